Context: an optimization exercise on an open-source flow, tuned for small area, a short achievable clock period and few clock cycles per item. The choices shown serve that exercise and are no tape-out recipe.
RTL that was checked went through simulation tests only; none was proved equivalent to the original.
Order is by start time. A run may have started before the one above it ended, and the first run may already hold edits.
Some runs may be left out. An edit can pass the tests and still lose a function that they never use.
Only the layout flow was run in runs 4 to 10, 14 to 17, 19, 20, 27, 32, 34 and 36; the RTL was not checked for function there.

==> design/flow/design.v <==
module winnow_dec (
    input  wire        clk,
    input  wire        rst,
    input  wire        in_valid,
    output wire        in_ready,
    input  wire [7:0]  in_data,
    input  wire [6:0]  in_n,
    output wire        out_valid,
    input  wire        out_ready,
    output wire [31:0] out_data,
    output wire        out_last
);
    localparam S_HDR   = 3'd0;     
    localparam S_RAW   = 3'd1;     
    localparam S_FLAG  = 3'd2;     
    localparam S_WARM  = 3'd3;     
    localparam S_UNARY = 3'd4;     
    localparam S_LOWK  = 3'd5;     
    localparam S_ESC   = 3'd6;     
    localparam S_OUT   = 3'd7;     
    reg [2:0]  state;
    reg        out_raw;            
    reg [6:0]  n;
    reg [4:0]  kk;
    reg        fc;
    reg [1:0]  mode;
    reg [6:0]  idx;                
    reg [1:0]  bi;                 
    reg [7:0]  flags [0:63];
    reg [7:0]  flag_c;
    reg [7:0]  cur;                
    reg [3:0]  bits_left;          
    reg [5:0]  q;                  
    reg [4:0]  cnt;                
    reg [26:0] field;
    reg [23:0] x1, x2;             
    reg [31:0] out_word;
    wire       last_word = (idx == n - 7'd1);
    wire       bit_state = (state == S_WARM) || (state == S_UNARY) ||
                           (state == S_LOWK) || (state == S_ESC);
    wire       need_byte = bit_state && (bits_left == 4'd0);
    assign in_ready  = (state == S_HDR) || (state == S_RAW) || (state == S_FLAG) || need_byte;
    assign out_valid = (state == S_OUT);
    assign out_data  = out_word;
    assign out_last  = last_word;
    wire in_fire  = in_valid && in_ready;
    wire out_fire = out_valid && out_ready;
    wire bit_in   = cur[0];
    wire take_bit = bit_state && (bits_left != 4'd0);
    wire signed [26:0] sx1 = {{3{x1[23]}}, x1};
    wire signed [26:0] sx2 = {{3{x2[23]}}, x2};
    wire signed [26:0] pred = (mode == 2'd0) ? 27'sd0 :
                              (mode == 2'd1) ? sx1 :
                                               (sx1 <<< 1) - sx2;
    function [26:0] unzigzag;
        input [26:0] u;
        begin
            unzigzag = {1'b0, u[26:1]} ^ {27{u[0]}};
        end
    endfunction
    wire [26:0] field_now = field | ({26'd0, bit_in} << cnt);
    wire [26:0] u_rice = ({21'd0, q} << kk) | field_now;
    wire [26:0] u_k0   = {21'd0, q};
    wire [7:0]  flag_i = fc ? flag_c : flags[idx[5:0]];
    task automatic emit_value(input [23:0] xv);
        begin
            out_word <= {xv, flag_i};
            out_raw  <= 1'b0;
            state    <= S_OUT;
        end
    endtask
    wire [26:0] x_rice = unzigzag(u_rice) + pred;
    wire [26:0] x_k0   = unzigzag(u_k0) + pred;
    wire [26:0] x_esc  = unzigzag(field_now) + pred;
    always @(posedge clk) begin
        if (in_fire && state == S_FLAG)
            flags[idx[5:0]] <= in_data;
    end
    always @(posedge clk) begin
        if (rst) begin
            state           <= S_HDR;
            out_raw         <= 1'b0;
            n               <= 7'd1;
            kk              <= 5'd0;
            fc              <= 1'b0;
            mode            <= 2'd0;
            idx             <= 7'd0;
            bi              <= 2'd0;
            flag_c          <= 8'd0;
            cur             <= 8'd0;
            bits_left       <= 4'd0;
            q               <= 6'd0;
            cnt             <= 5'd0;
            field           <= 27'd0;
            x1              <= 24'd0;
            x2              <= 24'd0;
            out_word        <= 32'd0;
        end else begin
            if (need_byte && in_valid) begin
                cur       <= in_data;
                bits_left <= 4'd8;
            end else if (take_bit) begin
                cur       <= cur >> 1;
                bits_left <= bits_left - 4'd1;
            end
            case (state)
                S_HDR: begin
                    if (in_fire) begin
                        n     <= in_n;
                        kk    <= in_data[7:3];
                        fc    <= in_data[2];
                        mode  <= in_data[1:0];
                        idx   <= 7'd0;
                        bi    <= 2'd0;
                        state <= (in_data[1:0] == 2'd3) ? S_RAW : S_FLAG;
                    end
                end
                S_RAW: begin
                    if (in_fire) begin
                        out_word[8*bi +: 8] <= in_data;
                        bi <= bi + 2'd1;
                        if (bi == 2'd3) begin
                            out_raw <= 1'b1;
                            state <= S_OUT;
                        end
                    end
                end
                S_FLAG: begin
                    if (in_fire) begin
                        flag_c <= in_data;
                        if (fc || last_word) begin
                            idx       <= 7'd0;
                            bits_left <= 4'd0;
                            q         <= 6'd0;
                            cnt       <= 5'd0;
                            field     <= 27'd0;
                            state     <= (mode != 2'd0) ? S_WARM : S_UNARY;
                        end else begin
                            idx <= idx + 7'd1;
                        end
                    end
                end
                S_WARM: begin
                    if (take_bit) begin
                        if (cnt == 5'd23) begin
                            emit_value(field_now[23:0]);
                        end else begin
                            field <= field_now;
                            cnt   <= cnt + 5'd1;
                        end
                    end
                end
                S_UNARY: begin
                    if (take_bit) begin
                        if (bit_in) begin
                            if (q == 6'd31) begin
                                q     <= 6'd32;
                                state <= S_ESC;
                            end else begin
                                q <= q + 6'd1;
                            end
                        end else if (kk == 5'd0) begin
                            emit_value(x_k0[23:0]);
                        end else begin
                            state <= S_LOWK;
                        end
                    end
                end
                S_LOWK: begin
                    if (take_bit) begin
                        if (cnt == kk - 5'd1) begin
                            emit_value(x_rice[23:0]);
                        end else begin
                            field <= field_now;
                            cnt   <= cnt + 5'd1;
                        end
                    end
                end
                S_ESC: begin
                    if (take_bit) begin
                        if (cnt == 5'd26) begin
                            emit_value(x_esc[23:0]);
                        end else begin
                            field <= field_now;
                            cnt   <= cnt + 5'd1;
                        end
                    end
                end
                default: begin  
                    if (out_fire) begin
                        if (out_raw) begin
                            bi <= 2'd0;
                            if (last_word) begin
                                state <= S_HDR;
                            end else begin
                                idx   <= idx + 7'd1;
                                state <= S_RAW;
                            end
                        end else begin
                            x1    <= out_word[31:8];
                            x2    <= x1;
                            q     <= 6'd0;
                            cnt   <= 5'd0;
                            field <= 27'd0;
                            if (last_word) begin
                                bits_left <= 4'd0;    
                                state     <= S_HDR;
                            end else begin
                                idx   <= idx + 7'd1;
                                state <= (idx + 7'd1 < {5'd0, mode}) ? S_WARM : S_UNARY;
                            end
                        end
                    end
                end
            endcase
        end
    end
endmodule
==> design/flow/run.sh <==
#!/bin/bash
# synth_recipe.tcl (not shown) runs the flow's synth.tcl, then flattens the netlist and writes it again
# the make line also repeats each setting of config.mk as NAME=value (left out here)
make -C /OpenROAD-flow-scripts/flow DESIGN_CONFIG=/design/flow/config.mk WORK_HOME=/design/flow/orfs CLKGATE_MAP_FILE= SYNTH_SCRIPT=/design/flow/synth_recipe.tcl finish
==> design/flow/config.mk <==
export PLATFORM = sky130hd
export DESIGN_NAME = winnow_dec
export DESIGN_NICKNAME = winnow_dec
export VERILOG_FILES = /design/flow/design.v
export SDC_FILE = /design/flow/constraint.sdc
export NUM_CORES = 4
export LEC_CHECK = 0
export CAP_MARGIN = 20
export CORE_MARGIN = 2
export CORE_UTILIZATION = 40
export SLEW_MARGIN = 20
==> design/flow/constraint.sdc <==
create_clock -name core_clock -period 10.0 [get_ports {clk}]
set_input_delay 2.0000 -clock core_clock [delete_from_list [all_inputs] [get_ports {clk}]]
set_output_delay 2.0000 -clock core_clock [all_outputs]
set_load 0.01 [all_outputs]
==> impl_metrics.yaml, run 1 <==
placed_design:
  place_inst: 3510
  gp_congestion: 0.9377
  dp_hpwl_mm: 59.24
  port_buffers: 53
cts:
  clock_sinks: 682
  cts_resized: 0
  clk_pin_slew_ns: 0.06
  cts_root_buf: "clkbuf_16"
  cts_buffer_depth: 3
  numCtsBuffers: 74
  hold_buffers: 0
  postCtsSetupBuffers: 0
  cts_tree: "built"
  htree_levels: 3
  clock_latency_ns: 0.64
sta:
  setup_tns_ns: 0
  slew_headroom: 0.3118
  hold_viol: 0
  finalSetupViolCount: 0
  min_period_ns: 5.528
  max_freq_mhz: 180.9
  holdWs_ns: 0.4589
  post-route-period-util: 0.5528
  rsz0062_at_grt: "false"
  maxSlewViolCount: 0
  worst_slew_pin_slew_ns: 1.030
  skew_ns: 0.04748
finish:
  fin_cells: 3644
  drive_above_1_share: 0.1421
  area_delta_synth_final_pct: 12.52
  num-fill-cells: 7140
  final_net_count: 2605
route:
  drc: 0
  antenna_left: 0
  wire_per_inst_um: 24.29
  viasPerCell: 5.921
  drtIter0Drc: 2177
  firstDrtPassIters: 8
  wl_mm: 88.50
  vias: 21576
synthesis:
  synth_compound_area_frac: 0.1123
  yosys.area_share.simple: 0.1013
  synth-seq-cells: 682
  ys.flop_type: "edfxtp_1"
  synth_edf_count: 512
  synth_xor_area_frac: 0.02668
  synth_comb_area_leader: "multiplexers"
  syn_inst: 2532
  synthTopCellsByCount: "512 x edfxtp_1, 274 x nand2_1, 238 x nor2_1, 179 x a21oi_1, 170 x dfxtp_1"
  yosys_warnings: 1
  ys_seq_area_frac: 0.5829
  yosysUniqueCellTypes: 95
  synthAdderAreaFrac: 0.02338
  netlist_area_um2: 32210
  synthMuxAreaShare: 0.1246
  synth_most_common_cell: "edfxtp_1"
  syn_avg_cell_area_um2: 12.72
  synthesis.nets: 2610
  ys_top_cells_by_area: "edfxtp_1 48%, mux4_2 12%, dfxtp_1 11%"
  yosysTopAreaCell: "edfxtp_1"
  ys_async_sr_fraction: 0
  yosysTopAreaCellShare: 0.4773
floorplanning:
  initial_core_util: 0.4019
  core_area_um2: 80160
  die_area_um2: 82820
  ioPinCount: 54
  die_w_um: 287.8
  die_y_um: 287.8
  core.rowCount: 104
worst_setup_path:
  worst_ep_arrival_time_ns: 6.02
  cp_max_fo: 26
  criticalPathCategory: "reg -> reg"
  critPathCaptureType: "register"
  crit_path_start_kind: "register"
  required_ns: 10.49
global_routing:
  grt_pass1_vias: 20986
  grt_max_degree: 66
  track_usage: 0.2129
  grt-ovfl-total: 0
  antenna_found_initial: 3
  grt_pass1_wl_mm: 133.3
flow_run:
  max-cap-violations: 0
min_path:
  hold_path.class: "reg -> reg"
status:
  status: "finished clean"
cell families (layout without fill, tap and decap cells):
family,count (synthesis),in the layout
muxes,190,190
adders and majority gates,59,59
buffers and inverters,228,279
xor gates and xnor gates,96,96
AOI/OAI and AO/OA,557,557
and+or+nand+nor,720,720
DFF,682,682
other,0,1
layout make-up:
| class | count | area, µm² | share of cell area |
|---|---|---|---|
| antenna | 1 | 2.502 | 0.00006904 |
| clock buffer | 94 | 1967 | 0.05427 |
| clock inverter | 38 | 638.1 | 0.01761 |
| inverter | 60 | 225.2 | 0.006214 |
| multi-input combinational | 1622 | 12530 | 0.3458 |
| sequential | 682 | 18790 | 0.5184 |
| tap | 1060 | 1326 | 0.03659 |
| timing repair buffer | 87 | 763.2 | 0.02106 |
per-layer routing:
layer / part of all wire / global-route usage / vias to the layer above
met5: 0 / 0 / -
met4: 0.024 / 0.06153 / 0
met3: 0.074 / 0.03114 / 141
met2: 0.47 / 0.3372 / 922
met1: 0.43 / 0.3053 / 10886
li1: - / - / 9627
registers in the layout, indices dropped and copies added, names as in the netlist, 8 cells and up, named ones only:
name and count:
x2 24, cur 8, field 25, flag_c 8, x1 24, out_word 32, flags 512
through the flow:
step / utilization / instance area [µm²] / worst slack [ns]
2_1_floorplan: - / 32210 / 5.390
3_3_place_gp: 0.4192 / 33600 / 4.495
3_5_place_dp: 0.4192 / 33600 / 4.464
4_1_cts: 0.4517 / 36210 / 4.410
5_1_grt: 0.4522 / 36240 / 3.963
6_report: 0.4522 / 36240 / 4.472
worst paths after layout:
check | start | endpoint | slack [ns] | cells after the start
max | cnt[2] | out_word[31] | 4.47 | 16
min | cur[5] | cur[5] | 0.46 | 2
max reg2reg | cnt[2] | out_word[31] | 4.47 | 16
min reg2reg | cur[5] | cur[5] | 0.46 | 2
critical path, cell delays in order (launching register included):
cell and delay (ns):
dfxtp_1 0.63, nor4b_4 0.14, a21oi_4 0.83, a21boi_2 0.28, buf_4 0.37, xnor2_1 0.13, a221oi_1 0.31, nor2_1 0.09
ha_1 0.33, o21ai_0 0.14, a21oi_1 0.22, o2111ai_1 0.23, a2111oi_0 0.76, nor2_1 0.17, o221a_2 0.29, and4b_1 0.19
or3_1 0.30
layout by cell type (no fill, tap or decap), types with 12 or more instances in the layout:
master	count
a21oi_1	179
o21ai_1	18
clkdlybuf4s50_1	44
o22ai_1	13
o211ai_1	13
clkbuf_1	16
clkbuf_16	74
edfxtp_1	512
xnor2_1	45
nand3_1	40
and3_1	15
mux4_2	168
inv_1	57
o21a_1	15
dfxtp_1	166
a22oi_1	42
a31oi_1	24
a21o_1	21
nor3_1	27
a221oi_1	33
o21ai_0	76
mux2i_1	14
xor2_1	50
ha_1	57
nor2b_1	25
a211oi_1	35
nand2_1	273
buf_4	34
nor2_1	238
bufinv_16	12
Testbench counts, summed over its fixed seeds: cycles 240,322, blocks 320.
Power of run 1 is not shown: the default activity estimate is doubtful for this run.
==> inputs of run 2 (changes only) <==
==> design/flow/design.v (replaced) <==
module winnow_dec (
    input  wire        clk,
    input  wire        rst,
    input  wire        in_valid,
    output wire        in_ready,
    input  wire [7:0]  in_data,
    input  wire [6:0]  in_n,
    output wire        out_valid,
    input  wire        out_ready,
    output wire [31:0] out_data,
    output wire        out_last
);
    localparam S_HDR  = 2'd0;      
    localparam S_FLAG = 2'd1;      
    localparam S_RAW  = 2'd2;      
    localparam S_BITS = 2'd3;      
    localparam D_CODE = 3'd0;      
    localparam D_KBIT = 3'd1;      
    localparam D_ESC  = 3'd2;      
    localparam D_ONES = 3'd3;      
    localparam D_SKIP = 3'd4;      
    reg [1:0]  st;
    reg [2:0]  ds;
    reg [6:0]  n;
    reg [4:0]  kk;
    reg [2:0]  lgk;                
    reg        fc;
    reg [1:0]  mode;
    reg [6:0]  cnt;                
    reg [1:0]  wc;                 
    reg [1:0]  bi;                 
    reg [511:0] ring;              
    reg [5:0]  s;                  
    reg [7:0]  flag_c;
    reg [31:0] W;                  
    reg [5:0]  bcnt;
    reg        le24;               
    reg [7:0]  ib;                 
    reg        ibv;
    reg        rdyb;               
    reg        more;               
    reg [4:0]  qr;                 
    reg        uv;
    reg [24:0] u;                  
    reg        uwarm;
    reg [1:0]  upsel;              
    reg [7:0]  uflag;
    reg        ulast;
    reg        ov;
    reg [31:0] out_word;
    reg        olast;
    reg [23:0] x2;
    wire [23:0] x1 = out_word[31:8];
    assign out_valid = ov;
    assign out_data  = out_word;
    assign out_last  = olast;
    wire s2go    = uv && (!ov || out_ready);
    wire s1_free = !uv || s2go;
    wire in_bits = (st == S_BITS);
    assign in_ready = (st == S_HDR) ||
                      (st == S_FLAG && (fc || s == 6'd0)) ||
                      (st == S_RAW && !uv && (bi != 2'd3 || !ov)) ||
                      (in_bits && rdyb && (!ibv || le24));
    wire in_fire = in_valid && in_ready;
    wire fetch   = in_fire && in_bits;
    wire merge   = ibv && le24;
    reg [5:0] t;                   
    integer i;
    always @(*) begin
        t = 6'd32;
        for (i = 31; i >= 0; i = i - 1)
            if (!W[i]) t = i[5:0];
    end
    wire        warm    = (wc != 2'd0);
    wire        zero_in = (t != bcnt);               
    wire [6:0]  bk      = {1'b0, bcnt} - {2'd0, kk};
    wire        fits    = !bk[6] && (t < bk[5:0]);   
    wire [5:0]  tot     = t + {1'b0, kk} + 6'd1;
    wire [5:0]  t1      = t + 6'd1;
    wire        ones8   = &W[7:0];
    wire [31:0] wsh    = (W >> 1) >> t[4:0];
    wire [22:0] kmask  = ~(23'h7FFFFF << kk);
    wire [22:0] low    = ((ds == D_KBIT) ? W[22:0] : wsh[22:0]) & kmask;
    wire [4:0]  qsel   = (ds == D_KBIT) ? qr :
                         (ds == D_ONES) ? {2'b11, t[2:0]} : t[4:0];
    wire [24:0] u_rice = ({20'd0, qsel} << kk) | {2'd0, low};
    reg        emit;
    reg        wait_bits;          
    reg [5:0]  c;                  
    reg [24:0] u_n;
    reg        warm_n;
    reg [2:0]  ds_n;
    reg [4:0]  qr_n;
    always @(*) begin
        emit      = 1'b0;
        wait_bits = 1'b0;
        c         = 6'd0;
        u_n       = u_rice;
        warm_n    = 1'b0;
        ds_n      = ds;
        qr_n      = qr;
        case (ds)
            D_CODE: begin
                if (warm) begin
                    if (bcnt >= 6'd24) begin
                        emit   = 1'b1;
                        c      = 6'd24;
                        u_n    = {1'b0, W[23:0]};
                        warm_n = 1'b1;
                    end else
                        wait_bits = 1'b1;
                end else if (zero_in) begin
                    if (fits) begin
                        emit = 1'b1;
                        c    = tot;
                    end else begin
                        c    = t1;
                        ds_n = D_KBIT;
                        qr_n = t[4:0];
                    end
                end else if (bcnt >= 6'd25) begin
                    c    = 6'd24;
                    ds_n = D_ONES;
                end else
                    wait_bits = 1'b1;
            end
            D_ONES: begin
                if (ones8 && bcnt >= 6'd8) begin
                    c    = 6'd8;
                    ds_n = D_ESC;
                end else if (zero_in) begin
                    if (fits) begin
                        emit = 1'b1;
                        c    = tot;
                        ds_n = D_CODE;
                    end else begin
                        c    = t1;
                        ds_n = D_KBIT;
                        qr_n = {2'b11, t[2:0]};
                    end
                end else
                    wait_bits = 1'b1;
            end
            D_KBIT: begin
                if (bcnt >= {1'b0, kk}) begin
                    emit = 1'b1;
                    c    = {1'b0, kk};
                    ds_n = D_CODE;
                end else
                    wait_bits = 1'b1;
            end
            D_ESC: begin
                if (bcnt >= 6'd25) begin
                    emit = 1'b1;
                    u_n  = W[24:0];
                    if (bcnt >= 6'd27) begin
                        c    = 6'd27;
                        ds_n = D_CODE;
                    end else begin
                        c    = 6'd25;
                        ds_n = D_SKIP;
                    end
                end else
                    wait_bits = 1'b1;
            end
            default: begin  
                if (bcnt >= 6'd2) begin
                    c    = 6'd2;
                    ds_n = D_CODE;
                end else
                    wait_bits = 1'b1;
            end
        endcase
        if (!in_bits) begin
            emit      = 1'b0;
            wait_bits = 1'b0;
            c         = 6'd0;
            ds_n      = ds;
            qr_n      = qr;
        end
    end
    wire stall = emit && !s1_free;
    wire do_emit = emit && s1_free;
    wire [39:0] W_ins  = {8'd0, W} | (merge ? ({32'd0, ib} << bcnt) : 40'd0);
    wire [31:0] W_sh   = W_ins >> c;
    wire [31:0] W_next = stall ? W_ins[31:0] : W_sh;
    wire [5:0]  c_eff  = stall ? 6'd0 : c;
    wire [5:0]  bcnt_n = bcnt + (merge ? 6'd8 : 6'd0) - c_eff;
    wire [4:0]  cur_lb  = (ds == D_KBIT) ? kk :
                          (ds == D_ESC)  ? 5'd27 :
                          (ds == D_SKIP) ? 5'd2 :
                          (ds == D_CODE && warm) ? 5'd24 : (kk + 5'd1);
    wire [10:0] rest_sh = {4'd0, cnt} << lgk;
    wire [5:0]  rest_lb = (rest_sh[10:6] != 5'd0) ? 6'd63 : rest_sh[5:0];
    wire [6:0]  lb      = {2'd0, cur_lb} + {1'b0, rest_lb};
    wire [6:0]  held    = {1'b0, bcnt} + (ibv ? 7'd8 : 7'd0);
    wire        lb_a0   = held < lb;
    wire        lb_a1   = (held + 7'd8) < lb;
    wire        more_n  = wait_bits && !ibv && !fetch;
    wire last_code = (cnt == 7'd0);
    wire [23:0] e  = uwarm ? u[23:0] : (u[24:1] ^ {24{u[0]}});
    wire [23:0] pa = (upsel == 2'd0) ? 24'd0 :
                     (upsel == 2'd1) ? x1 : {x1[22:0], 1'b0};
    wire [23:0] pb = (upsel == 2'd2) ? ~x2 : 24'd0;
    wire        pc = (upsel == 2'd2);
    wire [23:0] cs_s = e ^ pa ^ pb;
    wire [23:0] cs_c = (e & pa) | (e & pb) | (pa & pb);
    wire [23:0] x    = cs_s + {cs_c[22:0], pc};
    always @(posedge clk) begin
        ring <= {ring[503:0], (in_fire && st == S_FLAG) ? in_data : ring[511:504]};
    end
    always @(posedge clk) begin
        if (fetch)
            ib <= in_data;
        if (s2go) begin
            out_word <= {x, uflag};
            olast    <= ulast;
            x2       <= x1;
        end else if (in_fire && st == S_RAW && bi == 2'd3) begin
            out_word <= {in_data, u[23:0]};
            olast    <= last_code;
        end
        if (do_emit) begin
            u     <= u_n;
            uwarm <= warm_n;
            upsel <= warm_n ? 2'd0 : mode;
            uflag <= fc ? flag_c : ring[8*s +: 8];
            ulast <= last_code;
        end else if (in_fire && st == S_RAW) begin
            u[8*bi +: 8] <= in_data;
        end
        if (!stall)
            qr <= qr_n;
    end
    always @(posedge clk) begin
        if (rst) begin
            st    <= S_HDR;
            ds    <= D_CODE;
            n     <= 7'd1;
            kk    <= 5'd0;
            lgk   <= 3'd0;
            fc    <= 1'b0;
            mode  <= 2'd0;
            cnt   <= 7'd0;
            wc    <= 2'd0;
            bi    <= 2'd0;
            s     <= 6'd0;
            flag_c <= 8'd0;
            W     <= 32'd0;
            bcnt  <= 6'd0;
            le24  <= 1'b1;
            ibv   <= 1'b0;
            rdyb  <= 1'b0;
            more  <= 1'b0;
            uv    <= 1'b0;
            ov    <= 1'b0;
        end else begin
            if (s2go || (in_fire && st == S_RAW && bi == 2'd3))
                ov <= 1'b1;
            else if (out_ready)
                ov <= 1'b0;
            if (do_emit)
                uv <= 1'b1;
            else if (s2go)
                uv <= 1'b0;
            W    <= in_bits ? W_next : 32'd0;
            bcnt <= in_bits ? bcnt_n : 6'd0;
            le24 <= in_bits ? (bcnt_n <= 6'd24) : 1'b1;
            ibv  <= in_bits && (fetch || (ibv && !merge));
            more <= in_bits && more_n;
            rdyb <= in_bits && (more_n || (fetch ? lb_a1 : lb_a0));
            if (!stall)
                ds <= ds_n;
            case (st)
                S_HDR: begin
                    s <= 6'd0;
                    if (in_fire) begin
                        n    <= in_n;
                        cnt  <= in_n - 7'd1;
                        kk   <= in_data[7:3];
                        lgk  <= (in_data[7:3] >= 5'd15) ? 3'd4 :
                                (in_data[7:3] >= 5'd7)  ? 3'd3 :
                                (in_data[7:3] >= 5'd3)  ? 3'd2 :
                                (in_data[7:3] >= 5'd1)  ? 3'd1 : 3'd0;
                        fc   <= in_data[2];
                        mode <= in_data[1:0];
                        wc   <= (in_data[1:0] == 2'd3) ? 2'd0 : in_data[1:0];
                        bi   <= 2'd0;
                        ds   <= D_CODE;
                        st   <= (in_data[1:0] == 2'd3) ? S_RAW : S_FLAG;
                    end
                end
                S_FLAG: begin
                    if (in_fire) begin
                        flag_c <= in_data;
                        cnt    <= cnt - 7'd1;
                        if (fc || cnt == 7'd0) begin
                            st   <= S_BITS;
                            cnt  <= n - 7'd1;
                            s    <= n[5:0] - 6'd1;
                            rdyb <= 1'b1;
                        end
                    end else begin
                        s <= s + 6'd1;
                    end
                end
                S_RAW: begin
                    if (in_fire) begin
                        bi <= bi + 2'd1;
                        if (bi == 2'd3) begin
                            cnt <= cnt - 7'd1;
                            if (last_code)
                                st <= S_HDR;
                        end
                    end
                end
                default: begin  
                    s <= s + (do_emit ? 6'd0 : 6'd1);
                    if (do_emit) begin
                        cnt <= cnt - 7'd1;
                        if (warm_n)
                            wc <= wc - 2'd1;
                        if (last_code)
                            st <= S_HDR;
                    end
                end
            endcase
        end
    end
endmodule
==> impl_metrics.yaml, run 2 <==
worst_setup_path:
  slowest_delay_ns: 0.86
  rrSetupSlack_ns: 2.65
  cp_slowest_cell: "dfxtp_1"
  critPathCaptureType: "register"
  crit_top_cell: "ha_1"
  worst_ep_arrival_time_ns: 7.84
  required_ns: 10.49
  reg2reg_to: "le24"
  crit_path_start_kind: "register"
  r2r_start: "kk[2]"
  cp_max_fo: 23
  criticalPathCategory: "reg -> reg"
  r2r_cells: 28
route:
  wl_met1_mm: 41.03
  wl_mm: 95.20
  topRoutingLayerUsed: "met5"
  wl_met2_mm: 43.24
  viasPerCell: 5.884
  antenna_left: 0
  drc: 0
  drtIter0Drc: 2821
  vias: 24914
  wire_per_inst_um: 22.49
  met3RoutedLength_mm: 6.732
  firstDrtPassIters: 7
global_routing:
  grt_pass1_vias: 23923
  grt-ovfl-total: 0
  antenna_found_initial: 2
  grt_max_degree: 92
  grt_pass1_wl_mm: 147.5
  track_usage: 0.2190
min_path:
  hold_path_end: "ring[411]"
  holdPathStages: 0
  hp-start: "ring[403]"
  hold_path.class: "reg -> reg"
cts:
  cts_root_buf: "clkbuf_16"
  numCtsBuffers: 70
  clock_sinks: 710
  hold_buffers: 0
  postCtsSetupBuffers: 0
  cts_buffer_depth: 3
  clock_latency_ns: 0.63
  clk_pin_slew_ns: 0.06
  htree_levels: 3
  cts_tree: "built"
  cts_resized: 0
floorplanning:
  die_area_um2: 86330
  die_y_um: 293.8
  core_area_um2: 83420
  ioPinCount: 54
  core.rowCount: 106
  die_w_um: 293.8
  initial_core_util: 0.4027
synthesis:
  synth_most_common_cell: "dfxtp_1"
  synth_edf_count: 107
  synthTopCellsByCount: "603 x dfxtp_1, 269 x nand2_1, 221 x a21oi_1, 202 x nor2_1, 176 x mux4_2"
  synthesis.nets: 3286
  yosys_warnings: 1
  syn_inst: 3153
  ys_seq_area_frac: 0.4549
  yosysTopAreaCell: "dfxtp_1"
  yosysUniqueCellTypes: 90
  syn_avg_cell_area_um2: 10.66
  ys_async_sr_fraction: 0
  synth-seq-cells: 710
  netlist_area_um2: 33600
  yosysTopAreaCellShare: 0.3593
  ys.flop_type: "dfxtp_1"
  ys_top_cells_by_area: "dfxtp_1 36%, mux4_2 12%, edfxtp_1 9.6%"
flow_run:
  max-cap-violations: 0
finish:
  layout_common_cells: "599 x dfxtp_1, 268 x nand2_1, 220 x a21oi_1"
  layout_commonest_cell: "dfxtp_1"
  largest_reg_flops: 512
  drive_above_1_share: 0.1373
  area_delta_synth_final_pct: 11.50
  num_antenna_cells: 0
  final_net_count: 3231
sta:
  hold_viol: 0
  slew_headroom: 0.2643
  min_period_ns: 7.353
  post-route-period-util: 0.7353
  worst_slew_pin_slew_ns: 1.104
  finalSetupViolCount: 0
  setup_tns_ns: 0
  skew_ns: 0.01792
  rsz0062_at_grt: "false"
  holdWs_ns: 0.3386
  max_freq_mhz: 136.0
  maxSlewViolCount: 0
placed_design:
  dp_hpwl_mm: 66.46
  gp_congestion: 1.012
  port_buffers: 53
status:
  status: "finished clean"
[run 2: changes by cell type after synthesis, moves of 26 or more]
cell	delta
mux2i_1	+139
a21oi_1	+42
ha_1	+28
fa_1	+27
clkbuf_1	+41
edfxtp_1	-405
mux2_2	+45
nor2_1	-36
inv_1	+55
o21ai_0	+71
nand2b_1	+32
dfxtp_1	+433
a22oi_1	+26
[run 2: how the worst max path moves through the flow]
stage                from  slack [ns]  endpoint
floorplan           kk[1]        3.76      le24
global placement    kk[2]        2.87      le24
detailed placement  kk[2]        2.73      le24
CTS                 kk[2]        2.70      le24
global route        kk[2]        2.12      le24
finish              kk[2]        2.65      le24
[run 2: cell type report]
type,instances,area [µm²]
fill,7662,45960
inverter,120,450.4
multi-input combinational,2097,17020
tap,1080,1351
clock inverter,32,431.7
clock buffer,96,2021
sequential,710,15300
timing repair buffer,99,890.9
[run 2: metal layers]
metal / GRT usage / vias to the layer above
li1: - / 11549
met1: 0.2977 / 12100
met2: 0.3423 / 1028
met3: 0.03897 / 235
met4: 0.09582 / 2
met5: 0 / -
[run 2: through the flow]
stage / cell area [µm²] / instances / util / worst slack (ns)
after global routing: 37460 / 4234 / 0.4491 / 2.116
after global placement: 34990 / 4105 / 0.4195 / 2.869
final: 37460 / 4234 / 0.4491 / 2.647
after detailed placement: 34990 / 4105 / 0.4195 / 2.730
after floorplan: 33600 / 3153 / - / 3.763
after CTS: 37450 / 4233 / 0.4489 / 2.704
[run 2: cells by family (layout without fill, tap and decap cells)]
| logic type | after synthesis | after routing | synth area share |
|---|---|---|---|
| flip-flops | 710 | 710 | 0.4549 |
| AND/OR/NAND/NOR | 744 | 744 | 0.1027 |
| AO/OA/AOI/OAI | 772 | 772 | 0.1493 |
| multiplexers | 384 | 384 | 0.1822 |
| buffers and inverters | 346 | 347 | 0.04029 |
| XOR/XNOR | 83 | 83 | 0.02164 |
| adder cells (fa/ha/maj) | 114 | 114 | 0.04893 |
[run 2: worst max-delay path: cells and delay by family, from the launching register on]
kind	cells	cell delay, ns
DFF	1	0.86
buffers and inverters	4	0.45
AOI/OAI and AO/OA	8	1.37
and+or+nand+nor	9	2.74
adders and majority gates	5	1.53
xor gates and xnor gates	2	0.27
Testbench counts for the RTL of run 2, summed over its fixed seeds: cycles 36,728, blocks 320.
Power of run 2 is not shown: the default activity estimate is doubtful for this run.
==> inputs of run 3 (changes only) <==
--- a/design/flow/config.mk
+++ b/design/flow/config.mk
@@ -6,6 +6,8 @@
 export NUM_CORES = 4
 export LEC_CHECK = 0
+export ABC_CLOCK_PERIOD_IN_PS = 3000
 export CAP_MARGIN = 20
 export CORE_MARGIN = 2
 export CORE_UTILIZATION = 40
+export SETUP_SLACK_MARGIN = 5
 export SLEW_MARGIN = 20
==> impl_metrics.yaml, run 3 <==
finish:
  area_delta_synth_final_pct: 16.57
  final_area_um2: 39170
  largest_reg_flops: 512
  num_antenna_cells: 0
  num-fill-cells: 7580
  layout_commonest_cell: "dfxtp_1"
  drive_above_1_share: 0.2012
  final_net_count: 3310
  layout_common_cells: "560 x dfxtp_1, 262 x nand2_1, 212 x a21oi_1"
  final_util: 0.4695
sta:
  min_period_ns: 5.274
  post-route-period-util: 0.5274
  max_freq_mhz: 189.6
  worst_slew_pin_slew_ns: 1.087
  setup_tns_ns: 0
  holdWs_ns: 0.3329
  slew_headroom: 0.2659
  rsz0062_at_grt: "true"
  skew_ns: 0.03355
  hold_viol: 0
  finalSetupViolCount: 0
  maxSlewViolCount: 0
route:
  drc: 0
  firstDrtPassIters: 8
  vias: 25685
  viasPerCell: 5.959
  drtIter0Drc: 2794
  wl_mm: 100.5
  antenna_left: 0
  wire_per_inst_um: 23.31
worst_setup_path:
  cp_max_fo: 10
  cp_slowest_cell: "dfxtp_2"
  criticalPathCategory: "reg -> reg"
  required_ns: 10.49
  crit_family: "simple AND/OR/NAND/NOR gates"
  crit_buf_inv: 4
  worst_ep_arrival_time_ns: 5.77
  slowest_delay_ns: 0.49
  critPathCaptureType: "register"
  crit_chain: "nand4_1 > nor4_4 > buf_4 > and2_1 > ha_1 > and2_4 > a32o_1 > or3_4 > buf_4 > o31ai_4 > o221a_4 > nand2_1 > ha_1 > ha_2 > inv_2 > fa_2 > inv_2 > a21o_1 > a21oi_2 > xnor2_1 > or3_1 > a21oi_2 > a31oi_1"
  crit_path_start_kind: "register"
synthesis:
  ys_seq_area_frac: 0.4549
  ys_async_sr_fraction: 0
  synth_edf_count: 107
  yosysTopAreaCellShare: 0.3593
  yosys_warnings: 1
  ys_top_cells_by_area: "dfxtp_1 36%, mux4_2 12%, edfxtp_1 9.6%"
  synth-seq-cells: 710
  synthTopCellsByCount: "603 x dfxtp_1, 269 x nand2_1, 221 x a21oi_1, 202 x nor2_1, 176 x mux4_2"
  synth_most_common_cell: "dfxtp_1"
  syn_avg_cell_area_um2: 10.66
  synthesis.nets: 3286
  syn_inst: 3153
  yosysUniqueCellTypes: 90
  yosysTopAreaCell: "dfxtp_1"
  ys.flop_type: "dfxtp_1"
  netlist_area_um2: 33600
floorplanning:
  ioPinCount: 54
  initial_core_util: 0.4027
  die_area_um2: 86330
  die_w_um: 293.8
  die_y_um: 293.8
  core.rowCount: 106
  core_area_um2: 83420
cts:
  cts_root_buf: "clkbuf_16"
  numCtsBuffers: 72
  htree_levels: 3
  clock_latency_ns: 0.63
  clk_pin_slew_ns: 0.07
  clock_sinks: 710
  cts_buffer_depth: 3
  hold_buffers: 0
  cts_tree: "built"
flow_run:
  max-cap-violations: 0
placed_design:
  gp_congestion: 0.9929
  port_buffers: 53
  placed_cell_area_um2: 35120
  dp_hpwl_mm: 67.14
global_routing:
  grt_max_degree: 64
  track_usage: 0.2276
  grt_pass1_wl_mm: 152.3
  grt-ovfl-total: 0
  grt_pass1_vias: 24622
  antenna_found_initial: 6
status:
  status: "finished clean"
min_path:
  hold_path.class: "reg -> reg"
-- run 3: logic make-up after synthesis --
group                      synth area share
AOI/OAI and AO/OA                    0.1493
xor gates and xnor gates            0.02164
adders and majority gates           0.04893
buffers and inverters               0.04029
DFF                                  0.4549
muxes                                0.1822
and+or+nand+nor                      0.1027
-- run 3: cell type report --
class	count	area, µm²	area share
inverters	120	494.2	0.01262
clock buffers	97	2048	0.05230
multi-input cells	2099	17630	0.4501
repair buffers	174	1889	0.04824
well taps	1080	1351	0.03450
flip-flops and latches	710	15370	0.3924
clock inverters	30	385.4	0.009840
-- run 3: routing by layer --
metal  global-route usage  up-vias  routed length (µm)
met5                    0        -                  46
met4              0.09445        8                4428
met3              0.04139      296                8022
met2               0.3482     1191               44360
met1               0.3172    12442               43620
li1                     -    11748                   -
-- run 3: stage by stage --
| stage | setup WS (ns) | cells |
|---|---|---|
| global route | 4.533 | 4310 |
| global placement | 3.192 | 4109 |
| detailed placement | 3.117 | 4109 |
| CTS | 4.860 | 4284 |
| floorplan | 4.663 | 3153 |
| finish | 4.726 | 4310 |
-- run 3: final timing paths --
path | start | end | slack (ns) | cells after the start
worst max-delay path | W[16] | le24 | 4.73 | 23
worst min-delay path | ring[165] | ring[173] | 0.33 | 0
worst max register to register | W[16] | le24 | 4.73 | 23
worst min register to register | ring[165] | ring[173] | 0.33 | 0
-- run 3: repair_timing --
action	4_1_cts	5_1_grt
endpoints found under the setup margin	125	80
gates resized for setup	130	95
pin swaps	18	27
setup buffers	39	20
gates cloned	9	6
Power of run 3 is not shown: the default activity estimate is doubtful for this run.
==> inputs of run 4 (changes only) <==
--- a/design/flow/design.v
+++ b/design/flow/design.v
@@ -16,8 +16,10 @@
     localparam S_BITS = 2'd3;      
     localparam D_CODE = 3'd0;      
-    localparam D_KBIT = 3'd1;      
-    localparam D_ESC  = 3'd2;      
-    localparam D_ONES = 3'd3;      
-    localparam D_SKIP = 3'd4;      
+    localparam D_PART = 3'd1;      
+    localparam D_O24  = 3'd2;      
+    localparam D_E8   = 3'd3;      
+    localparam D_KBIT = 3'd4;      
+    localparam D_ESC  = 3'd5;      
+    localparam D_SKIP = 3'd6;      
     reg [1:0]  st;
     reg [2:0]  ds;
@@ -33,7 +35,7 @@
     reg [5:0]  s;                  
     reg [7:0]  flag_c;
-    reg [31:0] W;                  
+    reg [39:0] W;                  
     reg [5:0]  bcnt;
-    reg        le24;               
+    reg        le32;               
     reg [7:0]  ib;                 
     reg        ibv;
@@ -41,4 +43,6 @@
     reg        more;               
     reg [4:0]  qr;                 
+    reg        qhi;                
+    reg [4:0]  kp1;                
     reg        uv;
     reg [24:0] u;                  
@@ -61,8 +65,8 @@
                       (st == S_FLAG && (fc || s == 6'd0)) ||
                       (st == S_RAW && !uv && (bi != 2'd3 || !ov)) ||
-                      (in_bits && rdyb && (!ibv || le24));
+                      (in_bits && rdyb && (!ibv || le32));
     wire in_fire = in_valid && in_ready;
     wire fetch   = in_fire && in_bits;
-    wire merge   = ibv && le24;
+    wire merge   = ibv && le32;
     reg [5:0] t;                   
     integer i;
@@ -73,77 +77,82 @@
     end
     wire        warm    = (wc != 2'd0);
-    wire        zero_in = (t != bcnt);               
+    wire        zero_in = (t != bcnt) && !t[5];      
     wire [6:0]  bk      = {1'b0, bcnt} - {2'd0, kk};
     wire        fits    = !bk[6] && (t < bk[5:0]);   
-    wire [5:0]  tot     = t + {1'b0, kk} + 6'd1;
-    wire [5:0]  t1      = t + 6'd1;
     wire        ones8   = &W[7:0];
-    wire [31:0] wsh    = (W >> 1) >> t[4:0];
+    wire        use_t = (ds == D_CODE && !warm) || (ds == D_PART);
+    reg  [5:0]  a;
+    always @(*) begin
+        case (ds)
+            D_CODE:  a = warm ? 6'd24 : {1'b0, kp1};
+            D_PART:  a = 6'd1;
+            D_O24:   a = 6'd24;
+            D_E8:    a = 6'd8;
+            D_KBIT:  a = {1'b0, kk};
+            D_ESC:   a = (bcnt >= 6'd27) ? 6'd27 : 6'd25;
+            default: a = 6'd2;
+        endcase
+    end
+    wire [5:0]  c = (use_t ? t : 6'd0) + a;
+    wire [4:0]  qt     = qhi ? {2'b11, t[2:0]} : t[4:0];
+    wire [39:0] wsh    = (W >> 1) >> t[4:0];
     wire [22:0] kmask  = ~(23'h7FFFFF << kk);
     wire [22:0] low    = ((ds == D_KBIT) ? W[22:0] : wsh[22:0]) & kmask;
-    wire [4:0]  qsel   = (ds == D_KBIT) ? qr :
-                         (ds == D_ONES) ? {2'b11, t[2:0]} : t[4:0];
+    wire [4:0]  qsel   = (ds == D_KBIT) ? qr : qt;
     wire [24:0] u_rice = ({20'd0, qsel} << kk) | {2'd0, low};
+    reg        go;                 
     reg        emit;
     reg        wait_bits;          
-    reg [5:0]  c;                  
     reg [24:0] u_n;
     reg        warm_n;
     reg [2:0]  ds_n;
-    reg [4:0]  qr_n;
     always @(*) begin
+        go        = 1'b0;
         emit      = 1'b0;
         wait_bits = 1'b0;
-        c         = 6'd0;
         u_n       = u_rice;
         warm_n    = 1'b0;
         ds_n      = ds;
-        qr_n      = qr;
         case (ds)
             D_CODE: begin
                 if (warm) begin
                     if (bcnt >= 6'd24) begin
+                        go     = 1'b1;
                         emit   = 1'b1;
-                        c      = 6'd24;
                         u_n    = {1'b0, W[23:0]};
                         warm_n = 1'b1;
                     end else
                         wait_bits = 1'b1;
+                end else if (qhi && ones8 && bcnt >= 6'd8) begin
+                    ds_n = D_E8;
                 end else if (zero_in) begin
                     if (fits) begin
+                        go   = 1'b1;
                         emit = 1'b1;
-                        c    = tot;
-                    end else begin
-                        c    = t1;
-                        ds_n = D_KBIT;
-                        qr_n = t[4:0];
-                    end
+                    end else if (bcnt >= 6'd33)
+                        ds_n = D_PART;
+                    else
+                        wait_bits = 1'b1;
                 end else if (bcnt >= 6'd25) begin
-                    c    = 6'd24;
-                    ds_n = D_ONES;
+                    ds_n = D_O24;
                 end else
                     wait_bits = 1'b1;
             end
-            D_ONES: begin
-                if (ones8 && bcnt >= 6'd8) begin
-                    c    = 6'd8;
-                    ds_n = D_ESC;
-                end else if (zero_in) begin
-                    if (fits) begin
-                        emit = 1'b1;
-                        c    = tot;
-                        ds_n = D_CODE;
-                    end else begin
-                        c    = t1;
-                        ds_n = D_KBIT;
-                        qr_n = {2'b11, t[2:0]};
-                    end
-                end else
-                    wait_bits = 1'b1;
+            D_PART: begin
+                go   = 1'b1;
+                ds_n = D_KBIT;
+            end
+            D_O24: begin
+                go   = 1'b1;
+                ds_n = D_CODE;
+            end
+            D_E8: begin
+                go   = 1'b1;
+                ds_n = D_ESC;
             end
             D_KBIT: begin
                 if (bcnt >= {1'b0, kk}) begin
+                    go   = 1'b1;
                     emit = 1'b1;
-                    c    = {1'b0, kk};
                     ds_n = D_CODE;
                 end else
@@ -152,13 +161,8 @@
             D_ESC: begin
                 if (bcnt >= 6'd25) begin
+                    go   = 1'b1;
                     emit = 1'b1;
                     u_n  = W[24:0];
-                    if (bcnt >= 6'd27) begin
-                        c    = 6'd27;
-                        ds_n = D_CODE;
-                    end else begin
-                        c    = 6'd25;
-                        ds_n = D_SKIP;
-                    end
+                    ds_n = (bcnt >= 6'd27) ? D_CODE : D_SKIP;
                 end else
                     wait_bits = 1'b1;
@@ -166,5 +170,5 @@
             default: begin  
                 if (bcnt >= 6'd2) begin
-                    c    = 6'd2;
+                    go   = 1'b1;
                     ds_n = D_CODE;
                 end else
@@ -172,19 +176,18 @@
             end
         endcase
-        if (!in_bits) begin
-            emit      = 1'b0;
-            wait_bits = 1'b0;
-            c         = 6'd0;
-            ds_n      = ds;
-            qr_n      = qr;
+        if (!in_bits || (emit && !s1_free)) begin
+            go   = 1'b0;
+            emit = 1'b0;
+            ds_n = ds;
         end
+        if (!in_bits)
+            wait_bits = 1'b0;
     end
-    wire stall = emit && !s1_free;
-    wire do_emit = emit && s1_free;
-    wire [39:0] W_ins  = {8'd0, W} | (merge ? ({32'd0, ib} << bcnt) : 40'd0);
-    wire [31:0] W_sh   = W_ins >> c;
-    wire [31:0] W_next = stall ? W_ins[31:0] : W_sh;
-    wire [5:0]  c_eff  = stall ? 6'd0 : c;
-    wire [5:0]  bcnt_n = bcnt + (merge ? 6'd8 : 6'd0) - c_eff;
+    wire do_emit = emit;
+    wire [39:0] W_ins  = W | (merge ? ({32'd0, ib} << bcnt) : 40'd0);
+    wire [39:0] W_sh   = W_ins >> c;
+    wire [39:0] W_next = go ? W_sh : W_ins;
+    wire [5:0]  bcnt_m = bcnt + (merge ? 6'd8 : 6'd0);
+    wire [5:0]  bcnt_n = go ? (bcnt_m - c) : bcnt_m;
     wire [4:0]  cur_lb  = (ds == D_KBIT) ? kk :
                           (ds == D_ESC)  ? 5'd27 :
@@ -230,6 +233,6 @@
             u[8*bi +: 8] <= in_data;
         end
-        if (!stall)
-            qr <= qr_n;
+        if (ds == D_PART)
+            qr <= qt;
     end
     always @(posedge clk) begin
@@ -239,4 +242,6 @@
             n     <= 7'd1;
             kk    <= 5'd0;
+            kp1   <= 5'd1;
+            qhi   <= 1'b0;
             lgk   <= 3'd0;
             fc    <= 1'b0;
@@ -247,7 +252,7 @@
             s     <= 6'd0;
             flag_c <= 8'd0;
-            W     <= 32'd0;
+            W     <= 40'd0;
             bcnt  <= 6'd0;
-            le24  <= 1'b1;
+            le32  <= 1'b1;
             ibv   <= 1'b0;
             rdyb  <= 1'b0;
@@ -264,12 +269,15 @@
             else if (s2go)
                 uv <= 1'b0;
-            W    <= in_bits ? W_next : 32'd0;
+            W    <= in_bits ? W_next : 40'd0;
             bcnt <= in_bits ? bcnt_n : 6'd0;
-            le24 <= in_bits ? (bcnt_n <= 6'd24) : 1'b1;
+            le32 <= in_bits ? (bcnt_n <= 6'd32) : 1'b1;
             ibv  <= in_bits && (fetch || (ibv && !merge));
             more <= in_bits && more_n;
             rdyb <= in_bits && (more_n || (fetch ? lb_a1 : lb_a0));
-            if (!stall)
-                ds <= ds_n;
+            ds <= ds_n;
+            if (go && ds != D_CODE)
+                qhi <= (ds == D_O24);
+            else if (go)
+                qhi <= 1'b0;
             case (st)
                 S_HDR: begin
@@ -279,4 +287,6 @@
                         cnt  <= in_n - 7'd1;
                         kk   <= in_data[7:3];
+                        kp1  <= in_data[7:3] + 5'd1;
+                        qhi  <= 1'b0;
                         lgk  <= (in_data[7:3] >= 5'd15) ? 3'd4 :
                                 (in_data[7:3] >= 5'd7)  ? 3'd3 :
--- a/design/flow/config.mk
+++ b/design/flow/config.mk
@@ -6,5 +6,4 @@
 export NUM_CORES = 4
 export LEC_CHECK = 0
-export ABC_CLOCK_PERIOD_IN_PS = 3000
 export CAP_MARGIN = 20
 export CORE_MARGIN = 2
==> impl_metrics.yaml, run 4 <==
status:
  status: "finished clean"
placed_design:
  port_buffers: 53
  dp_hpwl_mm: 72.93
  pre_cts_slack_ns: 3.893
  gp_congestion: 1.002
synthesis:
  syn_avg_cell_area_um2: 10.52
  yosysTopAreaCell: "dfxtp_1"
  ys_top_cells_by_area: "dfxtp_1 35%, mux4_2 12%, edfxtp_1 9.1%"
  yosys_warnings: 1
  ys_async_sr_fraction: 0
  synth-seq-cells: 724
  yosysTopAreaCellShare: 0.3498
  ys.flop_type: "dfxtp_1"
  synthTopCellsByCount: "617 x dfxtp_1, 303 x nand2_1, 221 x nor2_1, 202 x a21oi_1, 195 x mux4_2"
  synth_most_common_cell: "dfxtp_1"
  synthesis.nets: 3489
  netlist_area_um2: 35310
  yosysUniqueCellTypes: 100
  ys_seq_area_frac: 0.4408
  syn_inst: 3355
  synth_edf_count: 107
finish:
  area_delta_synth_final_pct: 12.76
  largest_reg_flops: 512
  num_antenna_cells: 0
  final_util: 0.4568
  layout_common_cells: "583 x dfxtp_1, 302 x nand2_1, 218 x nor2_1"
  drive_above_1_share: 0.1636
  final_net_count: 3450
  layout_commonest_cell: "dfxtp_1"
min_path:
  hold_path.class: "reg -> reg"
cts:
  numCtsBuffers: 74
  hold_buffers: 0
  cts_tree: "built"
  clock_sinks: 724
  clock_latency_ns: 0.64
  cts_root_buf: "clkbuf_16"
  clk_pin_slew_ns: 0.06
  cts_buffer_depth: 3
  htree_levels: 3
worst_setup_path:
  slowest_delay_ns: 0.63
  worst_ep_arrival_time_ns: 5.39
  cp_slowest_cell: "dfxtp_1"
  crit_chain: "nand4_4 > or4_4 > nand2_2 > clkinv_2 > ha_1 > and4_1 > a21oi_1 > o311a_1 > and2_1 > a31o_4 > a22oi_4 > clkbuf_8 > nor2_1 > xnor2_1 > or4_1"
  crit_buf_inv: 2
  cp_max_fo: 63
  required_ns: 10.49
  critPathCaptureType: "register"
  crit_path_start_kind: "register"
  crit_family: "simple AND/OR/NAND/NOR gates"
  criticalPathCategory: "reg -> reg"
global_routing:
  grt_pass1_vias: 26343
  track_usage: 0.2307
  antenna_found_initial: 2
  grt-ovfl-total: 0
  grt_max_degree: 69
  grt_pass1_wl_mm: 162.5
floorplanning:
  ioPinCount: 54
  initial_core_util: 0.4051
  core_area_um2: 87160
  die_area_um2: 90670
  die_w_um: 301.1
  core.rowCount: 108
  die_y_um: 301.1
sta:
  slew_headroom: 0.3328
  hold_viol: 0
  rsz0062_at_grt: "true"
  setup_tns_ns: 0
  min_period_ns: 4.902
  post-route-period-util: 0.4902
  maxSlewViolCount: 0
  skew_ns: 0.03051
  finalSetupViolCount: 0
  fin_ws_ns: 5.098
  holdWs_ns: 0.3384
  max_freq_mhz: 204.0
  worst_slew_pin_slew_ns: 0.9987
route:
  antenna_left: 0
  drc: 0
  viasPerCell: 5.917
  wl_mm: 105.6
  firstDrtPassIters: 8
  wire_per_inst_um: 23.31
  drtIter0Drc: 2774
  vias: 26796
flow_run:
  max-cap-violations: 0
[run 4: layout make-up]
class                      instances  area (µm²)
fill                            8051       47340
multi-input combinational       2256       18350
sequential                       724       15640
clock buffer                      95        2073
tap                             1155        1445
timing repair buffer             137        1363
inverter                         122       489.2
clock inverter                    39       454.2
timing repair inverter             1       5.005
[run 4: through the flow]
step	instances	area, µm²
after detailed placement	4367	36700
after global placement	4367	36700
after global routing	4529	39820
final	4529	39820
after CTS	4505	39350
after floorplan	3355	35340
[run 4: logic make-up (layout without fill, tap and decap cells)]
family,count (synthesis),after routing,share of synthesized area
multiplexers,392,392,0.1819
AO/OA/AOI/OAI,798,798,0.1517
flip-flops,724,724,0.4408
adder cells (fa/ha/maj),115,115,0.04670
XOR/XNOR,86,86,0.02154
AND/OR/NAND/NOR,865,865,0.1142
buffers and inverters,375,394,0.04309
[run 4: timing repair]
action / 4_1_cts / 5_1_grt
endpoints found under the setup margin: 102 / 95
gates cloned: 1 / 5
pin swaps: 0 / 8
setup buffers: 3 / 18
gates resized for setup: 27 / 66
[run 4: path summary, 6_finish.rpt]
path	from	end	slack, ns	cells after the start
max	W[19]	le32	5.10	15
max reg2reg	W[19]	le32	5.10	15
min reg2reg	ring[5]	ring[13]	0.34	0
min	ring[5]	ring[13]	0.34	0
[run 4: layer usage]
metal	up-vias	part of all wire	global-route usage
met5	-	0.00023	0
met4	4	0.045	0.09488
met3	291	0.078	0.04978
met2	1140	0.45	0.3602
met1	13003	0.43	0.3109
li1	12358	-	-
Power of run 4 is not shown: the default activity estimate is doubtful for this run.
==> inputs of run 5 (changes only) <==
--- a/design/flow/config.mk
+++ b/design/flow/config.mk
@@ -8,5 +8,5 @@
 export CAP_MARGIN = 20
 export CORE_MARGIN = 2
-export CORE_UTILIZATION = 40
+export CORE_UTILIZATION = 65
 export SETUP_SLACK_MARGIN = 5
 export SLEW_MARGIN = 20
==> impl_metrics.yaml, run 5 <==
floorplanning:
  initial_core_util: 0.6561
  core.rowCount: 85
  die_y_um: 237.1
  die_w_um: 237.1
  ioPinCount: 54
sta:
  endpoint_type: "register data pin"
  worst_endpoint: "rdyb$_SDFF_PP0_/D"
cts:
  htree_levels: 3
  numCtsBuffers: 69
  clock_sinks: 724
  cts_root_buf: "clkbuf_16"
  cts_buffer_depth: 3
synthesis:
  syn_inst: 3355
  synthTopCellsByCount: "617 x dfxtp_1, 303 x nand2_1, 221 x nor2_1, 202 x a21oi_1, 195 x mux4_2"
  synthesis.nets: 3489
  yosysUniqueCellTypes: 100
  synth_edf_count: 107
  syn_avg_cell_area_um2: 10.52
  netlist_area_um2: 35310
  yosys_warnings: 1
  ys_async_sr_fraction: 0
  ys.flop_type: "dfxtp_1"
  synth_most_common_cell: "dfxtp_1"
  ys_seq_area_frac: 0.4408
  yosysTopAreaCell: "dfxtp_1"
  ys_top_cells_by_area: "dfxtp_1 35%, mux4_2 12%, edfxtp_1 9.1%"
  yosysTopAreaCellShare: 0.3498
  synth-seq-cells: 724
global_routing:
  track_usage: 0.7356
  grt-ovfl-total: 104
  antenna_found_initial: 53
  grt_max_degree: 102
placed_design:
  gp_congestion: 1.010
  port_buffers: 53
  dp_hpwl_mm: 85.92
status:
  status: "did not finish"
  lastStage: "global routing"
  tool.error: "[ERROR GRT-0232] Routing congestion too high. Check the congestion heatmap in the GUI."
-- run 5: per-stage QoR --
step	setup WS [ns]	hold slack [ns]	util	instances	area, µm²
CTS	4.957	0.3378	0.7187	4037	38680
floorplan	5.024	0.3259	-	3355	35340
global placement	4.536	0.3286	0.6705	3901	36080
detailed placement	4.443	0.3309	0.6705	3901	36080
-- run 5: worst max-delay path by stage --
stage,start,endpoint,slack (ns),depth (start not counted)
detailed placement,W[24],le32,4.44,19
floorplan,W[30],le32,5.02,25
global placement,W[24],W[0],4.54,20
CTS,lgk[1],rdyb,4.96,19
-- run 5: logic make-up after synthesis --
family	count (synthesis)	share of synthesized area
xor gates and xnor gates	86	0.02154
and+or+nand+nor	865	0.1142
muxes	392	0.1819
DFF	724	0.4408
adders and majority gates	115	0.04670
AOI/OAI and AO/OA	798	0.1517
buffers and inverters	375	0.04309
-- run 5: routing by layer --
layer | GRT overflow | track usage
met1 | 5 | 0.7723
met2 | 47 | 0.8763
met3 | 8 | 0.6029
met4 | 44 | 0.6442
met5 | 0 | 0.3645
-- run 5: what timing repair did --
item / 4_1_cts
pin swaps: 5
setup endpoints to repair: 110
setup buffers: 10
hold buffers: 0
gates resized for setup: 60
hold endpoints to repair: 0
==> inputs of run 6 (changes only) <==
==> design/flow/flow/run.sh (new file) <==
#!/bin/bash
set -euo pipefail
sed 's/CLKGATE_MAP_FILE= /CLKGATE_MAP_FILE= SETUP_SLACK_MARGIN=6.0 /' standard.sh > standard_margin.sh
bash standard_margin.sh > make_flow.log 2>&1
==> design/flow/standard.sh (new file) <==
#!/bin/bash
# synth_recipe.tcl (not shown) runs the flow's synth.tcl, then flattens the netlist and writes it again
# the make line also repeats each setting of config.mk as NAME=value (left out here)
make -C /OpenROAD-flow-scripts/flow DESIGN_CONFIG=/design/flow/config.mk WORK_HOME=/design/flow/orfs CLKGATE_MAP_FILE= SYNTH_SCRIPT=/design/flow/synth_recipe.tcl "${@:-finish}"
--- a/design/flow/config.mk
+++ b/design/flow/config.mk
@@ -8,5 +8,4 @@
 export CAP_MARGIN = 20
 export CORE_MARGIN = 2
-export CORE_UTILIZATION = 65
-export SETUP_SLACK_MARGIN = 5
+export CORE_UTILIZATION = 40
 export SLEW_MARGIN = 20
removed: design/flow/run.sh
==> impl_metrics.yaml, run 6 <==
cts:
  hold_buffers: 0
  cts_buffer_depth: 3
  cts_root_buf: "clkbuf_16"
  clock_sinks: 724
  clock_latency_ns: 0.62
  clk_pin_slew_ns: 0.06
  htree_levels: 3
  numCtsBuffers: 73
  cts_tree: "built"
synthesis:
  ys_async_sr_fraction: 0
  netlist_area_um2: 35310
  synth-seq-cells: 724
  synthTopCellsByCount: "617 x dfxtp_1, 303 x nand2_1, 221 x nor2_1, 202 x a21oi_1, 195 x mux4_2"
  synthAdderAreaFrac: 0.04670
  yosysTopAreaCellShare: 0.3498
  ys_seq_area_frac: 0.4408
  synth_most_common_cell: "dfxtp_1"
  ys_top_cells_by_area: "dfxtp_1 35%, mux4_2 12%, edfxtp_1 9.1%"
  yosys.area_share.simple: 0.1142
  yosysTopAreaCell: "dfxtp_1"
  synth_edf_count: 107
  yosys_warnings: 1
  syn_inst: 3355
  synth_comb_area_leader: "multiplexers"
  synthesis.nets: 3489
  ys.flop_type: "dfxtp_1"
  synth_compound_area_frac: 0.1517
  syn_avg_cell_area_um2: 10.52
  synth_xor_area_frac: 0.02154
  yosysUniqueCellTypes: 100
  synthMuxAreaShare: 0.1819
floorplanning:
  core.rowCount: 108
  die_w_um: 301.1
  ioPinCount: 54
  die_y_um: 301.1
  die_area_um2: 90670
  core_area_um2: 87160
  initial_core_util: 0.4051
worst_setup_path:
  required_ns: 10.49
  crit_chain: "nor2b_4 > o221ai_2 > a211o_1 > a211oi_4 > buf_6 > and2_4 > ha_4 > inv_2 > fa_2 > buf_12 > ha_4 > nor2b_4 > o21ai_2 > nand2b_1 > a21o_1 > a21oi_2 > xor2_1 > nor2_1 > xnor2_1 > or4_1"
  worst_ep_arrival_time_ns: 4.65
  cp_slowest_cell: "fa_2"
  r2r_cells: 20
  criticalPathCategory: "reg -> reg"
  slowest_delay_ns: 0.60
  crit_path_start_kind: "register"
  cp_max_fo: 4
  crit_buf_inv: 3
  critPathCaptureType: "register"
  crit_family: "compound AO/OA/AOI/OAI gates"
  path_depth: 20
finish:
  num-fill-cells: 7864
  largest_reg_flops: 512
  layout_commonest_cell: "dfxtp_1"
  seqCellArea_um2: 15730
  final_net_count: 3570
  layout_common_cells: "566 x dfxtp_1, 291 x nand2_1, 208 x nor2_1"
  num_antenna_cells: 0
  multi_input_area_um2: 19360
  area_delta_synth_final_pct: 19.92
  drive_above_1_share: 0.2431
route:
  drc: 0
  wire_per_inst_um: 23.75
  viasPerCell: 6.015
  firstDrtPassIters: 8
  drtIter0Drc: 2818
  antenna_left: 0
  vias: 27953
  wl_mm: 110.4
sta:
  post-route-period-util: 0.4162
  holdWs_ns: 0.3337
  skew_ns: 0.01821
  slew_headroom: 0.08855
  setup_tns_ns: 0
  max_freq_mhz: 240.2
  maxSlewViolCount: 0
  hold_viol: 0
  rsz0062_at_grt: "true"
  worst_slew_pin_slew_ns: 1.353
  finalSetupViolCount: 0
  min_period_ns: 4.162
global_routing:
  grt_pass1_vias: 27092
  grt_max_degree: 64
  antenna_found_initial: 2
  grt_pass1_wl_mm: 166.1
  grt-ovfl-total: 0
  track_usage: 0.2353
flow_run:
  max-cap-violations: 0
placed_design:
  port_buffers: 53
  dp_hpwl_mm: 71.59
  gp_congestion: 1.014
status:
  status: "finished clean"
min_path:
  holdPathStages: 0
  hold_path.class: "reg -> reg"
[run 6: what timing repair did]
action                                  4_1_cts  5_1_grt
gates cloned                                 12        7
endpoints found under the setup margin      151      127
pin swaps                                    25       81
resized for setup                           227      206
setup buffers                                59       80
[run 6: worst reg2reg max path, delay by kind of cell, from the launching register on]
family | cells | cell delay [ns]
compound gates | 6 | 1.16
xor+xnor | 2 | 0.29
fa+ha+maj | 3 | 0.92
buf+inv | 3 | 0.30
flops | 1 | 0.36
simple gates | 6 | 1.02
[run 6: through the flow]
stage,std cells,worst slack (ns),cell area (µm²),utilization
6_report,4647,5.838,42340,0.4858
5_1_grt,4647,5.693,42340,0.4858
3_3_place_gp,4358,4.499,36730,0.4215
3_5_place_dp,4358,4.464,36740,0.4215
4_1_cts,4560,5.826,40820,0.4683
2_1_floorplan,3355,5.361,35570,-
[run 6: cell families (layout without fill, tap and decap cells)]
kind of cell,count (synthesis),after routing
AO/OA/AOI/OAI,798,798
XOR/XNOR,86,86
adder cells (fa/ha/maj),115,115
buffers and inverters,375,512
flip-flops,724,724
multiplexers,392,392
AND/OR/NAND/NOR,865,865
[run 6: final cells by class]
class	count	share of cell area
Clock inverter	31	0.008687
Tap cell	1155	0.03413
Clock buffer	100	0.05011
Timing Repair inverter	5	0.001359
Sequential cell	724	0.3714
Multi-Input combinational cell	2256	0.4572
Timing Repair Buffer	254	0.06365
Inverter	122	0.01347
[run 6: worst paths after layout]
kind | start | end | slack (ns)
worst min register to register | ring[242] | ring[250] | 0.33
worst max-delay path | W[30] | le32 | 5.84
worst max register to register | W[30] | le32 | 5.84
worst min-delay path | ring[242] | ring[250] | 0.33
[run 6: routing by layer]
metal,up-vias,GRT usage,share of wire,wire (µm)
met2,1232,0.3724,0.46,50900
met1,13797,0.3150,0.42,46070
met4,4,0.09974,0.042,4677
li1,12622,-,-,-
met3,298,0.04546,0.079,8715
met5,-,0,0.00024,27
Power of run 6 is not shown: the default activity estimate is doubtful for this run.
==> inputs of run 7 (changes only) <==
==> design/flow/flow/run.sh (replaced) <==
#!/bin/bash
set -euo pipefail
sed 's/CLKGATE_MAP_FILE= /CLKGATE_MAP_FILE= SETUP_SLACK_MARGIN=6.5 /' standard.sh > standard_margin.sh
bash standard_margin.sh > make_flow.log 2>&1
==> impl_metrics.yaml, run 7 <==
synthesis:
  synth-seq-cells: 724
  yosysTopAreaCell: "dfxtp_1"
  ys.flop_type: "dfxtp_1"
  synth_most_common_cell: "dfxtp_1"
  syn_inst: 3355
  ys_seq_area_frac: 0.4408
  ys_top_cells_by_area: "dfxtp_1 35%, mux4_2 12%, edfxtp_1 9.1%"
  syn_avg_cell_area_um2: 10.52
  netlist_area_um2: 35310
  yosysUniqueCellTypes: 100
  synthesis.nets: 3489
  synthTopCellsByCount: "617 x dfxtp_1, 303 x nand2_1, 221 x nor2_1, 202 x a21oi_1, 195 x mux4_2"
  ys_async_sr_fraction: 0
  yosysTopAreaCellShare: 0.3498
  yosys_warnings: 1
  synth_edf_count: 107
sta:
  slew_headroom: 0.3237
  post-route-period-util: 0.4109
  fin_ws_ns: 5.891
  skew_ns: 0.03209
  maxSlewViolCount: 0
  worst_slew_pin_slew_ns: 1.004
  max_freq_mhz: 243.4
  hold_viol: 0
  min_period_ns: 4.109
  holdWs_ns: 0.3282
  rsz0062_at_grt: "true"
  finalSetupViolCount: 0
  setup_tns_ns: 0
floorplanning:
  die_w_um: 301.1
  core.rowCount: 108
  initial_core_util: 0.4051
  die_y_um: 301.1
  core_area_um2: 87160
  die_area_um2: 90670
  ioPinCount: 54
worst_setup_path:
  path_depth: 20
  r2r_cells: 20
  crit_family: "compound AO/OA/AOI/OAI gates"
  cp_slowest_cell: "fa_2"
  crit_path_start_kind: "register"
  criticalPathCategory: "reg -> reg"
  cp_max_fo: 6
  rrSetupSlack_ns: 5.89
  reg2reg_to: "W[0]"
  r2r_start: "W[30]"
  crit_buf_inv: 6
  required_ns: 10.47
  critPathCaptureType: "register"
  worst_ep_arrival_time_ns: 4.58
  slowest_delay_ns: 0.40
  crit_chain: "nor2b_2 > o221ai_2 > a211o_1 > a211oi_4 > and2_4 > ha_4 > inv_2 > fa_2 > xnor2_4 > buf_12 > buf_4 > buf_12 > buf_8 > o211ai_1 > o21ai_4 > o21ai_2 > mux2i_1 > buf_4 > a221oi_4 > a211oi_2"
min_path:
  hold_path.class: "reg -> reg"
  holdPathStages: 0
  hold_path_end: "ring[206]"
  hp-start: "ring[198]"
placed_design:
  port_buffers: 53
  pre_cts_slack_ns: 4.639
  dp_hpwl_mm: 72.95
  gp_congestion: 0.9999
cts:
  clk_pin_slew_ns: 0.06
  clock_sinks: 724
  numCtsBuffers: 76
  clock_latency_ns: 0.64
  cts_root_buf: "clkbuf_16"
  hold_buffers: 0
  htree_levels: 3
  cts_tree: "built"
  cts_buffer_depth: 3
finish:
  layout_common_cells: "561 x dfxtp_1, 266 x nand2_1, 236 x buf_4"
  drive_above_1_share: 0.3466
  area_delta_synth_final_pct: 31.84
  num_antenna_cells: 0
  layout_commonest_cell: "dfxtp_1"
  largest_reg_flops: 512
  final_net_count: 3761
global_routing:
  grt-ovfl-total: 0
  grt_pass1_vias: 28699
  grt_max_degree: 75
  track_usage: 0.2560
  antenna_found_initial: 2
  grt_pass1_wl_mm: 179.1
route:
  antenna_left: 0
  firstDrtPassIters: 8
  wire_per_inst_um: 24.69
  drtIter0Drc: 3231
  wl_mm: 119.6
  drc: 0
  viasPerCell: 6.094
  vias: 29506
status:
  status: "finished clean"
flow_run:
  max-cap-violations: 0
-- run 7: cell types whose count changed in the layout (fill, tap and decap cells not counted), sizes merged, moves of 4 or more --
cell           previous run  this run
buf                     193       367
clkdlybuf4s50            49        13
dlygate4sd2               0        35
inv                     119       127
bufbuf                    6        11
clkbuf                  104       109
nand2                   305       310
clkinv                   28        24
-- run 7: logic make-up (layout without fill, tap and decap cells) --
kind of cell             Yosys count  after routing  synth area share
buffers and inverters            375            700           0.04309
multiplexers                     392            392            0.1819
adder cells (fa/ha/maj)          115            115           0.04670
flip-flops                       724            724            0.4408
AND/OR/NAND/NOR                  865            871            0.1142
XOR/XNOR                          86             86           0.02154
AO/OA/AOI/OAI                    798            799            0.1517
-- run 7: per-layer routing --
layer / vias to the layer above / track usage / routed length (µm) / share of wire
li1: 13040 / - / - / -
met1: 14382 / 0.3354 / 47590 / 0.40
met2: 1646 / 0.4027 / 54700 / 0.46
met3: 434 / 0.06015 / 11330 / 0.095
met4: 4 / 0.1148 / 5934 / 0.050
met5: - / 0 / 23 / 0.00019
-- run 7: how the worst max path moves through the flow --
stage | endpoint | startpoint
after floorplan | le32 | W[30]
after global placement | le32 | W[17]
after detailed placement | W[4] | W[17]
after CTS | le32 | W[30]
after global routing | le32 | W[30]
final | W[0] | W[30]
-- run 7: cell type report --
type | count | area [µm²]
multi-input combinational | 2263 | 21250
fill | 7376 | 40610
clock buffer | 106 | 2260
tap | 1155 | 1445
timing repair buffer | 430 | 4686
clock inverter | 32 | 414.1
inverter | 122 | 594.3
sequential | 724 | 15750
timing repair inverter | 10 | 152.6
-- run 7: metrics by stage --
stage / instances / cell area, µm² / utilization
2_1_floorplan: 3355 / 35990 / -
5_1_grt: 4842 / 46550 / 0.5341
3_5_place_dp: 4361 / 37010 / 0.4246
3_3_place_gp: 4361 / 37000 / 0.4245
6_report: 4842 / 46550 / 0.5341
4_1_cts: 4758 / 44760 / 0.5135
-- run 7: repair_timing --
item,CTS,global route
endpoints found under the setup margin,240,192
pin swaps,154,130
setup buffers,227,79
gates resized for setup,661,242
hold endpoints to repair,0,0
cloned,32,5
Power of run 7 is not shown: the default activity estimate is doubtful for this run.
==> inputs of run 8 (changes only) <==
==> design/flow/design.v (replaced) <==
module winnow_dec (
    input  wire        clk,
    input  wire        rst,
    input  wire        in_valid,
    output wire        in_ready,
    input  wire [7:0]  in_data,
    input  wire [6:0]  in_n,
    output wire        out_valid,
    input  wire        out_ready,
    output wire [31:0] out_data,
    output wire        out_last
);
    localparam S_HDR  = 2'd0;      
    localparam S_FLAG = 2'd1;      
    localparam S_RAW  = 2'd2;      
    localparam S_BITS = 2'd3;      
    localparam D_CODE = 1'b0;      
    localparam D_ESC  = 1'b1;      
    reg [1:0]  st;
    reg        ds;
    reg [6:0]  n;
    reg [4:0]  kk;
    reg [4:0]  kp1;                
    reg [2:0]  lgk;                
    reg        fc;
    reg [1:0]  mode;
    reg [6:0]  cnt;                
    reg [1:0]  wc;                 
    reg [1:0]  bi;                 
    reg        irdy;               
    reg [511:0] ring;              
    reg [5:0]  s;                  
    reg [7:0]  flag_c;
    reg [39:0] W;                  
    reg [5:0]  bcnt;
    reg        le32;               
    reg [7:0]  ib;                 
    reg        ibv;
    reg        rdyb;               
    reg        more;               
    reg [6:0]  lbr;                
    reg [4:0]  qacc;               
    reg        uv;
    reg [24:0] u;                  
    reg        uwarm;
    reg [1:0]  upsel;              
    reg [7:0]  uflag;
    reg        ulast;
    reg        ov;
    reg [31:0] out_word;
    reg        olast;
    reg [23:0] x2;
    wire [23:0] x1 = out_word[31:8];
    assign in_ready  = irdy;
    assign out_valid = ov;
    assign out_data  = out_word;
    assign out_last  = olast;
    wire s2go    = uv && (!ov || out_ready);
    wire s1_free = !uv || s2go;
    wire in_hdr  = (st == S_HDR);
    wire in_flag = (st == S_FLAG);
    wire in_raw  = (st == S_RAW);
    wire in_bits = (st == S_BITS);
    wire in_fire = in_valid && irdy;
    wire fetch   = in_fire && in_bits;
    wire merge   = ibv && le32;
    wire raw4    = in_fire && in_raw && (bi == 2'd3);
    wire        warm    = (wc != 2'd0);
    wire        ones8   = &W[7:0];                   
    wire        ones4   = &W[3:0];                   
    wire [1:0]  t2      = !W[0] ? 2'd0 : !W[1] ? 2'd1 : !W[2] ? 2'd2 : 2'd3;
    wire        zero_in = !ones4 && ({4'd0, t2} < bcnt);
    wire [6:0]  bk      = {1'b0, bcnt} - {2'd0, kp1};
    wire        fits    = !bk[6] && ({4'd0, t2} <= bk[5:0]);   
    wire        take8   = ones8 && (qacc <= 5'd24);
    wire        take4   = ones4 && (qacc <= 5'd28);
    wire        code_st = (ds == D_CODE) && !warm;
    wire [5:0]  a       = (ds == D_ESC) ? 6'd27 : warm ? 6'd24 : {1'b0, kp1};
    wire [1:0]  tsel    = code_st ? t2 : 2'd0;
    wire [5:0]  c_code  = a + {4'd0, tsel};
    wire [4:0]  q      = qacc + {3'd0, t2};
    wire [25:0] wsh    = W[26:1] >> t2;
    wire [22:0] kmask  = ~(23'h7FFFFF << kk);
    wire [22:0] low    = wsh[22:0] & kmask;
    wire [24:0] u_rice = ({20'd0, q} << kk) | {2'd0, low};
    reg        go;                 
    reg        emit;
    reg        wait_bits;          
    reg [1:0]  csel;               
    reg [24:0] u_n;
    reg        warm_n;
    reg        ds_n;
    reg [4:0]  qacc_n;
    always @(*) begin
        go        = 1'b0;
        emit      = 1'b0;
        wait_bits = 1'b0;
        csel      = 2'd0;
        u_n       = u_rice;
        warm_n    = 1'b0;
        ds_n      = ds;
        qacc_n    = qacc;
        if (ds == D_ESC) begin
            if (bcnt >= 6'd27) begin
                go     = 1'b1;
                emit   = 1'b1;
                u_n    = W[24:0];
                ds_n   = D_CODE;
            end else
                wait_bits = 1'b1;
        end else if (warm) begin
            if (bcnt >= 6'd24) begin
                go     = 1'b1;
                emit   = 1'b1;
                u_n    = {1'b0, W[23:0]};
                warm_n = 1'b1;
            end else
                wait_bits = 1'b1;
        end else if (take8) begin
            go     = 1'b1;
            csel   = 2'd2;
            qacc_n = qacc + 5'd8;
            ds_n   = (qacc == 5'd24) ? D_ESC : D_CODE;
        end else if (take4) begin
            go     = 1'b1;
            csel   = 2'd1;
            qacc_n = qacc + 5'd4;
            ds_n   = (qacc == 5'd28) ? D_ESC : D_CODE;
        end else if (zero_in && fits) begin
            go     = 1'b1;
            emit   = 1'b1;
            qacc_n = 5'd0;
        end else
            wait_bits = 1'b1;
        if (!in_bits || (emit && !s1_free)) begin
            go     = 1'b0;
            emit   = 1'b0;
            ds_n   = ds;
            qacc_n = qacc;
        end
        if (!in_bits)
            wait_bits = 1'b0;
    end
    wire [5:0]  c = (csel == 2'd2) ? 6'd8 : (csel == 2'd1) ? 6'd4 : c_code;
    wire last_code = (cnt == 7'd0);
    wire end_bits  = emit && last_code;
    wire [39:0] W_ins  = W | (merge ? ({32'd0, ib} << bcnt) : 40'd0);
    wire [39:0] W_sh   = (csel == 2'd2) ? (W_ins >> 8) :
                         (csel == 2'd1) ? (W_ins >> 4) : ((W_ins >> a) >> tsel);
    wire [39:0] W_next = go ? W_sh : W_ins;
    wire [5:0]  bcnt_m = bcnt + (merge ? 6'd8 : 6'd0);
    wire [5:0]  bcnt_n = go ? (bcnt_m - c) : bcnt_m;
    wire        le32_n = (bcnt_m <= 6'd32) || (go && c >= bcnt_m - 6'd32);
    wire [6:0]  cnt1    = (cnt == 7'd0) ? 7'd0 : cnt - 7'd1;
    wire [10:0] rest_sh = {4'd0, cnt1} << lgk;
    wire [5:0]  rest_lb = (rest_sh[10:6] != 5'd0) ? 6'd63 : rest_sh[5:0];
    wire [6:0]  held    = {1'b0, bcnt} + (ibv ? 7'd8 : 7'd0);
    wire        lb_a0   = held < lbr;
    wire        lb_a1   = (held + 7'd8) < lbr;
    wire        more_n  = wait_bits && !ibv && !fetch;
    wire        ibv_n  = in_bits && (fetch || (ibv && !merge));
    wire        rdyb_n = in_bits ? (more_n || (fetch ? lb_a1 : lb_a0)) : 1'b1;
    wire        le32_x = in_bits ? le32_n : 1'b1;
    wire        uv_n   = emit || (uv && !s2go);
    wire        ov_n   = s2go || raw4 || (ov && !out_ready);
    wire [1:0]  bi_n   = (in_fire && in_raw) ? bi + 2'd1 : (in_hdr ? 2'd0 : bi);
    reg  [1:0]  st_n;
    always @(*) begin
        st_n = st;
        case (st)
            S_HDR:  if (in_fire) st_n = (in_data[1:0] == 2'd3) ? S_RAW : S_FLAG;
            S_FLAG: if (in_fire && (fc || last_code)) st_n = S_BITS;
            S_RAW:  if (raw4 && last_code) st_n = S_HDR;
            default: if (end_bits) st_n = S_HDR;
        endcase
    end
    wire        fc_n   = in_hdr ? in_data[2] : fc;
    wire        s0_n   = in_hdr || (in_flag && (in_fire || s == 6'd63));
    reg         irdy_n;
    always @(*) begin
        case (st_n)
            S_HDR:   irdy_n = 1'b1;
            S_FLAG:  irdy_n = fc_n || s0_n;
            S_RAW:   irdy_n = !uv_n && (bi_n != 2'd3 || !ov_n);
            default: irdy_n = rdyb_n && (!ibv_n || le32_x);
        endcase
    end
    wire [23:0] e  = uwarm ? u[23:0] : (u[24:1] ^ {24{u[0]}});
    wire [23:0] pa = (upsel == 2'd0) ? 24'd0 :
                     (upsel == 2'd1) ? x1 : {x1[22:0], 1'b0};
    wire [23:0] pb = (upsel == 2'd2) ? ~x2 : 24'd0;
    wire        pc = (upsel == 2'd2);
    wire [23:0] cs_s = e ^ pa ^ pb;
    wire [23:0] cs_c = (e & pa) | (e & pb) | (pa & pb);
    wire [23:0] x    = cs_s + {cs_c[22:0], pc};
    always @(posedge clk) begin
        ring <= {ring[503:0], (in_fire && in_flag) ? in_data : ring[511:504]};
    end
    always @(posedge clk) begin
        if (fetch)
            ib <= in_data;
        if (s2go) begin
            out_word <= {x, uflag};
            olast    <= ulast;
            x2       <= x1;
        end else if (raw4) begin
            out_word <= {in_data, u[23:0]};
            olast    <= last_code;
        end
        if (emit) begin
            u     <= u_n;
            uwarm <= warm_n;
            upsel <= warm_n ? 2'd0 : mode;
            uflag <= fc ? flag_c : ring[8*s +: 8];
            ulast <= last_code;
        end else if (in_fire && in_raw) begin
            u[8*bi +: 8] <= in_data;
        end
    end
    always @(posedge clk) begin
        if (rst) begin
            st    <= S_HDR;
            irdy  <= 1'b1;
            ds    <= D_CODE;
            n     <= 7'd1;
            kk    <= 5'd0;
            kp1   <= 5'd1;
            lgk   <= 3'd0;
            fc    <= 1'b0;
            mode  <= 2'd0;
            cnt   <= 7'd0;
            wc    <= 2'd0;
            bi    <= 2'd0;
            s     <= 6'd0;
            flag_c <= 8'd0;
            W     <= 40'd0;
            bcnt  <= 6'd0;
            le32  <= 1'b1;
            ibv   <= 1'b0;
            rdyb  <= 1'b0;
            lbr   <= 7'd0;
            more  <= 1'b0;
            qacc  <= 5'd0;
            uv    <= 1'b0;
            ov    <= 1'b0;
        end else begin
            st   <= st_n;
            irdy <= irdy_n;
            ov   <= ov_n;
            uv   <= uv_n;
            bi   <= bi_n;
            W    <= in_bits ? W_next : 40'd0;
            bcnt <= in_bits ? bcnt_n : 6'd0;
            le32 <= le32_x;
            ibv  <= ibv_n;
            more <= in_bits && more_n;
            rdyb <= rdyb_n;
            lbr  <= {2'd0, kp1} + {1'b0, rest_lb};
            ds   <= ds_n;
            qacc <= qacc_n;
            case (st)
                S_HDR: begin
                    s <= 6'd0;
                    if (in_fire) begin
                        n    <= in_n;
                        cnt  <= in_n - 7'd1;
                        kk   <= in_data[7:3];
                        kp1  <= in_data[7:3] + 5'd1;
                        lgk  <= (in_data[7:3] >= 5'd15) ? 3'd4 :
                                (in_data[7:3] >= 5'd7)  ? 3'd3 :
                                (in_data[7:3] >= 5'd3)  ? 3'd2 :
                                (in_data[7:3] >= 5'd1)  ? 3'd1 : 3'd0;
                        fc   <= in_data[2];
                        mode <= in_data[1:0];
                        wc   <= (in_data[1:0] == 2'd3) ? 2'd0 : in_data[1:0];
                        ds   <= D_CODE;
                        qacc <= 5'd0;
                    end
                end
                S_FLAG: begin
                    if (in_fire) begin
                        flag_c <= in_data;
                        cnt    <= cnt - 7'd1;
                        if (fc || last_code) begin
                            cnt <= n - 7'd1;
                            s   <= n[5:0] - 6'd1;
                        end
                    end else begin
                        s <= s + 6'd1;
                    end
                end
                S_RAW: begin
                    if (raw4)
                        cnt <= cnt - 7'd1;
                end
                default: begin  
                    s <= emit ? s : s + 6'd1;
                    if (emit) begin
                        cnt <= cnt - 7'd1;
                        if (warm_n)
                            wc <= wc - 2'd1;
                    end
                end
            endcase
        end
    end
endmodule
==> design/flow/flow/run.sh (replaced) <==
#!/bin/bash
set -euo pipefail
sed 's/CLKGATE_MAP_FILE= /CLKGATE_MAP_FILE= SETUP_SLACK_MARGIN=6.0 /' standard.sh > standard_margin.sh
bash standard_margin.sh > make_flow.log 2>&1
==> impl_metrics.yaml, run 8 <==
status:
  status: "finished clean"
finish:
  drive_above_1_share: 0.2136
  area_delta_synth_final_pct: 19.20
  largest_reg_flops: 512
  num_antenna_cells: 0
  layout_common_cells: "606 x dfxtp_1, 322 x nand2_1, 203 x a21oi_1"
  fin_cells: 4552
  layout_commonest_cell: "dfxtp_1"
  final_net_count: 3485
cts:
  numCtsBuffers: 72
  clk_pin_slew_ns: 0.06
  hold_buffers: 0
  cts_tree: "built"
  clock_sinks: 728
  cts_buffer_depth: 3
  clock_latency_ns: 0.63
  htree_levels: 3
  cts_root_buf: "clkbuf_16"
synthesis:
  yosys_warnings: 1
  ys_seq_area_frac: 0.4578
  synthTopCellsByCount: "626 x dfxtp_1, 334 x nand2_1, 226 x a21oi_1, 207 x nor2_1, 182 x mux4_2"
  ys.flop_type: "dfxtp_1"
  synth-seq-cells: 728
  netlist_area_um2: 34060
  syn_inst: 3265
  synth_edf_count: 102
  ys_top_cells_by_area: "dfxtp_1 37%, mux4_2 12%, edfxtp_1 9.0%"
  synthesis.nets: 3401
  ys_async_sr_fraction: 0
  synth_most_common_cell: "dfxtp_1"
  yosysTopAreaCell: "dfxtp_1"
  yosysTopAreaCellShare: 0.3679
  yosysUniqueCellTypes: 98
  syn_avg_cell_area_um2: 10.43
sta:
  skew_ns: 0.04135
  rsz0062_at_grt: "true"
  hold_viol: 0
  maxSlewViolCount: 0
  finalSetupViolCount: 0
  slew_headroom: 0.2516
  setup_tns_ns: 0
  min_period_ns: 4.119
  max_freq_mhz: 242.8
  post-route-period-util: 0.4119
  worst_slew_pin_slew_ns: 1.119
route:
  antenna_left: 0
  wl_mm: 106.5
  wire_per_inst_um: 23.39
  vias: 27447
  drtIter0Drc: 3420
  firstDrtPassIters: 7
  drc: 0
  viasPerCell: 6.030
min_path:
  hold_path.class: "reg -> reg"
worst_setup_path:
  cp_max_fo: 36
  crit_path_start_kind: "register"
  required_ns: 10.42
  criticalPathCategory: "reg -> reg"
  worst_ep_arrival_time_ns: 4.54
  critPathCaptureType: "register"
floorplanning:
  die_y_um: 295.8
  die_area_um2: 87500
  die_w_um: 295.8
  ioPinCount: 54
  initial_core_util: 0.4019
  core_area_um2: 84750
  core.rowCount: 107
global_routing:
  antenna_found_initial: 1
  grt_pass1_wl_mm: 160.9
  grt_pass1_vias: 26511
  track_usage: 0.2369
  grt-ovfl-total: 0
  grt_max_degree: 68
placed_design:
  port_buffers: 53
  dp_hpwl_mm: 69.18
  gp_congestion: 0.9882
  place_inst: 4302
flow_run:
  max-cap-violations: 0
-- run 8: layout make-up --
cell class / instances / area, µm²
Clock inverter: 31 / 420.4
Multi-Input combinational cell: 2189 / 18130
Clock buffer: 102 / 2116
Inverter: 130 / 509.2
Timing Repair inverter: 2 / 10.01
Sequential cell: 728 / 15640
Fill cell: 7655 / 44140
Tap cell: 1144 / 1431
Timing Repair Buffer: 226 / 2349
-- run 8: cells by family (layout without fill, tap and decap cells) --
logic type / after synthesis / in the layout / share of synthesized area
compound gates: 874 / 874 / 0.1688
mux: 279 / 279 / 0.1504
xor+xnor: 80 / 80 / 0.02057
simple gates: 839 / 839 / 0.1131
buf+inv: 348 / 491 / 0.03993
fa+ha+maj: 117 / 117 / 0.04937
flops: 728 / 728 / 0.4578
-- run 8: worst max-delay path, stage by stage, from the launching register on --
cell	delay (ns)
dfxtp_1	0.35
buf_12	0.21
mux2i_1	0.38
or3_1	0.38
a21oi_1	0.28
o311ai_0	0.59
o211ai_1	0.27
a211oi_2	0.35
a221oi_2	0.10
nand2_1	0.08
o21ai_0	0.16
a211oi_1	0.52
o22ai_1	0.21
-- run 8: per-stage QoR --
stage	setup WS, ns	hold WS, ns	area (µm²)	util
finish	5.881	0.3312	40600	0.4791
global route	5.701	0.3416	40600	0.4791
CTS	5.853	0.3335	39480	0.4659
detailed placement	4.585	0.3309	35660	0.4208
global placement	4.623	0.3265	35640	0.4206
floorplan	5.855	0.3259	34130	-
-- run 8: what timing repair did --
action,in CTS,in global routing
pin swaps,35,51
setup buffers,61,40
endpoints found under the setup margin,154,129
resized for setup,156,147
gates cloned,10,6
-- run 8: routing by layer --
metal | share of wire | GRT usage | routed length (µm) | up-vias
li1 | - | - | - | 12317
met1 | 0.41 | 0.3201 | 43710 | 13170
met2 | 0.44 | 0.3594 | 46370 | 1574
met3 | 0.10 | 0.05606 | 10860 | 384
met4 | 0.052 | 0.1097 | 5518 | 2
met5 | 0.00010 | 0 | 11 | -
-- run 8: worst paths after layout --
path | start | cells after the start | slack (ns) | to
max | bcnt[1] | 12 | 5.88 | W[1]
max reg2reg | bcnt[1] | 12 | 5.88 | W[1]
min | ring[298] | 0 | 0.33 | ring[306]
min reg2reg | ring[298] | 0 | 0.33 | ring[306]
Power of run 8 is not shown: the default activity estimate is doubtful for this run.
==> inputs of run 9 (changes only) <==
==> design/flow/flow/run.sh (replaced) <==
#!/bin/bash
set -euo pipefail
sed 's/CLKGATE_MAP_FILE= /CLKGATE_MAP_FILE= SETUP_SLACK_MARGIN=6.5 /' standard.sh > standard_margin.sh
bash standard_margin.sh > make_flow.log 2>&1
==> impl_metrics.yaml, run 9 <==
synthesis:
  ys_async_sr_fraction: 0
  yosysTopAreaCell: "dfxtp_1"
  synth_edf_count: 102
  yosys_warnings: 1
  synth_xor_area_frac: 0.02057
  yosys.area_share.simple: 0.1131
  syn_avg_cell_area_um2: 10.43
  synthAdderAreaFrac: 0.04937
  synth_most_common_cell: "dfxtp_1"
  synthesis.nets: 3401
  syn_inst: 3265
  ys_top_cells_by_area: "dfxtp_1 37%, mux4_2 12%, edfxtp_1 9.0%"
  ys_seq_area_frac: 0.4578
  synth_comb_area_leader: "compound AO/OA/AOI/OAI gates"
  synth_compound_area_frac: 0.1688
  yosysUniqueCellTypes: 98
  yosysTopAreaCellShare: 0.3679
  ys.flop_type: "dfxtp_1"
  synth-seq-cells: 728
  netlist_area_um2: 34060
  synthTopCellsByCount: "626 x dfxtp_1, 334 x nand2_1, 226 x a21oi_1, 207 x nor2_1, 182 x mux4_2"
  synthMuxAreaShare: 0.1504
finish:
  drive_above_1_share: 0.3237
  layout_commonest_cell: "dfxtp_1"
  largest_reg_flops: 512
  fin_cells: 4716
  layout_common_cells: "599 x dfxtp_1, 295 x nand2_1, 219 x buf_4"
  final_net_count: 3649
  num-fill-cells: 7300
  area_delta_synth_final_pct: 29.89
global_routing:
  grt_max_degree: 79
  track_usage: 0.2546
  grt-ovfl-total: 0
  grtUsageMet2: 0.3829
  grt_pass1_wl_mm: 170.1
  busiest_layer: "met2"
  use_met3: 0.06011
  grt_pass1_vias: 27414
  antenna_found_initial: 9
  grt_util_met1: 0.3407
flow_run:
  max-cap-violations: 0
cts:
  cts_tree: "built"
  hold_buffers: 0
  numCtsBuffers: 71
  clock_sinks: 728
  clk_pin_slew_ns: 0.07
  cts_buffer_depth: 3
  htree_levels: 3
  clock_latency_ns: 0.64
  cts_root_buf: "clkbuf_16"
floorplanning:
  die_w_um: 295.8
  ioPinCount: 54
  initial_core_util: 0.4019
  die_y_um: 295.8
  core.rowCount: 107
  die_area_um2: 87500
  core_area_um2: 84750
route:
  wl_mm: 117.2
  firstDrtPassIters: 6
  vias: 28704
  wire_per_inst_um: 24.85
  drtIter0Drc: 3345
  viasPerCell: 6.087
  drc: 0
  antenna_left: 0
placed_design:
  dp_hpwl_mm: 71.67
  pre_cts_slack_ns: 4.485
  port_buffers: 53
  gp_congestion: 0.9954
  place_inst: 4292
status:
  status: "finished clean"
sta:
  slew_headroom: 0.06258
  setup_tns_ns: 0
  max_freq_mhz: 241.2
  skew_ns: 0.04786
  hold_viol: 0
  rsz0062_at_grt: "true"
  min_period_ns: 4.146
  post-route-period-util: 0.4146
  fin_ws_ns: 5.854
  maxSlewViolCount: 0
  finalSetupViolCount: 0
  worst_slew_pin_slew_ns: 1.395
worst_setup_path:
  cp_max_fo: 4
  rrSetupSlack_ns: 5.85
  criticalPathCategory: "reg -> reg"
  r2r_start: "upsel[1]"
  critPathCaptureType: "register"
  crit_path_start_kind: "register"
  worst_ep_arrival_time_ns: 4.51
  required_ns: 10.36
  reg2reg_to: "out_word[30]"
  r2r_cells: 20
min_path:
  hold_path.class: "reg -> reg"
  hold_path_end: "ring[364]"
  hp-start: "ring[356]"
  holdPathStages: 0
==> run 9: layout make-up <==
class / instances / area (µm²) / share of cell area
flip-flops and latches: 728 / 15660 / 0.3540
multi-input cells: 2200 / 20060 / 0.4534
well taps: 1144 / 1431 / 0.03235
clock inverters: 37 / 511.7 / 0.01157
repair buffers: 376 / 3872 / 0.08753
inverters: 130 / 585.6 / 0.01324
clock buffers: 94 / 2024 / 0.04576
diodes: 1 / 2.502 / 0.00005656
repair inverters: 6 / 91.34 / 0.002064
==> run 9: worst max-delay path by stage <==
stage | startpoint | cells past startpoint | endpoint
after CTS | upsel[1] | 16 | out_word[30]
final | upsel[1] | 20 | out_word[30]
after detailed placement | W[0] | 22 | irdy
after floorplan | upsel[1] | 20 | out_word[30]
after global routing | upsel[1] | 20 | out_word[24]
after global placement | W[0] | 22 | irdy
==> run 9: cell families (layout without fill, tap and decap cells) <==
family,Yosys count,in the layout
AND/OR/NAND/NOR,839,850
AO/OA/AOI/OAI,874,874
adder cells (fa/ha/maj),117,117
buffers and inverters,348,643
other,0,1
XOR/XNOR,80,80
flip-flops,728,728
multiplexers,279,279
==> run 9: critical path, cell delays in order, from the launching register on <==
cell and delay [ns]:
edfxtp_1 0.43, buf_12 0.16, nor2b_4 0.24, buf_6 0.14, nand2_2 0.04, fa_1 0.48
inv_1 0.04, ha_2 0.18, inv_2 0.05, fa_2 0.19, nor2b_1 0.05, o21ai_2 0.18
a21oi_2 0.10, o21ai_2 0.16, a21oi_2 0.08, o2111a_2 0.28, o211ai_1 0.33, a21boi_2 0.13
o41ai_2 0.28, mux2i_1 0.22, o311ai_1 0.10
==> run 9: layer usage <==
metal / part of all wire / up-vias / wire length [µm]
li1: - / 12698 / -
met1: 0.41 / 13948 / 47700
met2: 0.43 / 1561 / 50750
met3: 0.096 / 485 / 11280
met4: 0.063 / 12 / 7371
met5: 0.00068 / - / 80
==> run 9: what timing repair did <==
item,CTS,global route
gates resized for setup,416,311
cloned,19,11
pin swaps,115,146
setup endpoints to repair,261,183
setup buffers,181,81
==> run 9: through the flow <==
stage	hold slack, ns	area [µm²]	utilization
CTS	0.3373	42020	0.4959
global placement	0.3263	36030	0.4252
global route	0.3379	44240	0.5220
finish	0.3367	44240	0.5221
detailed placement	0.3309	36030	0.4252
floorplan	0.3259	34820	-
Power of run 9 is not shown: the default activity estimate is doubtful for this run.
==> inputs of run 10 (changes only) <==
==> design/flow/flow/run.sh (replaced) <==
#!/bin/bash
set -euo pipefail
sed 's/CLKGATE_MAP_FILE= /CLKGATE_MAP_FILE= SETUP_SLACK_MARGIN=6.0 /' standard.sh > standard_margin.sh
bash standard_margin.sh > make_flow.log 2>&1
--- a/design/flow/config.mk
+++ b/design/flow/config.mk
@@ -9,3 +9,4 @@
 export CORE_MARGIN = 2
 export CORE_UTILIZATION = 40
+export CTS_BUF_LIST = sky130_fd_sc_hd__clkbuf_4 sky130_fd_sc_hd__clkbuf_8
 export SLEW_MARGIN = 20
==> impl_metrics.yaml, run 10 <==
synthesis:
  yosysTopAreaCellShare: 0.3679
  ys_top_cells_by_area: "dfxtp_1 37%, mux4_2 12%, edfxtp_1 9.0%"
  synthTopCellsByCount: "626 x dfxtp_1, 334 x nand2_1, 226 x a21oi_1, 207 x nor2_1, 182 x mux4_2"
  synthesis.nets: 3401
  yosysUniqueCellTypes: 98
  syn_inst: 3265
  yosysTopAreaCell: "dfxtp_1"
  ys_async_sr_fraction: 0
  netlist_area_um2: 34060
  ys_seq_area_frac: 0.4578
  synth-seq-cells: 728
  yosys_warnings: 1
  synth_edf_count: 102
  ys.flop_type: "dfxtp_1"
  syn_avg_cell_area_um2: 10.43
  synth_most_common_cell: "dfxtp_1"
global_routing:
  grt_pass1_wl_mm: 161.7
  grt_pass1_vias: 26846
  grt-ovfl-total: 0
  track_usage: 0.2378
  grt_max_degree: 68
  antenna_found_initial: 2
worst_setup_path:
  cp_max_fo: 4
  worst_ep_arrival_time_ns: 4.58
  criticalPathCategory: "reg -> reg"
  required_ns: 10.46
  critPathCaptureType: "register"
  crit_path_start_kind: "register"
sta:
  post-route-period-util: 0.4117
  setup_tns_ns: 0
  max_freq_mhz: 242.9
  slew_headroom: 0.2510
  min_period_ns: 4.117
  hold_viol: 0
  rsz0062_at_grt: "true"
  holdWs_ns: 0.3327
  finalSetupViolCount: 0
  skew_ns: 0.02724
  maxSlewViolCount: 0
  worst_slew_pin_slew_ns: 1.120
route:
  antenna_left: 0
  wire_per_inst_um: 23.16
  viasPerCell: 6.010
  wl_mm: 107.2
  drc: 0
  drtIter0Drc: 3301
  vias: 27814
  firstDrtPassIters: 9
cts:
  cts_root_buf: "clkbuf_8"
  cts_tree: "built"
  numCtsBuffers: 109
  clock_sinks: 728
  clock_latency_ns: 0.73
  htree_levels: 3
  clk_pin_slew_ns: 0.07
  cts_buffer_depth: 3
  hold_buffers: 0
finish:
  layout_common_cells: "608 x dfxtp_1, 322 x nand2_1, 206 x a21oi_1"
  layout_commonest_cell: "dfxtp_1"
  drive_above_1_share: 0.2283
  num-fill-cells: 7733
  area_delta_synth_final_pct: 18.98
  final_net_count: 3530
  largest_reg_flops: 512
  final_area_um2: 40530
  fin_cells: 4628
placed_design:
  place_inst: 4302
  placed_cell_area_um2: 35660
  dp_hpwl_mm: 69.18
  port_buffers: 53
  gp_congestion: 0.9882
floorplanning:
  die_area_um2: 87500
  core.rowCount: 107
  die_w_um: 295.8
  die_y_um: 295.8
  ioPinCount: 54
  core_area_um2: 84750
  initial_core_util: 0.4019
status:
  status: "finished clean"
min_path:
  hold_path.class: "reg -> reg"
flow_run:
  max-cap-violations: 0
run 10: worst max-delay path: stages, from the launching register on:
cell and delay (ns):
edfxtp_1 0.40, buf_4 0.15, nor2b_4 0.13, buf_12 0.13, a22oi_2 0.17, fa_1 0.48
buf_4 0.16, buf_6 0.10, fa_2 0.35, nor2b_1 0.14, o21ai_2 0.08, a21oi_2 0.20
o21ai_2 0.09, a21oi_2 0.17, o2111a_2 0.27, nor3_2 0.06, o21bai_2 0.16, a21oi_2 0.09
buf_4 0.14, buf_4 0.12, buf_4 0.12, nand4b_1 0.10, nand3_2 0.07
run 10: worst paths after layout:
kind	startpoint	slack (ns)	to	cells after the start
setup / recovery	upsel[0]	5.88	out_word[24]	22
setup reg to reg	upsel[0]	5.88	out_word[24]	22
hold / removal	ring[207]	0.33	ring[215]	0
hold reg to reg	ring[207]	0.33	ring[215]	0
run 10: routing by layer:
metal	track usage	wire [µm]
met4	0.1130	5626
met5	0	13
met2	0.3581	46510
met1	0.3217	44070
met3	0.05703	10940
run 10: repair_timing:
item / 4_1_cts / 5_1_grt
resized for setup: 167 / 118
cloned: 11 / 5
pin swaps: 31 / 56
setup buffers: 64 / 45
setup endpoints to repair: 155 / 87
run 10: logic make-up (layout without fill, tap and decap cells):
| group | count (synthesis) | after routing | share of synthesized area |
|---|---|---|---|
| AND/OR/NAND/NOR | 839 | 839 | 0.1131 |
| other | 0 | 1 | 0 |
| multiplexers | 279 | 279 | 0.1504 |
| buffers and inverters | 348 | 566 | 0.03993 |
| AO/OA/AOI/OAI | 874 | 874 | 0.1688 |
| XOR/XNOR | 80 | 80 | 0.02057 |
| flip-flops | 728 | 728 | 0.4578 |
| adder cells (fa/ha/maj) | 117 | 117 | 0.04937 |
run 10: area by class of cell:
cell class                 count  area (µm²)  area share
antenna                        1       2.502  0.00006175
clock buffer                 170        2146     0.05295
clock inverter                30       367.9    0.009077
inverter                     130       505.5     0.01247
multi-input combinational   2189       18010      0.4443
sequential                   728       15640      0.3858
tap                         1144        1431     0.03532
timing repair buffer         234        2422     0.05977
timing repair inverter         2       10.01   0.0002470
run 10: per-stage QoR:
step	setup WS (ns)	utilization
2_1_floorplan	5.855	-
3_3_place_gp	4.623	0.4206
3_5_place_dp	4.585	0.4208
4_1_cts	5.867	0.4669
5_1_grt	5.703	0.4782
6_report	5.883	0.4782
Power of run 10 is not shown: the default activity estimate is doubtful for this run.
==> inputs of run 11 (changes only) <==
--- a/design/flow/design.v
+++ b/design/flow/design.v
@@ -27,4 +27,6 @@
     reg [6:0]  cnt;                
     reg [1:0]  wc;                 
+    reg        warm;               
+    reg [5:0]  ar;                 
     reg [1:0]  bi;                 
     reg        irdy;               
@@ -42,6 +44,5 @@
     reg [4:0]  qacc;               
     reg        uv;
-    reg [24:0] u;                  
-    reg        uwarm;
+    reg [23:0] u;                  
     reg [1:0]  upsel;              
     reg [7:0]  uflag;
@@ -66,5 +67,4 @@
     wire merge   = ibv && le32;
     wire raw4    = in_fire && in_raw && (bi == 2'd3);
-    wire        warm    = (wc != 2'd0);
     wire        ones8   = &W[7:0];                   
     wire        ones4   = &W[3:0];                   
@@ -76,7 +76,6 @@
     wire        take4   = ones4 && (qacc <= 5'd28);
     wire        code_st = (ds == D_CODE) && !warm;
-    wire [5:0]  a       = (ds == D_ESC) ? 6'd27 : warm ? 6'd24 : {1'b0, kp1};
     wire [1:0]  tsel    = code_st ? t2 : 2'd0;
-    wire [5:0]  c_code  = a + {4'd0, tsel};
+    wire [5:0]  c_code  = ar + {4'd0, tsel};
     wire [4:0]  q      = qacc + {3'd0, t2};
     wire [25:0] wsh    = W[26:1] >> t2;
@@ -88,5 +87,5 @@
     reg        wait_bits;          
     reg [1:0]  csel;               
-    reg [24:0] u_n;
+    reg [23:0] u_n;
     reg        warm_n;
     reg        ds_n;
@@ -97,5 +96,5 @@
         wait_bits = 1'b0;
         csel      = 2'd0;
-        u_n       = u_rice;
+        u_n       = u_rice[24:1] ^ {24{u_rice[0]}};
         warm_n    = 1'b0;
         ds_n      = ds;
@@ -105,5 +104,5 @@
                 go     = 1'b1;
                 emit   = 1'b1;
-                u_n    = W[24:0];
+                u_n    = W[24:1] ^ {24{W[0]}};
                 ds_n   = D_CODE;
             end else
@@ -113,5 +112,5 @@
                 go     = 1'b1;
                 emit   = 1'b1;
-                u_n    = {1'b0, W[23:0]};
+                u_n    = W[23:0];
                 warm_n = 1'b1;
             end else
@@ -146,6 +145,8 @@
     wire end_bits  = emit && last_code;
     wire [39:0] W_ins  = W | (merge ? ({32'd0, ib} << bcnt) : 40'd0);
+    wire [5:0]  bpos   = bcnt - ar;
+    wire [39:0] W_a    = (W >> ar) | (merge ? ({32'd0, ib} << bpos) : 40'd0);
     wire [39:0] W_sh   = (csel == 2'd2) ? (W_ins >> 8) :
-                         (csel == 2'd1) ? (W_ins >> 4) : ((W_ins >> a) >> tsel);
+                         (csel == 2'd1) ? (W_ins >> 4) : (W_a >> tsel);
     wire [39:0] W_next = go ? W_sh : W_ins;
     wire [5:0]  bcnt_m = bcnt + (merge ? 6'd8 : 6'd0);
@@ -165,4 +166,10 @@
     wire        ov_n   = s2go || raw4 || (ov && !out_ready);
     wire [1:0]  bi_n   = (in_fire && in_raw) ? bi + 2'd1 : (in_hdr ? 2'd0 : bi);
+    wire        hdr_fire = in_hdr && in_fire;
+    wire [1:0]  wc_n   = hdr_fire ? ((in_data[1:0] == 2'd3) ? 2'd0 : in_data[1:0]) :
+                         (emit && warm_n) ? wc - 2'd1 : wc;
+    wire [4:0]  kp1_n  = hdr_fire ? in_data[7:3] + 5'd1 : kp1;
+    wire        ds_x   = hdr_fire ? D_CODE : ds_n;
+    wire [5:0]  ar_n   = (ds_x == D_ESC) ? 6'd27 : (wc_n != 2'd0) ? 6'd24 : {1'b0, kp1_n};
     reg  [1:0]  st_n;
     always @(*) begin
@@ -186,5 +193,5 @@
         endcase
     end
-    wire [23:0] e  = uwarm ? u[23:0] : (u[24:1] ^ {24{u[0]}});
+    wire [23:0] e  = u;
     wire [23:0] pa = (upsel == 2'd0) ? 24'd0 :
                      (upsel == 2'd1) ? x1 : {x1[22:0], 1'b0};
@@ -210,5 +217,4 @@
         if (emit) begin
             u     <= u_n;
-            uwarm <= warm_n;
             upsel <= warm_n ? 2'd0 : mode;
             uflag <= fc ? flag_c : ring[8*s +: 8];
@@ -231,4 +237,6 @@
             cnt   <= 7'd0;
             wc    <= 2'd0;
+            warm  <= 1'b0;
+            ar    <= 6'd1;
             bi    <= 2'd0;
             s     <= 6'd0;
@@ -258,4 +266,7 @@
             lbr  <= {2'd0, kp1} + {1'b0, rest_lb};
             ds   <= ds_n;
+            wc   <= wc_n;
+            warm <= (wc_n != 2'd0);
+            ar   <= ar_n;
             qacc <= qacc_n;
             case (st)
@@ -273,5 +284,4 @@
                         fc   <= in_data[2];
                         mode <= in_data[1:0];
-                        wc   <= (in_data[1:0] == 2'd3) ? 2'd0 : in_data[1:0];
                         ds   <= D_CODE;
                         qacc <= 5'd0;
@@ -298,6 +308,4 @@
                     if (emit) begin
                         cnt <= cnt - 7'd1;
-                        if (warm_n)
-                            wc <= wc - 2'd1;
                     end
                 end
--- a/design/flow/config.mk
+++ b/design/flow/config.mk
@@ -9,4 +9,3 @@
 export CORE_MARGIN = 2
 export CORE_UTILIZATION = 40
-export CTS_BUF_LIST = sky130_fd_sc_hd__clkbuf_4 sky130_fd_sc_hd__clkbuf_8
 export SLEW_MARGIN = 20
==> impl_metrics.yaml, run 11 <==
synthesis:
  ys_top_cells_by_area: "dfxtp_1 36%, mux4_2 14%, edfxtp_1 8.6%"
  synth-seq-cells: 732
  ys.flop_type: "dfxtp_1"
  yosysUniqueCellTypes: 90
  netlist_area_um2: 34950
  synth_most_common_cell: "dfxtp_1"
  yosysTopAreaCell: "dfxtp_1"
  yosysTopAreaCellShare: 0.3620
  synth_edf_count: 100
  synthesis.nets: 3321
  syn_avg_cell_area_um2: 10.98
  ys_async_sr_fraction: 0
  yosys_warnings: 1
  syn_inst: 3184
  ys_seq_area_frac: 0.4479
  synthTopCellsByCount: "632 x dfxtp_1, 284 x nand2_1, 219 x mux4_2, 204 x nor2_1, 200 x a21oi_1"
worst_setup_path:
  required_ns: 10.51
  critPathCaptureType: "register"
  critical_path.startpoint: "in_valid"
  crit_top_cell: "nor2_1"
  slowest_delay_ns: 0.58
  cp_slowest_cell: "clkdlybuf4s50_1"
  r2r_start: "bcnt[0]"
  crit_chain: "clkdlybuf4s50_1 > nand2_1 > buf_4 > nor2_1 > nand3_1 > nand2_8 > nor2_1 > o21ai_0 > nor2_1 > o31ai_1 > o41ai_1"
  crit_path_start_kind: "primary input"
  crit_family: "simple AND/OR/NAND/NOR gates"
  worst_ep_arrival_time_ns: 4.50
  cp_max_fo: 34
  criticalPathCategory: "in -> reg"
  crit_buf_inv: 2
sta:
  setup_tns_ns: 0
  slew_headroom: 0.2365
  maxSlewViolCount: 0
  skew_ns: 0.03617
  min_period_ns: 3.992
  rsz0062_at_grt: "true"
  max_freq_mhz: 250.5
  hold_viol: 0
  post-route-period-util: 0.3992
  holdWs_ns: 0.3342
  worst_slew_pin_slew_ns: 1.145
  finalSetupViolCount: 0
floorplanning:
  initial_core_util: 0.4035
  core.rowCount: 108
  die_area_um2: 89760
  ioPinCount: 54
  core_area_um2: 86620
  die_y_um: 299.6
  die_w_um: 299.6
min_path:
  hold_path.class: "reg -> reg"
  hp-start: "ring[34]"
cts:
  htree_levels: 3
  clock_latency_ns: 0.64
  cts_tree: "built"
  clk_pin_slew_ns: 0.06
  hold_buffers: 0
  cts_buffer_depth: 3
  numCtsBuffers: 75
  clock_sinks: 732
  cts_root_buf: "clkbuf_16"
status:
  status: "finished clean"
finish:
  layout_commonest_cell: "dfxtp_1"
  drive_above_1_share: 0.1865
  final_area_um2: 39870
  largest_reg_flops: 512
  final_net_count: 3296
  layout_common_cells: "622 x dfxtp_1, 280 x nand2_1, 219 x mux4_2"
  area_delta_synth_final_pct: 14.08
  num_antenna_cells: 0
placed_design:
  gp_congestion: 0.9562
  placed_cell_area_um2: 36360
  dp_hpwl_mm: 69.26
  port_buffers: 53
route:
  firstDrtPassIters: 7
  drtIter0Drc: 2846
  antenna_left: 0
  wire_per_inst_um: 23.37
  viasPerCell: 5.989
  wl_mm: 102.2
  drc: 0
  vias: 26191
global_routing:
  grt_pass1_wl_mm: 155.4
  grt_max_degree: 77
  track_usage: 0.2217
  antenna_found_initial: 1
  grt_pass1_vias: 25289
  grt-ovfl-total: 0
flow_run:
  max-cap-violations: 0
## run 11: changes by cell type after synthesis, sizes merged, moves of 24 or more
cell   before  now
xor2       26   53
mux2i      70  110
a21oi     227  202
mux2       26   58
o21ai     176  128
nand2     334  284
o22ai      69   45
mux4      183  219
inv       128   75
## run 11: metrics by stage
stage,util,std cells,worst slack (ns)
4_1_cts,0.4539,4355,5.820
2_1_floorplan,-,3184,6.037
6_report,0.4603,4373,6.008
5_1_grt,0.4603,4373,5.819
3_5_place_dp,0.4197,4206,4.313
3_3_place_gp,0.4197,4206,4.361
## run 11: area by class of cell
type                            instances  area (µm²)
Multi-Input combinational cell       2131       18450
Inverter                               85       352.8
Clock buffer                          100        2122
Fill cell                            7942       46750
Clock inverter                         36       505.5
Tap cell                             1155        1445
Timing Repair Buffer                  134        1321
Sequential cell                       732       15680
## run 11: cells by family after synthesis
family,Yosys count,synth area share
AO/OA/AOI/OAI,783,0.1539
AND/OR/NAND/NOR,747,0.09723
flip-flops,732,0.4479
multiplexers,387,0.1913
buffers and inverters,323,0.03744
adder cells (fa/ha/maj),118,0.04868
XOR/XNOR,94,0.02355
## run 11: layer usage
metal / GRT usage / wire [µm] / vias up
met5: 0 / 0 / -
met4: 0.08202 / 3770 / 0
met3: 0.03421 / 7465 / 255
met2: 0.3333 / 44730 / 1125
met1: 0.3223 / 46230 / 12909
li1: - / - / 11902
## run 11: what timing repair did
action                                  4_1_cts  5_1_grt
endpoints found under the setup margin      185       99
pin swaps                                     4       12
cloned                                        1        4
gates resized for setup                      56       86
setup buffers                                12       13
## run 11: path summary, 6_finish.rpt
check	cells after the start	end	slack, ns
max reg2reg	15	irdy	6.05
min	0	ring[42]	0.33
min reg2reg	0	ring[42]	0.33
max	11	irdy	6.01
Testbench counts for the RTL of run 11, summed over its fixed seeds: cycles 36,056, blocks 320.
Power of run 11 is not shown: the default activity estimate is doubtful for this run.
==> inputs of run 12 (changes only) <==
==> design/flow/flow/run.sh (replaced) <==
#!/bin/bash
set -euo pipefail
sed 's/CLKGATE_MAP_FILE= /CLKGATE_MAP_FILE= SETUP_SLACK_MARGIN=6.3 /' standard.sh > standard_margin.sh
bash standard_margin.sh > make_flow.log 2>&1
==> impl_metrics.yaml, run 12 <==
status:
  status: "finished clean"
worst_setup_path:
  crit_path_start_kind: "primary input"
  crit_buf_inv: 1
  critPathCaptureType: "register"
  worst_ep_arrival_time_ns: 4.35
  critical_path.startpoint: "in_valid"
  cp_max_fo: 17
  required_ns: 10.51
  cp_slowest_cell: "clkdlybuf4s50_1"
  criticalPathCategory: "in -> reg"
  rrSetupSlack_ns: 6.22
  crit_chain: "clkdlybuf4s50_1 > nand2_2 > nor2_1 > nand3_4 > nand2_8 > nor2_1 > o21ai_0 > nor2_1 > o31ai_2 > o41ai_1"
  r2r_start: "upsel[1]"
  slowest_delay_ns: 0.54
  crit_family: "simple AND/OR/NAND/NOR gates"
  crit_top_cell: "nor2_1"
synthesis:
  ys_seq_area_frac: 0.4479
  yosys.area_share.simple: 0.09723
  synth_compound_area_frac: 0.1539
  synthMuxAreaShare: 0.1913
  yosysTopAreaCellShare: 0.3620
  synthAdderAreaFrac: 0.04868
  synth_comb_area_leader: "multiplexers"
  ys_top_cells_by_area: "dfxtp_1 36%, mux4_2 14%, edfxtp_1 8.6%"
  synth_xor_area_frac: 0.02355
  syn_inst: 3184
  yosysTopAreaCell: "dfxtp_1"
  netlist_area_um2: 34950
  ys.flop_type: "dfxtp_1"
  synthTopCellsByCount: "632 x dfxtp_1, 284 x nand2_1, 219 x mux4_2, 204 x nor2_1, 200 x a21oi_1"
  synth_most_common_cell: "dfxtp_1"
  synth-seq-cells: 732
  synthesis.nets: 3321
  syn_avg_cell_area_um2: 10.98
  ys_async_sr_fraction: 0
  yosys_warnings: 1
  yosysUniqueCellTypes: 90
  synth_edf_count: 100
route:
  antenna_left: 0
  firstDrtPassIters: 7
  wire_per_inst_um: 23.24
  wl_mm: 103.1
  drc: 0
  viasPerCell: 5.959
  drtIter0Drc: 2950
  vias: 26441
cts:
  clock_latency_ns: 0.65
  cts_root_buf: "clkbuf_16"
  htree_levels: 3
  cts_buffer_depth: 3
  clock_sinks: 732
  numCtsBuffers: 77
  clk_pin_slew_ns: 0.06
  hold_buffers: 0
  cts_tree: "built"
global_routing:
  grt_pass1_vias: 25248
  grt_max_degree: 66
  grt-ovfl-total: 0
  track_usage: 0.2240
  grt_pass1_wl_mm: 157.0
  antenna_found_initial: 2
sta:
  post-route-period-util: 0.3836
  slew_headroom: 0.2803
  skew_ns: 0.04702
  setup_tns_ns: 0
  rsz0062_at_grt: "true"
  max_freq_mhz: 260.7
  worst_slew_pin_slew_ns: 1.071
  hold_viol: 0
  maxSlewViolCount: 0
  min_period_ns: 3.836
  finalSetupViolCount: 0
finish:
  drive_above_1_share: 0.2313
  largest_reg_flops: 512
  layout_commonest_cell: "dfxtp_1"
  num-fill-cells: 7784
  final_net_count: 3360
  num_antenna_cells: 0
  area_delta_synth_final_pct: 17.78
  layout_common_cells: "608 x dfxtp_1, 278 x nand2_1, 219 x mux4_2"
floorplanning:
  ioPinCount: 54
  die_w_um: 299.6
  initial_core_util: 0.4035
  die_area_um2: 89760
  die_y_um: 299.6
  core_area_um2: 86620
  core.rowCount: 108
placed_design:
  gp_congestion: 0.9569
  port_buffers: 53
  dp_hpwl_mm: 68.84
flow_run:
  max-cap-violations: 0
min_path:
  hold_path.class: "reg -> reg"
  hp-start: "ring[421]"
[run 12: stage by stage]
stage / setup slack (ns) / area [µm²] / utilization / cells / hold slack, ns
finish: 6.164 / 41170 / 0.4753 / 4437 / 0.3297
global placement: 4.558 / 36390 / 0.4202 / 4209 / 0.3281
detailed placement: 4.304 / 36390 / 0.4202 / 4209 / 0.3309
floorplan: 6.302 / 34980 / - / 3184 / 0.3259
CTS: 6.159 / 40120 / 0.4631 / 4385 / 0.3229
global route: 6.071 / 41170 / 0.4753 / 4437 / 0.3321
[run 12: worst paths after layout]
| path | endpoint | depth (start not counted) |
|---|---|---|
| worst max-delay path | irdy | 10 |
| worst min-delay path | ring[429] | 0 |
| worst max register to register | out_word[26] | 19 |
| worst min register to register | ring[429] | 0 |
[run 12: kinds of logic after synthesis]
| logic type | count (synthesis) |
|---|---|
| muxes | 387 |
| buffers and inverters | 323 |
| DFF | 732 |
| AOI/OAI and AO/OA | 783 |
| xor gates and xnor gates | 94 |
| and+or+nand+nor | 747 |
| adders and majority gates | 118 |
[run 12: final cells by class]
cell class	instances	area [µm²]	share of cell area
clock inverter	34	431.7	0.01049
clock buffer	104	2222	0.05398
tap	1155	1445	0.03511
multi-input combinational	2132	18930	0.4598
sequential	732	15710	0.3816
inverter	85	387.9	0.009422
timing repair buffer	195	2042	0.04960
[run 12: timing repair]
| action | 4_1_cts | 5_1_grt |
|---|---|---|
| setup endpoints to repair | 221 | 131 |
| cloned | 7 | 5 |
| gates resized for setup | 147 | 156 |
| pin swaps | 28 | 72 |
| setup buffers | 31 | 47 |
[run 12: routing by layer]
layer / vias to the layer above / part of all wire / track usage
li1: 12023 / - / -
met1: 12954 / 0.45 / 0.3249
met2: 1205 / 0.44 / 0.3402
met4: 2 / 0.039 / 0.07536
met3: 257 / 0.072 / 0.03617
met5: - / 0.00014 / 0
Power of run 12 is not shown: the default activity estimate is doubtful for this run.
==> inputs of run 13 (changes only) <==
==> design/flow/flow/run.sh (replaced) <==
#!/bin/bash
set -euo pipefail
sed 's/CLKGATE_MAP_FILE= /CLKGATE_MAP_FILE= SETUP_SLACK_MARGIN=6.0 /' standard.sh > standard_margin.sh
bash standard_margin.sh > make_flow.log 2>&1
--- a/design/flow/config.mk
+++ b/design/flow/config.mk
@@ -9,3 +9,5 @@
 export CORE_MARGIN = 2
 export CORE_UTILIZATION = 40
+export CTS_CLUSTER_DIAMETER = 80
+export CTS_CLUSTER_SIZE = 24
 export SLEW_MARGIN = 20
==> impl_metrics.yaml, run 13 <==
worst_setup_path:
  cp_max_fo: 61
  worst_ep_arrival_time_ns: 4.47
  crit_chain: "inv_1 > ha_1 > inv_1 > fa_1 > inv_1 > ha_1 > nor2b_1 > o21ai_1 > a2111oi_4 > o31ai_4 > nand2_1 > clkinv_8 > nor2_1 > o31ai_1 > o41ai_1"
  criticalPathCategory: "reg -> reg"
  rrSetupSlack_ns: 5.98
  crit_top_cell: "inv_1"
  required_ns: 10.45
  critPathCaptureType: "register"
  reg2reg_to: "irdy"
  critical_path.startpoint: "bcnt[0]"
  slowest_delay_ns: 0.48
  r2r_cells: 15
  r2r_start: "bcnt[0]"
  crit_buf_inv: 4
  crit_family: "compound AO/OA/AOI/OAI gates"
  cp_slowest_cell: "fa_1"
  crit_path_start_kind: "register"
cts:
  cts_tree: "built"
  hold_buffers: 0
  clock_sinks: 732
  clock_latency_ns: 0.65
  numCtsBuffers: 44
  htree_levels: 2
  cts_buffer_depth: 3
  cts_root_buf: "clkbuf_16"
  clk_pin_slew_ns: 0.10
route:
  wl_mm: 101.2
  viasPerCell: 6.052
  firstDrtPassIters: 9
  drc: 0
  wire_per_inst_um: 23.54
  antenna_left: 0
  drtIter0Drc: 2726
  vias: 26025
global_routing:
  grt-ovfl-total: 0
  grt_pass1_vias: 24921
  track_usage: 0.2190
  grt_max_degree: 77
  antenna_found_initial: 1
  grt_pass1_wl_mm: 154.1
floorplanning:
  core_area_um2: 86620
  die_w_um: 299.6
  die_area_um2: 89760
  ioPinCount: 54
  core.rowCount: 108
  die_y_um: 299.6
  initial_core_util: 0.4035
finish:
  num-fill-cells: 8067
  final_area_um2: 38610
  layout_common_cells: "623 x dfxtp_1, 281 x nand2_1, 219 x mux4_2"
  area_delta_synth_final_pct: 10.46
  layout_commonest_cell: "dfxtp_1"
  multi_input_area_um2: 18430
  largest_reg_flops: 512
  fin_cells: 4300
  num_antenna_cells: 0
  final_net_count: 3263
  seqCellArea_um2: 15670
  drive_above_1_share: 0.1701
placed_design:
  dp_hpwl_mm: 69.26
  place_inst: 4206
  gp_congestion: 0.9562
  placed_cell_area_um2: 36360
  port_buffers: 53
synthesis:
  netlist_area_um2: 34950
  yosysTopAreaCell: "dfxtp_1"
  synthesis.nets: 3321
  ys_top_cells_by_area: "dfxtp_1 36%, mux4_2 14%, edfxtp_1 8.6%"
  yosys_warnings: 1
  syn_avg_cell_area_um2: 10.98
  yosysUniqueCellTypes: 90
  ys.flop_type: "dfxtp_1"
  synthTopCellsByCount: "632 x dfxtp_1, 284 x nand2_1, 219 x mux4_2, 204 x nor2_1, 200 x a21oi_1"
  synth_edf_count: 100
  yosysTopAreaCellShare: 0.3620
  synth-seq-cells: 732
  syn_inst: 3184
  ys_seq_area_frac: 0.4479
  ys_async_sr_fraction: 0
  synth_most_common_cell: "dfxtp_1"
sta:
  max_freq_mhz: 248.8
  skew_ns: 0.07563
  slew_headroom: 0.2664
  rsz0062_at_grt: "true"
  post-route-period-util: 0.4019
  finalSetupViolCount: 0
  min_period_ns: 4.019
  setup_tns_ns: 0
  maxSlewViolCount: 0
  worst_slew_pin_slew_ns: 1.100
  hold_viol: 0
min_path:
  hold_path.class: "reg -> reg"
  hold_path_end: "ring[296]"
  holdPathStages: 0
  hp-start: "ring[288]"
flow_run:
  max-cap-violations: 0
status:
  status: "finished clean"
run 13: cell count changes in the layout (fill, tap and decap cells not counted), sizes merged, moves of 2 or more:
cell and delta:
buf -57, bufbuf -5, bufinv -3, clkbuf -58, clkdlybuf4s50 +8, clkinv -18
dlygate4sd2 -3, dlymetal6s2s -5, inv +4, nand2b +2
run 13: cell type report:
class,count,share of cell area
inverter,85,0.009042
tap,1155,0.03743
multi-input combinational,2132,0.4773
clock buffer,48,0.02998
clock inverter,17,0.006255
sequential,732,0.4060
timing repair buffer,131,0.03403
run 13: worst max-delay path by stage:
stage          endpoint  slack (ns)  cells after the start
4_1_cts            irdy        5.74                     13
5_1_grt            irdy        5.84                     15
2_1_floorplan      u[0]        6.04                     14
3_5_place_dp       irdy        4.31                      9
6_report           irdy        5.98                     15
3_3_place_gp       irdy        4.36                      9
run 13: cells by family (layout without fill, tap and decap cells):
group | count (synthesis) | in the layout | synth area share
and+or+nand+nor | 747 | 750 | 0.09723
buffers and inverters | 323 | 281 | 0.03744
AOI/OAI and AO/OA | 783 | 783 | 0.1539
adders and majority gates | 118 | 118 | 0.04868
muxes | 387 | 387 | 0.1913
DFF | 732 | 732 | 0.4479
xor gates and xnor gates | 94 | 94 | 0.02355
run 13: through the flow:
| stage | utilization | setup WS, ns | hold WS [ns] |
|---|---|---|---|
| final | 0.4457 | 5.981 | 0.3274 |
| after CTS | 0.4396 | 5.737 | 0.3336 |
| after floorplan | - | 6.037 | 0.3259 |
| after detailed placement | 0.4197 | 4.313 | 0.3314 |
| after global routing | 0.4457 | 5.836 | 0.3318 |
| after global placement | 0.4197 | 4.361 | 0.3273 |
run 13: worst register-to-register path, stage by stage, from the launching register on:
cell and delay, ns:
dfxtp_1 0.31, inv_1 0.19, ha_1 0.21, inv_1 0.05, fa_1 0.48, inv_1 0.06
ha_1 0.28, nor2b_1 0.13, o21ai_1 0.33, a2111oi_4 0.11, o31ai_4 0.46, nand2_1 0.35
clkinv_8 0.31, nor2_1 0.09, o31ai_1 0.38, o41ai_1 0.14
run 13: repair_timing:
action | 4_1_cts | 5_1_grt
resized for setup | 55 | 82
setup buffers | 11 | 12
pin swaps | 3 | 15
gates cloned | 1 | 4
endpoints found under the hold margin | 0 | 0
endpoints found under the setup margin | 171 | 116
run 13: layer usage:
layer | GRT usage | part of all wire | vias to the layer above
li1 | - | - | 11801
met1 | 0.3215 | 0.45 | 12862
met2 | 0.3292 | 0.44 | 1130
met3 | 0.03240 | 0.077 | 232
met4 | 0.07571 | 0.035 | 0
met5 | 0 | 0 | -
Power of run 13 is not shown: the default activity estimate is doubtful for this run.
==> inputs of run 14 (changes only) <==
--- a/design/flow/design.v
+++ b/design/flow/design.v
@@ -29,4 +29,5 @@
     reg        warm;               
     reg [5:0]  ar;                 
+    reg [5:0]  bpos;               
     reg [1:0]  bi;                 
     reg        irdy;               
@@ -145,12 +146,14 @@
     wire end_bits  = emit && last_code;
     wire [39:0] W_ins  = W | (merge ? ({32'd0, ib} << bcnt) : 40'd0);
-    wire [5:0]  bpos   = bcnt - ar;
     wire [39:0] W_a    = (W >> ar) | (merge ? ({32'd0, ib} << bpos) : 40'd0);
     wire [39:0] W_sh   = (csel == 2'd2) ? (W_ins >> 8) :
                          (csel == 2'd1) ? (W_ins >> 4) : (W_a >> tsel);
-    wire [39:0] W_next = go ? W_sh : W_ins;
+    wire        direct = fetch && !ibv && wait_bits;
+    wire [39:0] W_dir  = {32'd0, in_data} << bcnt;
+    wire [39:0] W_next = go ? W_sh : (direct ? (W_ins | W_dir) : W_ins);
     wire [5:0]  bcnt_m = bcnt + (merge ? 6'd8 : 6'd0);
-    wire [5:0]  bcnt_n = go ? (bcnt_m - c) : bcnt_m;
-    wire        le32_n = (bcnt_m <= 6'd32) || (go && c >= bcnt_m - 6'd32);
+    wire [5:0]  bcnt_n = go ? (bcnt_m - c) : (direct ? bcnt + 6'd8 : bcnt_m);
+    wire        le32_n = direct ? (bcnt <= 6'd24) :
+                         ((bcnt_m <= 6'd32) || (go && c >= bcnt_m - 6'd32));
     wire [6:0]  cnt1    = (cnt == 7'd0) ? 7'd0 : cnt - 7'd1;
     wire [10:0] rest_sh = {4'd0, cnt1} << lgk;
@@ -160,5 +163,5 @@
     wire        lb_a1   = (held + 7'd8) < lbr;
     wire        more_n  = wait_bits && !ibv && !fetch;
-    wire        ibv_n  = in_bits && (fetch || (ibv && !merge));
+    wire        ibv_n  = in_bits && ((fetch && !direct) || (ibv && !merge));
     wire        rdyb_n = in_bits ? (more_n || (fetch ? lb_a1 : lb_a0)) : 1'b1;
     wire        le32_x = in_bits ? le32_n : 1'b1;
@@ -172,4 +175,6 @@
     wire        ds_x   = hdr_fire ? D_CODE : ds_n;
     wire [5:0]  ar_n   = (ds_x == D_ESC) ? 6'd27 : (wc_n != 2'd0) ? 6'd24 : {1'b0, kp1_n};
+    wire [5:0]  bm_ar  = (in_bits ? bcnt_m : 6'd0) - ar_n;
+    wire [5:0]  bd_ar  = bcnt + 6'd8 - ar_n;
     reg  [1:0]  st_n;
     always @(*) begin
@@ -182,15 +187,35 @@
         endcase
     end
-    wire        fc_n   = in_hdr ? in_data[2] : fc;
-    wire        s0_n   = in_hdr || (in_flag && (in_fire || s == 6'd63));
-    reg         irdy_n;
+    reg  [1:0]  irdy_v;
+    reg         fire_v, fetch_v, raw4_v, ibv_v, rdyb_v, s0_v;
+    reg  [1:0]  bi_v, st_v;
+    reg         ov_v;
+    integer     vv;
     always @(*) begin
-        case (st_n)
-            S_HDR:   irdy_n = 1'b1;
-            S_FLAG:  irdy_n = fc_n || s0_n;
-            S_RAW:   irdy_n = !uv_n && (bi_n != 2'd3 || !ov_n);
-            default: irdy_n = rdyb_n && (!ibv_n || le32_x);
-        endcase
+        for (vv = 0; vv < 2; vv = vv + 1) begin
+            fire_v  = (vv == 1) && irdy;
+            fetch_v = fire_v && in_bits;
+            raw4_v  = fire_v && in_raw && (bi == 2'd3);
+            ibv_v   = in_bits && ((fetch_v && !(!ibv && wait_bits)) || (ibv && !merge));
+            rdyb_v  = in_bits ? ((wait_bits && !ibv && !fetch_v) || (fetch_v ? lb_a1 : lb_a0)) : 1'b1;
+            ov_v    = s2go || raw4_v || (ov && !out_ready);
+            bi_v    = (fire_v && in_raw) ? bi + 2'd1 : (in_hdr ? 2'd0 : bi);
+            s0_v    = in_hdr || (in_flag && (fire_v || s == 6'd63));
+            st_v    = st;
+            case (st)
+                S_HDR:  if (fire_v) st_v = (in_data[1:0] == 2'd3) ? S_RAW : S_FLAG;
+                S_FLAG: if (fire_v && (fc || last_code)) st_v = S_BITS;
+                S_RAW:  if (raw4_v && last_code) st_v = S_HDR;
+                default: if (end_bits) st_v = S_HDR;
+            endcase
+            case (st_v)
+                S_HDR:   irdy_v[vv] = 1'b1;
+                S_FLAG:  irdy_v[vv] = (in_hdr ? in_data[2] : fc) || s0_v;
+                S_RAW:   irdy_v[vv] = !uv_n && (bi_v != 2'd3 || !ov_v);
+                default: irdy_v[vv] = rdyb_v && (!ibv_v || le32_x);
+            endcase
+        end
     end
+    wire irdy_n = in_valid ? irdy_v[1] : irdy_v[0];
     wire [23:0] e  = u;
     wire [23:0] pa = (upsel == 2'd0) ? 24'd0 :
@@ -205,5 +230,5 @@
     end
     always @(posedge clk) begin
-        if (fetch)
+        if (fetch && !direct)
             ib <= in_data;
         if (s2go) begin
@@ -239,4 +264,5 @@
             warm  <= 1'b0;
             ar    <= 6'd1;
+            bpos  <= 6'd63;
             bi    <= 2'd0;
             s     <= 6'd0;
@@ -269,4 +295,5 @@
             warm <= (wc_n != 2'd0);
             ar   <= ar_n;
+            bpos <= go ? bm_ar - c : (direct ? bd_ar : bm_ar);
             qacc <= qacc_n;
             case (st)
==> design/flow/flow/run.sh (replaced) <==
#!/bin/bash
set -euo pipefail
sed 's/CLKGATE_MAP_FILE= /CLKGATE_MAP_FILE= SETUP_SLACK_MARGIN=6.3 /' standard.sh > standard_margin.sh
bash standard_margin.sh > make_flow.log 2>&1
==> impl_metrics.yaml, run 14 <==
route:
  wire_per_inst_um: 24.35
  drtIter0Drc: 3353
  wl_mm: 116.8
  viasPerCell: 6.102
  vias: 29276
  firstDrtPassIters: 8
  drc: 0
  antenna_left: 0
synthesis:
  synthTopCellsByCount: "638 x dfxtp_1, 337 x nand2_1, 229 x mux4_2, 218 x nor2_1, 208 x a21oi_1"
  ys_top_cells_by_area: "dfxtp_1 34%, mux4_2 14%, edfxtp_1 8.1%"
  ys_async_sr_fraction: 0
  netlist_area_um2: 37060
  ys_seq_area_frac: 0.4256
  ys.flop_type: "dfxtp_1"
  synth-seq-cells: 738
  yosysTopAreaCell: "dfxtp_1"
  yosys_warnings: 1
  yosysUniqueCellTypes: 95
  synth_most_common_cell: "dfxtp_1"
  synth_edf_count: 100
  syn_inst: 3479
  syn_avg_cell_area_um2: 10.65
  synthesis.nets: 3629
  yosysTopAreaCellShare: 0.3446
finish:
  final_net_count: 3681
  num-fill-cells: 8432
  final_util: 0.4688
  drive_above_1_share: 0.2313
  area_delta_synth_final_pct: 16.11
  layout_commonest_cell: "dfxtp_1"
  largest_reg_flops: 512
  layout_common_cells: "606 x dfxtp_1, 328 x nand2_1, 229 x mux4_2"
floorplanning:
  core_area_um2: 91800
  core.rowCount: 111
  initial_core_util: 0.4037
  die_y_um: 308.4
  die_w_um: 308.4
  die_area_um2: 95110
  ioPinCount: 54
cts:
  cts_root_buf: "clkbuf_16"
  htree_levels: 2
  clk_pin_slew_ns: 0.09
  cts_tree: "built"
  clock_latency_ns: 0.64
  clock_sinks: 738
  hold_buffers: 0
  numCtsBuffers: 43
  cts_buffer_depth: 3
worst_setup_path:
  slowest_delay_ns: 0.45
  required_ns: 10.51
  crit_path_start_kind: "primary input"
  crit_family: "compound AO/OA/AOI/OAI gates"
  cp_slowest_cell: "clkdlybuf4s50_1"
  critPathCaptureType: "register"
  criticalPathCategory: "in -> reg"
  crit_buf_inv: 3
  crit_chain: "clkdlybuf4s50_1 > buf_4 > xnor2_1 > nand2_1 > o31a_1 > nor2_1 > o21ai_2 > and2_4 > ha_1 > a21o_1 > a21oi_2 > xnor2_2 > ha_2 > buf_4 > a21oi_2 > xor2_1 > o22ai_1 > a311o_1"
  cp_max_fo: 17
  worst_ep_arrival_time_ns: 5.78
min_path:
  hold_path.class: "reg -> reg"
flow_run:
  max-cap-violations: 0
sta:
  slew_headroom: 0.2867
  skew_ns: 0.05713
  post-route-period-util: 0.5273
  min_period_ns: 5.273
  hold_viol: 0
  maxSlewViolCount: 0
  holdWs_ns: 0.3245
  setup_tns_ns: 0
  max_freq_mhz: 189.7
  finalSetupViolCount: 0
  rsz0062_at_grt: "true"
  worst_slew_pin_slew_ns: 1.062
placed_design:
  dp_hpwl_mm: 77.01
  gp_congestion: 0.9850
  port_buffers: 53
global_routing:
  grt_pass1_vias: 27654
  track_usage: 0.2334
  grt-ovfl-total: 0
  antenna_found_initial: 4
  grt_max_degree: 75
  grt_pass1_wl_mm: 172.3
status:
  status: "finished clean"
[run 14: cells by family (layout without fill, tap and decap cells)]
group	Yosys count	count (layout)	share of synthesized area
XOR/XNOR	106	106	0.02505
flip-flops	738	738	0.4256
AND/OR/NAND/NOR	896	898	0.1119
buffers and inverters	365	438	0.04014
multiplexers	381	381	0.1882
AO/OA/AOI/OAI	862	862	0.1584
other	0	1	0
adder cells (fa/ha/maj)	131	131	0.05070
[run 14: timing repair]
action                                 4_1_cts  5_1_grt
gates resized for setup                    174      194
setup buffers                               79       68
gates cloned                                 6        9
endpoints found under the hold margin        0        0
setup endpoints to repair                  240      115
pin swaps                                   69       67
[run 14: cell type report]
cell class / instances / area, µm² / area share
Sequential cell: 738 / 15850 / 0.3683
Timing Repair Buffer: 269 / 2699 / 0.06271
Inverter: 101 / 457.9 / 0.01064
Clock buffer: 51 / 1127 / 0.02620
Multi-Input combinational cell: 2378 / 21080 / 0.4897
Antenna cell: 1 / 2.502 / 0.00005815
Tap cell: 1243 / 1555 / 0.03614
Clock inverter: 17 / 267.8 / 0.006222
[run 14: worst reg2reg max path, delay by kind of cell, from the launching register on]
kind	cells	cell delay, ns
mux	1	0.37
fa+ha+maj	6	1.79
xor+xnor	2	0.28
compound gates	11	1.81
simple gates	2	0.20
buf+inv	5	0.31
flops	1	0.36
[run 14: through the flow]
stage | std cells | area, µm² | setup slack [ns]
3_3_place_gp | 4566 | 38630 | 3.397
6_report | 4798 | 43040 | 4.727
5_1_grt | 4797 | 43030 | 4.550
4_1_cts | 4720 | 41430 | 4.794
3_5_place_dp | 4567 | 38650 | 3.275
2_1_floorplan | 3479 | 37260 | 4.821
[run 14: routing by layer]
| metal | share of wire | global-route usage | vias to the layer above | wire length (µm) |
|---|---|---|---|---|
| met4 | 0.041 | 0.08656 | 4 | 4772 |
| li1 | - | - | 13142 | - |
| met3 | 0.085 | 0.03841 | 277 | 9937 |
| met5 | 0.00022 | 0 | - | 26 |
| met2 | 0.44 | 0.3542 | 1410 | 51760 |
| met1 | 0.43 | 0.3341 | 14443 | 50320 |
[run 14: worst paths after layout]
kind | end | cells after the start | from | slack [ns]
setup / recovery | bpos[4] | 18 | in_data[0] | 4.73
setup reg to reg | bpos[5] | 27 | bcnt[0] | 4.76
hold / removal | ring[490] | 0 | ring[482] | 0.32
hold reg to reg | ring[490] | 0 | ring[482] | 0.32
Power of run 14 is not shown: the default activity estimate is doubtful for this run.
==> inputs of run 15 (changes only) <==
--- a/design/flow/design.v
+++ b/design/flow/design.v
@@ -29,5 +29,4 @@
     reg        warm;               
     reg [5:0]  ar;                 
-    reg [5:0]  bpos;               
     reg [1:0]  bi;                 
     reg        irdy;               
@@ -35,4 +34,7 @@
     reg [5:0]  s;                  
     reg [7:0]  flag_c;
+    reg [31:0] fbuf;               
+    reg [1:0]  c2;                 
+    reg        fok;                
     reg [39:0] W;                  
     reg [5:0]  bcnt;
@@ -60,4 +62,7 @@
     wire s2go    = uv && (!ov || out_ready);
     wire s1_free = !uv || s2go;
+    wire [7:0] tap     = ring[32*s[5:2] +: 8];
+    wire       tap_cur = (s[1:0] == 2'd0);
+    wire       flag_ok = fc || fok || tap_cur;
     wire in_hdr  = (st == S_HDR);
     wire in_flag = (st == S_FLAG);
@@ -133,5 +138,5 @@
         end else
             wait_bits = 1'b1;
-        if (!in_bits || (emit && !s1_free)) begin
+        if (!in_bits || (emit && !(s1_free && flag_ok))) begin
             go     = 1'b0;
             emit   = 1'b0;
@@ -146,4 +151,5 @@
     wire end_bits  = emit && last_code;
     wire [39:0] W_ins  = W | (merge ? ({32'd0, ib} << bcnt) : 40'd0);
+    wire [5:0]  bpos   = bcnt - ar;
     wire [39:0] W_a    = (W >> ar) | (merge ? ({32'd0, ib} << bpos) : 40'd0);
     wire [39:0] W_sh   = (csel == 2'd2) ? (W_ins >> 8) :
@@ -175,6 +181,4 @@
     wire        ds_x   = hdr_fire ? D_CODE : ds_n;
     wire [5:0]  ar_n   = (ds_x == D_ESC) ? 6'd27 : (wc_n != 2'd0) ? 6'd24 : {1'b0, kp1_n};
-    wire [5:0]  bm_ar  = (in_bits ? bcnt_m : 6'd0) - ar_n;
-    wire [5:0]  bd_ar  = bcnt + 6'd8 - ar_n;
     reg  [1:0]  st_n;
     always @(*) begin
@@ -230,4 +234,5 @@
     end
     always @(posedge clk) begin
+        fbuf[8*(c2 + s[1:0]) +: 8] <= tap;
         if (fetch && !direct)
             ib <= in_data;
@@ -243,5 +248,5 @@
             u     <= u_n;
             upsel <= warm_n ? 2'd0 : mode;
-            uflag <= fc ? flag_c : ring[8*s +: 8];
+            uflag <= fc ? flag_c : tap_cur ? tap : fbuf[8*c2 +: 8];
             ulast <= last_code;
         end else if (in_fire && in_raw) begin
@@ -264,8 +269,9 @@
             warm  <= 1'b0;
             ar    <= 6'd1;
-            bpos  <= 6'd63;
             bi    <= 2'd0;
             s     <= 6'd0;
             flag_c <= 8'd0;
+            c2    <= 2'd0;
+            fok   <= 1'b0;
             W     <= 40'd0;
             bcnt  <= 6'd0;
@@ -295,5 +301,4 @@
             warm <= (wc_n != 2'd0);
             ar   <= ar_n;
-            bpos <= go ? bm_ar - c : (direct ? bd_ar : bm_ar);
             qacc <= qacc_n;
             case (st)
@@ -316,4 +321,6 @@
                 end
                 S_FLAG: begin
+                    c2  <= 2'd0;
+                    fok <= 1'b0;
                     if (in_fire) begin
                         flag_c <= in_data;
@@ -333,4 +340,8 @@
                 default: begin  
                     s <= emit ? s : s + 6'd1;
+                    if (tap_cur)
+                        fok <= 1'b1;
+                    if (emit)
+                        c2 <= c2 + 2'd1;
                     if (emit) begin
                         cnt <= cnt - 7'd1;
==> impl_metrics.yaml, run 15 <==
route:
  wl_mm: 107.2
  drtIter0Drc: 3085
  met3RoutedLength_mm: 8.844
  topRoutingLayerUsed: "met5"
  wl_met1_mm: 46.58
  wire_per_inst_um: 23.60
  viasPerCell: 5.942
  antenna_left: 0
  firstDrtPassIters: 6
  vias: 26984
  drc: 0
  wl_met2_mm: 46.81
min_path:
  hold_path.class: "reg -> reg"
synthesis:
  syn_avg_cell_area_um2: 10.32
  synth_edf_count: 100
  ys_top_cells_by_area: "dfxtp_1 39%, edfxtp_1 8.7%, mux4_2 7.1%"
  ys_seq_area_frac: 0.4757
  syn_inst: 3331
  ys.flop_type: "dfxtp_1"
  synthesis.nets: 3476
  yosysUniqueCellTypes: 107
  yosys_warnings: 1
  ys_async_sr_fraction: 0
  synth-seq-cells: 767
  yosysTopAreaCellShare: 0.3884
  netlist_area_um2: 34380
  yosysTopAreaCell: "dfxtp_1"
  synth_most_common_cell: "dfxtp_1"
  synthTopCellsByCount: "667 x dfxtp_1, 354 x nand2_1, 218 x nor2_1, 207 x a21oi_1"
sta:
  slew_headroom: 0.2892
  finalSetupViolCount: 0
  holdWs_ns: 0.3057
  maxSlewViolCount: 0
  hold_viol: 0
  min_period_ns: 3.805
  post-route-period-util: 0.3805
  skew_ns: 0.05435
  rsz0062_at_grt: "true"
  max_freq_mhz: 262.8
  setup_tns_ns: 0
  worst_slew_pin_slew_ns: 1.062
cts:
  clk_pin_slew_ns: 0.09
  cts_buffer_depth: 3
  cts_root_buf: "clkbuf_16"
  htree_levels: 2
  hold_buffers: 0
  clock_latency_ns: 0.62
  cts_tree: "built"
  numCtsBuffers: 45
  clock_sinks: 767
worst_setup_path:
  crit_path_start_kind: "register"
  crit_chain: "buf_6 > nand2b_4 > buf_12 > buf_4 > nor2_1 > fa_1 > ha_2 > or4_4 > o22ai_4 > o41ai_4 > a221oi_2 > o211ai_1 > mux2_4 > nand3_2"
  worst_ep_arrival_time_ns: 4.19
  crit_family: "compound AO/OA/AOI/OAI gates"
  criticalPathCategory: "reg -> reg"
  cp_slowest_cell: "or4_4"
  crit_buf_inv: 3
  cp_max_fo: 7
  critPathCaptureType: "register"
  required_ns: 10.38
  slowest_delay_ns: 0.53
finish:
  drive_above_1_share: 0.1714
  largest_reg_flops: 512
  final_net_count: 3524
  layout_common_cells: "649 x dfxtp_1, 341 x nand2_1, 207 x nor2_1"
  num-fill-cells: 7994
  layout_commonest_cell: "dfxtp_1"
  fin_cells: 4541
  area_delta_synth_final_pct: 15.35
floorplanning:
  core_area_um2: 85150
  initial_core_util: 0.4038
  die_w_um: 297.2
  die_y_um: 297.2
  ioPinCount: 54
  die_area_um2: 88320
  core.rowCount: 107
global_routing:
  grt_pass1_vias: 25214
  track_usage: 0.2293
  antenna_found_initial: 3
  grt_pass1_wl_mm: 157.6
  grt_max_degree: 67
  grt-ovfl-total: 0
placed_design:
  gp_congestion: 1.006
  place_inst: 4363
  port_buffers: 53
  dp_hpwl_mm: 72.04
flow_run:
  max-cap-violations: 0
status:
  status: "finished clean"
run 15: cell types whose count changed after synthesis, moves of 10 or more:
| cell | change |
|---|---|
| and2_1 | -13 |
| mux4_1 | -14 |
| mux2i_1 | +25 |
| dfxtp_1 | +29 |
| mux2_2 | -19 |
| clkbuf_1 | -37 |
| o221ai_1 | +10 |
| nand3_1 | +11 |
| mux4_2 | -120 |
| nand2_1 | +17 |
| nor2b_1 | -12 |
| a22o_1 | +28 |
run 15: timing repair:
item                       CTS  global route
pin swaps                   28            49
resized for setup          165           155
gates cloned                 9             6
setup endpoints to repair  191            99
setup buffers               51            47
run 15: layout make-up:
type,instances,area [µm²],area share
diodes,1,2.502,0.00006310
multi-input cells,2233,17590,0.4434
clock buffers,48,1169,0.02947
repair buffers,222,2336,0.05890
repair inverters,2,20.02,0.0005048
well taps,1144,1431,0.03609
flip-flops and latches,767,16390,0.4133
inverters,108,475.5,0.01199
clock inverters,16,247.7,0.006247
run 15: path summary, 6_finish.rpt:
| check | startpoint | endpoint | slack (ns) | depth (start not counted) |
|---|---|---|---|---|
| worst max-delay path | upsel[0] | out_word[30] | 6.19 | 14 |
| worst min-delay path | ring[284] | ring[292] | 0.31 | 0 |
| worst max register to register | upsel[0] | out_word[30] | 6.19 | 14 |
| worst min register to register | ring[284] | ring[292] | 0.31 | 0 |
run 15: routing by layer:
metal,GRT usage,up-vias
met3,0.03455,301
met1,0.3249,13091
li1,-,12259
met5,0,-
met2,0.3512,1329
met4,0.09139,4
run 15: kinds of logic after synthesis:
kind of cell,after synthesis,share of synthesized area
adders and majority gates,126,0.05262
muxes,254,0.1151
xor gates and xnor gates,100,0.02547
and+or+nand+nor,891,0.1185
buffers and inverters,332,0.04021
DFF,767,0.4757
AOI/OAI and AO/OA,861,0.1724
run 15: worst register-to-register path: cells and delay by family (launching register included):
kind            cells  cell delay [ns]
compound gates      4             0.89
simple gates        4             0.88
fa+ha+maj           2             0.64
flops               1             0.46
buf+inv             3             0.45
mux                 1             0.24
run 15: metrics by stage:
stage            util  setup WS (ns)  area, µm²
3_3_place_gp   0.4217          4.174      35910
4_1_cts        0.4524          6.102      38520
2_1_floorplan       -          6.255      34460
3_5_place_dp   0.4217          4.094      35910
6_report       0.4658          6.195      39660
5_1_grt        0.4657          6.068      39660
Power of run 15 is not shown: the default activity estimate is doubtful for this run.
==> inputs of run 16 (changes only) <==
==> design/flow/flow/run.sh (replaced) <==
#!/bin/bash
set -euo pipefail
sed 's/CLKGATE_MAP_FILE= /CLKGATE_MAP_FILE= SETUP_SLACK_MARGIN=6.0 /' standard.sh > standard_margin.sh
bash standard_margin.sh > make_flow.log 2>&1
==> impl_metrics.yaml, run 16 <==
worst_setup_path:
  crit_path_start_kind: "register"
  required_ns: 10.48
  cp_max_fo: 7
  criticalPathCategory: "reg -> reg"
  r2r_start: "bcnt[0]"
  critPathCaptureType: "register"
  worst_ep_arrival_time_ns: 4.46
  critical_path.startpoint: "bcnt[0]"
sta:
  post-route-period-util: 0.3976
  max_freq_mhz: 251.5
  holdWs_ns: 0.3231
  slew_headroom: 0.3076
  maxSlewViolCount: 0
  rsz0062_at_grt: "true"
  min_period_ns: 3.976
  skew_ns: 0.03865
  hold_viol: 0
  setup_tns_ns: 0
  worst_slew_pin_slew_ns: 1.037
  finalSetupViolCount: 0
min_path:
  hold_path.class: "reg -> reg"
  hp-start: "ring[462]"
route:
  firstDrtPassIters: 8
  viasPerCell: 5.941
  drc: 0
  wire_per_inst_um: 23.43
  wl_mm: 104.9
  vias: 26598
  antenna_left: 0
  drtIter0Drc: 3042
cts:
  clock_sinks: 767
  clk_pin_slew_ns: 0.09
  htree_levels: 2
  hold_buffers: 0
  cts_tree: "built"
  clock_latency_ns: 0.63
  numCtsBuffers: 43
  cts_root_buf: "clkbuf_16"
  cts_buffer_depth: 3
global_routing:
  track_usage: 0.2276
  antenna_found_initial: 6
  use_met3: 0.03484
  grt_util_met1: 0.3240
  grtUsageMet2: 0.3428
  grt_pass1_wl_mm: 157.0
  busiest_layer: "met2"
  grt-ovfl-total: 0
  grt_max_degree: 69
  grt_pass1_vias: 24929
synthesis:
  syn_inst: 3331
  yosysTopAreaCellShare: 0.3884
  synth_edf_count: 100
  synth_most_common_cell: "dfxtp_1"
  netlist_area_um2: 34380
  syn_avg_cell_area_um2: 10.32
  yosysUniqueCellTypes: 107
  synth-seq-cells: 767
  ys.flop_type: "dfxtp_1"
  yosysTopAreaCell: "dfxtp_1"
  ys_async_sr_fraction: 0
  ys_top_cells_by_area: "dfxtp_1 39%, edfxtp_1 8.7%, mux4_2 7.1%"
  synthTopCellsByCount: "667 x dfxtp_1, 354 x nand2_1, 218 x nor2_1, 207 x a21oi_1"
  yosys_warnings: 1
  synthesis.nets: 3476
  ys_seq_area_frac: 0.4757
finish:
  area_delta_synth_final_pct: 11.16
  final_area_um2: 38220
  layout_common_cells: "658 x dfxtp_1, 348 x nand2_1, 214 x nor2_1"
  drive_above_1_share: 0.1306
  final_util: 0.4489
  largest_reg_flops: 512
  layout_commonest_cell: "dfxtp_1"
  num-fill-cells: 8083
  final_net_count: 3459
status:
  status: "finished clean"
floorplanning:
  die_y_um: 297.2
  die_area_um2: 88320
  core.rowCount: 107
  ioPinCount: 54
  die_w_um: 297.2
  core_area_um2: 85150
  initial_core_util: 0.4038
placed_design:
  placed_cell_area_um2: 35860
  dp_hpwl_mm: 72.00
  port_buffers: 53
  gp_congestion: 1.020
flow_run:
  max-cap-violations: 0
## run 16: cell counts after synthesis
No cell type changed its count.
## run 16: what timing repair did
action,CTS,global route
resized for setup,70,79
endpoints found under the hold margin,0,0
setup buffers,19,21
pin swaps,11,17
gates cloned,2,6
setup endpoints to repair,142,82
## run 16: path summary, 6_finish.rpt
check | slack, ns | depth (start not counted) | endpoint
max | 6.02 | 13 | W[5]
min reg2reg | 0.32 | 0 | ring[470]
min | 0.32 | 0 | ring[470]
max reg2reg | 6.02 | 13 | W[5]
## run 16: logic make-up (layout without fill, tap and decap cells)
family,Yosys count,after routing,synth area share
buffers and inverters,332,333,0.04021
DFF,767,767,0.4757
xor gates and xnor gates,100,100,0.02547
other,0,1,0
AOI/OAI and AO/OA,861,861,0.1724
adders and majority gates,126,126,0.05262
and+or+nand+nor,891,891,0.1185
muxes,254,254,0.1151
## run 16: worst max-delay path, stage by stage, from the launching register on
cell	delay [ns]
dfxtp_2	0.35
buf_12	0.13
clkinvlp_4	0.12
ha_1	0.21
inv_1	0.07
fa_2	0.65
mux4_2	0.60
mux2i_2	0.30
mux2i_1	0.24
a211o_1	0.38
or3_1	0.32
nand3_1	0.09
a21oi_1	0.06
o311a_1	0.35
## run 16: routing by layer
metal / vias to the layer above / part of all wire / routed length [µm]
met5: - / 0.00050 / 52
met3: 270 / 0.081 / 8521
met4: 8 / 0.044 / 4637
met2: 1269 / 0.44 / 46140
li1: 12139 / - / -
met1: 12912 / 0.43 / 45560
## run 16: area by class of cell
type / instances / area, µm² / share of cell area
antenna: 1 / 2.502 / 0.00006547
clock buffer: 48 / 1126 / 0.02946
clock inverter: 15 / 219.0 / 0.005729
inverter: 108 / 440.4 / 0.01152
multi-input combinational: 2232 / 17030 / 0.4456
sequential: 767 / 16370 / 0.4283
tap: 1144 / 1431 / 0.03745
timing repair buffer: 162 / 1599 / 0.04184
## run 16: stage by stage
step	setup slack, ns	std cells
after floorplan	6.054	3331
after global placement	4.445	4365
after global routing	5.935	4476
after detailed placement	4.335	4365
after CTS	5.944	4449
final	6.024	4477
Power of run 16 is not shown: the default activity estimate is doubtful for this run.
==> inputs of run 17 (changes only) <==
==> design/flow/flow/run.sh (replaced) <==
#!/bin/bash
set -euo pipefail
sed 's/CLKGATE_MAP_FILE= /CLKGATE_MAP_FILE= SETUP_SLACK_MARGIN=6.3 /' standard.sh > standard_margin.sh
bash standard_margin.sh > make_flow.log 2>&1
--- a/design/flow/config.mk
+++ b/design/flow/config.mk
@@ -8,5 +8,5 @@
 export CAP_MARGIN = 20
 export CORE_MARGIN = 2
-export CORE_UTILIZATION = 40
+export CORE_UTILIZATION = 50
 export CTS_CLUSTER_DIAMETER = 80
 export CTS_CLUSTER_SIZE = 24
==> impl_metrics.yaml, run 17 <==
floorplanning:
  ioPinCount: 54
  initial_core_util: 0.5031
  die_area_um2: 70880
  die_y_um: 266.2
  die_w_um: 266.2
  core.rowCount: 96
  core_area_um2: 68350
min_path:
  hold_path.class: "reg -> reg"
  hp-start: "ring[49]"
synthesis:
  ys.flop_type: "dfxtp_1"
  syn_inst: 3331
  synthMuxAreaShare: 0.1151
  ys_async_sr_fraction: 0
  ys_seq_area_frac: 0.4757
  syn_avg_cell_area_um2: 10.32
  netlist_area_um2: 34380
  synthAdderAreaFrac: 0.05262
  yosysUniqueCellTypes: 107
  synth_comb_area_leader: "compound AO/OA/AOI/OAI gates"
  yosys_warnings: 1
  synthTopCellsByCount: "667 x dfxtp_1, 354 x nand2_1, 218 x nor2_1, 207 x a21oi_1"
  synth_xor_area_frac: 0.02547
  synthesis.nets: 3476
  yosys.area_share.simple: 0.1185
  synth_edf_count: 100
  synth_compound_area_frac: 0.1724
  yosysTopAreaCellShare: 0.3884
  synth_most_common_cell: "dfxtp_1"
  yosysTopAreaCell: "dfxtp_1"
  synth-seq-cells: 767
  ys_top_cells_by_area: "dfxtp_1 39%, edfxtp_1 8.7%, mux4_2 7.1%"
route:
  drtIter0Drc: 3157
  wl_mm: 115.9
  wire_per_inst_um: 26.91
  firstDrtPassIters: 7
  drc: 0
  vias: 27971
  viasPerCell: 6.496
  antenna_left: 0
worst_setup_path:
  worst_ep_arrival_time_ns: 4.34
  cp_slowest_cell: "edfxtp_1"
  cp-endpoint: "out_word[30]"
  critical_path.startpoint: "upsel[0]"
  crit_path_start_kind: "register"
  cp_max_fo: 3
  slowest_delay_ns: 0.52
  criticalPathCategory: "reg -> reg"
  required_ns: 10.50
  r2r_cells: 16
  rrSetupSlack_ns: 6.16
  crit_chain: "nor2b_4 > and2_4 > fa_1 > ha_2 > inv_2 > fa_2 > nor2b_2 > o21ai_2 > a21oi_2 > o22ai_4 > o41ai_4 > a221oi_2 > buf_4 > o211ai_1 > mux2_4 > nand3_2"
  critPathCaptureType: "register"
  r2r_start: "upsel[0]"
  reg2reg_to: "out_word[30]"
cts:
  clock_sinks: 767
  cts_tree: "built"
  hold_buffers: 0
  cts_root_buf: "clkbuf_16"
  cts_buffer_depth: 3
  numCtsBuffers: 44
  clk_pin_slew_ns: 0.10
  clock_latency_ns: 0.63
  htree_levels: 2
sta:
  slew_headroom: 0.1740
  maxSlewViolCount: 0
  rsz0062_at_grt: "true"
  hold_viol: 0
  setup_tns_ns: 0
  min_period_ns: 3.842
  worst_slew_pin_slew_ns: 1.230
  max_freq_mhz: 260.3
  skew_ns: 0.03238
  finalSetupViolCount: 0
  post-route-period-util: 0.3842
placed_design:
  gp_congestion: 0.9684
  placed_cell_area_um2: 35550
  dp_hpwl_mm: 78.50
  port_buffers: 53
finish:
  final_area_um2: 40120
  num-fill-cells: 5695
  drive_above_1_share: 0.1995
  largest_reg_flops: 512
  layout_commonest_cell: "dfxtp_1"
  final_net_count: 3551
  multi_input_area_um2: 18060
  final_util: 0.5871
  num_antenna_cells: 0
  layout_common_cells: "647 x dfxtp_1, 340 x nand2_1, 207 x nor2_1"
  area_delta_synth_final_pct: 16.70
  seqCellArea_um2: 16400
global_routing:
  antenna_found_initial: 2
  grt_max_degree: 69
  grt_pass1_wl_mm: 168.9
  track_usage: 0.3131
  grt_pass1_vias: 26457
  grt-ovfl-total: 0
flow_run:
  max-cap-violations: 0
status:
  status: "finished clean"
-- run 17: cell counts after synthesis --
No cell type changed its count.
-- run 17: logic make-up (layout without fill, tap and decap cells) --
| group | Yosys count | count (layout) |
|---|---|---|
| xor+xnor | 100 | 100 |
| simple gates | 891 | 892 |
| buf+inv | 332 | 424 |
| mux | 254 | 254 |
| compound gates | 861 | 861 |
| fa+ha+maj | 126 | 126 |
| flops | 767 | 767 |
-- run 17: worst max-delay path, delay by kind of cell, from the launching register on --
family	cells	cell delay [ns]
mux	1	0.33
fa+ha+maj	3	1.02
flops	1	0.52
buf+inv	2	0.22
simple gates	4	0.57
compound gates	6	1.03
-- run 17: cell type report --
class | instances | area share
Sequential cell | 767 | 0.4087
Tap cell | 882 | 0.02750
Clock inverter | 18 | 0.007889
Timing Repair inverter | 2 | 0.0004366
Inverter | 108 | 0.01169
Clock buffer | 46 | 0.02763
Multi-Input combinational cell | 2233 | 0.4502
Timing Repair Buffer | 250 | 0.06595
-- run 17: how the worst min path moves through the flow --
stage               depth (start not counted)   endpoint  slack [ns]
finish                                      0   ring[57]        0.31
global route                                0  ring[472]        0.33
CTS                                         0  ring[508]        0.32
detailed placement                          0   ring[20]        0.31
global placement                            0  ring[252]        0.31
floorplan                                   0  ring[100]        0.31
-- run 17: repair_timing --
action | CTS | global route
gates cloned | 8 | 8
pin swaps | 35 | 84
setup buffers | 60 | 70
resized for setup | 195 | 217
setup endpoints to repair | 194 | 109
-- run 17: per-layer routing --
metal | up-vias | wire (µm) | track usage
met5 | - | 39 | 0
met4 | 6 | 4898 | 0.1172
met3 | 281 | 10040 | 0.04797
met2 | 1440 | 51420 | 0.4794
met1 | 13906 | 49480 | 0.4480
li1 | 12338 | - | -
-- run 17: per-stage QoR --
step / hold WS (ns) / std cells / worst slack [ns]
final: 0.3147 / 4306 / 6.158
after global routing: 0.3267 / 4306 / 6.074
after CTS: 0.3205 / 4228 / 6.084
after detailed placement: 0.3121 / 4096 / 4.207
after global placement: 0.3102 / 4096 / 4.409
after floorplan: 0.3096 / 3331 / 6.255
Power of run 17 is not shown: the default activity estimate is doubtful for this run.
==> inputs of run 18 (changes only) <==
--- a/design/flow/design.v
+++ b/design/flow/design.v
@@ -65,4 +65,5 @@
     wire       tap_cur = (s[1:0] == 2'd0);
     wire       flag_ok = fc || fok || tap_cur;
+    wire [1:0] fslot   = c2 + s[1:0];
     wire in_hdr  = (st == S_HDR);
     wire in_flag = (st == S_FLAG);
@@ -234,5 +235,5 @@
     end
     always @(posedge clk) begin
-        fbuf[8*(c2 + s[1:0]) +: 8] <= tap;
+        fbuf[8*fslot +: 8] <= tap;
         if (fetch && !direct)
             ib <= in_data;
--- a/design/flow/config.mk
+++ b/design/flow/config.mk
@@ -8,5 +8,5 @@
 export CAP_MARGIN = 20
 export CORE_MARGIN = 2
-export CORE_UTILIZATION = 50
+export CORE_UTILIZATION = 40
 export CTS_CLUSTER_DIAMETER = 80
 export CTS_CLUSTER_SIZE = 24
==> impl_metrics.yaml, run 18 <==
status:
  status: "finished clean"
cts:
  cts_root_buf: "clkbuf_16"
  clock_sinks: 767
  htree_levels: 2
  cts_buffer_depth: 3
  numCtsBuffers: 44
  clock_latency_ns: 0.64
  clk_pin_slew_ns: 0.10
  cts_tree: "built"
  hold_buffers: 0
worst_setup_path:
  r2r_start: "upsel[1]"
  crit_buf_inv: 2
  cp_slowest_cell: "fa_1"
  critPathCaptureType: "register"
  crit_path_start_kind: "register"
  crit_family: "compound AO/OA/AOI/OAI gates"
  worst_ep_arrival_time_ns: 4.37
  reg2reg_to: "out_word[31]"
  cp_max_fo: 11
  crit_chain: "buf_12 > nor2b_4 > buf_12 > a22o_1 > fa_1 > ha_4 > a211oi_2 > o21bai_2 > o2111ai_4 > a2111oi_4 > o41a_1 > or4_4 > a31oi_4 > xnor2_1 > o21ai_1"
  criticalPathCategory: "reg -> reg"
  r2r_cells: 15
  rrSetupSlack_ns: 6.01
  slowest_delay_ns: 0.47
  crit_top_cell: "buf_12"
  required_ns: 10.38
synthesis:
  syn_avg_cell_area_um2: 10.10
  yosysTopAreaCell: "dfxtp_1"
  yosysTopAreaCellShare: 0.3836
  synth-seq-cells: 767
  synthesis.nets: 3591
  yosysUniqueCellTypes: 90
  synth_edf_count: 100
  ys.flop_type: "dfxtp_1"
  ys_seq_area_frac: 0.4699
  ys_async_sr_fraction: 0
  ys_top_cells_by_area: "dfxtp_1 38%, edfxtp_1 8.6%, mux4_2 6.8%"
  yosys_warnings: 1
  syn_inst: 3447
  synthTopCellsByCount: "667 x dfxtp_1, 362 x nand2_1, 217 x nor2_1, 201 x a21oi_1, 197 x o21ai_0"
  netlist_area_um2: 34810
  synth_most_common_cell: "dfxtp_1"
global_routing:
  grt_pass1_vias: 26566
  antenna_found_initial: 5
  track_usage: 0.2372
  grt_max_degree: 70
  grt_pass1_wl_mm: 164.8
  grt-ovfl-total: 0
placed_design:
  port_buffers: 53
  dp_hpwl_mm: 73.23
  gp_congestion: 1.004
sta:
  slew_headroom: 0.2466
  max_freq_mhz: 250.7
  rsz0062_at_grt: "true"
  skew_ns: 0.04963
  min_period_ns: 3.988
  worst_slew_pin_slew_ns: 1.126
  maxSlewViolCount: 0
  post-route-period-util: 0.3988
  finalSetupViolCount: 0
  hold_viol: 0
  setup_tns_ns: 0
min_path:
  hold_path_end: "ring[470]"
  hp-start: "ring[462]"
  holdPathStages: 0
  hold_path.class: "reg -> reg"
finish:
  area_delta_synth_final_pct: 17.00
  num_antenna_cells: 0
  layout_common_cells: "640 x dfxtp_1, 351 x nand2_1, 207 x nor2_1"
  drive_above_1_share: 0.1858
  final_net_count: 3664
  layout_commonest_cell: "dfxtp_1"
  largest_reg_flops: 512
route:
  drtIter0Drc: 3144
  firstDrtPassIters: 9
  antenna_left: 0
  drc: 0
  viasPerCell: 6.011
  wl_mm: 111.9
  wire_per_inst_um: 23.86
  vias: 28202
floorplanning:
  initial_core_util: 0.4025
  die_w_um: 299.0
  ioPinCount: 54
  die_y_um: 299.0
  die_area_um2: 89390
  core_area_um2: 86480
  core.rowCount: 108
flow_run:
  max-cap-violations: 0
run 18: routing by layer:
| metal | vias up | global-route usage | wire [µm] |
|---|---|---|---|
| li1 | 12735 | - | - |
| met1 | 13651 | 0.3258 | 47190 |
| met2 | 1448 | 0.3550 | 48660 |
| met3 | 358 | 0.05314 | 10570 |
| met4 | 10 | 0.1108 | 5454 |
| met5 | - | 0 | 58 |
run 18: cell families (layout without fill, tap and decap cells):
family                   count (synthesis)  after routing  share of synthesized area
AO/OA/AOI/OAI                          924            925                     0.1787
AND/OR/NAND/NOR                        901            903                     0.1172
flip-flops                             767            767                     0.4699
buffers and inverters                  361            448                    0.04091
multiplexers                           256            256                     0.1133
adder cells (fa/ha/maj)                126            126                    0.05169
XOR/XNOR                               112            112                    0.02840
run 18: worst max-delay path by stage:
| stage | startpoint | endpoint | slack, ns | cells past startpoint |
|---|---|---|---|---|
| after detailed placement | W[0] | irdy | 4.70 | 18 |
| after global routing | upsel[1] | out_word[31] | 5.84 | 15 |
| after floorplan | upsel[1] | out_word[31] | 6.30 | 15 |
| after CTS | upsel[0] | out_word[31] | 6.04 | 14 |
| after global placement | W[0] | irdy | 4.74 | 18 |
| final | upsel[1] | out_word[31] | 6.01 | 15 |
run 18: per-stage QoR:
stage,hold WS [ns],cell area (µm²),util,std cells,setup WS (ns)
floorplan,0.3096,34960,-,3447,6.301
global placement,0.3097,36430,0.4212,4478,4.737
detailed placement,0.3121,36430,0.4213,4479,4.703
CTS,0.3196,39570,0.4576,4623,6.037
global route,0.3203,40720,0.4709,4692,5.844
finish,0.3179,40720,0.4709,4692,6.012
run 18: repair_timing:
item | CTS | global route
pin swaps | 36 | 51
setup buffers | 69 | 64
gates resized for setup | 195 | 151
endpoints found under the setup margin | 235 | 219
cloned | 12 | 5
run 18: area by class of cell:
cell class / count / area (µm²)
fill: 8017 / 45760
multi-input combinational: 2322 / 18260
sequential: 767 / 16420
timing repair buffer: 256 / 2681
tap: 1155 / 1445
clock buffer: 47 / 1134
inverter: 128 / 528.0
clock inverter: 16 / 255.2
timing repair inverter: 1 / 5.005
Testbench counts for the RTL of run 18, summed over its fixed seeds: cycles 35,752, blocks 320.
Power of run 18 is not shown: the default activity estimate is doubtful for this run.
==> inputs of run 19 (changes only) <==
--- a/design/flow/design.v
+++ b/design/flow/design.v
@@ -21,6 +21,4 @@
     reg [6:0]  n;
     reg [4:0]  kk;
-    reg [4:0]  kp1;                
-    reg [2:0]  lgk;                
     reg        fc;
     reg [1:0]  mode;
@@ -78,5 +76,5 @@
     wire [1:0]  t2      = !W[0] ? 2'd0 : !W[1] ? 2'd1 : !W[2] ? 2'd2 : 2'd3;
     wire        zero_in = !ones4 && ({4'd0, t2} < bcnt);
-    wire [6:0]  bk      = {1'b0, bcnt} - {2'd0, kp1};
+    wire [6:0]  bk      = {1'b0, bcnt} + {2'b11, ~kk};   
     wire        fits    = !bk[6] && ({4'd0, t2} <= bk[5:0]);   
     wire        take8   = ones8 && (qacc <= 5'd24);
@@ -85,9 +83,11 @@
     wire [1:0]  tsel    = code_st ? t2 : 2'd0;
     wire [5:0]  c_code  = ar + {4'd0, tsel};
-    wire [4:0]  q      = qacc + {3'd0, t2};
     wire [25:0] wsh    = W[26:1] >> t2;
     wire [22:0] kmask  = ~(23'h7FFFFF << kk);
     wire [22:0] low    = wsh[22:0] & kmask;
-    wire [24:0] u_rice = ({20'd0, q} << kk) | {2'd0, low};
+    wire [24:0] k1     = 25'd1 << kk;
+    wire [24:0] qaccK  = {20'd0, qacc} << kk;
+    wire [24:0] u_rice = qaccK | (t2[0] ? k1 : 25'd0) | (t2[1] ? {k1[23:0], 1'b0} : 25'd0) |
+                         {2'd0, low};
     reg        go;                 
     reg        emit;
@@ -164,4 +164,8 @@
                          ((bcnt_m <= 6'd32) || (go && c >= bcnt_m - 6'd32));
     wire [6:0]  cnt1    = (cnt == 7'd0) ? 7'd0 : cnt - 7'd1;
+    wire [2:0]  lgk     = (kk >= 5'd15) ? 3'd4 :        
+                          (kk >= 5'd7)  ? 3'd3 :
+                          (kk >= 5'd3)  ? 3'd2 :
+                          (kk >= 5'd1)  ? 3'd1 : 3'd0;
     wire [10:0] rest_sh = {4'd0, cnt1} << lgk;
     wire [5:0]  rest_lb = (rest_sh[10:6] != 5'd0) ? 6'd63 : rest_sh[5:0];
@@ -179,5 +183,5 @@
     wire [1:0]  wc_n   = hdr_fire ? ((in_data[1:0] == 2'd3) ? 2'd0 : in_data[1:0]) :
                          (emit && warm_n) ? wc - 2'd1 : wc;
-    wire [4:0]  kp1_n  = hdr_fire ? in_data[7:3] + 5'd1 : kp1;
+    wire [4:0]  kp1_n  = (hdr_fire ? in_data[7:3] : kk) + 5'd1;
     wire        ds_x   = hdr_fire ? D_CODE : ds_n;
     wire [5:0]  ar_n   = (ds_x == D_ESC) ? 6'd27 : (wc_n != 2'd0) ? 6'd24 : {1'b0, kp1_n};
@@ -262,6 +266,4 @@
             n     <= 7'd1;
             kk    <= 5'd0;
-            kp1   <= 5'd1;
-            lgk   <= 3'd0;
             fc    <= 1'b0;
             mode  <= 2'd0;
@@ -297,5 +299,5 @@
             more <= in_bits && more_n;
             rdyb <= rdyb_n;
-            lbr  <= {2'd0, kp1} + {1'b0, rest_lb};
+            lbr  <= {2'd0, kk} + {1'b0, rest_lb} + 7'd1;
             ds   <= ds_n;
             wc   <= wc_n;
@@ -310,9 +312,4 @@
                         cnt  <= in_n - 7'd1;
                         kk   <= in_data[7:3];
-                        kp1  <= in_data[7:3] + 5'd1;
-                        lgk  <= (in_data[7:3] >= 5'd15) ? 3'd4 :
-                                (in_data[7:3] >= 5'd7)  ? 3'd3 :
-                                (in_data[7:3] >= 5'd3)  ? 3'd2 :
-                                (in_data[7:3] >= 5'd1)  ? 3'd1 : 3'd0;
                         fc   <= in_data[2];
                         mode <= in_data[1:0];
==> impl_metrics.yaml, run 19 <==
global_routing:
  grt-ovfl-total: 0
  grt_pass1_vias: 25482
  use_met3: 0.03827
  grt_max_degree: 63
  grt_util_met1: 0.3345
  busiest_layer: "met2"
  track_usage: 0.2367
  grt_pass1_wl_mm: 162.7
  antenna_found_initial: 3
  grtUsageMet2: 0.3652
floorplanning:
  die_area_um2: 88240
  core.rowCount: 107
  die_y_um: 297.1
  initial_core_util: 0.4035
  die_w_um: 297.1
  core_area_um2: 85150
  ioPinCount: 54
worst_setup_path:
  rrSetupSlack_ns: 6.15
  r2r_cells: 14
  criticalPathCategory: "reg -> reg"
  required_ns: 10.35
  critPathCaptureType: "register"
  worst_ep_arrival_time_ns: 4.20
  cp_max_fo: 6
  r2r_start: "upsel[1]"
  reg2reg_to: "out_word[29]"
  crit_path_start_kind: "register"
  critical_path.startpoint: "upsel[1]"
route:
  antenna_left: 0
  wire_per_inst_um: 24.10
  drtIter0Drc: 2928
  firstDrtPassIters: 6
  vias: 27052
  wl_mm: 110.0
  drc: 0
  viasPerCell: 5.926
cts:
  hold_buffers: 0
  htree_levels: 2
  numCtsBuffers: 43
  cts_tree: "built"
  cts_root_buf: "clkbuf_16"
  clock_sinks: 759
  clock_latency_ns: 0.63
  cts_buffer_depth: 3
  clk_pin_slew_ns: 0.09
finish:
  layout_common_cells: "634 x dfxtp_1, 306 x nand2_1, 236 x nor2_1"
  multi_input_area_um2: 18030
  fin_cells: 4565
  num_antenna_cells: 0
  final_net_count: 3542
  area_delta_synth_final_pct: 17.19
  drive_above_1_share: 0.1941
  layout_commonest_cell: "dfxtp_1"
  num-fill-cells: 7905
  largest_reg_flops: 512
  seqCellArea_um2: 16260
synthesis:
  yosysUniqueCellTypes: 107
  yosys_warnings: 1
  ys_top_cells_by_area: "dfxtp_1 38%, edfxtp_1 8.7%, mux4_2 6.2%"
  synthTopCellsByCount: "659 x dfxtp_1, 317 x nand2_1, 249 x nor2_1, 220 x a21oi_1, 166 x o21ai_0"
  syn_avg_cell_area_um2: 10.34
  synthesis.nets: 3462
  ys_seq_area_frac: 0.4714
  netlist_area_um2: 34350
  synth_edf_count: 100
  synth-seq-cells: 759
  synth_most_common_cell: "dfxtp_1"
  ys.flop_type: "dfxtp_1"
  syn_inst: 3323
  yosysTopAreaCellShare: 0.3840
  yosysTopAreaCell: "dfxtp_1"
  ys_async_sr_fraction: 0
min_path:
  hold_path_end: "ring[406]"
  hp-start: "ring[398]"
  holdPathStages: 0
  hold_path.class: "reg -> reg"
placed_design:
  dp_hpwl_mm: 73.76
  place_inst: 4360
  port_buffers: 53
  gp_congestion: 1.006
sta:
  worst_slew_pin_slew_ns: 1.165
  skew_ns: 0.04314
  hold_viol: 0
  slew_headroom: 0.2219
  rsz0062_at_grt: "true"
  maxSlewViolCount: 0
  min_period_ns: 3.845
  max_freq_mhz: 260.1
  finalSetupViolCount: 0
  post-route-period-util: 0.3845
  setup_tns_ns: 0
flow_run:
  max-cap-violations: 0
status:
  status: "finished clean"
-- run 19: changes by cell type after synthesis, moves of 15 or more --
cell	delta
nand2_1	-45
clkbuf_1	-43
nor2_1	+32
mux2i_1	+31
o21ai_0	-31
a21oi_1	+19
xnor2_1	+17
mux2_2	-15
-- run 19: routing by layer --
layer / vias up / share of wire / wire [µm]
met1: 13200 / 0.44 / 48110
li1: 12277 / - / -
met4: 6 / 0.044 / 4809
met5: - / 0.00036 / 40
met3: 301 / 0.079 / 8695
met2: 1268 / 0.44 / 48370
-- run 19: worst max-delay path by stage --
stage | cells past startpoint | end
floorplan | 14 | out_word[29]
global placement | 18 | irdy
detailed placement | 16 | irdy
CTS | 17 | irdy
global route | 16 | irdy
finish | 14 | out_word[29]
-- run 19: critical path: stages, from the launching register on --
cell and delay, ns:
edfxtp_1 0.44, buf_12 0.17, nor2b_4 0.20, buf_8 0.16, a22o_1 0.14, fa_1 0.45, ha_4 0.19, or3_4 0.37
o221ai_4 0.23, o21ai_4 0.10, a211o_1 0.32, a221o_1 0.35, a31oi_1 0.18, xor2_1 0.19, o21ai_1 0.07
-- run 19: metrics by stage --
stage	worst slack [ns]	util	hold WS, ns	cell area [µm²]
floorplan	6.306	-	0.3096	34450
global placement	4.115	0.4208	0.3095	35830
detailed placement	4.048	0.4208	0.3121	35830
CTS	6.179	0.4567	0.2960	38890
global route	5.959	0.4728	0.3110	40260
finish	6.155	0.4728	0.2927	40260
-- run 19: kinds of logic after synthesis --
| kind of cell | count (synthesis) | share of synthesized area |
|---|---|---|
| AND/OR/NAND/NOR | 840 | 0.1102 |
| adder cells (fa/ha/maj) | 122 | 0.05063 |
| buffers and inverters | 340 | 0.04178 |
| multiplexers | 272 | 0.1196 |
| flip-flops | 759 | 0.4714 |
| AO/OA/AOI/OAI | 873 | 0.1765 |
| XOR/XNOR | 117 | 0.02983 |
-- run 19: repair_timing --
item,in CTS,in global routing
setup buffers,60,61
setup endpoints to repair,221,153
gates resized for setup,235,155
cloned,12,9
pin swaps,42,47
-- run 19: area by class of cell --
cell class                 instances  area share
timing repair buffer             243     0.06408
clock buffer                      45     0.02716
tap                             1144     0.03555
multi-input combinational       2228      0.4479
timing repair inverter             2   0.0004662
sequential                       759      0.4039
clock inverter                    18    0.007428
inverter                         126     0.01358
Power of run 19 is not shown: the default activity estimate is doubtful for this run.
==> inputs of run 20 (changes only) <==
--- a/design/flow/config.mk
+++ b/design/flow/config.mk
@@ -12,2 +12,3 @@
 export CTS_CLUSTER_SIZE = 24
 export SLEW_MARGIN = 20
+export TNS_END_PERCENT = 5
==> impl_metrics.yaml, run 20 <==
status:
  status: "finished clean"
route:
  antenna_left: 0
  wl_mm: 109.0
  firstDrtPassIters: 8
  wire_per_inst_um: 23.99
  viasPerCell: 5.942
  drtIter0Drc: 3109
  vias: 26989
  drc: 0
finish:
  drive_above_1_share: 0.1784
  final_net_count: 3516
  final_util: 0.4645
  final_area_um2: 39550
  largest_reg_flops: 512
  layout_common_cells: "632 x dfxtp_1, 308 x nand2_1, 234 x nor2_1"
  fin_cells: 4542
  layout_commonest_cell: "dfxtp_1"
  area_delta_synth_final_pct: 15.14
sta:
  max_freq_mhz: 259.2
  skew_ns: 0.03589
  setup_tns_ns: 0
  hold_viol: 0
  finalSetupViolCount: 0
  worst_slew_pin_slew_ns: 1.120
  rsz0062_at_grt: "true"
  maxSlewViolCount: 0
  post-route-period-util: 0.3857
  min_period_ns: 3.857
  slew_headroom: 0.2517
cts:
  cts_tree: "built"
  numCtsBuffers: 45
  cts_buffer_depth: 3
  clock_latency_ns: 0.64
  cts_root_buf: "clkbuf_16"
  htree_levels: 2
  hold_buffers: 0
  clock_sinks: 759
  clk_pin_slew_ns: 0.10
worst_setup_path:
  critPathCaptureType: "register"
  crit_chain: "buf_12 > nor2b_4 > buf_8 > buf_8 > a22o_1 > fa_2 > ha_4 > or3_4 > o221ai_4 > o21ai_2 > a211o_1 > a221o_1 > a31oi_1 > xor2_1 > o21ai_1"
  crit_top_cell: "buf_8"
  worst_ep_arrival_time_ns: 4.24
  required_ns: 10.38
  criticalPathCategory: "reg -> reg"
  crit_path_start_kind: "register"
  cp_max_fo: 6
  crit_buf_inv: 3
  slowest_delay_ns: 0.45
  crit_family: "compound AO/OA/AOI/OAI gates"
  cp_slowest_cell: "fa_2"
synthesis:
  synth_most_common_cell: "dfxtp_1"
  synth_comb_area_leader: "compound AO/OA/AOI/OAI gates"
  yosysUniqueCellTypes: 107
  synth_compound_area_frac: 0.1765
  yosys_warnings: 1
  ys_async_sr_fraction: 0
  syn_inst: 3323
  yosysTopAreaCellShare: 0.3840
  synth_edf_count: 100
  yosysTopAreaCell: "dfxtp_1"
  synth-seq-cells: 759
  netlist_area_um2: 34350
  synth_xor_area_frac: 0.02983
  yosys.area_share.simple: 0.1102
  synthAdderAreaFrac: 0.05063
  syn_avg_cell_area_um2: 10.34
  ys_top_cells_by_area: "dfxtp_1 38%, edfxtp_1 8.7%, mux4_2 6.2%"
  synthMuxAreaShare: 0.1196
  synthTopCellsByCount: "659 x dfxtp_1, 317 x nand2_1, 249 x nor2_1, 220 x a21oi_1, 166 x o21ai_0"
  ys_seq_area_frac: 0.4714
  synthesis.nets: 3462
  ys.flop_type: "dfxtp_1"
placed_design:
  placed_cell_area_um2: 35820
  gp_congestion: 1.029
  dp_hpwl_mm: 74.46
  port_buffers: 53
  place_inst: 4362
global_routing:
  grt_pass1_vias: 25629
  grt-ovfl-total: 0
  grt_max_degree: 63
  track_usage: 0.2357
  grt_pass1_wl_mm: 162.3
  antenna_found_initial: 4
floorplanning:
  core.rowCount: 107
  die_y_um: 297.1
  die_area_um2: 88240
  die_w_um: 297.1
  ioPinCount: 54
  initial_core_util: 0.4035
  core_area_um2: 85150
flow_run:
  max-cap-violations: 0
min_path:
  hold_path.class: "reg -> reg"
## run 20: layer usage
layer,up-vias,wire length (µm),GRT usage
li1,12214,-,-
met4,4,4437,0.08454
met2,1352,48170,0.3639
met1,13157,46950,0.3314
met3,262,9378,0.04126
met5,-,27,0
## run 20: logic make-up after synthesis
family / after synthesis
and+or+nand+nor: 840
buffers and inverters: 340
AOI/OAI and AO/OA: 873
DFF: 759
xor gates and xnor gates: 117
adders and majority gates: 122
muxes: 272
## run 20: worst reg2reg max path, cell delays in order (launching register included)
cell and delay, ns:
edfxtp_1 0.44, buf_12 0.18, nor2b_4 0.13, buf_8 0.15, buf_8 0.14, a22o_1 0.15
fa_2 0.45, ha_4 0.17, or3_4 0.37, o221ai_4 0.18, o21ai_2 0.10, a211o_1 0.29
a221o_1 0.39, a31oi_1 0.22, xor2_1 0.17, o21ai_1 0.07
## run 20: through the flow
step | hold slack [ns] | setup slack, ns
floorplan | 0.3096 | 6.187
global placement | 0.3095 | 4.090
detailed placement | 0.3121 | 4.012
CTS | 0.3155 | 6.146
global route | 0.3190 | 6.018
finish | 0.3089 | 6.143
## run 20: final timing paths
kind	depth (start not counted)	slack [ns]	to	from
worst min-delay path	0	0.31	ring[319]	ring[311]
worst min register to register	0	0.31	ring[319]	ring[311]
worst max-delay path	15	6.14	out_word[29]	upsel[1]
worst max register to register	15	6.14	out_word[29]	upsel[1]
## run 20: timing repair
item,CTS,global route
endpoints found under the setup margin,244,203
pin swaps,28,44
resized for setup,171,141
gates cloned,10,6
setup buffers,46,50
## run 20: layout make-up
cell class / count / area, µm²
fillers: 7998 / 45590
multi-input cells: 2229 / 17740
flip-flops and latches: 759 / 16260
repair buffers: 215 / 2136
well taps: 1144 / 1431
clock buffers: 48 / 1159
inverters: 126 / 515.5
clock inverters: 19 / 306.5
repair inverters: 1 / 5.005
diodes: 1 / 2.502
Power of run 20 is not shown: the default activity estimate is doubtful for this run.
==> inputs of run 21 (changes only) <==
--- a/design/flow/design.v
+++ b/design/flow/design.v
@@ -46,5 +46,5 @@
     reg        uv;
     reg [23:0] u;                  
-    reg [1:0]  upsel;              
+    reg        up1, up2;           
     reg [7:0]  uflag;
     reg        ulast;
@@ -228,8 +228,7 @@
     wire irdy_n = in_valid ? irdy_v[1] : irdy_v[0];
     wire [23:0] e  = u;
-    wire [23:0] pa = (upsel == 2'd0) ? 24'd0 :
-                     (upsel == 2'd1) ? x1 : {x1[22:0], 1'b0};
-    wire [23:0] pb = (upsel == 2'd2) ? ~x2 : 24'd0;
-    wire        pc = (upsel == 2'd2);
+    wire [23:0] pa = (x1 & {24{up1}}) | ({x1[22:0], 1'b0} & {24{up2}});
+    wire [23:0] pb = ~x2 & {24{up2}};
+    wire        pc = up2;
     wire [23:0] cs_s = e ^ pa ^ pb;
     wire [23:0] cs_c = (e & pa) | (e & pb) | (pa & pb);
@@ -252,5 +251,6 @@
         if (emit) begin
             u     <= u_n;
-            upsel <= warm_n ? 2'd0 : mode;
+            up1   <= !warm_n && (mode == 2'd1);
+            up2   <= !warm_n && (mode == 2'd2);
             uflag <= fc ? flag_c : tap_cur ? tap : fbuf[8*c2 +: 8];
             ulast <= last_code;
--- a/design/flow/config.mk
+++ b/design/flow/config.mk
@@ -12,3 +12,2 @@
 export CTS_CLUSTER_SIZE = 24
 export SLEW_MARGIN = 20
-export TNS_END_PERCENT = 5
==> impl_metrics.yaml, run 21 <==
synthesis:
  yosysTopAreaCell: "dfxtp_1"
  syn_inst: 3346
  ys.flop_type: "dfxtp_1"
  synth-seq-cells: 759
  synth_edf_count: 100
  yosys.area_share.simple: 0.1132
  syn_avg_cell_area_um2: 10.20
  synthMuxAreaShare: 0.1172
  yosys_warnings: 1
  netlist_area_um2: 34120
  yosysTopAreaCellShare: 0.3867
  synth_xor_area_frac: 0.02842
  synthAdderAreaFrac: 0.05068
  ys_async_sr_fraction: 0
  ys_seq_area_frac: 0.4747
  synthesis.nets: 3485
  synth_comb_area_leader: "compound AO/OA/AOI/OAI gates"
  synthTopCellsByCount: "659 x dfxtp_1, 315 x nand2_1, 198 x a21oi_1, 195 x nor2_1, 194 x o21ai_0"
  synth_compound_area_frac: 0.1698
  ys_top_cells_by_area: "dfxtp_1 39%, edfxtp_1 8.8%, mux4_2 7.5%"
  yosysUniqueCellTypes: 92
  synth_most_common_cell: "dfxtp_1"
sta:
  rsz0062_at_grt: "true"
  hold_viol: 0
  setup_tns_ns: 0
  post-route-period-util: 0.3734
  max_freq_mhz: 267.8
  slew_headroom: 0.2214
  fin_ws_ns: 6.266
  maxSlewViolCount: 0
  min_period_ns: 3.734
  skew_ns: 0.05538
  worst_slew_pin_slew_ns: 1.156
  finalSetupViolCount: 0
min_path:
  hold_path.class: "reg -> reg"
  hold_path_end: "ring[292]"
  hp-start: "ring[284]"
  holdPathStages: 0
finish:
  area_delta_synth_final_pct: 19.06
  layout_common_cells: "633 x dfxtp_1, 302 x nand2_1, 185 x a21oi_1"
  num-fill-cells: 7847
  largest_reg_flops: 512
  layout_commonest_cell: "dfxtp_1"
  drive_above_1_share: 0.2011
  final_net_count: 3594
floorplanning:
  core.rowCount: 107
  die_w_um: 296.1
  ioPinCount: 54
  die_y_um: 296.1
  core_area_um2: 84880
  initial_core_util: 0.4020
  die_area_um2: 87650
route:
  drtIter0Drc: 2963
  antenna_left: 0
  firstDrtPassIters: 6
  vias: 27545
  wire_per_inst_um: 23.81
  wl_mm: 110.0
  drc: 0
  viasPerCell: 5.961
global_routing:
  track_usage: 0.2393
  antenna_found_initial: 2
  grtUsageMet2: 0.3692
  grt_max_degree: 61
  busiest_layer: "met2"
  use_met3: 0.03642
  grt-ovfl-total: 0
  grt_pass1_wl_mm: 160.3
  grt_util_met1: 0.3320
  grt_pass1_vias: 25592
flow_run:
  max-cap-violations: 0
worst_setup_path:
  rrSetupSlack_ns: 6.27
  criticalPathCategory: "reg -> reg"
  r2r_cells: 20
  r2r_start: "W[2]"
  required_ns: 10.52
  reg2reg_to: "irdy"
  cp_max_fo: 24
  crit_path_start_kind: "register"
  critPathCaptureType: "register"
  worst_ep_arrival_time_ns: 4.26
cts:
  cts_tree: "built"
  numCtsBuffers: 45
  cts_buffer_depth: 3
  hold_buffers: 0
  clock_sinks: 759
  clk_pin_slew_ns: 0.08
  clock_latency_ns: 0.65
  htree_levels: 2
  cts_root_buf: "clkbuf_16"
placed_design:
  pre_cts_slack_ns: 4.619
  dp_hpwl_mm: 71.25
  port_buffers: 53
  gp_congestion: 1.020
status:
  status: "finished clean"
-- run 21: cell count changes in the layout (fill, tap and decap cells not counted), moves of 16 or more --
cell	before	now
a21oi_1	205	185
a221oi_1	54	32
a222oi_1	1	27
a22o_1	37	21
buf_4	127	162
inv_1	106	148
mux2i_1	118	91
mux4_2	94	114
nand2b_1	23	52
nor2_1	234	179
o21ai_0	149	171
xnor2_1	68	51
-- run 21: cell type report --
class / count / area, µm² / area share
repair buffers: 283 / 3105 / 0.07645
clock inverters: 15 / 247.7 / 0.006099
clock buffers: 53 / 1187 / 0.02923
inverters: 168 / 694.4 / 0.01709
multi-input cells: 2198 / 17690 / 0.4355
flip-flops and latches: 759 / 16260 / 0.4003
diodes: 1 / 2.502 / 0.00006160
well taps: 1144 / 1431 / 0.03524
-- run 21: worst max-delay path, stage by stage (launching register included) --
cell      delay (ns)
dfxtp_4         0.39
nand2b_4        0.15
and2_4          0.16
nand2_4         0.11
buf_12          0.15
inv_1           0.06
buf_8           0.17
ha_2            0.21
fa_1            0.40
xor2_1          0.17
o21ai_1         0.18
inv_1           0.10
ha_4            0.28
inv_1           0.05
o21bai_1        0.13
a21oi_1         0.09
o21ai_1         0.17
o21ai_2         0.11
o211ai_1        0.26
a21oi_1         0.13
a31oi_1         0.16
-- run 21: how the worst max path moves through the flow --
| stage | from | endpoint | slack, ns | depth (start not counted) |
|---|---|---|---|---|
| 2_1_floorplan | out_ready | W[10] | 6.10 | 9 |
| 3_3_place_gp | W[0] | irdy | 4.71 | 19 |
| 3_5_place_dp | W[0] | irdy | 4.62 | 19 |
| 4_1_cts | W[1] | irdy | 6.21 | 19 |
| 5_1_grt | kk[4] | lbr[4] | 6.14 | 19 |
| 6_report | W[2] | irdy | 6.27 | 20 |
-- run 21: per-stage QoR --
step           instance area, µm²  hold slack, ns  instances  utilization
6_report                    40620          0.3121       4621       0.4786
5_1_grt                     40620          0.3075       4620       0.4786
4_1_cts                     38910          0.3124       4520       0.4584
3_5_place_dp                35730          0.3121       4369       0.4209
3_3_place_gp                35720          0.3099       4368       0.4208
2_1_floorplan               34340          0.3096       3346            -
-- run 21: logic make-up after synthesis --
group	Yosys count
AOI/OAI and AO/OA	873
xor gates and xnor gates	109
adders and majority gates	121
buffers and inverters	397
DFF	759
muxes	253
and+or+nand+nor	834
-- run 21: what timing repair did --
item	in CTS	in global routing
setup buffers	70	86
gates resized for setup	221	178
setup endpoints to repair	250	101
cloned	13	14
pin swaps	36	53
-- run 21: layer usage --
| layer | up-vias | share of wire | routed length (µm) |
|---|---|---|---|
| met5 | - | 0.00021 | 23 |
| met4 | 4 | 0.054 | 5906 |
| met3 | 345 | 0.091 | 9968 |
| met2 | 1434 | 0.44 | 48070 |
| met1 | 13376 | 0.42 | 46070 |
| li1 | 12386 | - | - |
Testbench counts for the RTL of run 21, summed over its fixed seeds: cycles 35,752, blocks 320.
Power of run 21 is not shown: the default activity estimate is doubtful for this run.
==> inputs of run 22 (changes only) <==
--- a/design/flow/config.mk
+++ b/design/flow/config.mk
@@ -12,2 +12,3 @@
 export CTS_CLUSTER_SIZE = 24
 export SLEW_MARGIN = 20
+export TNS_END_PERCENT = 5
==> impl_metrics.yaml, run 22 <==
synthesis:
  synthTopCellsByCount: "659 x dfxtp_1, 315 x nand2_1, 198 x a21oi_1, 195 x nor2_1, 194 x o21ai_0"
  synth_edf_count: 100
  yosysTopAreaCell: "dfxtp_1"
  yosys_warnings: 1
  ys.flop_type: "dfxtp_1"
  ys_seq_area_frac: 0.4747
  syn_avg_cell_area_um2: 10.20
  synthesis.nets: 3485
  synth_most_common_cell: "dfxtp_1"
  synth-seq-cells: 759
  syn_inst: 3346
  ys_async_sr_fraction: 0
  netlist_area_um2: 34120
  yosysUniqueCellTypes: 92
  ys_top_cells_by_area: "dfxtp_1 39%, edfxtp_1 8.8%, mux4_2 7.5%"
  yosysTopAreaCellShare: 0.3867
cts:
  clock_latency_ns: 0.63
  htree_levels: 2
  cts_root_buf: "clkbuf_16"
  cts_tree: "built"
  cts_buffer_depth: 3
  hold_buffers: 0
  clock_sinks: 759
  clk_pin_slew_ns: 0.09
  numCtsBuffers: 45
sta:
  skew_ns: 0.04079
  slew_headroom: 0.2407
  max_freq_mhz: 260.9
  min_period_ns: 3.833
  setup_tns_ns: 0
  worst_slew_pin_slew_ns: 1.130
  hold_viol: 0
  post-route-period-util: 0.3833
  maxSlewViolCount: 0
  rsz0062_at_grt: "true"
  finalSetupViolCount: 0
placed_design:
  port_buffers: 53
  gp_congestion: 1.007
  dp_hpwl_mm: 74.05
  placed_cell_area_um2: 35650
finish:
  num-fill-cells: 8107
  layout_common_cells: "634 x dfxtp_1, 300 x nand2_1, 188 x a21oi_1"
  seqCellArea_um2: 16240
  layout_commonest_cell: "dfxtp_1"
  drive_above_1_share: 0.1706
  largest_reg_flops: 512
  final_area_um2: 39400
  area_delta_synth_final_pct: 15.49
  final_net_count: 3514
  num_antenna_cells: 0
  multi_input_area_um2: 17370
route:
  wl_mm: 109.9
  drtIter0Drc: 2883
  wl_met2_mm: 48.70
  drc: 0
  wire_per_inst_um: 24.22
  wl_met1_mm: 47.47
  vias: 26935
  met3RoutedLength_mm: 8.104
  firstDrtPassIters: 9
  viasPerCell: 5.935
  topRoutingLayerUsed: "met5"
  antenna_left: 0
worst_setup_path:
  required_ns: 10.47
  critPathCaptureType: "register"
  cp_max_fo: 6
  worst_ep_arrival_time_ns: 4.30
  r2r_cells: 12
  rrSetupSlack_ns: 6.17
  crit_path_start_kind: "register"
  r2r_start: "ar[0]"
  criticalPathCategory: "reg -> reg"
  critical_path.startpoint: "ar[0]"
  reg2reg_to: "W[20]"
floorplanning:
  ioPinCount: 54
  die_area_um2: 87650
  die_y_um: 296.1
  core.rowCount: 107
  die_w_um: 296.1
  core_area_um2: 84880
  initial_core_util: 0.4020
global_routing:
  antenna_found_initial: 2
  grt_pass1_vias: 25385
  track_usage: 0.2415
  grt-ovfl-total: 0
  grt_pass1_wl_mm: 160.9
  grt_max_degree: 67
min_path:
  holdPathStages: 0
  hold_path.class: "reg -> reg"
  hp-start: "ring[245]"
  hold_path_end: "ring[253]"
status:
  status: "finished clean"
flow_run:
  max-cap-violations: 0
[run 22: timing repair]
item | in CTS | in global routing
gates cloned | 6 | 11
endpoints found under the hold margin | 0 | 0
setup buffers | 27 | 51
endpoints found under the setup margin | 219 | 174
pin swaps | 11 | 40
gates resized for setup | 124 | 220
[run 22: area by class of cell]
cell class                 count  area share
timing repair buffer         211     0.05871
multi-input combinational   2190      0.4407
inverter                     168     0.01673
sequential                   759      0.4123
clock buffer                  48     0.02940
tap                         1144     0.03633
clock inverter                18    0.005811
[run 22: per-layer routing]
| layer | vias to the layer above | track usage |
|---|---|---|
| li1 | 12226 | - |
| met1 | 13181 | 0.3329 |
| met2 | 1215 | 0.3720 |
| met3 | 309 | 0.03770 |
| met4 | 4 | 0.1135 |
| met5 | - | 0 |
[run 22: critical path, stage by stage, from the launching register on]
cell and delay (ns):
dfxtp_4 0.46, ha_1 0.20, inv_1 0.06, fa_2 0.61, buf_4 0.15, mux2_2 0.32, a22o_1 0.28, mux2i_4 0.30
nor3_1 0.09, o21ai_1 0.41, a22oi_2 0.22, a211oi_1 0.40, o22ai_1 0.17
[run 22: worst max path at each step]
stage | endpoint | slack (ns) | cells past startpoint
after CTS | lbr[5] | 6.01 | 17
after detailed placement | s[3] | 4.84 | 15
after global routing | out_word[31] | 6.03 | 15
after floorplan | W[10] | 5.95 | 9
final | W[20] | 6.17 | 12
after global placement | W[36] | 4.94 | 11
[run 22: kinds of logic (layout without fill, tap and decap cells)]
group / Yosys count / after routing / synth area share
xor gates and xnor gates: 109 / 109 / 0.02842
muxes: 253 / 253 / 0.1172
AOI/OAI and AO/OA: 873 / 873 / 0.1698
buffers and inverters: 397 / 445 / 0.04602
and+or+nand+nor: 834 / 834 / 0.1132
adders and majority gates: 121 / 121 / 0.05068
DFF: 759 / 759 / 0.4747
[run 22: stage by stage]
step	hold slack [ns]	utilization	instances	setup slack [ns]
finish	0.3193	0.4642	4538	6.167
global route	0.3157	0.4642	4538	6.031
CTS	0.3222	0.4464	4476	6.013
detailed placement	0.3121	0.4200	4377	4.839
global placement	0.3098	0.4199	4376	4.942
floorplan	0.3096	-	3346	5.953
Power of run 22 is not shown: the default activity estimate is doubtful for this run.
==> inputs of run 23 (changes only) <==
==> design/flow/flow/run.sh (replaced) <==
#!/bin/bash
set -euo pipefail
sed "s/CLKGATE_MAP_FILE= /CLKGATE_MAP_FILE= SETUP_SLACK_MARGIN=6.5 'BUFFER_PORTS_ARGS=-buffer_cell sky130_fd_sc_hd__buf_2' /" standard.sh > standard_margin.sh
bash standard_margin.sh > make_flow.log 2>&1
==> impl_metrics.yaml, run 23 <==
status:
  status: "finished clean"
cts:
  htree_levels: 2
  cts_root_buf: "clkbuf_16"
  numCtsBuffers: 44
  cts_tree: "built"
  cts_buffer_depth: 3
  clk_pin_slew_ns: 0.09
  clock_sinks: 759
  clock_latency_ns: 0.64
synthesis:
  yosysUniqueCellTypes: 92
  yosysTopAreaCell: "dfxtp_1"
  ys_seq_area_frac: 0.4747
  synth-seq-cells: 759
  yosys_warnings: 1
  synthTopCellsByCount: "659 x dfxtp_1, 315 x nand2_1, 198 x a21oi_1, 195 x nor2_1, 194 x o21ai_0"
  synth_edf_count: 100
  synthesis.nets: 3485
  yosysTopAreaCellShare: 0.3867
  ys_async_sr_fraction: 0
  netlist_area_um2: 34120
  synth_most_common_cell: "dfxtp_1"
  syn_inst: 3346
  ys.flop_type: "dfxtp_1"
  ys_top_cells_by_area: "dfxtp_1 39%, edfxtp_1 8.8%, mux4_2 7.5%"
  syn_avg_cell_area_um2: 10.20
floorplanning:
  die_y_um: 296.1
  die_area_um2: 87650
  core_area_um2: 84880
  die_w_um: 296.1
  initial_core_util: 0.4020
  ioPinCount: 54
  core.rowCount: 107
route:
  firstDrtPassIters: 9
  drtIter0Drc: 2883
  wl_mm: 110.7
  wire_per_inst_um: 24.07
  vias: 27416
  antenna_left: 0
  drc: 0
  viasPerCell: 5.961
sta:
  min_period_ns: 3.790
  setup_tns_ns: 0
  skew_ns: 0.05586
  post-route-period-util: 0.3790
  max_freq_mhz: 263.9
  rsz0062_at_grt: "true"
  slew_headroom: 0.2364
  hold_viol: 0
  maxSlewViolCount: 0
  worst_slew_pin_slew_ns: 1.143
  finalSetupViolCount: 0
global_routing:
  grt_pass1_vias: 25800
  track_usage: 0.2439
  antenna_found_initial: 12
  grt-ovfl-total: 0
  grtUsageMet2: 0.3680
  grt_util_met1: 0.3365
  busiest_layer: "met2"
  grt_max_degree: 61
  use_met3: 0.04886
  grt_pass1_wl_mm: 163.3
flow_run:
  max-cap-violations: 0
min_path:
  hold_path.class: "reg -> reg"
  holdPathStages: 0
  hp-start: "ring[20]"
  hold_path_end: "ring[28]"
finish:
  num-fill-cells: 8009
  drive_above_1_share: 0.2060
  layout_commonest_cell: "dfxtp_1"
  fin_cells: 4599
  final_net_count: 3572
  area_delta_synth_final_pct: 17.29
  layout_common_cells: "633 x dfxtp_1, 303 x nand2_1, 192 x a21oi_1"
  largest_reg_flops: 512
worst_setup_path:
  reg2reg_to: "out_word[30]"
  r2r_cells: 16
  critPathCaptureType: "register"
  slowest_delay_ns: 0.49
  crit_chain: "buf_2 > nor2b_1 > nor3_1 > a21oi_1 > mux2i_1 > nor2_2 > nand3_1 > a311oi_1"
  rrSetupSlack_ns: 6.30
  crit_path_start_kind: "primary input"
  criticalPathCategory: "in -> reg"
  cp_max_fo: 9
  worst_ep_arrival_time_ns: 4.28
  r2r_start: "up2"
  cp_slowest_cell: "buf_2"
  required_ns: 10.49
placed_design:
  place_inst: 4371
  gp_congestion: 0.9743
  port_buffers: 53
  dp_hpwl_mm: 72.08
-- run 23: per-layer routing --
layer  routed length (µm)  vias to the layer above  share of wire
li1                     -                    12360              -
met1                47260                    13357           0.43
met2                47640                     1356           0.43
met3                 9766                      335          0.088
met4                 5960                        8          0.054
met5                   45                        -        0.00041
-- run 23: layout make-up --
type,instances,area (µm²),area share
inverter,168,701.9,0.01754
clock inverter,18,280.3,0.007004
sequential,759,16270,0.4065
multi-input combinational,2195,17640,0.4408
clock buffer,46,1109,0.02770
antenna,4,10.01,0.0002501
tap,1144,1431,0.03577
timing repair buffer,265,2577,0.06441
-- run 23: what timing repair did --
item	in CTS	in global routing
endpoints found under the setup margin	178	172
pin swaps	46	49
gates cloned	18	7
setup buffers	73	61
hold buffers	0	0
hold endpoints to repair	0	0
resized for setup	231	145
-- run 23: how the worst max path moves through the flow --
stage | from | endpoint | slack (ns) | cells after the start
after global placement | kk[0] | cnt[5] | 4.92 | 16
after CTS | up2 | out_word[31] | 6.28 | 15
after floorplan | out_ready | W[5] | 6.09 | 8
after detailed placement | kk[0] | cnt[3] | 4.80 | 16
final | in_data[3] | W[7] | 6.21 | 8
after global routing | up2 | out_word[30] | 6.15 | 16
-- run 23: metrics by stage --
step	area (µm²)	hold WS (ns)	util	setup WS (ns)
after detailed placement	35380	0.3121	0.4168	4.800
after global placement	35370	0.3098	0.4167	4.919
final	40020	0.3109	0.4715	6.210
after global routing	40010	0.3101	0.4714	6.146
after CTS	38740	0.3023	0.4564	6.279
after floorplan	34220	0.3096	-	6.087
-- run 23: worst max-delay path, delay by kind of cell --
kind	cells	cell delay [ns]
AO/OA/AOI/OAI	2	0.76
buffers and inverters	1	0.49
multiplexers	1	0.28
AND/OR/NAND/NOR	4	0.73
-- run 23: cell families after synthesis --
logic type,after synthesis,synth area share
buffers and inverters,397,0.04602
muxes,253,0.1172
xor gates and xnor gates,109,0.02842
DFF,759,0.4747
adders and majority gates,121,0.05068
and+or+nand+nor,834,0.1132
AOI/OAI and AO/OA,873,0.1698
Power of run 23 is not shown: the default activity estimate is doubtful for this run.
==> inputs of run 24 (changes only) <==
==> design/flow/flow/run.sh (replaced) <==
#!/bin/bash
set -euo pipefail
sed "s/CLKGATE_MAP_FILE= /CLKGATE_MAP_FILE= SETUP_SLACK_MARGIN=6.3 'BUFFER_PORTS_ARGS=-buffer_cell sky130_fd_sc_hd__buf_2' /" standard.sh > standard_margin.sh
bash standard_margin.sh > make_flow.log 2>&1
==> impl_metrics.yaml, run 24 <==
finish:
  layout_common_cells: "638 x dfxtp_1, 303 x nand2_1, 186 x a21oi_1"
  final_area_um2: 39100
  layout_commonest_cell: "dfxtp_1"
  area_delta_synth_final_pct: 14.61
  final_net_count: 3509
  drive_above_1_share: 0.1811
  largest_reg_flops: 512
  num-fill-cells: 7989
  fin_cells: 4538
sta:
  worst_slew_pin_slew_ns: 1.100
  setup_tns_ns: 0
  finalSetupViolCount: 0
  max_freq_mhz: 260.6
  hold_viol: 0
  holdWs_ns: 0.3116
  skew_ns: 0.06370
  min_period_ns: 3.838
  slew_headroom: 0.2668
  maxSlewViolCount: 0
  rsz0062_at_grt: "true"
  post-route-period-util: 0.3838
synthesis:
  synth_most_common_cell: "dfxtp_1"
  yosysUniqueCellTypes: 92
  netlist_area_um2: 34120
  syn_inst: 3346
  synth_xor_area_frac: 0.02842
  synthMuxAreaShare: 0.1172
  yosys.area_share.simple: 0.1132
  synth-seq-cells: 759
  synthTopCellsByCount: "659 x dfxtp_1, 315 x nand2_1, 198 x a21oi_1, 195 x nor2_1, 194 x o21ai_0"
  synthesis.nets: 3485
  ys.flop_type: "dfxtp_1"
  yosysTopAreaCell: "dfxtp_1"
  syn_avg_cell_area_um2: 10.20
  synth_edf_count: 100
  synthAdderAreaFrac: 0.05068
  ys_top_cells_by_area: "dfxtp_1 39%, edfxtp_1 8.8%, mux4_2 7.5%"
  ys_seq_area_frac: 0.4747
  synth_comb_area_leader: "compound AO/OA/AOI/OAI gates"
  synth_compound_area_frac: 0.1698
  yosys_warnings: 1
  yosysTopAreaCellShare: 0.3867
  ys_async_sr_fraction: 0
worst_setup_path:
  r2r_cells: 15
  crit_path_start_kind: "register"
  crit_buf_inv: 3
  cp_max_fo: 12
  worst_ep_arrival_time_ns: 4.21
  reg2reg_to: "out_word[31]"
  critPathCaptureType: "register"
  required_ns: 10.38
  r2r_start: "up2"
  crit_chain: "buf_4 > buf_12 > a22oi_2 > fa_1 > inv_1 > ha_1 > a211oi_2 > o211ai_1 > nor4bb_4 > o2111ai_2 > a41oi_2 > or4_1 > a31oi_1 > xnor2_1 > o21ai_1"
  criticalPathCategory: "reg -> reg"
  cp_slowest_cell: "fa_1"
  slowest_delay_ns: 0.46
  crit_family: "compound AO/OA/AOI/OAI gates"
  rrSetupSlack_ns: 6.16
cts:
  clk_pin_slew_ns: 0.09
  cts_buffer_depth: 3
  htree_levels: 2
  clock_sinks: 759
  numCtsBuffers: 46
  cts_tree: "built"
  cts_root_buf: "clkbuf_16"
  clock_latency_ns: 0.64
min_path:
  holdPathStages: 0
  hold_path.class: "reg -> reg"
  hold_path_end: "ring[413]"
  hp-start: "ring[405]"
placed_design:
  dp_hpwl_mm: 72.34
  gp_congestion: 1.011
  port_buffers: 53
  place_inst: 4370
  placed_cell_area_um2: 35340
flow_run:
  max-cap-violations: 0
route:
  viasPerCell: 5.896
  vias: 26758
  drtIter0Drc: 3117
  wl_mm: 107.5
  drc: 0
  firstDrtPassIters: 7
  antenna_left: 0
  wire_per_inst_um: 23.68
floorplanning:
  die_y_um: 296.1
  core.rowCount: 107
  core_area_um2: 84880
  die_area_um2: 87650
  initial_core_util: 0.4020
  ioPinCount: 54
  die_w_um: 296.1
global_routing:
  grt_pass1_wl_mm: 157.8
  grt_pass1_vias: 24880
  grt_max_degree: 61
  track_usage: 0.2351
  antenna_found_initial: 6
  grt-ovfl-total: 0
status:
  status: "finished clean"
## run 24: cell counts after synthesis
No cell type changed its count.
## run 24: worst reg2reg max path: stages (launching register included)
cell and delay (ns):
edfxtp_1 0.41, buf_4 0.16, buf_12 0.14, a22oi_2 0.18, fa_1 0.46, inv_1 0.07
ha_1 0.24, a211oi_2 0.22, o211ai_1 0.14, nor4bb_4 0.22, o2111ai_2 0.24, a41oi_2 0.18
or4_1 0.42, a31oi_1 0.24, xnor2_1 0.17, o21ai_1 0.08
## run 24: layout make-up
class | count | area (µm²) | area share
Multi-Input combinational cell | 2191 | 17310 | 0.4426
Sequential cell | 759 | 16240 | 0.4152
Timing Repair Buffer | 204 | 1982 | 0.05068
Tap cell | 1144 | 1431 | 0.03661
Clock buffer | 49 | 1162 | 0.02973
Inverter | 168 | 675.6 | 0.01728
Clock inverter | 20 | 301.5 | 0.007712
Antenna cell | 3 | 7.507 | 0.0001920
## run 24: how the worst max path moves through the flow
stage	from	endpoint	slack, ns	depth (start not counted)
after global placement	kk[0]	cnt[4]	4.67	16
after detailed placement	kk[0]	cnt[0]	4.51	16
after CTS	kk[0]	W[12]	6.22	14
after floorplan	out_ready	W[10]	5.95	9
after global routing	up2	out_word[31]	6.07	15
final	up2	out_word[31]	6.16	15
## run 24: metal layers
layer / track usage / wire length (µm) / share of wire / vias up
met2: 0.3556 / 47140 / 0.44 / 1261
met1: 0.3301 / 46270 / 0.43 / 12993
met3: 0.03500 / 8817 / 0.082 / 267
met4: 0.1120 / 5235 / 0.049 / 4
met5: 0 / 18 / 0.00017 / -
li1: - / - / - / 12233
## run 24: kinds of logic (layout without fill, tap and decap cells)
kind of cell	Yosys count	count (layout)
xor+xnor	109	109
flops	759	759
simple gates	834	834
compound gates	873	874
mux	253	253
fa+ha+maj	121	121
other cells	0	3
buf+inv	397	441
## run 24: metrics by stage
step,worst slack [ns],utilization
finish,6.162,0.4607
global route,6.068,0.4607
CTS,6.217,0.4471
detailed placement,4.510,0.4164
global placement,4.675,0.4163
floorplan,5.953,-
## run 24: repair_timing
| action | 4_1_cts | 5_1_grt |
|---|---|---|
| resized for setup | 171 | 141 |
| endpoints found under the hold margin | 0 | 0 |
| endpoints found under the setup margin | 166 | 135 |
| pin swaps | 16 | 31 |
| setup buffers | 28 | 52 |
| cloned | 8 | 8 |
| hold buffers | 0 | 0 |
Power of run 24 is not shown: the default activity estimate is doubtful for this run.
==> inputs of run 25 (changes only) <==
--- a/design/flow/config.mk
+++ b/design/flow/config.mk
@@ -9,6 +9,6 @@
 export CORE_MARGIN = 2
 export CORE_UTILIZATION = 40
-export CTS_CLUSTER_DIAMETER = 80
-export CTS_CLUSTER_SIZE = 24
+export CTS_CLUSTER_DIAMETER = 100
+export CTS_CLUSTER_SIZE = 30
 export SLEW_MARGIN = 20
 export TNS_END_PERCENT = 5
==> impl_metrics.yaml, run 25 <==
status:
  status: "finished clean"
global_routing:
  track_usage: 0.2335
  antenna_found_initial: 6
  grt_pass1_wl_mm: 156.8
  grt-ovfl-total: 0
  grt_max_degree: 61
  grt_pass1_vias: 24729
floorplanning:
  die_area_um2: 87650
  core.rowCount: 107
  die_w_um: 296.1
  initial_core_util: 0.4020
  die_y_um: 296.1
  ioPinCount: 54
  core_area_um2: 84880
synthesis:
  ys.flop_type: "dfxtp_1"
  synth_edf_count: 100
  yosysTopAreaCell: "dfxtp_1"
  ys_top_cells_by_area: "dfxtp_1 39%, edfxtp_1 8.8%, mux4_2 7.5%"
  netlist_area_um2: 34120
  syn_inst: 3346
  synthesis.nets: 3485
  yosysTopAreaCellShare: 0.3867
  ys_async_sr_fraction: 0
  synth-seq-cells: 759
  synthTopCellsByCount: "659 x dfxtp_1, 315 x nand2_1, 198 x a21oi_1, 195 x nor2_1, 194 x o21ai_0"
  ys_seq_area_frac: 0.4747
  syn_avg_cell_area_um2: 10.20
  synth_most_common_cell: "dfxtp_1"
  yosys_warnings: 1
  yosysUniqueCellTypes: 92
worst_setup_path:
  required_ns: 10.36
  critPathCaptureType: "register"
  criticalPathCategory: "reg -> reg"
  worst_ep_arrival_time_ns: 4.20
  cp_slowest_cell: "fa_1"
  crit_top_cell: "o2111ai_2"
  cp_max_fo: 12
  crit_path_start_kind: "register"
  crit_chain: "buf_4 > buf_12 > a22oi_1 > fa_1 > inv_1 > ha_1 > o21a_1 > o2111ai_2 > nor4bb_4 > o2111ai_2 > a41oi_2 > or4_1 > a31oi_1 > xnor2_1 > o21ai_1"
  slowest_delay_ns: 0.44
min_path:
  hold_path.class: "reg -> reg"
placed_design:
  port_buffers: 53
  pre_cts_slack_ns: 4.510
  dp_hpwl_mm: 72.34
  placed_cell_area_um2: 35340
  gp_congestion: 1.011
sta:
  max_freq_mhz: 260.6
  finalSetupViolCount: 0
  maxSlewViolCount: 0
  hold_viol: 0
  min_period_ns: 3.837
  setup_tns_ns: 0
  skew_ns: 0.04544
  worst_slew_pin_slew_ns: 1.097
  fin_ws_ns: 6.163
  rsz0062_at_grt: "true"
  slew_headroom: 0.2689
  post-route-period-util: 0.3837
cts:
  clock_latency_ns: 0.62
  cts_root_buf: "clkbuf_16"
  hold_buffers: 0
  numCtsBuffers: 36
  clk_pin_slew_ns: 0.12
  cts_tree: "built"
  cts_buffer_depth: 3
  clock_sinks: 759
  htree_levels: 2
route:
  antenna_left: 0
  firstDrtPassIters: 8
  wire_per_inst_um: 23.67
  drtIter0Drc: 2863
  viasPerCell: 5.906
  drc: 0
  wl_mm: 107.0
  vias: 26691
finish:
  layout_commonest_cell: "dfxtp_1"
  final_util: 0.4564
  drive_above_1_share: 0.1732
  largest_reg_flops: 512
  area_delta_synth_final_pct: 13.53
  num-fill-cells: 8064
  multi_input_area_um2: 17170
  final_area_um2: 38730
  layout_common_cells: "636 x dfxtp_1, 304 x nand2_1, 189 x a21oi_1"
  final_net_count: 3497
  seqCellArea_um2: 16240
flow_run:
  max-cap-violations: 0
run 25: cell count changes in the layout (fill, tap and decap cells not counted), sizes merged, moves of 2 or more:
cell      change
clkinvlp      -4
bufbuf        -2
clkbuf        -8
clkinv        -4
inv           +3
buf           -3
run 25: final timing paths:
check | startpoint | endpoint | slack, ns | depth (start not counted)
worst min register to register | ring[476] | ring[484] | 0.31 | 0
worst max register to register | up2 | out_word[31] | 6.16 | 15
worst max-delay path | up2 | out_word[31] | 6.16 | 15
worst min-delay path | ring[476] | ring[484] | 0.31 | 0
run 25: cell families after synthesis:
family                     synth area share
DFF                                  0.4747
and+or+nand+nor                      0.1132
muxes                                0.1172
buffers and inverters               0.04602
AOI/OAI and AO/OA                    0.1698
adders and majority gates           0.05068
xor gates and xnor gates            0.02842
run 25: area by class of cell:
| cell class | instances | share of cell area |
|---|---|---|
| Tap cell | 1144 | 0.03695 |
| Inverter | 168 | 0.01757 |
| Multi-Input combinational cell | 2191 | 0.4432 |
| Clock buffer | 38 | 0.02371 |
| Clock inverter | 14 | 0.006848 |
| Sequential cell | 759 | 0.4192 |
| Timing Repair Buffer | 202 | 0.05223 |
| Antenna cell | 3 | 0.0001938 |
run 25: repair_timing:
action / in CTS / in global routing
gates resized for setup: 152 / 151
cloned: 6 / 11
pin swaps: 17 / 31
endpoints found under the setup margin: 170 / 126
setup buffers: 27 / 50
run 25: through the flow:
| stage | instances | hold slack, ns |
|---|---|---|
| after floorplan | 3346 | 0.3096 |
| after global placement | 4370 | 0.3096 |
| after detailed placement | 4370 | 0.3121 |
| after CTS | 4455 | 0.3153 |
| after global routing | 4519 | 0.3324 |
| final | 4519 | 0.3147 |
run 25: routing by layer:
metal	track usage	routed length [µm]	up-vias	share of wire
li1	-	-	12192	-
met1	0.3290	46390	13039	0.43
met2	0.3537	47040	1199	0.44
met3	0.03462	8244	257	0.077
met4	0.1074	5278	4	0.049
met5	0	18	-	0.00017
run 25: critical path, delay by kind of cell, from the launching register on:
kind | cells | cell delay, ns
compound gates | 7 | 1.45
xor+xnor | 1 | 0.16
simple gates | 2 | 0.52
buf+inv | 3 | 0.37
fa+ha+maj | 2 | 0.70
flops | 1 | 0.40
Power of run 25 is not shown: the default activity estimate is doubtful for this run.
==> inputs of run 26 (changes only) <==
--- a/design/flow/design.v
+++ b/design/flow/design.v
@@ -21,4 +21,5 @@
     reg [6:0]  n;
     reg [4:0]  kk;
+    reg [2:0]  lgk;                
     reg        fc;
     reg [1:0]  mode;
@@ -164,8 +165,4 @@
                          ((bcnt_m <= 6'd32) || (go && c >= bcnt_m - 6'd32));
     wire [6:0]  cnt1    = (cnt == 7'd0) ? 7'd0 : cnt - 7'd1;
-    wire [2:0]  lgk     = (kk >= 5'd15) ? 3'd4 :        
-                          (kk >= 5'd7)  ? 3'd3 :
-                          (kk >= 5'd3)  ? 3'd2 :
-                          (kk >= 5'd1)  ? 3'd1 : 3'd0;
     wire [10:0] rest_sh = {4'd0, cnt1} << lgk;
     wire [5:0]  rest_lb = (rest_sh[10:6] != 5'd0) ? 6'd63 : rest_sh[5:0];
@@ -266,4 +263,5 @@
             n     <= 7'd1;
             kk    <= 5'd0;
+            lgk   <= 3'd0;
             fc    <= 1'b0;
             mode  <= 2'd0;
@@ -312,4 +310,8 @@
                         cnt  <= in_n - 7'd1;
                         kk   <= in_data[7:3];
+                        lgk  <= (in_data[7:3] >= 5'd15) ? 3'd4 :
+                                (in_data[7:3] >= 5'd7)  ? 3'd3 :
+                                (in_data[7:3] >= 5'd3)  ? 3'd2 :
+                                (in_data[7:3] >= 5'd1)  ? 3'd1 : 3'd0;
                         fc   <= in_data[2];
                         mode <= in_data[1:0];
--- a/design/flow/config.mk
+++ b/design/flow/config.mk
@@ -9,6 +9,6 @@
 export CORE_MARGIN = 2
 export CORE_UTILIZATION = 40
-export CTS_CLUSTER_DIAMETER = 100
-export CTS_CLUSTER_SIZE = 30
+export CTS_CLUSTER_DIAMETER = 80
+export CTS_CLUSTER_SIZE = 24
 export SLEW_MARGIN = 20
-export TNS_END_PERCENT = 5
+export TNS_END_PERCENT = 0
==> impl_metrics.yaml, run 26 <==
cts:
  cts_root_buf: "clkbuf_16"
  clock_sinks: 762
  clk_pin_slew_ns: 0.09
  htree_levels: 2
  cts_tree: "built"
  hold_buffers: 0
  clock_latency_ns: 0.64
  numCtsBuffers: 45
  cts_buffer_depth: 3
synthesis:
  yosys_warnings: 1
  netlist_area_um2: 34580
  yosysUniqueCellTypes: 98
  synthTopCellsByCount: "662 x dfxtp_1, 366 x nand2_1, 233 x a21oi_1, 203 x nor2_1, 197 x o21ai_0"
  yosysTopAreaCell: "dfxtp_1"
  ys_async_sr_fraction: 0
  ys_top_cells_by_area: "dfxtp_1 38%, edfxtp_1 8.7%, mux4_2 6.4%"
  yosysTopAreaCellShare: 0.3832
  synth-seq-cells: 762
  synth_most_common_cell: "dfxtp_1"
  ys_seq_area_frac: 0.4700
  ys.flop_type: "dfxtp_1"
  syn_avg_cell_area_um2: 10.07
  synth_edf_count: 100
  synthesis.nets: 3574
  syn_inst: 3435
global_routing:
  use_met3: 0.04200
  grtUsageMet2: 0.3540
  grt_util_met1: 0.3274
  busiest_layer: "met2"
  track_usage: 0.2350
  grt_pass1_vias: 25745
  grt_pass1_wl_mm: 162.0
  grt-ovfl-total: 0
  antenna_found_initial: 6
  grt_max_degree: 70
route:
  vias: 27371
  wl_mm: 109.7
  drc: 0
  viasPerCell: 5.936
  firstDrtPassIters: 8
  antenna_left: 0
  drtIter0Drc: 2977
  wire_per_inst_um: 23.79
placed_design:
  port_buffers: 53
  place_inst: 4453
  gp_congestion: 1.038
  dp_hpwl_mm: 74.49
  placed_cell_area_um2: 35680
worst_setup_path:
  r2r_start: "kk[0]"
  critPathCaptureType: "register"
  critical_path.startpoint: "in_data[6]"
  cp_max_fo: 15
  reg2reg_to: "W[18]"
  rrSetupSlack_ns: 6.25
  required_ns: 10.52
  crit_path_start_kind: "primary input"
  cp-endpoint: "W[6]"
  r2r_cells: 14
  criticalPathCategory: "in -> reg"
  worst_ep_arrival_time_ns: 4.27
sta:
  skew_ns: 0.05019
  slew_headroom: 0.1656
  post-route-period-util: 0.3748
  maxSlewViolCount: 0
  worst_slew_pin_slew_ns: 1.240
  setup_tns_ns: 0
  min_period_ns: 3.748
  finalSetupViolCount: 0
  rsz0062_at_grt: "true"
  hold_viol: 0
  max_freq_mhz: 266.8
finish:
  final_util: 0.4578
  largest_reg_flops: 512
  area_delta_synth_final_pct: 13.06
  final_area_um2: 39100
  seqCellArea_um2: 16310
  multi_input_area_um2: 17320
  layout_commonest_cell: "dfxtp_1"
  layout_common_cells: "639 x dfxtp_1, 357 x nand2_1, 218 x a21oi_1"
  fin_cells: 4611
  num-fill-cells: 8197
  drive_above_1_share: 0.1665
  final_net_count: 3584
min_path:
  hold_path.class: "reg -> reg"
  hp-start: "ring[50]"
flow_run:
  max-cap-violations: 0
status:
  status: "finished clean"
floorplanning:
  die_y_um: 298.0
  die_w_um: 298.0
  core_area_um2: 85410
  initial_core_util: 0.4049
  die_area_um2: 88830
  ioPinCount: 54
  core.rowCount: 107
run 26: changes by cell type after synthesis, moves of 12 or more:
cell / before / now
xor2_1: 56 / 70
inv_1: 152 / 174
a21oi_1: 198 / 233
nand3_1: 47 / 67
nand2_1: 315 / 366
nor3_1: 87 / 69
mux2i_1: 109 / 93
mux4_1: 0 / 14
a211oi_1: 61 / 44
o22ai_1: 36 / 48
mux4_2: 114 / 99
run 26: cell families (layout without fill, tap and decap cells):
family                     count (synthesis)  after routing  synth area share
and+or+nand+nor                          893            893            0.1179
muxes                                    229            229            0.1095
buffers and inverters                    418            449           0.05032
AOI/OAI and AO/OA                        895            895            0.1724
DFF                                      762            762            0.4700
xor gates and xnor gates                 117            117           0.02985
adders and majority gates                121            121           0.05000
other                                      0              1                 0
run 26: what timing repair did:
action	in CTS	in global routing
pin swaps	7	36
endpoints found under the hold margin	0	0
gates cloned	3	14
resized for setup	98	166
endpoints found under the setup margin	164	140
setup buffers	17	55
run 26: critical path: stages:
cell	delay [ns]
buf_2	0.30
mux2i_1	0.28
mux2i_1	0.14
nand2_1	0.10
a21boi_0	0.75
o21ai_0	0.25
o21ai_0	0.35
a21oi_1	0.08
run 26: how the worst min path moves through the flow:
stage | endpoint | slack [ns] | cells past startpoint
floorplan | ring[100] | 0.31 | 0
global placement | ring[144] | 0.31 | 0
detailed placement | ring[127] | 0.31 | 0
CTS | ring[58] | 0.31 | 0
global route | ring[146] | 0.31 | 0
finish | ring[58] | 0.30 | 0
run 26: metrics by stage:
| step | setup slack (ns) | hold WS, ns |
|---|---|---|
| finish | 6.252 | 0.3004 |
| global route | 6.186 | 0.3127 |
| CTS | 6.089 | 0.3054 |
| detailed placement | 4.678 | 0.3121 |
| global placement | 4.707 | 0.3100 |
| floorplan | 5.986 | 0.3096 |
run 26: cell type report:
class	instances	share of cell area
clock inverters	18	0.006464
multi-input cells	2255	0.4430
well taps	1144	0.03661
flip-flops and latches	762	0.4171
clock buffers	50	0.03034
inverters	183	0.01862
repair buffers	198	0.04777
diodes	1	0.00006400
run 26: routing by layer:
| layer | wire, µm | share of wire |
|---|---|---|
| met5 | 60 | 0.00055 |
| met4 | 6001 | 0.055 |
| met3 | 9318 | 0.085 |
| met2 | 47140 | 0.43 |
| met1 | 47190 | 0.43 |
Testbench counts for the RTL of run 26, summed over its fixed seeds: cycles 35,752, blocks 320.
Power of run 26 is not shown: the default activity estimate is doubtful for this run.
==> inputs of run 27 (changes only) <==
--- a/design/flow/design.v
+++ b/design/flow/design.v
@@ -153,5 +153,5 @@
     wire end_bits  = emit && last_code;
     wire [39:0] W_ins  = W | (merge ? ({32'd0, ib} << bcnt) : 40'd0);
-    wire [5:0]  bpos   = bcnt - ar;
+    wire [5:0]  bpos   = (ds == D_ESC) ? bcnt - 6'd27 : warm ? bcnt - 6'd24 : bk[5:0];
     wire [39:0] W_a    = (W >> ar) | (merge ? ({32'd0, ib} << bpos) : 40'd0);
     wire [39:0] W_sh   = (csel == 2'd2) ? (W_ins >> 8) :
@@ -161,7 +161,19 @@
     wire [39:0] W_next = go ? W_sh : (direct ? (W_ins | W_dir) : W_ins);
     wire [5:0]  bcnt_m = bcnt + (merge ? 6'd8 : 6'd0);
-    wire [5:0]  bcnt_n = go ? (bcnt_m - c) : (direct ? bcnt + 6'd8 : bcnt_m);
-    wire        le32_n = direct ? (bcnt <= 6'd24) :
-                         ((bcnt_m <= 6'd32) || (go && c >= bcnt_m - 6'd32));
+    wire [5:0]  xm     = bpos + (merge ? 6'd8 : 6'd0);      
+    wire [5:0]  xm_t   = xm - {4'd0, tsel};
+    reg         le_x;                                     
+    always @(*) begin
+        case (tsel)
+            2'd0:    le_x = !xm[5] || (xm == 6'd32);
+            2'd1:    le_x = !xm[5] || (xm <= 6'd33);
+            2'd2:    le_x = !xm[5] || (xm <= 6'd34);
+            default: le_x = !xm[5] || (xm <= 6'd35);
+        endcase
+    end
+    wire [5:0]  bcnt_g = (csel == 2'd2) ? bcnt_m - 6'd8 : (csel == 2'd1) ? bcnt_m - 6'd4 : xm_t;
+    wire        le32_g = (csel == 2'd2) ? 1'b1 : (csel == 2'd1) ? (bcnt_m <= 6'd36) : le_x;
+    wire [5:0]  bcnt_n = go ? bcnt_g : (direct ? bcnt + 6'd8 : bcnt_m);
+    wire        le32_n = go ? le32_g : (direct ? (bcnt <= 6'd24) : (bcnt_m <= 6'd32));
     wire [6:0]  cnt1    = (cnt == 7'd0) ? 7'd0 : cnt - 7'd1;
     wire [10:0] rest_sh = {4'd0, cnt1} << lgk;
--- a/design/flow/config.mk
+++ b/design/flow/config.mk
@@ -12,3 +12,3 @@
 export CTS_CLUSTER_SIZE = 24
 export SLEW_MARGIN = 20
-export TNS_END_PERCENT = 0
+export TNS_END_PERCENT = 5
==> impl_metrics.yaml, run 27 <==
synthesis:
  yosysTopAreaCell: "dfxtp_1"
  synth_most_common_cell: "dfxtp_1"
  synthTopCellsByCount: "662 x dfxtp_1, 378 x nand2_1, 237 x a21oi_1, 235 x nor2_1, 204 x o21ai_0"
  ys_seq_area_frac: 0.4652
  yosys_warnings: 1
  synth-seq-cells: 762
  ys_top_cells_by_area: "dfxtp_1 38%, edfxtp_1 8.6%, mux4_2 6.1%"
  yosysTopAreaCellShare: 0.3793
  syn_avg_cell_area_um2: 9.840
  syn_inst: 3551
  yosysUniqueCellTypes: 93
  ys_async_sr_fraction: 0
  ys.flop_type: "dfxtp_1"
  netlist_area_um2: 34940
  synthesis.nets: 3680
  synth_edf_count: 100
worst_setup_path:
  path_depth: 8
  cp-endpoint: "W[8]"
  r2r_start: "up2"
  crit_path_start_kind: "primary input"
  crit_family: "compound AO/OA/AOI/OAI gates"
  r2r_cells: 16
  critical_path.startpoint: "in_data[3]"
  cp_max_fo: 13
  critPathCaptureType: "register"
  rrSetupSlack_ns: 6.27
  crit_chain: "buf_2 > mux2_2 > nor2_1 > a21oi_1 > mux2i_1 > o21ai_0 > a211oi_1 > a211oi_1"
  crit_top_cell: "a211oi_1"
  required_ns: 10.55
  reg2reg_to: "out_word[24]"
  criticalPathCategory: "in -> reg"
  slowest_delay_ns: 0.59
  worst_ep_arrival_time_ns: 4.29
  cp_slowest_cell: "o21ai_0"
  crit_buf_inv: 1
min_path:
  hold_path.class: "reg -> reg"
finish:
  seqCellArea_um2: 16290
  drive_above_1_share: 0.1614
  layout_commonest_cell: "dfxtp_1"
  multi_input_area_um2: 17970
  fin_cells: 4694
  layout_common_cells: "647 x dfxtp_1, 373 x nand2_1, 226 x nor2_1"
  area_delta_synth_final_pct: 12.46
  num-fill-cells: 8150
  final_net_count: 3651
  largest_reg_flops: 512
cts:
  clk_pin_slew_ns: 0.09
  clock_sinks: 762
  cts_root_buf: "clkbuf_16"
  clock_latency_ns: 0.63
  numCtsBuffers: 43
  htree_levels: 2
  cts_buffer_depth: 3
  cts_tree: "built"
route:
  drtIter0Drc: 3344
  firstDrtPassIters: 8
  drc: 0
  viasPerCell: 5.919
  wl_mm: 110.6
  wire_per_inst_um: 23.56
  antenna_left: 0
  vias: 27784
floorplanning:
  core_area_um2: 86620
  initial_core_util: 0.4034
  core.rowCount: 108
  ioPinCount: 54
  die_area_um2: 89730
  die_y_um: 299.6
  die_w_um: 299.6
sta:
  worst_slew_pin_slew_ns: 1.113
  slew_headroom: 0.2549
  hold_viol: 0
  setup_tns_ns: 0
  rsz0062_at_grt: "true"
  max_freq_mhz: 266.9
  finalSetupViolCount: 0
  maxSlewViolCount: 0
  post-route-period-util: 0.3747
  skew_ns: 0.03318
  min_period_ns: 3.747
  holdWs_ns: 0.3115
placed_design:
  gp_congestion: 1.016
  dp_hpwl_mm: 74.22
  place_inst: 4558
  port_buffers: 53
status:
  status: "finished clean"
global_routing:
  grt-ovfl-total: 0
  grt_max_degree: 73
  track_usage: 0.2351
  antenna_found_initial: 9
  grt_pass1_wl_mm: 163.2
  grt_pass1_vias: 26005
flow_run:
  max-cap-violations: 0
[run 27: repair_timing]
item / 4_1_cts / 5_1_grt
setup buffers: 37 / 26
gates resized for setup: 129 / 138
endpoints found under the setup margin: 162 / 107
gates cloned: 6 / 5
hold buffers: 0 / 0
pin swaps: 18 / 33
[run 27: cell type report]
cell class | instances | area share
Timing Repair Buffer | 171 | 0.03767
Sequential cell | 762 | 0.4147
Antenna cell | 1 | 0.00006368
Clock inverter | 16 | 0.006973
Multi-Input combinational cell | 2368 | 0.4573
Tap cell | 1155 | 0.03678
Timing Repair inverter | 1 | 0.0001274
Inverter | 175 | 0.01780
Clock buffer | 45 | 0.02866
[run 27: cell families after synthesis]
kind of cell / after synthesis / synth area share
AO/OA/AOI/OAI: 954 / 0.1816
AND/OR/NAND/NOR: 931 / 0.1204
flip-flops: 762 / 0.4652
buffers and inverters: 424 / 0.04945
multiplexers: 252 / 0.1085
XOR/XNOR: 116 / 0.02908
adder cells (fa/ha/maj): 112 / 0.04576
[run 27: worst min-delay path by stage]
stage | start | to | slack, ns | cells after the start
finish | ring[458] | ring[466] | 0.31 | 0
global route | ring[306] | ring[314] | 0.33 | 0
CTS | ring[458] | ring[466] | 0.32 | 0
detailed placement | ring[154] | ring[162] | 0.31 | 0
global placement | ring[491] | ring[499] | 0.31 | 0
floorplan | ring[92] | ring[100] | 0.31 | 0
[run 27: metrics by stage]
| step | cell area, µm² | worst slack, ns | utilization |
|---|---|---|---|
| after floorplan | 34940 | 6.156 | - |
| after global placement | 35970 | 4.684 | 0.4153 |
| after detailed placement | 35970 | 4.581 | 0.4153 |
| after CTS | 38310 | 6.224 | 0.4422 |
| after global routing | 39300 | 6.116 | 0.4537 |
| final | 39300 | 6.253 | 0.4537 |
[run 27: per-layer routing]
metal  GRT usage  vias to the layer above  wire length, µm
met5           0                        -               91
met4      0.1106                       14             5807
met3     0.04226                      339             9347
met2      0.3571                     1363            48120
met1      0.3249                    13338            47250
li1            -                    12730                -
Power of run 27 is not shown: the default activity estimate is doubtful for this run.
==> inputs of run 28 (changes only) <==
--- a/design/flow/design.v
+++ b/design/flow/design.v
@@ -153,5 +153,5 @@
     wire end_bits  = emit && last_code;
     wire [39:0] W_ins  = W | (merge ? ({32'd0, ib} << bcnt) : 40'd0);
-    wire [5:0]  bpos   = (ds == D_ESC) ? bcnt - 6'd27 : warm ? bcnt - 6'd24 : bk[5:0];
+    wire [5:0]  bpos   = bcnt - ar;
     wire [39:0] W_a    = (W >> ar) | (merge ? ({32'd0, ib} << bpos) : 40'd0);
     wire [39:0] W_sh   = (csel == 2'd2) ? (W_ins >> 8) :
@@ -161,19 +161,7 @@
     wire [39:0] W_next = go ? W_sh : (direct ? (W_ins | W_dir) : W_ins);
     wire [5:0]  bcnt_m = bcnt + (merge ? 6'd8 : 6'd0);
-    wire [5:0]  xm     = bpos + (merge ? 6'd8 : 6'd0);      
-    wire [5:0]  xm_t   = xm - {4'd0, tsel};
-    reg         le_x;                                     
-    always @(*) begin
-        case (tsel)
-            2'd0:    le_x = !xm[5] || (xm == 6'd32);
-            2'd1:    le_x = !xm[5] || (xm <= 6'd33);
-            2'd2:    le_x = !xm[5] || (xm <= 6'd34);
-            default: le_x = !xm[5] || (xm <= 6'd35);
-        endcase
-    end
-    wire [5:0]  bcnt_g = (csel == 2'd2) ? bcnt_m - 6'd8 : (csel == 2'd1) ? bcnt_m - 6'd4 : xm_t;
-    wire        le32_g = (csel == 2'd2) ? 1'b1 : (csel == 2'd1) ? (bcnt_m <= 6'd36) : le_x;
-    wire [5:0]  bcnt_n = go ? bcnt_g : (direct ? bcnt + 6'd8 : bcnt_m);
-    wire        le32_n = go ? le32_g : (direct ? (bcnt <= 6'd24) : (bcnt_m <= 6'd32));
+    wire [5:0]  bcnt_n = go ? (bcnt_m - c) : (direct ? bcnt + 6'd8 : bcnt_m);
+    wire        le32_n = direct ? (bcnt <= 6'd24) :
+                         ((bcnt_m <= 6'd32) || (go && c >= bcnt_m - 6'd32));
     wire [6:0]  cnt1    = (cnt == 7'd0) ? 7'd0 : cnt - 7'd1;
     wire [10:0] rest_sh = {4'd0, cnt1} << lgk;
==> impl_metrics.yaml, run 28 <==
status:
  status: "finished clean"
route:
  viasPerCell: 5.943
  vias: 27399
  wire_per_inst_um: 23.89
  drtIter0Drc: 2912
  drc: 0
  wl_mm: 110.1
  firstDrtPassIters: 10
  antenna_left: 0
sta:
  post-route-period-util: 0.3701
  skew_ns: 0.04979
  setup_tns_ns: 0
  max_freq_mhz: 270.2
  worst_slew_pin_slew_ns: 1.154
  hold_viol: 0
  maxSlewViolCount: 0
  rsz0062_at_grt: "true"
  finalSetupViolCount: 0
  slew_headroom: 0.2238
  min_period_ns: 3.701
synthesis:
  yosysTopAreaCell: "dfxtp_1"
  synth-seq-cells: 762
  synthesis.nets: 3574
  syn_avg_cell_area_um2: 10.07
  ys_async_sr_fraction: 0
  netlist_area_um2: 34580
  ys.flop_type: "dfxtp_1"
  ys_seq_area_frac: 0.4700
  ys_top_cells_by_area: "dfxtp_1 38%, edfxtp_1 8.7%, mux4_2 6.4%"
  yosysTopAreaCellShare: 0.3832
  syn_inst: 3435
  yosys_warnings: 1
  synthTopCellsByCount: "662 x dfxtp_1, 366 x nand2_1, 233 x a21oi_1, 203 x nor2_1, 197 x o21ai_0"
  synth_edf_count: 100
  synth_most_common_cell: "dfxtp_1"
  yosysUniqueCellTypes: 98
cts:
  cts_tree: "built"
  hold_buffers: 0
  numCtsBuffers: 45
  clock_latency_ns: 0.64
  clock_sinks: 762
  htree_levels: 2
  cts_buffer_depth: 3
  clk_pin_slew_ns: 0.09
  cts_root_buf: "clkbuf_16"
finish:
  seqCellArea_um2: 16310
  final_net_count: 3583
  num-fill-cells: 8195
  drive_above_1_share: 0.1648
  layout_common_cells: "639 x dfxtp_1, 357 x nand2_1, 219 x a21oi_1"
  multi_input_area_um2: 17260
  largest_reg_flops: 512
  layout_commonest_cell: "dfxtp_1"
  area_delta_synth_final_pct: 13.04
global_routing:
  antenna_found_initial: 8
  grt_pass1_wl_mm: 165.2
  grt_pass1_vias: 26020
  grt_max_degree: 70
  grt-ovfl-total: 0
  track_usage: 0.2405
floorplanning:
  ioPinCount: 54
  die_w_um: 298.0
  die_area_um2: 88830
  initial_core_util: 0.4049
  core.rowCount: 107
  core_area_um2: 85410
  die_y_um: 298.0
worst_setup_path:
  cp_slowest_cell: "a21boi_0"
  crit_buf_inv: 1
  crit_chain: "buf_2 > mux2i_1 > mux2i_1 > nand2_1 > a21boi_0 > o22ai_1 > nand2_1 > a21oi_1 > a31oi_1 > nor2_1"
  criticalPathCategory: "in -> reg"
  rrSetupSlack_ns: 6.31
  slowest_delay_ns: 0.70
  required_ns: 10.49
  cp_max_fo: 15
  worst_ep_arrival_time_ns: 4.20
  crit_family: "compound AO/OA/AOI/OAI gates"
  critPathCaptureType: "register"
  crit_path_start_kind: "primary input"
placed_design:
  port_buffers: 53
  dp_hpwl_mm: 74.49
  gp_congestion: 1.038
flow_run:
  max-cap-violations: 0
min_path:
  hold_path.class: "reg -> reg"
-- run 28: metrics by stage --
stage / setup WS, ns / util / cells / cell area [µm²] / hold slack (ns)
2_1_floorplan: 5.986 / - / 3435 / 34590 / 0.3096
3_3_place_gp: 4.707 / 0.4177 / 4453 / 35680 / 0.3100
3_5_place_dp: 4.678 / 0.4177 / 4453 / 35680 / 0.3121
4_1_cts: 6.107 / 0.4475 / 4565 / 38220 / 0.3054
5_1_grt: 6.195 / 0.4577 / 4610 / 39090 / 0.3127
6_report: 6.299 / 0.4577 / 4610 / 39090 / 0.3007
-- run 28: cells by family (layout without fill, tap and decap cells) --
kind of cell             Yosys count  in the layout  share of synthesized area
other                              0              1                          0
buffers and inverters            418            448                    0.05032
flip-flops                       762            762                     0.4700
AO/OA/AOI/OAI                    895            895                     0.1724
XOR/XNOR                         117            117                    0.02985
multiplexers                     229            229                     0.1095
adder cells (fa/ha/maj)          121            121                    0.05000
AND/OR/NAND/NOR                  893            893                     0.1179
-- run 28: final timing paths --
| path | start | endpoint | cells past startpoint |
|---|---|---|---|
| setup / recovery | in_data[6] | W[38] | 10 |
| hold / removal | ring[154] | ring[162] | 0 |
| setup reg to reg | bcnt[0] | W[18] | 14 |
| hold reg to reg | ring[154] | ring[162] | 0 |
-- run 28: area by class of cell --
type / instances / share of cell area
inverters: 183 / 0.01882
repair buffers: 197 / 0.04916
clock inverters: 18 / 0.006465
well taps: 1144 / 0.03661
clock buffers: 50 / 0.03034
flip-flops and latches: 762 / 0.4171
multi-input cells: 2255 / 0.4414
diodes: 1 / 0.00006401
-- run 28: worst reg2reg max path: stages (launching register included) --
cell and delay (ns):
dfxtp_2 0.33, buf_12 0.14, ha_1 0.19, inv_1 0.07, fa_1 0.41, ha_1 0.29, nor2b_2 0.16, o2111ai_2 0.23
nor4_4 0.08, or4_4 0.49, a221o_1 0.33, buf_6 0.24, a221o_1 0.35, nor2_2 0.21, nor3_1 0.08
-- run 28: layer usage --
layer  track usage  vias up  wire length, µm
met5             0        -               77
met4        0.1097       12             5899
met1        0.3311    13285            47310
met2        0.3642     1330            47330
li1              -    12440                -
met3       0.04798      332             9525
-- run 28: timing repair --
| action | 4_1_cts | 5_1_grt |
|---|---|---|
| setup endpoints to repair | 164 | 92 |
| cloned | 12 | 5 |
| resized for setup | 127 | 116 |
| hold endpoints to repair | 0 | 0 |
| pin swaps | 11 | 28 |
| setup buffers | 32 | 39 |
Testbench counts for the RTL of run 28, summed over its fixed seeds: cycles 35,752, blocks 320.
Power of run 28 is not shown: the default activity estimate is doubtful for this run.
==> inputs of run 29 (changes only) <==
--- a/design/flow/config.mk
+++ b/design/flow/config.mk
@@ -11,4 +11,5 @@
 export CTS_CLUSTER_DIAMETER = 80
 export CTS_CLUSTER_SIZE = 24
+export PLACE_DENSITY = 0.75
 export SLEW_MARGIN = 20
 export TNS_END_PERCENT = 5
==> impl_metrics.yaml, run 29 <==
global_routing:
  grt_pass1_vias: 25369
  track_usage: 0.2329
  grt-ovfl-total: 0
  grt_util_met1: 0.3173
  grt_max_degree: 70
  grt_pass1_wl_mm: 160.3
  antenna_found_initial: 2
  grtUsageMet2: 0.3676
  busiest_layer: "met2"
  use_met3: 0.03201
floorplanning:
  ioPinCount: 54
  initial_core_util: 0.4049
  core_area_um2: 85410
  die_y_um: 298.0
  die_area_um2: 88830
  core.rowCount: 107
  die_w_um: 298.0
sta:
  worst_slew_pin_slew_ns: 1.125
  post-route-period-util: 0.3753
  setup_tns_ns: 0
  skew_ns: 0.02461
  maxSlewViolCount: 0
  max_freq_mhz: 266.5
  rsz0062_at_grt: "true"
  hold_viol: 0
  finalSetupViolCount: 0
  min_period_ns: 3.753
  holdWs_ns: 0.3144
  slew_headroom: 0.2503
finish:
  num-fill-cells: 7899
  num_antenna_cells: 0
  layout_common_cells: "644 x dfxtp_1, 359 x nand2_1, 222 x a21oi_1"
  final_net_count: 3564
  seqCellArea_um2: 16290
  drive_above_1_share: 0.1572
  largest_reg_flops: 512
  multi_input_area_um2: 17370
  area_delta_synth_final_pct: 12.35
  final_area_um2: 38850
  final_util: 0.4549
  layout_commonest_cell: "dfxtp_1"
synthesis:
  yosysTopAreaCellShare: 0.3832
  synthTopCellsByCount: "662 x dfxtp_1, 366 x nand2_1, 233 x a21oi_1, 203 x nor2_1, 197 x o21ai_0"
  syn_avg_cell_area_um2: 10.07
  synth-seq-cells: 762
  yosysTopAreaCell: "dfxtp_1"
  synth_most_common_cell: "dfxtp_1"
  ys_seq_area_frac: 0.4700
  synthesis.nets: 3574
  syn_inst: 3435
  netlist_area_um2: 34580
  ys_top_cells_by_area: "dfxtp_1 38%, edfxtp_1 8.7%, mux4_2 6.4%"
  synth_edf_count: 100
  ys.flop_type: "dfxtp_1"
  yosys_warnings: 1
  yosysUniqueCellTypes: 98
  ys_async_sr_fraction: 0
route:
  firstDrtPassIters: 9
  viasPerCell: 5.950
  wire_per_inst_um: 23.81
  drtIter0Drc: 3159
  vias: 27285
  antenna_left: 0
  drc: 0
  wl_mm: 109.2
cts:
  clk_pin_slew_ns: 0.10
  cts_tree: "built"
  clock_sinks: 762
  cts_buffer_depth: 3
  clock_latency_ns: 0.63
  numCtsBuffers: 43
  htree_levels: 2
  cts_root_buf: "clkbuf_16"
status:
  status: "finished clean"
flow_run:
  max-cap-violations: 0
worst_setup_path:
  crit_path_start_kind: "primary input"
  criticalPathCategory: "in -> reg"
  cp_max_fo: 14
  worst_ep_arrival_time_ns: 4.29
  required_ns: 10.53
  critPathCaptureType: "register"
placed_design:
  gp_congestion: 1.024
  placed_cell_area_um2: 35640
  dp_hpwl_mm: 73.92
  port_buffers: 53
min_path:
  hold_path.class: "reg -> reg"
==> run 29: worst max-delay path, stage by stage <==
cell and delay [ns]:
buf_2 0.21, nand2_1 0.42, nor2_1 0.41, and4_2 0.54, nand2_1 0.15, o21ai_0 0.21
o21ai_0 0.15, nor2_1 0.19
==> run 29: metal layers <==
layer  wire length (µm)  vias up
li1                   -    12374
met1              45550    13263
met2              49130     1343
met3               8575      301
met4               5921        4
met5                 24        -
==> run 29: per-stage QoR <==
stage | instances | worst slack, ns
after global routing | 4586 | 6.113
after detailed placement | 4448 | 4.639
after CTS | 4536 | 6.225
after floorplan | 3435 | 5.986
after global placement | 4448 | 4.613
final | 4586 | 6.247
==> run 29: final timing paths <==
path	start	endpoint	slack (ns)	cells after the start
max	in_valid	W[7]	6.25	8
min	ring[254]	ring[262]	0.31	0
max reg2reg	ar[0]	W[1]	6.25	10
min reg2reg	ring[254]	ring[262]	0.31	0
==> run 29: repair_timing <==
action / in CTS / in global routing
setup buffers: 21 / 40
pin swaps: 12 / 30
endpoints found under the setup margin: 164 / 138
cloned: 5 / 10
hold buffers: 0 / 0
gates resized for setup: 134 / 115
==> run 29: cell families after synthesis <==
family | synth area share
flip-flops | 0.4700
buffers and inverters | 0.05032
adder cells (fa/ha/maj) | 0.05000
XOR/XNOR | 0.02985
AND/OR/NAND/NOR | 0.1179
AO/OA/AOI/OAI | 0.1724
multiplexers | 0.1095
==> run 29: area by class of cell <==
type / instances / area share
Multi-Input combinational cell: 2255 / 0.4470
Clock inverter: 17 / 0.006408
Tap cell: 1144 / 0.03684
Sequential cell: 762 / 0.4193
Timing Repair Buffer: 180 / 0.04383
Clock buffer: 45 / 0.02789
Inverter: 183 / 0.01881
Power of run 29 is not shown: the default activity estimate is doubtful for this run.
==> inputs of run 30 (changes only) <==
--- a/design/flow/config.mk
+++ b/design/flow/config.mk
@@ -9,7 +9,6 @@
 export CORE_MARGIN = 2
 export CORE_UTILIZATION = 40
-export CTS_CLUSTER_DIAMETER = 80
-export CTS_CLUSTER_SIZE = 24
-export PLACE_DENSITY = 0.75
+export CTS_CLUSTER_DIAMETER = 90
+export CTS_CLUSTER_SIZE = 27
 export SLEW_MARGIN = 20
 export TNS_END_PERCENT = 5
==> impl_metrics.yaml, run 30 <==
min_path:
  hold_path.class: "reg -> reg"
worst_setup_path:
  rrSetupSlack_ns: 6.17
  critPathCaptureType: "register"
  crit_path_start_kind: "register"
  r2r_start: "kk[0]"
  critical_path.startpoint: "kk[0]"
  cp_max_fo: 42
  crit_chain: "clkinvlp_4 > ha_4 > inv_2 > fa_1 > ha_1 > nor2b_4 > o2111ai_2 > nor4_4 > or4_4 > a221o_1 > buf_12 > a221oi_1 > o221ai_1 > and3_1"
  crit_family: "simple AND/OR/NAND/NOR gates"
  r2r_cells: 14
  path_depth: 14
  worst_ep_arrival_time_ns: 4.32
  reg2reg_to: "W[19]"
  cp-endpoint: "W[19]"
  slowest_delay_ns: 0.59
  crit_buf_inv: 3
  cp_slowest_cell: "or4_4"
  required_ns: 10.49
  criticalPathCategory: "reg -> reg"
finish:
  layout_common_cells: "643 x dfxtp_1, 357 x nand2_1, 219 x a21oi_1"
  area_delta_synth_final_pct: 12.67
  drive_above_1_share: 0.1611
  final_net_count: 3576
  largest_reg_flops: 512
  layout_commonest_cell: "dfxtp_1"
floorplanning:
  core_area_um2: 85410
  initial_core_util: 0.4049
  die_w_um: 298.0
  die_y_um: 298.0
  ioPinCount: 54
  die_area_um2: 88830
  core.rowCount: 107
sta:
  skew_ns: 0.05561
  maxSlewViolCount: 0
  post-route-period-util: 0.3826
  max_freq_mhz: 261.4
  setup_tns_ns: 0
  finalSetupViolCount: 0
  slew_headroom: 0.1652
  min_period_ns: 3.826
  worst_slew_pin_slew_ns: 1.241
  rsz0062_at_grt: "true"
  hold_viol: 0
route:
  wl_mm: 110.1
  wl_met1_mm: 47.53
  vias: 27279
  drtIter0Drc: 3151
  viasPerCell: 5.934
  met3RoutedLength_mm: 9.576
  antenna_left: 0
  wire_per_inst_um: 23.95
  topRoutingLayerUsed: "met5"
  drc: 0
  wl_met2_mm: 47.39
  firstDrtPassIters: 8
cts:
  clock_latency_ns: 0.63
  cts_buffer_depth: 3
  numCtsBuffers: 40
  cts_root_buf: "clkbuf_16"
  clk_pin_slew_ns: 0.11
  htree_levels: 2
  cts_tree: "built"
  clock_sinks: 762
synthesis:
  ys.flop_type: "dfxtp_1"
  ys_top_cells_by_area: "dfxtp_1 38%, edfxtp_1 8.7%, mux4_2 6.4%"
  synth_most_common_cell: "dfxtp_1"
  ys_async_sr_fraction: 0
  yosysTopAreaCellShare: 0.3832
  yosysTopAreaCell: "dfxtp_1"
  synth_edf_count: 100
  ys_seq_area_frac: 0.4700
  syn_avg_cell_area_um2: 10.07
  yosys_warnings: 1
  synthTopCellsByCount: "662 x dfxtp_1, 366 x nand2_1, 233 x a21oi_1, 203 x nor2_1, 197 x o21ai_0"
  synthesis.nets: 3574
  syn_inst: 3435
  netlist_area_um2: 34580
  synth-seq-cells: 762
  yosysUniqueCellTypes: 98
placed_design:
  dp_hpwl_mm: 74.49
  gp_congestion: 1.038
  port_buffers: 53
status:
  status: "finished clean"
global_routing:
  grt-ovfl-total: 0
  track_usage: 0.2397
  antenna_found_initial: 8
  grt_max_degree: 70
  grt_pass1_wl_mm: 164.8
  grt_pass1_vias: 26013
flow_run:
  max-cap-violations: 0
==> run 30: kinds of logic (layout without fill, tap and decap cells) <==
logic type / Yosys count / in the layout / synth area share
AOI/OAI and AO/OA: 895 / 895 / 0.1724
xor gates and xnor gates: 117 / 117 / 0.02985
adders and majority gates: 121 / 121 / 0.05000
buffers and inverters: 418 / 434 / 0.05032
DFF: 762 / 762 / 0.4700
muxes: 229 / 229 / 0.1095
other: 0 / 2 / 0
and+or+nand+nor: 893 / 893 / 0.1179
==> run 30: metal layers <==
metal  track usage  vias up
met3       0.04798      311
met2        0.3643     1315
met4        0.1046       12
met1        0.3306    13227
li1              -    12414
met5             0        -
==> run 30: repair_timing <==
item | 4_1_cts | 5_1_grt
setup buffers | 32 | 34
hold buffers | 0 | 0
setup endpoints to repair | 164 | 103
cloned | 12 | 7
resized for setup | 145 | 111
pin swaps | 14 | 37
==> run 30: through the flow <==
step	instance area (µm²)	hold slack, ns	std cells	worst slack (ns)	utilization
after global routing	38960	0.3180	4596	6.113	0.4562
after CTS	38090	0.3086	4553	6.196	0.4460
after detailed placement	35680	0.3121	4453	4.678	0.4177
after floorplan	34590	0.3096	3435	5.986	-
final	38970	0.3142	4597	6.174	0.4562
after global placement	35680	0.3100	4453	4.707	0.4177
==> run 30: how the worst min path moves through the flow <==
stage / startpoint / to / slack [ns] / depth (start not counted)
floorplan: ring[92] / ring[100] / 0.31 / 0
global placement: ring[136] / ring[144] / 0.31 / 0
detailed placement: ring[119] / ring[127] / 0.31 / 0
CTS: ring[279] / ring[287] / 0.31 / 0
global route: ring[172] / ring[180] / 0.32 / 0
finish: ring[489] / ring[497] / 0.31 / 0
==> run 30: area by class of cell <==
type | count | area, µm²
clock inverters | 15 | 249.0
well taps | 1144 | 1431
multi-input cells | 2255 | 17310
inverters | 183 | 737.0
repair buffers | 195 | 1932
fillers | 8202 | 46450
diodes | 2 | 5.005
flip-flops and latches | 762 | 16300
clock buffers | 41 | 1005
Power of run 30 is not shown: the default activity estimate is doubtful for this run.
==> inputs of run 31 (changes only) <==
--- a/design/flow/config.mk
+++ b/design/flow/config.mk
@@ -6,9 +6,10 @@
 export NUM_CORES = 4
 export LEC_CHECK = 0
+export ABC_AREA = 1
 export CAP_MARGIN = 20
 export CORE_MARGIN = 2
 export CORE_UTILIZATION = 40
-export CTS_CLUSTER_DIAMETER = 90
-export CTS_CLUSTER_SIZE = 27
+export CTS_CLUSTER_DIAMETER = 80
+export CTS_CLUSTER_SIZE = 24
 export SLEW_MARGIN = 20
 export TNS_END_PERCENT = 5
==> impl_metrics.yaml, run 31 <==
global_routing:
  antenna_found_initial: 8
  grt_pass1_wl_mm: 167.3
  track_usage: 0.2380
  grt_pass1_vias: 28156
  grt_max_degree: 76
  grt-ovfl-total: 0
finish:
  drive_above_1_share: 0.08699
  layout_common_cells: "960 x nand2_1, 651 x dfxtp_1, 440 x inv_1"
  fin_cells: 5628
  final_net_count: 4594
  largest_reg_flops: 512
  area_delta_synth_final_pct: 10.59
  layout_commonest_cell: "nand2_1"
  num-fill-cells: 8709
floorplanning:
  initial_core_util: 0.4032
  core_area_um2: 86620
  ioPinCount: 54
  die_w_um: 299.5
  core.rowCount: 108
  die_area_um2: 89690
  die_y_um: 299.5
route:
  wire_per_inst_um: 19.98
  drc: 0
  drtIter0Drc: 3688
  firstDrtPassIters: 6
  antenna_left: 0
  vias: 31045
  viasPerCell: 5.516
  wl_mm: 112.5
worst_setup_path:
  criticalPathCategory: "in -> reg"
  cp_max_fo: 5
  slowest_delay_ns: 0.37
  critPathCaptureType: "register"
  worst_ep_arrival_time_ns: 4.40
  crit_chain: "buf_2 > inv_1 > o21ai_0 > o21ai_0 > mux2i_1 > nand2_1 > o22ai_1 > a22oi_1 > a21oi_1"
  crit_top_cell: "o21ai_0"
  required_ns: 10.55
  cp_slowest_cell: "o22ai_1"
  crit_path_start_kind: "primary input"
synthesis:
  ys.flop_type: "dfxtp_1"
  synth_most_common_cell: "nand2_1"
  synthesis.nets: 4607
  syn_inst: 4468
  synthTopCellsByCount: "965 x nand2_1, 662 x dfxtp_1, 450 x inv_1, 445 x o21ai_0, 330 x nor2_1"
  ys_top_cells_by_area: "dfxtp_1 38%, nand2_1 10%, edfxtp_1 8.6%"
  synth-seq-cells: 762
  syn_avg_cell_area_um2: 7.816
  yosys_warnings: 1
  yosysTopAreaCellShare: 0.3795
  ys_seq_area_frac: 0.4655
  yosysUniqueCellTypes: 65
  ys_async_sr_fraction: 0
  yosysTopAreaCell: "dfxtp_1"
  synth_edf_count: 100
  netlist_area_um2: 34920
sta:
  holdWs_ns: 0.3132
  worst_slew_pin_slew_ns: 1.138
  maxSlewViolCount: 0
  post-route-period-util: 0.3853
  min_period_ns: 3.853
  skew_ns: 0.03326
  hold_viol: 0
  finalSetupViolCount: 0
  setup_tns_ns: 0
  rsz0062_at_grt: "true"
  slew_headroom: 0.2406
  max_freq_mhz: 259.6
cts:
  numCtsBuffers: 43
  cts_tree: "built"
  htree_levels: 2
  clock_sinks: 762
  cts_buffer_depth: 3
  hold_buffers: 0
  clock_latency_ns: 0.62
  cts_root_buf: "clkbuf_16"
  clk_pin_slew_ns: 0.09
min_path:
  hold_path.class: "reg -> reg"
placed_design:
  dp_hpwl_mm: 78.27
  place_inst: 5487
  port_buffers: 53
  gp_congestion: 1.031
flow_run:
  max-cap-violations: 0
status:
  status: "finished clean"
-- run 31: cell count changes in the layout (fill, tap and decap cells not counted), sizes merged, moves of 34 or more --
cell / before / now
a221oi: 48 / 9
inv: 180 / 464
mux2i: 93 / 10
mux4: 113 / 0
nand2: 367 / 971
nand2b: 54 / 0
nand3: 67 / 332
nor2: 205 / 346
nor3: 70 / 27
o211ai: 24 / 66
o21ai: 204 / 460
o22ai: 50 / 96
or2: 7 / 41
xor2: 71 / 35
-- run 31: final timing paths --
kind,from,end,slack [ns],depth (start not counted)
max,in_data[2],W[22],6.15,9
min,ring[93],ring[101],0.31,0
max reg2reg,up2,out_word[26],6.38,17
min reg2reg,ring[93],ring[101],0.31,0
-- run 31: stage by stage --
step,util,setup WS [ns],instance area (µm²)
finish,0.4459,6.147,38620
global route,0.4458,6.118,38620
floorplan,-,6.102,34930
global placement,0.4155,5.040,35990
CTS,0.4349,6.108,37670
detailed placement,0.4155,4.908,35990
-- run 31: layer usage --
layer | global-route usage | share of wire | vias up
met5 | 0 | 0.00094 | -
met4 | 0.09440 | 0.048 | 12
met3 | 0.03776 | 0.084 | 321
met2 | 0.3654 | 0.43 | 1380
met1 | 0.3348 | 0.44 | 14486
li1 | - | - | 14846
-- run 31: worst max-delay path: cells and delay by family --
family	cells	cell delay, ns
compound gates	5	1.29
buf+inv	2	0.56
simple gates	1	0.20
mux	1	0.33
-- run 31: layout make-up --
type / instances / area [µm²] / share of cell area
diodes: 1 / 2.502 / 0.00006479
clock buffers: 45 / 1084 / 0.02806
clock inverters: 17 / 301.5 / 0.007808
inverters: 475 / 1877 / 0.04860
multi-input cells: 3007 / 16230 / 0.4203
flip-flops and latches: 762 / 16280 / 0.4216
well taps: 1155 / 1445 / 0.03742
repair buffers: 160 / 1358 / 0.03515
repair inverters: 6 / 38.79 / 0.001004
-- run 31: timing repair --
action,4_1_cts,5_1_grt
cloned,6,13
pin swaps,4,18
gates resized for setup,54,102
setup buffers,12,47
endpoints found under the setup margin,197,159
-- run 31: kinds of logic (layout without fill, tap and decap cells) --
family | Yosys count | count (layout) | share of synthesized area
xor gates and xnor gates | 77 | 77 | 0.01931
muxes | 10 | 10 | 0.002866
AOI/OAI and AO/OA | 1049 | 1049 | 0.1740
DFF | 762 | 762 | 0.4655
other | 0 | 1 | 0
adders and majority gates | 120 | 120 | 0.04923
buffers and inverters | 704 | 703 | 0.07911
and+or+nand+nor | 1746 | 1751 | 0.2100
Power of run 31 is not shown: the default activity estimate is doubtful for this run.
==> inputs of run 32 (changes only) <==
--- a/design/flow/design.v
+++ b/design/flow/design.v
@@ -152,16 +152,28 @@
     wire last_code = (cnt == 7'd0);
     wire end_bits  = emit && last_code;
-    wire [39:0] W_ins  = W | (merge ? ({32'd0, ib} << bcnt) : 40'd0);
-    wire [5:0]  bpos   = bcnt - ar;
+    wire        direct = fetch && !ibv && wait_bits;
+    wire [7:0]  ins_b  = ibv ? ib : in_data;
+    wire [39:0] W_ins  = W | ((merge || direct) ? ({32'd0, ins_b} << bcnt) : 40'd0);
+    wire [5:0]  bpos   = (ds == D_ESC) ? bcnt - 6'd27 : warm ? bcnt - 6'd24 : bk[5:0];   
     wire [39:0] W_a    = (W >> ar) | (merge ? ({32'd0, ib} << bpos) : 40'd0);
     wire [39:0] W_sh   = (csel == 2'd2) ? (W_ins >> 8) :
                          (csel == 2'd1) ? (W_ins >> 4) : (W_a >> tsel);
-    wire        direct = fetch && !ibv && wait_bits;
-    wire [39:0] W_dir  = {32'd0, in_data} << bcnt;
-    wire [39:0] W_next = go ? W_sh : (direct ? (W_ins | W_dir) : W_ins);
+    wire [39:0] W_next = go ? W_sh : W_ins;
     wire [5:0]  bcnt_m = bcnt + (merge ? 6'd8 : 6'd0);
-    wire [5:0]  bcnt_n = go ? (bcnt_m - c) : (direct ? bcnt + 6'd8 : bcnt_m);
-    wire        le32_n = direct ? (bcnt <= 6'd24) :
-                         ((bcnt_m <= 6'd32) || (go && c >= bcnt_m - 6'd32));
+    wire [5:0]  xm     = bpos + (merge ? 6'd8 : 6'd0);      
+    wire [5:0]  xm_t   = xm - {4'd0, tsel};
+    reg         le_x;                                     
+    always @(*) begin
+        case (tsel)
+            2'd0:    le_x = !xm[5] || (xm == 6'd32);
+            2'd1:    le_x = !xm[5] || (xm <= 6'd33);
+            2'd2:    le_x = !xm[5] || (xm <= 6'd34);
+            default: le_x = !xm[5] || (xm <= 6'd35);
+        endcase
+    end
+    wire [5:0]  bcnt_g = (csel == 2'd2) ? bcnt_m - 6'd8 : (csel == 2'd1) ? bcnt_m - 6'd4 : xm_t;
+    wire        le32_g = (csel == 2'd2) ? 1'b1 : (csel == 2'd1) ? (bcnt_m <= 6'd36) : le_x;
+    wire [5:0]  bcnt_n = go ? bcnt_g : (direct ? bcnt + 6'd8 : bcnt_m);
+    wire        le32_n = go ? le32_g : (direct ? (bcnt <= 6'd24) : (bcnt_m <= 6'd32));
     wire [6:0]  cnt1    = (cnt == 7'd0) ? 7'd0 : cnt - 7'd1;
     wire [10:0] rest_sh = {4'd0, cnt1} << lgk;
--- a/design/flow/config.mk
+++ b/design/flow/config.mk
@@ -6,5 +6,4 @@
 export NUM_CORES = 4
 export LEC_CHECK = 0
-export ABC_AREA = 1
 export CAP_MARGIN = 20
 export CORE_MARGIN = 2
==> impl_metrics.yaml, run 32 <==
synthesis:
  yosysTopAreaCell: "dfxtp_1"
  yosysTopAreaCellShare: 0.3831
  yosys_warnings: 1
  ys_seq_area_frac: 0.4700
  synthesis.nets: 3485
  synth_most_common_cell: "dfxtp_1"
  yosysUniqueCellTypes: 102
  synth_edf_count: 100
  syn_avg_cell_area_um2: 10.31
  netlist_area_um2: 34590
  ys.flop_type: "dfxtp_1"
  synthTopCellsByCount: "662 x dfxtp_1, 310 x nand2_1, 194 x a21oi_1, 177 x o21ai_0, 174 x nor2_1"
  ys_async_sr_fraction: 0
  synth-seq-cells: 762
  syn_inst: 3356
  ys_top_cells_by_area: "dfxtp_1 38%, edfxtp_1 8.7%, mux4_2 7.9%"
sta:
  maxSlewViolCount: 0
  slew_headroom: 0.1647
  setup_tns_ns: 0
  skew_ns: 0.05638
  worst_slew_pin_slew_ns: 1.237
  finalSetupViolCount: 0
  min_period_ns: 3.787
  post-route-period-util: 0.3787
  max_freq_mhz: 264.1
  rsz0062_at_grt: "true"
  hold_viol: 0
finish:
  num-fill-cells: 8127
  final_util: 0.4517
  final_area_um2: 38590
  drive_above_1_share: 0.1704
  largest_reg_flops: 512
  final_net_count: 3455
  area_delta_synth_final_pct: 11.55
  layout_common_cells: "643 x dfxtp_1, 301 x nand2_1, 183 x a21oi_1"
  fin_cells: 4490
  layout_commonest_cell: "dfxtp_1"
route:
  firstDrtPassIters: 8
  vias: 26699
  met3RoutedLength_mm: 8.537
  drtIter0Drc: 3173
  wire_per_inst_um: 22.95
  antenna_left: 0
  viasPerCell: 5.946
  topRoutingLayerUsed: "met5"
  wl_met2_mm: 45.93
  wl_mm: 103.0
  drc: 0
  wl_met1_mm: 44.34
placed_design:
  dp_hpwl_mm: 70.06
  port_buffers: 53
  place_inst: 4373
  placed_cell_area_um2: 35720
  gp_congestion: 1.013
worst_setup_path:
  required_ns: 10.52
  cp_max_fo: 20
  critPathCaptureType: "register"
  worst_ep_arrival_time_ns: 4.30
  crit_path_start_kind: "register"
  criticalPathCategory: "reg -> reg"
floorplanning:
  die_w_um: 298.1
  initial_core_util: 0.4050
  ioPinCount: 54
  core.rowCount: 107
  die_area_um2: 88840
  die_y_um: 298.1
  core_area_um2: 85410
cts:
  clk_pin_slew_ns: 0.10
  clock_sinks: 762
  clock_latency_ns: 0.64
  cts_root_buf: "clkbuf_16"
  hold_buffers: 0
  htree_levels: 2
  cts_tree: "built"
  numCtsBuffers: 44
  cts_buffer_depth: 3
global_routing:
  grt_pass1_wl_mm: 155.0
  grt_max_degree: 70
  track_usage: 0.2219
  grt-ovfl-total: 0
  grt_pass1_vias: 25063
  antenna_found_initial: 5
status:
  status: "finished clean"
flow_run:
  max-cap-violations: 0
min_path:
  hold_path.class: "reg -> reg"
run 32: changes by cell type in the layout (fill, tap and decap cells not counted), sizes merged, moves of 49 or more:
| cell | previous run | this run |
|---|---|---|
| nand3 | 332 | 37 |
| o22ai | 96 | 22 |
| a21oi | 256 | 197 |
| nand2 | 971 | 311 |
| mux4 | 0 | 121 |
| inv | 464 | 190 |
| o21ai | 460 | 200 |
| a22oi | 22 | 71 |
| nor2 | 346 | 175 |
| mux2i | 10 | 93 |
| a221oi | 9 | 68 |
run 32: final cells by class:
cell class | instances | area (µm²) | share of cell area
repair buffers | 156 | 1358 | 0.03518
clock buffers | 49 | 1141 | 0.02957
flip-flops and latches | 762 | 16290 | 0.4222
multi-input cells | 2176 | 17370 | 0.4501
well taps | 1144 | 1431 | 0.03710
inverters | 186 | 748.2 | 0.01939
clock inverters | 16 | 244.0 | 0.006323
diodes | 1 | 2.502 | 0.00006485
run 32: per-stage QoR:
step,hold WS (ns),worst slack [ns]
after floorplan,0.3096,6.001
after global placement,0.3098,4.898
after detailed placement,0.3121,4.831
after CTS,0.3273,6.203
after global routing,0.3260,6.146
final,0.3205,6.213
run 32: what timing repair did:
| action | CTS | global route |
|---|---|---|
| setup endpoints to repair | 162 | 137 |
| gates resized for setup | 116 | 128 |
| setup buffers | 19 | 24 |
| cloned | 3 | 5 |
| pin swaps | 10 | 34 |
run 32: cell families after synthesis:
| family | after synthesis | synth area share |
|---|---|---|
| compound gates | 938 | 0.1869 |
| xor+xnor | 109 | 0.02760 |
| fa+ha+maj | 111 | 0.04594 |
| buf+inv | 421 | 0.04967 |
| flops | 762 | 0.4700 |
| mux | 251 | 0.1181 |
| simple gates | 764 | 0.1019 |
run 32: path summary, 6_finish.rpt:
kind | startpoint | to | slack [ns] | cells past startpoint
max reg2reg | kk[3] | W[21] | 6.21 | 14
min reg2reg | ring[125] | ring[133] | 0.32 | 0
min | ring[125] | ring[133] | 0.32 | 0
max | kk[3] | W[21] | 6.21 | 14
run 32: metal layers:
layer  up-vias  GRT usage
met5         -          0
met4         8    0.08303
met3       283    0.04164
met2      1277     0.3435
met1     12911     0.3080
li1      12220          -
run 32: critical path: stages, from the launching register on:
cell and delay [ns]:
dfxtp_1 0.32, buf_4 0.29, inv_4 0.14, ha_1 0.37, nor2_1 0.07, a21oi_2 0.29, o32a_1 0.28, nand2_4 0.11
buf_12 0.16, buf_4 0.15, nor3_2 0.51, a221oi_2 0.19, a22oi_1 0.45, a222oi_1 0.17, a31oi_1 0.15
Power of run 32 is not shown: the default activity estimate is doubtful for this run.
==> inputs of run 33 (changes only) <==
--- a/design/flow/design.v
+++ b/design/flow/design.v
@@ -155,5 +155,5 @@
     wire [7:0]  ins_b  = ibv ? ib : in_data;
     wire [39:0] W_ins  = W | ((merge || direct) ? ({32'd0, ins_b} << bcnt) : 40'd0);
-    wire [5:0]  bpos   = (ds == D_ESC) ? bcnt - 6'd27 : warm ? bcnt - 6'd24 : bk[5:0];   
+    wire [5:0]  bpos   = bcnt - ar;
     wire [39:0] W_a    = (W >> ar) | (merge ? ({32'd0, ib} << bpos) : 40'd0);
     wire [39:0] W_sh   = (csel == 2'd2) ? (W_ins >> 8) :
@@ -161,19 +161,7 @@
     wire [39:0] W_next = go ? W_sh : W_ins;
     wire [5:0]  bcnt_m = bcnt + (merge ? 6'd8 : 6'd0);
-    wire [5:0]  xm     = bpos + (merge ? 6'd8 : 6'd0);      
-    wire [5:0]  xm_t   = xm - {4'd0, tsel};
-    reg         le_x;                                     
-    always @(*) begin
-        case (tsel)
-            2'd0:    le_x = !xm[5] || (xm == 6'd32);
-            2'd1:    le_x = !xm[5] || (xm <= 6'd33);
-            2'd2:    le_x = !xm[5] || (xm <= 6'd34);
-            default: le_x = !xm[5] || (xm <= 6'd35);
-        endcase
-    end
-    wire [5:0]  bcnt_g = (csel == 2'd2) ? bcnt_m - 6'd8 : (csel == 2'd1) ? bcnt_m - 6'd4 : xm_t;
-    wire        le32_g = (csel == 2'd2) ? 1'b1 : (csel == 2'd1) ? (bcnt_m <= 6'd36) : le_x;
-    wire [5:0]  bcnt_n = go ? bcnt_g : (direct ? bcnt + 6'd8 : bcnt_m);
-    wire        le32_n = go ? le32_g : (direct ? (bcnt <= 6'd24) : (bcnt_m <= 6'd32));
+    wire [5:0]  bcnt_n = go ? (bcnt_m - c) : (direct ? bcnt + 6'd8 : bcnt_m);
+    wire        le32_n = direct ? (bcnt <= 6'd24) :
+                         ((bcnt_m <= 6'd32) || (go && c >= bcnt_m - 6'd32));
     wire [6:0]  cnt1    = (cnt == 7'd0) ? 7'd0 : cnt - 7'd1;
     wire [10:0] rest_sh = {4'd0, cnt1} << lgk;
==> impl_metrics.yaml, run 33 <==
finish:
  layout_commonest_cell: "dfxtp_1"
  fin_cells: 4489
  drive_above_1_share: 0.1804
  largest_reg_flops: 512
  seqCellArea_um2: 16280
  layout_common_cells: "650 x dfxtp_1, 278 x nand2_1, 182 x a21oi_1"
  area_delta_synth_final_pct: 13.05
  num-fill-cells: 7947
  final_net_count: 3464
  multi_input_area_um2: 17180
synthesis:
  ys_async_sr_fraction: 0
  ys_seq_area_frac: 0.4757
  synth-seq-cells: 762
  yosysTopAreaCell: "dfxtp_1"
  synthMuxAreaShare: 0.1147
  synthTopCellsByCount: "662 x dfxtp_1, 288 x nand2_1, 195 x a21oi_1, 192 x o21ai_0, 180 x nor2_1"
  synth_edf_count: 100
  ys.flop_type: "dfxtp_1"
  yosys_warnings: 1
  syn_avg_cell_area_um2: 10.30
  synthesis.nets: 3456
  synth_xor_area_frac: 0.02969
  ys_top_cells_by_area: "dfxtp_1 39%, edfxtp_1 8.8%, mux4_2 6.9%"
  yosys.area_share.simple: 0.1076
  synthAdderAreaFrac: 0.05089
  synth_compound_area_frac: 0.1724
  yosysUniqueCellTypes: 103
  synth_comb_area_leader: "compound AO/OA/AOI/OAI gates"
  synth_most_common_cell: "dfxtp_1"
  yosysTopAreaCellShare: 0.3878
  syn_inst: 3317
  netlist_area_um2: 34180
global_routing:
  antenna_found_initial: 10
  grt_pass1_wl_mm: 150.8
  track_usage: 0.2214
  grt_pass1_vias: 24752
  grt_max_degree: 71
  grt-ovfl-total: 0
worst_setup_path:
  criticalPathCategory: "in -> reg"
  crit_path_start_kind: "primary input"
  cp_max_fo: 12
  crit_chain: "buf_4 > mux2_2 > o21ai_0 > o21a_1 > mux2i_1 > a21oi_2 > nor3_1 > o31ai_1 > a41oi_1"
  required_ns: 10.47
  slowest_delay_ns: 0.40
  worst_ep_arrival_time_ns: 4.19
  crit_family: "compound AO/OA/AOI/OAI gates"
  cp_slowest_cell: "a21oi_2"
  critPathCaptureType: "register"
  crit_buf_inv: 1
placed_design:
  pre_cts_slack_ns: 4.692
  gp_congestion: 0.9587
  dp_hpwl_mm: 67.17
  place_inst: 4339
  port_buffers: 53
route:
  vias: 26154
  wl_mm: 100.1
  firstDrtPassIters: 8
  viasPerCell: 5.826
  antenna_left: 0
  wire_per_inst_um: 22.31
  drtIter0Drc: 2716
  drc: 0
floorplanning:
  die_w_um: 296.3
  core.rowCount: 107
  core_area_um2: 84880
  ioPinCount: 54
  die_area_um2: 87790
  initial_core_util: 0.4026
  die_y_um: 296.3
cts:
  clock_sinks: 762
  clk_pin_slew_ns: 0.10
  htree_levels: 2
  cts_buffer_depth: 3
  cts_root_buf: "clkbuf_16"
  hold_buffers: 0
  cts_tree: "built"
  numCtsBuffers: 41
  clock_latency_ns: 0.63
sta:
  skew_ns: 0.05182
  setup_tns_ns: 0
  slew_headroom: 0.3703
  worst_slew_pin_slew_ns: 0.9373
  finalSetupViolCount: 0
  max_freq_mhz: 268.8
  fin_ws_ns: 6.280
  maxSlewViolCount: 0
  rsz0062_at_grt: "true"
  post-route-period-util: 0.3720
  hold_viol: 0
  min_period_ns: 3.720
flow_run:
  max-cap-violations: 0
min_path:
  hold_path.class: "reg -> reg"
status:
  status: "finished clean"
==> run 33: cell types whose count changed after synthesis, moves of 22 or more <==
cell / delta
a22oi_1: -33
xor2_1: +34
xnor2_1: -29
nand2_1: -22
a211oi_1: -28
nand3_1: +35
==> run 33: final timing paths <==
kind	from	endpoint	slack [ns]	cells after the start
setup reg to reg	bcnt[2]	W[14]	6.34	11
hold / removal	ring[106]	ring[114]	0.31	0
hold reg to reg	ring[106]	ring[114]	0.31	0
setup / recovery	in_data[5]	W[24]	6.28	9
==> run 33: layer usage <==
layer	track usage	wire (µm)
met3	0.03601	8013
met5	0	65
met4	0.09165	4644
met1	0.3083	43040
met2	0.3421	44380
==> run 33: cells by family after synthesis <==
logic type	count (synthesis)
adders and majority gates	122
DFF	762
buffers and inverters	408
muxes	251
xor gates and xnor gates	115
and+or+nand+nor	791
AOI/OAI and AO/OA	868
==> run 33: area by class of cell <==
type,count,area share
Multi-Input combinational cell,2148,0.4447
Sequential cell,762,0.4214
Timing Repair Buffer,190,0.04524
Tap cell,1144,0.03705
Clock buffer,47,0.02821
Inverter,182,0.01875
Clock inverter,13,0.004501
Antenna cell,3,0.0001943
==> run 33: through the flow <==
step | util | hold WS (ns) | area, µm²
6_report | 0.4552 | 0.3112 | 38640
5_1_grt | 0.4551 | 0.3208 | 38630
3_3_place_gp | 0.4158 | 0.3097 | 35290
3_5_place_dp | 0.4158 | 0.3121 | 35290
4_1_cts | 0.4425 | 0.3118 | 37560
2_1_floorplan | - | 0.3096 | 34190
==> run 33: repair_timing <==
item / CTS / global route
gates resized for setup: 156 / 140
setup buffers: 30 / 46
pin swaps: 21 / 52
setup endpoints to repair: 179 / 117
gates cloned: 6 / 4
hold endpoints to repair: 0 / 0
Testbench counts for the RTL of run 33, summed over its fixed seeds: cycles 35,752, blocks 320.
Power of run 33 is not shown: the default activity estimate is doubtful for this run.
==> inputs of run 34 (changes only) <==
--- a/design/flow/design.v
+++ b/design/flow/design.v
@@ -73,5 +73,4 @@
     wire merge   = ibv && le32;
     wire raw4    = in_fire && in_raw && (bi == 2'd3);
-    wire        ones8   = &W[7:0];                   
     wire        ones4   = &W[3:0];                   
     wire [1:0]  t2      = !W[0] ? 2'd0 : !W[1] ? 2'd1 : !W[2] ? 2'd2 : 2'd3;
@@ -79,6 +78,4 @@
     wire [6:0]  bk      = {1'b0, bcnt} + {2'b11, ~kk};   
     wire        fits    = !bk[6] && ({4'd0, t2} <= bk[5:0]);   
-    wire        take8   = ones8 && (qacc <= 5'd24);
-    wire        take4   = ones4 && (qacc <= 5'd28);
     wire        code_st = (ds == D_CODE) && !warm;
     wire [1:0]  tsel    = code_st ? t2 : 2'd0;
@@ -94,5 +91,5 @@
     reg        emit;
     reg        wait_bits;          
-    reg [1:0]  csel;               
+    reg        ones;               
     reg [23:0] u_n;
     reg        warm_n;
@@ -103,5 +100,5 @@
         emit      = 1'b0;
         wait_bits = 1'b0;
-        csel      = 2'd0;
+        ones      = 1'b0;
         u_n       = u_rice[24:1] ^ {24{u_rice[0]}};
         warm_n    = 1'b0;
@@ -124,12 +121,7 @@
             end else
                 wait_bits = 1'b1;
-        end else if (take8) begin
+        end else if (ones4) begin
             go     = 1'b1;
-            csel   = 2'd2;
-            qacc_n = qacc + 5'd8;
-            ds_n   = (qacc == 5'd24) ? D_ESC : D_CODE;
-        end else if (take4) begin
-            go     = 1'b1;
-            csel   = 2'd1;
+            ones   = 1'b1;
             qacc_n = qacc + 5'd4;
             ds_n   = (qacc == 5'd28) ? D_ESC : D_CODE;
@@ -149,5 +141,5 @@
             wait_bits = 1'b0;
     end
-    wire [5:0]  c = (csel == 2'd2) ? 6'd8 : (csel == 2'd1) ? 6'd4 : c_code;
+    wire [5:0]  c = ones ? 6'd4 : c_code;
     wire last_code = (cnt == 7'd0);
     wire end_bits  = emit && last_code;
@@ -157,6 +149,5 @@
     wire [5:0]  bpos   = bcnt - ar;
     wire [39:0] W_a    = (W >> ar) | (merge ? ({32'd0, ib} << bpos) : 40'd0);
-    wire [39:0] W_sh   = (csel == 2'd2) ? (W_ins >> 8) :
-                         (csel == 2'd1) ? (W_ins >> 4) : (W_a >> tsel);
+    wire [39:0] W_sh   = ones ? (W_ins >> 4) : (W_a >> tsel);
     wire [39:0] W_next = go ? W_sh : W_ins;
     wire [5:0]  bcnt_m = bcnt + (merge ? 6'd8 : 6'd0);
==> impl_metrics.yaml, run 34 <==
status:
  status: "finished clean"
worst_setup_path:
  criticalPathCategory: "in -> reg"
  cp_max_fo: 13
  r2r_cells: 13
  critPathCaptureType: "register"
  r2r_start: "ar[0]"
  rrSetupSlack_ns: 6.24
  worst_ep_arrival_time_ns: 4.35
  crit_path_start_kind: "primary input"
  required_ns: 10.49
  reg2reg_to: "W[6]"
sta:
  skew_ns: 0.04851
  post-route-period-util: 0.3858
  hold_viol: 0
  slew_headroom: 0.2714
  finalSetupViolCount: 0
  max_freq_mhz: 259.2
  rsz0062_at_grt: "true"
  min_period_ns: 3.858
  maxSlewViolCount: 0
  worst_slew_pin_slew_ns: 1.081
  fin_ws_ns: 6.142
  setup_tns_ns: 0
synthesis:
  synthTopCellsByCount: "662 x dfxtp_1, 301 x nand2_1, 198 x nor2_1, 178 x a21oi_1, 169 x inv_1"
  syn_avg_cell_area_um2: 10.42
  synth_most_common_cell: "dfxtp_1"
  synth-seq-cells: 762
  yosysTopAreaCell: "dfxtp_1"
  synth_edf_count: 100
  yosys_warnings: 1
  ys.flop_type: "dfxtp_1"
  ys_async_sr_fraction: 0
  yosysTopAreaCellShare: 0.3993
  ys_seq_area_frac: 0.4897
  yosysUniqueCellTypes: 95
  ys_top_cells_by_area: "dfxtp_1 40%, edfxtp_1 9.0%, mux4_2 7.9%"
  synthesis.nets: 3321
  syn_inst: 3184
  netlist_area_um2: 33190
cts:
  cts_root_buf: "clkbuf_16"
  clock_latency_ns: 0.63
  clock_sinks: 762
  numCtsBuffers: 44
  htree_levels: 2
  clk_pin_slew_ns: 0.10
  cts_buffer_depth: 3
  cts_tree: "built"
finish:
  fin_cells: 4302
  area_delta_synth_final_pct: 13.25
  drive_above_1_share: 0.1791
  num-fill-cells: 7601
  largest_reg_flops: 512
  final_net_count: 3346
  layout_commonest_cell: "dfxtp_1"
  final_util: 0.4578
  layout_common_cells: "649 x dfxtp_1, 288 x nand2_1, 191 x nor2_1"
route:
  viasPerCell: 5.785
  wl_mm: 95.90
  drc: 0
  antenna_left: 0
  drtIter0Drc: 2805
  firstDrtPassIters: 8
  vias: 24886
  wire_per_inst_um: 22.29
floorplanning:
  die_w_um: 292.1
  die_y_um: 292.1
  die_area_um2: 85300
  core_area_um2: 82110
  ioPinCount: 54
  core.rowCount: 105
  initial_core_util: 0.4042
placed_design:
  place_inst: 4147
  dp_hpwl_mm: 64.30
  pre_cts_slack_ns: 4.752
  gp_congestion: 0.9616
  port_buffers: 53
min_path:
  holdPathStages: 0
  hold_path_end: "ring[131]"
  hold_path.class: "reg -> reg"
  hp-start: "ring[123]"
global_routing:
  grt_pass1_wl_mm: 144.5
  grt-ovfl-total: 0
  grt_pass1_vias: 23686
  track_usage: 0.2166
  grt_max_degree: 51
  antenna_found_initial: 9
flow_run:
  max-cap-violations: 0
## run 34: cell count changes after synthesis, sizes merged, moves of 12 or more
cell,previous run,this run
mux2i,101,81
xor2,67,40
a21oi,200,180
a222oi,24,0
buf,77,60
xnor2,48,62
nand3,72,50
nor2,180,200
nor4,18,6
o21ai,209,163
a211oi,36,54
## run 34: worst max-delay path by stage
stage / cells after the start / endpoint / startpoint
floorplan: 23 / irdy / W[2]
global placement: 20 / irdy / W[0]
detailed placement: 20 / irdy / W[0]
CTS: 17 / irdy / W[2]
global route: 15 / out_word[30] / up1
finish: 9 / W[4] / in_data[1]
## run 34: final cells by class
cell class | count | area, µm² | area share
repair buffers | 186 | 1707 | 0.04540
flip-flops and latches | 762 | 16290 | 0.4333
well taps | 1070 | 1339 | 0.03562
inverters | 179 | 747.0 | 0.01987
multi-input cells | 2034 | 16060 | 0.4273
clock inverters | 18 | 292.8 | 0.007789
diodes | 4 | 10.01 | 0.0002663
repair inverters | 2 | 21.27 | 0.0005659
clock buffers | 47 | 1122 | 0.02986
## run 34: what timing repair did
action,4_1_cts,5_1_grt
hold buffers,0,0
resized for setup,88,137
pin swaps,6,36
gates cloned,10,5
setup endpoints to repair,155,137
setup buffers,28,43
## run 34: cell families (layout without fill, tap and decap cells)
logic type                 after synthesis  in the layout  share of synthesized area
buffers and inverters                  388            432                    0.04595
AOI/OAI and AO/OA                      774            774                     0.1575
adders and majority gates              119            119                    0.05134
DFF                                    762            762                     0.4897
xor gates and xnor gates               102            102                    0.02692
and+or+nand+nor                        808            808                     0.1138
other                                    0              4                          0
muxes                                  231            231                     0.1148
## run 34: through the flow
stage	hold WS, ns	area [µm²]
5_1_grt	0.3242	37590
3_3_place_gp	0.3101	34370
6_report	0.3196	37590
2_1_floorplan	0.3096	33290
3_5_place_dp	0.3121	34380
4_1_cts	0.3148	36640
## run 34: worst max-delay path: stages
cell,delay [ns]
clkbuf_4,0.25
mux4_2,0.54
mux2_2,0.30
nor2_1,0.09
a21o_1,0.18
o22ai_1,0.22
a31o_2,0.32
o2111ai_1,0.30
o21ai_0,0.13
## run 34: layer usage
layer	vias up	wire, µm	track usage
li1	11542	-	-
met1	12026	42050	0.2974
met2	1062	42290	0.3348
met3	250	7251	0.04125
met4	6	4268	0.09027
met5	-	36	0
Power of run 34 is not shown: the default activity estimate is doubtful for this run.
==> inputs of run 35 (changes only) <==
--- a/design/flow/design.v
+++ b/design/flow/design.v
@@ -144,7 +144,5 @@
     wire last_code = (cnt == 7'd0);
     wire end_bits  = emit && last_code;
-    wire        direct = fetch && !ibv && wait_bits;
-    wire [7:0]  ins_b  = ibv ? ib : in_data;
-    wire [39:0] W_ins  = W | ((merge || direct) ? ({32'd0, ins_b} << bcnt) : 40'd0);
+    wire [39:0] W_ins  = W | (merge ? ({32'd0, ib} << bcnt) : 40'd0);
     wire [5:0]  bpos   = bcnt - ar;
     wire [39:0] W_a    = (W >> ar) | (merge ? ({32'd0, ib} << bpos) : 40'd0);
@@ -152,7 +150,6 @@
     wire [39:0] W_next = go ? W_sh : W_ins;
     wire [5:0]  bcnt_m = bcnt + (merge ? 6'd8 : 6'd0);
-    wire [5:0]  bcnt_n = go ? (bcnt_m - c) : (direct ? bcnt + 6'd8 : bcnt_m);
-    wire        le32_n = direct ? (bcnt <= 6'd24) :
-                         ((bcnt_m <= 6'd32) || (go && c >= bcnt_m - 6'd32));
+    wire [5:0]  bcnt_n = go ? (bcnt_m - c) : bcnt_m;
+    wire        le32_n = (bcnt_m <= 6'd32) || (go && c >= bcnt_m - 6'd32);
     wire [6:0]  cnt1    = (cnt == 7'd0) ? 7'd0 : cnt - 7'd1;
     wire [10:0] rest_sh = {4'd0, cnt1} << lgk;
@@ -162,5 +159,5 @@
     wire        lb_a1   = (held + 7'd8) < lbr;
     wire        more_n  = wait_bits && !ibv && !fetch;
-    wire        ibv_n  = in_bits && ((fetch && !direct) || (ibv && !merge));
+    wire        ibv_n  = in_bits && (fetch || (ibv && !merge));
     wire        rdyb_n = in_bits ? (more_n || (fetch ? lb_a1 : lb_a0)) : 1'b1;
     wire        le32_x = in_bits ? le32_n : 1'b1;
@@ -194,5 +191,5 @@
             fetch_v = fire_v && in_bits;
             raw4_v  = fire_v && in_raw && (bi == 2'd3);
-            ibv_v   = in_bits && ((fetch_v && !(!ibv && wait_bits)) || (ibv && !merge));
+            ibv_v   = in_bits && (fetch_v || (ibv && !merge));
             rdyb_v  = in_bits ? ((wait_bits && !ibv && !fetch_v) || (fetch_v ? lb_a1 : lb_a0)) : 1'b1;
             ov_v    = s2go || raw4_v || (ov && !out_ready);
@@ -227,5 +224,5 @@
     always @(posedge clk) begin
         fbuf[8*fslot +: 8] <= tap;
-        if (fetch && !direct)
+        if (fetch)
             ib <= in_data;
         if (s2go) begin
==> impl_metrics.yaml, run 35 <==
route:
  antenna_left: 0
  viasPerCell: 5.716
  wl_mm: 96.07
  vias: 24625
  drtIter0Drc: 2765
  wire_per_inst_um: 22.30
  drc: 0
  firstDrtPassIters: 7
cts:
  hold_buffers: 0
  cts_buffer_depth: 3
  cts_root_buf: "clkbuf_16"
  cts_tree: "built"
  clock_latency_ns: 0.63
  numCtsBuffers: 44
  htree_levels: 2
  clock_sinks: 762
  clk_pin_slew_ns: 0.10
status:
  status: "finished clean"
sta:
  maxSlewViolCount: 0
  setup_tns_ns: 0
  max_freq_mhz: 266.6
  finalSetupViolCount: 0
  rsz0062_at_grt: "true"
  fin_ws_ns: 6.249
  slew_headroom: 0.2800
  min_period_ns: 3.751
  skew_ns: 0.06462
  post-route-period-util: 0.3751
  worst_slew_pin_slew_ns: 1.078
  hold_viol: 0
finish:
  layout_common_cells: "649 x dfxtp_1, 326 x nand2_1, 201 x nor2_1"
  layout_commonest_cell: "dfxtp_1"
  final_net_count: 3353
  largest_reg_flops: 512
  area_delta_synth_final_pct: 11.84
  drive_above_1_share: 0.1588
worst_setup_path:
  critPathCaptureType: "register"
  crit_path_start_kind: "register"
  cp_max_fo: 21
  required_ns: 10.37
  worst_ep_arrival_time_ns: 4.12
  criticalPathCategory: "reg -> reg"
synthesis:
  synthTopCellsByCount: "662 x dfxtp_1, 332 x nand2_1, 205 x nor2_1, 186 x a21oi_1, 180 x o21ai_0"
  yosys_warnings: 1
  yosysTopAreaCellShare: 0.4025
  synth_edf_count: 100
  yosysTopAreaCell: "dfxtp_1"
  syn_avg_cell_area_um2: 10.28
  ys_async_sr_fraction: 0
  netlist_area_um2: 32930
  ys_top_cells_by_area: "dfxtp_1 40%, edfxtp_1 9.1%, mux4_2 6.6%"
  synth-seq-cells: 762
  ys.flop_type: "dfxtp_1"
  syn_inst: 3203
  yosysUniqueCellTypes: 107
  synth_most_common_cell: "dfxtp_1"
  ys_seq_area_frac: 0.4937
  synthesis.nets: 3339
placed_design:
  port_buffers: 53
  gp_congestion: 0.9966
  dp_hpwl_mm: 65.87
  pre_cts_slack_ns: 5.228
global_routing:
  track_usage: 0.2188
  grt_max_degree: 70
  grt-ovfl-total: 0
  grt_pass1_wl_mm: 144.8
  grt_pass1_vias: 23276
  antenna_found_initial: 7
floorplanning:
  die_w_um: 290.9
  core.rowCount: 105
  ioPinCount: 54
  die_area_um2: 84620
  initial_core_util: 0.4023
  die_y_um: 290.9
  core_area_um2: 81850
min_path:
  hold_path.class: "reg -> reg"
flow_run:
  max-cap-violations: 0
[run 35: cell types whose count changed in the layout (fill, tap and decap cells not counted), moves of 18 or more]
cell / delta
o21ai_0: +20
o21ai_1: +25
a211oi_1: -21
a221oi_1: -18
mux2i_1: +26
a21oi_1: +19
mux4_2: -20
nand2_1: +38
xnor2_1: -22
[run 35: critical path: stages (launching register included)]
cell and delay, ns:
dfxtp_2 0.43, ha_4 0.34, clkinvlp_4 0.48, o21ai_0 0.29, a22oi_1 0.10, nand3b_1 0.16
a21boi_1 0.17, buf_4 0.29, or2_2 0.30, mux2i_1 0.14, a221oi_1 0.64, a21oi_1 0.16
[run 35: path summary, 6_finish.rpt]
kind | start | endpoint | slack, ns | depth (start not counted)
max | W[0] | u[1] | 6.25 | 11
min | ring[431] | ring[439] | 0.31 | 0
max reg2reg | W[0] | u[1] | 6.25 | 11
min reg2reg | ring[431] | ring[439] | 0.31 | 0
[run 35: final cells by class]
class | instances | area, µm²
Clock inverter | 16 | 264.0
Timing Repair Buffer | 173 | 1450
Multi-Input combinational cell | 2055 | 15610
Sequential cell | 762 | 16280
Inverter | 181 | 719.4
Antenna cell | 2 | 5.005
Clock buffer | 49 | 1151
Tap cell | 1070 | 1339
Fill cell | 7730 | 45020
[run 35: metrics by stage]
stage	area (µm²)	utilization	hold slack, ns	std cells
3_5_place_dp	33980	0.4151	0.3121	4168
3_3_place_gp	33980	0.4151	0.3098	4168
2_1_floorplan	32940	-	0.3096	3203
4_1_cts	35970	0.4395	0.2959	4256
5_1_grt	36820	0.4499	0.2981	4307
6_report	36820	0.4499	0.3101	4308
[run 35: layer usage]
metal | up-vias | GRT usage | share of wire
met5 | - | 0 | 0.00058
met3 | 241 | 0.03375 | 0.078
met4 | 10 | 0.08037 | 0.040
met1 | 11859 | 0.3078 | 0.44
met2 | 1054 | 0.3410 | 0.44
li1 | 11461 | - | -
[run 35: timing repair]
| action | CTS | global route |
|---|---|---|
| cloned | 3 | 5 |
| resized for setup | 80 | 94 |
| pin swaps | 11 | 25 |
| setup buffers | 20 | 45 |
| hold endpoints to repair | 0 | 0 |
| endpoints found under the setup margin | 154 | 107 |
[run 35: cells by family after synthesis]
family | synth area share
mux | 0.1057
simple gates | 0.1116
flops | 0.4937
compound gates | 0.1624
xor+xnor | 0.02683
fa+ha+maj | 0.05138
buf+inv | 0.04838
Testbench counts for the RTL of run 35, summed over its fixed seeds: cycles 36,056, blocks 320.
Power of run 35 is not shown: the default activity estimate is doubtful for this run.
==> inputs of run 36 (changes only) <==
--- a/design/flow/design.v
+++ b/design/flow/design.v
@@ -27,5 +27,5 @@
     reg [1:0]  wc;                 
     reg        warm;               
-    reg [5:0]  ar;                 
+    reg [4:0]  am;                 
     reg [1:0]  bi;                 
     reg        irdy;               
@@ -80,5 +80,5 @@
     wire        code_st = (ds == D_CODE) && !warm;
     wire [1:0]  tsel    = code_st ? t2 : 2'd0;
-    wire [5:0]  c_code  = ar + {4'd0, tsel};
+    wire [5:0]  c_code  = {1'b0, am} + {4'd0, tsel} + 6'd1;
     wire [25:0] wsh    = W[26:1] >> t2;
     wire [22:0] kmask  = ~(23'h7FFFFF << kk);
@@ -145,6 +145,6 @@
     wire end_bits  = emit && last_code;
     wire [39:0] W_ins  = W | (merge ? ({32'd0, ib} << bcnt) : 40'd0);
-    wire [5:0]  bpos   = bcnt - ar;
-    wire [39:0] W_a    = (W >> ar) | (merge ? ({32'd0, ib} << bpos) : 40'd0);
+    wire [5:0]  bpos   = bcnt + {1'b1, ~am};
+    wire [39:0] W_a    = (W[39:1] >> am) | (merge ? ({32'd0, ib} << bpos) : 40'd0);
     wire [39:0] W_sh   = ones ? (W_ins >> 4) : (W_a >> tsel);
     wire [39:0] W_next = go ? W_sh : W_ins;
@@ -168,7 +168,7 @@
     wire [1:0]  wc_n   = hdr_fire ? ((in_data[1:0] == 2'd3) ? 2'd0 : in_data[1:0]) :
                          (emit && warm_n) ? wc - 2'd1 : wc;
-    wire [4:0]  kp1_n  = (hdr_fire ? in_data[7:3] : kk) + 5'd1;
+    wire [4:0]  k_n    = hdr_fire ? in_data[7:3] : kk;
     wire        ds_x   = hdr_fire ? D_CODE : ds_n;
-    wire [5:0]  ar_n   = (ds_x == D_ESC) ? 6'd27 : (wc_n != 2'd0) ? 6'd24 : {1'b0, kp1_n};
+    wire [4:0]  am_n   = (ds_x == D_ESC) ? 5'd26 : (wc_n != 2'd0) ? 5'd23 : k_n;
     reg  [1:0]  st_n;
     always @(*) begin
@@ -257,5 +257,5 @@
             wc    <= 2'd0;
             warm  <= 1'b0;
-            ar    <= 6'd1;
+            am    <= 5'd0;
             bi    <= 2'd0;
             s     <= 6'd0;
@@ -289,5 +289,5 @@
             wc   <= wc_n;
             warm <= (wc_n != 2'd0);
-            ar   <= ar_n;
+            am   <= am_n;
             qacc <= qacc_n;
             case (st)
==> impl_metrics.yaml, run 36 <==
worst_setup_path:
  r2r_start: "up1"
  worst_ep_arrival_time_ns: 4.39
  crit_path_start_kind: "register"
  reg2reg_to: "out_word[30]"
  crit_chain: "buf_12 > and2_1 > fa_1 > ha_2 > inv_2 > fa_2 > nor2b_2 > o31a_1 > o22a_2 > a2111o_1 > a21oi_2 > o21ai_2 > o311a_1 > o21a_1 > o31ai_2"
  critPathCaptureType: "register"
  cp_max_fo: 7
  cp_slowest_cell: "edfxtp_1"
  r2r_cells: 15
  cp-endpoint: "out_word[30]"
  rrSetupSlack_ns: 6.07
  criticalPathCategory: "reg -> reg"
  critical_path.startpoint: "up1"
  required_ns: 10.46
  slowest_delay_ns: 0.46
route:
  vias: 24723
  firstDrtPassIters: 6
  antenna_left: 0
  viasPerCell: 5.831
  wire_per_inst_um: 22.55
  drc: 0
  drtIter0Drc: 2652
  wl_mm: 95.59
flow_run:
  max-cap-violations: 0
sta:
  maxSlewViolCount: 0
  fin_ws_ns: 6.072
  setup_tns_ns: 0
  finalSetupViolCount: 0
  hold_viol: 0
  worst_slew_pin_slew_ns: 1.108
  skew_ns: 0.04665
  max_freq_mhz: 254.6
  slew_headroom: 0.2612
  post-route-period-util: 0.3928
  min_period_ns: 3.928
  rsz0062_at_grt: "true"
floorplanning:
  initial_core_util: 0.4033
  die_w_um: 291.3
  ioPinCount: 54
  die_area_um2: 84840
  core.rowCount: 105
  die_y_um: 291.3
  core_area_um2: 81850
global_routing:
  grt_pass1_vias: 23093
  antenna_found_initial: 10
  grt_pass1_wl_mm: 142.4
  grt-ovfl-total: 0
  track_usage: 0.2148
  grt_max_degree: 61
placed_design:
  gp_congestion: 0.9892
  port_buffers: 53
  dp_hpwl_mm: 63.70
  pre_cts_slack_ns: 5.059
  place_inst: 4105
min_path:
  holdPathStages: 0
  hold_path.class: "reg -> reg"
synthesis:
  netlist_area_um2: 33010
  yosys_warnings: 1
  synthTopCellsByCount: "662 x dfxtp_1, 302 x nand2_1, 190 x a21oi_1, 189 x o21ai_0, 172 x nor2_1"
  syn_avg_cell_area_um2: 10.49
  synthesis.nets: 3282
  ys_top_cells_by_area: "dfxtp_1 40%, edfxtp_1 9.1%, mux4_2 7.4%"
  synth_edf_count: 100
  syn_inst: 3147
  synth_most_common_cell: "dfxtp_1"
  yosysTopAreaCellShare: 0.4015
  yosysTopAreaCell: "dfxtp_1"
  ys_async_sr_fraction: 0
  yosysUniqueCellTypes: 88
  synth-seq-cells: 762
  ys.flop_type: "dfxtp_1"
  ys_seq_area_frac: 0.4925
cts:
  clk_pin_slew_ns: 0.10
  clock_latency_ns: 0.63
  cts_root_buf: "clkbuf_16"
  cts_buffer_depth: 3
  htree_levels: 2
  cts_tree: "built"
  clock_sinks: 762
  numCtsBuffers: 42
finish:
  num_antenna_cells: 0
  layout_commonest_cell: "dfxtp_1"
  drive_above_1_share: 0.1716
  layout_common_cells: "646 x dfxtp_1, 298 x nand2_1, 183 x a21oi_1, 183 x o21ai_0, 170 x nor2_1"
  fin_cells: 4240
  final_net_count: 3291
  num-fill-cells: 7651
  final_util: 0.4550
  area_delta_synth_final_pct: 12.81
  largest_reg_flops: 512
  seqCellArea_um2: 16300
  multi_input_area_um2: 16050
status:
  status: "finished clean"
-- run 36: changes by cell type in the layout (fill, tap and decap cells not counted), sizes merged, moves of 20 or more --
cell,before,now
mux4,96,120
o22ai,41,21
mux2,22,42
mux2i,107,70
nor2,210,172
nand2,333,304
-- run 36: kinds of logic after synthesis --
logic type	count (synthesis)	synth area share
compound gates	797	0.1596
xor+xnor	93	0.02468
fa+ha+maj	117	0.05087
buf+inv	375	0.04590
flops	762	0.4925
mux	232	0.1188
simple gates	771	0.1077
-- run 36: worst min path at each step --
stage               slack [ns]  startpoint         to
global placement          0.31    ring[89]   ring[97]
global route              0.33    ring[60]   ring[68]
CTS                       0.32   ring[123]  ring[131]
finish                    0.31   ring[304]  ring[312]
floorplan                 0.31    ring[92]  ring[100]
detailed placement        0.31   ring[447]  ring[455]
-- run 36: final cells by class --
type	count	share of cell area
well taps	1070	0.03595
flip-flops and latches	762	0.4376
inverters	172	0.01898
repair buffers	165	0.04089
clock buffers	46	0.03004
multi-input cells	2013	0.4311
clock inverters	12	0.005410
-- run 36: critical path, delay by kind of cell (launching register included) --
family / cells / cell delay, ns
flops: 1 / 0.46
fa+ha+maj: 3 / 0.85
compound gates: 8 / 2.02
buf+inv: 2 / 0.22
simple gates: 2 / 0.19
-- run 36: through the flow --
step           hold slack [ns]  instance area (µm²)
2_1_floorplan           0.3096                33090
3_3_place_gp            0.3097                34090
3_5_place_dp            0.3121                34090
4_1_cts                 0.3230                36150
5_1_grt                 0.3320                37240
6_report                0.3074                37240
-- run 36: timing repair --
action / in CTS / in global routing
gates resized for setup: 96 / 137
setup buffers: 20 / 43
endpoints found under the setup margin: 150 / 153
hold buffers: 0 / 0
pin swaps: 14 / 39
cloned: 6 / 8
-- run 36: routing by layer --
layer  wire [µm]  GRT usage  part of all wire  up-vias
met4        3687    0.07785             0.039       20
met3        7564    0.03779             0.079      224
met2       41410     0.3248              0.43     1119
met1       42800     0.3076              0.45    11990
li1            -          -                 -    11370
met5         129          0            0.0013        -
Power of run 36 is not shown: the default activity estimate is doubtful for this run.
==> inputs of run 37 (changes only) <==
--- a/design/flow/design.v
+++ b/design/flow/design.v
@@ -27,5 +27,5 @@
     reg [1:0]  wc;                 
     reg        warm;               
-    reg [4:0]  am;                 
+    reg [5:0]  ar;                 
     reg [1:0]  bi;                 
     reg        irdy;               
@@ -80,5 +80,5 @@
     wire        code_st = (ds == D_CODE) && !warm;
     wire [1:0]  tsel    = code_st ? t2 : 2'd0;
-    wire [5:0]  c_code  = {1'b0, am} + {4'd0, tsel} + 6'd1;
+    wire [5:0]  c_code  = ar + {4'd0, tsel};
     wire [25:0] wsh    = W[26:1] >> t2;
     wire [22:0] kmask  = ~(23'h7FFFFF << kk);
@@ -145,6 +145,6 @@
     wire end_bits  = emit && last_code;
     wire [39:0] W_ins  = W | (merge ? ({32'd0, ib} << bcnt) : 40'd0);
-    wire [5:0]  bpos   = bcnt + {1'b1, ~am};
-    wire [39:0] W_a    = (W[39:1] >> am) | (merge ? ({32'd0, ib} << bpos) : 40'd0);
+    wire [5:0]  bpos   = bcnt - ar;
+    wire [39:0] W_a    = (W >> ar) | (merge ? ({32'd0, ib} << bpos) : 40'd0);
     wire [39:0] W_sh   = ones ? (W_ins >> 4) : (W_a >> tsel);
     wire [39:0] W_next = go ? W_sh : W_ins;
@@ -168,7 +168,7 @@
     wire [1:0]  wc_n   = hdr_fire ? ((in_data[1:0] == 2'd3) ? 2'd0 : in_data[1:0]) :
                          (emit && warm_n) ? wc - 2'd1 : wc;
-    wire [4:0]  k_n    = hdr_fire ? in_data[7:3] : kk;
+    wire [4:0]  kp1_n  = (hdr_fire ? in_data[7:3] : kk) + 5'd1;
     wire        ds_x   = hdr_fire ? D_CODE : ds_n;
-    wire [4:0]  am_n   = (ds_x == D_ESC) ? 5'd26 : (wc_n != 2'd0) ? 5'd23 : k_n;
+    wire [5:0]  ar_n   = (ds_x == D_ESC) ? 6'd27 : (wc_n != 2'd0) ? 6'd24 : {1'b0, kp1_n};
     reg  [1:0]  st_n;
     always @(*) begin
@@ -257,5 +257,5 @@
             wc    <= 2'd0;
             warm  <= 1'b0;
-            am    <= 5'd0;
+            ar    <= 6'd1;
             bi    <= 2'd0;
             s     <= 6'd0;
@@ -289,5 +289,5 @@
             wc   <= wc_n;
             warm <= (wc_n != 2'd0);
-            am   <= am_n;
+            ar   <= ar_n;
             qacc <= qacc_n;
             case (st)
==> design/flow/flow/run.sh (replaced) <==
#!/bin/bash
set -euo pipefail
sed "s/CLKGATE_MAP_FILE= /CLKGATE_MAP_FILE= SETUP_SLACK_MARGIN=6.0 'BUFFER_PORTS_ARGS=-buffer_cell sky130_fd_sc_hd__buf_2' /" standard.sh > standard_margin.sh
bash standard_margin.sh > make_flow.log 2>&1
==> impl_metrics.yaml, run 37 <==
status:
  status: "finished clean"
synthesis:
  syn_avg_cell_area_um2: 10.28
  ys_top_cells_by_area: "dfxtp_1 40%, edfxtp_1 9.1%, mux4_2 6.6%"
  synth_most_common_cell: "dfxtp_1"
  netlist_area_um2: 32930
  ys_async_sr_fraction: 0
  syn_inst: 3203
  yosysTopAreaCellShare: 0.4025
  yosys_warnings: 1
  ys_seq_area_frac: 0.4937
  yosysTopAreaCell: "dfxtp_1"
  synthesis.nets: 3339
  synth-seq-cells: 762
  synthTopCellsByCount: "662 x dfxtp_1, 332 x nand2_1, 205 x nor2_1, 186 x a21oi_1, 180 x o21ai_0"
  synth_edf_count: 100
  ys.flop_type: "dfxtp_1"
  yosysUniqueCellTypes: 107
finish:
  seqCellArea_um2: 16270
  multi_input_area_um2: 15300
  drive_above_1_share: 0.1258
  layout_common_cells: "651 x dfxtp_1, 330 x nand2_1, 201 x nor2_1"
  area_delta_synth_final_pct: 8.793
  num-fill-cells: 7815
  final_net_count: 3306
  largest_reg_flops: 512
  layout_commonest_cell: "dfxtp_1"
worst_setup_path:
  required_ns: 10.35
  crit_buf_inv: 3
  crit_path_start_kind: "register"
  cp_slowest_cell: "inv_1"
  critPathCaptureType: "register"
  criticalPathCategory: "reg -> reg"
  crit_family: "compound AO/OA/AOI/OAI gates"
  worst_ep_arrival_time_ns: 4.30
  slowest_delay_ns: 0.65
  crit_chain: "buf_12 > ha_4 > inv_1 > o21ai_0 > a22oi_1 > nand3b_1 > a21boi_1 > buf_4 > nand2_1 > mux2i_1 > a221oi_1 > a21oi_1"
  cp_max_fo: 35
cts:
  clock_sinks: 762
  cts_buffer_depth: 3
  clk_pin_slew_ns: 0.10
  cts_root_buf: "clkbuf_16"
  numCtsBuffers: 43
  htree_levels: 2
  cts_tree: "built"
  clock_latency_ns: 0.62
  hold_buffers: 0
route:
  drc: 0
  viasPerCell: 5.682
  antenna_left: 0
  drtIter0Drc: 2888
  wire_per_inst_um: 21.97
  firstDrtPassIters: 8
  wl_mm: 93.62
  vias: 24215
placed_design:
  gp_congestion: 0.9948
  dp_hpwl_mm: 65.59
  port_buffers: 53
floorplanning:
  initial_core_util: 0.4023
  die_area_um2: 84620
  ioPinCount: 54
  core_area_um2: 81850
  core.rowCount: 105
  die_y_um: 290.9
  die_w_um: 290.9
sta:
  min_period_ns: 3.941
  max_freq_mhz: 253.7
  post-route-period-util: 0.3941
  worst_slew_pin_slew_ns: 1.223
  setup_tns_ns: 0
  slew_headroom: 0.1830
  hold_viol: 0
  rsz0062_at_grt: "true"
  skew_ns: 0.03242
  maxSlewViolCount: 0
  finalSetupViolCount: 0
global_routing:
  track_usage: 0.2158
  grt_max_degree: 70
  grt_pass1_vias: 23134
  grt-ovfl-total: 0
  grt_pass1_wl_mm: 142.9
  antenna_found_initial: 9
flow_run:
  max-cap-violations: 0
min_path:
  hold_path.class: "reg -> reg"
-- run 37: cell count changes in the layout (fill, tap and decap cells not counted), sizes merged, moves of 20 or more --
| cell | previous run | this run |
|---|---|---|
| nor2 | 172 | 210 |
| mux2 | 42 | 22 |
| nand2 | 304 | 333 |
| buf | 154 | 126 |
| mux4 | 120 | 96 |
| o22ai | 21 | 41 |
| mux2i | 70 | 107 |
-- run 37: final timing paths --
path,slack (ns),cells after the start,start,to
hold reg to reg,0.32,0,ring[436],ring[444]
setup / recovery,6.06,12,W[0],u[1]
setup reg to reg,6.06,12,W[0],u[1]
hold / removal,0.32,0,ring[436],ring[444]
-- run 37: timing repair --
action	4_1_cts	5_1_grt
resized for setup	35	45
endpoints found under the setup margin	140	108
pin swaps	1	11
setup buffers	9	22
-- run 37: final cells by class --
| class | count | share of cell area |
|---|---|---|
| clock buffer | 46 | 0.03035 |
| clock inverter | 17 | 0.005763 |
| antenna | 4 | 0.0002794 |
| sequential | 762 | 0.4543 |
| tap | 1070 | 0.03737 |
| inverter | 181 | 0.01953 |
| timing repair buffer | 127 | 0.02511 |
| multi-input combinational | 2055 | 0.4273 |
-- run 37: worst reg2reg max path, stage by stage, from the launching register on --
cell	delay [ns]
dfxtp_1	0.33
buf_12	0.18
ha_4	0.27
inv_1	0.66
o21ai_0	0.20
a22oi_1	0.17
nand3b_1	0.20
a21boi_1	0.18
buf_4	0.25
nand2_1	0.38
mux2i_1	0.18
a221oi_1	0.58
a21oi_1	0.14
-- run 37: per-stage QoR --
| step | worst slack (ns) | cells | util | instance area (µm²) | hold WS, ns |
|---|---|---|---|---|---|
| after floorplan | 6.038 | 3203 | - | 32930 | 0.3096 |
| after global placement | 5.143 | 4164 | 0.4148 | 33950 | 0.3095 |
| after detailed placement | 5.018 | 4164 | 0.4148 | 33950 | 0.3121 |
| after CTS | 5.827 | 4236 | 0.4330 | 35440 | 0.3118 |
| after global routing | 5.872 | 4261 | 0.4376 | 35820 | 0.3343 |
| final | 6.059 | 4262 | 0.4377 | 35820 | 0.3194 |
-- run 37: logic make-up (layout without fill, tap and decap cells) --
logic type                 count (synthesis)  after routing  share of synthesized area
buffers and inverters                    386            371                    0.04838
muxes                                    225            225                     0.1057
adders and majority gates                118            118                    0.05138
xor gates and xnor gates                 100            100                    0.02683
other                                      0              4                          0
and+or+nand+nor                          808            808                     0.1116
DFF                                      762            762                     0.4937
AOI/OAI and AO/OA                        804            804                     0.1624
-- run 37: layer usage --
metal  wire length (µm)  track usage
met5                 34            0
met1              42090       0.3068
met4               3353      0.07734
met3               6951      0.03108
met2              41190       0.3348
Testbench counts for the RTL of run 37, summed over its fixed seeds: cycles 36,056, blocks 320.
Power of run 37 is not shown: the default activity estimate is doubtful for this run.
==> inputs of run 38 (changes only) <==
==> design/flow/flow/run.sh (replaced) <==
#!/bin/bash
set -euo pipefail
sed "s/CLKGATE_MAP_FILE= /CLKGATE_MAP_FILE= SETUP_SLACK_MARGIN=6.5 'BUFFER_PORTS_ARGS=-buffer_cell sky130_fd_sc_hd__buf_2' /" standard.sh > standard_margin.sh
bash standard_margin.sh > make_flow.log 2>&1
==> impl_metrics.yaml, run 38 <==
synthesis:
  synth-seq-cells: 762
  synthMuxAreaShare: 0.1057
  synth_comb_area_leader: "compound AO/OA/AOI/OAI gates"
  ys_async_sr_fraction: 0
  syn_inst: 3203
  synth_edf_count: 100
  synthTopCellsByCount: "662 x dfxtp_1, 332 x nand2_1, 205 x nor2_1, 186 x a21oi_1, 180 x o21ai_0"
  synth_compound_area_frac: 0.1624
  ys.flop_type: "dfxtp_1"
  synth_most_common_cell: "dfxtp_1"
  yosysUniqueCellTypes: 107
  netlist_area_um2: 32930
  yosysTopAreaCell: "dfxtp_1"
  synth_xor_area_frac: 0.02683
  yosys.area_share.simple: 0.1116
  yosys_warnings: 1
  yosysTopAreaCellShare: 0.4025
  syn_avg_cell_area_um2: 10.28
  ys_seq_area_frac: 0.4937
  synthesis.nets: 3339
  synthAdderAreaFrac: 0.05138
  ys_top_cells_by_area: "dfxtp_1 40%, edfxtp_1 9.1%, mux4_2 6.6%"
floorplanning:
  die_area_um2: 84620
  die_y_um: 290.9
  core_area_um2: 81850
  ioPinCount: 54
  core.rowCount: 105
  initial_core_util: 0.4023
  die_w_um: 290.9
sta:
  min_period_ns: 3.765
  max_freq_mhz: 265.6
  skew_ns: 0.04994
  finalSetupViolCount: 0
  setup_tns_ns: 0
  maxSlewViolCount: 0
  rsz0062_at_grt: "true"
  post-route-period-util: 0.3765
  worst_slew_pin_slew_ns: 1.038
  slew_headroom: 0.3072
  hold_viol: 0
worst_setup_path:
  cp_max_fo: 6
  reg2reg_to: "W[6]"
  r2r_cells: 13
  critPathCaptureType: "register"
  slowest_delay_ns: 0.46
  criticalPathCategory: "reg -> reg"
  crit_chain: "clkinvlp_4 > ha_1 > inv_1 > fa_2 > buf_12 > mux2i_1 > o21ai_1 > mux2_2 > mux2i_2 > o221ai_2 > mux2_2 > a211oi_1 > a211oi_1"
  r2r_start: "bcnt[0]"
  required_ns: 10.47
  worst_ep_arrival_time_ns: 4.23
  cp_slowest_cell: "dfxtp_2"
  rrSetupSlack_ns: 6.24
  crit_path_start_kind: "register"
cts:
  clk_pin_slew_ns: 0.08
  cts_root_buf: "clkbuf_16"
  cts_tree: "built"
  cts_buffer_depth: 3
  numCtsBuffers: 45
  htree_levels: 2
  clock_sinks: 762
  hold_buffers: 0
  clock_latency_ns: 0.63
flow_run:
  max-cap-violations: 0
finish:
  layout_common_cells: "648 x dfxtp_1, 325 x nand2_1, 200 x nor2_1"
  largest_reg_flops: 512
  area_delta_synth_final_pct: 12.52
  num-fill-cells: 7666
  final_net_count: 3354
  layout_commonest_cell: "dfxtp_1"
  drive_above_1_share: 0.1591
  multi_input_area_um2: 15730
  seqCellArea_um2: 16280
route:
  drtIter0Drc: 2916
  drc: 0
  vias: 25084
  firstDrtPassIters: 9
  antenna_left: 0
  viasPerCell: 5.821
  wire_per_inst_um: 22.52
  wl_mm: 97.06
global_routing:
  grt_pass1_wl_mm: 147.3
  track_usage: 0.2233
  grt_max_degree: 70
  grt-ovfl-total: 0
  grt_pass1_vias: 23866
  antenna_found_initial: 7
min_path:
  hold_path_end: "ring[415]"
  hold_path.class: "reg -> reg"
  hp-start: "ring[407]"
  holdPathStages: 0
placed_design:
  gp_congestion: 1.025
  port_buffers: 53
  dp_hpwl_mm: 66.16
status:
  status: "finished clean"
run 38: cell counts after synthesis:
No cell type changed its count.
run 38: worst max-delay path, delay by kind of cell (launching register included):
kind / cells / cell delay (ns)
AOI/OAI and AO/OA: 4 / 0.72
adders and majority gates: 2 / 0.70
buffers and inverters: 3 / 0.46
DFF: 1 / 0.46
muxes: 4 / 1.29
run 38: repair_timing:
action / CTS / global route
pin swaps: 23 / 27
gates cloned: 8 / 1
endpoints found under the setup margin: 158 / 118
setup buffers: 50 / 14
resized for setup: 142 / 54
run 38: area by class of cell:
cell class	instances	share of cell area
diodes	3	0.0002026
clock buffers	49	0.03107
clock inverters	16	0.007329
inverters	181	0.01986
multi-input cells	2056	0.4247
flip-flops and latches	762	0.4394
well taps	1070	0.03614
repair buffers	172	0.04134
run 38: cells by family after synthesis:
kind of cell | count (synthesis)
muxes | 225
adders and majority gates | 118
buffers and inverters | 386
xor gates and xnor gates | 100
AOI/OAI and AO/OA | 804
and+or+nand+nor | 808
DFF | 762
run 38: worst max-delay path by stage:
stage / from / end / slack, ns
after floorplan: out_ready / out_word[10] / 6.29
after global placement: W[0] / irdy / 5.38
after detailed placement: W[0] / irdy / 5.34
after CTS: up2 / out_word[20] / 6.32
after global routing: W[2] / irdy / 6.10
final: bcnt[0] / W[6] / 6.24
run 38: metrics by stage:
| stage | hold WS (ns) | util | cell area, µm² | std cells | setup WS, ns |
|---|---|---|---|---|---|
| floorplan | 0.3096 | - | 32950 | 3203 | 6.288 |
| global placement | 0.3100 | 0.4152 | 33990 | 4168 | 5.380 |
| detailed placement | 0.3121 | 0.4152 | 33990 | 4168 | 5.337 |
| CTS | 0.2957 | 0.4477 | 36650 | 4291 | 6.315 |
| global route | 0.3103 | 0.4526 | 37040 | 4307 | 6.104 |
| finish | 0.3026 | 0.4526 | 37050 | 4309 | 6.235 |
run 38: per-layer routing:
layer,GRT usage,vias up,routed length [µm]
li1,-,11476,-
met1,0.3066,12122,41880
met2,0.3483,1199,42840
met3,0.03543,279,7590
met4,0.09870,8,4697
met5,0,-,46
Power of run 38 is not shown: the default activity estimate is doubtful for this run.

-- what the ideal ports hide --
The flow's constraints put no driver on any port. The routed layouts listed below were extracted and timed again, unchanged, in two steps. Step 1: set_driving_cell puts a clkbuf_16 on clk and a buf_2 on each other input, an assumption about the parent block. Step 2 moves the port delays by t, midway between the first and last clock arrival at a register: inputs arrive t later, outputs are due t later. That takes back most of the time a late clock gives input paths. Slacks: ideal / step 1 / step 2; pairs: ideal / step 1.
run | t (ns) | slack for setup (ns) | latest minus earliest clock arrival (ns) | slew at the worst register clock pin (ns) | worst slew at a driven data input, ns
run 1 | 0.690 | 4.472 / 4.472 / 4.457 | 0.048 / 0.048 | 0.07 / 0.07 | 0.08
run 2 | 0.680 | 2.647 / 2.647 / 2.647 | 0.026 / 0.026 | 0.07 / 0.07 | 0.15
run 3 | 0.680 | 4.726 / 4.726 / 4.363 | 0.033 / 0.033 | 0.07 / 0.07 | 0.16
run 4 | 0.689 | 5.098 / 5.098 / 5.098 | 0.030 / 0.031 | 0.07 / 0.07 | 0.12
run 6 | 0.677 | 5.838 / 5.838 / 5.415 | 0.021 / 0.022 | 0.06 / 0.06 | 0.11
run 7 | 0.688 | 5.891 / 5.891 / 5.555 | 0.032 / 0.033 | 0.07 / 0.07 | 0.12
run 8 | 0.667 | 5.881 / 5.881 / 5.363 | 0.045 / 0.045 | 0.07 / 0.07 | 0.12
run 9 | 0.678 | 5.854 / 5.854 / 5.607 | 0.048 / 0.048 | 0.07 / 0.07 | 0.12
run 10 | 0.774 | 5.883 / 5.883 / 5.234 | 0.030 / 0.029 | 0.08 / 0.08 | 0.12
run 11 | 0.686 | 6.008 / 6.046 / 5.360 | 0.040 / 0.041 | 0.07 / 0.07 | 0.09
run 12 | 0.691 | 6.164 / 6.205 / 5.514 | 0.051 / 0.052 | 0.07 / 0.07 | 0.11
run 13 | 0.670 | 5.981 / 5.981 / 5.394 | 0.077 / 0.077 | 0.10 / 0.10 | 0.09
run 14 | 0.674 | 4.727 / 4.725 / 4.051 | 0.064 / 0.065 | 0.11 / 0.11 | 0.12
run 15 | 0.655 | 6.195 / 6.195 / 5.681 | 0.054 / 0.055 | 0.10 / 0.10 | 0.13
run 16 | 0.667 | 6.024 / 6.015 / 5.457 | 0.041 / 0.041 | 0.10 / 0.10 | 0.16
run 17 | 0.679 | 6.158 / 6.158 / 5.672 | 0.033 / 0.032 | 0.10 / 0.10 | 0.07
run 18 | 0.676 | 6.012 / 6.012 / 5.527 | 0.050 / 0.050 | 0.10 / 0.10 | 0.14
run 19 | 0.668 | 6.155 / 6.155 / 5.700 | 0.050 / 0.050 | 0.10 / 0.10 | 0.13
run 20 | 0.677 | 6.143 / 6.102 / 5.527 | 0.048 / 0.048 | 0.10 / 0.10 | 0.13
run 21 | 0.684 | 6.266 / 6.266 / 5.590 | 0.055 / 0.056 | 0.10 / 0.10 | 0.09
run 22 | 0.668 | 6.167 / 6.163 / 5.581 | 0.043 / 0.044 | 0.10 / 0.10 | 0.07
run 23 | 0.673 | 6.210 / 6.233 / 5.560 | 0.056 / 0.056 | 0.10 / 0.10 | 0.10
run 24 | 0.671 | 6.162 / 6.162 / 5.532 | 0.064 / 0.064 | 0.10 / 0.10 | 0.10
run 25 | 0.661 | 6.163 / 6.163 / 5.593 | 0.045 / 0.045 | 0.12 / 0.12 | 0.10
run 26 | 0.678 | 6.252 / 6.253 / 5.577 | 0.051 / 0.051 | 0.10 / 0.10 | 0.10
run 27 | 0.674 | 6.253 / 6.265 / 5.591 | 0.040 / 0.041 | 0.10 / 0.10 | 0.10
run 28 | 0.676 | 6.299 / 6.289 / 5.613 | 0.050 / 0.050 | 0.10 / 0.10 | 0.10
run 29 | 0.677 | 6.247 / 6.244 / 5.567 | 0.033 / 0.032 | 0.10 / 0.10 | 0.06
run 30 | 0.670 | 6.174 / 6.174 / 5.668 | 0.057 / 0.058 | 0.11 / 0.11 | 0.09
run 31 | 0.673 | 6.147 / 6.190 / 5.517 | 0.034 / 0.034 | 0.10 / 0.10 | 0.12
run 32 | 0.668 | 6.213 / 6.213 / 5.622 | 0.056 / 0.057 | 0.10 / 0.10 | 0.06
run 33 | 0.668 | 6.280 / 6.268 / 5.600 | 0.054 / 0.054 | 0.10 / 0.10 | 0.11
run 34 | 0.667 | 6.142 / 6.178 / 5.511 | 0.048 / 0.048 | 0.10 / 0.10 | 0.12
run 35 | 0.662 | 6.249 / 6.219 / 5.556 | 0.065 / 0.065 | 0.10 / 0.10 | 0.12
run 36 | 0.669 | 6.072 / 6.072 / 5.560 | 0.046 / 0.047 | 0.11 / 0.11 | 0.14
run 37 | 0.664 | 6.059 / 5.977 / 5.313 | 0.035 / 0.034 | 0.10 / 0.10 | 0.16
run 38 | 0.672 | 6.235 / 6.235 / 5.570 | 0.052 / 0.052 | 0.10 / 0.10 | 0.12
After both steps setup and hold are still met in every run listed. The setup slack of run 37, which loses most, moves by -0.082 ns with the drivers and by -0.746 ns with both steps.
